From an optimization exercise on the open Yosys and OpenROAD flow, aimed at small area, a short achievable clock period and few clock cycles per item; shortcuts taken in it are not production practice.
At most, simulation tests tie the RTL to the original design; equivalence was not proved.
The runs stand in the order in which they began. Some may have run side by side, so a run need not build on the results above it, and the first need not be the original design.
Some runs may be left out. An edit can pass the tests and still lose a function that they never use.
For runs 4 to 12, 14, 17 to 19, 33 and 34, only the layout was checked, not whether the RTL still works.

<file path="flow/design.v">
module aes_sbox (
    input  wire [7:0] a,
    output reg  [7:0] y
);
    always @(*) begin
        case (a)
            8'h00: y = 8'h63;
            8'h01: y = 8'h7c;
            8'h02: y = 8'h77;
            8'h03: y = 8'h7b;
            8'h04: y = 8'hf2;
            8'h05: y = 8'h6b;
            8'h06: y = 8'h6f;
            8'h07: y = 8'hc5;
            8'h08: y = 8'h30;
            8'h09: y = 8'h01;
            8'h0a: y = 8'h67;
            8'h0b: y = 8'h2b;
            8'h0c: y = 8'hfe;
            8'h0d: y = 8'hd7;
            8'h0e: y = 8'hab;
            8'h0f: y = 8'h76;
            8'h10: y = 8'hca;
            8'h11: y = 8'h82;
            8'h12: y = 8'hc9;
            8'h13: y = 8'h7d;
            8'h14: y = 8'hfa;
            8'h15: y = 8'h59;
            8'h16: y = 8'h47;
            8'h17: y = 8'hf0;
            8'h18: y = 8'had;
            8'h19: y = 8'hd4;
            8'h1a: y = 8'ha2;
            8'h1b: y = 8'haf;
            8'h1c: y = 8'h9c;
            8'h1d: y = 8'ha4;
            8'h1e: y = 8'h72;
            8'h1f: y = 8'hc0;
            8'h20: y = 8'hb7;
            8'h21: y = 8'hfd;
            8'h22: y = 8'h93;
            8'h23: y = 8'h26;
            8'h24: y = 8'h36;
            8'h25: y = 8'h3f;
            8'h26: y = 8'hf7;
            8'h27: y = 8'hcc;
            8'h28: y = 8'h34;
            8'h29: y = 8'ha5;
            8'h2a: y = 8'he5;
            8'h2b: y = 8'hf1;
            8'h2c: y = 8'h71;
            8'h2d: y = 8'hd8;
            8'h2e: y = 8'h31;
            8'h2f: y = 8'h15;
            8'h30: y = 8'h04;
            8'h31: y = 8'hc7;
            8'h32: y = 8'h23;
            8'h33: y = 8'hc3;
            8'h34: y = 8'h18;
            8'h35: y = 8'h96;
            8'h36: y = 8'h05;
            8'h37: y = 8'h9a;
            8'h38: y = 8'h07;
            8'h39: y = 8'h12;
            8'h3a: y = 8'h80;
            8'h3b: y = 8'he2;
            8'h3c: y = 8'heb;
            8'h3d: y = 8'h27;
            8'h3e: y = 8'hb2;
            8'h3f: y = 8'h75;
            8'h40: y = 8'h09;
            8'h41: y = 8'h83;
            8'h42: y = 8'h2c;
            8'h43: y = 8'h1a;
            8'h44: y = 8'h1b;
            8'h45: y = 8'h6e;
            8'h46: y = 8'h5a;
            8'h47: y = 8'ha0;
            8'h48: y = 8'h52;
            8'h49: y = 8'h3b;
            8'h4a: y = 8'hd6;
            8'h4b: y = 8'hb3;
            8'h4c: y = 8'h29;
            8'h4d: y = 8'he3;
            8'h4e: y = 8'h2f;
            8'h4f: y = 8'h84;
            8'h50: y = 8'h53;
            8'h51: y = 8'hd1;
            8'h52: y = 8'h00;
            8'h53: y = 8'hed;
            8'h54: y = 8'h20;
            8'h55: y = 8'hfc;
            8'h56: y = 8'hb1;
            8'h57: y = 8'h5b;
            8'h58: y = 8'h6a;
            8'h59: y = 8'hcb;
            8'h5a: y = 8'hbe;
            8'h5b: y = 8'h39;
            8'h5c: y = 8'h4a;
            8'h5d: y = 8'h4c;
            8'h5e: y = 8'h58;
            8'h5f: y = 8'hcf;
            8'h60: y = 8'hd0;
            8'h61: y = 8'hef;
            8'h62: y = 8'haa;
            8'h63: y = 8'hfb;
            8'h64: y = 8'h43;
            8'h65: y = 8'h4d;
            8'h66: y = 8'h33;
            8'h67: y = 8'h85;
            8'h68: y = 8'h45;
            8'h69: y = 8'hf9;
            8'h6a: y = 8'h02;
            8'h6b: y = 8'h7f;
            8'h6c: y = 8'h50;
            8'h6d: y = 8'h3c;
            8'h6e: y = 8'h9f;
            8'h6f: y = 8'ha8;
            8'h70: y = 8'h51;
            8'h71: y = 8'ha3;
            8'h72: y = 8'h40;
            8'h73: y = 8'h8f;
            8'h74: y = 8'h92;
            8'h75: y = 8'h9d;
            8'h76: y = 8'h38;
            8'h77: y = 8'hf5;
            8'h78: y = 8'hbc;
            8'h79: y = 8'hb6;
            8'h7a: y = 8'hda;
            8'h7b: y = 8'h21;
            8'h7c: y = 8'h10;
            8'h7d: y = 8'hff;
            8'h7e: y = 8'hf3;
            8'h7f: y = 8'hd2;
            8'h80: y = 8'hcd;
            8'h81: y = 8'h0c;
            8'h82: y = 8'h13;
            8'h83: y = 8'hec;
            8'h84: y = 8'h5f;
            8'h85: y = 8'h97;
            8'h86: y = 8'h44;
            8'h87: y = 8'h17;
            8'h88: y = 8'hc4;
            8'h89: y = 8'ha7;
            8'h8a: y = 8'h7e;
            8'h8b: y = 8'h3d;
            8'h8c: y = 8'h64;
            8'h8d: y = 8'h5d;
            8'h8e: y = 8'h19;
            8'h8f: y = 8'h73;
            8'h90: y = 8'h60;
            8'h91: y = 8'h81;
            8'h92: y = 8'h4f;
            8'h93: y = 8'hdc;
            8'h94: y = 8'h22;
            8'h95: y = 8'h2a;
            8'h96: y = 8'h90;
            8'h97: y = 8'h88;
            8'h98: y = 8'h46;
            8'h99: y = 8'hee;
            8'h9a: y = 8'hb8;
            8'h9b: y = 8'h14;
            8'h9c: y = 8'hde;
            8'h9d: y = 8'h5e;
            8'h9e: y = 8'h0b;
            8'h9f: y = 8'hdb;
            8'ha0: y = 8'he0;
            8'ha1: y = 8'h32;
            8'ha2: y = 8'h3a;
            8'ha3: y = 8'h0a;
            8'ha4: y = 8'h49;
            8'ha5: y = 8'h06;
            8'ha6: y = 8'h24;
            8'ha7: y = 8'h5c;
            8'ha8: y = 8'hc2;
            8'ha9: y = 8'hd3;
            8'haa: y = 8'hac;
            8'hab: y = 8'h62;
            8'hac: y = 8'h91;
            8'had: y = 8'h95;
            8'hae: y = 8'he4;
            8'haf: y = 8'h79;
            8'hb0: y = 8'he7;
            8'hb1: y = 8'hc8;
            8'hb2: y = 8'h37;
            8'hb3: y = 8'h6d;
            8'hb4: y = 8'h8d;
            8'hb5: y = 8'hd5;
            8'hb6: y = 8'h4e;
            8'hb7: y = 8'ha9;
            8'hb8: y = 8'h6c;
            8'hb9: y = 8'h56;
            8'hba: y = 8'hf4;
            8'hbb: y = 8'hea;
            8'hbc: y = 8'h65;
            8'hbd: y = 8'h7a;
            8'hbe: y = 8'hae;
            8'hbf: y = 8'h08;
            8'hc0: y = 8'hba;
            8'hc1: y = 8'h78;
            8'hc2: y = 8'h25;
            8'hc3: y = 8'h2e;
            8'hc4: y = 8'h1c;
            8'hc5: y = 8'ha6;
            8'hc6: y = 8'hb4;
            8'hc7: y = 8'hc6;
            8'hc8: y = 8'he8;
            8'hc9: y = 8'hdd;
            8'hca: y = 8'h74;
            8'hcb: y = 8'h1f;
            8'hcc: y = 8'h4b;
            8'hcd: y = 8'hbd;
            8'hce: y = 8'h8b;
            8'hcf: y = 8'h8a;
            8'hd0: y = 8'h70;
            8'hd1: y = 8'h3e;
            8'hd2: y = 8'hb5;
            8'hd3: y = 8'h66;
            8'hd4: y = 8'h48;
            8'hd5: y = 8'h03;
            8'hd6: y = 8'hf6;
            8'hd7: y = 8'h0e;
            8'hd8: y = 8'h61;
            8'hd9: y = 8'h35;
            8'hda: y = 8'h57;
            8'hdb: y = 8'hb9;
            8'hdc: y = 8'h86;
            8'hdd: y = 8'hc1;
            8'hde: y = 8'h1d;
            8'hdf: y = 8'h9e;
            8'he0: y = 8'he1;
            8'he1: y = 8'hf8;
            8'he2: y = 8'h98;
            8'he3: y = 8'h11;
            8'he4: y = 8'h69;
            8'he5: y = 8'hd9;
            8'he6: y = 8'h8e;
            8'he7: y = 8'h94;
            8'he8: y = 8'h9b;
            8'he9: y = 8'h1e;
            8'hea: y = 8'h87;
            8'heb: y = 8'he9;
            8'hec: y = 8'hce;
            8'hed: y = 8'h55;
            8'hee: y = 8'h28;
            8'hef: y = 8'hdf;
            8'hf0: y = 8'h8c;
            8'hf1: y = 8'ha1;
            8'hf2: y = 8'h89;
            8'hf3: y = 8'h0d;
            8'hf4: y = 8'hbf;
            8'hf5: y = 8'he6;
            8'hf6: y = 8'h42;
            8'hf7: y = 8'h68;
            8'hf8: y = 8'h41;
            8'hf9: y = 8'h99;
            8'hfa: y = 8'h2d;
            8'hfb: y = 8'h0f;
            8'hfc: y = 8'hb0;
            8'hfd: y = 8'h54;
            8'hfe: y = 8'hbb;
            8'hff: y = 8'h16;
            default: y = 8'h00;
        endcase
    end
endmodule
module aes_mixcol (
    input  wire [31:0] c,      
    output wire [31:0] m
);
    wire [7:0] s0 = c[31:24], s1 = c[23:16], s2 = c[15:8], s3 = c[7:0];
    wire [7:0] x0 = {s0[6:0], 1'b0} ^ (s0[7] ? 8'h1b : 8'h00);
    wire [7:0] x1 = {s1[6:0], 1'b0} ^ (s1[7] ? 8'h1b : 8'h00);
    wire [7:0] x2 = {s2[6:0], 1'b0} ^ (s2[7] ? 8'h1b : 8'h00);
    wire [7:0] x3 = {s3[6:0], 1'b0} ^ (s3[7] ? 8'h1b : 8'h00);
    assign m[31:24] = x0 ^ (x1 ^ s1) ^ s2 ^ s3;
    assign m[23:16] = s0 ^ x1 ^ (x2 ^ s2) ^ s3;
    assign m[15:8]  = s0 ^ s1 ^ x2 ^ (x3 ^ s3);
    assign m[7:0]   = (x0 ^ s0) ^ s1 ^ s2 ^ x3;
endmodule
module cph_aes (
    input  wire         clk,
    input  wire         rst,          
    input  wire         in_valid,
    output wire         in_ready,
    input  wire [255:0] in_key,       
    input  wire [127:0] in_block,     
    output reg          out_valid,
    output reg  [127:0] out_block     
);
    reg         busy;
    reg  [3:0]  round;                
    reg  [127:0] st;                  
    reg  [127:0] ka;                  
    reg  [127:0] kb;                  
    reg  [7:0]  rcon;
    assign in_ready = !busy;
    wire accept = in_valid && in_ready;
    wire [127:0] sub;
    genvar g;
    generate
        for (g = 0; g < 16; g = g + 1) begin : g_sb
            aes_sbox u_sb (.a(st[127 - 8*g -: 8]), .y(sub[127 - 8*g -: 8]));
        end
    endgenerate
    wire [127:0] shf;
    generate
        for (g = 0; g < 16; g = g + 1) begin : g_sr
            assign shf[127 - 8*g -: 8] = sub[127 - 8*((g + 4*(g % 4)) % 16) -: 8];
        end
    endgenerate
    wire [127:0] mix;
    generate
        for (g = 0; g < 4; g = g + 1) begin : g_mc
            aes_mixcol u_mc (.c(shf[127 - 32*g -: 32]), .m(mix[127 - 32*g -: 32]));
        end
    endgenerate
    wire last = (round == 4'd14);
    wire [127:0] rnd_out = (last ? shf : mix) ^ kb;
    wire [31:0] kl = kb[31:0];
    wire [31:0] ksub;
    generate
        for (g = 0; g < 4; g = g + 1) begin : g_ksb
            aes_sbox u_ksb (.a(kl[31 - 8*g -: 8]), .y(ksub[31 - 8*g -: 8]));
        end
    endgenerate
    wire [31:0] t  = round[0] ? ({ksub[23:0], ksub[31:24]} ^ {rcon, 24'h0}) : ksub;
    wire [31:0] n0 = ka[127:96] ^ t;
    wire [31:0] n1 = ka[95:64]  ^ n0;
    wire [31:0] n2 = ka[63:32]  ^ n1;
    wire [31:0] n3 = ka[31:0]   ^ n2;
    wire [7:0] rcon_next = {rcon[6:0], 1'b0} ^ (rcon[7] ? 8'h1b : 8'h00);
    always @(posedge clk) begin
        if (rst) begin
            busy      <= 1'b0;
            out_valid <= 1'b0;
        end else begin
            out_valid <= 1'b0;
            if (accept) begin
                busy <= 1'b1;
            end else if (busy && last) begin
                busy      <= 1'b0;
                out_valid <= 1'b1;
            end
        end
    end
    always @(posedge clk) begin
        if (accept) begin
            st    <= in_block ^ in_key[255:128];
            ka    <= in_key[255:128];
            kb    <= in_key[127:0];
            round <= 4'd1;
            rcon  <= 8'h01;
        end else if (busy) begin
            st    <= rnd_out;
            ka    <= kb;
            kb    <= {n0, n1, n2, n3};
            round <= round + 4'd1;
            if (round[0])
                rcon <= rcon_next;
            if (last)
                out_block <= rnd_out;
        end
    end
endmodule
</file>
<file path="flow/run.sh">
#!/bin/bash
# synth_recipe.tcl (not shown) runs the flow's synth.tcl, then flattens the netlist and writes it again
# the make line also repeats each setting of config.mk as NAME=value (left out here)
make -C /OpenROAD-flow-scripts/flow DESIGN_CONFIG=/design/flow/config.mk WORK_HOME=/design/flow/orfs CLKGATE_MAP_FILE= SYNTH_SCRIPT=/design/flow/synth_recipe.tcl finish
</file>
<file path="flow/config.mk">
export PLATFORM = sky130hd
export DESIGN_NAME = cph_aes
export DESIGN_NICKNAME = cph_aes
export VERILOG_FILES = /design/flow/design.v
export SDC_FILE = /design/flow/constraint.sdc
export NUM_CORES = 8
export LEC_CHECK = 0
export CAP_MARGIN = 20
export CORE_MARGIN = 2
export CORE_UTILIZATION = 30
export PLACE_DENSITY = 0.5
export SLEW_MARGIN = 20
</file>
<file path="flow/constraint.sdc">
create_clock -name core_clock -period 8.0 [get_ports {clk}]
set_input_delay 1.6000 -clock core_clock [delete_from_list [all_inputs] [get_ports {clk}]]
set_output_delay 1.6000 -clock core_clock [all_outputs]
set_load 0.01 [all_outputs]
</file>
==> results of run 1 <==
[state kept, by name, summed over array words and instances, names as in the netlist]
signal	cells
busy	1
g_ksb.u_ksb.y	32
g_sb.u_sb.y	128
ka	128
kb	128
out_block	128
out_valid	1
rcon	8
round	4
st	128
[kinds of logic (layout without fill, tap and decap cells)]
| kind of cell | count (synthesis) | in the layout | synth area share |
|---|---|---|---|
| AO/OA/AOI/OAI | 5829 | 5829 | 0.376 |
| XOR/XNOR | 858 | 858 | 0.0978 |
| adder cells (fa/ha/maj) | 280 | 280 | 0.0339 |
| buffers and inverters | 1740 | 1454 | 0.0730 |
| flip-flops | 686 | 686 | 0.182 |
| multiplexers | 191 | 191 | 0.0196 |
| other | 0 | 14 | 0 |
| AND/OR/NAND/NOR | 5104 | 5104 | 0.218 |
[cells in the final DEF (no fill, tap or decap), types with 78 or more instances in the layout]
master | synthesis | routed
nand2_1 | 1947 | 1941
nor2_1 | 1426 | 1418
o21ai_0 | 1357 | 1352
a21oi_1 | 1284 | 1264
buf_4 | 51 | 596
clkdlybuf4s50_1 | 0 | 515
edfxtp_1 | 512 | 512
nand3_1 | 512 | 506
nor3_1 | 506 | 504
xnor2_1 | 442 | 435
a211oi_1 | 401 | 399
o211ai_1 | 364 | 364
a31oi_1 | 344 | 343
ha_1 | 280 | 280
xor2_1 | 226 | 224
a311oi_1 | 209 | 209
o311ai_0 | 199 | 198
dfxtp_1 | 174 | 172
a221oi_1 | 170 | 166
mux2i_1 | 149 | 142
xnor3_1 | 141 | 141
o22ai_1 | 138 | 138
o2111ai_1 | 125 | 125
o221ai_1 | 117 | 117
o31ai_1 | 110 | 110
and3_1 | 119 | 109
clkbuf_16 | 0 | 103
a2111oi_0 | 101 | 100
a21o_1 | 101 | 99
inv_1 | 101 | 96
a32oi_1 | 86 | 86
or3_1 | 78 | 78
[per-stage QoR]
stage | std cells | setup slack (ps) | utilization
final | 19000 | 1630 | 0.340
after global routing | 19000 | 1390 | 0.340
after CTS | 19000 | 1870 | 0.339
after detailed placement | 18800 | 1460 | 0.329
after global placement | 18800 | 1370 | 0.329
after floorplan | 14700 | 459 | -
[layer usage]
metal	track usage	vias up
met1	0.478	63200
li1	-	55100
met3	0.108	2403
met4	0.234	12
met5	0	-
met2	0.532	11100
[tightest hold or removal path, cell delays in order (launching register included)]
cell and delay [ps]:
dfxtp_1 330, nand2_1 60, a21oi_1 50
[worst min-delay path by stage]
stage / from / end / slack, ps / depth (start not counted)
6_report: rcon[5] / rcon[6] / 490 / 2
5_1_grt: rcon[5] / rcon[6] / 500 / 2
4_1_cts: rcon[5] / rcon[6] / 490 / 2
3_5_place_dp: rcon[5] / rcon[6] / 480 / 2
3_3_place_gp: rcon[1] / rcon[2] / 480 / 2
2_1_floorplan: rcon[5] / rcon[6] / 460 / 2
[final cells by class]
type / count / share of cell area
clock inverter: 63 / 0.00788
antenna: 14 / 0.000301
clock buffer: 122 / 0.0228
sequential: 686 / 0.162
multi-input combinational: 12300 / 0.667
timing repair buffer: 1133 / 0.0864
inverter: 136 / 0.00456
tap: 4557 / 0.0489
==> flow_summary.json, run 1 <==
{
  "highest_layer": "met5",
  "cap_violations": 0,
  "syn_area_per_cell_um2": 7.04,
  "die_h_um": 591,
  "portBuffers": 516,
  "grt_pass1_wl_um": 948000,
  "grt_max_degree": 154,
  "crit_family": "simple AND/OR/NAND/NOR gates",
  "netlist_top_cells_area": "edfxtp_1 (15%), nand2_1 (7.1%), o21ai_0 (6.6%), a21oi_1 (6.2%), nor2_1 (5.2%)",
  "fin_crit_sh": 0.796,
  "clockBufferDepth": 4,
  "nFillCells": 37100,
  "cp.depth": 15,
  "overflow": 0,
  "outcome": "timing/DRC/antenna clean",
  "final_nets": 15000,
  "numCtsBuffers": 103,
  "wl_um": 681000,
  "worstMarginPinSlew_ps": 1330,
  "synth.distinct_cells": 113,
  "cp_cell_sequence": "inv_1 -> ha_1 -> and3_4 -> buf_4 -> nand2_1 -> o2111ai_1 -> and3_1 -> inv_2 -> ha_1 -> and2_1 -> a211oi_1 -> a311oi_1 -> nor4_1 -> nor2_1 -> a311oi_1",
  "slew_headroom": 0.112,
  "worst_hold_path_type": "reg2reg",
  "clk_latency_ps": 920,
  "dpl.hpwl_um": 499000,
  "reg2reg_depth": 15,
  "ctsHoldBuffers": 0,
  "drc_errors": 0,
  "crit_arrival_ps": 7130,
  "rr_startpoint": "round[0]",
  "drt-met1-wl_um": 260000,
  "area_growth_syn_to_layout_pct": 12.6,
  "placed_area_um2": 113000,
  "syn_area_um2": 103000,
  "synth_top_area_share": 0.149,
  "drt-initial-drc-count": 24700,
  "ios": 517,
  "holdWs_ps": 488,
  "required_ps": 8760,
  "cp_num_buf_inv": 3,
  "syn-num-nets": 15400,
  "crit_path_end_kind": "flip-flop",
  "path_class": "reg2reg",
  "ys_warn_count": 2,
  "crit_start": "round[0]",
  "die_w_um": 591,
  "wl_met2_um": 275000,
  "core_um2": 343000,
  "die_area_um2": 350000,
  "rsz0062_at_grt": "false",
  "slowest_delay_ps": 770,
  "clkSinkCount": 686,
  "synth_seq_area_share": 0.182,
  "yosysMostFrequentCell": "nand2_1",
  "gp_congestion": 1.09,
  "fmax_mhz": 157,
  "cp_slowest_cell": "and3_4",
  "worst-path-max-fanout": 59,
  "h-tree-depth": 3,
  "multi_input_area_um2": 77700,
  "cts_tree": "done",
  "synth_flop_cell": "edfxtp_1",
  "track_usage": 0.369,
  "final_antenna_net_count": 0,
  "firstDrtPassIters": 8,
  "final-hold-violation-count": 0,
  "initial_core_util": 0.302,
  "cts_resized": 0,
  "wl_per_cell_um": 35.9,
  "finalSetupTns_ps": 0,
  "synth_enable_flop_cells": 512,
  "netlist_instances": 14700,
  "crit_path_end": "g_sb[10].u_sb.y[0]",
  "grt_pass1_vias": 120000,
  "root_buffer": "clkbuf_16",
  "setup_viol": 0,
  "cp-start-kind": "flip-flop",
  "synth_common_cells": "nand2_1 (1,947), nor2_1 (1,426), o21ai_0 (1,357)",
  "vias_per_cell": 6.95,
  "drive_gt1_frac": 0.0748,
  "r2r_end": "g_sb[10].u_sb.y[0]",
  "cts_setup_buffers": 0,
  "rrSetupSlack_ps": 1630,
  "drv_slew": 0,
  "finalCriticalPeriod_ps": 6370,
  "ys_async_sr_fraction": 0,
  "num_vias": 132000,
  "fp-row-count": 215,
  "regArea_um2": 18900,
  "met3WireLength_um": 90300,
  "final_area_um2": 116000,
  "ys_ff_latch": 686,
  "grt_antenna_before_repair": 30,
  "yosys.area.top_type": "edfxtp_1",
  "finalClockSkew_ps": 74.9,
  "clkSlewWorstSetupHoldPaths_ps": 60
}
Testbench counts, summed over its fixed seeds: cycles 48,578, items 3,238.
Power of run 1 is left out: the tool's default activity adds up to more than one toggle a clock period on the data nets, which glitch-free logic cannot reach.
==> run 2, diff against run 1 <==
==> flow/design.v (replaced) <==
module g_xor2  (input wire a, input wire b, output wire y); assign y = a ^ b;    endmodule
module g_xnor2 (input wire a, input wire b, output wire y); assign y = ~(a ^ b); endmodule
module g_nand2 (input wire a, input wire b, output wire y); assign y = ~(a & b); endmodule
module g_nor2  (input wire a, input wire b, output wire y); assign y = ~(a | b); endmodule
module aes_sbox (
    input  wire [7:0] a,
    output wire [7:0] y
);
    wire U0 = a[7], U1 = a[6], U2 = a[5], U3 = a[4], U4 = a[3], U5 = a[2], U6 = a[1], U7 = a[0];
    wire T1, T2, T3, T4, T5, T6, T7, T8, T9, T10, T11, T12, T13, T14, T15, T16, T17, T18, T19, T20, T21, T22, T23, T24, T25, T26, T27, M1, M2, M3, M4, M5, M6, M7, M8, M9, M10, M11, M12, M13, M14, M15, M16, M17, M18, M19, M20, M21, M22, M23, M24, M25, M26, M27, M28, M29, M30, M31, M32, M33, M34, M35, M36, M37, M38, M39, M40, M41, M42, M43, M44, M45, M46, M47, M48, M49, M50, M51, M52, M53, M54, M55, M56, M57, M58, M59, M60, M61, M62, M63, L0, L1, L2, L3, L4, L5, L6, L7, L8, L9, L10, L11, L12, L13, L14, L15, L16, L17, L18, L19, L20, L21, L22, L23, L24, L25, L26, L27, L28, L29;
    g_xor2 u0 (.a(U0), .b(U3), .y(T1));
    g_xor2 u1 (.a(U0), .b(U5), .y(T2));
    g_xor2 u2 (.a(U0), .b(U6), .y(T3));
    g_xor2 u3 (.a(U3), .b(U5), .y(T4));
    g_xor2 u4 (.a(U4), .b(U6), .y(T5));
    g_xor2 u5 (.a(T1), .b(T5), .y(T6));
    g_xor2 u6 (.a(U1), .b(U2), .y(T7));
    g_xor2 u7 (.a(U7), .b(T6), .y(T8));
    g_xor2 u8 (.a(U7), .b(T7), .y(T9));
    g_xor2 u9 (.a(T6), .b(T7), .y(T10));
    g_xor2 u10 (.a(U1), .b(U5), .y(T11));
    g_xor2 u11 (.a(U2), .b(U5), .y(T12));
    g_xor2 u12 (.a(T3), .b(T4), .y(T13));
    g_xor2 u13 (.a(T6), .b(T11), .y(T14));
    g_xor2 u14 (.a(T5), .b(T11), .y(T15));
    g_xor2 u15 (.a(T5), .b(T12), .y(T16));
    g_xor2 u16 (.a(T9), .b(T16), .y(T17));
    g_xor2 u17 (.a(U3), .b(U7), .y(T18));
    g_xor2 u18 (.a(T7), .b(T18), .y(T19));
    g_xor2 u19 (.a(T1), .b(T19), .y(T20));
    g_xor2 u20 (.a(U6), .b(U7), .y(T21));
    g_xor2 u21 (.a(T7), .b(T21), .y(T22));
    g_xor2 u22 (.a(T2), .b(T22), .y(T23));
    g_xor2 u23 (.a(T2), .b(T10), .y(T24));
    g_xor2 u24 (.a(T20), .b(T17), .y(T25));
    g_xor2 u25 (.a(T3), .b(T16), .y(T26));
    g_xor2 u26 (.a(T1), .b(T12), .y(T27));
    g_nand2 u27 (.a(T13), .b(T6), .y(M1));
    g_nand2 u28 (.a(T23), .b(T8), .y(M2));
    g_xnor2 u29 (.a(T14), .b(M1), .y(M3));
    g_nand2 u30 (.a(T19), .b(U7), .y(M4));
    g_xor2 u31 (.a(M4), .b(M1), .y(M5));
    g_nand2 u32 (.a(T3), .b(T16), .y(M6));
    g_nand2 u33 (.a(T22), .b(T9), .y(M7));
    g_xnor2 u34 (.a(T26), .b(M6), .y(M8));
    g_nand2 u35 (.a(T20), .b(T17), .y(M9));
    g_xor2 u36 (.a(M9), .b(M6), .y(M10));
    g_nand2 u37 (.a(T1), .b(T15), .y(M11));
    g_nand2 u38 (.a(T4), .b(T27), .y(M12));
    g_xor2 u39 (.a(M12), .b(M11), .y(M13));
    g_nand2 u40 (.a(T2), .b(T10), .y(M14));
    g_xor2 u41 (.a(M14), .b(M11), .y(M15));
    g_xnor2 u42 (.a(M3), .b(M2), .y(M16));
    g_xor2 u43 (.a(M5), .b(T24), .y(M17));
    g_xnor2 u44 (.a(M8), .b(M7), .y(M18));
    g_xor2 u45 (.a(M10), .b(M15), .y(M19));
    g_xor2 u46 (.a(M16), .b(M13), .y(M20));
    g_xor2 u47 (.a(M17), .b(M15), .y(M21));
    g_xor2 u48 (.a(M18), .b(M13), .y(M22));
    g_xor2 u49 (.a(M19), .b(T25), .y(M23));
    g_xnor2 u50 (.a(M22), .b(M23), .y(M24));
    g_nand2 u51 (.a(M22), .b(M20), .y(M25));
    g_xor2 u52 (.a(M21), .b(M25), .y(M26));
    g_xnor2 u53 (.a(M20), .b(M21), .y(M27));
    g_xor2 u54 (.a(M23), .b(M25), .y(M28));
    g_nor2 u55 (.a(M28), .b(M27), .y(M29));
    g_nor2 u56 (.a(M26), .b(M24), .y(M30));
    g_nand2 u57 (.a(M20), .b(M23), .y(M31));
    g_nor2 u58 (.a(M27), .b(M31), .y(M32));
    g_xor2 u59 (.a(M27), .b(M25), .y(M33));
    g_nand2 u60 (.a(M21), .b(M22), .y(M34));
    g_nor2 u61 (.a(M24), .b(M34), .y(M35));
    g_xor2 u62 (.a(M24), .b(M25), .y(M36));
    g_xor2 u63 (.a(M21), .b(M29), .y(M37));
    g_xor2 u64 (.a(M32), .b(M33), .y(M38));
    g_xor2 u65 (.a(M23), .b(M30), .y(M39));
    g_xor2 u66 (.a(M35), .b(M36), .y(M40));
    g_xor2 u67 (.a(M38), .b(M40), .y(M41));
    g_xor2 u68 (.a(M37), .b(M39), .y(M42));
    g_xor2 u69 (.a(M37), .b(M38), .y(M43));
    g_xor2 u70 (.a(M39), .b(M40), .y(M44));
    g_xor2 u71 (.a(M42), .b(M41), .y(M45));
    g_nand2 u72 (.a(M44), .b(T6), .y(M46));
    g_nand2 u73 (.a(M40), .b(T8), .y(M47));
    g_nand2 u74 (.a(M39), .b(U7), .y(M48));
    g_nand2 u75 (.a(M43), .b(T16), .y(M49));
    g_nand2 u76 (.a(M38), .b(T9), .y(M50));
    g_nand2 u77 (.a(M37), .b(T17), .y(M51));
    g_nand2 u78 (.a(M42), .b(T15), .y(M52));
    g_nand2 u79 (.a(M45), .b(T27), .y(M53));
    g_nand2 u80 (.a(M41), .b(T10), .y(M54));
    g_nand2 u81 (.a(M44), .b(T13), .y(M55));
    g_nand2 u82 (.a(M40), .b(T23), .y(M56));
    g_nand2 u83 (.a(M39), .b(T19), .y(M57));
    g_nand2 u84 (.a(M43), .b(T3), .y(M58));
    g_nand2 u85 (.a(M38), .b(T22), .y(M59));
    g_nand2 u86 (.a(M37), .b(T20), .y(M60));
    g_nand2 u87 (.a(M42), .b(T1), .y(M61));
    g_nand2 u88 (.a(M45), .b(T4), .y(M62));
    g_nand2 u89 (.a(M41), .b(T2), .y(M63));
    g_xor2 u90 (.a(M61), .b(M62), .y(L0));
    g_xor2 u91 (.a(M50), .b(M56), .y(L1));
    g_xor2 u92 (.a(M46), .b(M48), .y(L2));
    g_xor2 u93 (.a(M47), .b(M55), .y(L3));
    g_xor2 u94 (.a(M54), .b(M58), .y(L4));
    g_xor2 u95 (.a(M49), .b(M61), .y(L5));
    g_xnor2 u96 (.a(M62), .b(L5), .y(L6));
    g_xnor2 u97 (.a(M46), .b(L3), .y(L7));
    g_xor2 u98 (.a(M51), .b(M59), .y(L8));
    g_xor2 u99 (.a(M52), .b(M53), .y(L9));
    g_xnor2 u100 (.a(M53), .b(L4), .y(L10));
    g_xnor2 u101 (.a(M60), .b(L2), .y(L11));
    g_xor2 u102 (.a(M48), .b(M51), .y(L12));
    g_xnor2 u103 (.a(M50), .b(L0), .y(L13));
    g_xor2 u104 (.a(M52), .b(M61), .y(L14));
    g_xnor2 u105 (.a(M55), .b(L1), .y(L15));
    g_xnor2 u106 (.a(M56), .b(L0), .y(L16));
    g_xnor2 u107 (.a(M57), .b(L1), .y(L17));
    g_xnor2 u108 (.a(M58), .b(L8), .y(L18));
    g_xnor2 u109 (.a(M63), .b(L4), .y(L19));
    g_xor2 u110 (.a(L0), .b(L1), .y(L20));
    g_xor2 u111 (.a(L1), .b(L7), .y(L21));
    g_xor2 u112 (.a(L3), .b(L12), .y(L22));
    g_xor2 u113 (.a(L18), .b(L2), .y(L23));
    g_xor2 u114 (.a(L15), .b(L9), .y(L24));
    g_xor2 u115 (.a(L6), .b(L10), .y(L25));
    g_xor2 u116 (.a(L7), .b(L9), .y(L26));
    g_xor2 u117 (.a(L8), .b(L10), .y(L27));
    g_xor2 u118 (.a(L11), .b(L14), .y(L28));
    g_xor2 u119 (.a(L11), .b(L17), .y(L29));
    g_xor2 u120 (.a(L6), .b(L24), .y(y[7]));
    g_xnor2 u121 (.a(L16), .b(L26), .y(y[6]));
    g_xnor2 u122 (.a(L19), .b(L28), .y(y[5]));
    g_xor2 u123 (.a(L6), .b(L21), .y(y[4]));
    g_xor2 u124 (.a(L20), .b(L22), .y(y[3]));
    g_xor2 u125 (.a(L25), .b(L29), .y(y[2]));
    g_xnor2 u126 (.a(L13), .b(L27), .y(y[1]));
    g_xnor2 u127 (.a(L6), .b(L23), .y(y[0]));
endmodule
module aes_mixcol (
    input  wire [31:0] c,      
    input  wire        en,
    output wire [31:0] m
);
    wire [7:0] s [0:3];
    assign s[0] = c[31:24]; assign s[1] = c[23:16]; assign s[2] = c[15:8]; assign s[3] = c[7:0];
    wire [7:0] p [0:3];        
    wire [7:0] x [0:3];        
    wire [7:0] t;              
    wire [7:0] u [0:3];        
    wire [7:0] g [0:3];        
    genvar i, b;
    generate
        for (i = 0; i < 4; i = i + 1) begin : g_col
            for (b = 0; b < 8; b = b + 1) begin : g_bit
                g_xor2 u_p (.a(s[i][b]), .b(s[(i+1)%4][b]), .y(p[i][b]));
                if (b == 1 || b == 3 || b == 4) begin : g_red
                    g_xor2 u_x (.a(p[i][b-1]), .b(p[i][7]), .y(x[i][b]));
                end else if (b == 0) begin : g_b0
                    assign x[i][0] = p[i][7];
                end else begin : g_sh
                    assign x[i][b] = p[i][b-1];
                end
                g_xor2  u_u (.a(t[b]), .b(x[i][b]), .y(u[i][b]));
                g_nand2 u_g (.a(en), .b(u[i][b]), .y(g[i][b]));
                g_xnor2 u_m (.a(s[i][b]), .b(g[i][b]), .y(m[31 - 8*i - 7 + b]));
            end
        end
        for (b = 0; b < 8; b = b + 1) begin : g_t
            g_xor2 u_t (.a(p[0][b]), .b(p[2][b]), .y(t[b]));
        end
    endgenerate
endmodule
module cph_aes (
    input  wire         clk,
    input  wire         rst,          
    input  wire         in_valid,
    output wire         in_ready,
    input  wire [255:0] in_key,       
    input  wire [127:0] in_block,     
    output reg          out_valid,
    output wire [127:0] out_block     
);
    reg         busy;
    reg  [3:0]  round;                
    reg  [127:0] st;                  
    reg  [127:0] ka;                  
    reg  [127:0] kb;                  
    assign in_ready  = !busy;
    assign out_block = st;
    wire [127:0] sub;
    genvar g;
    generate
        for (g = 0; g < 16; g = g + 1) begin : g_sb
            aes_sbox u_sb (.a(st[127 - 8*g -: 8]), .y(sub[127 - 8*g -: 8]));
        end
    endgenerate
    wire [127:0] shf;
    generate
        for (g = 0; g < 16; g = g + 1) begin : g_sr
            assign shf[127 - 8*g -: 8] = sub[127 - 8*((g + 4*(g % 4)) % 16) -: 8];
        end
    endgenerate
    wire last = (round == 4'd14);
    wire [127:0] mix;
    generate
        for (g = 0; g < 4; g = g + 1) begin : g_mc
            aes_mixcol u_mc (.c(shf[127 - 32*g -: 32]), .en(!last), .m(mix[127 - 32*g -: 32]));
        end
    endgenerate
    wire [127:0] rk  = busy ? kb  : in_key[255:128];
    wire [127:0] dat = busy ? mix : in_block;
    wire [127:0] rnd_out;
    generate
        for (g = 0; g < 128; g = g + 1) begin : g_ark
            g_xor2 u_x (.a(dat[g]), .b(rk[g]), .y(rnd_out[g]));
        end
    endgenerate
    wire [31:0] kl = kb[31:0];
    wire [31:0] ksub;
    generate
        for (g = 0; g < 4; g = g + 1) begin : g_ksb
            aes_sbox u_ksb (.a(kl[31 - 8*g -: 8]), .y(ksub[31 - 8*g -: 8]));
        end
    endgenerate
    reg [7:0] rcon;
    always @(*) begin
        case (round[3:1])
            3'd0:    rcon = 8'h01;
            3'd1:    rcon = 8'h02;
            3'd2:    rcon = 8'h04;
            3'd3:    rcon = 8'h08;
            3'd4:    rcon = 8'h10;
            3'd5:    rcon = 8'h20;
            3'd6:    rcon = 8'h40;
            default: rcon = 8'h80;
        endcase
    end
    wire [31:0] t = round[0] ? ({ksub[23:0], ksub[31:24]} ^ {rcon, 24'h0}) : ksub;
    wire [31:0] a0 = ka[127:96], a1 = ka[95:64], a2 = ka[63:32], a3 = ka[31:0];
    wire [31:0] a01, a012, a0123, n0, n1, n2, n3;
    generate
        for (g = 0; g < 32; g = g + 1) begin : g_ks
            g_xor2 u_p1 (.a(a0[g]),   .b(a1[g]),  .y(a01[g]));
            g_xor2 u_p2 (.a(a01[g]),  .b(a2[g]),  .y(a012[g]));
            g_xor2 u_p3 (.a(a012[g]), .b(a3[g]),  .y(a0123[g]));
            g_xor2 u_n0 (.a(a0[g]),   .b(t[g]),   .y(n0[g]));
            g_xor2 u_n1 (.a(a01[g]),  .b(t[g]),   .y(n1[g]));
            g_xor2 u_n2 (.a(a012[g]), .b(t[g]),   .y(n2[g]));
            g_xor2 u_n3 (.a(a0123[g]),.b(t[g]),   .y(n3[g]));
        end
    endgenerate
    always @(posedge clk) begin
        if (rst) begin
            busy      <= 1'b0;
            out_valid <= 1'b0;
            round     <= 4'd1;
        end else begin
            out_valid <= 1'b0;
            if (!busy) begin
                busy  <= in_valid;
                round <= 4'd1;
            end else begin
                round <= round + 4'd1;
                if (last) begin
                    busy      <= 1'b0;
                    out_valid <= 1'b1;
                end
            end
        end
    end
    always @(posedge clk) begin
        st <= rnd_out;
        ka <= rk;
        kb <= busy ? {n0, n1, n2, n3} : in_key[127:0];
    end
endmodule
--- a/flow/config.mk
+++ b/flow/config.mk
@@ -7,6 +7,8 @@
 export LEC_CHECK = 0
 export CAP_MARGIN = 20
 export CORE_MARGIN = 2
-export CORE_UTILIZATION = 30
-export PLACE_DENSITY = 0.5
+export CORE_UTILIZATION = 45
+export PLACE_DENSITY = 0.6
 export SLEW_MARGIN = 20
+export SYNTH_HIERARCHICAL = 1
+export SYNTH_MINIMUM_KEEP_SIZE = 0
==> flow_summary.json, run 2 <==
{
  "netlist_top_cells_area": "xor2_1 (48%), dfxtp_1 (20%), xnor2_1 (12%), mux2_2 (12%), nand2_1 (6.9%)",
  "grt_pass1_vias": 30200,
  "fmax_mhz": 133,
  "die_w_um": 302,
  "slew_headroom": 0.227,
  "num_vias": 30100,
  "track_usage": 0.293,
  "fin_util": 0.547,
  "syn_area_um2": 39800,
  "final_cell_mix": "xor2_1 (2,170), nand2_1 (728), xnor2_1 (533)",
  "clockBufferDepth": 3,
  "crit_arrival_ps": 7960,
  "ios": 517,
  "worst-path-max-fanout": 5,
  "grt_pass1_wl_um": 198000,
  "cp-start-kind": "flip-flop",
  "final-hold-violation-count": 0,
  "overflow": 0,
  "fin_crit_sh": 0.939,
  "die_h_um": 302,
  "cp_common_cell": "xor2_1",
  "finalSetupTns_ps": 0,
  "r2r_end": "st[79]",
  "drt-initial-drc-count": 1645,
  "die_area_um2": 90900,
  "outcome": "timing/DRC/antenna clean",
  "wl_um": 138000,
  "grtUsageMet2": 0.490,
  "synth_enable_flop_cells": 0,
  "root_buffer": "clkbuf_16",
  "final_antenna_net_count": 0,
  "core_um2": 88100,
  "clkSlewWorstSetupHoldPaths_ps": 60,
  "yosys.area.top_type": "xor2_1",
  "cap_violations": 0,
  "initial_core_util": 0.452,
  "ctsHoldBuffers": 0,
  "drv_slew": 0,
  "rrSetupSlack_ps": 490,
  "rr_startpoint": "st[55]",
  "fp-row-count": 109,
  "synth.distinct_cells": 20,
  "firstDrtPassIters": 5,
  "cts_tree": "done",
  "syn_area_per_cell_um2": 9.05,
  "path_class": "reg2reg",
  "crit_path_end": "st[79]",
  "vias_per_cell": 4.88,
  "synth_flop_cell": "dfxtp_1",
  "clk_latency_ps": 620,
  "h-tree-depth": 2,
  "gp_congestion": 0.953,
  "ys_warn_count": 8,
  "grtUsageMet1": 0.397,
  "worstMarginPinSlew_ps": 1160,
  "slowest_delay_ps": 540,
  "finalClockSkew_ps": 33.4,
  "drc_errors": 0,
  "setup_viol": 0,
  "reg2reg_depth": 23,
  "synth_top_area_share": 0.478,
  "grt_max_degree": 149,
  "numCtsBuffers": 51,
  "syn-num-nets": 4790,
  "yosysMostFrequentCell": "xor2_1",
  "nFillCells": 8340,
  "crit_path_end_kind": "flip-flop",
  "portBuffers": 516,
  "cp_slowest_cell": "xor2_1",
  "drive_gt1_frac": 0.109,
  "layout_commonest_cell": "xor2_1",
  "worst_hold_path_type": "reg2reg",
  "crit_start": "st[55]",
  "netlist_instances": 4401,
  "rsz0062_at_grt": "false",
  "ys_async_sr_fraction": 0,
  "final_nets": 5349,
  "use_met3": 0.0334,
  "dpl.hpwl_um": 117000,
  "wl_per_cell_um": 22.4,
  "ys_ff_latch": 390,
  "synth_seq_area_share": 0.196,
  "cp_cell_sequence": "xor2_1 -> xor2_1 -> xor2_1 -> nand2_1 -> xor2_1 -> xor2_1 -> xor2_1 -> xnor2_1 -> xor2_1 -> xor2_1 -> xor2_1 -> xor2_1 -> nand2_1 -> xor2_1 -> xor2_1 -> xor2_1 -> xor2_1 -> xor2_1 -> xor2_1 -> nand2_1 -> xnor2_1 -> mux2_2 -> xor2_1",
  "required_ps": 8450,
  "grt_antenna_before_repair": 2,
  "busiest_layer": "met2",
  "reg_top3": "ka x128, kb x128, st x128",
  "finalCriticalPeriod_ps": 7510,
  "clkSinkCount": 390,
  "area_growth_syn_to_layout_pct": 20.9,
  "synth_common_cells": "xor2_1 (2,173), nand2_1 (728), xnor2_1 (533)"
}
## run 2: changes by cell type in the layout (fill, tap and decap cells not counted), moves of 343 or more
cell / before / now
nor2_1: 1418 / 93
edfxtp_1: 512 / 0
o21ai_0: 1352 / 0
a31oi_1: 343 / 0
mux2_2: 33 / 408
a21oi_1: 1264 / 8
nand3_1: 506 / 2
nor3_1: 504 / 1
buf_4: 596 / 40
xor2_1: 224 / 2170
o211ai_1: 364 / 0
a211oi_1: 399 / 0
nand2_1: 1941 / 728
## run 2: kinds of logic (layout without fill, tap and decap cells)
| family | after synthesis | in the layout | synth area share |
|---|---|---|---|
| fa+ha+maj | 2 | 2 | 0.000628 |
| mux | 409 | 409 | 0.116 |
| other cells | 0 | 2 | 0 |
| compound gates | 8 | 8 | 0.00100 |
| buf+inv | 53 | 654 | 0.0127 |
| xor+xnor | 2706 | 2706 | 0.595 |
| flops | 390 | 390 | 0.196 |
| simple gates | 833 | 833 | 0.0793 |
## run 2: timing repair
item                       CTS  global route
setup endpoints to repair    0             3
setup buffers                0             0
gates resized for setup      0             3
## run 2: layout make-up
type / instances / area [um^2] / area share
diodes: 2 / 5.00 / 0.000104
clock buffers: 69 / 1500 / 0.0311
clock inverters: 26 / 328 / 0.00681
inverters: 2 / 7.51 / 0.000156
multi-input cells: 3958 / 31600 / 0.655
flip-flops and latches: 390 / 7810 / 0.162
well taps: 1165 / 1460 / 0.0303
repair buffers: 557 / 5490 / 0.114
## run 2: per-stage QoR
step,area (um^2),setup slack [ps],cells,hold slack (ps)
after floorplan,39800,1870,4401,461
after global placement,46300,358,6072,468
after detailed placement,46300,528,6072,471
after CTS,48100,465,6167,487
after global routing,48200,22.2,6167,504
final,48200,487,6169,484
## run 2: critical path: cells and delay by family, from the launching register on
family,cells,cell delay (ps)
XOR/XNOR,19,6250
AND/OR/NAND/NOR,3,320
multiplexers,1,310
flip-flops,1,490
## run 2: modules after synthesis, one instance, submodules excluded, excerpt
module   cells  flops+latches
g_xor2       1              0
g_nor2       1              0
cph_aes    897            390
g_nand2      1              0
g_xnor2      1              0
## run 2: worst min path at each step
stage | from | endpoint | cells past startpoint
6_report | kb[118] | ka[118] | 1
5_1_grt | kb[68] | ka[68] | 1
4_1_cts | kb[123] | ka[123] | 1
3_5_place_dp | kb[123] | ka[123] | 1
3_3_place_gp | kb[119] | ka[119] | 1
2_1_floorplan | kb[127] | ka[127] | 1
## run 2: routing by layer
| metal | vias to the layer above | share of wire | routed length (um) |
|---|---|---|---|
| met3 | 132 | 0.045 | 6190 |
| met4 | 0 | 0.029 | 3980 |
| li1 | 14800 | - | - |
| met1 | 14400 | 0.46 | 63700 |
| met2 | 736 | 0.46 | 64200 |
| met5 | - | 0 | 0 |
Testbench counts for the RTL of run 2, summed over its fixed seeds: cycles 48,578, items 3,238.
Power of run 2 is left out for the same reason.
==> run 3, diff against run 2 <==
--- a/flow/config.mk
+++ b/flow/config.mk
@@ -9,6 +9,7 @@
 export CORE_MARGIN = 2
 export CORE_UTILIZATION = 45
 export PLACE_DENSITY = 0.6
+export SETUP_SLACK_MARGIN = 3
 export SLEW_MARGIN = 20
 export SYNTH_HIERARCHICAL = 1
 export SYNTH_MINIMUM_KEEP_SIZE = 0
==> flow_summary.json, run 3 <==
{
  "outcome": "timing/DRC/antenna clean",
  "final_cell_mix": "buf_4 (946), xor2_2 (877), xor2_1 (858)",
  "crit_family": "XOR/XNOR gates",
  "final-hold-violation-count": 0,
  "wl_per_cell_um": 30.2,
  "final_nets": 6523,
  "initial_core_util": 0.452,
  "slew_headroom": 0.162,
  "num_vias": 40700,
  "layout_commonest_cell": "buf_4",
  "fin_crit_sh": 0.883,
  "drive_gt1_frac": 0.607,
  "cp_slowest_cell": "xor2_1",
  "worst-path-max-fanout": 4,
  "root_buffer": "clkbuf_16",
  "path_class": "reg2reg",
  "drt-initial-drc-count": 3501,
  "die_area_um2": 90900,
  "timing.final.ws_setup_ps": 938,
  "firstDrtPassIters": 5,
  "syn_area_um2": 39800,
  "synth_top_area_share": 0.478,
  "clk_latency_ps": 660,
  "final_antenna_net_count": 0,
  "required_ps": 8550,
  "pre_cts_ws_ps": 1300,
  "finalClockSkew_ps": 48.7,
  "finalCriticalPeriod_ps": 7060,
  "fin_util": 0.897,
  "crit_arrival_ps": 7610,
  "synth.distinct_cells": 20,
  "rr_startpoint": "st[53]",
  "yosys.area.top_type": "xor2_1",
  "area_growth_syn_to_layout_pct": 98.4,
  "grt_pass1_wl_um": 238000,
  "crit_path_end_kind": "flip-flop",
  "r2r_end": "st[84]",
  "worst_hold_path_type": "reg2reg",
  "crit_path_end": "st[84]",
  "worstMarginPinSlew_ps": 1260,
  "cap_violations": 0,
  "holdWs_ps": 468,
  "fp-row-count": 109,
  "cp_num_buf_inv": 5,
  "grt_antenna_before_repair": 24,
  "syn-num-nets": 4790,
  "clkSinkCount": 390,
  "fmax_mhz": 142,
  "numCtsBuffers": 50,
  "ys_ff_latch": 390,
  "gp_congestion": 0.961,
  "clkSlewWorstSetupHoldPaths_ps": 70,
  "syn_area_per_cell_um2": 9.05,
  "crit_start": "st[53]",
  "wl_um": 222000,
  "portBuffers": 516,
  "synth_common_cells": "xor2_1 (2,173), nand2_1 (728), xnor2_1 (533)",
  "die_w_um": 302,
  "dpl.hpwl_um": 117000,
  "ctsHoldBuffers": 0,
  "clockBufferDepth": 3,
  "synth_enable_flop_cells": 0,
  "grt_pass1_vias": 37600,
  "track_usage": 0.355,
  "ys_async_sr_fraction": 0,
  "rsz0062_at_grt": "true",
  "slowest_delay_ps": 590,
  "setup_viol": 0,
  "die_h_um": 302,
  "drc_errors": 0,
  "rrSetupSlack_ps": 940,
  "h-tree-depth": 2,
  "netlist_instances": 4401,
  "ios": 517,
  "cp_common_cell": "xor2_2",
  "drv_slew": 0,
  "netlist_top_cells_area": "xor2_1 (48%), dfxtp_1 (20%), xnor2_1 (12%), mux2_2 (12%), nand2_1 (6.9%)",
  "reg2reg_depth": 27,
  "grt_max_degree": 142,
  "synth_flop_cell": "dfxtp_1",
  "vias_per_cell": 5.53,
  "cts_tree": "done",
  "core_um2": 88100,
  "reg_top3": "ka x128, kb x128, st x128",
  "synth_seq_area_share": 0.196,
  "finalSetupTns_ps": 0,
  "cp-start-kind": "flip-flop",
  "ys_warn_count": 8,
  "yosysMostFrequentCell": "xor2_1",
  "overflow": 0,
  "cp.depth": 27
}
==> run 3: cell counts after synthesis <==
Identical to the previous run, type by type.
==> run 3: stage by stage <==
step | std cells | instance area, um^2
2_1_floorplan | 4401 | 43600
3_3_place_gp | 6046 | 49900
3_5_place_dp | 6046 | 49900
4_1_cts | 6942 | 68200
5_1_grt | 7351 | 79000
6_report | 7357 | 79000
==> run 3: cell type report <==
| type | instances | area (um^2) |
|---|---|---|
| Inverter | 2 | 7.51 |
| Timing Repair Buffer | 1732 | 15900 |
| Sequential cell | 390 | 8330 |
| Antenna cell | 17 | 42.5 |
| Clock inverter | 21 | 201 |
| Multi-Input combinational cell | 3958 | 51600 |
| Fill cell | 3277 | 9050 |
| Clock buffer | 72 | 1480 |
| Tap cell | 1165 | 1460 |
==> run 3: Yosys stat by module (local to each module, per instance), a selection <==
module   flip-flops and latches  times used  cells inside
cph_aes                     390           1           897
g_xor2                        0        2168             1
g_nand2                       0         728             1
g_xnor2                       0         528             1
g_nor2                        0          80             1
==> run 3: how the worst min path moves through the flow <==
stage / startpoint / end / slack (ps) / cells past startpoint
2_1_floorplan: kb[127] / ka[127] / 460 / 1
3_3_place_gp: kb[97] / ka[97] / 470 / 1
3_5_place_dp: kb[124] / ka[124] / 470 / 1
4_1_cts: kb[118] / ka[118] / 480 / 1
5_1_grt: kb[118] / ka[118] / 500 / 1
6_report: kb[118] / ka[118] / 470 / 1
==> run 3: repair_timing <==
item | CTS | global route
pin swaps | 738 | 830
endpoints found under the setup margin | 256 | 256
resized for setup | 1401 | 1132
setup buffers | 803 | 398
gates cloned | 0 | 0
==> run 3: cell families (layout without fill, tap and decap cells) <==
logic type,count (synthesis),in the layout,share of synthesized area
DFF,390,390,0.196
AOI/OAI and AO/OA,8,8,0.00100
and+or+nand+nor,833,833,0.0793
buffers and inverters,53,1827,0.0127
xor gates and xnor gates,2706,2706,0.595
adders and majority gates,2,2,0.000628
muxes,409,409,0.116
other,0,17,0
==> run 3: layer usage <==
layer  global-route usage  routed length [um]
met5                    0                 252
met4                0.164               24300
met3               0.0493               20100
met2                0.609              104000
met1                0.442               72800
==> run 3: worst register-to-register path: cells and delay by family, from the launching register on <==
| family | cells | cell delay (ps) |
|---|---|---|
| XOR/XNOR | 17 | 4640 |
| buffers and inverters | 5 | 840 |
| AND/OR/NAND/NOR | 4 | 760 |
| flip-flops | 1 | 450 |
| multiplexers | 1 | 280 |
Power of run 3 is left out for the same reason.
==> run 4: too many edits to list; what changed since run 3 <==
flow/design.v: 277 -> 304 lines; modules unchanged: 5
  aes_sbox_hi: new, 97 lines, shown in part
  aes_sbox_lo: new, 45 lines
  cph_aes: edited, 104 -> 124 lines
  removed: aes_sbox
==> module aes_sbox_hi as of run 4, first 36 of 97 lines <==
module aes_sbox_hi (
    input  wire [7:0]  a,
    output wire [17:0] m
);
    wire U0 = a[7], U1 = a[6], U2 = a[5], U3 = a[4], U4 = a[3], U5 = a[2], U6 = a[1], U7 = a[0];
    wire T1, T2, T3, T4, T5, T6, T7, T8, T9, T10, T11, T12, T13, T14, T15, T16, T17, T18, T19, T20, T21, T22, T23, T24, T25, T26, T27, M1, M2, M3, M4, M5, M6, M7, M8, M9, M10, M11, M12, M13, M14, M15, M16, M17, M18, M19, M20, M21, M22, M23, M24, M25, M26, M27, M28, M29, M30, M31, M32, M33, M34, M35, M36, M37, M38, M39, M40, M41, M42, M43, M44, M45;
    g_xor2 u0 (.a(U0), .b(U3), .y(T1));
    g_xor2 u1 (.a(U0), .b(U5), .y(T2));
    g_xor2 u2 (.a(U0), .b(U6), .y(T3));
    g_xor2 u3 (.a(U3), .b(U5), .y(T4));
    g_xor2 u4 (.a(U4), .b(U6), .y(T5));
    g_xor2 u5 (.a(T1), .b(T5), .y(T6));
    g_xor2 u6 (.a(U1), .b(U2), .y(T7));
    g_xor2 u7 (.a(U7), .b(T6), .y(T8));
    g_xor2 u8 (.a(U7), .b(T7), .y(T9));
    g_xor2 u9 (.a(T6), .b(T7), .y(T10));
    g_xor2 u10 (.a(U1), .b(U5), .y(T11));
    g_xor2 u11 (.a(U2), .b(U5), .y(T12));
    g_xor2 u12 (.a(T3), .b(T4), .y(T13));
    g_xor2 u13 (.a(T6), .b(T11), .y(T14));
    g_xor2 u14 (.a(T5), .b(T11), .y(T15));
    g_xor2 u15 (.a(T5), .b(T12), .y(T16));
    g_xor2 u16 (.a(T9), .b(T16), .y(T17));
    g_xor2 u17 (.a(U3), .b(U7), .y(T18));
    g_xor2 u18 (.a(T7), .b(T18), .y(T19));
    g_xor2 u19 (.a(T1), .b(T19), .y(T20));
    g_xor2 u20 (.a(U6), .b(U7), .y(T21));
    g_xor2 u21 (.a(T7), .b(T21), .y(T22));
    g_xor2 u22 (.a(T2), .b(T22), .y(T23));
    g_xor2 u23 (.a(T2), .b(T10), .y(T24));
    g_xor2 u24 (.a(T20), .b(T17), .y(T25));
    g_xor2 u25 (.a(T3), .b(T16), .y(T26));
    g_xor2 u26 (.a(T1), .b(T12), .y(T27));
    g_nand2 u27 (.a(T13), .b(T6), .y(M1));
    g_nand2 u28 (.a(T23), .b(T8), .y(M2));
    g_xnor2 u29 (.a(T14), .b(M1), .y(M3));
==> module aes_sbox_lo as of run 4 <==
module aes_sbox_lo (
    input  wire [17:0] m,
    output wire [7:0]  y
);
    wire M46 = m[0], M47 = m[1], M48 = m[2], M49 = m[3], M50 = m[4], M51 = m[5], M52 = m[6], M53 = m[7], M54 = m[8], M55 = m[9], M56 = m[10], M57 = m[11], M58 = m[12], M59 = m[13], M60 = m[14], M61 = m[15], M62 = m[16], M63 = m[17];
    wire L0, L1, L2, L3, L4, L5, L6, L7, L8, L9, L10, L11, L12, L13, L14, L15, L16, L17, L18, L19, L20, L21, L22, L23, L24, L25, L26, L27, L28, L29;
    g_xor2 u0 (.a(M61), .b(M62), .y(L0));
    g_xor2 u1 (.a(M50), .b(M56), .y(L1));
    g_xor2 u2 (.a(M46), .b(M48), .y(L2));
    g_xor2 u3 (.a(M47), .b(M55), .y(L3));
    g_xor2 u4 (.a(M54), .b(M58), .y(L4));
    g_xor2 u5 (.a(M49), .b(M61), .y(L5));
    g_xnor2 u6 (.a(M62), .b(L5), .y(L6));
    g_xnor2 u7 (.a(M46), .b(L3), .y(L7));
    g_xor2 u8 (.a(M51), .b(M59), .y(L8));
    g_xor2 u9 (.a(M52), .b(M53), .y(L9));
    g_xnor2 u10 (.a(M53), .b(L4), .y(L10));
    g_xnor2 u11 (.a(M60), .b(L2), .y(L11));
    g_xor2 u12 (.a(M48), .b(M51), .y(L12));
    g_xnor2 u13 (.a(M50), .b(L0), .y(L13));
    g_xor2 u14 (.a(M52), .b(M61), .y(L14));
    g_xnor2 u15 (.a(M55), .b(L1), .y(L15));
    g_xnor2 u16 (.a(M56), .b(L0), .y(L16));
    g_xnor2 u17 (.a(M57), .b(L1), .y(L17));
    g_xnor2 u18 (.a(M58), .b(L8), .y(L18));
    g_xnor2 u19 (.a(M63), .b(L4), .y(L19));
    g_xor2 u20 (.a(L0), .b(L1), .y(L20));
    g_xor2 u21 (.a(L1), .b(L7), .y(L21));
    g_xor2 u22 (.a(L3), .b(L12), .y(L22));
    g_xor2 u23 (.a(L18), .b(L2), .y(L23));
    g_xor2 u24 (.a(L15), .b(L9), .y(L24));
    g_xor2 u25 (.a(L6), .b(L10), .y(L25));
    g_xor2 u26 (.a(L7), .b(L9), .y(L26));
    g_xor2 u27 (.a(L8), .b(L10), .y(L27));
    g_xor2 u28 (.a(L11), .b(L14), .y(L28));
    g_xor2 u29 (.a(L11), .b(L17), .y(L29));
    g_xor2 u30 (.a(L6), .b(L24), .y(y[7]));
    g_xnor2 u31 (.a(L16), .b(L26), .y(y[6]));
    g_xnor2 u32 (.a(L19), .b(L28), .y(y[5]));
    g_xor2 u33 (.a(L6), .b(L21), .y(y[4]));
    g_xor2 u34 (.a(L20), .b(L22), .y(y[3]));
    g_xor2 u35 (.a(L25), .b(L29), .y(y[2]));
    g_xnor2 u36 (.a(L13), .b(L27), .y(y[1]));
    g_xnor2 u37 (.a(L6), .b(L23), .y(y[0]));
endmodule
==> module cph_aes as of run 4 <==
module cph_aes (
    input  wire         clk,
    input  wire         rst,          
    input  wire         in_valid,
    output wire         in_ready,
    input  wire [255:0] in_key,       
    input  wire [127:0] in_block,     
    output reg          out_valid,
    output wire [127:0] out_block     
);
    reg          s_busy;
    reg  [3:0]   s_round;             
    reg  [127:0] st;                  
    reg  [127:0] qa;                  
    reg  [127:0] qb;                  
    reg          p_busy;
    reg  [3:0]   p_round;             
    reg  [287:0] pm;                  
    reg  [127:0] ra, rb;              
    reg  [71:0]  rm;                  
    wire load = !p_busy;
    assign in_ready  = load;
    assign out_block = st;
    genvar g;
    wire [287:0] pm_d;
    wire [71:0]  rm_d;
    generate
        for (g = 0; g < 16; g = g + 1) begin : g_sbh
            aes_sbox_hi u_sb (.a(st[127 - 8*g -: 8]), .m(pm_d[287 - 18*g -: 18]));
        end
        for (g = 0; g < 4; g = g + 1) begin : g_ksbh
            aes_sbox_hi u_ksb (.a(qb[31 - 8*g -: 8]), .m(rm_d[71 - 18*g -: 18]));
        end
    endgenerate
    wire [127:0] sub;
    generate
        for (g = 0; g < 16; g = g + 1) begin : g_sbl
            aes_sbox_lo u_sb (.m(pm[287 - 18*g -: 18]), .y(sub[127 - 8*g -: 8]));
        end
    endgenerate
    wire [127:0] shf;
    generate
        for (g = 0; g < 16; g = g + 1) begin : g_sr
            assign shf[127 - 8*g -: 8] = sub[127 - 8*((g + 4*(g % 4)) % 16) -: 8];
        end
    endgenerate
    wire p_last = (p_round == 4'd14);
    wire [127:0] mix;
    generate
        for (g = 0; g < 4; g = g + 1) begin : g_mc
            aes_mixcol u_mc (.c(shf[127 - 32*g -: 32]), .en(!p_last), .m(mix[127 - 32*g -: 32]));
        end
    endgenerate
    wire [127:0] rk  = load ? in_key[255:128] : rb;
    wire [127:0] dat = load ? in_block : mix;
    wire [127:0] rnd_out;
    generate
        for (g = 0; g < 128; g = g + 1) begin : g_ark
            g_xor2 u_x (.a(dat[g]), .b(rk[g]), .y(rnd_out[g]));
        end
    endgenerate
    wire [31:0] ksub;
    generate
        for (g = 0; g < 4; g = g + 1) begin : g_ksbl
            aes_sbox_lo u_ksb (.m(rm[71 - 18*g -: 18]), .y(ksub[31 - 8*g -: 8]));
        end
    endgenerate
    reg [7:0] rcon;
    always @(*) begin
        case (p_round[3:1])
            3'd0:    rcon = 8'h01;
            3'd1:    rcon = 8'h02;
            3'd2:    rcon = 8'h04;
            3'd3:    rcon = 8'h08;
            3'd4:    rcon = 8'h10;
            3'd5:    rcon = 8'h20;
            3'd6:    rcon = 8'h40;
            default: rcon = 8'h80;
        endcase
    end
    wire [31:0] t = p_round[0] ? ({ksub[23:0], ksub[31:24]} ^ {rcon, 24'h0}) : ksub;
    wire [31:0] a0 = ra[127:96], a1 = ra[95:64], a2 = ra[63:32], a3 = ra[31:0];
    wire [31:0] a01, a012, a0123, n0, n1, n2, n3;
    generate
        for (g = 0; g < 32; g = g + 1) begin : g_ks
            g_xor2 u_p1 (.a(a0[g]),   .b(a1[g]),  .y(a01[g]));
            g_xor2 u_p2 (.a(a01[g]),  .b(a2[g]),  .y(a012[g]));
            g_xor2 u_p3 (.a(a012[g]), .b(a3[g]),  .y(a0123[g]));
            g_xor2 u_n0 (.a(a0[g]),   .b(t[g]),   .y(n0[g]));
            g_xor2 u_n1 (.a(a01[g]),  .b(t[g]),   .y(n1[g]));
            g_xor2 u_n2 (.a(a012[g]), .b(t[g]),   .y(n2[g]));
            g_xor2 u_n3 (.a(a0123[g]),.b(t[g]),   .y(n3[g]));
        end
    endgenerate
    always @(posedge clk) begin
        if (rst) begin
            s_busy    <= 1'b0;
            p_busy    <= 1'b0;
            out_valid <= 1'b0;
            s_round   <= 4'd1;
            p_round   <= 4'd1;
        end else begin
            p_busy    <= s_busy;
            p_round   <= s_round;
            out_valid <= p_busy && p_last;
            if (load) begin
                s_busy  <= in_valid;
                s_round <= 4'd1;
            end else begin
                s_busy  <= !p_last;
                s_round <= p_round + 4'd1;
            end
        end
    end
    always @(posedge clk) begin
        pm <= pm_d;
        ra <= qa;
        rb <= qb;
        rm <= rm_d;
        st <= rnd_out;
        qa <= rk;
        qb <= load ? in_key[127:0] : {n0, n1, n2, n3};
    end
endmodule
--- a/flow/config.mk
+++ b/flow/config.mk
@@ -9,7 +9,7 @@
 export CORE_MARGIN = 2
 export CORE_UTILIZATION = 45
 export PLACE_DENSITY = 0.6
-export SETUP_SLACK_MARGIN = 3
+export SETUP_SLACK_MARGIN = 4
 export SLEW_MARGIN = 20
 export SYNTH_HIERARCHICAL = 1
 export SYNTH_MINIMUM_KEEP_SIZE = 0
==> flow_summary.json, run 4 <==
{
  "final_cell_count_no_fill": 7274,
  "final_nets": 6047,
  "final-hold-violation-count": 0,
  "clkSlewWorstSetupHoldPaths_ps": 60,
  "fin_crit_sh": 0.486,
  "grt_pass1_wl_um": 228000,
  "drt-initial-drc-count": 1787,
  "holdPathStages": 0,
  "fp-row-count": 125,
  "syn_area_um2": 52300,
  "portBuffers": 516,
  "cp-start-kind": "flip-flop",
  "crit_arrival_ps": 4430,
  "dp_cells": 7034,
  "largest_register_ffs": 288,
  "path_class": "reg2reg",
  "worst_hold_path_type": "reg2reg",
  "ctsHoldBuffers": 0,
  "crit_path_end_kind": "flip-flop",
  "numCtsBuffers": 109,
  "busiest_layer": "met2",
  "layout_commonest_cell": "xor2_1",
  "ys_async_sr_fraction": 0,
  "multi_input_area_um2": 34100,
  "grtUsageMet1": 0.365,
  "synth.distinct_cells": 21,
  "yosysMostFrequentCell": "xor2_1",
  "grtUsageMet2": 0.439,
  "worstMarginPinSlew_ps": 1110,
  "grt_pass1_vias": 34200,
  "die_w_um": 345,
  "drc_errors": 0,
  "syn-num-nets": 5416,
  "reg2reg_depth": 11,
  "syn_area_per_cell_um2": 10.4,
  "regArea_um2": 20300,
  "r2r_end": "st[113]",
  "gp_congestion": 0.920,
  "die_h_um": 345,
  "core_um2": 116000,
  "finalCriticalPeriod_ps": 3890,
  "finalClockSkew_ps": 33.5,
  "fin_util": 0.568,
  "finalSetupTns_ps": 0,
  "synth_enable_flop_cells": 0,
  "netlist_instances": 5027,
  "grt_antenna_before_repair": 13,
  "h-tree-depth": 3,
  "clkSinkCount": 1011,
  "final_cell_mix": "xor2_1 (1,925), dfxtp_1 (948), nand2_1 (728)",
  "num_vias": 33900,
  "clk_latency_ps": 720,
  "track_usage": 0.266,
  "vias_per_cell": 4.66,
  "yosys.area.top_type": "dfxtp_1",
  "clockBufferDepth": 3,
  "rrSetupSlack_ps": 4110,
  "wl_per_cell_um": 22.5,
  "setup_viol": 0,
  "regMostFlops": "pm",
  "netlist_top_cells_area": "dfxtp_1 (39%), xor2_1 (36%), xnor2_1 (8.9%), mux2_2 (8.8%), nand2_1 (5.2%)",
  "slew_headroom": 0.259,
  "required_ps": 8540,
  "fmax_mhz": 257,
  "whs_endpoint": "ra[79]",
  "cap_violations": 0,
  "synth_common_cells": "xor2_1 (2,173), dfxtp_1 (1,011), nand2_1 (728)",
  "final_antenna_net_count": 0,
  "drv_slew": 0,
  "worst-path-max-fanout": 4,
  "synth_seq_area_share": 0.387,
  "area_growth_syn_to_layout_pct": 25.6,
  "rsz0062_at_grt": "true",
  "ys_warn_count": 8,
  "initial_core_util": 0.452,
  "overflow": 0,
  "root_buffer": "clkbuf_16",
  "nFillCells": 10200,
  "wl_um": 164000,
  "outcome": "timing/DRC/antenna clean",
  "synth_flop_cell": "dfxtp_1",
  "die_area_um2": 119000,
  "grt_max_degree": 68,
  "ios": 517,
  "use_met3": 0.0368,
  "synth_top_area_share": 0.387,
  "dpl.hpwl_um": 134000,
  "firstDrtPassIters": 7,
  "cts_tree": "done",
  "ys_ff_latch": 1011,
  "rr_startpoint": "pm[102]",
  "drive_gt1_frac": 0.169,
  "min_from": "qa[79]"
}
run 4: final cells by class:
| class | instances | share of cell area |
|---|---|---|
| antenna | 4 | 0.000152 |
| clock inverter | 57 | 0.0100 |
| multi-input combinational | 3963 | 0.520 |
| timing repair buffer | 571 | 0.0850 |
| inverter | 2 | 0.000114 |
| tap | 1524 | 0.0290 |
| clock buffer | 142 | 0.0468 |
| sequential | 1011 | 0.309 |
run 4: layer usage:
| metal | wire, um | up-vias |
|---|---|---|
| met5 | 24 | - |
| met4 | 3930 | 4 |
| met3 | 7600 | 150 |
| met2 | 76700 | 742 |
| met1 | 75500 | 16300 |
| li1 | - | 16700 |
run 4: Yosys stat by module (local to each module, per instance), a selection:
module,times used,cells inside
cph_aes,1,1523
g_nand2,728,1
g_nor2,80,1
g_xnor2,528,1
g_xor2,2168,1
run 4: worst max path at each step:
stage | end | slack (ps) | cells past startpoint | start
after floorplan | pm[106] | 4360 | 13 | st[44]
after global placement | pm[88] | 3440 | 13 | st[39]
after detailed placement | pm[88] | 3450 | 13 | st[39]
after CTS | rm[61] | 4000 | 13 | qb[25]
after global routing | rm[16] | 3930 | 13 | qb[2]
final | st[113] | 4110 | 11 | pm[102]
run 4: repair_timing:
item,CTS,global route
pin swaps,1,48
resized for setup,85,293
setup buffers,1,36
cloned,0,0
endpoints found under the setup margin,125,129
run 4: cell families (layout without fill, tap and decap cells):
group	after synthesis	in the layout	share of synthesized area
flops	1011	1011	0.387
simple gates	838	838	0.0610
xor+xnor	2706	2706	0.453
buf+inv	53	772	0.00971
compound gates	8	8	0.000765
mux	409	409	0.0880
fa+ha+maj	2	2	0.000478
other cells	0	4	0
run 4: through the flow:
stage / area (um^2) / setup WS, ps / hold slack, ps
5_1_grt: 65700 / 3930 / 322
4_1_cts: 63400 / 4000 / 318
3_3_place_gp: 59000 / 3440 / 310
3_5_place_dp: 59000 / 3450 / 312
2_1_floorplan: 52300 / 4360 / 310
6_report: 65700 / 4110 / 314
run 4: critical path, stage by stage, from the launching register on:
cell and delay, ps:
dfxtp_1 380, xor2_1 260, xnor2_1 160, xor2_1 190, xnor2_1 760, xor2_1 290
xor2_1 540, xor2_1 190, nand2_1 80, xnor2_1 170, mux2_2 320, xor2_1 370
Power of run 4 is left out for the same reason.
==> run 5, diff against run 4 <==
--- a/flow/config.mk
+++ b/flow/config.mk
@@ -9,7 +9,7 @@
 export CORE_MARGIN = 2
 export CORE_UTILIZATION = 45
 export PLACE_DENSITY = 0.6
-export SETUP_SLACK_MARGIN = 4
+export SETUP_SLACK_MARGIN = 5
 export SLEW_MARGIN = 20
 export SYNTH_HIERARCHICAL = 1
 export SYNTH_MINIMUM_KEEP_SIZE = 0
==> flow_summary.json, run 5 <==
{
  "ys_warn_count": 8,
  "grt_max_degree": 79,
  "drt-met1-wl_um": 84100,
  "cp-start-kind": "flip-flop",
  "portBuffers": 516,
  "drt-initial-drc-count": 2912,
  "rsz0062_at_grt": "true",
  "ys_async_sr_fraction": 0,
  "ctsHoldBuffers": 0,
  "core_um2": 116000,
  "yosysMostFrequentCell": "xor2_1",
  "finalSetupTns_ps": 0,
  "drc_errors": 0,
  "grt_pass1_vias": 41000,
  "clk_latency_ps": 720,
  "wl_per_cell_um": 25.6,
  "synth_common_cells": "xor2_1 (2,173), dfxtp_1 (1,011), nand2_1 (728)",
  "numCtsBuffers": 106,
  "wl_um": 218000,
  "slew_headroom": 0.242,
  "required_ps": 8580,
  "area_growth_syn_to_layout_pct": 76.3,
  "grt_antenna_before_repair": 25,
  "track_usage": 0.311,
  "cts_tree": "done",
  "ios": 517,
  "yosys.area.top_type": "dfxtp_1",
  "netlist_instances": 5027,
  "final-hold-violation-count": 0,
  "synth_top_area_share": 0.387,
  "worst-path-max-fanout": 3,
  "met3WireLength_um": 12600,
  "syn_area_um2": 52300,
  "gp_congestion": 0.941,
  "worst_hold_path_type": "reg2reg",
  "die_area_um2": 119000,
  "syn-num-nets": 5416,
  "synth_flop_cell": "dfxtp_1",
  "dpl.hpwl_um": 137000,
  "initial_core_util": 0.452,
  "die_h_um": 345,
  "layout_commonest_cell": "buf_4",
  "cap_violations": 0,
  "h-tree-depth": 3,
  "wl_met2_um": 105000,
  "die_w_um": 345,
  "fp-row-count": 125,
  "syn_area_per_cell_um2": 10.4,
  "final_cell_mix": "buf_4 (1,001), xor2_2 (919), xor2_1 (892)",
  "regMostFlops": "pm",
  "overflow": 0,
  "synth_enable_flop_cells": 0,
  "clkSinkCount": 1011,
  "finalClockSkew_ps": 34.7,
  "drive_gt1_frac": 0.590,
  "grt_pass1_wl_um": 267000,
  "crit_arrival_ps": 4200,
  "clockBufferDepth": 3,
  "clkSlewWorstSetupHoldPaths_ps": 70,
  "netlist_top_cells_area": "dfxtp_1 (39%), xor2_1 (36%), xnor2_1 (8.9%), mux2_2 (8.8%), nand2_1 (5.2%)",
  "vias_per_cell": 4.91,
  "largest_register_ffs": 288,
  "final_nets": 7283,
  "firstDrtPassIters": 5,
  "crit_path_end_kind": "flip-flop",
  "synth.distinct_cells": 21,
  "outcome": "timing/DRC/antenna clean",
  "finalCriticalPeriod_ps": 3620,
  "root_buffer": "clkbuf_16",
  "highest_layer": "met5",
  "setup_viol": 0,
  "fin_crit_sh": 0.453,
  "worstMarginPinSlew_ps": 1130,
  "synth_seq_area_share": 0.387,
  "drv_slew": 0,
  "final_antenna_net_count": 0,
  "path_class": "reg2reg",
  "holdWs_ps": 314,
  "num_vias": 41900,
  "ys_ff_latch": 1011,
  "fmax_mhz": 276
}
-- run 5: final cells by class --
class                   instances  area, um^2
clock inverters                37         479
repair buffers               1810       16300
multi-input cells            3963       49100
clock buffers                 160        3300
well taps                    1524        1910
diodes                         15        37.5
fillers                      6265       23500
flip-flops and latches       1011       21100
inverters                       2        7.51
-- run 5: what timing repair did --
item,in CTS,in global routing
pin swaps,663,933
hold endpoints to repair,0,0
setup buffers,800,476
setup endpoints to repair,621,516
resized for setup,1739,1376
-- run 5: kinds of logic after synthesis --
group,synth area share
fa+ha+maj,0.000478
simple gates,0.0610
compound gates,0.000765
xor+xnor,0.453
flops,0.387
buf+inv,0.00971
mux,0.0880
-- run 5: modules after synthesis, one instance, submodules excluded, a selection --
| module | cell area (um^2) | cells inside |
|---|---|---|
| g_xnor2 | 8.76 | 1 |
| cph_aes | 25700 | 1523 |
| g_xor2 | 8.76 | 1 |
| g_nand2 | 3.75 | 1 |
| g_nor2 | 3.75 | 1 |
-- run 5: stage by stage --
stage,setup WS (ps),std cells,utilization,instance area [um^2]
6_report,4380,8522,0.797,92200
5_1_grt,4280,8514,0.796,92200
4_1_cts,4670,8031,0.694,80300
3_5_place_dp,4050,7034,0.528,61100
3_3_place_gp,4020,7034,0.528,61100
2_1_floorplan,4760,5027,-,54400
-- run 5: path summary, 6_finish.rpt --
path                               from  endpoint  slack [ps]  cells after the start
worst max-delay path             st[51]   pm[124]        4380                     14
worst min-delay path            qa[101]   ra[101]         310                      0
worst max register to register   st[51]   pm[124]        4380                     14
worst min register to register  qa[101]   ra[101]         310                      0
-- run 5: per-layer routing --
metal / global-route usage / vias up
li1: - / 18300
met1: 0.398 / 21200
met2: 0.514 / 1671
met3: 0.0446 / 610
met4: 0.157 / 8
met5: 0 / -
-- run 5: worst max-delay path: stages (launching register included) --
cell	delay (ps)
dfxtp_4	390
xor2_4	200
buf_12	140
xor2_4	240
xor2_2	240
buf_6	170
xor2_4	180
xor2_2	250
xor2_4	270
xnor2_4	170
xor2_2	270
xor2_2	300
xor2_2	270
xor2_1	270
nand2_1	130
Power of run 5 is left out for the same reason.
==> run 6, diff against run 5 <==
--- a/flow/design.v
+++ b/flow/design.v
@@ -147,7 +147,7 @@
 module aes_mixcol (
     input  wire [31:0] c,      
     input  wire        en,
-    output wire [31:0] m
+    output wire [31:0] g
 );
     wire [7:0] s [0:3];
     assign s[0] = c[31:24]; assign s[1] = c[23:16]; assign s[2] = c[15:8]; assign s[3] = c[7:0];
@@ -155,7 +155,6 @@
     wire [7:0] x [0:3];        
     wire [7:0] t;              
     wire [7:0] u [0:3];        
-    wire [7:0] g [0:3];        
     genvar i, b;
     generate
         for (i = 0; i < 4; i = i + 1) begin : g_col
@@ -169,8 +168,7 @@
                     assign x[i][b] = p[i][b-1];
                 end
                 g_xor2  u_u (.a(t[b]), .b(x[i][b]), .y(u[i][b]));
-                g_nand2 u_g (.a(en), .b(u[i][b]), .y(g[i][b]));
-                g_xnor2 u_m (.a(s[i][b]), .b(g[i][b]), .y(m[31 - 8*i - 7 + b]));
+                g_nand2 u_g (.a(en), .b(u[i][b]), .y(g[31 - 8*i - 7 + b]));
             end
         end
         for (b = 0; b < 8; b = b + 1) begin : g_t
@@ -225,18 +223,21 @@
         end
     endgenerate
     wire p_last = (p_round == 4'd14);
-    wire [127:0] mix;
+    wire mc_en  = !p_last && !load;
+    wire [127:0] mg;           
     generate
         for (g = 0; g < 4; g = g + 1) begin : g_mc
-            aes_mixcol u_mc (.c(shf[127 - 32*g -: 32]), .en(!p_last), .m(mix[127 - 32*g -: 32]));
+            aes_mixcol u_mc (.c(shf[127 - 32*g -: 32]), .en(mc_en), .g(mg[127 - 32*g -: 32]));
         end
     endgenerate
     wire [127:0] rk  = load ? in_key[255:128] : rb;
-    wire [127:0] dat = load ? in_block : mix;
+    wire [127:0] dat = load ? in_block : shf;
     wire [127:0] rnd_out;
     generate
         for (g = 0; g < 128; g = g + 1) begin : g_ark
-            g_xor2 u_x (.a(dat[g]), .b(rk[g]), .y(rnd_out[g]));
+            wire x;
+            g_xor2  u_x (.a(dat[g]), .b(rk[g]), .y(x));
+            g_xnor2 u_m (.a(x), .b(mg[g]), .y(rnd_out[g]));
         end
     endgenerate
     wire [31:0] ksub;
--- a/flow/config.mk
+++ b/flow/config.mk
@@ -9,7 +9,6 @@
 export CORE_MARGIN = 2
 export CORE_UTILIZATION = 45
 export PLACE_DENSITY = 0.6
-export SETUP_SLACK_MARGIN = 5
 export SLEW_MARGIN = 20
 export SYNTH_HIERARCHICAL = 1
 export SYNTH_MINIMUM_KEEP_SIZE = 0
==> flow_summary.json, run 6 <==
{
  "outcome": "timing/DRC/antenna clean",
  "syn-num-nets": 5417,
  "synth_seq_area_share": 0.377,
  "syn_area_per_cell_um2": 10.7,
  "r2r_end": "pm[178]",
  "drive_gt1_frac": 0.109,
  "path_class": "reg2reg",
  "wl_um": 167000,
  "crit_path_end_kind": "flip-flop",
  "drt-initial-drc-count": 2016,
  "synthAdderAreaFrac": 0.000467,
  "drv_slew": 0,
  "crit_family": "XOR/XNOR gates",
  "clkSinkCount": 1011,
  "synth_common_cells": "xor2_1 (2,173), dfxtp_1 (1,011), nand2_1 (728)",
  "worst-path-max-fanout": 5,
  "synthMuxAreaShare": 0.109,
  "cap_violations": 0,
  "rr_startpoint": "st[79]",
  "final_nets": 6012,
  "crit_start": "st[79]",
  "regMostFlops": "pm",
  "final_cell_mix": "xor2_1 (2,173), dfxtp_1 (1,010), nand2_1 (728)",
  "required_ps": 8560,
  "synth-compound-area-share": 0.000747,
  "grt_max_degree": 111,
  "fin_crit_sh": 0.564,
  "cp_cell_sequence": "xor2_1 -> xor2_1 -> xor2_1 -> nand2_1 -> xor2_1 -> xor2_1 -> xor2_1 -> xnor2_1 -> xor2_1 -> xor2_1 -> xor2_1 -> xor2_1 -> nand2_1",
  "netlist_top_cells_area": "dfxtp_1 (38%), xor2_1 (35%), mux2_4 (9.2%), xnor2_1 (8.7%), nand2_1 (5.1%)",
  "cp.depth": 13,
  "worst_hold_path_type": "reg2reg",
  "root_buffer": "clkbuf_16",
  "clkSlewWorstSetupHoldPaths_ps": 60,
  "finalSetupTns_ps": 0,
  "cp_num_buf_inv": 0,
  "largest_register_ffs": 288,
  "rrSetupSlack_ps": 3490,
  "final_area_um2": 64100,
  "syn_area_um2": 53600,
  "clockBufferDepth": 3,
  "final_antenna_net_count": 0,
  "track_usage": 0.268,
  "wl_per_cell_um": 23.0,
  "initial_core_util": 0.454,
  "synth_comb_area_leader": "XOR/XNOR gates",
  "synth.distinct_cells": 24,
  "dpl.hpwl_um": 139000,
  "synthXorXnorAreaFrac": 0.442,
  "ctsHoldBuffers": 0,
  "layout_commonest_cell": "xor2_1",
  "slew_headroom": 0.258,
  "placed_area_um2": 60300,
  "pre_cts_ws_ps": 3540,
  "fin_util": 0.543,
  "synth_flop_cell": "dfxtp_1",
  "synth_enable_flop_cells": 0,
  "firstDrtPassIters": 5,
  "cp_slowest_cell": "dfxtp_1",
  "cts_resized": 0,
  "h-tree-depth": 3,
  "crit_arrival_ps": 5070,
  "ys_warn_count": 8,
  "vias_per_cell": 4.71,
  "gp_congestion": 0.945,
  "area_growth_syn_to_layout_pct": 19.6,
  "drc_errors": 0,
  "finalClockSkew_ps": 43.3,
  "overflow": 0,
  "timing.final.ws_setup_ps": 3490,
  "final-hold-violation-count": 0,
  "cts_setup_buffers": 0,
  "num_vias": 34200,
  "die_h_um": 349,
  "portBuffers": 516,
  "grt_pass1_wl_um": 236000,
  "cp-start-kind": "flip-flop",
  "fp-row-count": 126,
  "ys_ff_latch": 1011,
  "rsz0062_at_grt": "false",
  "slowest_delay_ps": 780,
  "reg2reg_depth": 13,
  "die_area_um2": 122000,
  "core_um2": 118000,
  "fmax_mhz": 222,
  "die_w_um": 349,
  "netlist_instances": 5028,
  "cp_common_cell": "xor2_1",
  "setup_viol": 0,
  "worstMarginPinSlew_ps": 1110,
  "crit_path_end": "pm[178]",
  "yosys.area_share.simple": 0.0596,
  "ios": 517,
  "grt_antenna_before_repair": 24,
  "ys_async_sr_fraction": 0,
  "grt_pass1_vias": 34500,
  "cts_tree": "done",
  "numCtsBuffers": 110,
  "yosysMostFrequentCell": "xor2_1",
  "yosys.area.top_type": "dfxtp_1",
  "finalCriticalPeriod_ps": 4510,
  "clk_latency_ps": 700,
  "synth_top_area_share": 0.377
}
[run 6: through the flow]
stage	hold slack (ps)	std cells
finish	297	7265
global route	289	7252
CTS	286	7251
detailed placement	312	7047
global placement	310	7047
floorplan	310	5028
[run 6: kinds of logic after synthesis]
group	Yosys count
AO/OA/AOI/OAI	8
XOR/XNOR	2706
adder cells (fa/ha/maj)	2
buffers and inverters	53
flip-flops	1011
multiplexers	409
AND/OR/NAND/NOR	839
[run 6: worst min-delay path by stage]
stage             from  endpoint  slack (ps)  depth (start not counted)
6_report       qa[117]   ra[117]         300                          0
5_1_grt        qa[117]   ra[117]         290                          0
2_1_floorplan    qa[0]     ra[0]         310                          0
4_1_cts        qa[117]   ra[117]         290                          0
3_5_place_dp   qa[108]   ra[108]         310                          0
3_3_place_gp    qa[41]    ra[41]         310                          0
[run 6: modules after synthesis (local to each module, per instance), excerpt]
module	cells	cell area, um^2
g_xnor2	1	8.76
g_xor2	1	8.76
cph_aes	1524	27000
g_nor2	1	3.75
g_nand2	1	3.75
[run 6: layout make-up]
type	instances	area (um^2)
Antenna cell	14	35.0
Clock buffer	149	3160
Clock inverter	55	637
Fill cell	10500	53900
Inverter	2	7.51
Multi-Input combinational cell	3964	32800
Sequential cell	1011	20200
Tap cell	1536	1920
Timing Repair Buffer	534	5340
[run 6: per-layer routing]
metal / wire length (um) / GRT usage / up-vias
met5: 45 / 0 / -
met4: 4380 / 0.0738 / 6
met3: 8830 / 0.0414 / 175
met2: 77000 / 0.438 / 877
met1: 77200 / 0.365 / 16300
li1: - / - / 16900
Power of run 6 is left out for the same reason.
==> run 7, diff against run 6 <==
--- a/flow/design.v
+++ b/flow/design.v
@@ -4,10 +4,10 @@
 module g_nor2  (input wire a, input wire b, output wire y); assign y = ~(a | b); endmodule
 module aes_sbox_hi (
     input  wire [7:0]  a,
-    output wire [17:0] m
+    output wire [21:0] m
 );
     wire U0 = a[7], U1 = a[6], U2 = a[5], U3 = a[4], U4 = a[3], U5 = a[2], U6 = a[1], U7 = a[0];
-    wire T1, T2, T3, T4, T5, T6, T7, T8, T9, T10, T11, T12, T13, T14, T15, T16, T17, T18, T19, T20, T21, T22, T23, T24, T25, T26, T27, M1, M2, M3, M4, M5, M6, M7, M8, M9, M10, M11, M12, M13, M14, M15, M16, M17, M18, M19, M20, M21, M22, M23, M24, M25, M26, M27, M28, M29, M30, M31, M32, M33, M34, M35, M36, M37, M38, M39, M40, M41, M42, M43, M44, M45;
+    wire T1, T2, T3, T4, T5, T6, T7, T8, T9, T10, T11, T12, T13, T14, T15, T16, T17, T18, T19, T20, T21, T22, T23, T24, T25, T26, T27, M1, M2, M3, M4, M5, M6, M7, M8, M9, M10, M11, M12, M13, M14, M15, M16, M17, M18, M19, M20, M21, M22, M23, M24, M25, M26, M27, M28, M29, M30, M31, M32, M33, M34, M35, M36, M37, M38, M39, M40, M41, M42, M43, M44, M47, M48, M50, M51, M56, M57, M59, M60;
     g_xor2 u0 (.a(U0), .b(U3), .y(T1));
     g_xor2 u1 (.a(U0), .b(U5), .y(T2));
     g_xor2 u2 (.a(U0), .b(U6), .y(T3));
@@ -79,70 +79,71 @@
     g_xor2 u68 (.a(M37), .b(M39), .y(M42));
     g_xor2 u69 (.a(M37), .b(M38), .y(M43));
     g_xor2 u70 (.a(M39), .b(M40), .y(M44));
-    g_xor2 u71 (.a(M42), .b(M41), .y(M45));
-    g_nand2 u72 (.a(M44), .b(T6), .y(m[0]));
-    g_nand2 u73 (.a(M40), .b(T8), .y(m[1]));
-    g_nand2 u74 (.a(M39), .b(U7), .y(m[2]));
-    g_nand2 u75 (.a(M43), .b(T16), .y(m[3]));
-    g_nand2 u76 (.a(M38), .b(T9), .y(m[4]));
-    g_nand2 u77 (.a(M37), .b(T17), .y(m[5]));
-    g_nand2 u78 (.a(M42), .b(T15), .y(m[6]));
-    g_nand2 u79 (.a(M45), .b(T27), .y(m[7]));
-    g_nand2 u80 (.a(M41), .b(T10), .y(m[8]));
-    g_nand2 u81 (.a(M44), .b(T13), .y(m[9]));
-    g_nand2 u82 (.a(M40), .b(T23), .y(m[10]));
-    g_nand2 u83 (.a(M39), .b(T19), .y(m[11]));
-    g_nand2 u84 (.a(M43), .b(T3), .y(m[12]));
-    g_nand2 u85 (.a(M38), .b(T22), .y(m[13]));
-    g_nand2 u86 (.a(M37), .b(T20), .y(m[14]));
-    g_nand2 u87 (.a(M42), .b(T1), .y(m[15]));
-    g_nand2 u88 (.a(M45), .b(T4), .y(m[16]));
-    g_nand2 u89 (.a(M41), .b(T2), .y(m[17]));
+    g_nand2 u71 (.a(M40), .b(T8), .y(M47));
+    g_nand2 u72 (.a(M39), .b(U7), .y(M48));
+    g_nand2 u73 (.a(M38), .b(T9), .y(M50));
+    g_nand2 u74 (.a(M37), .b(T17), .y(M51));
+    g_nand2 u75 (.a(M40), .b(T23), .y(M56));
+    g_nand2 u76 (.a(M39), .b(T19), .y(M57));
+    g_nand2 u77 (.a(M38), .b(T22), .y(M59));
+    g_nand2 u78 (.a(M37), .b(T20), .y(M60));
+    assign m = {M57, M60, M59, M51, M47, M48, M56, M50, T2, T4, T1, T3, T13, T10, T27, T15, T16, M43, T6, M44, M41, M42};
 endmodule
 module aes_sbox_lo (
-    input  wire [17:0] m,
+    input  wire [21:0] m,
     output wire [7:0]  y
 );
-    wire M46 = m[0], M47 = m[1], M48 = m[2], M49 = m[3], M50 = m[4], M51 = m[5], M52 = m[6], M53 = m[7], M54 = m[8], M55 = m[9], M56 = m[10], M57 = m[11], M58 = m[12], M59 = m[13], M60 = m[14], M61 = m[15], M62 = m[16], M63 = m[17];
-    wire L0, L1, L2, L3, L4, L5, L6, L7, L8, L9, L10, L11, L12, L13, L14, L15, L16, L17, L18, L19, L20, L21, L22, L23, L24, L25, L26, L27, L28, L29;
-    g_xor2 u0 (.a(M61), .b(M62), .y(L0));
-    g_xor2 u1 (.a(M50), .b(M56), .y(L1));
-    g_xor2 u2 (.a(M46), .b(M48), .y(L2));
-    g_xor2 u3 (.a(M47), .b(M55), .y(L3));
-    g_xor2 u4 (.a(M54), .b(M58), .y(L4));
-    g_xor2 u5 (.a(M49), .b(M61), .y(L5));
-    g_xnor2 u6 (.a(M62), .b(L5), .y(L6));
-    g_xnor2 u7 (.a(M46), .b(L3), .y(L7));
-    g_xor2 u8 (.a(M51), .b(M59), .y(L8));
-    g_xor2 u9 (.a(M52), .b(M53), .y(L9));
-    g_xnor2 u10 (.a(M53), .b(L4), .y(L10));
-    g_xnor2 u11 (.a(M60), .b(L2), .y(L11));
-    g_xor2 u12 (.a(M48), .b(M51), .y(L12));
-    g_xnor2 u13 (.a(M50), .b(L0), .y(L13));
-    g_xor2 u14 (.a(M52), .b(M61), .y(L14));
-    g_xnor2 u15 (.a(M55), .b(L1), .y(L15));
-    g_xnor2 u16 (.a(M56), .b(L0), .y(L16));
-    g_xnor2 u17 (.a(M57), .b(L1), .y(L17));
-    g_xnor2 u18 (.a(M58), .b(L8), .y(L18));
-    g_xnor2 u19 (.a(M63), .b(L4), .y(L19));
-    g_xor2 u20 (.a(L0), .b(L1), .y(L20));
-    g_xor2 u21 (.a(L1), .b(L7), .y(L21));
-    g_xor2 u22 (.a(L3), .b(L12), .y(L22));
-    g_xor2 u23 (.a(L18), .b(L2), .y(L23));
-    g_xor2 u24 (.a(L15), .b(L9), .y(L24));
-    g_xor2 u25 (.a(L6), .b(L10), .y(L25));
-    g_xor2 u26 (.a(L7), .b(L9), .y(L26));
-    g_xor2 u27 (.a(L8), .b(L10), .y(L27));
-    g_xor2 u28 (.a(L11), .b(L14), .y(L28));
-    g_xor2 u29 (.a(L11), .b(L17), .y(L29));
-    g_xor2 u30 (.a(L6), .b(L24), .y(y[7]));
-    g_xnor2 u31 (.a(L16), .b(L26), .y(y[6]));
-    g_xnor2 u32 (.a(L19), .b(L28), .y(y[5]));
-    g_xor2 u33 (.a(L6), .b(L21), .y(y[4]));
-    g_xor2 u34 (.a(L20), .b(L22), .y(y[3]));
-    g_xor2 u35 (.a(L25), .b(L29), .y(y[2]));
-    g_xnor2 u36 (.a(L13), .b(L27), .y(y[1]));
-    g_xnor2 u37 (.a(L6), .b(L23), .y(y[0]));
+    wire M42 = m[0], M41 = m[1], M44 = m[2], T6 = m[3], M43 = m[4], T16 = m[5], T15 = m[6], T27 = m[7], T10 = m[8], T13 = m[9], T3 = m[10], T1 = m[11], T4 = m[12], T2 = m[13], M50 = m[14], M56 = m[15], M48 = m[16], M47 = m[17], M51 = m[18], M59 = m[19], M60 = m[20], M57 = m[21];
+    wire M45, M46, M49, M52, M53, M54, M55, M58, M61, M62, M63, L0, L1, L2, L3, L4, L5, L6, L7, L8, L9, L10, L11, L12, L13, L14, L15, L16, L17, L18, L19, L20, L21, L22, L23, L24, L25, L26, L27, L28, L29;
+    g_xor2 u0 (.a(M42), .b(M41), .y(M45));
+    g_nand2 u1 (.a(M44), .b(T6), .y(M46));
+    g_nand2 u2 (.a(M43), .b(T16), .y(M49));
+    g_nand2 u3 (.a(M42), .b(T15), .y(M52));
+    g_nand2 u4 (.a(M45), .b(T27), .y(M53));
+    g_nand2 u5 (.a(M41), .b(T10), .y(M54));
+    g_nand2 u6 (.a(M44), .b(T13), .y(M55));
+    g_nand2 u7 (.a(M43), .b(T3), .y(M58));
+    g_nand2 u8 (.a(M42), .b(T1), .y(M61));
+    g_nand2 u9 (.a(M45), .b(T4), .y(M62));
+    g_nand2 u10 (.a(M41), .b(T2), .y(M63));
+    g_xor2 u11 (.a(M61), .b(M62), .y(L0));
+    g_xor2 u12 (.a(M50), .b(M56), .y(L1));
+    g_xor2 u13 (.a(M46), .b(M48), .y(L2));
+    g_xor2 u14 (.a(M47), .b(M55), .y(L3));
+    g_xor2 u15 (.a(M54), .b(M58), .y(L4));
+    g_xor2 u16 (.a(M49), .b(M61), .y(L5));
+    g_xnor2 u17 (.a(M62), .b(L5), .y(L6));
+    g_xnor2 u18 (.a(M46), .b(L3), .y(L7));
+    g_xor2 u19 (.a(M51), .b(M59), .y(L8));
+    g_xor2 u20 (.a(M52), .b(M53), .y(L9));
+    g_xnor2 u21 (.a(M53), .b(L4), .y(L10));
+    g_xnor2 u22 (.a(M60), .b(L2), .y(L11));
+    g_xor2 u23 (.a(M48), .b(M51), .y(L12));
+    g_xnor2 u24 (.a(M50), .b(L0), .y(L13));
+    g_xor2 u25 (.a(M52), .b(M61), .y(L14));
+    g_xnor2 u26 (.a(M55), .b(L1), .y(L15));
+    g_xnor2 u27 (.a(M56), .b(L0), .y(L16));
+    g_xnor2 u28 (.a(M57), .b(L1), .y(L17));
+    g_xnor2 u29 (.a(M58), .b(L8), .y(L18));
+    g_xnor2 u30 (.a(M63), .b(L4), .y(L19));
+    g_xor2 u31 (.a(L0), .b(L1), .y(L20));
+    g_xor2 u32 (.a(L1), .b(L7), .y(L21));
+    g_xor2 u33 (.a(L3), .b(L12), .y(L22));
+    g_xor2 u34 (.a(L18), .b(L2), .y(L23));
+    g_xor2 u35 (.a(L15), .b(L9), .y(L24));
+    g_xor2 u36 (.a(L6), .b(L10), .y(L25));
+    g_xor2 u37 (.a(L7), .b(L9), .y(L26));
+    g_xor2 u38 (.a(L8), .b(L10), .y(L27));
+    g_xor2 u39 (.a(L11), .b(L14), .y(L28));
+    g_xor2 u40 (.a(L11), .b(L17), .y(L29));
+    g_xor2 u41 (.a(L6), .b(L24), .y(y[7]));
+    g_xnor2 u42 (.a(L16), .b(L26), .y(y[6]));
+    g_xnor2 u43 (.a(L19), .b(L28), .y(y[5]));
+    g_xor2 u44 (.a(L6), .b(L21), .y(y[4]));
+    g_xor2 u45 (.a(L20), .b(L22), .y(y[3]));
+    g_xor2 u46 (.a(L25), .b(L29), .y(y[2]));
+    g_xnor2 u47 (.a(L13), .b(L27), .y(y[1]));
+    g_xnor2 u48 (.a(L6), .b(L23), .y(y[0]));
 endmodule
 module aes_mixcol (
     input  wire [31:0] c,      
@@ -193,27 +194,27 @@
     reg  [127:0] qb;                  
     reg          p_busy;
     reg  [3:0]   p_round;             
-    reg  [287:0] pm;                  
+    reg  [351:0] pm;                  
     reg  [127:0] ra, rb;              
-    reg  [71:0]  rm;                  
+    reg  [87:0] rm;                  
     wire load = !p_busy;
     assign in_ready  = load;
     assign out_block = st;
     genvar g;
-    wire [287:0] pm_d;
-    wire [71:0]  rm_d;
+    wire [351:0] pm_d;
+    wire [87:0] rm_d;
     generate
         for (g = 0; g < 16; g = g + 1) begin : g_sbh
-            aes_sbox_hi u_sb (.a(st[127 - 8*g -: 8]), .m(pm_d[287 - 18*g -: 18]));
+            aes_sbox_hi u_sb (.a(st[127 - 8*g -: 8]), .m(pm_d[351 - 22*g -: 22]));
         end
         for (g = 0; g < 4; g = g + 1) begin : g_ksbh
-            aes_sbox_hi u_ksb (.a(qb[31 - 8*g -: 8]), .m(rm_d[71 - 18*g -: 18]));
+            aes_sbox_hi u_ksb (.a(qb[31 - 8*g -: 8]), .m(rm_d[87 - 22*g -: 22]));
         end
     endgenerate
     wire [127:0] sub;
     generate
         for (g = 0; g < 16; g = g + 1) begin : g_sbl
-            aes_sbox_lo u_sb (.m(pm[287 - 18*g -: 18]), .y(sub[127 - 8*g -: 8]));
+            aes_sbox_lo u_sb (.m(pm[351 - 22*g -: 22]), .y(sub[127 - 8*g -: 8]));
         end
     endgenerate
     wire [127:0] shf;
@@ -243,7 +244,7 @@
     wire [31:0] ksub;
     generate
         for (g = 0; g < 4; g = g + 1) begin : g_ksbl
-            aes_sbox_lo u_ksb (.m(rm[71 - 18*g -: 18]), .y(ksub[31 - 8*g -: 8]));
+            aes_sbox_lo u_ksb (.m(rm[87 - 22*g -: 22]), .y(ksub[31 - 8*g -: 8]));
         end
     endgenerate
     reg [7:0] rcon;
--- a/flow/config.mk
+++ b/flow/config.mk
@@ -9,6 +9,7 @@
 export CORE_MARGIN = 2
 export CORE_UTILIZATION = 45
 export PLACE_DENSITY = 0.6
+export SETUP_SLACK_MARGIN = 4
 export SLEW_MARGIN = 20
 export SYNTH_HIERARCHICAL = 1
 export SYNTH_MINIMUM_KEEP_SIZE = 0
==> flow_summary.json, run 7 <==
{
  "final_cell_mix": "xor2_1 (2,139), dfxtp_1 (1,084), nand2_1 (728)",
  "numCtsBuffers": 116,
  "required_ps": 6400,
  "worst_hold_path_type": "reg2reg",
  "synth_flop_cell": "dfxtp_1",
  "grt_pass1_wl_um": 247000,
  "track_usage": 0.260,
  "die_h_um": 365,
  "die_area_um2": 133000,
  "area_growth_syn_to_layout_pct": 14.0,
  "ctsHoldBuffers": 0,
  "dpl.hpwl_um": 146000,
  "cp_slowest_cell": "clkdlybuf4s50_1",
  "drive_gt1_frac": 0.116,
  "syn_area_per_cell_um2": 10.5,
  "ys_ff_latch": 1091,
  "ys_warn_count": 8,
  "wl_um": 177000,
  "drc_errors": 0,
  "synth_enable_flop_cells": 0,
  "gp_congestion": 0.910,
  "crit_family": "buffers and inverters",
  "clkSlewWorstSetupHoldPaths_ps": 60,
  "clkSinkCount": 1091,
  "layout_commonest_cell": "xor2_1",
  "fmax_mhz": 262,
  "final-hold-violation-count": 0,
  "ios": 517,
  "finalClockSkew_ps": 28.6,
  "die_w_um": 365,
  "synth_common_cells": "xor2_1 (2,173), dfxtp_1 (1,091), nand2_1 (728)",
  "netlist_top_cells_area": "dfxtp_1 (37%), xor2_1 (33%), mux2_4 (8.4%), xnor2_1 (8.0%), buf_4 (5.7%)",
  "fin_util": 0.516,
  "slowest_delay_ps": 750,
  "portBuffers": 516,
  "clk_latency_ps": 740,
  "rsz0062_at_grt": "false",
  "core_um2": 129000,
  "cp_num_buf_inv": 1,
  "drv_slew": 0,
  "clockBufferDepth": 3,
  "worst-path-max-fanout": 7,
  "final_cell_count_no_fill": 7564,
  "fp-row-count": 132,
  "slew_headroom": 0.229,
  "worstMarginPinSlew_ps": 1160,
  "grt_max_degree": 87,
  "yosysMostFrequentCell": "xor2_1",
  "yosys.area.top_type": "dfxtp_1",
  "vias_per_cell": 4.62,
  "wl_per_cell_um": 23.4,
  "cp_cell_sequence": "clkdlybuf4s50_1",
  "regMostFlops": "pm",
  "root_buffer": "clkbuf_16",
  "cts_tree": "done",
  "h-tree-depth": 3,
  "crit_arrival_ps": 2220,
  "fin_crit_sh": 0.477,
  "finalCriticalPeriod_ps": 3820,
  "grt_pass1_vias": 35600,
  "syn-num-nets": 5937,
  "grt_antenna_before_repair": 13,
  "setup_viol": 0,
  "outcome": "timing/DRC/antenna clean",
  "drt-initial-drc-count": 2091,
  "initial_core_util": 0.453,
  "syn_area_um2": 58500,
  "cp-start-kind": "flip-flop",
  "cap_violations": 0,
  "synth_seq_area_share": 0.373,
  "finalSetupTns_ps": 0,
  "synth.distinct_cells": 24,
  "synth_top_area_share": 0.373,
  "ys_async_sr_fraction": 0,
  "num_vias": 34900,
  "largest_register_ffs": 352,
  "firstDrtPassIters": 5,
  "nFillCells": 11700,
  "dp_cells": 7338,
  "path_class": "reg2out",
  "crit_path_end_kind": "output port",
  "netlist_instances": 5548,
  "final_nets": 6104,
  "overflow": 0,
  "final_antenna_net_count": 0
}
[run 7: routing by layer]
layer  track usage  vias up  routed length [um]
li1              -    17100                   -
met1         0.357    16800               83000
met2         0.412      860               78700
met3        0.0389      192                8760
met4        0.0987        4                6750
met5             0        -                  24
[run 7: kinds of logic after synthesis]
| group | synth area share |
|---|---|
| multiplexers | 0.0996 |
| adder cells (fa/ha/maj) | 0.000428 |
| XOR/XNOR | 0.405 |
| AND/OR/NAND/NOR | 0.0546 |
| buffers and inverters | 0.0665 |
| AO/OA/AOI/OAI | 0.000684 |
| flip-flops | 0.373 |
[run 7: worst paths after layout]
check,from,end,slack (ps),cells after the start
worst max-delay path,st[112],out_block[112],4180,1
worst min-delay path,qb[107],rb[107],320,0
worst max register to register,st[75],pm[199],4190,11
worst min register to register,qb[107],rb[107],320,0
[run 7: per-module statistics from Yosys, one instance, submodules excluded, excerpt]
module       area [um^2]  flops+latches  copies in the design  cells
g_xnor2             8.76              0                   528      1
cph_aes            28600           1091                     1   1604
g_xor2              8.76              0                  2168      1
g_nand2             3.75              0                   728      1
g_nor2              3.75              0                    80      1
aes_sbox_hi          165              0                    20     22
[run 7: metrics by stage]
stage / setup slack (ps) / hold slack (ps) / cell area [um^2]
floorplan: 4330 / 310 / 58500
global placement: 3730 / 310 / 62200
detailed placement: 3750 / 312 / 62200
CTS: 3960 / 318 / 66400
global route: 3980 / 322 / 66700
finish: 4180 / 317 / 66700
[run 7: layout make-up]
| cell class | instances | area (um^2) | share of cell area |
|---|---|---|---|
| antenna | 9 | 22.5 | 0.000338 |
| tap | 1742 | 2180 | 0.0327 |
| inverter | 2 | 7.51 | 0.000113 |
| sequential | 1091 | 21900 | 0.328 |
| multi-input combinational | 3964 | 33100 | 0.496 |
| clock inverter | 58 | 875 | 0.0131 |
| clock buffer | 158 | 3300 | 0.0495 |
| timing repair buffer | 540 | 5400 | 0.0809 |
[run 7: worst register-to-register path: stages, from the launching register on]
cell and delay (ps):
dfxtp_1 630, xor2_2 350, xor2_2 340, xor2_1 350, nand2_1 110, xor2_1 270
xor2_1 230, xor2_1 390, xnor2_1 240, xor2_1 210, xor2_1 390, xor2_1 210
[run 7: timing repair]
action,4_1_cts,5_1_grt
pin swaps,0,0
setup endpoints to repair,26,125
setup buffers,0,1
resized for setup,9,34
Power of run 7 is left out for the same reason.
==> run 8, diff against run 7 <==
--- a/flow/config.mk
+++ b/flow/config.mk
@@ -9,7 +9,7 @@
 export CORE_MARGIN = 2
 export CORE_UTILIZATION = 45
 export PLACE_DENSITY = 0.6
-export SETUP_SLACK_MARGIN = 4
+export SETUP_SLACK_MARGIN = 4.5
 export SLEW_MARGIN = 20
 export SYNTH_HIERARCHICAL = 1
 export SYNTH_MINIMUM_KEEP_SIZE = 0
==> flow_summary.json, run 8 <==
{
  "drv_slew": 0,
  "reg2reg_depth": 9,
  "syn_area_per_cell_um2": 10.5,
  "whs_endpoint": "rb[35]",
  "path_class": "reg2out",
  "busiest_layer": "met2",
  "yosysMostFrequentCell": "xor2_1",
  "finalClockSkew_ps": 52.9,
  "worst-path-max-fanout": 4,
  "numCtsBuffers": 116,
  "cp_cell_sequence": "clkdlybuf4s50_1",
  "regMostFlops": "pm",
  "largest_register_ffs": 352,
  "clkSlewWorstSetupHoldPaths_ps": 60,
  "synth_seq_area_share": 0.373,
  "slowest_delay_ps": 680,
  "crit_path_end_kind": "output port",
  "netlist_instances": 5548,
  "clk_latency_ps": 770,
  "yosys.area.top_type": "dfxtp_1",
  "cts_tree": "done",
  "grt_max_degree": 104,
  "worst_hold_path_type": "reg2reg",
  "cp_slowest_cell": "clkdlybuf4s50_1",
  "fmax_mhz": 286,
  "rrSetupSlack_ps": 4530,
  "num_vias": 35100,
  "outcome": "timing/DRC/antenna clean",
  "gp_congestion": 0.930,
  "use_met3": 0.0493,
  "r2r_end": "st[8]",
  "synth_top_area_share": 0.373,
  "syn_area_um2": 58500,
  "cap_violations": 0,
  "grtUsageMet1": 0.353,
  "grt_pass1_vias": 35600,
  "netlist_top_cells_area": "dfxtp_1 (37%), xor2_1 (33%), mux2_4 (8.4%), xnor2_1 (8.0%), buf_4 (5.7%)",
  "track_usage": 0.261,
  "ios": 517,
  "setup_viol": 0,
  "die_w_um": 365,
  "finalCriticalPeriod_ps": 3490,
  "grt_pass1_wl_um": 248000,
  "min_from": "qb[35]",
  "cp_num_buf_inv": 1,
  "die_h_um": 365,
  "fin_crit_sh": 0.437,
  "required_ps": 6400,
  "worstMarginPinSlew_ps": 1120,
  "final_antenna_net_count": 0,
  "drt-initial-drc-count": 2216,
  "wl_um": 177000,
  "cp-start-kind": "flip-flop",
  "synth_flop_cell": "dfxtp_1",
  "overflow": 0,
  "final_cell_mix": "xor2_1 (1,935), dfxtp_1 (982), nand2_1 (728)",
  "grtUsageMet2": 0.419,
  "nFillCells": 11300,
  "core_um2": 129000,
  "synth.distinct_cells": 24,
  "crit_start": "st[9]",
  "synth_common_cells": "xor2_1 (2,173), dfxtp_1 (1,091), nand2_1 (728)",
  "crit_arrival_ps": 1890,
  "crit_family": "buffers and inverters",
  "synth_enable_flop_cells": 0,
  "fp-row-count": 132,
  "ys_ff_latch": 1091,
  "ys_async_sr_fraction": 0,
  "rr_startpoint": "pm[216]",
  "initial_core_util": 0.453,
  "finalSetupTns_ps": 0,
  "holdPathStages": 0,
  "syn-num-nets": 5937,
  "h-tree-depth": 3,
  "dpl.hpwl_um": 145000,
  "final_nets": 6138,
  "ys_warn_count": 8,
  "portBuffers": 516,
  "grt_antenna_before_repair": 33,
  "firstDrtPassIters": 5,
  "die_area_um2": 133000,
  "final-hold-violation-count": 0,
  "rsz0062_at_grt": "true",
  "wl_per_cell_um": 23.4,
  "drc_errors": 0,
  "vias_per_cell": 4.62,
  "clockBufferDepth": 3,
  "clkSinkCount": 1091,
  "slew_headroom": 0.256,
  "root_buffer": "clkbuf_16",
  "area_growth_syn_to_layout_pct": 18.6,
  "layout_commonest_cell": "xor2_1",
  "drive_gt1_frac": 0.177
}
[run 8: per-layer routing]
layer  vias up  routed length (um)  part of all wire
met5         -                 128           0.00072
met1     16900               80000              0.45
met2       946               80500              0.45
met3       221               10800             0.061
met4        20                5990             0.034
li1      17000                   -                 -
[run 8: final cells by class]
class | count | area [um^2] | area share
Multi-Input combinational cell | 3964 | 35500 | 0.512
Inverter | 2 | 7.51 | 0.000108
Clock buffer | 161 | 3280 | 0.0473
Tap cell | 1742 | 2180 | 0.0314
Sequential cell | 1091 | 22000 | 0.317
Timing Repair Buffer | 574 | 5640 | 0.0813
Clock inverter | 58 | 759 | 0.0109
Antenna cell | 4 | 10.0 | 0.000144
[run 8: worst max-delay path by stage]
stage                endpoint  slack [ps]  cells past startpoint
2_1_floorplan         pm[111]        4650                     12
3_3_place_gp          pm[199]        3750                     11
3_5_place_dp          pm[323]        3840                     11
4_1_cts        out_block[100]        4410                      1
5_1_grt               pm[265]        4360                     11
6_report         out_block[9]        4510                      1
[run 8: Yosys stat by module (local to each module, per instance), excerpt]
module | area [um^2] | times used
cph_aes | 28600 | 1
g_nor2 | 3.75 | 80
g_nand2 | 3.75 | 728
g_xnor2 | 8.76 | 528
aes_sbox_hi | 165 | 20
g_xor2 | 8.76 | 2168
[run 8: cell families (layout without fill, tap and decap cells)]
| logic type | count (synthesis) | count (layout) | synth area share |
|---|---|---|---|
| fa+ha+maj | 2 | 2 | 0.000428 |
| other cells | 0 | 4 | 0 |
| simple gates | 839 | 839 | 0.0546 |
| buf+inv | 493 | 795 | 0.0665 |
| compound gates | 8 | 8 | 0.000684 |
| mux | 409 | 409 | 0.0996 |
| flops | 1091 | 1091 | 0.373 |
| xor+xnor | 2706 | 2706 | 0.405 |
[run 8: timing repair]
| action | CTS | global route |
|---|---|---|
| hold buffers | 0 | 0 |
| setup buffers | 8 | 31 |
| gates resized for setup | 221 | 267 |
| setup endpoints to repair | 319 | 298 |
| gates cloned | 0 | 0 |
| pin swaps | 4 | 35 |
[run 8: stage by stage]
step | hold slack, ps | setup slack [ps] | std cells | util | cell area [um^2]
finish | 291 | 4510 | 7596 | 0.537 | 69400
global route | 289 | 4360 | 7592 | 0.537 | 69400
CTS | 277 | 4410 | 7561 | 0.520 | 67300
detailed placement | 312 | 3840 | 7334 | 0.481 | 62200
global placement | 310 | 3750 | 7334 | 0.481 | 62200
floorplan | 310 | 4650 | 5548 | - | 58500
Power of run 8 is left out for the same reason.
==> run 9, diff against run 8 <==
==> flow/flow/run.sh (new file) <==
#!/bin/bash
# The standard layout, except that the port buffers are plain
# sky130_fd_sc_hd__buf_4 cells rather than the delay cells buffer_ports picks.
set -euo pipefail
bash standard.sh "BUFFER_PORTS_ARGS=-buffer_cell sky130_fd_sc_hd__buf_4" finish > standard_flow.log 2>&1
==> flow/standard.sh (new file) <==
#!/bin/bash
# synth_recipe.tcl (not shown) runs the flow's synth.tcl, then flattens the netlist and writes it again
# the make line also repeats each setting of config.mk as NAME=value (left out here)
make -C /OpenROAD-flow-scripts/flow DESIGN_CONFIG=/design/flow/config.mk WORK_HOME=/design/flow/orfs CLKGATE_MAP_FILE= SYNTH_SCRIPT=/design/flow/synth_recipe.tcl "${@:-finish}"
removed: flow/run.sh
==> flow_summary.json, run 9 <==
{
  "outcome": "timing/DRC/antenna clean",
  "netlist_instances": 5548,
  "holdWs_ps": 298,
  "regMostFlops": "pm",
  "cp_slowest_cell": "dfxtp_2",
  "finalCriticalPeriod_ps": 3480,
  "required_ps": 8570,
  "synth_common_cells": "xor2_1 (2,173), dfxtp_1 (1,091), nand2_1 (728)",
  "ys_ff_latch": 1091,
  "fin_crit_sh": 0.435,
  "die_h_um": 365,
  "overflow": 0,
  "die_w_um": 365,
  "wl_per_cell_um": 23.6,
  "synth_flop_cell": "dfxtp_1",
  "num_vias": 35100,
  "initial_core_util": 0.453,
  "dpl.hpwl_um": 146000,
  "wl_um": 179000,
  "drc_errors": 0,
  "cap_violations": 0,
  "path_class": "reg2reg",
  "yosysMostFrequentCell": "xor2_1",
  "rsz0062_at_grt": "true",
  "cp-start-kind": "flip-flop",
  "syn-num-nets": 5937,
  "cp_cell_sequence": "xor2_4 -> xor2_4 -> xor2_2 -> nand2_1 -> xor2_1 -> xor2_1 -> xor2_2 -> xnor2_1 -> xor2_1 -> xor2_2 -> buf_4 -> xor2_1",
  "crit_path_end_kind": "flip-flop",
  "slowest_delay_ps": 510,
  "clkSlewWorstSetupHoldPaths_ps": 60,
  "finalSetupTns_ps": 0,
  "fmax_mhz": 288,
  "synth.distinct_cells": 24,
  "worst_hold_path_type": "reg2reg",
  "cts_tree": "done",
  "core_um2": 129000,
  "crit_family": "XOR/XNOR gates",
  "synth_seq_area_share": 0.373,
  "fp-row-count": 132,
  "cp_num_buf_inv": 1,
  "synth_enable_flop_cells": 0,
  "crit_arrival_ps": 4050,
  "drive_gt1_frac": 0.263,
  "ys_async_sr_fraction": 0,
  "final-hold-violation-count": 0,
  "grt_pass1_wl_um": 249000,
  "numCtsBuffers": 115,
  "h-tree-depth": 3,
  "root_buffer": "clkbuf_16",
  "clkSinkCount": 1091,
  "die_area_um2": 133000,
  "clk_latency_ps": 760,
  "grt_antenna_before_repair": 19,
  "timing.final.ws_setup_ps": 4520,
  "drt-initial-drc-count": 2294,
  "gp_congestion": 0.954,
  "cp_common_cell": "xor2_1",
  "grt_pass1_vias": 35900,
  "yosys.area.top_type": "dfxtp_1",
  "largest_register_ffs": 352,
  "grt_max_degree": 85,
  "syn_area_um2": 58500,
  "setup_viol": 0,
  "final_antenna_net_count": 0,
  "worstMarginPinSlew_ps": 1120,
  "met3WireLength_um": 9600,
  "firstDrtPassIters": 5,
  "highest_layer": "met5",
  "netlist_top_cells_area": "dfxtp_1 (37%), xor2_1 (33%), mux2_4 (8.4%), xnor2_1 (8.0%), buf_4 (5.7%)",
  "clockBufferDepth": 3,
  "worst-path-max-fanout": 5,
  "slew_headroom": 0.251,
  "drv_slew": 0,
  "drt-met1-wl_um": 81500,
  "area_growth_syn_to_layout_pct": 16.7,
  "layout_commonest_cell": "xor2_1",
  "ys_warn_count": 8,
  "track_usage": 0.262,
  "final_nets": 6135,
  "final_cell_mix": "xor2_1 (1,928), dfxtp_1 (998), nand2_1 (728)",
  "synth_top_area_share": 0.373,
  "fin_util": 0.528,
  "pre_cts_ws_ps": 3860,
  "ctsHoldBuffers": 0,
  "ios": 517,
  "vias_per_cell": 4.63,
  "portBuffers": 516,
  "finalClockSkew_ps": 51.6,
  "syn_area_per_cell_um2": 10.5,
  "wl_met2_um": 81300
}
[run 9: cell counts after synthesis]
No cell type changed its count.
[run 9: final timing paths]
kind           from       to  slack [ps]  cells past startpoint
max          st[75]  pm[199]        4520                     12
min          qa[26]   ra[26]         300                      0
max reg2reg  st[75]  pm[199]        4520                     12
min reg2reg  qa[26]   ra[26]         300                      0
[run 9: Yosys stat by module, one instance, submodules excluded, a selection]
module       cells  area [um^2]  flip-flops and latches
g_nand2          1         3.75                       0
g_nor2           1         3.75                       0
g_xnor2          1         8.76                       0
cph_aes       1604        28600                    1091
aes_sbox_hi     22          165                       0
g_xor2           1         8.76                       0
[run 9: final cells by class]
| class | instances | area [um^2] |
|---|---|---|
| antenna | 6 | 15.0 |
| clock buffer | 150 | 3190 |
| clock inverter | 62 | 996 |
| fill | 11500 | 61000 |
| inverter | 2 | 7.51 |
| multi-input combinational | 3964 | 35600 |
| sequential | 1091 | 22000 |
| tap | 1742 | 2180 |
| timing repair buffer | 572 | 4380 |
[run 9: worst register-to-register path, cell delays in order (launching register included)]
cell and delay (ps):
dfxtp_2 510, xor2_4 310, xor2_4 270, xor2_2 250, nand2_1 100, xor2_1 330
xor2_1 270, xor2_2 330, xnor2_1 230, xor2_1 260, xor2_2 90, buf_4 170
xor2_1 170
[run 9: kinds of logic after synthesis]
group,count (synthesis),synth area share
and+or+nand+nor,839,0.0546
DFF,1091,0.373
adders and majority gates,2,0.000428
muxes,409,0.0996
AOI/OAI and AO/OA,8,0.000684
xor gates and xnor gates,2706,0.405
buffers and inverters,493,0.0665
[run 9: through the flow]
step | area, um^2 | instances
floorplan | 58500 | 5548
global placement | 60900 | 7333
detailed placement | 60900 | 7333
CTS | 66100 | 7548
global route | 68300 | 7585
finish | 68300 | 7589
[run 9: timing repair]
item,CTS,global route
pin swaps,4,41
endpoints found under the setup margin,246,279
setup buffers,2,35
resized for setup,152,282
gates cloned,1,0
[run 9: per-layer routing]
| metal | GRT usage | up-vias |
|---|---|---|
| met2 | 0.418 | 863 |
| met3 | 0.0460 | 206 |
| met4 | 0.0911 | 14 |
| li1 | - | 17000 |
| met1 | 0.355 | 17000 |
| met5 | 0 | - |
Power of run 9 is left out for the same reason.
==> run 10, diff against run 9 <==
==> flow/flow/run.sh (replaced) <==
#!/bin/bash
# The standard layout, except that the port buffers are plain
# sky130_fd_sc_hd__buf_1 cells rather than the delay cells buffer_ports picks.
set -euo pipefail
bash standard.sh "BUFFER_PORTS_ARGS=-buffer_cell sky130_fd_sc_hd__buf_1" finish > standard_flow.log 2>&1
==> flow_summary.json, run 10 <==
{
  "grt_pass1_vias": 35400,
  "grtUsageMet2": 0.400,
  "synth_flop_cell": "dfxtp_1",
  "synth_seq_area_share": 0.373,
  "netlist_top_cells_area": "dfxtp_1 (37%), xor2_1 (33%), mux2_4 (8.4%), xnor2_1 (8.0%), buf_4 (5.7%)",
  "vias_per_cell": 4.63,
  "synth_enable_flop_cells": 0,
  "grt_antenna_before_repair": 25,
  "finalCriticalPeriod_ps": 3460,
  "syn_area_um2": 58500,
  "outcome": "timing/DRC/antenna clean",
  "crit_arrival_ps": 4060,
  "portBuffers": 516,
  "crit_start": "pm[242]",
  "die_area_um2": 133000,
  "slowest_delay_ps": 560,
  "layout_commonest_cell": "xor2_1",
  "rsz0062_at_grt": "true",
  "rr_startpoint": "pm[242]",
  "syn_area_per_cell_um2": 10.5,
  "wl_um": 176000,
  "ctsHoldBuffers": 0,
  "die_w_um": 365,
  "slew_headroom": 0.190,
  "grt_pass1_wl_um": 245000,
  "cp-start-kind": "flip-flop",
  "grtUsageMet1": 0.352,
  "ios": 517,
  "num_vias": 35100,
  "nFillCells": 11700,
  "ys_ff_latch": 1091,
  "initial_core_util": 0.453,
  "dpl.hpwl_um": 145000,
  "gp_congestion": 0.954,
  "drc_errors": 0,
  "cp_cell_sequence": "xor2_1 -> nand2_1 -> xor2_1 -> xor2_1 -> xor2_1 -> xor2_1 -> xor2_1 -> xor2_1 -> nand2_1 -> xnor2_1",
  "finalClockSkew_ps": 22.6,
  "drv_slew": 0,
  "final_cell_mix": "xor2_1 (1,931), dfxtp_1 (989), nand2_1 (728)",
  "fmax_mhz": 289,
  "largest_register_ffs": 352,
  "yosys.area.top_type": "dfxtp_1",
  "worst-path-max-fanout": 4,
  "netlist_instances": 5548,
  "clkSinkCount": 1091,
  "wl_per_cell_um": 23.3,
  "ys_warn_count": 8,
  "ys_async_sr_fraction": 0,
  "use_met3": 0.0476,
  "fp-row-count": 132,
  "required_ps": 8590,
  "cap_violations": 0,
  "worst_hold_path_type": "reg2reg",
  "final-hold-violation-count": 0,
  "syn-num-nets": 5937,
  "drive_gt1_frac": 0.175,
  "root_buffer": "clkbuf_16",
  "final_antenna_net_count": 0,
  "numCtsBuffers": 116,
  "cp_common_cell": "xor2_1",
  "cts_tree": "done",
  "setup_viol": 0,
  "finalSetupTns_ps": 0,
  "cp_num_buf_inv": 0,
  "clockBufferDepth": 3,
  "grt_max_degree": 107,
  "overflow": 0,
  "crit_family": "XOR/XNOR gates",
  "worstMarginPinSlew_ps": 1210,
  "h-tree-depth": 3,
  "min_from": "qb[33]",
  "cp_slowest_cell": "xor2_1",
  "clkSlewWorstSetupHoldPaths_ps": 60,
  "synth_common_cells": "xor2_1 (2,173), dfxtp_1 (1,091), nand2_1 (728)",
  "holdPathStages": 0,
  "yosysMostFrequentCell": "xor2_1",
  "track_usage": 0.259,
  "die_h_um": 365,
  "busiest_layer": "met2",
  "regMostFlops": "pm",
  "fin_crit_sh": 0.433,
  "crit_path_end_kind": "flip-flop",
  "firstDrtPassIters": 5,
  "final_nets": 6117,
  "clk_latency_ps": 750,
  "drt-initial-drc-count": 2271,
  "cp.depth": 10,
  "path_class": "reg2reg",
  "core_um2": 129000,
  "synth_top_area_share": 0.373,
  "reg2reg_depth": 10,
  "synth.distinct_cells": 24,
  "area_growth_syn_to_layout_pct": 13.2
}
[run 10: cell count changes in the layout (fill, tap and decap cells not counted), moves of 5 or more]
cell     before  now
inv_6         2   10
dfxtp_4      10   15
dfxtp_1     998  989
buf_1         0  516
buf_4       567   34
xor2_2      176  171
[run 10: timing repair]
item,4_1_cts,5_1_grt
setup endpoints to repair,233,266
setup buffers,1,20
resized for setup,152,301
pin swaps,3,37
[run 10: layout make-up]
class / instances / area (um^2) / share of cell area
Antenna cell: 4 / 10.0 / 0.000151
Multi-Input combinational cell: 3964 / 35600 / 0.537
Clock inverter: 66 / 982 / 0.0148
Clock buffer: 151 / 3230 / 0.0488
Sequential cell: 1091 / 22000 / 0.332
Inverter: 2 / 7.51 / 0.000113
Timing Repair Buffer: 553 / 2250 / 0.0340
Tap cell: 1742 / 2180 / 0.0329
[run 10: metal layers]
layer,up-vias,routed length (um)
met1,16900,79800
met4,20,8110
met2,975,77500
met5,-,137
met3,234,10900
li1,17000,-
[run 10: worst paths after layout]
path / end / slack, ps
hold / removal: rb[33] / 320
hold reg to reg: rb[33] / 320
setup / recovery: st[65] / 4540
setup reg to reg: st[65] / 4540
[run 10: cell families after synthesis]
group           synth area share
flops                      0.373
simple gates              0.0546
buf+inv                   0.0665
mux                       0.0996
compound gates          0.000684
xor+xnor                   0.405
fa+ha+maj               0.000428
[run 10: per-module statistics from Yosys (local to each module, per instance), a selection]
module | times used | flops+latches
aes_sbox_hi | 20 | 0
g_xor2 | 2168 | 0
g_nor2 | 80 | 0
g_xnor2 | 528 | 0
g_nand2 | 728 | 0
cph_aes | 1 | 1091
[run 10: metrics by stage]
| stage | utilization | worst slack, ps | hold WS (ps) | std cells | instance area [um^2] |
|---|---|---|---|---|---|
| 2_1_floorplan | - | 4650 | 310 | 5548 | 58500 |
| 3_3_place_gp | 0.456 | 3890 | 310 | 7331 | 58900 |
| 3_5_place_dp | 0.456 | 3860 | 312 | 7331 | 58900 |
| 4_1_cts | 0.496 | 4500 | 310 | 7549 | 64100 |
| 5_1_grt | 0.512 | 4440 | 308 | 7570 | 66300 |
| 6_report | 0.512 | 4540 | 315 | 7573 | 66300 |
Power of run 10 is left out for the same reason.
==> run 11, diff against run 10 <==
--- a/flow/config.mk
+++ b/flow/config.mk
@@ -7,8 +7,8 @@
 export LEC_CHECK = 0
 export CAP_MARGIN = 20
 export CORE_MARGIN = 2
-export CORE_UTILIZATION = 45
-export PLACE_DENSITY = 0.6
+export CORE_UTILIZATION = 60
+export PLACE_DENSITY = 0.75
 export SETUP_SLACK_MARGIN = 4.5
 export SLEW_MARGIN = 20
 export SYNTH_HIERARCHICAL = 1
==> flow_summary.json, run 11 <==
{
  "outcome": "timing/DRC/antenna clean",
  "met3WireLength_um": 11300,
  "cts_tree": "done",
  "setup_viol": 0,
  "pre_cts_ws_ps": 3940,
  "die_area_um2": 100000,
  "die_w_um": 316,
  "slew_headroom": 0.106,
  "ys_warn_count": 8,
  "largest_register_ffs": 352,
  "regMostFlops": "pm",
  "drt-met1-wl_um": 70400,
  "crit_path_end_kind": "flip-flop",
  "worst_hold_path_type": "reg2reg",
  "drt-initial-drc-count": 2361,
  "clkSlewWorstSetupHoldPaths_ps": 60,
  "syn_area_per_cell_um2": 10.5,
  "dpl.hpwl_um": 131000,
  "crit_arrival_ps": 4060,
  "synth_common_cells": "xor2_1 (2,173), dfxtp_1 (1,091), nand2_1 (728)",
  "numCtsBuffers": 113,
  "finalCriticalPeriod_ps": 3550,
  "ios": 517,
  "clkSinkCount": 1091,
  "finalClockSkew_ps": 34.6,
  "highest_layer": "met5",
  "wl_um": 166000,
  "required_ps": 8510,
  "synth.distinct_cells": 24,
  "fin_crit_sh": 0.444,
  "grt_pass1_vias": 36200,
  "fmax_mhz": 282,
  "synth_flop_cell": "dfxtp_1",
  "final-hold-violation-count": 0,
  "nFillCells": 7225,
  "area_growth_syn_to_layout_pct": 11.9,
  "overflow": 0,
  "worstMarginPinSlew_ps": 1340,
  "layout_commonest_cell": "xor2_1",
  "final_nets": 6115,
  "drc_errors": 0,
  "ctsHoldBuffers": 0,
  "netlist_top_cells_area": "dfxtp_1 (37%), xor2_1 (33%), mux2_4 (8.4%), xnor2_1 (8.0%), buf_4 (5.7%)",
  "cap_violations": 0,
  "grt_pass1_wl_um": 231000,
  "clockBufferDepth": 3,
  "gp_congestion": 1.01,
  "die_h_um": 316,
  "root_buffer": "clkbuf_16",
  "clk_latency_ps": 710,
  "vias_per_cell": 5.10,
  "firstDrtPassIters": 5,
  "syn-num-nets": 5937,
  "drv_slew": 0,
  "yosysMostFrequentCell": "xor2_1",
  "fp-row-count": 114,
  "fin_util": 0.677,
  "path_class": "reg2reg",
  "rsz0062_at_grt": "true",
  "synth_enable_flop_cells": 0,
  "ys_async_sr_fraction": 0,
  "track_usage": 0.316,
  "synth_seq_area_share": 0.373,
  "h-tree-depth": 3,
  "synth_top_area_share": 0.373,
  "final_antenna_net_count": 0,
  "ys_ff_latch": 1091,
  "grt_antenna_before_repair": 12,
  "portBuffers": 516,
  "worst-path-max-fanout": 104,
  "finalSetupTns_ps": 0,
  "final_cell_mix": "xor2_1 (1,926), dfxtp_1 (1,012), nand2_1 (728)",
  "timing.final.ws_setup_ps": 4450,
  "netlist_instances": 5548,
  "core_um2": 96700,
  "wl_per_cell_um": 23.4,
  "num_vias": 36300,
  "yosys.area.top_type": "dfxtp_1",
  "cp-start-kind": "flip-flop",
  "initial_core_util": 0.605,
  "drive_gt1_frac": 0.170,
  "syn_area_um2": 58500,
  "wl_met2_um": 75500,
  "grt_max_degree": 105
}
run 11: cell types whose count changed in the layout (fill, tap and decap cells not counted), sizes merged:
cell	delta
and2	+2
buf	-1
bufinv	-3
clkbuf	+6
clkinv	-12
clkinvlp	+6
diode	+7
inv	-5
run 11: cells by family (layout without fill, tap and decap cells):
kind of cell,count (synthesis),in the layout,synth area share
AOI/OAI and AO/OA,8,8,0.000684
DFF,1091,1091,0.373
and+or+nand+nor,839,841,0.0546
other,0,11,0
buffers and inverters,493,763,0.0665
muxes,409,409,0.0996
adders and majority gates,2,2,0.000428
xor gates and xnor gates,2706,2706,0.405
run 11: critical path, stage by stage, from the launching register on:
cell,delay (ps)
dfxtp_4,800
buf_6,550
buf_12,590
mux2_2,430
xor2_1,510
xnor2_2,240
run 11: Yosys stat by module, one instance, submodules excluded, excerpt:
module       times used  flops+latches  cell area [um^2]
cph_aes               1           1091             28600
aes_sbox_hi          20              0               165
g_xnor2             528              0              8.76
g_xor2             2168              0              8.76
g_nand2             728              0              3.75
g_nor2               80              0              3.75
run 11: routing by layer:
metal / GRT usage / vias to the layer above
met5: 0 / -
met3: 0.0470 / 297
met1: 0.419 / 17700
li1: - / 17000
met2: 0.503 / 1273
met4: 0.159 / 6
run 11: what timing repair did:
action                                  4_1_cts  5_1_grt
setup buffers                                 0       24
gates cloned                                  0        2
resized for setup                           118      310
endpoints found under the setup margin      232      283
pin swaps                                     2       32
run 11: final timing paths:
| check | cells after the start | startpoint | endpoint | slack, ps |
|---|---|---|---|---|
| setup / recovery | 5 | p_busy | st[51] | 4450 |
| hold / removal | 0 | qa[80] | ra[80] | 320 |
| setup reg to reg | 5 | p_busy | st[51] | 4450 |
| hold reg to reg | 0 | qa[80] | ra[80] | 320 |
run 11: through the flow:
step	cell area, um^2	hold slack (ps)	cells
final	65500	318	7107
after global routing	65500	323	7096
after CTS	63100	308	7070
after detailed placement	58300	312	6861
after global placement	58300	310	6861
after floorplan	58500	310	5548
run 11: area by class of cell:
cell class / count / area (um^2) / area share
diodes: 11 / 27.5 / 0.000420
clock buffers: 157 / 3230 / 0.0494
clock inverters: 52 / 805 / 0.0123
inverters: 2 / 7.51 / 0.000115
multi-input cells: 3966 / 35600 / 0.544
flip-flops and latches: 1091 / 22000 / 0.335
well taps: 1276 / 1600 / 0.0244
repair buffers: 552 / 2240 / 0.0342
Power of run 11 is left out for the same reason.
==> run 12, diff against run 11 <==
--- a/flow/config.mk
+++ b/flow/config.mk
@@ -7,9 +7,9 @@
 export LEC_CHECK = 0
 export CAP_MARGIN = 20
 export CORE_MARGIN = 2
-export CORE_UTILIZATION = 60
-export PLACE_DENSITY = 0.75
-export SETUP_SLACK_MARGIN = 4.5
+export CORE_UTILIZATION = 45
+export PLACE_DENSITY = 0.6
+export SETUP_SLACK_MARGIN = 4.7
 export SLEW_MARGIN = 20
 export SYNTH_HIERARCHICAL = 1
 export SYNTH_MINIMUM_KEEP_SIZE = 0
==> flow_summary.json, run 12 <==
{
  "outcome": "timing/DRC/antenna clean",
  "required_ps": 8640,
  "portBuffers": 516,
  "clkSinkCount": 1091,
  "syn_area_um2": 58500,
  "path_class": "reg2reg",
  "numCtsBuffers": 116,
  "finalCriticalPeriod_ps": 3290,
  "ys_ff_latch": 1091,
  "slew_headroom": 0.229,
  "netlist_instances": 5548,
  "gp_congestion": 0.956,
  "worst_hold_path_type": "reg2reg",
  "regMostFlops": "pm",
  "dpl.hpwl_um": 143000,
  "drive_gt1_frac": 0.239,
  "crit_path_end_kind": "flip-flop",
  "dp_cells": 7328,
  "yosys.area.top_type": "dfxtp_1",
  "crit_start": "st[73]",
  "ios": 517,
  "final_antenna_net_count": 0,
  "netlist_top_cells_area": "dfxtp_1 (37%), xor2_1 (33%), mux2_4 (8.4%), xnor2_1 (8.0%), buf_4 (5.7%)",
  "wl_um": 179000,
  "final_nets": 6219,
  "vias_per_cell": 4.64,
  "synth_flop_cell": "dfxtp_1",
  "r2r_end": "pm[198]",
  "area_growth_syn_to_layout_pct": 18.5,
  "ys_async_sr_fraction": 0,
  "grt_antenna_before_repair": 24,
  "holdWs_ps": 279,
  "syn-num-nets": 5937,
  "finalSetupTns_ps": 0,
  "drc_errors": 0,
  "h-tree-depth": 3,
  "cap_violations": 0,
  "final-hold-violation-count": 0,
  "clockBufferDepth": 3,
  "reg2reg_depth": 12,
  "ctsHoldBuffers": 0,
  "largest_register_ffs": 352,
  "drt-initial-drc-count": 2259,
  "grt_max_degree": 105,
  "firstDrtPassIters": 5,
  "rsz0062_at_grt": "true",
  "setup_viol": 0,
  "rr_startpoint": "st[73]",
  "synth.distinct_cells": 24,
  "cp-start-kind": "flip-flop",
  "die_w_um": 365,
  "die_h_um": 365,
  "track_usage": 0.258,
  "finalClockSkew_ps": 46.8,
  "ys_warn_count": 8,
  "worstMarginPinSlew_ps": 1150,
  "crit_arrival_ps": 3930,
  "drv_slew": 0,
  "fin_util": 0.536,
  "grt_pass1_wl_um": 245000,
  "initial_core_util": 0.453,
  "fmax_mhz": 304,
  "synth_enable_flop_cells": 0,
  "synth_top_area_share": 0.373,
  "rrSetupSlack_ps": 4710,
  "crit_path_end": "pm[198]",
  "layout_commonest_cell": "xor2_1",
  "clk_latency_ps": 770,
  "wl_per_cell_um": 23.2,
  "synth_seq_area_share": 0.373,
  "fp-row-count": 132,
  "num_vias": 35700,
  "grt_pass1_vias": 35400,
  "syn_area_per_cell_um2": 10.5,
  "cts_tree": "done",
  "worst-path-max-fanout": 4,
  "synth_common_cells": "xor2_1 (2,173), dfxtp_1 (1,091), nand2_1 (728)",
  "final_cell_count_no_fill": 7690,
  "root_buffer": "clkbuf_16",
  "overflow": 0,
  "yosysMostFrequentCell": "xor2_1",
  "die_area_um2": 133000,
  "clkSlewWorstSetupHoldPaths_ps": 70,
  "final_cell_mix": "xor2_1 (1,709), dfxtp_1 (958), nand2_1 (724)",
  "fin_crit_sh": 0.411,
  "core_um2": 129000
}
## run 12: per-layer routing
layer / routed length (um) / up-vias / global-route usage
li1: - / 17000 / -
met1: 80100 / 17500 / 0.353
met2: 82000 / 921 / 0.414
met3: 10700 / 238 / 0.0435
met4: 5820 / 16 / 0.0794
met5: 98 / - / 0
## run 12: worst min-delay path by stage
stage | start | end | slack (ps) | depth (start not counted)
after floorplan | qa[0] | ra[0] | 310 | 0
after global placement | qb[64] | rb[64] | 310 | 0
after detailed placement | qa[73] | ra[73] | 310 | 0
after CTS | qb[110] | rb[110] | 290 | 0
after global routing | qb[110] | rb[110] | 300 | 0
final | qb[110] | rb[110] | 280 | 0
## run 12: timing repair
item | CTS | global route
setup endpoints to repair | 306 | 320
cloned | 0 | 0
gates resized for setup | 321 | 445
pin swaps | 49 | 93
setup buffers | 23 | 102
## run 12: final cells by class
class	count	area [um^2]
fillers	11400	60000
multi-input cells	3964	37700
flip-flops and latches	1091	22100
clock buffers	152	3250
repair buffers	655	3110
well taps	1742	2180
clock inverters	66	936
diodes	18	45.0
inverters	2	7.51
## run 12: worst max-delay path: stages (launching register included)
cell	delay (ps)
dfxtp_4	500
xor2_4	300
buf_12	150
xor2_4	240
xor2_1	200
xnor2_1	150
xnor2_1	180
xor2_2	330
nand2_2	140
xor2_1	200
nor2_1	200
xor2_2	270
xor2_1	270
## run 12: cells by family after synthesis
group / share of synthesized area
mux: 0.0996
compound gates: 0.000684
xor+xnor: 0.405
fa+ha+maj: 0.000428
flops: 0.373
simple gates: 0.0546
buf+inv: 0.0665
## run 12: per-module statistics from Yosys (local to each module, per instance), excerpt
module / times used / cells / flip-flops and latches
g_nor2: 80 / 1 / 0
aes_sbox_hi: 20 / 22 / 0
g_xor2: 2168 / 1 / 0
g_nand2: 728 / 1 / 0
cph_aes: 1 / 1604 / 1091
g_xnor2: 528 / 1 / 0
## run 12: metrics by stage
step	setup WS (ps)	instance area, um^2
5_1_grt	4550	69300
6_report	4710	69400
3_5_place_dp	4070	59000
4_1_cts	4500	65400
2_1_floorplan	4710	58600
3_3_place_gp	4030	59000
Power of run 12 is left out for the same reason.
==> run 13, diff against run 12 <==
--- a/flow/design.v
+++ b/flow/design.v
@@ -2,6 +2,7 @@
 module g_xnor2 (input wire a, input wire b, output wire y); assign y = ~(a ^ b); endmodule
 module g_nand2 (input wire a, input wire b, output wire y); assign y = ~(a & b); endmodule
 module g_nor2  (input wire a, input wire b, output wire y); assign y = ~(a | b); endmodule
+module g_mux2i (input wire a, input wire b, input wire s, output wire y); assign y = ~(s ? b : a); endmodule
 module aes_sbox_hi (
     input  wire [7:0]  a,
     output wire [21:0] m
@@ -231,13 +232,13 @@
             aes_mixcol u_mc (.c(shf[127 - 32*g -: 32]), .en(mc_en), .g(mg[127 - 32*g -: 32]));
         end
     endgenerate
-    wire [127:0] rk  = load ? in_key[255:128] : rb;
-    wire [127:0] dat = load ? in_block : shf;
-    wire [127:0] rnd_out;
+    wire [127:0] rk_n, dat_n, rnd_out;
     generate
         for (g = 0; g < 128; g = g + 1) begin : g_ark
             wire x;
-            g_xor2  u_x (.a(dat[g]), .b(rk[g]), .y(x));
+            g_mux2i u_k (.a(rb[g]),  .b(in_key[128 + g]), .s(load), .y(rk_n[g]));
+            g_mux2i u_d (.a(shf[g]), .b(in_block[g]),     .s(load), .y(dat_n[g]));
+            g_xor2  u_x (.a(dat_n[g]), .b(rk_n[g]), .y(x));
             g_xnor2 u_m (.a(x), .b(mg[g]), .y(rnd_out[g]));
         end
     endgenerate
@@ -261,17 +262,17 @@
         endcase
     end
     wire [31:0] t = p_round[0] ? ({ksub[23:0], ksub[31:24]} ^ {rcon, 24'h0}) : ksub;
-    wire [31:0] a0 = ra[127:96], a1 = ra[95:64], a2 = ra[63:32], a3 = ra[31:0];
-    wire [31:0] a01, a012, a0123, n0, n1, n2, n3;
+    wire [31:0] b0 = ra[127:96], b1 = ra[95:64], b2 = ra[63:32], b3 = ra[31:0];
+    wire [31:0] c1, c2, c3, n0, n1, n2, n3;
     generate
         for (g = 0; g < 32; g = g + 1) begin : g_ks
-            g_xor2 u_p1 (.a(a0[g]),   .b(a1[g]),  .y(a01[g]));
-            g_xor2 u_p2 (.a(a01[g]),  .b(a2[g]),  .y(a012[g]));
-            g_xor2 u_p3 (.a(a012[g]), .b(a3[g]),  .y(a0123[g]));
-            g_xor2 u_n0 (.a(a0[g]),   .b(t[g]),   .y(n0[g]));
-            g_xor2 u_n1 (.a(a01[g]),  .b(t[g]),   .y(n1[g]));
-            g_xor2 u_n2 (.a(a012[g]), .b(t[g]),   .y(n2[g]));
-            g_xor2 u_n3 (.a(a0123[g]),.b(t[g]),   .y(n3[g]));
+            g_xor2  u_p1 (.a(b0[g]), .b(b1[g]), .y(c1[g]));     
+            g_xor2  u_p2 (.a(c1[g]), .b(b2[g]), .y(c2[g]));     
+            g_xor2  u_p3 (.a(c2[g]), .b(b3[g]), .y(c3[g]));     
+            g_xnor2 u_n0 (.a(b0[g]), .b(t[g]),  .y(n0[g]));
+            g_xor2  u_n1 (.a(c1[g]), .b(t[g]),  .y(n1[g]));
+            g_xnor2 u_n2 (.a(c2[g]), .b(t[g]),  .y(n2[g]));
+            g_xor2  u_n3 (.a(c3[g]), .b(t[g]),  .y(n3[g]));
         end
     endgenerate
     always @(posedge clk) begin
@@ -300,7 +301,7 @@
         rb <= qb;
         rm <= rm_d;
         st <= rnd_out;
-        qa <= rk;
+        qa <= rk_n;
         qb <= load ? in_key[127:0] : {n0, n1, n2, n3};
     end
 endmodule
--- a/flow/config.mk
+++ b/flow/config.mk
@@ -9,7 +9,7 @@
 export CORE_MARGIN = 2
 export CORE_UTILIZATION = 45
 export PLACE_DENSITY = 0.6
-export SETUP_SLACK_MARGIN = 4.7
+export SETUP_SLACK_MARGIN = 4.5
 export SLEW_MARGIN = 20
 export SYNTH_HIERARCHICAL = 1
 export SYNTH_MINIMUM_KEEP_SIZE = 0
==> flow_summary.json, run 13 <==
{
  "final-hold-violation-count": 0,
  "synth_enable_flop_cells": 0,
  "cts_tree": "done",
  "dp_cells": 7261,
  "grt_max_degree": 94,
  "clkSlewWorstSetupHoldPaths_ps": 60,
  "ys_warn_count": 8,
  "finalSetupTns_ps": 0,
  "wl_met2_um": 83500,
  "layout_commonest_cell": "xor2_1",
  "ys_ff_latch": 1091,
  "crit_arrival_ps": 4160,
  "cp_slowest_cell": "xor2_1",
  "regMostFlops": "pm",
  "nFillCells": 11400,
  "final_nets": 6155,
  "finalClockSkew_ps": 26.0,
  "grt_antenna_before_repair": 20,
  "outcome": "timing/DRC/antenna clean",
  "drt-initial-drc-count": 2322,
  "grt_pass1_wl_um": 248000,
  "final_cell_mix": "xor2_1 (1,865), dfxtp_1 (999), nand2_1 (728)",
  "netlist_top_cells_area": "dfxtp_1 (38%), xor2_1 (32%), xnor2_1 (9.2%), buf_4 (5.8%), nand2_1 (4.8%)",
  "dpl.hpwl_um": 144000,
  "slowest_delay_ps": 620,
  "min_from": "qa[96]",
  "drt-met1-wl_um": 79200,
  "yosysMostFrequentCell": "xor2_1",
  "rr_startpoint": "pm[220]",
  "num_vias": 35200,
  "highest_layer": "met5",
  "rsz0062_at_grt": "true",
  "root_buffer": "clkbuf_16",
  "final_cell_count_no_fill": 7521,
  "fin_crit_sh": 0.442,
  "vias_per_cell": 4.69,
  "syn_area_per_cell_um2": 10.3,
  "synth.distinct_cells": 25,
  "finalCriticalPeriod_ps": 3540,
  "crit_start": "pm[220]",
  "clkSinkCount": 1091,
  "synth_flop_cell": "dfxtp_1",
  "largest_register_ffs": 352,
  "cp_common_cell": "xor2_1",
  "worstMarginPinSlew_ps": 1270,
  "yosys.area.top_type": "dfxtp_1",
  "portBuffers": 516,
  "cp-start-kind": "flip-flop",
  "drive_gt1_frac": 0.135,
  "ios": 517,
  "initial_core_util": 0.453,
  "numCtsBuffers": 115,
  "die_area_um2": 129000,
  "setup_viol": 0,
  "cp_num_buf_inv": 0,
  "track_usage": 0.266,
  "final_antenna_net_count": 0,
  "fmax_mhz": 283,
  "synth_common_cells": "xor2_1 (2,109), dfxtp_1 (1,091), nand2_1 (728)",
  "worst_hold_path_type": "reg2reg",
  "syn-num-nets": 5909,
  "area_growth_syn_to_layout_pct": 14.2,
  "synth_top_area_share": 0.384,
  "worst-path-max-fanout": 5,
  "grt_pass1_vias": 35700,
  "met3WireLength_um": 9210,
  "fp-row-count": 130,
  "synth_seq_area_share": 0.384,
  "crit_family": "XOR/XNOR gates",
  "slew_headroom": 0.130,
  "path_class": "reg2reg",
  "h-tree-depth": 3,
  "clockBufferDepth": 3,
  "gp_congestion": 0.923,
  "clk_latency_ps": 740,
  "die_w_um": 360,
  "syn_area_um2": 56900,
  "drc_errors": 0,
  "cap_violations": 0,
  "overflow": 0,
  "wl_um": 178000,
  "firstDrtPassIters": 5,
  "core_um2": 126000,
  "crit_path_end_kind": "flip-flop",
  "required_ps": 8630,
  "netlist_instances": 5520,
  "die_h_um": 360,
  "cp_cell_sequence": "nand2_1 -> xor2_1 -> xnor2_1 -> xor2_1 -> xor2_1 -> xor2_1 -> xor2_1 -> nand2_1 -> xnor2_1",
  "wl_per_cell_um": 23.7,
  "drv_slew": 0,
  "ys_async_sr_fraction": 0
}
-- run 13: modules after synthesis (local to each module, per instance), excerpt --
module	cells inside	flops+latches	copies in the design	cell area [um^2]
g_xor2	1	0	2104	8.76
cph_aes	1320	1091	1	24400
g_mux2i	1	0	256	10.0
g_xnor2	1	0	592	8.76
g_nand2	1	0	728	3.75
g_nor2	1	0	80	3.75
aes_sbox_hi	22	0	20	165
-- run 13: path summary, 6_finish.rpt --
| kind | to | slack (ps) | depth (start not counted) |
|---|---|---|---|
| max | st[119] | 4460 | 9 |
| max reg2reg | st[119] | 4460 | 9 |
| min reg2reg | ra[96] | 310 | 0 |
| min | ra[96] | 310 | 0 |
-- run 13: timing repair --
action                     4_1_cts  5_1_grt
gates cloned                     0        2
resized for setup              138      298
pin swaps                        2       39
setup buffers                    1       35
setup endpoints to repair      250      280
hold buffers                     0        0
-- run 13: final cells by class --
type                    count  area, um^2  share of cell area
multi-input cells        3965       34400               0.529
flip-flops and latches   1091       22000               0.338
clock buffers             155        3260              0.0501
repair buffers            591        2550              0.0392
well taps                1650        2060              0.0318
clock inverters            55         738              0.0114
diodes                     12        30.0            0.000462
inverters                   2        11.3            0.000173
-- run 13: per-stage QoR --
| step | instance area (um^2) | hold slack, ps | utilization | worst slack, ps |
|---|---|---|---|---|
| 5_1_grt | 65000 | 314 | 0.518 | 4390 |
| 3_3_place_gp | 57800 | 310 | 0.460 | 3930 |
| 2_1_floorplan | 57000 | 310 | - | 1480 |
| 6_report | 65000 | 313 | 0.518 | 4460 |
| 3_5_place_dp | 57800 | 312 | 0.460 | 3910 |
| 4_1_cts | 62700 | 320 | 0.499 | 4490 |
-- run 13: cells by family after synthesis --
family	share of synthesized area
XOR/XNOR	0.416
adder cells (fa/ha/maj)	0.000439
AO/OA/AOI/OAI	0.000703
flip-flops	0.384
multiplexers	0.0810
buffers and inverters	0.0616
AND/OR/NAND/NOR	0.0565
-- run 13: metal layers --
metal / track usage / up-vias
met5: 0 / -
met4: 0.0850 / 10
met3: 0.0433 / 234
met2: 0.440 / 922
met1: 0.353 / 17000
li1: - / 17100
Testbench counts for the RTL of run 13, summed over its fixed seeds: cycles 48,634, items 3,238.
Power of run 13 is left out for the same reason.
==> run 14, diff against run 13 <==
--- a/flow/design.v
+++ b/flow/design.v
@@ -5,10 +5,10 @@
 module g_mux2i (input wire a, input wire b, input wire s, output wire y); assign y = ~(s ? b : a); endmodule
 module aes_sbox_hi (
     input  wire [7:0]  a,
-    output wire [21:0] m
+    output wire [19:0] m
 );
     wire U0 = a[7], U1 = a[6], U2 = a[5], U3 = a[4], U4 = a[3], U5 = a[2], U6 = a[1], U7 = a[0];
-    wire T1, T2, T3, T4, T5, T6, T7, T8, T9, T10, T11, T12, T13, T14, T15, T16, T17, T18, T19, T20, T21, T22, T23, T24, T25, T26, T27, M1, M2, M3, M4, M5, M6, M7, M8, M9, M10, M11, M12, M13, M14, M15, M16, M17, M18, M19, M20, M21, M22, M23, M24, M25, M26, M27, M28, M29, M30, M31, M32, M33, M34, M35, M36, M37, M38, M39, M40, M41, M42, M43, M44, M47, M48, M50, M51, M56, M57, M59, M60;
+    wire T1, T2, T3, T4, T5, T6, T7, T8, T9, T10, T11, T12, T13, T14, T15, T16, T17, T18, T19, T20, T21, T22, T23, T24, T25, T26, T27, M1, M2, M3, M4, M5, M6, M7, M8, M9, M10, M11, M12, M13, M14, M15, M16, M17, M18, M19, M20, M21, M22, M23, M24, M25, M26, M27, M28, M29, M30, M31, M32, M33, M34, M35, M36, M37, M38, M39, M40, M41, M42, M43, M44, M45, M46, M47, M48, M49, M50, M51, M52, M54, M55, M56, M57, M58, M59, M60, M61, M63, L1, L8, L12;
     g_xor2 u0 (.a(U0), .b(U3), .y(T1));
     g_xor2 u1 (.a(U0), .b(U5), .y(T2));
     g_xor2 u2 (.a(U0), .b(U6), .y(T3));
@@ -80,71 +80,71 @@
     g_xor2 u68 (.a(M37), .b(M39), .y(M42));
     g_xor2 u69 (.a(M37), .b(M38), .y(M43));
     g_xor2 u70 (.a(M39), .b(M40), .y(M44));
-    g_nand2 u71 (.a(M40), .b(T8), .y(M47));
-    g_nand2 u72 (.a(M39), .b(U7), .y(M48));
-    g_nand2 u73 (.a(M38), .b(T9), .y(M50));
-    g_nand2 u74 (.a(M37), .b(T17), .y(M51));
-    g_nand2 u75 (.a(M40), .b(T23), .y(M56));
-    g_nand2 u76 (.a(M39), .b(T19), .y(M57));
-    g_nand2 u77 (.a(M38), .b(T22), .y(M59));
-    g_nand2 u78 (.a(M37), .b(T20), .y(M60));
-    assign m = {M57, M60, M59, M51, M47, M48, M56, M50, T2, T4, T1, T3, T13, T10, T27, T15, T16, M43, T6, M44, M41, M42};
+    g_xor2 u71 (.a(M42), .b(M41), .y(M45));
+    g_nand2 u72 (.a(M44), .b(T6), .y(M46));
+    g_nand2 u73 (.a(M40), .b(T8), .y(M47));
+    g_nand2 u74 (.a(M39), .b(U7), .y(M48));
+    g_nand2 u75 (.a(M43), .b(T16), .y(M49));
+    g_nand2 u76 (.a(M38), .b(T9), .y(M50));
+    g_nand2 u77 (.a(M37), .b(T17), .y(M51));
+    g_nand2 u78 (.a(M42), .b(T15), .y(M52));
+    g_nand2 u79 (.a(M41), .b(T10), .y(M54));
+    g_nand2 u80 (.a(M44), .b(T13), .y(M55));
+    g_nand2 u81 (.a(M40), .b(T23), .y(M56));
+    g_nand2 u82 (.a(M39), .b(T19), .y(M57));
+    g_nand2 u83 (.a(M43), .b(T3), .y(M58));
+    g_nand2 u84 (.a(M38), .b(T22), .y(M59));
+    g_nand2 u85 (.a(M37), .b(T20), .y(M60));
+    g_nand2 u86 (.a(M42), .b(T1), .y(M61));
+    g_nand2 u87 (.a(M41), .b(T2), .y(M63));
+    g_xor2 u88 (.a(M50), .b(M56), .y(L1));
+    g_xor2 u89 (.a(M51), .b(M59), .y(L8));
+    g_xor2 u90 (.a(M48), .b(M51), .y(L12));
+    assign m = {L12, M63, L8, M57, M56, L1, M50, M60, M52, M49, M58, M54, M55, M47, M48, M46, M61, T4, T27, M45};
 endmodule
 module aes_sbox_lo (
-    input  wire [21:0] m,
+    input  wire [19:0] m,
     output wire [7:0]  y
 );
-    wire M42 = m[0], M41 = m[1], M44 = m[2], T6 = m[3], M43 = m[4], T16 = m[5], T15 = m[6], T27 = m[7], T10 = m[8], T13 = m[9], T3 = m[10], T1 = m[11], T4 = m[12], T2 = m[13], M50 = m[14], M56 = m[15], M48 = m[16], M47 = m[17], M51 = m[18], M59 = m[19], M60 = m[20], M57 = m[21];
-    wire M45, M46, M49, M52, M53, M54, M55, M58, M61, M62, M63, L0, L1, L2, L3, L4, L5, L6, L7, L8, L9, L10, L11, L12, L13, L14, L15, L16, L17, L18, L19, L20, L21, L22, L23, L24, L25, L26, L27, L28, L29;
-    g_xor2 u0 (.a(M42), .b(M41), .y(M45));
-    g_nand2 u1 (.a(M44), .b(T6), .y(M46));
-    g_nand2 u2 (.a(M43), .b(T16), .y(M49));
-    g_nand2 u3 (.a(M42), .b(T15), .y(M52));
-    g_nand2 u4 (.a(M45), .b(T27), .y(M53));
-    g_nand2 u5 (.a(M41), .b(T10), .y(M54));
-    g_nand2 u6 (.a(M44), .b(T13), .y(M55));
-    g_nand2 u7 (.a(M43), .b(T3), .y(M58));
-    g_nand2 u8 (.a(M42), .b(T1), .y(M61));
-    g_nand2 u9 (.a(M45), .b(T4), .y(M62));
-    g_nand2 u10 (.a(M41), .b(T2), .y(M63));
-    g_xor2 u11 (.a(M61), .b(M62), .y(L0));
-    g_xor2 u12 (.a(M50), .b(M56), .y(L1));
-    g_xor2 u13 (.a(M46), .b(M48), .y(L2));
-    g_xor2 u14 (.a(M47), .b(M55), .y(L3));
-    g_xor2 u15 (.a(M54), .b(M58), .y(L4));
-    g_xor2 u16 (.a(M49), .b(M61), .y(L5));
-    g_xnor2 u17 (.a(M62), .b(L5), .y(L6));
-    g_xnor2 u18 (.a(M46), .b(L3), .y(L7));
-    g_xor2 u19 (.a(M51), .b(M59), .y(L8));
-    g_xor2 u20 (.a(M52), .b(M53), .y(L9));
-    g_xnor2 u21 (.a(M53), .b(L4), .y(L10));
-    g_xnor2 u22 (.a(M60), .b(L2), .y(L11));
-    g_xor2 u23 (.a(M48), .b(M51), .y(L12));
-    g_xnor2 u24 (.a(M50), .b(L0), .y(L13));
-    g_xor2 u25 (.a(M52), .b(M61), .y(L14));
-    g_xnor2 u26 (.a(M55), .b(L1), .y(L15));
-    g_xnor2 u27 (.a(M56), .b(L0), .y(L16));
-    g_xnor2 u28 (.a(M57), .b(L1), .y(L17));
-    g_xnor2 u29 (.a(M58), .b(L8), .y(L18));
-    g_xnor2 u30 (.a(M63), .b(L4), .y(L19));
-    g_xor2 u31 (.a(L0), .b(L1), .y(L20));
-    g_xor2 u32 (.a(L1), .b(L7), .y(L21));
-    g_xor2 u33 (.a(L3), .b(L12), .y(L22));
-    g_xor2 u34 (.a(L18), .b(L2), .y(L23));
-    g_xor2 u35 (.a(L15), .b(L9), .y(L24));
-    g_xor2 u36 (.a(L6), .b(L10), .y(L25));
-    g_xor2 u37 (.a(L7), .b(L9), .y(L26));
-    g_xor2 u38 (.a(L8), .b(L10), .y(L27));
-    g_xor2 u39 (.a(L11), .b(L14), .y(L28));
-    g_xor2 u40 (.a(L11), .b(L17), .y(L29));
-    g_xor2 u41 (.a(L6), .b(L24), .y(y[7]));
-    g_xnor2 u42 (.a(L16), .b(L26), .y(y[6]));
-    g_xnor2 u43 (.a(L19), .b(L28), .y(y[5]));
-    g_xor2 u44 (.a(L6), .b(L21), .y(y[4]));
-    g_xor2 u45 (.a(L20), .b(L22), .y(y[3]));
-    g_xor2 u46 (.a(L25), .b(L29), .y(y[2]));
-    g_xnor2 u47 (.a(L13), .b(L27), .y(y[1]));
-    g_xnor2 u48 (.a(L6), .b(L23), .y(y[0]));
+    wire M45 = m[0], T27 = m[1], T4 = m[2], M61 = m[3], M46 = m[4], M48 = m[5], M47 = m[6], M55 = m[7], M54 = m[8], M58 = m[9], M49 = m[10], M52 = m[11], M60 = m[12], M50 = m[13], L1 = m[14], M56 = m[15], M57 = m[16], L8 = m[17], M63 = m[18], L12 = m[19];
+    wire M53, M62, L0, L2, L3, L4, L5, L6, L7, L9, L10, L11, L13, L14, L15, L16, L17, L18, L19, L20, L21, L22, L23, L24, L25, L26, L27, L28, L29;
+    g_nand2 u0 (.a(M45), .b(T27), .y(M53));
+    g_nand2 u1 (.a(M45), .b(T4), .y(M62));
+    g_xor2 u2 (.a(M61), .b(M62), .y(L0));
+    g_xor2 u3 (.a(M46), .b(M48), .y(L2));
+    g_xor2 u4 (.a(M47), .b(M55), .y(L3));
+    g_xor2 u5 (.a(M54), .b(M58), .y(L4));
+    g_xor2 u6 (.a(M49), .b(M61), .y(L5));
+    g_xnor2 u7 (.a(M62), .b(L5), .y(L6));
+    g_xnor2 u8 (.a(M46), .b(L3), .y(L7));
+    g_xor2 u9 (.a(M52), .b(M53), .y(L9));
+    g_xnor2 u10 (.a(M53), .b(L4), .y(L10));
+    g_xnor2 u11 (.a(M60), .b(L2), .y(L11));
+    g_xnor2 u12 (.a(M50), .b(L0), .y(L13));
+    g_xor2 u13 (.a(M52), .b(M61), .y(L14));
+    g_xnor2 u14 (.a(M55), .b(L1), .y(L15));
+    g_xnor2 u15 (.a(M56), .b(L0), .y(L16));
+    g_xnor2 u16 (.a(M57), .b(L1), .y(L17));
+    g_xnor2 u17 (.a(M58), .b(L8), .y(L18));
+    g_xnor2 u18 (.a(M63), .b(L4), .y(L19));
+    g_xor2 u19 (.a(L0), .b(L1), .y(L20));
+    g_xor2 u20 (.a(L1), .b(L7), .y(L21));
+    g_xor2 u21 (.a(L3), .b(L12), .y(L22));
+    g_xor2 u22 (.a(L18), .b(L2), .y(L23));
+    g_xor2 u23 (.a(L15), .b(L9), .y(L24));
+    g_xor2 u24 (.a(L6), .b(L10), .y(L25));
+    g_xor2 u25 (.a(L7), .b(L9), .y(L26));
+    g_xor2 u26 (.a(L8), .b(L10), .y(L27));
+    g_xor2 u27 (.a(L11), .b(L14), .y(L28));
+    g_xor2 u28 (.a(L11), .b(L17), .y(L29));
+    g_xor2 u29 (.a(L6), .b(L24), .y(y[7]));
+    g_xnor2 u30 (.a(L16), .b(L26), .y(y[6]));
+    g_xnor2 u31 (.a(L19), .b(L28), .y(y[5]));
+    g_xor2 u32 (.a(L6), .b(L21), .y(y[4]));
+    g_xor2 u33 (.a(L20), .b(L22), .y(y[3]));
+    g_xor2 u34 (.a(L25), .b(L29), .y(y[2]));
+    g_xnor2 u35 (.a(L13), .b(L27), .y(y[1]));
+    g_xnor2 u36 (.a(L6), .b(L23), .y(y[0]));
 endmodule
 module aes_mixcol (
     input  wire [31:0] c,      
@@ -195,27 +195,27 @@
     reg  [127:0] qb;                  
     reg          p_busy;
     reg  [3:0]   p_round;             
-    reg  [351:0] pm;                  
+    reg  [319:0] pm;                  
     reg  [127:0] ra, rb;              
-    reg  [87:0] rm;                  
+    reg  [79:0] rm;                  
     wire load = !p_busy;
     assign in_ready  = load;
     assign out_block = st;
     genvar g;
-    wire [351:0] pm_d;
-    wire [87:0] rm_d;
+    wire [319:0] pm_d;
+    wire [79:0] rm_d;
     generate
         for (g = 0; g < 16; g = g + 1) begin : g_sbh
-            aes_sbox_hi u_sb (.a(st[127 - 8*g -: 8]), .m(pm_d[351 - 22*g -: 22]));
+            aes_sbox_hi u_sb (.a(st[127 - 8*g -: 8]), .m(pm_d[319 - 20*g -: 20]));
         end
         for (g = 0; g < 4; g = g + 1) begin : g_ksbh
-            aes_sbox_hi u_ksb (.a(qb[31 - 8*g -: 8]), .m(rm_d[87 - 22*g -: 22]));
+            aes_sbox_hi u_ksb (.a(qb[31 - 8*g -: 8]), .m(rm_d[79 - 20*g -: 20]));
         end
     endgenerate
     wire [127:0] sub;
     generate
         for (g = 0; g < 16; g = g + 1) begin : g_sbl
-            aes_sbox_lo u_sb (.m(pm[351 - 22*g -: 22]), .y(sub[127 - 8*g -: 8]));
+            aes_sbox_lo u_sb (.m(pm[319 - 20*g -: 20]), .y(sub[127 - 8*g -: 8]));
         end
     endgenerate
     wire [127:0] shf;
@@ -245,7 +245,7 @@
     wire [31:0] ksub;
     generate
         for (g = 0; g < 4; g = g + 1) begin : g_ksbl
-            aes_sbox_lo u_ksb (.m(rm[87 - 22*g -: 22]), .y(ksub[31 - 8*g -: 8]));
+            aes_sbox_lo u_ksb (.m(rm[79 - 20*g -: 20]), .y(ksub[31 - 8*g -: 8]));
         end
     endgenerate
     reg [7:0] rcon;
==> flow_summary.json, run 14 <==
{
  "outcome": "timing/DRC/antenna clean",
  "final_antenna_net_count": 0,
  "rsz0062_at_grt": "true",
  "grt_pass1_wl_um": 245000,
  "synthXorXnorAreaFrac": 0.424,
  "numCtsBuffers": 114,
  "syn-num-nets": 5829,
  "crit_path_end": "st[1]",
  "rr_startpoint": "pm[289]",
  "firstDrtPassIters": 5,
  "worst_hold_path_type": "reg2reg",
  "ctsHoldBuffers": 0,
  "synth_top_area_share": 0.377,
  "vias_per_cell": 4.69,
  "cp_cell_sequence": "xor2_1 -> xnor2_1 -> xor2_1 -> xnor2_1 -> xor2_1 -> xor2_1 -> xor2_1 -> nand2_1 -> xnor2_2",
  "final_cell_count_no_fill": 7593,
  "gp_congestion": 0.947,
  "initial_core_util": 0.452,
  "ios": 517,
  "final_nets": 6245,
  "slew_headroom": 0.192,
  "rrSetupSlack_ps": 4540,
  "synth-compound-area-share": 0.000717,
  "placed_area_um2": 57200,
  "grt_pass1_vias": 35600,
  "grt_antenna_before_repair": 22,
  "yosys.area_share.simple": 0.0576,
  "r2r_end": "st[1]",
  "synth_seq_area_share": 0.377,
  "die_w_um": 356,
  "num_vias": 35600,
  "cp_slowest_cell": "xnor2_1",
  "netlist_top_cells_area": "dfxtp_1 (38%), xor2_1 (33%), xnor2_1 (9.4%), buf_4 (5.4%), nand2_1 (4.9%)",
  "worstMarginPinSlew_ps": 1180,
  "h-tree-depth": 3,
  "clkSlewWorstSetupHoldPaths_ps": 60,
  "drive_gt1_frac": 0.205,
  "syn_area_um2": 55800,
  "yosys.area.top_type": "dfxtp_1",
  "worst-path-max-fanout": 4,
  "wl_um": 178000,
  "largest_register_ffs": 320,
  "netlist_instances": 5440,
  "final_area_um2": 67500,
  "drc_errors": 0,
  "cts_tree": "done",
  "root_buffer": "clkbuf_16",
  "portBuffers": 516,
  "path_class": "reg2reg",
  "cp-start-kind": "flip-flop",
  "nFillCells": 10800,
  "reg2reg_depth": 9,
  "synthMuxAreaShare": 0.0826,
  "die_h_um": 356,
  "setup_viol": 0,
  "synth_flop_cell": "dfxtp_1",
  "dp_cells": 7196,
  "clkSinkCount": 1051,
  "ys_async_sr_fraction": 0,
  "clk_latency_ps": 720,
  "slowest_delay_ps": 650,
  "required_ps": 8550,
  "cap_violations": 0,
  "syn_area_per_cell_um2": 10.3,
  "clockBufferDepth": 3,
  "ys_ff_latch": 1051,
  "cp_common_cell": "xor2_1",
  "synth_common_cells": "xor2_1 (2,109), dfxtp_1 (1,051), nand2_1 (728)",
  "grt_max_degree": 108,
  "finalSetupTns_ps": 0,
  "final-hold-violation-count": 0,
  "synth_comb_area_leader": "XOR/XNOR gates",
  "drt-initial-drc-count": 2291,
  "drv_slew": 0,
  "core_um2": 123000,
  "area_growth_syn_to_layout_pct": 20.9,
  "overflow": 0,
  "wl_per_cell_um": 23.5,
  "fp-row-count": 129,
  "synth.distinct_cells": 25,
  "fmax_mhz": 289,
  "finalCriticalPeriod_ps": 3460,
  "fin_crit_sh": 0.432,
  "die_area_um2": 127000,
  "crit_start": "pm[289]",
  "yosysMostFrequentCell": "xor2_1",
  "track_usage": 0.269,
  "final_cell_mix": "xor2_1 (1,631), dfxtp_1 (910), nand2_1 (722)",
  "finalClockSkew_ps": 28.5,
  "dpl.hpwl_um": 143000,
  "crit_path_end_kind": "flip-flop",
  "regMostFlops": "pm",
  "synthAdderAreaFrac": 0.000448,
  "ys_warn_count": 8,
  "crit_arrival_ps": 4010,
  "synth_enable_flop_cells": 0,
  "layout_commonest_cell": "xor2_1"
}
run 14: how the worst min path moves through the flow:
| stage | startpoint | endpoint | slack, ps | cells after the start |
|---|---|---|---|---|
| 3_3_place_gp | qb[72] | rb[72] | 310 | 0 |
| 2_1_floorplan | qa[0] | ra[0] | 310 | 0 |
| 5_1_grt | qa[58] | ra[58] | 320 | 0 |
| 4_1_cts | qa[58] | ra[58] | 320 | 0 |
| 6_report | qa[58] | ra[58] | 320 | 0 |
| 3_5_place_dp | qa[85] | ra[85] | 310 | 0 |
run 14: worst max-delay path: cells and delay by family (launching register included):
kind          cells  cell delay (ps)
simple gates      1              110
flops             1              370
xor+xnor          8             2820
run 14: per-layer routing:
layer	share of wire	wire (um)	vias to the layer above	GRT usage
li1	-	-	17000	-
met1	0.45	80500	17400	0.371
met2	0.46	82400	988	0.434
met3	0.051	9060	236	0.0342
met4	0.035	6250	2	0.0915
met5	0.000073	13	-	0
run 14: final cells by class:
type	count	area, um^2	area share
clock inverter	57	803	0.0119
clock buffer	155	3230	0.0478
inverter	2	11.3	0.000167
timing repair buffer	723	3680	0.0545
sequential	1051	21200	0.315
tap	1637	2050	0.0303
antenna	4	10.0	0.000148
multi-input combinational	3964	36500	0.540
run 14: Yosys stat by module (local to each module, per instance), a selection:
module | cell area [um^2] | flip-flops and latches | copies in the design
g_xor2 | 8.76 | 0 | 2104
g_xnor2 | 8.76 | 0 | 592
g_nand2 | 3.75 | 0 | 728
aes_sbox_hi | 150 | 0 | 20
g_nor2 | 3.75 | 0 | 80
cph_aes | 23600 | 1051 | 1
g_mux2i | 10.0 | 0 | 256
run 14: what timing repair did:
item / 4_1_cts / 5_1_grt
setup buffers: 34 / 147
endpoints found under the setup margin: 335 / 294
gates resized for setup: 338 / 384
pin swaps: 65 / 147
run 14: logic make-up after synthesis:
group	count (synthesis)
AO/OA/AOI/OAI	8
XOR/XNOR	2706
adder cells (fa/ha/maj)	2
buffers and inverters	425
flip-flops	1051
multiplexers	409
AND/OR/NAND/NOR	839
run 14: metrics by stage:
step           worst slack, ps  utilization  hold slack (ps)
3_3_place_gp              4020        0.463              310
6_report                  4540        0.547              317
5_1_grt                   4380        0.547              320
2_1_floorplan             1480            -              310
3_5_place_dp              3980        0.463              312
4_1_cts                   4450        0.516              319
Power of run 14 is left out for the same reason.
==> run 15, diff against run 14 <==
==> flow/design.v: back to that of run 13 <==
--- a/flow/config.mk
+++ b/flow/config.mk
@@ -9,7 +9,7 @@
 export CORE_MARGIN = 2
 export CORE_UTILIZATION = 45
 export PLACE_DENSITY = 0.6
-export SETUP_SLACK_MARGIN = 4.5
+export SETUP_SLACK_MARGIN = 4.7
 export SLEW_MARGIN = 20
 export SYNTH_HIERARCHICAL = 1
 export SYNTH_MINIMUM_KEEP_SIZE = 0
==> flow_summary.json, run 15 <==
{
  "ys_async_sr_fraction": 0,
  "finalClockSkew_ps": 28.9,
  "worst_hold_path_type": "reg2reg",
  "yosys.area.top_type": "dfxtp_1",
  "fmax_mhz": 305,
  "track_usage": 0.273,
  "final_nets": 6272,
  "clockBufferDepth": 3,
  "num_vias": 36400,
  "cap_violations": 0,
  "setup_viol": 0,
  "ys_ff_latch": 1091,
  "rr_startpoint": "pm[264]",
  "synthXorXnorAreaFrac": 0.416,
  "fin_crit_sh": 0.410,
  "fp-row-count": 130,
  "grt_pass1_wl_um": 254000,
  "wl_um": 186000,
  "gp_congestion": 0.941,
  "synth_top_area_share": 0.384,
  "final-hold-violation-count": 0,
  "drc_errors": 0,
  "path_class": "reg2reg",
  "core_um2": 126000,
  "ys_warn_count": 8,
  "crit_path_end_kind": "flip-flop",
  "netlist_top_cells_area": "dfxtp_1 (38%), xor2_1 (32%), xnor2_1 (9.2%), buf_4 (5.8%), nand2_1 (4.8%)",
  "synth_enable_flop_cells": 0,
  "worstMarginPinSlew_ps": 1150,
  "finalCriticalPeriod_ps": 3280,
  "vias_per_cell": 4.76,
  "drive_gt1_frac": 0.207,
  "yosys.area_share.simple": 0.0565,
  "grt_antenna_before_repair": 15,
  "grt_pass1_vias": 36000,
  "ios": 517,
  "wl_per_cell_um": 24.3,
  "die_w_um": 360,
  "clk_latency_ps": 710,
  "syn-num-nets": 5909,
  "area_growth_syn_to_layout_pct": 20.7,
  "outcome": "timing/DRC/antenna clean",
  "numCtsBuffers": 114,
  "layout_commonest_cell": "xor2_1",
  "synth_common_cells": "xor2_1 (2,109), dfxtp_1 (1,091), nand2_1 (728)",
  "regMostFlops": "pm",
  "synth_seq_area_share": 0.384,
  "rsz0062_at_grt": "true",
  "min_from": "qa[38]",
  "portBuffers": 516,
  "worst-path-max-fanout": 4,
  "slew_headroom": 0.211,
  "syn_area_per_cell_um2": 10.3,
  "clkSlewWorstSetupHoldPaths_ps": 60,
  "die_h_um": 360,
  "drt-initial-drc-count": 2707,
  "cp-start-kind": "flip-flop",
  "required_ps": 8530,
  "syn_area_um2": 56900,
  "synth_comb_area_leader": "XOR/XNOR gates",
  "synth-compound-area-share": 0.000703,
  "root_buffer": "clkbuf_16",
  "synth_flop_cell": "dfxtp_1",
  "synthAdderAreaFrac": 0.000439,
  "overflow": 0,
  "grt_max_degree": 116,
  "netlist_instances": 5520,
  "crit_start": "pm[264]",
  "final_antenna_net_count": 0,
  "cts_tree": "done",
  "drv_slew": 0,
  "initial_core_util": 0.453,
  "dpl.hpwl_um": 147000,
  "largest_register_ffs": 352,
  "final_cell_mix": "xor2_1 (1,632), dfxtp_1 (944), nand2_1 (722)",
  "synthMuxAreaShare": 0.0810,
  "synth.distinct_cells": 25,
  "yosysMostFrequentCell": "xor2_1",
  "clkSinkCount": 1091,
  "h-tree-depth": 3,
  "crit_arrival_ps": 3810,
  "die_area_um2": 129000,
  "firstDrtPassIters": 5,
  "finalSetupTns_ps": 0
}
run 15: cell count changes after synthesis, sizes merged:
cell   before   now
dfxtp    1051  1091
buf       422   462
run 15: kinds of logic (layout without fill, tap and decap cells):
logic type | Yosys count | count (layout)
xor+xnor | 2706 | 2706
flops | 1091 | 1091
simple gates | 839 | 839
buf+inv | 465 | 921
mux | 409 | 409
compound gates | 8 | 8
fa+ha+maj | 2 | 2
other cells | 0 | 11
run 15: worst paths after layout:
kind                            slack, ps  depth (start not counted)     end
worst max register to register       4720                         10  st[66]
worst min register to register        320                          0  ra[38]
worst max-delay path                 4720                         10  st[66]
worst min-delay path                  320                          0  ra[38]
run 15: through the flow:
stage	worst slack, ps	area, um^2	instances	hold WS [ps]	util
2_1_floorplan	1480	57100	5520	310	-
3_3_place_gp	3550	57800	7250	310	0.460
5_1_grt	4570	68700	7630	324	0.547
4_1_cts	4560	64200	7489	319	0.512
6_report	4720	68700	7637	319	0.547
3_5_place_dp	3520	57800	7250	312	0.461
run 15: final cells by class:
class	instances	area [um^2]
repair buffers	710	3730
fillers	11000	56900
diodes	11	27.5
clock inverters	57	751
inverters	2	11.3
clock buffers	152	3200
well taps	1650	2060
multi-input cells	3964	36800
flip-flops and latches	1091	22100
run 15: what timing repair did:
action	CTS	global route
endpoints found under the setup margin	433	326
gates resized for setup	341	479
hold buffers	0	0
pin swaps	50	138
cloned	5	0
setup buffers	25	137
endpoints found under the hold margin	0	0
run 15: per-layer routing:
metal,vias up,global-route usage,share of wire
li1,17100,-,-
met1,17900,0.373,0.45
met2,1052,0.443,0.46
met3,267,0.0336,0.048
met4,6,0.0991,0.044
met5,-,0,0.00020
run 15: per-module statistics from Yosys, one instance, submodules excluded, a selection:
module       copies in the design  flops+latches  area (um^2)  cells
cph_aes                         1           1091        24400   1320
aes_sbox_hi                    20              0          165     22
g_mux2i                       256              0         10.0      1
g_xnor2                       592              0         8.76      1
g_xor2                       2104              0         8.76      1
g_nand2                       728              0         3.75      1
g_nor2                         80              0         3.75      1
run 15: worst max-delay path, stage by stage, from the launching register on:
cell,delay (ps)
dfxtp_1,360
nand2_1,140
xor2_1,210
xnor2_2,410
xor2_1,290
xor2_2,320
xor2_1,360
xor2_2,340
xor2_1,180
nand2_1,80
xnor2_1,420
Testbench counts for the RTL of run 15, summed over its fixed seeds: cycles 48,634, items 3,238.
Power of run 15 is left out for the same reason.
==> run 16, diff against run 15 <==
--- a/flow/config.mk
+++ b/flow/config.mk
@@ -8,8 +8,9 @@
 export CAP_MARGIN = 20
 export CORE_MARGIN = 2
 export CORE_UTILIZATION = 45
+export CTS_BUF_LIST = sky130_fd_sc_hd__clkbuf_4 sky130_fd_sc_hd__clkbuf_8
 export PLACE_DENSITY = 0.6
-export SETUP_SLACK_MARGIN = 4.7
+export SETUP_SLACK_MARGIN = 4.5
 export SLEW_MARGIN = 20
 export SYNTH_HIERARCHICAL = 1
 export SYNTH_MINIMUM_KEEP_SIZE = 0
==> flow_summary.json, run 16 <==
{
  "nFillCells": 11400,
  "die_area_um2": 129000,
  "grt_max_degree": 94,
  "finalClockSkew_ps": 40.1,
  "wl_um": 178000,
  "ys_async_sr_fraction": 0,
  "worst-path-max-fanout": 73,
  "cp-start-kind": "flip-flop",
  "clkSinkCount": 1091,
  "core_um2": 126000,
  "ios": 517,
  "netlist_instances": 5520,
  "dpl.hpwl_um": 144000,
  "synth_flop_cell": "dfxtp_1",
  "grt_antenna_before_repair": 21,
  "synth_seq_area_share": 0.384,
  "finalCriticalPeriod_ps": 3490,
  "crit_arrival_ps": 4190,
  "finalSetupTns_ps": 0,
  "vias_per_cell": 4.66,
  "final_cell_mix": "xor2_1 (1,863), dfxtp_1 (1,004), nand2_1 (728)",
  "synth.distinct_cells": 25,
  "synth_comb_area_leader": "XOR/XNOR gates",
  "rsz0062_at_grt": "true",
  "worstMarginPinSlew_ps": 1200,
  "multi_input_area_um2": 34400,
  "synthAdderAreaFrac": 0.000439,
  "final_area_um2": 65200,
  "ys_ff_latch": 1091,
  "cts_tree": "done",
  "drv_slew": 0,
  "slew_headroom": 0.179,
  "synth_top_area_share": 0.384,
  "area_growth_syn_to_layout_pct": 14.5,
  "fmax_mhz": 287,
  "cp_slowest_cell": "and2_4",
  "path_class": "reg2reg",
  "drive_gt1_frac": 0.156,
  "largest_register_ffs": 352,
  "ys_warn_count": 8,
  "placed_area_um2": 57800,
  "clockBufferDepth": 3,
  "cap_violations": 0,
  "worst_hold_path_type": "reg2reg",
  "drt-initial-drc-count": 2321,
  "fin_crit_sh": 0.436,
  "fp-row-count": 130,
  "drc_errors": 0,
  "firstDrtPassIters": 7,
  "synthXorXnorAreaFrac": 0.416,
  "holdWs_ps": 290,
  "setup_viol": 0,
  "rrSetupSlack_ps": 4510,
  "synthMuxAreaShare": 0.0810,
  "die_w_um": 360,
  "portBuffers": 516,
  "slowest_delay_ps": 520,
  "synth_common_cells": "xor2_1 (2,109), dfxtp_1 (1,091), nand2_1 (728)",
  "clk_latency_ps": 890,
  "required_ps": 8710,
  "root_buffer": "clkbuf_8",
  "gp_congestion": 0.923,
  "final-hold-violation-count": 0,
  "initial_core_util": 0.453,
  "final_nets": 6227,
  "grt_pass1_wl_um": 249000,
  "regMostFlops": "pm",
  "wl_per_cell_um": 23.3,
  "regArea_um2": 22000,
  "h-tree-depth": 4,
  "synth_enable_flop_cells": 0,
  "syn-num-nets": 5909,
  "yosysMostFrequentCell": "xor2_1",
  "syn_area_um2": 56900,
  "layout_commonest_cell": "xor2_1",
  "netlist_top_cells_area": "dfxtp_1 (38%), xor2_1 (32%), xnor2_1 (9.2%), buf_4 (5.8%), nand2_1 (4.8%)",
  "cp_cell_sequence": "buf_4 -> inv_1 -> ha_1 -> nand3_1 -> and2_4 -> buf_8 -> nand2_1 -> xnor2_1",
  "fin_util": 0.519,
  "crit_path_end_kind": "flip-flop",
  "syn_area_per_cell_um2": 10.3,
  "num_vias": 35700,
  "grt_pass1_vias": 36400,
  "final_antenna_net_count": 0,
  "clkSlewWorstSetupHoldPaths_ps": 70,
  "synth-compound-area-share": 0.000703,
  "ctsHoldBuffers": 0,
  "die_h_um": 360,
  "yosys.area_share.simple": 0.0565,
  "numCtsBuffers": 182,
  "overflow": 0,
  "track_usage": 0.267,
  "yosys.area.top_type": "dfxtp_1",
  "outcome": "timing/DRC/antenna clean"
}
-- run 16: cell counts after synthesis --
Identical to the previous run, type by type.
-- run 16: worst max-delay path: cells and delay by family, from the launching register on --
| family | cells | cell delay [ps] |
|---|---|---|
| and+or+nand+nor | 3 | 1080 |
| buffers and inverters | 3 | 990 |
| xor gates and xnor gates | 1 | 510 |
| DFF | 1 | 310 |
| adders and majority gates | 1 | 220 |
-- run 16: through the flow --
step                      std cells  setup WS [ps]
final                          7648           4510
after global routing           7643           4390
after CTS                      7592           4210
after detailed placement       7261           3910
after global placement         7260           3930
after floorplan                5520           1480
-- run 16: cells by family after synthesis --
kind of cell | count (synthesis)
xor+xnor | 2706
flops | 1091
simple gates | 839
buf+inv | 465
mux | 409
compound gates | 8
fa+ha+maj | 2
-- run 16: area by class of cell --
type / count / share of cell area
Clock buffer: 270 / 0.0530
Sequential cell: 1091 / 0.337
Tap cell: 1650 / 0.0317
Antenna cell: 14 / 0.000537
Timing Repair Buffer: 596 / 0.0397
Clock inverter: 60 / 0.0103
Multi-Input combinational cell: 3965 / 0.528
Inverter: 2 / 0.000173
-- run 16: repair_timing --
item | in CTS | in global routing
pin swaps | 2 | 39
gates cloned | 0 | 2
resized for setup | 139 | 294
endpoints found under the setup margin | 255 | 278
setup buffers | 1 | 40
-- run 16: final timing paths --
| path | start | endpoint | depth (start not counted) |
|---|---|---|---|
| worst min register to register | qa[86] | ra[86] | 0 |
| worst max register to register | p_round[0] | st[102] | 8 |
| worst min-delay path | qa[86] | ra[86] | 0 |
| worst max-delay path | p_round[0] | st[102] | 8 |
-- run 16: layer usage --
metal  part of all wire  vias up  wire length, um  track usage
met3              0.058      234            10400       0.0461
met2               0.47     1024            83300        0.440
met5            0.00039        -               69            0
li1                   -    17200                -            -
met4              0.035       12             6190       0.0957
met1               0.44    17200            78500        0.352
-- run 16: modules after synthesis, one instance, submodules excluded, excerpt --
module,flip-flops and latches,copies in the design
g_nor2,0,80
aes_sbox_hi,0,20
g_nand2,0,728
g_xor2,0,2104
g_mux2i,0,256
cph_aes,1091,1
g_xnor2,0,592
Power of run 16 is left out for the same reason.
==> run 17, diff against run 16 <==
--- a/flow/design.v
+++ b/flow/design.v
@@ -198,9 +198,11 @@
     reg  [351:0] pm;                  
     reg  [127:0] ra, rb;              
     reg  [87:0] rm;                  
-    wire load = !p_busy;
-    assign in_ready  = load;
-    assign out_block = st;
+    reg          rdy, ld_n;
+    reg  [127:0] res;                 
+    wire load = !ld_n;
+    assign in_ready  = rdy;
+    assign out_block = res;
     genvar g;
     wire [351:0] pm_d;
     wire [87:0] rm_d;
@@ -225,21 +227,22 @@
         end
     endgenerate
     wire p_last = (p_round == 4'd14);
-    wire mc_en  = !p_last && !load;
+    wire mc_en  = ld_n;
     wire [127:0] mg;           
     generate
         for (g = 0; g < 4; g = g + 1) begin : g_mc
             aes_mixcol u_mc (.c(shf[127 - 32*g -: 32]), .en(mc_en), .g(mg[127 - 32*g -: 32]));
         end
     endgenerate
-    wire [127:0] rk_n, dat_n, rnd_out;
+    wire [127:0] xr, rk_n, rnd_out;
     generate
         for (g = 0; g < 128; g = g + 1) begin : g_ark
-            wire x;
-            g_mux2i u_k (.a(rb[g]),  .b(in_key[128 + g]), .s(load), .y(rk_n[g]));
-            g_mux2i u_d (.a(shf[g]), .b(in_block[g]),     .s(load), .y(dat_n[g]));
-            g_xor2  u_x (.a(dat_n[g]), .b(rk_n[g]), .y(x));
-            g_xnor2 u_m (.a(x), .b(mg[g]), .y(rnd_out[g]));
+            wire ik, xs_n;
+            g_xor2  u_r (.a(shf[g]), .b(rb[g]), .y(xr[g]));
+            g_xor2  u_i (.a(in_block[g]), .b(in_key[128 + g]), .y(ik));
+            g_mux2i u_s (.a(xr[g]), .b(ik), .s(load), .y(xs_n));
+            g_xor2  u_m (.a(xs_n), .b(mg[g]), .y(rnd_out[g]));
+            g_mux2i u_k (.a(rb[g]), .b(in_key[128 + g]), .s(load), .y(rk_n[g]));
         end
     endgenerate
     wire [31:0] ksub;
@@ -280,17 +283,21 @@
             s_busy    <= 1'b0;
             p_busy    <= 1'b0;
             out_valid <= 1'b0;
+            rdy       <= 1'b1;
+            ld_n      <= 1'b0;
             s_round   <= 4'd1;
             p_round   <= 4'd1;
         end else begin
             p_busy    <= s_busy;
             p_round   <= s_round;
             out_valid <= p_busy && p_last;
+            rdy       <= !s_busy || (s_round == 4'd14);
+            ld_n      <= s_busy && (s_round != 4'd14);
             if (load) begin
                 s_busy  <= in_valid;
                 s_round <= 4'd1;
             end else begin
-                s_busy  <= !p_last;
+                s_busy  <= 1'b1;
                 s_round <= p_round + 4'd1;
             end
         end
@@ -302,6 +309,7 @@
         rm <= rm_d;
         st <= rnd_out;
         qa <= rk_n;
+        res <= xr;
         qb <= load ? in_key[127:0] : {n0, n1, n2, n3};
     end
 endmodule
--- a/flow/config.mk
+++ b/flow/config.mk
@@ -8,7 +8,6 @@
 export CAP_MARGIN = 20
 export CORE_MARGIN = 2
 export CORE_UTILIZATION = 45
-export CTS_BUF_LIST = sky130_fd_sc_hd__clkbuf_4 sky130_fd_sc_hd__clkbuf_8
 export PLACE_DENSITY = 0.6
 export SETUP_SLACK_MARGIN = 4.5
 export SLEW_MARGIN = 20
==> flow_summary.json, run 17 <==
{
  "holdWs_ps": 300,
  "ys_async_sr_fraction": 0,
  "setup_viol": 0,
  "dpl.hpwl_um": 149000,
  "placed_area_um2": 61700,
  "portBuffers": 516,
  "rsz0062_at_grt": "true",
  "netlist_instances": 5780,
  "die_area_um2": 138000,
  "h-tree-depth": 4,
  "grt_antenna_before_repair": 7,
  "synth_seq_area_share": 0.402,
  "synth.distinct_cells": 28,
  "syn_area_per_cell_um2": 10.5,
  "gp_congestion": 0.936,
  "final_cell_mix": "xor2_1 (2,120), dfxtp_1 (1,192), nand2_1 (728)",
  "clk_latency_ps": 770,
  "final-hold-violation-count": 0,
  "area_growth_syn_to_layout_pct": 13.9,
  "fp-row-count": 134,
  "wl_um": 185000,
  "netlist_top_cells_area": "dfxtp_1 (40%), xor2_1 (34%), xnor2_1 (6.8%), buf_4 (5.4%), nand2_1 (4.5%)",
  "grt_max_degree": 113,
  "ys_warn_count": 8,
  "worst_hold_path_type": "reg2reg",
  "wl_per_cell_um": 23.3,
  "finalSetupTns_ps": 0,
  "synth_flop_cell": "dfxtp_1",
  "ctsHoldBuffers": 0,
  "track_usage": 0.260,
  "syn_area_um2": 60800,
  "largest_register_ffs": 352,
  "finalClockSkew_ps": 33.1,
  "firstDrtPassIters": 5,
  "overflow": 0,
  "final_area_um2": 69300,
  "clockBufferDepth": 3,
  "vias_per_cell": 4.70,
  "drc_errors": 0,
  "syn-num-nets": 6169,
  "path_class": "reg2reg",
  "grt_pass1_wl_um": 256000,
  "fmax_mhz": 267,
  "drt-initial-drc-count": 2457,
  "clkSinkCount": 1221,
  "yosys.area.top_type": "dfxtp_1",
  "worst-path-max-fanout": 5,
  "fin_crit_sh": 0.468,
  "root_buffer": "clkbuf_16",
  "finalCriticalPeriod_ps": 3750,
  "yosysMostFrequentCell": "xor2_1",
  "crit_path_end_kind": "flip-flop",
  "die_w_um": 372,
  "required_ps": 8650,
  "numCtsBuffers": 137,
  "initial_core_util": 0.454,
  "grt_pass1_vias": 37400,
  "final_cell_count_no_fill": 7921,
  "crit_arrival_ps": 4400,
  "final_antenna_net_count": 0,
  "num_vias": 37200,
  "synth_enable_flop_cells": 0,
  "ys_ff_latch": 1221,
  "clkSlewWorstSetupHoldPaths_ps": 60,
  "die_h_um": 372,
  "drive_gt1_frac": 0.124,
  "ios": 517,
  "cp-start-kind": "flip-flop",
  "outcome": "timing/DRC/antenna clean",
  "dp_cells": 7640,
  "layout_commonest_cell": "xor2_1",
  "regMostFlops": "pm",
  "synth_top_area_share": 0.402,
  "cap_violations": 0,
  "cts_tree": "done",
  "core_um2": 134000,
  "synth_common_cells": "xor2_1 (2,365), dfxtp_1 (1,221), nand2_1 (728)",
  "worstMarginPinSlew_ps": 1180,
  "drv_slew": 0,
  "final_nets": 6437,
  "slew_headroom": 0.208
}
[run 17: cell families after synthesis]
kind of cell,after synthesis,share of synthesized area
xor+xnor,2834,0.408
flops,1221,0.402
simple gates,841,0.0531
buf+inv,466,0.0592
mux,408,0.0763
compound gates,8,0.000659
fa+ha+maj,2,0.000412
[run 17: worst paths after layout]
kind | start | depth (start not counted) | end | slack, ps
max | pm[243] | 10 | st[79] | 4250
min | qa[29] | 0 | ra[29] | 300
max reg2reg | pm[243] | 10 | st[79] | 4250
min reg2reg | qa[29] | 0 | ra[29] | 300
[run 17: layer usage]
layer	vias to the layer above	share of wire	GRT usage
li1	17900	-	-
met1	18100	0.46	0.361
met2	1041	0.45	0.409
met3	251	0.051	0.0382
met4	0	0.038	0.0917
met5	-	0	0
[run 17: final cells by class]
class,instances,area (um^2)
flip-flops and latches,1221,24500
multi-input cells,4093,35500
diodes,4,10.0
well taps,1768,2210
fillers,12100,64500
repair inverters,1,5.00
clock inverters,48,574
inverters,3,15.0
clock buffers,192,3970
repair buffers,591,2540
[run 17: metrics by stage]
stage	worst slack [ps]	utilization
floorplan	1030	-
global placement	3580	0.461
detailed placement	3620	0.461
CTS	4310	0.500
global route	4200	0.518
finish	4250	0.518
[run 17: what timing repair did]
action,in CTS,in global routing
setup buffers,3,33
cloned,1,0
hold endpoints to repair,0,0
pin swaps,3,19
gates resized for setup,90,271
setup endpoints to repair,180,304
[run 17: worst max-delay path: stages (launching register included)]
cell	delay [ps]
dfxtp_1	400
xor2_1	210
nand2_1	140
xor2_1	320
xor2_1	310
xor2_2	380
xor2_2	390
xor2_2	390
xor2_1	410
nand2_1	330
xor2_1	350
[run 17: Yosys stat by module, one instance, submodules excluded, a selection]
module | flops+latches | area (um^2) | copies in the design
aes_sbox_hi | 0 | 165 | 20
cph_aes | 1221 | 27200 | 1
g_mux2i | 0 | 10.0 | 256
g_nand2 | 0 | 3.75 | 728
g_nor2 | 0 | 3.75 | 80
g_xnor2 | 0 | 8.76 | 464
g_xor2 | 0 | 8.76 | 2360
Power of run 17 is left out for the same reason.
==> run 18, diff against run 17 <==
--- a/flow/design.v
+++ b/flow/design.v
@@ -3,12 +3,38 @@
 module g_nand2 (input wire a, input wire b, output wire y); assign y = ~(a & b); endmodule
 module g_nor2  (input wire a, input wire b, output wire y); assign y = ~(a | b); endmodule
 module g_mux2i (input wire a, input wire b, input wire s, output wire y); assign y = ~(s ? b : a); endmodule
+module aes_ginv (
+    input  wire [3:0] d,
+    output reg  [8:0] m
+);
+    always @(*) begin
+        case (d)
+            4'd0: m = 9'b000000000;
+            4'd1: m = 9'b000111100;
+            4'd2: m = 9'b110011000;
+            4'd3: m = 9'b110100100;
+            4'd4: m = 9'b000110011;
+            4'd5: m = 9'b011001010;
+            4'd6: m = 9'b110010111;
+            4'd7: m = 9'b011110110;
+            4'd8: m = 9'b101010010;
+            4'd9: m = 9'b101011101;
+            4'd10: m = 9'b011000101;
+            4'd11: m = 9'b101101110;
+            4'd12: m = 9'b101100001;
+            4'd13: m = 9'b011111001;
+            4'd14: m = 9'b110101011;
+            4'd15: m = 9'b000001111;
+            default: m = 9'b0;
+        endcase
+    end
+endmodule
 module aes_sbox_hi (
     input  wire [7:0]  a,
-    output wire [21:0] m
+    output wire [17:0] m
 );
     wire U0 = a[7], U1 = a[6], U2 = a[5], U3 = a[4], U4 = a[3], U5 = a[2], U6 = a[1], U7 = a[0];
-    wire T1, T2, T3, T4, T5, T6, T7, T8, T9, T10, T11, T12, T13, T14, T15, T16, T17, T18, T19, T20, T21, T22, T23, T24, T25, T26, T27, M1, M2, M3, M4, M5, M6, M7, M8, M9, M10, M11, M12, M13, M14, M15, M16, M17, M18, M19, M20, M21, M22, M23, M24, M25, M26, M27, M28, M29, M30, M31, M32, M33, M34, M35, M36, M37, M38, M39, M40, M41, M42, M43, M44, M47, M48, M50, M51, M56, M57, M59, M60;
+    wire T1, T2, T3, T4, T5, T6, T7, T8, T9, T10, T11, T12, T13, T14, T15, T16, T17, T18, T19, T20, T21, T22, T23, T24, T25, T26, T27, M1, M2, M3, M4, M5, M6, M7, M8, M9, M10, M11, M12, M13, M14, M15, M16, M17, M18, M19, M20, M21, M22, M23, M37, M38, M39, M40, M41, M42, M43, M44, M45;
     g_xor2 u0 (.a(U0), .b(U3), .y(T1));
     g_xor2 u1 (.a(U0), .b(U5), .y(T2));
     g_xor2 u2 (.a(U0), .b(U6), .y(T3));
@@ -59,92 +85,70 @@
     g_xor2 u47 (.a(M17), .b(M15), .y(M21));
     g_xor2 u48 (.a(M18), .b(M13), .y(M22));
     g_xor2 u49 (.a(M19), .b(T25), .y(M23));
-    g_xnor2 u50 (.a(M22), .b(M23), .y(M24));
-    g_nand2 u51 (.a(M22), .b(M20), .y(M25));
-    g_xor2 u52 (.a(M21), .b(M25), .y(M26));
-    g_xnor2 u53 (.a(M20), .b(M21), .y(M27));
-    g_xor2 u54 (.a(M23), .b(M25), .y(M28));
-    g_nor2 u55 (.a(M28), .b(M27), .y(M29));
-    g_nor2 u56 (.a(M26), .b(M24), .y(M30));
-    g_nand2 u57 (.a(M20), .b(M23), .y(M31));
-    g_nor2 u58 (.a(M27), .b(M31), .y(M32));
-    g_xor2 u59 (.a(M27), .b(M25), .y(M33));
-    g_nand2 u60 (.a(M21), .b(M22), .y(M34));
-    g_nor2 u61 (.a(M24), .b(M34), .y(M35));
-    g_xor2 u62 (.a(M24), .b(M25), .y(M36));
-    g_xor2 u63 (.a(M21), .b(M29), .y(M37));
-    g_xor2 u64 (.a(M32), .b(M33), .y(M38));
-    g_xor2 u65 (.a(M23), .b(M30), .y(M39));
-    g_xor2 u66 (.a(M35), .b(M36), .y(M40));
-    g_xor2 u67 (.a(M38), .b(M40), .y(M41));
-    g_xor2 u68 (.a(M37), .b(M39), .y(M42));
-    g_xor2 u69 (.a(M37), .b(M38), .y(M43));
-    g_xor2 u70 (.a(M39), .b(M40), .y(M44));
-    g_nand2 u71 (.a(M40), .b(T8), .y(M47));
-    g_nand2 u72 (.a(M39), .b(U7), .y(M48));
-    g_nand2 u73 (.a(M38), .b(T9), .y(M50));
-    g_nand2 u74 (.a(M37), .b(T17), .y(M51));
-    g_nand2 u75 (.a(M40), .b(T23), .y(M56));
-    g_nand2 u76 (.a(M39), .b(T19), .y(M57));
-    g_nand2 u77 (.a(M38), .b(T22), .y(M59));
-    g_nand2 u78 (.a(M37), .b(T20), .y(M60));
-    assign m = {M57, M60, M59, M51, M47, M48, M56, M50, T2, T4, T1, T3, T13, T10, T27, T15, T16, M43, T6, M44, M41, M42};
+    aes_ginv u_inv (.d({M20, M21, M22, M23}), .m({M45, M44, M43, M42, M41, M40, M39, M38, M37}));
+    g_nand2 u50 (.a(M44), .b(T6), .y(m[0]));
+    g_nand2 u51 (.a(M40), .b(T8), .y(m[1]));
+    g_nand2 u52 (.a(M39), .b(U7), .y(m[2]));
+    g_nand2 u53 (.a(M43), .b(T16), .y(m[3]));
+    g_nand2 u54 (.a(M38), .b(T9), .y(m[4]));
+    g_nand2 u55 (.a(M37), .b(T17), .y(m[5]));
+    g_nand2 u56 (.a(M42), .b(T15), .y(m[6]));
+    g_nand2 u57 (.a(M45), .b(T27), .y(m[7]));
+    g_nand2 u58 (.a(M41), .b(T10), .y(m[8]));
+    g_nand2 u59 (.a(M44), .b(T13), .y(m[9]));
+    g_nand2 u60 (.a(M40), .b(T23), .y(m[10]));
+    g_nand2 u61 (.a(M39), .b(T19), .y(m[11]));
+    g_nand2 u62 (.a(M43), .b(T3), .y(m[12]));
+    g_nand2 u63 (.a(M38), .b(T22), .y(m[13]));
+    g_nand2 u64 (.a(M37), .b(T20), .y(m[14]));
+    g_nand2 u65 (.a(M42), .b(T1), .y(m[15]));
+    g_nand2 u66 (.a(M45), .b(T4), .y(m[16]));
+    g_nand2 u67 (.a(M41), .b(T2), .y(m[17]));
 endmodule
 module aes_sbox_lo (
-    input  wire [21:0] m,
+    input  wire [17:0] m,
     output wire [7:0]  y
 );
-    wire M42 = m[0], M41 = m[1], M44 = m[2], T6 = m[3], M43 = m[4], T16 = m[5], T15 = m[6], T27 = m[7], T10 = m[8], T13 = m[9], T3 = m[10], T1 = m[11], T4 = m[12], T2 = m[13], M50 = m[14], M56 = m[15], M48 = m[16], M47 = m[17], M51 = m[18], M59 = m[19], M60 = m[20], M57 = m[21];
-    wire M45, M46, M49, M52, M53, M54, M55, M58, M61, M62, M63, L0, L1, L2, L3, L4, L5, L6, L7, L8, L9, L10, L11, L12, L13, L14, L15, L16, L17, L18, L19, L20, L21, L22, L23, L24, L25, L26, L27, L28, L29;
-    g_xor2 u0 (.a(M42), .b(M41), .y(M45));
-    g_nand2 u1 (.a(M44), .b(T6), .y(M46));
-    g_nand2 u2 (.a(M43), .b(T16), .y(M49));
-    g_nand2 u3 (.a(M42), .b(T15), .y(M52));
-    g_nand2 u4 (.a(M45), .b(T27), .y(M53));
-    g_nand2 u5 (.a(M41), .b(T10), .y(M54));
-    g_nand2 u6 (.a(M44), .b(T13), .y(M55));
-    g_nand2 u7 (.a(M43), .b(T3), .y(M58));
-    g_nand2 u8 (.a(M42), .b(T1), .y(M61));
-    g_nand2 u9 (.a(M45), .b(T4), .y(M62));
-    g_nand2 u10 (.a(M41), .b(T2), .y(M63));
-    g_xor2 u11 (.a(M61), .b(M62), .y(L0));
-    g_xor2 u12 (.a(M50), .b(M56), .y(L1));
-    g_xor2 u13 (.a(M46), .b(M48), .y(L2));
-    g_xor2 u14 (.a(M47), .b(M55), .y(L3));
-    g_xor2 u15 (.a(M54), .b(M58), .y(L4));
-    g_xor2 u16 (.a(M49), .b(M61), .y(L5));
-    g_xnor2 u17 (.a(M62), .b(L5), .y(L6));
-    g_xnor2 u18 (.a(M46), .b(L3), .y(L7));
-    g_xor2 u19 (.a(M51), .b(M59), .y(L8));
-    g_xor2 u20 (.a(M52), .b(M53), .y(L9));
-    g_xnor2 u21 (.a(M53), .b(L4), .y(L10));
-    g_xnor2 u22 (.a(M60), .b(L2), .y(L11));
-    g_xor2 u23 (.a(M48), .b(M51), .y(L12));
-    g_xnor2 u24 (.a(M50), .b(L0), .y(L13));
-    g_xor2 u25 (.a(M52), .b(M61), .y(L14));
-    g_xnor2 u26 (.a(M55), .b(L1), .y(L15));
-    g_xnor2 u27 (.a(M56), .b(L0), .y(L16));
-    g_xnor2 u28 (.a(M57), .b(L1), .y(L17));
-    g_xnor2 u29 (.a(M58), .b(L8), .y(L18));
-    g_xnor2 u30 (.a(M63), .b(L4), .y(L19));
-    g_xor2 u31 (.a(L0), .b(L1), .y(L20));
-    g_xor2 u32 (.a(L1), .b(L7), .y(L21));
-    g_xor2 u33 (.a(L3), .b(L12), .y(L22));
-    g_xor2 u34 (.a(L18), .b(L2), .y(L23));
-    g_xor2 u35 (.a(L15), .b(L9), .y(L24));
-    g_xor2 u36 (.a(L6), .b(L10), .y(L25));
-    g_xor2 u37 (.a(L7), .b(L9), .y(L26));
-    g_xor2 u38 (.a(L8), .b(L10), .y(L27));
-    g_xor2 u39 (.a(L11), .b(L14), .y(L28));
-    g_xor2 u40 (.a(L11), .b(L17), .y(L29));
-    g_xor2 u41 (.a(L6), .b(L24), .y(y[7]));
-    g_xnor2 u42 (.a(L16), .b(L26), .y(y[6]));
-    g_xnor2 u43 (.a(L19), .b(L28), .y(y[5]));
-    g_xor2 u44 (.a(L6), .b(L21), .y(y[4]));
-    g_xor2 u45 (.a(L20), .b(L22), .y(y[3]));
-    g_xor2 u46 (.a(L25), .b(L29), .y(y[2]));
-    g_xnor2 u47 (.a(L13), .b(L27), .y(y[1]));
-    g_xnor2 u48 (.a(L6), .b(L23), .y(y[0]));
+    wire M46 = m[0], M47 = m[1], M48 = m[2], M49 = m[3], M50 = m[4], M51 = m[5], M52 = m[6], M53 = m[7], M54 = m[8], M55 = m[9], M56 = m[10], M57 = m[11], M58 = m[12], M59 = m[13], M60 = m[14], M61 = m[15], M62 = m[16], M63 = m[17];
+    wire L0, L1, L2, L3, L4, L5, L6, L7, L8, L9, L10, L11, L12, L13, L14, L15, L16, L17, L18, L19, L20, L21, L22, L23, L24, L25, L26, L27, L28, L29;
+    g_xor2 u0 (.a(M61), .b(M62), .y(L0));
+    g_xor2 u1 (.a(M50), .b(M56), .y(L1));
+    g_xor2 u2 (.a(M46), .b(M48), .y(L2));
+    g_xor2 u3 (.a(M47), .b(M55), .y(L3));
+    g_xor2 u4 (.a(M54), .b(M58), .y(L4));
+    g_xor2 u5 (.a(M49), .b(M61), .y(L5));
+    g_xnor2 u6 (.a(M62), .b(L5), .y(L6));
+    g_xnor2 u7 (.a(M46), .b(L3), .y(L7));
+    g_xor2 u8 (.a(M51), .b(M59), .y(L8));
+    g_xor2 u9 (.a(M52), .b(M53), .y(L9));
+    g_xnor2 u10 (.a(M53), .b(L4), .y(L10));
+    g_xnor2 u11 (.a(M60), .b(L2), .y(L11));
+    g_xor2 u12 (.a(M48), .b(M51), .y(L12));
+    g_xnor2 u13 (.a(M50), .b(L0), .y(L13));
+    g_xor2 u14 (.a(M52), .b(M61), .y(L14));
+    g_xnor2 u15 (.a(M55), .b(L1), .y(L15));
+    g_xnor2 u16 (.a(M56), .b(L0), .y(L16));
+    g_xnor2 u17 (.a(M57), .b(L1), .y(L17));
+    g_xnor2 u18 (.a(M58), .b(L8), .y(L18));
+    g_xnor2 u19 (.a(M63), .b(L4), .y(L19));
+    g_xor2 u20 (.a(L0), .b(L1), .y(L20));
+    g_xor2 u21 (.a(L1), .b(L7), .y(L21));
+    g_xor2 u22 (.a(L3), .b(L12), .y(L22));
+    g_xor2 u23 (.a(L18), .b(L2), .y(L23));
+    g_xor2 u24 (.a(L15), .b(L9), .y(L24));
+    g_xor2 u25 (.a(L6), .b(L10), .y(L25));
+    g_xor2 u26 (.a(L7), .b(L9), .y(L26));
+    g_xor2 u27 (.a(L8), .b(L10), .y(L27));
+    g_xor2 u28 (.a(L11), .b(L14), .y(L28));
+    g_xor2 u29 (.a(L11), .b(L17), .y(L29));
+    g_xor2 u30 (.a(L6), .b(L24), .y(y[7]));
+    g_xnor2 u31 (.a(L16), .b(L26), .y(y[6]));
+    g_xnor2 u32 (.a(L19), .b(L28), .y(y[5]));
+    g_xor2 u33 (.a(L6), .b(L21), .y(y[4]));
+    g_xor2 u34 (.a(L20), .b(L22), .y(y[3]));
+    g_xor2 u35 (.a(L25), .b(L29), .y(y[2]));
+    g_xnor2 u36 (.a(L13), .b(L27), .y(y[1]));
+    g_xnor2 u37 (.a(L6), .b(L23), .y(y[0]));
 endmodule
 module aes_mixcol (
     input  wire [31:0] c,      
@@ -195,29 +199,29 @@
     reg  [127:0] qb;                  
     reg          p_busy;
     reg  [3:0]   p_round;             
-    reg  [351:0] pm;                  
+    reg  [287:0] pm;                  
     reg  [127:0] ra, rb;              
-    reg  [87:0] rm;                  
+    reg  [71:0] rm;                  
     reg          rdy, ld_n;
     reg  [127:0] res;                 
     wire load = !ld_n;
     assign in_ready  = rdy;
     assign out_block = res;
     genvar g;
-    wire [351:0] pm_d;
-    wire [87:0] rm_d;
+    wire [287:0] pm_d;
+    wire [71:0] rm_d;
     generate
         for (g = 0; g < 16; g = g + 1) begin : g_sbh
-            aes_sbox_hi u_sb (.a(st[127 - 8*g -: 8]), .m(pm_d[351 - 22*g -: 22]));
+            aes_sbox_hi u_sb (.a(st[127 - 8*g -: 8]), .m(pm_d[287 - 18*g -: 18]));
         end
         for (g = 0; g < 4; g = g + 1) begin : g_ksbh
-            aes_sbox_hi u_ksb (.a(qb[31 - 8*g -: 8]), .m(rm_d[87 - 22*g -: 22]));
+            aes_sbox_hi u_ksb (.a(qb[31 - 8*g -: 8]), .m(rm_d[71 - 18*g -: 18]));
         end
     endgenerate
     wire [127:0] sub;
     generate
         for (g = 0; g < 16; g = g + 1) begin : g_sbl
-            aes_sbox_lo u_sb (.m(pm[351 - 22*g -: 22]), .y(sub[127 - 8*g -: 8]));
+            aes_sbox_lo u_sb (.m(pm[287 - 18*g -: 18]), .y(sub[127 - 8*g -: 8]));
         end
     endgenerate
     wire [127:0] shf;
@@ -248,7 +252,7 @@
     wire [31:0] ksub;
     generate
         for (g = 0; g < 4; g = g + 1) begin : g_ksbl
-            aes_sbox_lo u_ksb (.m(rm[87 - 22*g -: 22]), .y(ksub[31 - 8*g -: 8]));
+            aes_sbox_lo u_ksb (.m(rm[71 - 18*g -: 18]), .y(ksub[31 - 8*g -: 8]));
         end
     endgenerate
     reg [7:0] rcon;
==> flow_summary.json, run 18 <==
{
  "outcome": "timing/DRC/antenna clean",
  "firstDrtPassIters": 5,
  "drt-initial-drc-count": 2885,
  "final_antenna_net_count": 0,
  "timing.final.ws_setup_ps": 4420,
  "worst-path-max-fanout": 5,
  "min_from": "qb[118]",
  "netlist_top_cells_area": "dfxtp_1 (39%), xor2_1 (31%), xnor2_1 (6.3%), nand2_1 (4.4%), mux2i_1 (4.3%)",
  "finalSetupTns_ps": 0,
  "slew_headroom": 0.151,
  "cp_slowest_cell": "xor2_2",
  "grt_max_degree": 87,
  "crit_path_end_kind": "flip-flop",
  "synth_flop_cell": "dfxtp_1",
  "final-hold-violation-count": 0,
  "syn_area_per_cell_um2": 10.9,
  "rr_startpoint": "pm[220]",
  "syn_area_um2": 59200,
  "largest_register_ffs": 288,
  "fmax_mhz": 279,
  "final_nets": 6671,
  "slowest_delay_ps": 570,
  "setup_viol": 0,
  "fin_crit_sh": 0.448,
  "drive_gt1_frac": 0.155,
  "wl_per_cell_um": 24.1,
  "track_usage": 0.276,
  "clkSlewWorstSetupHoldPaths_ps": 60,
  "cap_violations": 0,
  "finalCriticalPeriod_ps": 3580,
  "clk_latency_ps": 770,
  "clkSinkCount": 1141,
  "crit_path_end": "st[79]",
  "regArea_um2": 22900,
  "core_um2": 131000,
  "multi_input_area_um2": 38300,
  "area_growth_syn_to_layout_pct": 20.7,
  "grt_pass1_vias": 39100,
  "syn-num-nets": 5949,
  "yosys.area.top_type": "dfxtp_1",
  "numCtsBuffers": 130,
  "drc_errors": 0,
  "rrSetupSlack_ps": 4420,
  "worst_hold_path_type": "reg2reg",
  "synth_seq_area_share": 0.386,
  "drv_slew": 0,
  "final_cell_mix": "xor2_1 (1,816), dfxtp_1 (1,094), nand2_1 (688)",
  "overflow": 0,
  "nFillCells": 11700,
  "grt_antenna_before_repair": 7,
  "path_class": "reg2reg",
  "crit_start": "pm[220]",
  "crit_arrival_ps": 4180,
  "netlist_instances": 5420,
  "fp-row-count": 133,
  "rsz0062_at_grt": "true",
  "ys_async_sr_fraction": 0,
  "die_h_um": 367,
  "ys_warn_count": 9,
  "layout_commonest_cell": "xor2_1",
  "portBuffers": 516,
  "clockBufferDepth": 3,
  "synth.distinct_cells": 33,
  "cp_common_cell": "xor2_1",
  "pre_cts_ws_ps": 3880,
  "r2r_end": "st[79]",
  "die_w_um": 367,
  "initial_core_util": 0.452,
  "dpl.hpwl_um": 155000,
  "h-tree-depth": 4,
  "ys_ff_latch": 1141,
  "root_buffer": "clkbuf_16",
  "grt_pass1_wl_um": 268000,
  "worstMarginPinSlew_ps": 1270,
  "gp_congestion": 0.976,
  "ctsHoldBuffers": 0,
  "regMostFlops": "pm",
  "yosysMostFrequentCell": "xor2_1",
  "synth_top_area_share": 0.386,
  "synth_enable_flop_cells": 0,
  "cts_tree": "done",
  "wl_um": 193000,
  "cp_cell_sequence": "xor2_1 -> xnor2_1 -> xor2_1 -> xor2_2 -> xor2_2 -> xor2_2 -> xor2_1 -> nand2_1 -> xor2_1",
  "vias_per_cell": 4.89,
  "finalClockSkew_ps": 28.8,
  "required_ps": 8600,
  "reg2reg_depth": 9,
  "ios": 517,
  "die_area_um2": 135000,
  "cp-start-kind": "flip-flop",
  "synth_common_cells": "xor2_1 (2,105), dfxtp_1 (1,141), nand2_1 (688)",
  "num_vias": 39200
}
-- run 18: through the flow --
stage / utilization / hold WS, ps / std cells / instance area (um^2)
final: 0.545 / 315 / 8001 / 71500
after global routing: 0.545 / 327 / 7998 / 71500
after CTS: 0.523 / 321 / 7915 / 68600
after detailed placement: 0.481 / 312 / 7659 / 63100
after global placement: 0.481 / 310 / 7659 / 63100
after floorplan: - / 310 / 5420 / 59400
-- run 18: critical path: cells and delay by family, from the launching register on --
family	cells	cell delay, ps
and+or+nand+nor	1	250
xor gates and xnor gates	8	2820
DFF	1	360
-- run 18: final cells by class --
cell class	count	area share
diodes	3	0.000105
flip-flops and latches	1141	0.320
inverters	163	0.00931
clock inverters	61	0.00956
multi-input cells	4053	0.536
repair buffers	653	0.0424
clock buffers	172	0.0520
well taps	1755	0.0307
-- run 18: kinds of logic after synthesis --
group	count (synthesis)	share of synthesized area
fa+ha+maj	142	0.0300
mux	528	0.126
simple gates	741	0.0490
compound gates	108	0.0108
xor+xnor	2534	0.375
flops	1141	0.386
buf+inv	226	0.0235
-- run 18: worst min-delay path by stage --
stage,endpoint,slack (ps),cells after the start
after floorplan,ra[0],310,0
after global placement,rb[35],310,0
after detailed placement,ra[23],310,0
after CTS,ra[65],320,0
after global routing,rb[114],330,0
final,rb[118],310,0
-- run 18: per-layer routing --
| metal | global-route usage | wire length [um] | vias to the layer above | part of all wire |
|---|---|---|---|---|
| met2 | 0.444 | 88400 | 1250 | 0.46 |
| li1 | - | - | 18500 | - |
| met4 | 0.108 | 8070 | 8 | 0.042 |
| met3 | 0.0410 | 10400 | 290 | 0.054 |
| met1 | 0.374 | 85700 | 19100 | 0.44 |
| met5 | 0 | 46 | - | 0.00024 |
-- run 18: Yosys stat by module, one instance, submodules excluded, excerpt --
module / cell area [um^2] / flops+latches
cph_aes: 25600 / 1141
g_mux2i: 10.0 / 0
aes_ginv: 325 / 0
g_xnor2: 8.76 / 0
g_xor2: 8.76 / 0
g_nand2: 3.75 / 0
-- run 18: timing repair --
item | 4_1_cts | 5_1_grt
endpoints found under the setup margin | 360 | 358
gates resized for setup | 132 | 285
pin swaps | 3 | 53
endpoints found under the hold margin | 0 | 0
gates cloned | 0 | 0
setup buffers | 23 | 83
Power of run 18 is left out for the same reason.
==> run 19, diff against run 18 <==
==> flow/design.v: back to that of run 17 <==
--- a/flow/config.mk
+++ b/flow/config.mk
@@ -9,7 +9,7 @@
 export CORE_MARGIN = 2
 export CORE_UTILIZATION = 45
 export PLACE_DENSITY = 0.6
-export SETUP_SLACK_MARGIN = 4.5
+export SETUP_SLACK_MARGIN = 4.7
 export SLEW_MARGIN = 20
 export SYNTH_HIERARCHICAL = 1
 export SYNTH_MINIMUM_KEEP_SIZE = 0
==> flow_summary.json, run 19 <==
{
  "ys_warn_count": 8,
  "grt_pass1_vias": 37700,
  "clkSlewWorstSetupHoldPaths_ps": 60,
  "numCtsBuffers": 137,
  "slew_headroom": 0.193,
  "finalSetupTns_ps": 0,
  "rsz0062_at_grt": "true",
  "clk_latency_ps": 770,
  "finalCriticalPeriod_ps": 3410,
  "regArea_um2": 24600,
  "cts_tree": "done",
  "fin_crit_sh": 0.426,
  "whs_endpoint": "ra[29]",
  "firstDrtPassIters": 5,
  "synth.distinct_cells": 28,
  "root_buffer": "clkbuf_16",
  "regMostFlops": "pm",
  "layout_commonest_cell": "xor2_1",
  "num_vias": 37800,
  "yosys.area.top_type": "dfxtp_1",
  "finalClockSkew_ps": 33.5,
  "drv_slew": 0,
  "gp_congestion": 0.936,
  "synth_common_cells": "xor2_1 (2,365), dfxtp_1 (1,221), nand2_1 (728)",
  "rr_startpoint": "pm[257]",
  "timing.final.ws_setup_ps": 4590,
  "largest_register_ffs": 352,
  "dpl.hpwl_um": 149000,
  "cp-start-kind": "flip-flop",
  "syn_area_per_cell_um2": 10.5,
  "final_area_um2": 73000,
  "setup_viol": 0,
  "netlist_top_cells_area": "dfxtp_1 (40%), xor2_1 (34%), xnor2_1 (6.8%), buf_4 (5.4%), nand2_1 (4.5%)",
  "multi_input_area_um2": 38000,
  "min_from": "qa[29]",
  "synth_top_area_share": 0.402,
  "area_growth_syn_to_layout_pct": 20.1,
  "crit_path_end_kind": "flip-flop",
  "synth_flop_cell": "dfxtp_1",
  "drive_gt1_frac": 0.195,
  "worstMarginPinSlew_ps": 1210,
  "overflow": 0,
  "die_w_um": 372,
  "final_antenna_net_count": 0,
  "yosysMostFrequentCell": "xor2_1",
  "reg2reg_depth": 10,
  "syn_area_um2": 60800,
  "holdPathStages": 0,
  "fmax_mhz": 293,
  "grt_max_degree": 113,
  "h-tree-depth": 4,
  "die_area_um2": 138000,
  "grt_antenna_before_repair": 6,
  "initial_core_util": 0.454,
  "drc_errors": 0,
  "ios": 517,
  "fp-row-count": 134,
  "syn-num-nets": 6169,
  "wl_per_cell_um": 23.3,
  "drt-initial-drc-count": 2650,
  "wl_um": 188000,
  "portBuffers": 516,
  "cap_violations": 0,
  "synth_seq_area_share": 0.402,
  "clkSinkCount": 1221,
  "synth_enable_flop_cells": 0,
  "core_um2": 134000,
  "netlist_instances": 5780,
  "pre_cts_ws_ps": 3620,
  "worst_hold_path_type": "reg2reg",
  "final_cell_mix": "xor2_1 (1,884), dfxtp_1 (1,129), nand2_1 (727)",
  "die_h_um": 372,
  "track_usage": 0.262,
  "nFillCells": 11600,
  "r2r_end": "st[79]",
  "clockBufferDepth": 3,
  "ys_async_sr_fraction": 0,
  "ys_ff_latch": 1221,
  "vias_per_cell": 4.69,
  "path_class": "reg2reg",
  "required_ps": 8660,
  "rrSetupSlack_ps": 4590,
  "placed_area_um2": 61700,
  "outcome": "timing/DRC/antenna clean",
  "crit_arrival_ps": 4060,
  "worst-path-max-fanout": 5,
  "final_nets": 6578,
  "final-hold-violation-count": 0,
  "grt_pass1_wl_um": 258000
}
## run 19: what timing repair did
item                       CTS  global route
setup buffers               16           161
cloned                       1             0
resized for setup          283           458
pin swaps                   28           117
setup endpoints to repair  341           351
hold buffers                 0             0
## run 19: modules after synthesis, one instance, submodules excluded, excerpt
module | times used | flip-flops and latches
cph_aes | 1 | 1221
aes_sbox_hi | 20 | 0
g_mux2i | 256 | 0
g_xnor2 | 464 | 0
g_xor2 | 2360 | 0
g_nand2 | 728 | 0
g_nor2 | 80 | 0
## run 19: critical path, stage by stage (launching register included)
cell	delay [ps]
dfxtp_1	410
xor2_1	450
xnor2_1	220
xor2_1	330
xor2_2	160
buf_4	180
xor2_4	320
xor2_4	320
xor2_2	300
nand2_1	280
xor2_1	320
## run 19: area by class of cell
| class | count | area share |
|---|---|---|
| multi-input combinational | 4093 | 0.520 |
| sequential | 1221 | 0.336 |
| timing repair inverter | 1 | 0.0000685 |
| timing repair buffer | 732 | 0.0503 |
| clock inverter | 48 | 0.00786 |
| clock buffer | 192 | 0.0544 |
| tap | 1768 | 0.0303 |
| antenna | 3 | 0.000103 |
| inverter | 3 | 0.000206 |
## run 19: cells by family (layout without fill, tap and decap cells)
group	count (synthesis)	in the layout	synth area share
multiplexers	408	408	0.0763
XOR/XNOR	2834	2834	0.408
buffers and inverters	466	976	0.0592
AND/OR/NAND/NOR	841	841	0.0531
flip-flops	1221	1221	0.402
AO/OA/AOI/OAI	8	8	0.000659
other	0	3	0
adder cells (fa/ha/maj)	2	2	0.000412
## run 19: routing by layer
layer | vias up | global-route usage | part of all wire
met4 | 2 | 0.0921 | 0.036
met2 | 1115 | 0.413 | 0.46
met1 | 18500 | 0.363 | 0.45
met3 | 248 | 0.0404 | 0.057
met5 | - | 0 | 0.000037
li1 | 18000 | - | -
## run 19: stage by stage
| stage | cells | util | hold slack, ps |
|---|---|---|---|
| after floorplan | 5780 | - | 310 |
| after global placement | 7640 | 0.461 | 310 |
| after detailed placement | 7640 | 0.461 | 312 |
| after CTS | 7897 | 0.512 | 304 |
| after global routing | 8058 | 0.546 | 300 |
| final | 8061 | 0.546 | 301 |
## run 19: worst max path at each step
| stage | slack [ps] | endpoint | startpoint | cells past startpoint |
|---|---|---|---|---|
| after floorplan | 1030 | st[0] | ld_n | 6 |
| after global placement | 3580 | st[79] | pm[23] | 10 |
| after detailed placement | 3620 | st[79] | pm[22] | 9 |
| after CTS | 4500 | st[79] | pm[23] | 10 |
| after global routing | 4470 | st[79] | pm[257] | 10 |
| final | 4590 | st[79] | pm[257] | 10 |
Power of run 19 is left out for the same reason.
==> run 20, diff against run 19 <==
==> flow/design.v: back to that of run 13 <==
--- a/flow/config.mk
+++ b/flow/config.mk
@@ -8,6 +8,7 @@
 export CAP_MARGIN = 20
 export CORE_MARGIN = 2
 export CORE_UTILIZATION = 45
+export GPL_ROUTABILITY_DRIVEN = 0
 export PLACE_DENSITY = 0.6
 export SETUP_SLACK_MARGIN = 4.7
 export SLEW_MARGIN = 20
==> flow_summary.json, run 20 <==
{
  "clkSlewWorstSetupHoldPaths_ps": 60,
  "synth.distinct_cells": 25,
  "yosysMostFrequentCell": "xor2_1",
  "layout_commonest_cell": "xor2_1",
  "finalSetupTns_ps": 0,
  "ys_warn_count": 8,
  "cp_cell_sequence": "nand2_1 -> xor2_1 -> xnor2_1 -> xor2_1 -> xnor2_1 -> xor2_1 -> a21oi_2 -> buf_4 -> xor2_1 -> mux2_4",
  "synth_enable_flop_cells": 0,
  "slew_headroom": 0.154,
  "portBuffers": 516,
  "clkSinkCount": 1091,
  "ios": 517,
  "cap_violations": 0,
  "synth_common_cells": "xor2_1 (2,109), dfxtp_1 (1,091), nand2_1 (728)",
  "fin_util": 0.542,
  "clk_latency_ps": 710,
  "final-hold-violation-count": 0,
  "netlist_top_cells_area": "dfxtp_1 (38%), xor2_1 (32%), xnor2_1 (9.2%), buf_4 (5.8%), nand2_1 (4.8%)",
  "path_class": "reg2reg",
  "dpl.hpwl_um": 145000,
  "finalCriticalPeriod_ps": 3280,
  "outcome": "timing/DRC/antenna clean",
  "regMostFlops": "pm",
  "setup_viol": 0,
  "min_from": "qb[59]",
  "slowest_delay_ps": 530,
  "crit_family": "XOR/XNOR gates",
  "synth_top_area_share": 0.384,
  "final_cell_mix": "xor2_1 (1,637), dfxtp_1 (947), nand2_1 (722)",
  "worstMarginPinSlew_ps": 1230,
  "netlist_instances": 5520,
  "area_growth_syn_to_layout_pct": 19.5,
  "syn_area_per_cell_um2": 10.3,
  "cp_common_cell": "xor2_1",
  "fp-row-count": 130,
  "firstDrtPassIters": 5,
  "clockBufferDepth": 3,
  "syn-num-nets": 5909,
  "wl_um": 181000,
  "cts_tree": "done",
  "fmax_mhz": 305,
  "track_usage": 0.267,
  "synth_flop_cell": "dfxtp_1",
  "syn_area_um2": 56900,
  "ys_async_sr_fraction": 0,
  "crit_start": "rm[46]",
  "largest_register_ffs": 352,
  "ctsHoldBuffers": 0,
  "reg2reg_depth": 10,
  "worst-path-max-fanout": 3,
  "drv_slew": 0,
  "rr_startpoint": "rm[46]",
  "required_ps": 8640,
  "regArea_um2": 22100,
  "grt_antenna_before_repair": 20,
  "cp_slowest_cell": "xor2_1",
  "cp_num_buf_inv": 1,
  "rrSetupSlack_ps": 4720,
  "crit_path_end_kind": "flip-flop",
  "drive_gt1_frac": 0.202,
  "final_nets": 6240,
  "core_um2": 126000,
  "rsz0062_at_grt": "true",
  "grt_max_degree": 115,
  "wl_per_cell_um": 23.8,
  "root_buffer": "clkbuf_16",
  "final_antenna_net_count": 0,
  "h-tree-depth": 3,
  "drt-initial-drc-count": 2268,
  "r2r_end": "qb[93]",
  "multi_input_area_um2": 36600,
  "yosys.area.top_type": "dfxtp_1",
  "fin_crit_sh": 0.410,
  "grt_pass1_vias": 36000,
  "drc_errors": 0,
  "nFillCells": 11000,
  "whs_endpoint": "rb[59]",
  "num_vias": 35900,
  "vias_per_cell": 4.72,
  "initial_core_util": 0.453,
  "numCtsBuffers": 113,
  "die_h_um": 360,
  "overflow": 0,
  "synth_seq_area_share": 0.384,
  "worst_hold_path_type": "reg2reg",
  "finalClockSkew_ps": 22.3,
  "die_w_um": 360,
  "grt_pass1_wl_um": 249000,
  "holdPathStages": 0,
  "ys_ff_latch": 1091,
  "crit_arrival_ps": 3920,
  "cp-start-kind": "flip-flop",
  "die_area_um2": 129000
}
## run 20: logic make-up (layout without fill, tap and decap cells)
family	count (synthesis)	after routing	synth area share
AOI/OAI and AO/OA	8	8	0.000703
xor gates and xnor gates	2706	2706	0.416
adders and majority gates	2	2	0.000439
buffers and inverters	465	889	0.0616
DFF	1091	1091	0.384
muxes	409	409	0.0810
other	0	9	0
and+or+nand+nor	839	839	0.0565
## run 20: what timing repair did
item / in CTS / in global routing
setup endpoints to repair: 321 / 313
resized for setup: 319 / 458
setup buffers: 25 / 106
pin swaps: 52 / 105
## run 20: Yosys stat by module, one instance, submodules excluded, a selection
module,cell area [um^2],flops+latches,copies in the design
aes_sbox_hi,165,0,20
cph_aes,24400,1091,1
g_mux2i,10.0,0,256
g_nand2,3.75,0,728
g_nor2,3.75,0,80
g_xnor2,8.76,0,592
g_xor2,8.76,0,2104
## run 20: per-layer routing
layer,track usage,share of wire
met5,0,0.000066
met4,0.121,0.053
met3,0.0430,0.055
met2,0.433,0.46
met1,0.350,0.43
## run 20: how the worst max path moves through the flow
stage | cells past startpoint | slack, ps | to
floorplan | 7 | 1480 | st[0]
global placement | 11 | 4030 | pm[0]
detailed placement | 11 | 4000 | pm[127]
CTS | 11 | 4530 | pm[89]
global route | 12 | 4590 | pm[154]
finish | 10 | 4720 | qb[93]
## run 20: area by class of cell
class                   count  area share
inverters                   2    0.000166
diodes                      9    0.000331
well taps                1650      0.0303
repair buffers            679      0.0477
clock inverters            59      0.0117
multi-input cells        3964       0.538
clock buffers             149      0.0473
flip-flops and latches   1091       0.324
## run 20: worst reg2reg max path, cell delays in order (launching register included)
cell	delay, ps
dfxtp_1	310
nand2_1	110
xor2_1	290
xnor2_1	210
xor2_1	130
xnor2_1	420
xor2_1	200
a21oi_2	470
buf_4	290
xor2_1	540
mux2_4	260
## run 20: stage by stage
stage	area, um^2	hold slack, ps	setup WS, ps	cells
floorplan	57100	310	1480	5520
global placement	57800	310	4030	7254
detailed placement	57900	312	4000	7255
CTS	64200	315	4530	7488
global route	68000	319	4590	7598
finish	68000	309	4720	7603
Testbench counts for the RTL of run 20, summed over its fixed seeds: cycles 48,634, items 3,238.
Power of run 20 is left out for the same reason.
==> run 21, diff against run 20 <==
==> flow/design.v (replaced) <==
module g_xor2  (input wire a, input wire b, output wire y); assign y = a ^ b;    endmodule
module g_xnor2 (input wire a, input wire b, output wire y); assign y = ~(a ^ b); endmodule
module g_nand2 (input wire a, input wire b, output wire y); assign y = ~(a & b); endmodule
module g_nor2  (input wire a, input wire b, output wire y); assign y = ~(a | b); endmodule
module g_mux2i (input wire a, input wire b, input wire s, output wire y); assign y = ~(s ? b : a); endmodule
module c_a211oi (input wire A1, input wire A2, input wire B1, input wire C1, output wire Y); assign Y = ~((A1 & A2) | B1 | C1); endmodule
module c_a21oi (input wire A1, input wire A2, input wire B1, output wire Y); assign Y = ~((A1 & A2) | B1); endmodule
module c_a22o (input wire A1, input wire A2, input wire B1, input wire B2, output wire X); assign X = (A1 & A2) | (B1 & B2); endmodule
module c_a31oi (input wire A1, input wire A2, input wire A3, input wire B1, output wire Y); assign Y = ~((A1 & A2 & A3) | B1); endmodule
module c_a32oi (input wire A1, input wire A2, input wire A3, input wire B1, input wire B2, output wire Y); assign Y = ~((A1 & A2 & A3) | (B1 & B2)); endmodule
module c_and3 (input wire A, input wire B, input wire C, output wire X); assign X = A & B & C; endmodule
module c_clkinv (input wire A, output wire Y); assign Y = ~A; endmodule
module c_nand2 (input wire A, input wire B, output wire Y); assign Y = ~(A & B); endmodule
module c_nand2b (input wire A_N, input wire B, output wire Y); assign Y = ~(~A_N & B); endmodule
module c_nor2 (input wire A, input wire B, output wire Y); assign Y = ~(A | B); endmodule
module c_nor2b (input wire A, input wire B_N, output wire Y); assign Y = ~(A | ~B_N); endmodule
module c_o211ai (input wire A1, input wire A2, input wire B1, input wire C1, output wire Y); assign Y = ~((A1 | A2) & B1 & C1); endmodule
module c_o21ai (input wire A1, input wire A2, input wire B1, output wire Y); assign Y = ~((A1 | A2) & B1); endmodule
module c_o32ai (input wire A1, input wire A2, input wire A3, input wire B1, input wire B2, output wire Y); assign Y = ~((A1 | A2 | A3) & (B1 | B2)); endmodule
module c_xor2 (input wire A, input wire B, output wire X); assign X = A ^ B; endmodule
module aes_ginv(d, m);
  input [3:0] d;
  wire [3:0] d;
  output [8:0] m;
  wire [8:0] m;
  wire _00_;
  wire _01_;
  wire _02_;
  wire _03_;
  wire _04_;
  wire _05_;
  wire _06_;
  wire _07_;
  wire _08_;
  wire _09_;
  wire _10_;
  wire _11_;
  wire _12_;
  wire _13_;
  wire _14_;
  wire _15_;
  c_clkinv _16_ (
    .A(d[3]),
    .Y(_00_)
  );
  c_nand2 _17_ (
    .A(d[0]),
    .B(d[2]),
    .Y(_01_)
  );
  c_nor2 _18_ (
    .A(d[1]),
    .B(_01_),
    .Y(_02_)
  );
  c_nand2b _19_ (
    .A_N(d[0]),
    .B(d[1]),
    .Y(_03_)
  );
  c_nand2b _20_ (
    .A_N(d[3]),
    .B(d[1]),
    .Y(_04_)
  );
  c_xor2 _21_ (
    .A(d[1]),
    .B(d[0]),
    .X(_05_)
  );
  c_o211ai _22_ (
    .A1(d[1]),
    .A2(_01_),
    .B1(_03_),
    .C1(_04_),
    .Y(m[7])
  );
  c_and3 _23_ (
    .A(d[1]),
    .B(d[2]),
    .C(d[3]),
    .X(_06_)
  );
  c_a21oi _24_ (
    .A1(_00_),
    .A2(_01_),
    .B1(_06_),
    .Y(m[6])
  );
  c_nand2b _25_ (
    .A_N(d[1]),
    .B(d[3]),
    .Y(_07_)
  );
  c_nand2 _26_ (
    .A(d[0]),
    .B(_07_),
    .Y(_08_)
  );
  c_nand2 _27_ (
    .A(d[2]),
    .B(_04_),
    .Y(_09_)
  );
  c_xor2 _28_ (
    .A(_08_),
    .B(_09_),
    .X(m[5])
  );
  c_nor2b _29_ (
    .A(d[0]),
    .B_N(d[2]),
    .Y(_10_)
  );
  c_nor2 _30_ (
    .A(d[2]),
    .B(_05_),
    .Y(_11_)
  );
  c_o32ai _31_ (
    .A1(d[3]),
    .A2(_02_),
    .A3(_11_),
    .B1(_10_),
    .B2(_07_),
    .Y(m[4])
  );
  c_a21oi _32_ (
    .A1(d[1]),
    .A2(d[2]),
    .B1(d[0]),
    .Y(_12_)
  );
  c_xor2 _33_ (
    .A(_04_),
    .B(_12_),
    .X(m[3])
  );
  c_o21ai _34_ (
    .A1(d[0]),
    .A2(_00_),
    .B1(d[1]),
    .Y(_13_)
  );
  c_a211oi _35_ (
    .A1(d[1]),
    .A2(d[3]),
    .B1(d[2]),
    .C1(d[0]),
    .Y(_14_)
  );
  c_a21oi _36_ (
    .A1(d[2]),
    .A2(_13_),
    .B1(_14_),
    .Y(m[2])
  );
  c_a22o _37_ (
    .A1(d[2]),
    .A2(_07_),
    .B1(_11_),
    .B2(d[3]),
    .X(m[1])
  );
  c_nand2 _38_ (
    .A(d[2]),
    .B(d[3]),
    .Y(_15_)
  );
  c_a31oi _39_ (
    .A1(d[0]),
    .A2(_07_),
    .A3(_15_),
    .B1(_14_),
    .Y(m[0])
  );
  c_a32oi _40_ (
    .A1(_07_),
    .A2(_13_),
    .A3(_15_),
    .B1(d[2]),
    .B2(d[0]),
    .Y(m[8])
  );
endmodule
module aes_sbox_hi (
    input  wire [7:0]  a,
    output wire [17:0] m
);
    wire U0 = a[7], U1 = a[6], U2 = a[5], U3 = a[4], U4 = a[3], U5 = a[2], U6 = a[1], U7 = a[0];
    wire T1, T2, T3, T4, T5, T6, T7, T8, T9, T10, T11, T12, T13, T14, T15, T16, T17, T18, T19, T20, T21, T22, T23, T24, T25, T26, T27, M1, M2, M3, M4, M5, M6, M7, M8, M9, M10, M11, M12, M13, M14, M15, M16, M17, M18, M19, M20, M21, M22, M23, M37, M38, M39, M40, M41, M42, M43, M44, M45;
    g_xor2 u0 (.a(U0), .b(U3), .y(T1));
    g_xor2 u1 (.a(U0), .b(U5), .y(T2));
    g_xor2 u2 (.a(U0), .b(U6), .y(T3));
    g_xor2 u3 (.a(U3), .b(U5), .y(T4));
    g_xor2 u4 (.a(U4), .b(U6), .y(T5));
    g_xor2 u5 (.a(T1), .b(T5), .y(T6));
    g_xor2 u6 (.a(U1), .b(U2), .y(T7));
    g_xor2 u7 (.a(U7), .b(T6), .y(T8));
    g_xor2 u8 (.a(U7), .b(T7), .y(T9));
    g_xor2 u9 (.a(T6), .b(T7), .y(T10));
    g_xor2 u10 (.a(U1), .b(U5), .y(T11));
    g_xor2 u11 (.a(U2), .b(U5), .y(T12));
    g_xor2 u12 (.a(T3), .b(T4), .y(T13));
    g_xor2 u13 (.a(T6), .b(T11), .y(T14));
    g_xor2 u14 (.a(T5), .b(T11), .y(T15));
    g_xor2 u15 (.a(T5), .b(T12), .y(T16));
    g_xor2 u16 (.a(T9), .b(T16), .y(T17));
    g_xor2 u17 (.a(U3), .b(U7), .y(T18));
    g_xor2 u18 (.a(T7), .b(T18), .y(T19));
    g_xor2 u19 (.a(T1), .b(T19), .y(T20));
    g_xor2 u20 (.a(U6), .b(U7), .y(T21));
    g_xor2 u21 (.a(T7), .b(T21), .y(T22));
    g_xor2 u22 (.a(T2), .b(T22), .y(T23));
    g_xor2 u23 (.a(T2), .b(T10), .y(T24));
    g_xor2 u24 (.a(T20), .b(T17), .y(T25));
    g_xor2 u25 (.a(T3), .b(T16), .y(T26));
    g_xor2 u26 (.a(T1), .b(T12), .y(T27));
    g_nand2 u27 (.a(T13), .b(T6), .y(M1));
    g_nand2 u28 (.a(T23), .b(T8), .y(M2));
    g_xnor2 u29 (.a(T14), .b(M1), .y(M3));
    g_nand2 u30 (.a(T19), .b(U7), .y(M4));
    g_xor2 u31 (.a(M4), .b(M1), .y(M5));
    g_nand2 u32 (.a(T3), .b(T16), .y(M6));
    g_nand2 u33 (.a(T22), .b(T9), .y(M7));
    g_xnor2 u34 (.a(T26), .b(M6), .y(M8));
    g_nand2 u35 (.a(T20), .b(T17), .y(M9));
    g_xor2 u36 (.a(M9), .b(M6), .y(M10));
    g_nand2 u37 (.a(T1), .b(T15), .y(M11));
    g_nand2 u38 (.a(T4), .b(T27), .y(M12));
    g_xor2 u39 (.a(M12), .b(M11), .y(M13));
    g_nand2 u40 (.a(T2), .b(T10), .y(M14));
    g_xor2 u41 (.a(M14), .b(M11), .y(M15));
    g_xnor2 u42 (.a(M3), .b(M2), .y(M16));
    g_xor2 u43 (.a(M5), .b(T24), .y(M17));
    g_xnor2 u44 (.a(M8), .b(M7), .y(M18));
    g_xor2 u45 (.a(M10), .b(M15), .y(M19));
    g_xor2 u46 (.a(M16), .b(M13), .y(M20));
    g_xor2 u47 (.a(M17), .b(M15), .y(M21));
    g_xor2 u48 (.a(M18), .b(M13), .y(M22));
    g_xor2 u49 (.a(M19), .b(T25), .y(M23));
    aes_ginv u_inv (.d({M20, M21, M22, M23}), .m({M45, M44, M43, M42, M41, M40, M39, M38, M37}));
    g_nand2 u50 (.a(M44), .b(T6), .y(m[0]));
    g_nand2 u51 (.a(M40), .b(T8), .y(m[1]));
    g_nand2 u52 (.a(M39), .b(U7), .y(m[2]));
    g_nand2 u53 (.a(M43), .b(T16), .y(m[3]));
    g_nand2 u54 (.a(M38), .b(T9), .y(m[4]));
    g_nand2 u55 (.a(M37), .b(T17), .y(m[5]));
    g_nand2 u56 (.a(M42), .b(T15), .y(m[6]));
    g_nand2 u57 (.a(M45), .b(T27), .y(m[7]));
    g_nand2 u58 (.a(M41), .b(T10), .y(m[8]));
    g_nand2 u59 (.a(M44), .b(T13), .y(m[9]));
    g_nand2 u60 (.a(M40), .b(T23), .y(m[10]));
    g_nand2 u61 (.a(M39), .b(T19), .y(m[11]));
    g_nand2 u62 (.a(M43), .b(T3), .y(m[12]));
    g_nand2 u63 (.a(M38), .b(T22), .y(m[13]));
    g_nand2 u64 (.a(M37), .b(T20), .y(m[14]));
    g_nand2 u65 (.a(M42), .b(T1), .y(m[15]));
    g_nand2 u66 (.a(M45), .b(T4), .y(m[16]));
    g_nand2 u67 (.a(M41), .b(T2), .y(m[17]));
endmodule
module aes_sbox_lo (
    input  wire [17:0] m,
    output wire [7:0]  y
);
    wire M46 = m[0], M47 = m[1], M48 = m[2], M49 = m[3], M50 = m[4], M51 = m[5], M52 = m[6], M53 = m[7], M54 = m[8], M55 = m[9], M56 = m[10], M57 = m[11], M58 = m[12], M59 = m[13], M60 = m[14], M61 = m[15], M62 = m[16], M63 = m[17];
    wire L0, L1, L2, L3, L4, L5, L6, L7, L8, L9, L10, L11, L12, L13, L14, L15, L16, L17, L18, L19, L20, L21, L22, L23, L24, L25, L26, L27, L28, L29;
    g_xor2 u0 (.a(M61), .b(M62), .y(L0));
    g_xor2 u1 (.a(M50), .b(M56), .y(L1));
    g_xor2 u2 (.a(M46), .b(M48), .y(L2));
    g_xor2 u3 (.a(M47), .b(M55), .y(L3));
    g_xor2 u4 (.a(M54), .b(M58), .y(L4));
    g_xor2 u5 (.a(M49), .b(M61), .y(L5));
    g_xnor2 u6 (.a(M62), .b(L5), .y(L6));
    g_xnor2 u7 (.a(M46), .b(L3), .y(L7));
    g_xor2 u8 (.a(M51), .b(M59), .y(L8));
    g_xor2 u9 (.a(M52), .b(M53), .y(L9));
    g_xnor2 u10 (.a(M53), .b(L4), .y(L10));
    g_xnor2 u11 (.a(M60), .b(L2), .y(L11));
    g_xor2 u12 (.a(M48), .b(M51), .y(L12));
    g_xnor2 u13 (.a(M50), .b(L0), .y(L13));
    g_xor2 u14 (.a(M52), .b(M61), .y(L14));
    g_xnor2 u15 (.a(M55), .b(L1), .y(L15));
    g_xnor2 u16 (.a(M56), .b(L0), .y(L16));
    g_xnor2 u17 (.a(M57), .b(L1), .y(L17));
    g_xnor2 u18 (.a(M58), .b(L8), .y(L18));
    g_xnor2 u19 (.a(M63), .b(L4), .y(L19));
    g_xor2 u20 (.a(L0), .b(L1), .y(L20));
    g_xor2 u21 (.a(L1), .b(L7), .y(L21));
    g_xor2 u22 (.a(L3), .b(L12), .y(L22));
    g_xor2 u23 (.a(L18), .b(L2), .y(L23));
    g_xor2 u24 (.a(L15), .b(L9), .y(L24));
    g_xor2 u25 (.a(L6), .b(L10), .y(L25));
    g_xor2 u26 (.a(L7), .b(L9), .y(L26));
    g_xor2 u27 (.a(L8), .b(L10), .y(L27));
    g_xor2 u28 (.a(L11), .b(L14), .y(L28));
    g_xor2 u29 (.a(L11), .b(L17), .y(L29));
    g_xor2 u30 (.a(L6), .b(L24), .y(y[7]));
    g_xnor2 u31 (.a(L16), .b(L26), .y(y[6]));
    g_xnor2 u32 (.a(L19), .b(L28), .y(y[5]));
    g_xor2 u33 (.a(L6), .b(L21), .y(y[4]));
    g_xor2 u34 (.a(L20), .b(L22), .y(y[3]));
    g_xor2 u35 (.a(L25), .b(L29), .y(y[2]));
    g_xnor2 u36 (.a(L13), .b(L27), .y(y[1]));
    g_xnor2 u37 (.a(L6), .b(L23), .y(y[0]));
endmodule
module aes_mixcol (
    input  wire [31:0] c,      
    input  wire        en,
    output wire [31:0] g
);
    wire [7:0] s [0:3];
    assign s[0] = c[31:24]; assign s[1] = c[23:16]; assign s[2] = c[15:8]; assign s[3] = c[7:0];
    wire [7:0] p [0:3];        
    wire [7:0] x [0:3];        
    wire [7:0] t;              
    wire [7:0] u [0:3];        
    genvar i, b;
    generate
        for (i = 0; i < 4; i = i + 1) begin : g_col
            for (b = 0; b < 8; b = b + 1) begin : g_bit
                g_xor2 u_p (.a(s[i][b]), .b(s[(i+1)%4][b]), .y(p[i][b]));
                if (b == 1 || b == 3 || b == 4) begin : g_red
                    g_xor2 u_x (.a(p[i][b-1]), .b(p[i][7]), .y(x[i][b]));
                end else if (b == 0) begin : g_b0
                    assign x[i][0] = p[i][7];
                end else begin : g_sh
                    assign x[i][b] = p[i][b-1];
                end
                g_xor2  u_u (.a(t[b]), .b(x[i][b]), .y(u[i][b]));
                g_nand2 u_g (.a(en), .b(u[i][b]), .y(g[31 - 8*i - 7 + b]));
            end
        end
        for (b = 0; b < 8; b = b + 1) begin : g_t
            g_xor2 u_t (.a(p[0][b]), .b(p[2][b]), .y(t[b]));
        end
    endgenerate
endmodule
module cph_aes (
    input  wire         clk,
    input  wire         rst,          
    input  wire         in_valid,
    output wire         in_ready,
    input  wire [255:0] in_key,       
    input  wire [127:0] in_block,     
    output reg          out_valid,
    output wire [127:0] out_block     
);
    reg          s_busy;
    reg  [3:0]   s_round;             
    reg  [127:0] st;                  
    reg  [127:0] qa;                  
    reg  [127:0] qb;                  
    reg          p_busy;
    reg  [3:0]   p_round;             
    reg  [287:0] pm;                  
    reg  [127:0] ra, rb;              
    reg  [71:0] rm;                  
    reg          rdy, ld_n;
    reg  [127:0] res;                 
    wire load = !ld_n;
    assign in_ready  = rdy;
    assign out_block = res;
    genvar g;
    wire [287:0] pm_d;
    wire [71:0] rm_d;
    generate
        for (g = 0; g < 16; g = g + 1) begin : g_sbh
            aes_sbox_hi u_sb (.a(st[127 - 8*g -: 8]), .m(pm_d[287 - 18*g -: 18]));
        end
        for (g = 0; g < 4; g = g + 1) begin : g_ksbh
            aes_sbox_hi u_ksb (.a(qb[31 - 8*g -: 8]), .m(rm_d[71 - 18*g -: 18]));
        end
    endgenerate
    wire [127:0] sub;
    generate
        for (g = 0; g < 16; g = g + 1) begin : g_sbl
            aes_sbox_lo u_sb (.m(pm[287 - 18*g -: 18]), .y(sub[127 - 8*g -: 8]));
        end
    endgenerate
    wire [127:0] shf;
    generate
        for (g = 0; g < 16; g = g + 1) begin : g_sr
            assign shf[127 - 8*g -: 8] = sub[127 - 8*((g + 4*(g % 4)) % 16) -: 8];
        end
    endgenerate
    wire p_last = (p_round == 4'd14);
    wire mc_en  = ld_n;
    wire [127:0] mg;           
    generate
        for (g = 0; g < 4; g = g + 1) begin : g_mc
            aes_mixcol u_mc (.c(shf[127 - 32*g -: 32]), .en(mc_en), .g(mg[127 - 32*g -: 32]));
        end
    endgenerate
    wire [127:0] xr, rk_n, rnd_out;
    generate
        for (g = 0; g < 128; g = g + 1) begin : g_ark
            wire ik, xs_n;
            g_xor2  u_r (.a(shf[g]), .b(rb[g]), .y(xr[g]));
            g_xor2  u_i (.a(in_block[g]), .b(in_key[128 + g]), .y(ik));
            g_mux2i u_s (.a(xr[g]), .b(ik), .s(load), .y(xs_n));
            g_xor2  u_m (.a(xs_n), .b(mg[g]), .y(rnd_out[g]));
            g_mux2i u_k (.a(rb[g]), .b(in_key[128 + g]), .s(load), .y(rk_n[g]));
        end
    endgenerate
    wire [31:0] ksub;
    generate
        for (g = 0; g < 4; g = g + 1) begin : g_ksbl
            aes_sbox_lo u_ksb (.m(rm[71 - 18*g -: 18]), .y(ksub[31 - 8*g -: 8]));
        end
    endgenerate
    reg [7:0] rcon;
    always @(*) begin
        case (p_round[3:1])
            3'd0:    rcon = 8'h01;
            3'd1:    rcon = 8'h02;
            3'd2:    rcon = 8'h04;
            3'd3:    rcon = 8'h08;
            3'd4:    rcon = 8'h10;
            3'd5:    rcon = 8'h20;
            3'd6:    rcon = 8'h40;
            default: rcon = 8'h80;
        endcase
    end
    wire [31:0] t = p_round[0] ? ({ksub[23:0], ksub[31:24]} ^ {rcon, 24'h0}) : ksub;
    wire [31:0] b0 = ra[127:96], b1 = ra[95:64], b2 = ra[63:32], b3 = ra[31:0];
    wire [31:0] c1, c2, c3, n0, n1, n2, n3;
    generate
        for (g = 0; g < 32; g = g + 1) begin : g_ks
            g_xor2  u_p1 (.a(b0[g]), .b(b1[g]), .y(c1[g]));     
            g_xor2  u_p2 (.a(c1[g]), .b(b2[g]), .y(c2[g]));     
            g_xor2  u_p3 (.a(c2[g]), .b(b3[g]), .y(c3[g]));     
            g_xnor2 u_n0 (.a(b0[g]), .b(t[g]),  .y(n0[g]));
            g_xor2  u_n1 (.a(c1[g]), .b(t[g]),  .y(n1[g]));
            g_xnor2 u_n2 (.a(c2[g]), .b(t[g]),  .y(n2[g]));
            g_xor2  u_n3 (.a(c3[g]), .b(t[g]),  .y(n3[g]));
        end
    endgenerate
    always @(posedge clk) begin
        if (rst) begin
            s_busy    <= 1'b0;
            p_busy    <= 1'b0;
            out_valid <= 1'b0;
            rdy       <= 1'b1;
            ld_n      <= 1'b0;
            s_round   <= 4'd1;
            p_round   <= 4'd1;
        end else begin
            p_busy    <= s_busy;
            p_round   <= s_round;
            out_valid <= p_busy && p_last;
            rdy       <= !s_busy || (s_round == 4'd14);
            ld_n      <= s_busy && (s_round != 4'd14);
            if (load) begin
                s_busy  <= in_valid;
                s_round <= 4'd1;
            end else begin
                s_busy  <= 1'b1;
                s_round <= p_round + 4'd1;
            end
        end
    end
    always @(posedge clk) begin
        pm <= pm_d;
        ra <= qa;
        rb <= qb;
        rm <= rm_d;
        st <= rnd_out;
        qa <= rk_n;
        res <= xr;
        qb <= load ? in_key[127:0] : {n0, n1, n2, n3};
    end
endmodule
--- a/flow/config.mk
+++ b/flow/config.mk
@@ -8,9 +8,8 @@
 export CAP_MARGIN = 20
 export CORE_MARGIN = 2
 export CORE_UTILIZATION = 45
-export GPL_ROUTABILITY_DRIVEN = 0
 export PLACE_DENSITY = 0.6
-export SETUP_SLACK_MARGIN = 4.7
+export SETUP_SLACK_MARGIN = 4.5
 export SLEW_MARGIN = 20
 export SYNTH_HIERARCHICAL = 1
 export SYNTH_MINIMUM_KEEP_SIZE = 0
==> flow_summary.json, run 21 <==
{
  "regMostFlops": "pm",
  "synth_top_area_share": 0.404,
  "syn_area_um2": 56500,
  "ctsHoldBuffers": 0,
  "final_cell_mix": "xor2_1 (1,986), dfxtp_1 (1,133), nand2_1 (748)",
  "holdPathStages": 0,
  "placed_area_um2": 60600,
  "outcome": "timing/DRC/antenna clean",
  "drc_errors": 0,
  "finalSetupTns_ps": 0,
  "whs_endpoint": "rb[62]",
  "ios": 517,
  "syn_area_per_cell_um2": 10.6,
  "dp_cells": 7510,
  "clockBufferDepth": 3,
  "final_antenna_net_count": 0,
  "largest_register_ffs": 288,
  "rrSetupSlack_ps": 4540,
  "worst_hold_path_type": "reg2reg",
  "cap_violations": 0,
  "ys_ff_latch": 1141,
  "finalClockSkew_ps": 42.3,
  "met3WireLength_um": 9530,
  "min_from": "qb[62]",
  "yosysMostFrequentCell": "xor2_1",
  "path_class": "reg2reg",
  "fin_crit_sh": 0.432,
  "vias_per_cell": 4.84,
  "core_um2": 125000,
  "crit_path_end_kind": "flip-flop",
  "synth.distinct_cells": 38,
  "overflow": 0,
  "synth_common_cells": "xor2_1 (2,165), dfxtp_1 (1,141), nand2_1 (748)",
  "drive_gt1_frac": 0.129,
  "netlist_top_cells_area": "dfxtp_1 (40%), xor2_1 (34%), xnor2_1 (6.7%), nand2_1 (5.0%), mux2i_1 (4.5%)",
  "h-tree-depth": 3,
  "gp_congestion": 0.955,
  "highest_layer": "met5",
  "worstMarginPinSlew_ps": 1060,
  "initial_core_util": 0.452,
  "drt-met1-wl_um": 83200,
  "synth_flop_cell": "dfxtp_1",
  "setup_viol": 0,
  "final-hold-violation-count": 0,
  "clkSlewWorstSetupHoldPaths_ps": 60,
  "wl_um": 183000,
  "portBuffers": 516,
  "wl_met2_um": 83000,
  "ys_async_sr_fraction": 0,
  "clk_latency_ps": 780,
  "finalCriticalPeriod_ps": 3460,
  "firstDrtPassIters": 5,
  "cts_tree": "done",
  "syn-num-nets": 5709,
  "synth_enable_flop_cells": 0,
  "die_area_um2": 128000,
  "numCtsBuffers": 121,
  "synth_seq_area_share": 0.404,
  "crit_arrival_ps": 4060,
  "track_usage": 0.276,
  "final_cell_count_no_fill": 7775,
  "slew_headroom": 0.292,
  "fp-row-count": 130,
  "die_h_um": 358,
  "rr_startpoint": "pm[153]",
  "drt-initial-drc-count": 2401,
  "fmax_mhz": 289,
  "num_vias": 37600,
  "ys_warn_count": 8,
  "cp-start-kind": "flip-flop",
  "grt_max_degree": 135,
  "final_area_um2": 66900,
  "layout_commonest_cell": "xor2_1",
  "yosys.area.top_type": "dfxtp_1",
  "drv_slew": 0,
  "netlist_instances": 5320,
  "r2r_end": "st[44]",
  "dpl.hpwl_um": 148000,
  "die_w_um": 358,
  "wl_per_cell_um": 23.5,
  "worst-path-max-fanout": 4,
  "final_nets": 6407,
  "clkSinkCount": 1141,
  "grt_pass1_vias": 37900,
  "grt_antenna_before_repair": 10,
  "root_buffer": "clkbuf_16",
  "area_growth_syn_to_layout_pct": 18.5,
  "reg2reg_depth": 9,
  "rsz0062_at_grt": "true",
  "required_ps": 8600,
  "grt_pass1_wl_um": 255000
}
run 21: changes by cell type after synthesis, moves of 21 or more:
cell      delta
buf_4      -440
xnor2_1    -168
a21oi_2     +60
nand2b_1    +60
xor2_1      +56
dfxtp_1     +50
nor2_1      -39
inv_1       +21
run 21: how the worst max path moves through the flow:
stage,from,endpoint,depth (start not counted)
finish,pm[153],st[44],9
global route,pm[225],st[76],9
CTS,pm[220],st[79],9
detailed placement,pm[220],st[79],9
global placement,pm[226],st[79],9
floorplan,ld_n,st[0],6
run 21: area by class of cell:
cell class	count	area, um^2
antenna	1	2.50
inverter	23	90.1
clock inverter	64	913
clock buffer	165	3350
sequential	1141	22900
multi-input combinational	4133	35100
timing repair buffer	598	2580
tap	1650	2060
fill	11300	58100
run 21: through the flow:
step                 util  worst slack (ps)  hold WS (ps)
floorplan               -              1030           310
global placement    0.485              3950           309
detailed placement  0.485              3890           312
CTS                 0.524              4320           321
global route        0.535              4420           324
finish              0.535              4540           314
run 21: kinds of logic (layout without fill, tap and decap cells):
logic type | count (synthesis) | after routing | share of synthesized area
compound gates | 208 | 208 | 0.0348
xor+xnor | 2594 | 2594 | 0.402
fa+ha+maj | 2 | 2 | 0.000443
buf+inv | 46 | 850 | 0.00653
flops | 1141 | 1141 | 0.404
mux | 408 | 408 | 0.0822
other cells | 0 | 1 | 0
simple gates | 921 | 921 | 0.0696
run 21: repair_timing:
action                                 4_1_cts  5_1_grt
setup endpoints to repair                  353      364
setup buffers                               18       17
endpoints found under the hold margin        0        0
cloned                                       0        0
pin swaps                                    0       15
gates resized for setup                     68      162
run 21: modules after synthesis (local to each module, per instance), a selection:
module / cell area, um^2 / cells inside / flip-flops and latches / copies in the design
c_o32ai: 16.3 / 1 / 0 / 20
c_clkinv: 3.75 / 1 / 0 / 20
c_o211ai: 12.5 / 1 / 0 / 20
c_o21ai: 5.00 / 1 / 0 / 20
c_and3: 6.26 / 1 / 0 / 20
c_a31oi: 6.26 / 1 / 0 / 20
g_xnor2: 8.76 / 1 / 0 / 424
g_mux2i: 10.0 / 1 / 0 / 256
run 21: critical path, stage by stage, from the launching register on:
cell	delay [ps]
dfxtp_1	380
xor2_1	270
xnor2_1	230
xor2_1	210
xor2_1	730
xor2_1	400
xor2_1	510
xor2_1	190
nand2_1	140
xor2_1	230
run 21: routing by layer:
layer	global-route usage	vias up
met4	0.101	4
met1	0.376	18100
li1	-	18200
met3	0.0421	266
met2	0.443	1040
met5	0	-
Testbench counts for the RTL of run 21, summed over its fixed seeds: cycles 45,408, items 3,238.
Power of run 21 is left out for the same reason.
==> run 22, diff against run 21 <==
--- a/flow/config.mk
+++ b/flow/config.mk
@@ -8,8 +8,10 @@
 export CAP_MARGIN = 20
 export CORE_MARGIN = 2
 export CORE_UTILIZATION = 45
+export CTS_CLUSTER_DIAMETER = 150
+export CTS_CLUSTER_SIZE = 30
 export PLACE_DENSITY = 0.6
-export SETUP_SLACK_MARGIN = 4.5
+export SETUP_SLACK_MARGIN = 4.7
 export SLEW_MARGIN = 20
 export SYNTH_HIERARCHICAL = 1
 export SYNTH_MINIMUM_KEEP_SIZE = 0
==> flow_summary.json, run 22 <==
{
  "drive_gt1_frac": 0.144,
  "drc_errors": 0,
  "drt-initial-drc-count": 2541,
  "nFillCells": 11400,
  "min_from": "qb[102]",
  "timing.final.ws_setup_ps": 4700,
  "cts_tree": "done",
  "worst_hold_path_type": "reg2reg",
  "clkSinkCount": 1141,
  "worstMarginPinSlew_ps": 1060,
  "wl_per_cell_um": 23.9,
  "die_h_um": 358,
  "crit_arrival_ps": 3870,
  "dpl.hpwl_um": 148000,
  "multi_input_area_um2": 36700,
  "synth.distinct_cells": 38,
  "final_nets": 6387,
  "required_ps": 8570,
  "yosysMostFrequentCell": "xor2_1",
  "grt_antenna_before_repair": 11,
  "cp-start-kind": "flip-flop",
  "regArea_um2": 22900,
  "rr_startpoint": "pm[34]",
  "rsz0062_at_grt": "true",
  "firstDrtPassIters": 5,
  "area_growth_syn_to_layout_pct": 16.7,
  "finalCriticalPeriod_ps": 3300,
  "track_usage": 0.273,
  "holdPathStages": 0,
  "netlist_top_cells_area": "dfxtp_1 (40%), xor2_1 (34%), xnor2_1 (6.7%), nand2_1 (5.0%), mux2i_1 (4.5%)",
  "num_vias": 37400,
  "largest_register_ffs": 288,
  "yosys.area.top_type": "dfxtp_1",
  "portBuffers": 516,
  "cap_violations": 0,
  "finalSetupTns_ps": 0,
  "worst-path-max-fanout": 4,
  "synth_seq_area_share": 0.404,
  "layout_commonest_cell": "xor2_1",
  "die_w_um": 358,
  "rrSetupSlack_ps": 4700,
  "setup_viol": 0,
  "overflow": 0,
  "fp-row-count": 130,
  "clockBufferDepth": 3,
  "synth_enable_flop_cells": 0,
  "fmax_mhz": 303,
  "grt_pass1_wl_um": 251000,
  "syn-num-nets": 5709,
  "r2r_end": "st[67]",
  "synth_flop_cell": "dfxtp_1",
  "ys_warn_count": 8,
  "h-tree-depth": 2,
  "ys_ff_latch": 1141,
  "final_area_um2": 65900,
  "final_cell_mix": "xor2_1 (1,858), dfxtp_1 (1,108), nand2_1 (748)",
  "grt_max_degree": 135,
  "ios": 517,
  "crit_path_end_kind": "flip-flop",
  "numCtsBuffers": 44,
  "root_buffer": "clkbuf_16",
  "final_antenna_net_count": 0,
  "clk_latency_ps": 700,
  "pre_cts_ws_ps": 3890,
  "outcome": "timing/DRC/antenna clean",
  "ys_async_sr_fraction": 0,
  "vias_per_cell": 4.89,
  "placed_area_um2": 60600,
  "reg2reg_depth": 9,
  "path_class": "reg2reg",
  "holdWs_ps": 324,
  "final-hold-violation-count": 0,
  "wl_um": 183000,
  "slew_headroom": 0.292,
  "syn_area_um2": 56500,
  "whs_endpoint": "rb[102]",
  "netlist_instances": 5320,
  "regMostFlops": "pm",
  "fin_crit_sh": 0.412,
  "syn_area_per_cell_um2": 10.6,
  "synth_common_cells": "xor2_1 (2,165), dfxtp_1 (1,141), nand2_1 (748)",
  "ctsHoldBuffers": 0,
  "clkSlewWorstSetupHoldPaths_ps": 120,
  "grt_pass1_vias": 37200,
  "synth_top_area_share": 0.404,
  "drv_slew": 0,
  "finalClockSkew_ps": 33.5,
  "gp_congestion": 0.955,
  "initial_core_util": 0.452,
  "die_area_um2": 128000,
  "core_um2": 125000
}
## run 22: what timing repair did
item | in CTS | in global routing
gates resized for setup | 204 | 243
setup buffers | 29 | 62
hold endpoints to repair | 0 | 0
pin swaps | 13 | 31
endpoints found under the setup margin | 414 | 392
gates cloned | 0 | 1
## run 22: per-stage QoR
step | instances | util
CTS | 7589 | 0.508
global route | 7652 | 0.527
detailed placement | 7510 | 0.485
floorplan | 5320 | -
global placement | 7510 | 0.485
finish | 7656 | 0.527
## run 22: kinds of logic after synthesis
kind of cell | count (synthesis) | share of synthesized area
buf+inv | 46 | 0.00653
mux | 408 | 0.0822
fa+ha+maj | 2 | 0.000443
flops | 1141 | 0.404
xor+xnor | 2594 | 0.402
compound gates | 208 | 0.0348
simple gates | 921 | 0.0696
## run 22: worst max path at each step
stage	slack (ps)	start	to
3_3_place_gp	3950	pm[226]	st[79]
5_1_grt	4610	st[2]	pm[17]
3_5_place_dp	3890	pm[220]	st[79]
6_report	4700	pm[34]	st[67]
4_1_cts	4600	pm[202]	st[79]
2_1_floorplan	1030	ld_n	st[0]
## run 22: routing by layer
layer	share of wire	up-vias	GRT usage	routed length (um)
li1	-	17900	-	-
met1	0.46	18200	0.380	83300
met2	0.46	1055	0.438	83400
met3	0.049	216	0.0304	8960
met4	0.038	4	0.0962	6900
met5	0.00013	-	0	23
## run 22: worst max-delay path, stage by stage, from the launching register on
cell     delay [ps]
dfxtp_1         410
xor2_1          340
xor2_1          290
xor2_2          430
buf_4           250
xor2_1          290
xor2_2          420
xor2_1          430
nand2_1         120
xor2_1          200
## run 22: final cells by class
class                   instances  area share
clock buffers                  46      0.0171
flip-flops and latches       1141       0.347
well taps                    1650      0.0313
inverters                      23     0.00137
clock inverters                 4    0.000759
multi-input cells            4134       0.556
repair buffers                654      0.0458
diodes                          4    0.000152
## run 22: per-module statistics from Yosys, one instance, submodules excluded, a selection
module | flops+latches | cells inside | copies in the design | cell area (um^2)
c_nand2b | 0 | 1 | 60 | 6.26
c_nand2 | 0 | 1 | 80 | 3.75
c_a211oi | 0 | 1 | 20 | 12.5
g_nand2 | 0 | 1 | 668 | 3.75
c_o21ai | 0 | 1 | 20 | 5.00
g_xor2 | 0 | 1 | 2100 | 8.76
c_nor2 | 0 | 1 | 40 | 3.75
c_o211ai | 0 | 1 | 20 | 12.5
c_a32oi | 0 | 1 | 20 | 8.76
c_and3 | 0 | 1 | 20 | 6.26
Power of run 22 is left out for the same reason.
==> run 23, diff against run 22 <==
--- a/flow/config.mk
+++ b/flow/config.mk
@@ -8,10 +8,8 @@
 export CAP_MARGIN = 20
 export CORE_MARGIN = 2
 export CORE_UTILIZATION = 45
-export CTS_CLUSTER_DIAMETER = 150
-export CTS_CLUSTER_SIZE = 30
 export PLACE_DENSITY = 0.6
-export SETUP_SLACK_MARGIN = 4.7
+export SETUP_SLACK_MARGIN = 4.9
 export SLEW_MARGIN = 20
 export SYNTH_HIERARCHICAL = 1
 export SYNTH_MINIMUM_KEEP_SIZE = 0
==> flow_summary.json, run 23 <==
{
  "outcome": "timing/DRC/antenna clean",
  "fmax_mhz": 322,
  "rr_startpoint": "rm[51]",
  "fin_crit_sh": 0.388,
  "drive_gt1_frac": 0.231,
  "path_class": "reg2reg",
  "netlist_instances": 5320,
  "area_growth_syn_to_layout_pct": 29.1,
  "portBuffers": 516,
  "synthMuxAreaShare": 0.0822,
  "synth.distinct_cells": 38,
  "holdPathStages": 0,
  "placed_area_um2": 60700,
  "synth_top_area_share": 0.404,
  "grt_pass1_wl_um": 260000,
  "h-tree-depth": 4,
  "ys_warn_count": 8,
  "fp-row-count": 130,
  "synth_seq_area_share": 0.404,
  "crit_start": "rm[51]",
  "rsz0062_at_grt": "true",
  "reg2reg_depth": 9,
  "slew_headroom": 0.219,
  "clk_latency_ps": 760,
  "yosys.area.top_type": "dfxtp_1",
  "cap_violations": 0,
  "final_cell_mix": "xor2_1 (1,676), dfxtp_1 (1,050), nand2_1 (748)",
  "crit_path_end_kind": "flip-flop",
  "die_area_um2": 128000,
  "drt-initial-drc-count": 2634,
  "vias_per_cell": 4.89,
  "drv_slew": 0,
  "synth_comb_area_leader": "XOR/XNOR gates",
  "min_from": "qa[4]",
  "setup_viol": 0,
  "syn-num-nets": 5709,
  "grt_max_degree": 111,
  "grt_antenna_before_repair": 7,
  "finalClockSkew_ps": 33.2,
  "crit_arrival_ps": 3800,
  "synth_enable_flop_cells": 0,
  "gp_congestion": 0.949,
  "cp-start-kind": "flip-flop",
  "finalSetupTns_ps": 0,
  "synth-compound-area-share": 0.0348,
  "grt_pass1_vias": 38400,
  "syn_area_um2": 56500,
  "final_area_um2": 72900,
  "die_h_um": 358,
  "final-hold-violation-count": 0,
  "root_buffer": "clkbuf_16",
  "synth_common_cells": "xor2_1 (2,165), dfxtp_1 (1,141), nand2_1 (748)",
  "required_ps": 8690,
  "clockBufferDepth": 3,
  "final_cell_count_no_fill": 8007,
  "initial_core_util": 0.452,
  "ys_ff_latch": 1141,
  "final_antenna_net_count": 0,
  "final_nets": 6643,
  "yosysMostFrequentCell": "xor2_1",
  "worstMarginPinSlew_ps": 1170,
  "finalCriticalPeriod_ps": 3110,
  "ctsHoldBuffers": 0,
  "cts_tree": "done",
  "die_w_um": 358,
  "worst-path-max-fanout": 4,
  "synthXorXnorAreaFrac": 0.402,
  "timing.final.ws_setup_ps": 4890,
  "synthAdderAreaFrac": 0.000443,
  "layout_commonest_cell": "xor2_1",
  "firstDrtPassIters": 5,
  "worst_hold_path_type": "reg2reg",
  "clkSinkCount": 1141,
  "dpl.hpwl_um": 149000,
  "track_usage": 0.283,
  "ios": 517,
  "largest_register_ffs": 288,
  "overflow": 0,
  "regMostFlops": "pm",
  "syn_area_per_cell_um2": 10.6,
  "num_vias": 39200,
  "wl_per_cell_um": 23.7,
  "yosys.area_share.simple": 0.0696,
  "synth_flop_cell": "dfxtp_1",
  "pre_cts_ws_ps": 4240,
  "clkSlewWorstSetupHoldPaths_ps": 60,
  "dp_cells": 7504,
  "numCtsBuffers": 130,
  "ys_async_sr_fraction": 0,
  "core_um2": 125000,
  "wl_um": 190000,
  "drc_errors": 0,
  "netlist_top_cells_area": "dfxtp_1 (40%), xor2_1 (34%), xnor2_1 (6.7%), nand2_1 (5.0%), mux2i_1 (4.5%)"
}
[run 23: cell families after synthesis]
kind of cell	after synthesis
xor gates and xnor gates	2594
DFF	1141
and+or+nand+nor	921
muxes	408
AOI/OAI and AO/OA	208
buffers and inverters	46
adders and majority gates	2
[run 23: routing by layer]
metal / wire length (um) / share of wire / track usage
met5: 0 / 0 / 0
met2: 87700 / 0.46 / 0.450
met3: 9970 / 0.052 / 0.0402
met1: 84700 / 0.45 / 0.387
met4: 7600 / 0.040 / 0.114
[run 23: modules after synthesis (local to each module, per instance), a selection]
| module | cell area (um^2) | cells | times used | flip-flops and latches |
|---|---|---|---|---|
| c_clkinv | 3.75 | 1 | 20 | 0 |
| cph_aes | 25600 | 1372 | 1 | 1141 |
| c_o211ai | 12.5 | 1 | 20 | 0 |
| c_nand2 | 3.75 | 1 | 80 | 0 |
| c_a21oi | 8.76 | 1 | 60 | 0 |
| c_and3 | 6.26 | 1 | 20 | 0 |
| g_mux2i | 10.0 | 1 | 256 | 0 |
| c_o32ai | 16.3 | 1 | 20 | 0 |
| c_a31oi | 6.26 | 1 | 20 | 0 |
| c_xor2 | 8.76 | 1 | 60 | 0 |
| c_nor2b | 13.8 | 1 | 20 | 0 |
| c_a211oi | 12.5 | 1 | 20 | 0 |
[run 23: final cells by class]
cell class / count / area [um^2]
clock inverter: 59 / 681
clock buffer: 175 / 3680
multi-input combinational: 4133 / 39000
fill: 10600 / 52100
timing repair buffer: 825 / 4450
sequential: 1141 / 23000
inverter: 23 / 90.1
antenna: 1 / 2.50
tap: 1650 / 2060
[run 23: path summary, 6_finish.rpt]
path	end	slack, ps
worst max-delay path	qb[122]	4890
worst min-delay path	ra[4]	310
worst max register to register	qb[122]	4890
worst min register to register	ra[4]	310
[run 23: per-stage QoR]
| step | utilization | hold slack, ps |
|---|---|---|
| floorplan | - | 310 |
| global placement | 0.485 | 310 |
| detailed placement | 0.485 | 312 |
| CTS | 0.548 | 311 |
| global route | 0.583 | 315 |
| finish | 0.583 | 312 |
[run 23: what timing repair did]
item / CTS / global route
cloned: 0 / 1
gates resized for setup: 385 / 383
setup buffers: 77 / 190
setup endpoints to repair: 466 / 432
pin swaps: 50 / 126
[run 23: critical path, stage by stage (launching register included)]
cell and delay, ps:
dfxtp_1 340, xor2_1 180, xnor2_1 470, xor2_1 210, xor2_1 280, xnor2_1 170, a21oi_1 160, buf_4 250
xnor2_1 720, mux2_4 270
Power of run 23 is left out for the same reason.
==> run 24, diff against run 23 <==
--- a/flow/config.mk
+++ b/flow/config.mk
@@ -8,8 +8,10 @@
 export CAP_MARGIN = 20
 export CORE_MARGIN = 2
 export CORE_UTILIZATION = 45
+export CTS_CLUSTER_DIAMETER = 100
+export CTS_CLUSTER_SIZE = 20
 export PLACE_DENSITY = 0.6
-export SETUP_SLACK_MARGIN = 4.9
+export SETUP_SLACK_MARGIN = 4.8
 export SLEW_MARGIN = 20
 export SYNTH_HIERARCHICAL = 1
 export SYNTH_MINIMUM_KEEP_SIZE = 0
==> flow_summary.json, run 24 <==
{
  "synth.distinct_cells": 38,
  "rsz0062_at_grt": "true",
  "placed_area_um2": 60600,
  "drv_slew": 0,
  "synth_common_cells": "xor2_1 (2,165), dfxtp_1 (1,141), nand2_1 (748)",
  "firstDrtPassIters": 6,
  "crit_path_end_kind": "flip-flop",
  "min_from": "qb[100]",
  "final_area_um2": 68500,
  "clk_latency_ps": 670,
  "area_growth_syn_to_layout_pct": 21.3,
  "root_buffer": "clkbuf_16",
  "netlist_top_cells_area": "dfxtp_1 (40%), xor2_1 (34%), xnor2_1 (6.7%), nand2_1 (5.0%), mux2i_1 (4.5%)",
  "timing.final.ws_setup_ps": 4650,
  "yosysMostFrequentCell": "xor2_1",
  "drive_gt1_frac": 0.183,
  "syn_area_per_cell_um2": 10.6,
  "core_um2": 125000,
  "dpl.hpwl_um": 151000,
  "required_ps": 8470,
  "final_cell_mix": "xor2_1 (1,774), dfxtp_1 (1,066), nand2_1 (748)",
  "clkSlewWorstSetupHoldPaths_ps": 90,
  "vias_per_cell": 4.90,
  "nFillCells": 11000,
  "finalClockSkew_ps": 42.2,
  "synth_seq_area_share": 0.404,
  "layout_commonest_cell": "xor2_1",
  "syn-num-nets": 5709,
  "largest_register_ffs": 288,
  "dp_cells": 7506,
  "finalSetupTns_ps": 0,
  "cts_tree": "done",
  "fin_crit_sh": 0.418,
  "path_class": "reg2reg",
  "outcome": "timing/DRC/antenna clean",
  "netlist_instances": 5320,
  "die_h_um": 358,
  "synth_flop_cell": "dfxtp_1",
  "worstMarginPinSlew_ps": 1260,
  "crit_family": "XOR/XNOR gates",
  "slowest_delay_ps": 570,
  "grt_pass1_vias": 37500,
  "clkSinkCount": 1141,
  "grt_antenna_before_repair": 8,
  "final_cell_count_no_fill": 7774,
  "yosys.area.top_type": "dfxtp_1",
  "crit_start": "pm[105]",
  "grt_pass1_wl_um": 258000,
  "worst_hold_path_type": "reg2reg",
  "final-hold-violation-count": 0,
  "cp_num_buf_inv": 0,
  "fmax_mhz": 299,
  "ys_warn_count": 8,
  "slew_headroom": 0.159,
  "num_vias": 38100,
  "numCtsBuffers": 68,
  "final_antenna_net_count": 0,
  "overflow": 0,
  "gp_congestion": 0.956,
  "setup_viol": 0,
  "cp_common_cell": "xor2_1",
  "ys_ff_latch": 1141,
  "initial_core_util": 0.452,
  "clockBufferDepth": 3,
  "cp_cell_sequence": "xor2_1 -> xnor2_4 -> xnor2_1 -> xor2_1 -> xor2_1 -> xor2_1 -> nand2_1 -> xor2_1",
  "pre_cts_ws_ps": 4090,
  "grt_max_degree": 76,
  "regMostFlops": "pm",
  "cp-start-kind": "flip-flop",
  "ios": 517,
  "synth_enable_flop_cells": 0,
  "wl_um": 188000,
  "finalCriticalPeriod_ps": 3350,
  "die_area_um2": 128000,
  "drt-initial-drc-count": 2848,
  "syn_area_um2": 56500,
  "track_usage": 0.281,
  "rr_startpoint": "pm[105]",
  "h-tree-depth": 3,
  "final_nets": 6496,
  "die_w_um": 358,
  "cp_slowest_cell": "xnor2_1",
  "synth_top_area_share": 0.404,
  "crit_arrival_ps": 3820,
  "portBuffers": 516,
  "worst-path-max-fanout": 4,
  "ys_async_sr_fraction": 0,
  "fp-row-count": 130,
  "cap_violations": 0,
  "wl_per_cell_um": 24.2,
  "drc_errors": 0
}
[run 24: cell counts after synthesis]
Identical to the previous run, type by type.
[run 24: area by class of cell]
type	instances	area, um^2	area share
Multi-Input combinational cell	4133	37900	0.553
Sequential cell	1141	22900	0.335
Timing Repair Buffer	740	3680	0.0538
Tap cell	1650	2060	0.0301
Clock buffer	74	1800	0.0262
Inverter	23	90.1	0.00131
Clock inverter	5	52.6	0.000767
Antenna cell	8	20.0	0.000292
[run 24: per-layer routing]
metal | routed length [um] | up-vias | share of wire | GRT usage
li1 | - | 18100 | - | -
met1 | 84000 | 18600 | 0.45 | 0.389
met2 | 85000 | 1205 | 0.45 | 0.442
met3 | 10900 | 243 | 0.058 | 0.0384
met4 | 7830 | 4 | 0.042 | 0.113
met5 | 26 | - | 0.00014 | 0
[run 24: cell families after synthesis]
logic type | synth area share
buffers and inverters | 0.00653
muxes | 0.0822
xor gates and xnor gates | 0.402
and+or+nand+nor | 0.0696
adders and majority gates | 0.000443
AOI/OAI and AO/OA | 0.0348
DFF | 0.404
[run 24: timing repair]
item,4_1_cts,5_1_grt
endpoints found under the hold margin,0,0
hold buffers,0,0
gates resized for setup,296,329
pin swaps,23,72
setup endpoints to repair,448,404
setup buffers,57,124
[run 24: modules after synthesis (local to each module, per instance), a selection]
module    cells inside  cell area [um^2]  flip-flops and latches  times used
c_nor2b              1              13.8                       0          20
c_a21oi              1              8.76                       0          60
c_and3               1              6.26                       0          20
c_a31oi              1              6.26                       0          20
cph_aes           1372             25600                    1141           1
c_clkinv             1              3.75                       0          20
c_nor2               1              3.75                       0          40
g_mux2i              1              10.0                       0         256
c_a32oi              1              8.76                       0          20
c_o21ai              1              5.00                       0          20
c_o211ai             1              12.5                       0          20
g_xnor2              1              8.76                       0         424
c_nand2              1              3.75                       0          80
c_nand2b             1              6.26                       0          60
g_nand2              1              3.75                       0         668
[run 24: metrics by stage]
step | utilization | hold WS [ps]
2_1_floorplan | - | 310
3_3_place_gp | 0.485 | 310
3_5_place_dp | 0.485 | 312
4_1_cts | 0.521 | 316
5_1_grt | 0.548 | 323
6_report | 0.548 | 312
[run 24: worst paths after layout]
check             endpoint  slack, ps  cells past startpoint
setup / recovery   st[112]       4650                      8
hold / removal     rb[100]        310                      0
setup reg to reg   st[112]       4650                      8
hold reg to reg    rb[100]        310                      0
Power of run 24 is left out for the same reason.
==> run 25, diff against run 24 <==
--- a/flow/config.mk
+++ b/flow/config.mk
@@ -8,10 +8,10 @@
 export CAP_MARGIN = 20
 export CORE_MARGIN = 2
 export CORE_UTILIZATION = 45
-export CTS_CLUSTER_DIAMETER = 100
-export CTS_CLUSTER_SIZE = 20
+export CTS_CLUSTER_DIAMETER = 120
+export CTS_CLUSTER_SIZE = 24
 export PLACE_DENSITY = 0.6
-export SETUP_SLACK_MARGIN = 4.8
+export SETUP_SLACK_MARGIN = 4.7
 export SLEW_MARGIN = 20
 export SYNTH_HIERARCHICAL = 1
 export SYNTH_MINIMUM_KEEP_SIZE = 0
==> flow_summary.json, run 25 <==
{
  "worstMarginPinSlew_ps": 1330,
  "die_area_um2": 128000,
  "portBuffers": 516,
  "final_antenna_net_count": 0,
  "h-tree-depth": 2,
  "fp-row-count": 130,
  "crit_path_end": "st[44]",
  "crit_arrival_ps": 3900,
  "firstDrtPassIters": 5,
  "largest_register_ffs": 288,
  "synth_top_area_share": 0.404,
  "syn-num-nets": 5709,
  "synth_enable_flop_cells": 0,
  "drc_errors": 0,
  "setup_viol": 0,
  "die_h_um": 358,
  "die_w_um": 358,
  "finalClockSkew_ps": 26.7,
  "cp_cell_sequence": "clkinvlp_4 -> buf_12 -> buf_6 -> mux2i_1 -> xor2_1",
  "ctsHoldBuffers": 0,
  "syn_area_um2": 56500,
  "crit_start": "ld_n",
  "worst-path-max-fanout": 88,
  "synth.distinct_cells": 38,
  "finalCriticalPeriod_ps": 3370,
  "overflow": 0,
  "reg2reg_depth": 5,
  "ys_ff_latch": 1141,
  "netlist_instances": 5320,
  "grt_pass1_wl_um": 253000,
  "syn_area_per_cell_um2": 10.6,
  "clockBufferDepth": 3,
  "clk_latency_ps": 710,
  "clkSlewWorstSetupHoldPaths_ps": 100,
  "nFillCells": 11300,
  "root_buffer": "clkbuf_16",
  "multi_input_area_um2": 36700,
  "vias_per_cell": 4.88,
  "grt_pass1_vias": 37300,
  "drive_gt1_frac": 0.144,
  "layout_commonest_cell": "xor2_1",
  "finalSetupTns_ps": 0,
  "min_from": "qa[6]",
  "synth_flop_cell": "dfxtp_1",
  "slew_headroom": 0.112,
  "path_class": "reg2reg",
  "rsz0062_at_grt": "true",
  "initial_core_util": 0.452,
  "track_usage": 0.274,
  "drt-initial-drc-count": 2364,
  "grt_max_degree": 135,
  "ios": 517,
  "required_ps": 8540,
  "drv_slew": 0,
  "regArea_um2": 22900,
  "wl_per_cell_um": 23.8,
  "core_um2": 125000,
  "r2r_end": "st[44]",
  "area_growth_syn_to_layout_pct": 17.2,
  "ys_async_sr_fraction": 0,
  "yosysMostFrequentCell": "xor2_1",
  "ys_warn_count": 8,
  "worst_hold_path_type": "reg2reg",
  "regMostFlops": "pm",
  "gp_congestion": 0.955,
  "cp-start-kind": "flip-flop",
  "rr_startpoint": "ld_n",
  "cp_slowest_cell": "dfxtp_4",
  "final-hold-violation-count": 0,
  "final_nets": 6392,
  "dpl.hpwl_um": 148000,
  "wl_um": 183000,
  "synth_common_cells": "xor2_1 (2,165), dfxtp_1 (1,141), nand2_1 (748)",
  "fin_crit_sh": 0.421,
  "synth_seq_area_share": 0.404,
  "cap_violations": 0,
  "clkSinkCount": 1141,
  "num_vias": 37400,
  "numCtsBuffers": 54,
  "final_cell_mix": "xor2_1 (1,863), dfxtp_1 (1,115), nand2_1 (748)",
  "crit_path_end_kind": "flip-flop",
  "rrSetupSlack_ps": 4630,
  "netlist_top_cells_area": "dfxtp_1 (40%), xor2_1 (34%), xnor2_1 (6.7%), nand2_1 (5.0%), mux2i_1 (4.5%)",
  "cts_tree": "done",
  "yosys.area.top_type": "dfxtp_1",
  "fmax_mhz": 297,
  "outcome": "timing/DRC/antenna clean",
  "grt_antenna_before_repair": 8,
  "slowest_delay_ps": 950
}
-- run 25: metal layers --
layer | GRT usage | wire length, um | vias to the layer above
li1 | - | - | 18000
met2 | 0.444 | 83700 | 1031
met4 | 0.0813 | 6200 | 4
met1 | 0.382 | 83900 | 18200
met5 | 0 | 11 | -
met3 | 0.0318 | 8790 | 220
-- run 25: stage by stage --
step	util	worst slack [ps]	hold WS [ps]	area [um^2]	instances
after floorplan	-	1030	310	56500	5320
after global placement	0.485	3950	309	60600	7510
after detailed placement	0.485	3890	312	60600	7510
after CTS	0.510	4630	331	63800	7602
after global routing	0.529	4610	337	66200	7661
final	0.529	4630	332	66200	7664
-- run 25: cell type report --
type                            instances  share of cell area
Antenna cell                            3            0.000113
Clock buffer                           59              0.0218
Clock inverter                          5            0.000983
Inverter                               23             0.00136
Multi-Input combinational cell       4134               0.554
Sequential cell                      1141               0.346
Tap cell                             1650              0.0312
Timing Repair Buffer                  649              0.0451
-- run 25: cell families (layout without fill, tap and decap cells) --
group | count (synthesis) | in the layout | share of synthesized area
flops | 1141 | 1141 | 0.404
xor+xnor | 2594 | 2595 | 0.402
fa+ha+maj | 2 | 2 | 0.000443
mux | 408 | 408 | 0.0822
buf+inv | 46 | 736 | 0.00653
simple gates | 921 | 921 | 0.0696
other cells | 0 | 3 | 0
compound gates | 208 | 208 | 0.0348
-- run 25: worst max-delay path, delay by kind of cell, from the launching register on --
kind                   cells  cell delay (ps)
buffers and inverters      3             1050
flip-flops                 1              950
multiplexers               1              900
XOR/XNOR                   1              120
-- run 25: timing repair --
item | in CTS | in global routing
setup endpoints to repair | 410 | 401
pin swaps | 14 | 28
setup buffers | 28 | 58
resized for setup | 193 | 245
cloned | 0 | 1
-- run 25: per-module statistics from Yosys, one instance, submodules excluded, excerpt --
module	flops+latches	cell area (um^2)	cells
c_a32oi	0	8.76	1
c_o211ai	0	12.5	1
c_o32ai	0	16.3	1
c_xor2	0	8.76	1
c_a22o	0	8.76	1
c_a21oi	0	8.76	1
c_nand2b	0	6.26	1
c_o21ai	0	5.00	1
c_nand2	0	3.75	1
c_clkinv	0	3.75	1
g_mux2i	0	10.0	1
cph_aes	1141	25600	1372
c_a211oi	0	12.5	1
-- run 25: worst min-delay path by stage --
| stage | endpoint | slack (ps) | cells past startpoint |
|---|---|---|---|
| 2_1_floorplan | ra[0] | 310 | 0 |
| 3_3_place_gp | rb[94] | 310 | 0 |
| 3_5_place_dp | ra[57] | 310 | 0 |
| 4_1_cts | ra[85] | 330 | 0 |
| 5_1_grt | ra[21] | 340 | 0 |
| 6_report | ra[6] | 330 | 0 |
Power of run 25 is left out for the same reason.
==> run 26, diff against run 25 <==
--- a/flow/config.mk
+++ b/flow/config.mk
@@ -8,8 +8,6 @@
 export CAP_MARGIN = 20
 export CORE_MARGIN = 2
 export CORE_UTILIZATION = 45
-export CTS_CLUSTER_DIAMETER = 120
-export CTS_CLUSTER_SIZE = 24
 export PLACE_DENSITY = 0.6
 export SETUP_SLACK_MARGIN = 4.7
 export SLEW_MARGIN = 20
==> flow_summary.json, run 26 <==
{
  "outcome": "timing/DRC/antenna clean",
  "slew_headroom": 0.293,
  "finalClockSkew_ps": 42.8,
  "wl_um": 185000,
  "final_cell_mix": "xor2_1 (1,862), dfxtp_1 (1,122), nand2_1 (748)",
  "fin_crit_sh": 0.412,
  "ys_ff_latch": 1141,
  "track_usage": 0.278,
  "ys_warn_count": 8,
  "rr_startpoint": "pm[33]",
  "grt_antenna_before_repair": 11,
  "crit_path_end_kind": "flip-flop",
  "crit_arrival_ps": 3930,
  "cp-start-kind": "flip-flop",
  "drc_errors": 0,
  "num_vias": 38100,
  "met3WireLength_um": 9940,
  "portBuffers": 516,
  "final_antenna_net_count": 0,
  "core_um2": 125000,
  "finalCriticalPeriod_ps": 3290,
  "path_class": "reg2reg",
  "netlist_instances": 5320,
  "netlist_top_cells_area": "dfxtp_1 (40%), xor2_1 (34%), xnor2_1 (6.7%), nand2_1 (5.0%), mux2i_1 (4.5%)",
  "fp-row-count": 130,
  "crit_start": "pm[33]",
  "die_w_um": 358,
  "highest_layer": "met5",
  "min_from": "qb[62]",
  "syn_area_um2": 56500,
  "final_cell_count_no_fill": 7829,
  "gp_congestion": 0.955,
  "ys_async_sr_fraction": 0,
  "setup_viol": 0,
  "regMostFlops": "pm",
  "r2r_end": "st[67]",
  "fmax_mhz": 304,
  "root_buffer": "clkbuf_16",
  "cap_violations": 0,
  "rsz0062_at_grt": "true",
  "wl_per_cell_um": 23.6,
  "whs_endpoint": "rb[62]",
  "final-hold-violation-count": 0,
  "final_nets": 6456,
  "clk_latency_ps": 780,
  "worstMarginPinSlew_ps": 1030,
  "wl_met2_um": 84400,
  "dpl.hpwl_um": 148000,
  "worst-path-max-fanout": 4,
  "cts_tree": "done",
  "die_area_um2": 128000,
  "yosys.area.top_type": "dfxtp_1",
  "ios": 517,
  "grt_pass1_wl_um": 256000,
  "pre_cts_ws_ps": 3890,
  "initial_core_util": 0.452,
  "reg2reg_depth": 9,
  "required_ps": 8640,
  "synth_enable_flop_cells": 0,
  "synth.distinct_cells": 38,
  "layout_commonest_cell": "xor2_1",
  "synth_common_cells": "xor2_1 (2,165), dfxtp_1 (1,141), nand2_1 (748)",
  "drt-initial-drc-count": 2346,
  "timing.final.ws_setup_ps": 4710,
  "synth_flop_cell": "dfxtp_1",
  "clkSlewWorstSetupHoldPaths_ps": 60,
  "clockBufferDepth": 3,
  "firstDrtPassIters": 5,
  "dp_cells": 7510,
  "vias_per_cell": 4.87,
  "grt_pass1_vias": 38200,
  "clkSinkCount": 1141,
  "numCtsBuffers": 121,
  "largest_register_ffs": 288,
  "drive_gt1_frac": 0.161,
  "syn-num-nets": 5709,
  "drt-met1-wl_um": 83300,
  "synth_seq_area_share": 0.404,
  "die_h_um": 358,
  "rrSetupSlack_ps": 4710,
  "fin_util": 0.551,
  "grt_max_degree": 135,
  "holdPathStages": 0,
  "overflow": 0,
  "finalSetupTns_ps": 0,
  "worst_hold_path_type": "reg2reg",
  "h-tree-depth": 3,
  "synth_top_area_share": 0.404,
  "drv_slew": 0,
  "area_growth_syn_to_layout_pct": 22.0,
  "yosysMostFrequentCell": "xor2_1",
  "syn_area_per_cell_um2": 10.6
}
-- run 26: cell counts after synthesis --
Identical to the previous run, type by type.
-- run 26: cell type report --
type                            instances  area, um^2
Antenna cell                            6        15.0
Clock buffer                          165        3350
Clock inverter                         64         913
Fill cell                           11100       56100
Inverter                               23        90.1
Multi-Input combinational cell       4133       36700
Sequential cell                      1141       22900
Tap cell                             1650        2060
Timing Repair Buffer                  647        2980
-- run 26: worst max-delay path by stage --
stage	to
global route	pm[179]
floorplan	st[0]
global placement	st[79]
CTS	st[79]
finish	st[67]
detailed placement	st[79]
-- run 26: kinds of logic (layout without fill, tap and decap cells) --
group,Yosys count,in the layout,share of synthesized area
compound gates,208,208,0.0348
xor+xnor,2594,2594,0.402
fa+ha+maj,2,2,0.000443
buf+inv,46,899,0.00653
flops,1141,1141,0.404
mux,408,408,0.0822
other cells,0,6,0
simple gates,921,921,0.0696
-- run 26: per-layer routing --
layer | GRT usage | up-vias
met5 | 0 | -
met4 | 0.105 | 4
met3 | 0.0416 | 267
met2 | 0.445 | 1121
met1 | 0.378 | 18500
li1 | - | 18200
-- run 26: per-module statistics from Yosys, one instance, submodules excluded, excerpt --
module    cell area (um^2)  cells inside  flip-flops and latches
c_a21oi               8.76             1                       0
c_xor2                8.76             1                       0
cph_aes              25600          1372                    1141
g_nand2               3.75             1                       0
c_nand2b              6.26             1                       0
c_a32oi               8.76             1                       0
g_xnor2               8.76             1                       0
-- run 26: what timing repair did --
action,4_1_cts,5_1_grt
endpoints found under the setup margin,409,397
hold buffers,0,0
gates resized for setup,188,244
setup buffers,28,56
pin swaps,11,29
-- run 26: critical path, cell delays in order, from the launching register on --
cell and delay (ps):
dfxtp_1 390, xor2_1 350, xor2_1 290, xor2_2 420
buf_4 250, xor2_1 290, xor2_2 390, xor2_1 460
nand2_1 120, xor2_1 200
-- run 26: stage by stage --
step | area (um^2) | hold WS, ps
after floorplan | 56500 | 310
after CTS | 66600 | 321
final | 68900 | 314
after global routing | 68900 | 324
after detailed placement | 60600 | 312
after global placement | 60600 | 309
Power of run 26 is left out for the same reason.
==> run 27, diff against run 26 <==
--- a/flow/config.mk
+++ b/flow/config.mk
@@ -8,7 +8,7 @@
 export CAP_MARGIN = 20
 export CORE_MARGIN = 2
 export CORE_UTILIZATION = 45
-export PLACE_DENSITY = 0.6
+export PLACE_DENSITY = 0.8
 export SETUP_SLACK_MARGIN = 4.7
 export SLEW_MARGIN = 20
 export SYNTH_HIERARCHICAL = 1
==> flow_summary.json, run 27 <==
{
  "outcome": "timing/DRC/antenna clean",
  "grt_pass1_wl_um": 259000,
  "crit_arrival_ps": 4070,
  "ys_warn_count": 8,
  "h-tree-depth": 3,
  "synth_common_cells": "xor2_1 (2,165), dfxtp_1 (1,141), nand2_1 (748)",
  "min_from": "qa[84]",
  "final_cell_mix": "xor2_1 (1,869), dfxtp_1 (1,128), nand2_1 (748)",
  "drc_errors": 0,
  "die_h_um": 358,
  "firstDrtPassIters": 5,
  "wl_per_cell_um": 23.9,
  "worstMarginPinSlew_ps": 1230,
  "cap_violations": 0,
  "rsz0062_at_grt": "true",
  "finalCriticalPeriod_ps": 3360,
  "regMostFlops": "pm",
  "fmax_mhz": 298,
  "slew_headroom": 0.176,
  "clk_latency_ps": 770,
  "area_growth_syn_to_layout_pct": 21.7,
  "rrSetupSlack_ps": 4640,
  "dpl.hpwl_um": 148000,
  "numCtsBuffers": 116,
  "drive_gt1_frac": 0.161,
  "synth_flop_cell": "dfxtp_1",
  "vias_per_cell": 5.07,
  "synth_enable_flop_cells": 0,
  "wl_um": 187000,
  "syn-num-nets": 5709,
  "required_ps": 8710,
  "grt_antenna_before_repair": 13,
  "worst_hold_path_type": "reg2reg",
  "fp-row-count": 130,
  "drt-initial-drc-count": 3559,
  "setup_viol": 0,
  "root_buffer": "clkbuf_16",
  "ys_async_sr_fraction": 0,
  "core_um2": 125000,
  "crit_path_end_kind": "flip-flop",
  "syn_area_um2": 56500,
  "cts_tree": "done",
  "netlist_instances": 5320,
  "initial_core_util": 0.452,
  "grt_pass1_vias": 39300,
  "netlist_top_cells_area": "dfxtp_1 (40%), xor2_1 (34%), xnor2_1 (6.7%), nand2_1 (5.0%), mux2i_1 (4.5%)",
  "yosys.area.top_type": "dfxtp_1",
  "whs_endpoint": "ra[84]",
  "synth_seq_area_share": 0.404,
  "portBuffers": 516,
  "yosysMostFrequentCell": "xor2_1",
  "rr_startpoint": "rm[36]",
  "synth_top_area_share": 0.404,
  "ios": 517,
  "clkSlewWorstSetupHoldPaths_ps": 60,
  "finalSetupTns_ps": 0,
  "synth.distinct_cells": 38,
  "layout_commonest_cell": "xor2_1",
  "r2r_end": "qb[93]",
  "num_vias": 39800,
  "ys_ff_latch": 1141,
  "final_nets": 6474,
  "drv_slew": 0,
  "worst-path-max-fanout": 4,
  "die_area_um2": 128000,
  "fin_crit_sh": 0.420,
  "clockBufferDepth": 3,
  "path_class": "reg2reg",
  "clkSinkCount": 1141,
  "finalClockSkew_ps": 60.6,
  "syn_area_per_cell_um2": 10.6,
  "reg2reg_depth": 8,
  "grt_max_degree": 66,
  "die_w_um": 358,
  "largest_register_ffs": 288,
  "final-hold-violation-count": 0,
  "gp_congestion": 1.00,
  "overflow": 0,
  "final_antenna_net_count": 0,
  "holdPathStages": 0,
  "cp-start-kind": "flip-flop",
  "track_usage": 0.278
}
[run 27: cell types whose count changed in the layout (fill, tap and decap cells not counted), sizes merged]
cell	change
bufinv	-3
inv	+2
buf	+22
diode	-1
clkbuf	-11
clkinv	+12
clkinvlp	-9
[run 27: cell type report]
| type | count | area [um^2] |
|---|---|---|
| timing repair buffer | 670 | 3160 |
| sequential | 1141 | 22900 |
| multi-input combinational | 4133 | 36500 |
| fill | 10500 | 56300 |
| clock buffer | 153 | 3240 |
| tap | 1650 | 2060 |
| inverter | 23 | 90.1 |
| antenna | 5 | 12.5 |
| clock inverter | 66 | 865 |
[run 27: worst max-delay path, stage by stage (launching register included)]
cell	delay, ps
dfxtp_1	400
xor2_1	270
xnor2_1	210
xor2_1	120
xnor2_1	350
xor2_1	120
a21oi_1	860
xor2_1	710
mux2_4	270
[run 27: worst max-delay path by stage]
stage	slack [ps]	depth (start not counted)	startpoint	endpoint
2_1_floorplan	1030	6	ld_n	st[0]
3_3_place_gp	4160	6	ld_n	st[68]
3_5_place_dp	4050	6	ld_n	st[57]
4_1_cts	4670	9	pm[15]	st[122]
5_1_grt	4610	9	pm[46]	st[47]
6_report	4640	8	rm[36]	qb[93]
[run 27: what timing repair did]
item / CTS / global route
hold buffers: 0 / 0
gates resized for setup: 162 / 253
pin swaps: 10 / 19
setup endpoints to repair: 466 / 410
setup buffers: 47 / 62
[run 27: Yosys stat by module (local to each module, per instance), excerpt]
module | copies in the design | cells | cell area [um^2] | flops+latches
c_a21oi | 60 | 1 | 8.76 | 0
c_a31oi | 20 | 1 | 6.26 | 0
c_a32oi | 20 | 1 | 8.76 | 0
c_and3 | 20 | 1 | 6.26 | 0
c_clkinv | 20 | 1 | 3.75 | 0
c_nand2b | 60 | 1 | 6.26 | 0
c_nor2 | 40 | 1 | 3.75 | 0
c_nor2b | 20 | 1 | 13.8 | 0
c_o211ai | 20 | 1 | 12.5 | 0
c_o21ai | 20 | 1 | 5.00 | 0
c_o32ai | 20 | 1 | 16.3 | 0
g_mux2i | 256 | 1 | 10.0 | 0
g_nand2 | 668 | 1 | 3.75 | 0
g_xnor2 | 424 | 1 | 8.76 | 0
g_xor2 | 2100 | 1 | 8.76 | 0
[run 27: logic make-up after synthesis]
logic type | after synthesis | share of synthesized area
XOR/XNOR | 2594 | 0.402
flip-flops | 1141 | 0.404
AND/OR/NAND/NOR | 921 | 0.0696
multiplexers | 408 | 0.0822
AO/OA/AOI/OAI | 208 | 0.0348
buffers and inverters | 46 | 0.00653
adder cells (fa/ha/maj) | 2 | 0.000443
[run 27: per-stage QoR]
step	std cells	area [um^2]	util	hold slack, ps	worst slack, ps
after floorplan	5320	56500	-	310	1030
after global placement	7506	60600	0.484	310	4160
after detailed placement	7508	60600	0.484	312	4050
after CTS	7774	66300	0.530	303	4670
after global routing	7836	68800	0.550	319	4610
final	7841	68800	0.550	304	4640
[run 27: metal layers]
| metal | GRT usage | share of wire | vias up |
|---|---|---|---|
| met4 | 0.141 | 0.056 | 4 |
| met1 | 0.375 | 0.43 | 19400 |
| li1 | - | - | 18300 |
| met5 | 0 | 0.00015 | - |
| met2 | 0.418 | 0.43 | 1754 |
| met3 | 0.0599 | 0.086 | 368 |
Power of run 27 is left out for the same reason.
==> run 28, diff against run 27 <==
--- a/flow/config.mk
+++ b/flow/config.mk
@@ -7,8 +7,8 @@
 export LEC_CHECK = 0
 export CAP_MARGIN = 20
 export CORE_MARGIN = 2
-export CORE_UTILIZATION = 45
-export PLACE_DENSITY = 0.8
+export CORE_UTILIZATION = 55
+export PLACE_DENSITY = 0.65
 export SETUP_SLACK_MARGIN = 4.7
 export SLEW_MARGIN = 20
 export SYNTH_HIERARCHICAL = 1
==> flow_summary.json, run 28 <==
{
  "synth.distinct_cells": 38,
  "multi_input_area_um2": 36400,
  "ys_warn_count": 8,
  "pre_cts_ws_ps": 4070,
  "grt_pass1_wl_um": 248000,
  "timing.final.ws_setup_ps": 4720,
  "clkSlewWorstSetupHoldPaths_ps": 60,
  "grt_antenna_before_repair": 7,
  "required_ps": 8580,
  "die_h_um": 325,
  "cap_violations": 0,
  "vias_per_cell": 5.04,
  "ys_ff_latch": 1141,
  "netlist_instances": 5320,
  "finalSetupTns_ps": 0,
  "crit_path_end_kind": "flip-flop",
  "worst-path-max-fanout": 4,
  "track_usage": 0.321,
  "regMostFlops": "pm",
  "synthMuxAreaShare": 0.0822,
  "worstMarginPinSlew_ps": 1050,
  "regArea_um2": 22900,
  "clkSinkCount": 1141,
  "rr_startpoint": "rm[51]",
  "layout_commonest_cell": "xor2_1",
  "rrSetupSlack_ps": 4720,
  "grt_max_degree": 94,
  "final_nets": 6431,
  "r2r_end": "qb[90]",
  "final_area_um2": 68100,
  "syn_area_um2": 56500,
  "final_antenna_net_count": 0,
  "cts_tree": "done",
  "finalCriticalPeriod_ps": 3280,
  "slew_headroom": 0.298,
  "crit_arrival_ps": 3860,
  "worst_hold_path_type": "reg2reg",
  "clk_latency_ps": 710,
  "dpl.hpwl_um": 141000,
  "outcome": "timing/DRC/antenna clean",
  "portBuffers": 516,
  "yosys.area.top_type": "dfxtp_1",
  "synthXorXnorAreaFrac": 0.402,
  "synth_top_area_share": 0.404,
  "initial_core_util": 0.554,
  "drv_slew": 0,
  "finalClockSkew_ps": 29.0,
  "core_um2": 102000,
  "placed_area_um2": 60100,
  "final-hold-violation-count": 0,
  "netlist_top_cells_area": "dfxtp_1 (40%), xor2_1 (34%), xnor2_1 (6.7%), nand2_1 (5.0%), mux2i_1 (4.5%)",
  "nFillCells": 8179,
  "fmax_mhz": 305,
  "fp-row-count": 117,
  "overflow": 0,
  "numCtsBuffers": 114,
  "die_area_um2": 105000,
  "wl_um": 175000,
  "cp-start-kind": "flip-flop",
  "synth_comb_area_leader": "XOR/XNOR gates",
  "synth_flop_cell": "dfxtp_1",
  "path_class": "reg2reg",
  "syn_area_per_cell_um2": 10.6,
  "crit_path_end": "qb[90]",
  "synth-compound-area-share": 0.0348,
  "yosysMostFrequentCell": "xor2_1",
  "clockBufferDepth": 3,
  "crit_start": "rm[51]",
  "gp_congestion": 0.958,
  "ios": 517,
  "h-tree-depth": 3,
  "final_cell_mix": "xor2_1 (1,870), dfxtp_1 (1,116), nand2_1 (748)",
  "synth_seq_area_share": 0.404,
  "num_vias": 37900,
  "fin_crit_sh": 0.410,
  "firstDrtPassIters": 5,
  "drt-initial-drc-count": 2355,
  "rsz0062_at_grt": "true",
  "largest_register_ffs": 288,
  "synth_common_cells": "xor2_1 (2,165), dfxtp_1 (1,141), nand2_1 (748)",
  "die_w_um": 325,
  "ys_async_sr_fraction": 0,
  "grt_pass1_vias": 37600,
  "reg2reg_depth": 8,
  "wl_per_cell_um": 23.4,
  "setup_viol": 0,
  "synthAdderAreaFrac": 0.000443,
  "drc_errors": 0,
  "area_growth_syn_to_layout_pct": 20.5,
  "yosys.area_share.simple": 0.0696,
  "drive_gt1_frac": 0.157,
  "root_buffer": "clkbuf_16",
  "synth_enable_flop_cells": 0,
  "syn-num-nets": 5709
}
-- run 28: changes by cell type in the layout (fill, tap and decap cells not counted), moves of 6 or more --
cell       change
bufinv_16      +7
buf_4         -36
clkinv_2       -6
dfxtp_1       -12
dfxtp_2       +13
-- run 28: per-module statistics from Yosys, one instance, submodules excluded, excerpt --
module,flops+latches,cell area (um^2),cells inside
c_clkinv,0,3.75,1
g_nand2,0,3.75,1
g_mux2i,0,10.0,1
c_nand2,0,3.75,1
c_a32oi,0,8.76,1
c_a211oi,0,12.5,1
c_nor2,0,3.75,1
cph_aes,1141,25600,1372
g_xor2,0,8.76,1
c_o211ai,0,12.5,1
c_a31oi,0,6.26,1
c_nor2b,0,13.8,1
c_and3,0,6.26,1
c_a22o,0,8.76,1
c_xor2,0,8.76,1
-- run 28: logic make-up (layout without fill, tap and decap cells) --
family | count (synthesis) | in the layout
adders and majority gates | 2 | 2
DFF | 1141 | 1141
and+or+nand+nor | 921 | 921
other | 0 | 5
buffers and inverters | 46 | 860
xor gates and xnor gates | 2594 | 2594
AOI/OAI and AO/OA | 208 | 208
muxes | 408 | 408
-- run 28: area by class of cell --
cell class              count  area share
diodes                      5    0.000184
clock buffers             156      0.0482
clock inverters            52      0.0123
inverters                  23     0.00132
multi-input cells        4133       0.535
flip-flops and latches   1141       0.336
well taps                1368      0.0251
repair buffers            629      0.0415
-- run 28: how the worst min path moves through the flow --
stage,from,endpoint,depth (start not counted)
floorplan,qa[0],ra[0],0
global placement,qa[47],ra[47],0
detailed placement,qa[70],ra[70],0
CTS,qb[108],rb[108],0
global route,qb[93],rb[93],0
finish,qa[64],ra[64],0
-- run 28: stage by stage --
| step | utilization | instances | hold slack (ps) |
|---|---|---|---|
| floorplan | - | 5320 | 310 |
| global placement | 0.590 | 7216 | 310 |
| detailed placement | 0.590 | 7216 | 312 |
| CTS | 0.647 | 7460 | 323 |
| global route | 0.668 | 7505 | 327 |
| finish | 0.668 | 7507 | 314 |
-- run 28: timing repair --
item	CTS	global route
pin swaps	13	17
setup endpoints to repair	463	420
setup buffers	36	42
endpoints found under the hold margin	0	0
gates cloned	0	0
resized for setup	178	244
hold buffers	0	0
-- run 28: worst max-delay path, cell delays in order, from the launching register on --
cell and delay (ps):
dfxtp_1 350, xor2_1 180, xnor2_1 470, xor2_1 210, xor2_1 630, xnor2_1 200, a21oi_2 610, xor2_1 210
mux2_4 290
-- run 28: layer usage --
| layer | part of all wire | global-route usage |
|---|---|---|
| met1 | 0.44 | 0.429 |
| met2 | 0.47 | 0.531 |
| met3 | 0.044 | 0.0374 |
| met4 | 0.044 | 0.122 |
| met5 | 0 | 0 |
Power of run 28 is left out for the same reason.
==> run 29, diff against run 28 <==
--- a/flow/config.mk
+++ b/flow/config.mk
@@ -7,8 +7,9 @@
 export LEC_CHECK = 0
 export CAP_MARGIN = 20
 export CORE_MARGIN = 2
-export CORE_UTILIZATION = 55
-export PLACE_DENSITY = 0.65
+export CORE_UTILIZATION = 45
+export GPL_ROUTABILITY_DRIVEN = 0
+export PLACE_DENSITY = 0.6
 export SETUP_SLACK_MARGIN = 4.7
 export SLEW_MARGIN = 20
 export SYNTH_HIERARCHICAL = 1
==> flow_summary.json, run 29 <==
{
  "firstDrtPassIters": 7,
  "finalClockSkew_ps": 29.7,
  "die_w_um": 358,
  "wl_met2_um": 83000,
  "highest_layer": "met5",
  "worst_hold_path_type": "reg2reg",
  "yosysMostFrequentCell": "xor2_1",
  "clockBufferDepth": 3,
  "fmax_mhz": 301,
  "dpl.hpwl_um": 146000,
  "cap_violations": 0,
  "synth_enable_flop_cells": 0,
  "track_usage": 0.276,
  "fp-row-count": 130,
  "nFillCells": 11000,
  "final-hold-violation-count": 0,
  "timing.final.ws_setup_ps": 4680,
  "ys_ff_latch": 1141,
  "fin_util": 0.550,
  "netlist_top_cells_area": "dfxtp_1 (40%), xor2_1 (34%), xnor2_1 (6.7%), nand2_1 (5.0%), mux2i_1 (4.5%)",
  "regMostFlops": "pm",
  "largest_register_ffs": 288,
  "wl_per_cell_um": 23.4,
  "layout_commonest_cell": "xor2_1",
  "drt-met1-wl_um": 83000,
  "yosys.area.top_type": "dfxtp_1",
  "fin_crit_sh": 0.415,
  "overflow": 0,
  "ys_warn_count": 8,
  "worst-path-max-fanout": 4,
  "drc_errors": 0,
  "die_h_um": 358,
  "root_buffer": "clkbuf_16",
  "num_vias": 38100,
  "portBuffers": 516,
  "vias_per_cell": 4.87,
  "final_nets": 6451,
  "slew_headroom": 0.162,
  "finalSetupTns_ps": 0,
  "syn-num-nets": 5709,
  "ys_async_sr_fraction": 0,
  "cp-start-kind": "flip-flop",
  "crit_arrival_ps": 3910,
  "die_area_um2": 128000,
  "initial_core_util": 0.452,
  "final_cell_mix": "xor2_1 (1,879), dfxtp_1 (1,123), nand2_1 (748)",
  "multi_input_area_um2": 36500,
  "numCtsBuffers": 130,
  "h-tree-depth": 4,
  "drive_gt1_frac": 0.159,
  "path_class": "reg2reg",
  "grt_max_degree": 130,
  "clk_latency_ps": 770,
  "ios": 517,
  "met3WireLength_um": 9720,
  "syn_area_per_cell_um2": 10.6,
  "synth_seq_area_share": 0.404,
  "grt_pass1_vias": 38000,
  "finalCriticalPeriod_ps": 3320,
  "pre_cts_ws_ps": 4140,
  "netlist_instances": 5320,
  "core_um2": 125000,
  "crit_path_end_kind": "flip-flop",
  "clkSlewWorstSetupHoldPaths_ps": 60,
  "synth_top_area_share": 0.404,
  "worstMarginPinSlew_ps": 1250,
  "synth.distinct_cells": 38,
  "drv_slew": 0,
  "outcome": "timing/DRC/antenna clean",
  "grt_pass1_wl_um": 254000,
  "regArea_um2": 22900,
  "cts_tree": "done",
  "clkSinkCount": 1141,
  "wl_um": 183000,
  "rsz0062_at_grt": "true",
  "drt-initial-drc-count": 2479,
  "area_growth_syn_to_layout_pct": 21.8,
  "setup_viol": 0,
  "synth_flop_cell": "dfxtp_1",
  "required_ps": 8590,
  "syn_area_um2": 56500,
  "final_antenna_net_count": 0,
  "grt_antenna_before_repair": 3,
  "synth_common_cells": "xor2_1 (2,165), dfxtp_1 (1,141), nand2_1 (748)"
}
## run 29: cell counts after synthesis
No cell type changed its count.
## run 29: final timing paths
path	slack, ps	end	start	cells after the start
worst max-delay path	4680	st[112]	pm[185]	9
worst min-delay path	300	ra[109]	qa[109]	0
worst max register to register	4680	st[112]	pm[185]	9
worst min register to register	300	ra[109]	qa[109]	0
## run 29: modules after synthesis, one instance, submodules excluded, excerpt
module,cells inside,cell area (um^2)
c_a21oi,1,8.76
c_a31oi,1,6.26
c_a32oi,1,8.76
c_clkinv,1,3.75
c_nand2b,1,6.26
c_nor2,1,3.75
c_nor2b,1,13.8
c_o211ai,1,12.5
c_o21ai,1,5.00
c_o32ai,1,16.3
cph_aes,1372,25600
g_mux2i,1,10.0
g_nand2,1,3.75
g_xnor2,1,8.76
g_xor2,1,8.76
## run 29: cell families after synthesis
logic type,synth area share
muxes,0.0822
and+or+nand+nor,0.0696
xor gates and xnor gates,0.402
DFF,0.404
AOI/OAI and AO/OA,0.0348
buffers and inverters,0.00653
adders and majority gates,0.000443
## run 29: timing repair
item	4_1_cts	5_1_grt
gates resized for setup	155	255
setup endpoints to repair	411	412
pin swaps	8	19
setup buffers	37	34
hold buffers	0	0
## run 29: layout make-up
cell class | count | share of cell area
Clock inverter | 53 | 0.00994
Clock buffer | 184 | 0.0551
Inverter | 23 | 0.00131
Multi-Input combinational cell | 4133 | 0.530
Tap cell | 1650 | 0.0300
Timing Repair Buffer | 633 | 0.0414
Sequential cell | 1141 | 0.332
Antenna cell | 3 | 0.000109
## run 29: critical path, stage by stage, from the launching register on
cell and delay (ps):
dfxtp_1 360, xor2_1 320, xnor2_1 140, xor2_1 180
xnor2_1 610, xor2_1 300, xor2_1 500, xor2_1 230
nand2_1 90, xor2_1 430
## run 29: layer usage
| layer | vias up | global-route usage |
|---|---|---|
| met4 | 2 | 0.105 |
| met2 | 1140 | 0.437 |
| li1 | 18200 | - |
| met5 | - | 0 |
| met1 | 18500 | 0.376 |
| met3 | 290 | 0.0438 |
## run 29: metrics by stage
stage	cells	instance area (um^2)	hold slack [ps]
floorplan	5320	56500	310
global placement	7509	60600	310
detailed placement	7509	60600	312
CTS	7783	66500	306
global route	7817	68800	308
finish	7820	68800	295
Power of run 29 is left out for the same reason.
==> run 30, diff against run 29 <==
--- a/flow/config.mk
+++ b/flow/config.mk
@@ -8,9 +8,10 @@
 export CAP_MARGIN = 20
 export CORE_MARGIN = 2
 export CORE_UTILIZATION = 45
-export GPL_ROUTABILITY_DRIVEN = 0
+export CTS_CLUSTER_DIAMETER = 120
+export CTS_CLUSTER_SIZE = 24
 export PLACE_DENSITY = 0.6
-export SETUP_SLACK_MARGIN = 4.7
+export SETUP_SLACK_MARGIN = 4.8
 export SLEW_MARGIN = 20
 export SYNTH_HIERARCHICAL = 1
 export SYNTH_MINIMUM_KEEP_SIZE = 0
==> flow_summary.json, run 30 <==
{
  "synth-compound-area-share": 0.0348,
  "final-hold-violation-count": 0,
  "initial_core_util": 0.452,
  "num_vias": 37900,
  "ios": 517,
  "required_ps": 8610,
  "wl_um": 187000,
  "setup_viol": 0,
  "grt_antenna_before_repair": 11,
  "vias_per_cell": 4.90,
  "worst_hold_path_type": "reg2reg",
  "yosys.area_share.simple": 0.0696,
  "overflow": 0,
  "wl_per_cell_um": 24.2,
  "h-tree-depth": 2,
  "final_nets": 6473,
  "synth_comb_area_leader": "XOR/XNOR gates",
  "fin_crit_sh": 0.404,
  "drive_gt1_frac": 0.182,
  "firstDrtPassIters": 5,
  "synth_seq_area_share": 0.404,
  "ys_warn_count": 8,
  "grt_pass1_wl_um": 257000,
  "ctsHoldBuffers": 0,
  "syn_area_per_cell_um2": 10.6,
  "synthAdderAreaFrac": 0.000443,
  "regMostFlops": "pm",
  "cp_slowest_cell": "xnor2_2",
  "fp-row-count": 130,
  "ys_async_sr_fraction": 0,
  "synthMuxAreaShare": 0.0822,
  "dpl.hpwl_um": 151000,
  "synth_common_cells": "xor2_1 (2,165), dfxtp_1 (1,141), nand2_1 (748)",
  "netlist_instances": 5320,
  "cp-start-kind": "flip-flop",
  "grt_pass1_vias": 37400,
  "final_antenna_net_count": 0,
  "fmax_mhz": 310,
  "root_buffer": "clkbuf_16",
  "syn-num-nets": 5709,
  "netlist_top_cells_area": "dfxtp_1 (40%), xor2_1 (34%), xnor2_1 (6.7%), nand2_1 (5.0%), mux2i_1 (4.5%)",
  "ys_ff_latch": 1141,
  "track_usage": 0.280,
  "grt_max_degree": 76,
  "nFillCells": 11000,
  "finalSetupTns_ps": 0,
  "cts_tree": "done",
  "synth.distinct_cells": 38,
  "syn_area_um2": 56500,
  "worst-path-max-fanout": 4,
  "cp_common_cell": "xor2_1",
  "drv_slew": 0,
  "portBuffers": 516,
  "die_area_um2": 128000,
  "numCtsBuffers": 54,
  "finalClockSkew_ps": 21.1,
  "dp_cells": 7506,
  "crit_path_end_kind": "flip-flop",
  "outcome": "timing/DRC/antenna clean",
  "synth_flop_cell": "dfxtp_1",
  "cp_cell_sequence": "xor2_1 -> xnor2_1 -> xor2_1 -> xnor2_2 -> xor2_1 -> xor2_2 -> xor2_1 -> nand2_1 -> xor2_1",
  "area_growth_syn_to_layout_pct": 20.7,
  "synth_enable_flop_cells": 0,
  "synthXorXnorAreaFrac": 0.402,
  "largest_register_ffs": 288,
  "final_cell_count_no_fill": 7743,
  "slowest_delay_ps": 400,
  "yosys.area.top_type": "dfxtp_1",
  "gp_congestion": 0.956,
  "cap_violations": 0,
  "layout_commonest_cell": "xor2_1",
  "path_class": "reg2reg",
  "yosysMostFrequentCell": "xor2_1",
  "die_w_um": 358,
  "clkSlewWorstSetupHoldPaths_ps": 100,
  "worstMarginPinSlew_ps": 1270,
  "rsz0062_at_grt": "true",
  "drc_errors": 0,
  "die_h_um": 358,
  "finalCriticalPeriod_ps": 3230,
  "synth_top_area_share": 0.404,
  "clkSinkCount": 1141,
  "drt-initial-drc-count": 2860,
  "clk_latency_ps": 700,
  "final_cell_mix": "xor2_1 (1,766), dfxtp_1 (1,063), nand2_1 (748)",
  "core_um2": 125000,
  "slew_headroom": 0.148,
  "clockBufferDepth": 3,
  "crit_arrival_ps": 3840
}
## run 30: through the flow
step	hold WS (ps)	util	instance area [um^2]	setup WS, ps
global placement	310	0.485	60600	4080
detailed placement	312	0.485	60600	4090
CTS	329	0.519	64900	4710
global route	329	0.545	68200	4670
finish	325	0.545	68200	4770
floorplan	310	-	56500	1030
## run 30: final timing paths
path	from	end	slack (ps)	cells after the start
hold reg to reg	qa[102]	ra[102]	320	0
hold / removal	qa[102]	ra[102]	320	0
setup / recovery	pm[207]	st[78]	4770	9
setup reg to reg	pm[207]	st[78]	4770	9
## run 30: per-layer routing
| layer | track usage | share of wire |
|---|---|---|
| met1 | 0.388 | 0.45 |
| met2 | 0.445 | 0.46 |
| met5 | 0 | 0.00020 |
| met3 | 0.0390 | 0.059 |
| met4 | 0.0977 | 0.039 |
## run 30: final cells by class
cell class	count	area, um^2	share of cell area
multi-input cells	4133	37900	0.556
repair buffers	731	3630	0.0533
clock buffers	60	1460	0.0214
well taps	1650	2060	0.0303
diodes	3	7.51	0.000110
clock inverters	2	36.3	0.000532
inverters	23	90.1	0.00132
flip-flops and latches	1141	22900	0.337
## run 30: worst max-delay path: cells and delay by family, from the launching register on
kind             cells  cell delay, ps
flip-flops           1             350
AND/OR/NAND/NOR      1             300
XOR/XNOR             8            2470
## run 30: cells by family after synthesis
group | Yosys count
and+or+nand+nor | 921
xor gates and xnor gates | 2594
AOI/OAI and AO/OA | 208
muxes | 408
buffers and inverters | 46
DFF | 1141
adders and majority gates | 2
## run 30: repair_timing
| item | in CTS | in global routing |
|---|---|---|
| pin swaps | 26 | 66 |
| resized for setup | 299 | 338 |
| setup buffers | 62 | 110 |
| setup endpoints to repair | 453 | 409 |
## run 30: modules after synthesis, one instance, submodules excluded, a selection
module | cells inside | flip-flops and latches | times used | area [um^2]
c_a21oi | 1 | 0 | 60 | 8.76
c_a31oi | 1 | 0 | 20 | 6.26
g_xnor2 | 1 | 0 | 424 | 8.76
c_a32oi | 1 | 0 | 20 | 8.76
c_a211oi | 1 | 0 | 20 | 12.5
c_o211ai | 1 | 0 | 20 | 12.5
c_nand2b | 1 | 0 | 60 | 6.26
g_nand2 | 1 | 0 | 668 | 3.75
Power of run 30 is left out for the same reason.
==> run 31, diff against run 30 <==
--- a/flow/config.mk
+++ b/flow/config.mk
@@ -8,10 +8,10 @@
 export CAP_MARGIN = 20
 export CORE_MARGIN = 2
 export CORE_UTILIZATION = 45
-export CTS_CLUSTER_DIAMETER = 120
-export CTS_CLUSTER_SIZE = 24
+export CTS_CLUSTER_DIAMETER = 100
+export CTS_CLUSTER_SIZE = 20
 export PLACE_DENSITY = 0.6
-export SETUP_SLACK_MARGIN = 4.8
+export SETUP_SLACK_MARGIN = 4.7
 export SLEW_MARGIN = 20
 export SYNTH_HIERARCHICAL = 1
 export SYNTH_MINIMUM_KEEP_SIZE = 0
==> flow_summary.json, run 31 <==
{
  "fin_crit_sh": 0.410,
  "crit_path_end_kind": "flip-flop",
  "overflow": 0,
  "ys_ff_latch": 1141,
  "fin_util": 0.533,
  "track_usage": 0.275,
  "h-tree-depth": 3,
  "ios": 517,
  "crit_path_end": "st[46]",
  "dpl.hpwl_um": 148000,
  "worstMarginPinSlew_ps": 1200,
  "regMostFlops": "pm",
  "syn_area_per_cell_um2": 10.6,
  "area_growth_syn_to_layout_pct": 18.0,
  "cp.depth": 5,
  "cp-start-kind": "flip-flop",
  "syn-num-nets": 5709,
  "final_nets": 6407,
  "cts_tree": "done",
  "netlist_top_cells_area": "dfxtp_1 (40%), xor2_1 (34%), xnor2_1 (6.7%), nand2_1 (5.0%), mux2i_1 (4.5%)",
  "rr_startpoint": "ld_n",
  "finalSetupTns_ps": 0,
  "outcome": "timing/DRC/antenna clean",
  "crit_family": "buffers and inverters",
  "core_um2": 125000,
  "wl_per_cell_um": 23.8,
  "layout_commonest_cell": "xor2_1",
  "rrSetupSlack_ps": 4720,
  "ys_warn_count": 8,
  "clkSinkCount": 1141,
  "root_buffer": "clkbuf_16",
  "cp_num_buf_inv": 3,
  "largest_register_ffs": 288,
  "crit_start": "ld_n",
  "fp-row-count": 130,
  "clockBufferDepth": 3,
  "final_antenna_net_count": 0,
  "wl_met2_um": 83600,
  "clk_latency_ps": 700,
  "grt_pass1_wl_um": 253000,
  "synth_flop_cell": "dfxtp_1",
  "yosysMostFrequentCell": "xor2_1",
  "firstDrtPassIters": 5,
  "pre_cts_ws_ps": 3890,
  "drive_gt1_frac": 0.148,
  "grt_max_degree": 135,
  "gp_congestion": 0.955,
  "synth_seq_area_share": 0.404,
  "num_vias": 37600,
  "portBuffers": 516,
  "clkSlewWorstSetupHoldPaths_ps": 90,
  "met3WireLength_um": 9540,
  "die_h_um": 358,
  "die_area_um2": 128000,
  "min_from": "qa[41]",
  "required_ps": 8530,
  "r2r_end": "st[46]",
  "crit_arrival_ps": 3810,
  "vias_per_cell": 4.89,
  "synth_common_cells": "xor2_1 (2,165), dfxtp_1 (1,141), nand2_1 (748)",
  "synth_enable_flop_cells": 0,
  "path_class": "reg2reg",
  "synth.distinct_cells": 38,
  "cap_violations": 0,
  "slew_headroom": 0.194,
  "finalClockSkew_ps": 48.3,
  "slowest_delay_ps": 930,
  "setup_viol": 0,
  "initial_core_util": 0.452,
  "yosys.area.top_type": "dfxtp_1",
  "worst_hold_path_type": "reg2reg",
  "drv_slew": 0,
  "syn_area_um2": 56500,
  "drt-initial-drc-count": 2454,
  "drt-met1-wl_um": 82800,
  "die_w_um": 358,
  "highest_layer": "met5",
  "cp_slowest_cell": "dfxtp_4",
  "worst-path-max-fanout": 88,
  "final_cell_mix": "xor2_1 (1,854), dfxtp_1 (1,116), nand2_1 (748)",
  "rsz0062_at_grt": "true",
  "grt_antenna_before_repair": 9,
  "netlist_instances": 5320,
  "cp_cell_sequence": "clkinvlp_4 -> buf_12 -> buf_6 -> mux2i_1 -> xor2_1",
  "ys_async_sr_fraction": 0,
  "reg2reg_depth": 5,
  "fmax_mhz": 305,
  "finalCriticalPeriod_ps": 3280,
  "final-hold-violation-count": 0,
  "timing.final.ws_setup_ps": 4720,
  "grt_pass1_vias": 37500,
  "drc_errors": 0,
  "numCtsBuffers": 68,
  "wl_um": 183000,
  "synth_top_area_share": 0.404
}
==> run 31: cell type report <==
type	instances	area (um^2)
Multi-Input combinational cell	4133	36800
Timing Repair Buffer	651	3000
Antenna cell	5	12.5
Fill cell	11300	58400
Inverter	23	90.1
Sequential cell	1141	22900
Clock buffer	74	1780
Tap cell	1650	2060
Clock inverter	9	97.6
==> run 31: worst min path at each step <==
stage | end | slack, ps | cells after the start
floorplan | ra[0] | 310 | 0
global placement | rb[94] | 310 | 0
detailed placement | ra[57] | 310 | 0
CTS | rb[81] | 320 | 0
global route | rb[81] | 330 | 0
finish | ra[41] | 320 | 0
==> run 31: worst register-to-register path: stages, from the launching register on <==
cell        delay (ps)
dfxtp_4            930
clkinvlp_4         360
buf_12             260
buf_6              610
mux2i_1            840
xor2_1             140
==> run 31: modules after synthesis (local to each module, per instance), excerpt <==
module,flip-flops and latches,times used,cell area [um^2]
g_mux2i,0,256,10.0
c_a21oi,0,60,8.76
c_and3,0,20,6.26
c_clkinv,0,20,3.75
c_a31oi,0,20,6.26
c_a211oi,0,20,12.5
g_nand2,0,668,3.75
g_xnor2,0,424,8.76
c_o211ai,0,20,12.5
c_a22o,0,20,8.76
==> run 31: cell families (layout without fill, tap and decap cells) <==
kind of cell / Yosys count / in the layout / share of synthesized area
buf+inv: 46 / 757 / 0.00653
other cells: 0 / 5 / 0
fa+ha+maj: 2 / 2 / 0.000443
flops: 1141 / 1141 / 0.404
xor+xnor: 2594 / 2594 / 0.402
mux: 408 / 408 / 0.0822
simple gates: 921 / 921 / 0.0696
compound gates: 208 / 208 / 0.0348
==> run 31: layer usage <==
metal | GRT usage | up-vias
li1 | - | 18000
met1 | 0.380 | 18300
met2 | 0.443 | 1052
met3 | 0.0344 | 242
met4 | 0.0942 | 4
met5 | 0 | -
==> run 31: timing repair <==
action                                  CTS  global route
gates resized for setup                 196           254
hold buffers                              0             0
endpoints found under the setup margin  413           393
pin swaps                                13            32
setup buffers                            33            55
==> run 31: through the flow <==
| stage | hold WS (ps) | cells | instance area [um^2] |
|---|---|---|---|
| after floorplan | 310 | 5320 | 56500 |
| after global placement | 309 | 7510 | 60600 |
| after detailed placement | 312 | 7510 | 60600 |
| after CTS | 324 | 7626 | 64300 |
| after global routing | 332 | 7681 | 66700 |
| final | 324 | 7686 | 66700 |
Power of run 31 is left out for the same reason.
==> run 32, diff against run 31 <==
--- a/flow/config.mk
+++ b/flow/config.mk
@@ -7,10 +7,10 @@
 export LEC_CHECK = 0
 export CAP_MARGIN = 20
 export CORE_MARGIN = 2
-export CORE_UTILIZATION = 45
+export CORE_UTILIZATION = 55
 export CTS_CLUSTER_DIAMETER = 100
 export CTS_CLUSTER_SIZE = 20
-export PLACE_DENSITY = 0.6
+export PLACE_DENSITY = 0.65
 export SETUP_SLACK_MARGIN = 4.7
 export SLEW_MARGIN = 20
 export SYNTH_HIERARCHICAL = 1
==> flow_summary.json, run 32 <==
{
  "synth_common_cells": "xor2_1 (2,165), dfxtp_1 (1,141), nand2_1 (748)",
  "core_um2": 102000,
  "crit_path_end_kind": "flip-flop",
  "outcome": "timing/DRC/antenna clean",
  "ys_async_sr_fraction": 0,
  "crit_arrival_ps": 3860,
  "syn-num-nets": 5709,
  "drv_slew": 0,
  "die_area_um2": 105000,
  "grt_pass1_vias": 37000,
  "required_ps": 8550,
  "pre_cts_ws_ps": 4070,
  "dpl.hpwl_um": 141000,
  "overflow": 0,
  "timing.final.ws_setup_ps": 4690,
  "drc_errors": 0,
  "dp_cells": 7216,
  "final_cell_count_no_fill": 7375,
  "numCtsBuffers": 67,
  "initial_core_util": 0.554,
  "finalCriticalPeriod_ps": 3310,
  "root_buffer": "clkbuf_16",
  "yosysMostFrequentCell": "xor2_1",
  "regMostFlops": "pm",
  "synthMuxAreaShare": 0.0822,
  "finalSetupTns_ps": 0,
  "track_usage": 0.318,
  "die_w_um": 325,
  "final_antenna_net_count": 0,
  "portBuffers": 516,
  "worst_hold_path_type": "reg2reg",
  "synth_seq_area_share": 0.404,
  "synth_enable_flop_cells": 0,
  "synth_comb_area_leader": "XOR/XNOR gates",
  "setup_viol": 0,
  "cp-start-kind": "flip-flop",
  "finalClockSkew_ps": 27.9,
  "slew_headroom": 0.242,
  "syn_area_um2": 56500,
  "grt_pass1_wl_um": 246000,
  "yosys.area_share.simple": 0.0696,
  "cap_violations": 0,
  "synthAdderAreaFrac": 0.000443,
  "firstDrtPassIters": 7,
  "fin_crit_sh": 0.414,
  "ctsHoldBuffers": 0,
  "clockBufferDepth": 3,
  "grt_antenna_before_repair": 7,
  "final_nets": 6384,
  "nFillCells": 8433,
  "drive_gt1_frac": 0.142,
  "wl_per_cell_um": 23.6,
  "num_vias": 37200,
  "syn_area_per_cell_um2": 10.6,
  "area_growth_syn_to_layout_pct": 16.4,
  "worstMarginPinSlew_ps": 1130,
  "ios": 517,
  "synth.distinct_cells": 38,
  "yosys.area.top_type": "dfxtp_1",
  "vias_per_cell": 5.05,
  "final_cell_mix": "xor2_1 (1,871), dfxtp_1 (1,110), nand2_1 (748)",
  "synth_flop_cell": "dfxtp_1",
  "placed_area_um2": 60100,
  "ys_warn_count": 8,
  "rsz0062_at_grt": "false",
  "drt-initial-drc-count": 2414,
  "synthXorXnorAreaFrac": 0.402,
  "clkSlewWorstSetupHoldPaths_ps": 90,
  "h-tree-depth": 3,
  "clkSinkCount": 1141,
  "largest_register_ffs": 288,
  "clk_latency_ps": 670,
  "cts_tree": "done",
  "synth_top_area_share": 0.404,
  "gp_congestion": 0.958,
  "fmax_mhz": 302,
  "grt_max_degree": 94,
  "netlist_top_cells_area": "dfxtp_1 (40%), xor2_1 (34%), xnor2_1 (6.7%), nand2_1 (5.0%), mux2i_1 (4.5%)",
  "wl_um": 174000,
  "fp-row-count": 117,
  "synth-compound-area-share": 0.0348,
  "ys_ff_latch": 1141,
  "final_area_um2": 65800,
  "path_class": "reg2reg",
  "layout_commonest_cell": "xor2_1",
  "die_h_um": 325,
  "netlist_instances": 5320,
  "final-hold-violation-count": 0,
  "worst-path-max-fanout": 4
}
run 32: per-module statistics from Yosys, one instance, submodules excluded, excerpt:
module	cells inside	area, um^2	flip-flops and latches
c_o211ai	1	12.5	0
c_nand2	1	3.75	0
c_nor2b	1	13.8	0
c_a21oi	1	8.76	0
c_xor2	1	8.76	0
c_clkinv	1	3.75	0
g_xor2	1	8.76	0
c_a31oi	1	6.26	0
g_nand2	1	3.75	0
c_a211oi	1	12.5	0
c_nand2b	1	6.26	0
c_a22o	1	8.76	0
c_o21ai	1	5.00	0
c_o32ai	1	16.3	0
run 32: cell families (layout without fill, tap and decap cells):
logic type	Yosys count	in the layout
compound gates	208	208
xor+xnor	2594	2594
fa+ha+maj	2	2
buf+inv	46	728
flops	1141	1141
mux	408	408
other cells	0	5
simple gates	921	921
run 32: layout make-up:
cell class | instances | area (um^2) | share of cell area
clock inverters | 4 | 41.3 | 0.000628
repair buffers | 629 | 2830 | 0.0430
flip-flops and latches | 1141 | 22900 | 0.348
clock buffers | 72 | 1750 | 0.0266
multi-input cells | 4133 | 36400 | 0.554
well taps | 1368 | 1710 | 0.0260
diodes | 5 | 12.5 | 0.000190
inverters | 23 | 90.1 | 0.00137
run 32: timing repair:
action | 4_1_cts | 5_1_grt
setup endpoints to repair | 466 | 416
gates cloned | 0 | 0
resized for setup | 186 | 244
setup buffers | 28 | 50
pin swaps | 12 | 22
run 32: worst max-delay path, cell delays in order (launching register included):
cell and delay [ps]:
dfxtp_1 370, xor2_1 250, xnor2_1 170, xor2_1 200, xnor2_1 780, xnor2_1 200, a21oi_2 610, xor2_1 300
mux2_2 330
run 32: worst paths after layout:
| kind | start | endpoint | slack (ps) | depth (start not counted) |
|---|---|---|---|---|
| worst max register to register | rm[48] | qb[25] | 4690 | 8 |
| worst min register to register | qa[5] | ra[5] | 320 | 0 |
| worst max-delay path | rm[48] | qb[25] | 4690 | 8 |
| worst min-delay path | qa[5] | ra[5] | 320 | 0 |
run 32: routing by layer:
| layer | track usage | wire length [um] |
|---|---|---|
| met3 | 0.0331 | 7050 |
| met4 | 0.121 | 7990 |
| met1 | 0.429 | 77300 |
| met2 | 0.527 | 81600 |
| met5 | 0 | 0 |
run 32: metrics by stage:
step / hold WS, ps / utilization
after floorplan: 310 / -
after global placement: 310 / 0.590
after detailed placement: 312 / 0.590
after CTS: 320 / 0.624
after global routing: 327 / 0.645
final: 320 / 0.645
Power of run 32 is left out for the same reason.
==> run 33, diff against run 32 <==
--- a/flow/design.v
+++ b/flow/design.v
@@ -422,18 +422,31 @@
             default: rcon = 8'h80;
         endcase
     end
-    wire [31:0] t = p_round[0] ? ({ksub[23:0], ksub[31:24]} ^ {rcon, 24'h0}) : ksub;
+    wire [31:0] t  = p_round[0] ? {ksub[23:0], ksub[31:24]} : ksub;
+    wire [31:0] rc = {p_round[0] ? rcon : 8'h00, 24'h0};
     wire [31:0] b0 = ra[127:96], b1 = ra[95:64], b2 = ra[63:32], b3 = ra[31:0];
     wire [31:0] c1, c2, c3, n0, n1, n2, n3;
     generate
         for (g = 0; g < 32; g = g + 1) begin : g_ks
+            wire e0, e1, e2, e3;
             g_xor2  u_p1 (.a(b0[g]), .b(b1[g]), .y(c1[g]));     
             g_xor2  u_p2 (.a(c1[g]), .b(b2[g]), .y(c2[g]));     
             g_xor2  u_p3 (.a(c2[g]), .b(b3[g]), .y(c3[g]));     
-            g_xnor2 u_n0 (.a(b0[g]), .b(t[g]),  .y(n0[g]));
-            g_xor2  u_n1 (.a(c1[g]), .b(t[g]),  .y(n1[g]));
-            g_xnor2 u_n2 (.a(c2[g]), .b(t[g]),  .y(n2[g]));
-            g_xor2  u_n3 (.a(c3[g]), .b(t[g]),  .y(n3[g]));
+            if (g >= 24) begin : g_rc
+                g_xor2 u_r0 (.a(b0[g]), .b(rc[g]), .y(e0));
+                g_xor2 u_r1 (.a(c1[g]), .b(rc[g]), .y(e1));
+                g_xor2 u_r2 (.a(c2[g]), .b(rc[g]), .y(e2));
+                g_xor2 u_r3 (.a(c3[g]), .b(rc[g]), .y(e3));
+            end else begin : g_norc
+                assign e0 = b0[g];
+                assign e1 = c1[g];
+                assign e2 = c2[g];
+                assign e3 = c3[g];
+            end
+            g_xnor2 u_n0 (.a(e0), .b(t[g]), .y(n0[g]));
+            g_xor2  u_n1 (.a(e1), .b(t[g]), .y(n1[g]));
+            g_xnor2 u_n2 (.a(e2), .b(t[g]), .y(n2[g]));
+            g_xor2  u_n3 (.a(e3), .b(t[g]), .y(n3[g]));
         end
     endgenerate
     always @(posedge clk) begin
==> flow_summary.json, run 33 <==
{
  "outcome": "timing/DRC/antenna clean",
  "synth_flop_cell": "dfxtp_1",
  "yosysMostFrequentCell": "xor2_1",
  "root_buffer": "clkbuf_16",
  "cp-start-kind": "flip-flop",
  "finalClockSkew_ps": 24.5,
  "crit_arrival_ps": 3770,
  "cts_tree": "done",
  "worst_hold_path_type": "reg2reg",
  "setup_viol": 0,
  "finalCriticalPeriod_ps": 3270,
  "rrSetupSlack_ps": 4730,
  "grt_antenna_before_repair": 7,
  "regMostFlops": "pm",
  "crit_path_end_kind": "flip-flop",
  "synth_seq_area_share": 0.406,
  "grt_max_degree": 142,
  "reg2reg_depth": 9,
  "crit_family": "XOR/XNOR gates",
  "fmax_mhz": 306,
  "portBuffers": 516,
  "syn_area_um2": 56200,
  "wl_um": 174000,
  "synth_top_area_share": 0.406,
  "netlist_top_cells_area": "dfxtp_1 (41%), xor2_1 (34%), xnor2_1 (6.6%), nand2_1 (5.0%), mux2i_1 (4.6%)",
  "dpl.hpwl_um": 139000,
  "clockBufferDepth": 3,
  "drive_gt1_frac": 0.146,
  "initial_core_util": 0.553,
  "worstMarginPinSlew_ps": 1110,
  "pre_cts_ws_ps": 4080,
  "num_vias": 37500,
  "syn_area_per_cell_um2": 10.5,
  "syn-num-nets": 5728,
  "final_cell_mix": "xor2_1 (1,879), dfxtp_1 (1,114), nand2_1 (752)",
  "ys_ff_latch": 1141,
  "largest_register_ffs": 288,
  "drc_errors": 0,
  "fin_crit_sh": 0.408,
  "grt_pass1_wl_um": 243000,
  "crit_path_end": "st[4]",
  "required_ps": 8500,
  "gp_congestion": 0.984,
  "timing.final.ws_setup_ps": 4730,
  "die_area_um2": 105000,
  "synth_common_cells": "xor2_1 (2,192), dfxtp_1 (1,141), nand2_1 (752)",
  "cp_slowest_cell": "xor2_1",
  "yosys.area.top_type": "dfxtp_1",
  "clkSlewWorstSetupHoldPaths_ps": 90,
  "cp.depth": 9,
  "slew_headroom": 0.241,
  "firstDrtPassIters": 6,
  "regArea_um2": 22900,
  "multi_input_area_um2": 36500,
  "vias_per_cell": 5.06,
  "h-tree-depth": 3,
  "cp_cell_sequence": "xor2_1 -> xnor2_1 -> xor2_2 -> xor2_4 -> xor2_1 -> xor2_2 -> xor2_1 -> nand2_1 -> xor2_1",
  "drv_slew": 0,
  "die_h_um": 324,
  "worst-path-max-fanout": 4,
  "cp_num_buf_inv": 0,
  "finalSetupTns_ps": 0,
  "overflow": 0,
  "rsz0062_at_grt": "true",
  "path_class": "reg2reg",
  "cap_violations": 0,
  "crit_start": "pm[261]",
  "clk_latency_ps": 670,
  "drt-initial-drc-count": 2784,
  "final_antenna_net_count": 0,
  "ys_async_sr_fraction": 0,
  "area_growth_syn_to_layout_pct": 17.4,
  "ios": 517,
  "netlist_instances": 5339,
  "cp_common_cell": "xor2_1",
  "ys_warn_count": 8,
  "synth.distinct_cells": 33,
  "wl_per_cell_um": 23.5,
  "fp-row-count": 117,
  "r2r_end": "st[4]",
  "synth_enable_flop_cells": 0,
  "die_w_um": 324,
  "slowest_delay_ps": 450,
  "final-hold-violation-count": 0,
  "rr_startpoint": "pm[261]",
  "nFillCells": 8422,
  "core_um2": 102000,
  "track_usage": 0.321,
  "fin_util": 0.649,
  "layout_commonest_cell": "xor2_1",
  "numCtsBuffers": 67,
  "clkSinkCount": 1141,
  "final_nets": 6417,
  "grt_pass1_vias": 37100
}
-- run 33: cell types whose count changed in the layout (fill, tap and decap cells not counted), moves of 8 or more --
cell,change
mux2_4,-98
xor2_2,+11
xor2_1,+8
buf_4,+10
mux2_2,+106
xor2_4,+8
-- run 33: stage by stage --
stage                     std cells  hold WS, ps  instance area, um^2
after floorplan                5339          310                56200
after global placement         7248          310                60100
after detailed placement       7248          312                60100
after CTS                      7357          319                63600
after global routing           7404          326                66000
final                          7406          315                66000
-- run 33: worst min path at each step --
| stage | startpoint | endpoint | cells after the start |
|---|---|---|---|
| 3_5_place_dp | qa[111] | ra[111] | 0 |
| 6_report | qb[36] | rb[36] | 0 |
| 4_1_cts | qb[36] | rb[36] | 0 |
| 3_3_place_gp | qb[111] | rb[111] | 0 |
| 5_1_grt | qb[36] | rb[36] | 0 |
| 2_1_floorplan | qa[0] | ra[0] | 0 |
-- run 33: kinds of logic after synthesis --
| kind of cell | Yosys count | synth area share |
|---|---|---|
| flops | 1141 | 0.406 |
| fa+ha+maj | 2 | 0.000445 |
| mux | 417 | 0.0778 |
| compound gates | 200 | 0.0343 |
| buf+inv | 42 | 0.00414 |
| simple gates | 920 | 0.0695 |
| xor+xnor | 2617 | 0.408 |
-- run 33: worst register-to-register path: cells and delay by family (launching register included) --
family | cells | cell delay [ps]
flip-flops | 1 | 400
XOR/XNOR | 8 | 2640
AND/OR/NAND/NOR | 1 | 80
-- run 33: metal layers --
layer	share of wire	up-vias	track usage	wire length [um]
met5	0	-	0	0
met4	0.043	0	0.126	7550
met3	0.054	253	0.0444	9400
met2	0.46	1157	0.515	80000
met1	0.44	18100	0.437	76800
li1	-	18000	-	-
-- run 33: timing repair --
| action | CTS | global route |
|---|---|---|
| setup buffers | 33 | 46 |
| resized for setup | 183 | 260 |
| cloned | 0 | 0 |
| endpoints found under the setup margin | 410 | 383 |
| hold buffers | 0 | 0 |
| pin swaps | 9 | 19 |
-- run 33: final cells by class --
class / instances / area share
clock inverter: 2 / 0.000379
sequential: 1141 / 0.347
clock buffer: 74 / 0.0274
timing repair buffer: 640 / 0.0444
multi-input combinational: 4156 / 0.554
tap: 1368 / 0.0259
antenna: 3 / 0.000114
inverter: 22 / 0.00131
-- run 33: Yosys stat by module, one instance, submodules excluded, excerpt --
module | cells inside | flip-flops and latches
c_a211oi | 1 | 0
g_mux2i | 1 | 0
c_a31oi | 1 | 0
c_nor2 | 1 | 0
c_and3 | 1 | 0
c_clkinv | 1 | 0
c_xor2 | 1 | 0
c_o211ai | 1 | 0
Power of run 33 is left out for the same reason.
==> run 34, diff against run 33 <==
--- a/flow/config.mk
+++ b/flow/config.mk
@@ -11,7 +11,7 @@
 export CTS_CLUSTER_DIAMETER = 100
 export CTS_CLUSTER_SIZE = 20
 export PLACE_DENSITY = 0.65
-export SETUP_SLACK_MARGIN = 4.7
+export SETUP_SLACK_MARGIN = 4.8
 export SLEW_MARGIN = 20
 export SYNTH_HIERARCHICAL = 1
 export SYNTH_MINIMUM_KEEP_SIZE = 0
==> flow_summary.json, run 34 <==
{
  "outcome": "timing/DRC/antenna clean",
  "regMostFlops": "pm",
  "worst_hold_path_type": "reg2reg",
  "yosys.area.top_type": "dfxtp_1",
  "gp_congestion": 1.00,
  "netlist_instances": 5339,
  "final-hold-violation-count": 0,
  "worstMarginPinSlew_ps": 1030,
  "num_vias": 38300,
  "netlist_top_cells_area": "dfxtp_1 (41%), xor2_1 (34%), xnor2_1 (6.6%), nand2_1 (5.0%), mux2i_1 (4.6%)",
  "cp_common_cell": "xor2_1",
  "crit_arrival_ps": 3730,
  "final_cell_count_no_fill": 7479,
  "dp_cells": 7246,
  "drt-initial-drc-count": 2675,
  "drive_gt1_frac": 0.176,
  "cp_cell_sequence": "xor2_1 -> xor2_1 -> xor2_4 -> xor2_1 -> xor2_2 -> xor2_1 -> nand2_1 -> xor2_1",
  "finalClockSkew_ps": 21.5,
  "cap_violations": 0,
  "cts_tree": "done",
  "worst-path-max-fanout": 4,
  "track_usage": 0.325,
  "synth_enable_flop_cells": 0,
  "wl_per_cell_um": 23.6,
  "die_w_um": 324,
  "finalSetupTns_ps": 0,
  "cp_slowest_cell": "xor2_4",
  "h-tree-depth": 3,
  "final_antenna_net_count": 0,
  "synth_seq_area_share": 0.406,
  "grt_antenna_before_repair": 8,
  "die_h_um": 324,
  "ys_ff_latch": 1141,
  "portBuffers": 516,
  "final_cell_mix": "xor2_1 (1,796), dfxtp_1 (1,087), nand2_1 (751)",
  "yosysMostFrequentCell": "xor2_1",
  "finalCriticalPeriod_ps": 3200,
  "area_growth_syn_to_layout_pct": 20.2,
  "path_class": "reg2reg",
  "cp-start-kind": "flip-flop",
  "core_um2": 102000,
  "synth.distinct_cells": 33,
  "grt_max_degree": 127,
  "fin_crit_sh": 0.400,
  "rsz0062_at_grt": "true",
  "ys_warn_count": 8,
  "placed_area_um2": 60100,
  "nFillCells": 8332,
  "ys_async_sr_fraction": 0,
  "fp-row-count": 117,
  "syn_area_per_cell_um2": 10.5,
  "final_nets": 6488,
  "ios": 517,
  "wl_um": 176000,
  "multi_input_area_um2": 37600,
  "clk_latency_ps": 660,
  "regArea_um2": 22900,
  "synth_flop_cell": "dfxtp_1",
  "clockBufferDepth": 3,
  "slew_headroom": 0.316,
  "clkSinkCount": 1141,
  "ctsHoldBuffers": 0,
  "synth_top_area_share": 0.406,
  "die_area_um2": 105000,
  "initial_core_util": 0.553,
  "setup_viol": 0,
  "syn-num-nets": 5728,
  "fmax_mhz": 313,
  "layout_commonest_cell": "xor2_1",
  "synth_common_cells": "xor2_1 (2,192), dfxtp_1 (1,141), nand2_1 (752)",
  "root_buffer": "clkbuf_16",
  "grt_pass1_wl_um": 246000,
  "crit_path_end_kind": "flip-flop",
  "grt_pass1_vias": 37400,
  "numCtsBuffers": 67,
  "fin_util": 0.665,
  "dpl.hpwl_um": 140000,
  "vias_per_cell": 5.12,
  "drv_slew": 0,
  "slowest_delay_ps": 430,
  "firstDrtPassIters": 7,
  "overflow": 0,
  "drc_errors": 0,
  "largest_register_ffs": 288,
  "required_ps": 8530,
  "final_area_um2": 67600,
  "clkSlewWorstSetupHoldPaths_ps": 90,
  "syn_area_um2": 56200
}
-- run 34: critical path: cells and delay by family (launching register included) --
| kind | cells | cell delay [ps] |
|---|---|---|
| simple gates | 1 | 270 |
| xor+xnor | 7 | 2390 |
| flops | 1 | 400 |
-- run 34: timing repair --
item | in CTS | in global routing
setup endpoints to repair | 451 | 401
cloned | 1 | 0
pin swaps | 27 | 54
gates resized for setup | 273 | 322
setup buffers | 51 | 100
-- run 34: area by class of cell --
type / count / share of cell area
inverters: 22 / 0.00128
diodes: 4 / 0.000148
well taps: 1368 / 0.0253
repair inverters: 1 / 0.0000740
clock buffers: 72 / 0.0263
flip-flops and latches: 1141 / 0.339
clock inverters: 5 / 0.000555
multi-input cells: 4156 / 0.556
repair buffers: 710 / 0.0510
-- run 34: final timing paths --
path / start / end / slack [ps] / depth (start not counted)
min: qb[71] / rb[71] / 330 / 0
min reg2reg: qb[71] / rb[71] / 330 / 0
max reg2reg: pm[33] / st[75] / 4800 / 8
max: pm[33] / st[75] / 4800 / 8
-- run 34: per-layer routing --
metal	wire length (um)	GRT usage	part of all wire	vias to the layer above
met1	77800	0.443	0.44	18700
met4	6850	0.121	0.039	2
li1	-	-	-	18100
met2	82500	0.527	0.47	1178
met5	20	0	0.00011	-
met3	9230	0.0396	0.052	246
-- run 34: modules after synthesis (local to each module, per instance), a selection --
module | copies in the design | cells inside
c_a211oi | 20 | 1
c_a21oi | 60 | 1
c_a22o | 20 | 1
c_a31oi | 20 | 1
c_a32oi | 20 | 1
c_and3 | 20 | 1
c_nand2 | 80 | 1
c_nand2b | 60 | 1
c_o211ai | 20 | 1
c_o32ai | 20 | 1
c_xor2 | 60 | 1
cph_aes | 1 | 1359
g_mux2i | 256 | 1
g_nand2 | 668 | 1
g_xor2 | 2132 | 1
-- run 34: kinds of logic (layout without fill, tap and decap cells) --
logic type      after synthesis  count (layout)  share of synthesized area
xor+xnor                   2617            2617                      0.408
flops                      1141            1141                      0.406
simple gates                920             920                     0.0695
mux                         417             417                     0.0778
compound gates              200             200                     0.0343
buf+inv                      42             810                    0.00414
fa+ha+maj                     2               2                   0.000445
other cells                   0               4                          0
-- run 34: metrics by stage --
stage	hold WS (ps)	setup slack [ps]
after global routing	332	4710
after CTS	327	4700
after global placement	310	4040
final	326	4800
after floorplan	310	1080
after detailed placement	312	4090
Power of run 34 is left out for the same reason.
==> run 35, diff against run 34 <==
--- a/flow/design.v
+++ b/flow/design.v
@@ -3,20 +3,17 @@
 module g_nand2 (input wire a, input wire b, output wire y); assign y = ~(a & b); endmodule
 module g_nor2  (input wire a, input wire b, output wire y); assign y = ~(a | b); endmodule
 module g_mux2i (input wire a, input wire b, input wire s, output wire y); assign y = ~(s ? b : a); endmodule
-module c_a211oi (input wire A1, input wire A2, input wire B1, input wire C1, output wire Y); assign Y = ~((A1 & A2) | B1 | C1); endmodule
-module c_a21oi (input wire A1, input wire A2, input wire B1, output wire Y); assign Y = ~((A1 & A2) | B1); endmodule
+module c_a21o (input wire A1, input wire A2, input wire B1, output wire X); assign X = (A1 & A2) | B1; endmodule
 module c_a22o (input wire A1, input wire A2, input wire B1, input wire B2, output wire X); assign X = (A1 & A2) | (B1 & B2); endmodule
-module c_a31oi (input wire A1, input wire A2, input wire A3, input wire B1, output wire Y); assign Y = ~((A1 & A2 & A3) | B1); endmodule
 module c_a32oi (input wire A1, input wire A2, input wire A3, input wire B1, input wire B2, output wire Y); assign Y = ~((A1 & A2 & A3) | (B1 & B2)); endmodule
-module c_and3 (input wire A, input wire B, input wire C, output wire X); assign X = A & B & C; endmodule
 module c_clkinv (input wire A, output wire Y); assign Y = ~A; endmodule
 module c_nand2 (input wire A, input wire B, output wire Y); assign Y = ~(A & B); endmodule
-module c_nand2b (input wire A_N, input wire B, output wire Y); assign Y = ~(~A_N & B); endmodule
 module c_nor2 (input wire A, input wire B, output wire Y); assign Y = ~(A | B); endmodule
-module c_nor2b (input wire A, input wire B_N, output wire Y); assign Y = ~(A | ~B_N); endmodule
-module c_o211ai (input wire A1, input wire A2, input wire B1, input wire C1, output wire Y); assign Y = ~((A1 | A2) & B1 & C1); endmodule
+module c_o21a (input wire A1, input wire A2, input wire B1, output wire X); assign X = (A1 | A2) & B1; endmodule
 module c_o21ai (input wire A1, input wire A2, input wire B1, output wire Y); assign Y = ~((A1 | A2) & B1); endmodule
-module c_o32ai (input wire A1, input wire A2, input wire A3, input wire B1, input wire B2, output wire Y); assign Y = ~((A1 | A2 | A3) & (B1 | B2)); endmodule
+module c_o22ai (input wire A1, input wire A2, input wire B1, input wire B2, output wire Y); assign Y = ~((A1 | A2) & (B1 | B2)); endmodule
+module c_or2b (input wire A, input wire B_N, output wire X); assign X = A | ~B_N; endmodule
+module c_xnor2 (input wire A, input wire B, output wire Y); assign Y = ~(A ^ B); endmodule
 module c_xor2 (input wire A, input wire B, output wire X); assign X = A ^ B; endmodule
 module aes_ginv(d, m);
   input [3:0] d;
@@ -39,145 +36,170 @@
   wire _13_;
   wire _14_;
   wire _15_;
-  c_clkinv _16_ (
-    .A(d[3]),
+  wire _16_;
+  wire _17_;
+  wire _18_;
+  wire _19_;
+  wire _20_;
+  c_clkinv _21_ (
+    .A(d[0]),
     .Y(_00_)
   );
-  c_nand2 _17_ (
-    .A(d[0]),
-    .B(d[2]),
+  c_clkinv _22_ (
+    .A(d[2]),
     .Y(_01_)
   );
-  c_nor2 _18_ (
-    .A(d[1]),
-    .B(_01_),
+  c_clkinv _23_ (
+    .A(d[3]),
     .Y(_02_)
   );
-  c_nand2b _19_ (
-    .A_N(d[0]),
-    .B(d[1]),
+  c_nand2 _24_ (
+    .A(d[0]),
+    .B(d[2]),
     .Y(_03_)
   );
-  c_nand2b _20_ (
-    .A_N(d[3]),
-    .B(d[1]),
-    .Y(_04_)
+  c_or2b _25_ (
+    .A(d[3]),
+    .B_N(d[1]),
+    .X(_04_)
+  );
+  c_o21ai _26_ (
+    .A1(_00_),
+    .A2(_02_),
+    .B1(d[1]),
+    .Y(_05_)
   );
-  c_xor2 _21_ (
+  c_xor2 _27_ (
     .A(d[1]),
     .B(d[0]),
-    .X(_05_)
+    .X(_06_)
   );
-  c_o211ai _22_ (
+  c_o21ai _28_ (
     .A1(d[1]),
-    .A2(_01_),
-    .B1(_03_),
-    .C1(_04_),
+    .A2(_03_),
+    .B1(_05_),
     .Y(m[7])
   );
-  c_and3 _23_ (
+  c_nand2 _29_ (
     .A(d[1]),
     .B(d[2]),
-    .C(d[3]),
-    .X(_06_)
+    .Y(_07_)
   );
-  c_a21oi _24_ (
-    .A1(_00_),
-    .A2(_01_),
-    .B1(_06_),
+  c_nand2 _30_ (
+    .A(d[3]),
+    .B(_07_),
+    .Y(_08_)
+  );
+  c_o21ai _31_ (
+    .A1(d[3]),
+    .A2(_03_),
+    .B1(_08_),
     .Y(m[6])
   );
-  c_nand2b _25_ (
-    .A_N(d[1]),
-    .B(d[3]),
-    .Y(_07_)
+  c_or2b _32_ (
+    .A(d[1]),
+    .B_N(d[3]),
+    .X(_09_)
   );
-  c_nand2 _26_ (
+  c_nand2 _33_ (
     .A(d[0]),
-    .B(_07_),
-    .Y(_08_)
+    .B(_09_),
+    .Y(_10_)
   );
-  c_nand2 _27_ (
+  c_nand2 _34_ (
     .A(d[2]),
     .B(_04_),
-    .Y(_09_)
+    .Y(_11_)
   );
-  c_xor2 _28_ (
-    .A(_08_),
-    .B(_09_),
+  c_xor2 _35_ (
+    .A(_10_),
+    .B(_11_),
     .X(m[5])
   );
-  c_nor2b _29_ (
+  c_nor2 _36_ (
     .A(d[0]),
-    .B_N(d[2]),
-    .Y(_10_)
+    .B(_01_),
+    .Y(_12_)
   );
-  c_nor2 _30_ (
+  c_nor2 _37_ (
     .A(d[2]),
-    .B(_05_),
-    .Y(_11_)
+    .B(_06_),
+    .Y(_13_)
   );
-  c_o32ai _31_ (
-    .A1(d[3]),
-    .A2(_02_),
-    .A3(_11_),
-    .B1(_10_),
-    .B2(_07_),
+  c_o21ai _38_ (
+    .A1(d[1]),
+    .A2(_03_),
+    .B1(_02_),
+    .Y(_14_)
+  );
+  c_o22ai _39_ (
+    .A1(_09_),
+    .A2(_12_),
+    .B1(_13_),
+    .B2(_14_),
     .Y(m[4])
   );
-  c_a21oi _32_ (
-    .A1(d[1]),
-    .A2(d[2]),
-    .B1(d[0]),
-    .Y(_12_)
+  c_nand2 _40_ (
+    .A(_00_),
+    .B(_07_),
+    .Y(_15_)
   );
-  c_xor2 _33_ (
+  c_xnor2 _41_ (
     .A(_04_),
-    .B(_12_),
-    .X(m[3])
+    .B(_15_),
+    .Y(m[3])
   );
-  c_o21ai _34_ (
+  c_o21ai _42_ (
     .A1(d[0]),
-    .A2(_00_),
+    .A2(_02_),
     .B1(d[1]),
-    .Y(_13_)
+    .Y(_16_)
   );
-  c_a211oi _35_ (
+  c_a21o _43_ (
     .A1(d[1]),
     .A2(d[3]),
-    .B1(d[2]),
-    .C1(d[0]),
-    .Y(_14_)
+    .B1(d[0]),
+    .X(_17_)
   );
-  c_a21oi _36_ (
-    .A1(d[2]),
-    .A2(_13_),
-    .B1(_14_),
+  c_nand2 _44_ (
+    .A(_01_),
+    .B(_17_),
+    .Y(_18_)
+  );
+  c_o21ai _45_ (
+    .A1(_01_),
+    .A2(_16_),
+    .B1(_18_),
     .Y(m[2])
   );
-  c_a22o _37_ (
+  c_a22o _46_ (
     .A1(d[2]),
-    .A2(_07_),
-    .B1(_11_),
+    .A2(_09_),
+    .B1(_13_),
     .B2(d[3]),
     .X(m[1])
   );
-  c_nand2 _38_ (
+  c_nand2 _47_ (
     .A(d[2]),
     .B(d[3]),
-    .Y(_15_)
+    .Y(_19_)
   );
-  c_a31oi _39_ (
+  c_o21ai _48_ (
     .A1(d[0]),
-    .A2(_07_),
-    .A3(_15_),
-    .B1(_14_),
-    .Y(m[0])
-  );
-  c_a32oi _40_ (
-    .A1(_07_),
-    .A2(_13_),
-    .A3(_15_),
+    .A2(_01_),
+    .B1(_02_),
+    .Y(_20_)
+  );
+  c_o21a _49_ (
+    .A1(d[2]),
+    .A2(_06_),
+    .B1(_20_),
+    .X(m[0])
+  );
+  c_a32oi _50_ (
+    .A1(_09_),
+    .A2(_16_),
+    .A3(_19_),
     .B1(d[2]),
     .B2(d[0]),
     .Y(m[8])
@@ -422,7 +444,13 @@
             default: rcon = 8'h80;
         endcase
     end
-    wire [31:0] t  = p_round[0] ? {ksub[23:0], ksub[31:24]} : ksub;
+    wire [31:0] t_n;           
+    wire [31:0] ksub_rot = {ksub[23:0], ksub[31:24]};
+    generate
+        for (g = 0; g < 32; g = g + 1) begin : g_rot
+            g_mux2i u_r (.a(ksub[g]), .b(ksub_rot[g]), .s(p_round[0]), .y(t_n[g]));
+        end
+    endgenerate
     wire [31:0] rc = {p_round[0] ? rcon : 8'h00, 24'h0};
     wire [31:0] b0 = ra[127:96], b1 = ra[95:64], b2 = ra[63:32], b3 = ra[31:0];
     wire [31:0] c1, c2, c3, n0, n1, n2, n3;
@@ -443,10 +471,10 @@
                 assign e2 = c2[g];
                 assign e3 = c3[g];
             end
-            g_xnor2 u_n0 (.a(e0), .b(t[g]), .y(n0[g]));
-            g_xor2  u_n1 (.a(e1), .b(t[g]), .y(n1[g]));
-            g_xnor2 u_n2 (.a(e2), .b(t[g]), .y(n2[g]));
-            g_xor2  u_n3 (.a(e3), .b(t[g]), .y(n3[g]));
+            g_xor2  u_n0 (.a(e0), .b(t_n[g]), .y(n0[g]));
+            g_xnor2 u_n1 (.a(e1), .b(t_n[g]), .y(n1[g]));
+            g_xor2  u_n2 (.a(e2), .b(t_n[g]), .y(n2[g]));
+            g_xnor2 u_n3 (.a(e3), .b(t_n[g]), .y(n3[g]));
         end
     endgenerate
     always @(posedge clk) begin
--- a/flow/config.mk
+++ b/flow/config.mk
@@ -11,7 +11,7 @@
 export CTS_CLUSTER_DIAMETER = 100
 export CTS_CLUSTER_SIZE = 20
 export PLACE_DENSITY = 0.65
-export SETUP_SLACK_MARGIN = 4.8
+export SETUP_SLACK_MARGIN = 4.47
 export SLEW_MARGIN = 20
 export SYNTH_HIERARCHICAL = 1
 export SYNTH_MINIMUM_KEEP_SIZE = 0
==> flow_summary.json, run 35 <==
{
  "outcome": "timing/DRC/antenna clean",
  "regArea_um2": 22900,
  "worst-path-max-fanout": 4,
  "crit_path_end_kind": "flip-flop",
  "drc_errors": 0,
  "busiest_layer": "met2",
  "grtUsageMet2": 0.538,
  "root_buffer": "clkbuf_16",
  "synth_enable_flop_cells": 0,
  "grt_pass1_vias": 36900,
  "cap_violations": 0,
  "final_cell_mix": "xor2_1 (2,083), dfxtp_1 (1,133), nand2_1 (832)",
  "nFillCells": 8697,
  "syn_area_per_cell_um2": 10.2,
  "synth_seq_area_share": 0.411,
  "drv_slew": 0,
  "netlist_top_cells_area": "dfxtp_1 (41%), xor2_1 (34%), xnor2_1 (7.0%), nand2_1 (5.6%), mux2i_1 (5.2%)",
  "finalClockSkew_ps": 31.7,
  "final_antenna_net_count": 0,
  "track_usage": 0.328,
  "wl_per_cell_um": 23.7,
  "gp_congestion": 0.970,
  "final_nets": 6455,
  "clkSinkCount": 1141,
  "fp-row-count": 116,
  "reg2reg_depth": 9,
  "core_um2": 100000,
  "final-hold-violation-count": 0,
  "synth.distinct_cells": 29,
  "ys_async_sr_fraction": 0,
  "synth_top_area_share": 0.411,
  "syn_area_um2": 55600,
  "clockBufferDepth": 3,
  "worstMarginPinSlew_ps": 1160,
  "fin_crit_sh": 0.442,
  "min_from": "qa[40]",
  "grt_antenna_before_repair": 10,
  "drive_gt1_frac": 0.0622,
  "multi_input_area_um2": 33200,
  "rsz0062_at_grt": "true",
  "finalCriticalPeriod_ps": 3540,
  "whs_endpoint": "ra[40]",
  "ys_warn_count": 8,
  "syn-num-nets": 5824,
  "layout_commonest_cell": "xor2_1",
  "netlist_instances": 5435,
  "wl_um": 175000,
  "grtUsageMet1": 0.446,
  "rrSetupSlack_ps": 4460,
  "drt-initial-drc-count": 2727,
  "required_ps": 8550,
  "regMostFlops": "pm",
  "setup_viol": 0,
  "synth_flop_cell": "dfxtp_1",
  "synth_common_cells": "xor2_1 (2,172), dfxtp_1 (1,141), nand2_1 (832)",
  "ctsHoldBuffers": 0,
  "dpl.hpwl_um": 145000,
  "path_class": "reg2reg",
  "grt_max_degree": 121,
  "clk_latency_ps": 680,
  "yosys.area.top_type": "dfxtp_1",
  "die_w_um": 322,
  "die_h_um": 322,
  "largest_register_ffs": 288,
  "num_vias": 37900,
  "slew_headroom": 0.208,
  "yosysMostFrequentCell": "xor2_1",
  "holdPathStages": 0,
  "vias_per_cell": 5.14,
  "rr_startpoint": "pm[239]",
  "h-tree-depth": 3,
  "r2r_end": "st[48]",
  "die_area_um2": 104000,
  "cp-start-kind": "flip-flop",
  "crit_arrival_ps": 4090,
  "use_met3": 0.0350,
  "area_growth_syn_to_layout_pct": 11.8,
  "grt_pass1_wl_um": 245000,
  "overflow": 0,
  "ys_ff_latch": 1141,
  "worst_hold_path_type": "reg2reg",
  "finalSetupTns_ps": 0,
  "firstDrtPassIters": 5,
  "ios": 517,
  "clkSlewWorstSetupHoldPaths_ps": 90,
  "portBuffers": 516,
  "cts_tree": "done",
  "initial_core_util": 0.555,
  "fmax_mhz": 283,
  "numCtsBuffers": 67
}
==> run 35: cell types whose count changed in the layout (fill, tap and decap cells not counted), moves of 81 or more <==
| cell | delta |
|---|---|
| xor2_2 | -210 |
| xor2_4 | -97 |
| o21ai_1 | +120 |
| nand2_1 | +81 |
| xor2_1 | +287 |
| buf_4 | -130 |
==> run 35: Yosys stat by module, one instance, submodules excluded, a selection <==
module | cells inside | flip-flops and latches | area [um^2]
c_a21o | 1 | 0 | 7.51
c_nor2 | 1 | 0 | 3.75
c_xnor2 | 1 | 0 | 8.76
c_a32oi | 1 | 0 | 8.76
g_nand2 | 1 | 0 | 3.75
g_mux2i | 1 | 0 | 10.0
c_o22ai | 1 | 0 | 6.26
c_nand2 | 1 | 0 | 3.75
c_xor2 | 1 | 0 | 8.76
g_xor2 | 1 | 0 | 8.76
==> run 35: cell families (layout without fill, tap and decap cells) <==
group	Yosys count	after routing	synth area share
xor gates and xnor gates	2617	2617	0.412
DFF	1141	1141	0.411
and+or+nand+nor	940	940	0.0661
muxes	417	417	0.0779
AOI/OAI and AO/OA	240	240	0.0265
buffers and inverters	78	719	0.00634
adders and majority gates	2	2	0.000450
other	0	4	0
==> run 35: worst max-delay path by stage <==
stage / startpoint / end / slack [ps] / depth (start not counted)
after global placement: pm[15] / st[98] / 4050 / 9
after global routing: pm[280] / st[127] / 4440 / 9
after CTS: pm[195] / st[115] / 4470 / 8
after detailed placement: st[103] / pm[220] / 4150 / 11
final: pm[239] / st[48] / 4460 / 9
after floorplan: ld_n / st[0] / 1070 / 6
==> run 35: layer usage <==
layer,vias up,wire length (um)
met5,-,32
met4,4,7070
met3,227,7930
met2,1145,80600
met1,18200,78900
li1,18300,-
==> run 35: layout make-up <==
type,count,share of cell area
Multi-Input combinational cell,4216,0.534
Sequential cell,1141,0.368
Inverter,62,0.00380
Clock buffer,70,0.0275
Antenna cell,4,0.000161
Timing Repair Buffer,578,0.0392
Tap cell,1298,0.0261
Clock inverter,9,0.00179
==> run 35: repair_timing <==
item	CTS	global route
setup buffers	0	9
endpoints found under the setup margin	90	362
gates resized for setup	24	78
pin swaps	0	1
==> run 35: per-stage QoR <==
step                       util  instance area, um^2  worst slack (ps)  std cells  hold slack, ps
after floorplan               -                55600              1070       5435             310
after global placement    0.594                59500              4050       7286             310
after detailed placement  0.595                59500              4150       7286             312
after CTS                 0.614                61500              4470       7365             318
after global routing      0.621                62200              4440       7375             314
final                     0.621                62200              4460       7378             315
==> run 35: worst max-delay path, cell delays in order, from the launching register on <==
cell,delay [ps]
dfxtp_1,390
xor2_1,260
xnor2_1,130
xor2_1,170
xnor2_1,930
xor2_1,270
xor2_1,570
xor2_1,300
nand2_1,110
xor2_1,300
Testbench counts for the RTL of run 35, summed over its fixed seeds: cycles 45,408, items 3,238.
Power of run 35 is left out for the same reason.
==> run 36, diff against run 35 <==
--- a/flow/config.mk
+++ b/flow/config.mk
@@ -11,7 +11,7 @@
 export CTS_CLUSTER_DIAMETER = 100
 export CTS_CLUSTER_SIZE = 20
 export PLACE_DENSITY = 0.65
-export SETUP_SLACK_MARGIN = 4.47
+export SETUP_SLACK_MARGIN = 4.48
 export SLEW_MARGIN = 20
 export SYNTH_HIERARCHICAL = 1
 export SYNTH_MINIMUM_KEEP_SIZE = 0
==> flow_summary.json, run 36 <==
{
  "outcome": "timing/DRC/antenna clean",
  "ys_async_sr_fraction": 0,
  "die_h_um": 322,
  "dp_cells": 7286,
  "synth_flop_cell": "dfxtp_1",
  "dpl.hpwl_um": 145000,
  "crit_arrival_ps": 4050,
  "path_class": "reg2reg",
  "worst-path-max-fanout": 4,
  "ys_warn_count": 8,
  "final_antenna_net_count": 0,
  "cts_tree": "done",
  "regMostFlops": "pm",
  "vias_per_cell": 5.15,
  "overflow": 0,
  "cp_cell_sequence": "xor2_1 -> xnor2_1 -> xor2_1 -> xnor2_1 -> xor2_1 -> xor2_1 -> xor2_1 -> nand2_1 -> xor2_1",
  "clkSlewWorstSetupHoldPaths_ps": 90,
  "clockBufferDepth": 3,
  "final_cell_mix": "xor2_1 (2,076), dfxtp_1 (1,133), nand2_1 (832)",
  "netlist_top_cells_area": "dfxtp_1 (41%), xor2_1 (34%), xnor2_1 (7.0%), nand2_1 (5.6%), mux2i_1 (5.2%)",
  "clk_latency_ps": 680,
  "final_nets": 6456,
  "synth_enable_flop_cells": 0,
  "syn_area_per_cell_um2": 10.2,
  "drt-initial-drc-count": 2890,
  "required_ps": 8490,
  "synth_seq_area_share": 0.411,
  "grt_antenna_before_repair": 10,
  "yosys.area.top_type": "dfxtp_1",
  "root_buffer": "clkbuf_16",
  "wl_um": 174000,
  "track_usage": 0.328,
  "final_cell_count_no_fill": 7378,
  "cp_num_buf_inv": 0,
  "gp_congestion": 0.970,
  "fin_crit_sh": 0.445,
  "yosysMostFrequentCell": "xor2_1",
  "slew_headroom": 0.171,
  "synth_top_area_share": 0.411,
  "ys_ff_latch": 1141,
  "wl_per_cell_um": 23.6,
  "area_growth_syn_to_layout_pct": 11.9,
  "netlist_instances": 5435,
  "die_area_um2": 104000,
  "finalCriticalPeriod_ps": 3560,
  "grt_pass1_vias": 36900,
  "ios": 517,
  "drv_slew": 0,
  "die_w_um": 322,
  "worst_hold_path_type": "reg2reg",
  "core_um2": 100000,
  "initial_core_util": 0.555,
  "cap_violations": 0,
  "nFillCells": 8685,
  "rsz0062_at_grt": "true",
  "regArea_um2": 22900,
  "clkSinkCount": 1141,
  "worstMarginPinSlew_ps": 1210,
  "layout_commonest_cell": "xor2_1",
  "fp-row-count": 116,
  "cp_slowest_cell": "xnor2_1",
  "fin_util": 0.622,
  "final-hold-violation-count": 0,
  "grt_pass1_wl_um": 245000,
  "firstDrtPassIters": 5,
  "cp-start-kind": "flip-flop",
  "syn-num-nets": 5824,
  "numCtsBuffers": 67,
  "grt_max_degree": 121,
  "multi_input_area_um2": 33300,
  "synth.distinct_cells": 29,
  "finalSetupTns_ps": 0,
  "finalClockSkew_ps": 32.6,
  "synth_common_cells": "xor2_1 (2,172), dfxtp_1 (1,141), nand2_1 (832)",
  "crit_family": "XOR/XNOR gates",
  "largest_register_ffs": 288,
  "fmax_mhz": 281,
  "holdWs_ps": 316,
  "drive_gt1_frac": 0.0635,
  "setup_viol": 0,
  "crit_path_end_kind": "flip-flop",
  "drc_errors": 0,
  "num_vias": 38000,
  "slowest_delay_ps": 930,
  "h-tree-depth": 3,
  "portBuffers": 516,
  "syn_area_um2": 55600,
  "cp_common_cell": "xor2_1"
}
run 36: changes by cell type in the layout (fill, tap and decap cells not counted):
cell / before / now
diode_2: 4 / 3
xor2_2: 87 / 94
xor2_1: 2083 / 2076
buf_4: 59 / 60
run 36: through the flow:
step,instance area (um^2),worst slack (ps)
floorplan,55600,1070
global placement,59500,4050
detailed placement,59500,4150
CTS,61600,4480
global route,62200,4390
finish,62200,4440
run 36: final timing paths:
kind	from	to	slack [ps]	cells past startpoint
max	pm[239]	st[48]	4440	9
max reg2reg	pm[239]	st[48]	4440	9
min	qa[40]	ra[40]	320	0
min reg2reg	qa[40]	ra[40]	320	0
run 36: metal layers:
| metal | up-vias | track usage | part of all wire |
|---|---|---|---|
| li1 | 18300 | - | - |
| met1 | 18200 | 0.446 | 0.45 |
| met2 | 1183 | 0.538 | 0.46 |
| met3 | 227 | 0.0357 | 0.050 |
| met4 | 4 | 0.119 | 0.040 |
| met5 | - | 0 | 0.00018 |
run 36: cells by family after synthesis:
kind of cell | after synthesis | synth area share
xor gates and xnor gates | 2617 | 0.412
DFF | 1141 | 0.411
and+or+nand+nor | 940 | 0.0661
muxes | 417 | 0.0779
AOI/OAI and AO/OA | 240 | 0.0265
buffers and inverters | 78 | 0.00634
adders and majority gates | 2 | 0.000450
run 36: repair_timing:
item                                    in CTS  in global routing
setup buffers                                0                 10
endpoints found under the setup margin     104                360
pin swaps                                    0                  1
gates resized for setup                     28                 81
gates cloned                                 0                  0
hold buffers                                 0                  0
run 36: area by class of cell:
| type | count | share of cell area |
|---|---|---|
| clock buffer | 70 | 0.0275 |
| sequential | 1141 | 0.367 |
| clock inverter | 9 | 0.00179 |
| tap | 1298 | 0.0261 |
| multi-input combinational | 4216 | 0.534 |
| antenna | 3 | 0.000121 |
| inverter | 62 | 0.00380 |
| timing repair buffer | 579 | 0.0393 |
run 36: per-module statistics from Yosys (local to each module, per instance), excerpt:
module	times used	cells inside	cell area (um^2)	flip-flops and latches
c_a21o	20	1	7.51	0
c_a32oi	20	1	8.76	0
c_nand2	160	1	3.75	0
c_o21a	20	1	7.51	0
c_o21ai	140	1	5.00	0
c_o22ai	20	1	6.26	0
c_or2b	40	1	6.26	0
c_xnor2	20	1	8.76	0
c_xor2	40	1	8.76	0
cph_aes	1	1323	24600	1141
g_mux2i	288	1	10.0	0
g_nand2	668	1	3.75	0
g_xnor2	424	1	8.76	0
g_xor2	2132	1	8.76	0
Power of run 36 is left out for the same reason.
==> run 37, diff against run 36 <==
--- a/flow/config.mk
+++ b/flow/config.mk
@@ -7,11 +7,11 @@
 export LEC_CHECK = 0
 export CAP_MARGIN = 20
 export CORE_MARGIN = 2
-export CORE_UTILIZATION = 55
+export CORE_UTILIZATION = 45
 export CTS_CLUSTER_DIAMETER = 100
 export CTS_CLUSTER_SIZE = 20
-export PLACE_DENSITY = 0.65
-export SETUP_SLACK_MARGIN = 4.48
+export PLACE_DENSITY = 0.6
+export SETUP_SLACK_MARGIN = 4.7
 export SLEW_MARGIN = 20
 export SYNTH_HIERARCHICAL = 1
 export SYNTH_MINIMUM_KEEP_SIZE = 0
==> flow_summary.json, run 37 <==
{
  "netlist_instances": 5435,
  "yosysMostFrequentCell": "xor2_1",
  "synth_flop_cell": "dfxtp_1",
  "clockBufferDepth": 3,
  "cp-start-kind": "flip-flop",
  "syn_area_um2": 55600,
  "root_buffer": "clkbuf_16",
  "cp_slowest_cell": "xnor2_2",
  "use_met3": 0.0377,
  "final_nets": 6497,
  "die_w_um": 356,
  "syn_area_per_cell_um2": 10.2,
  "drc_errors": 0,
  "grt_pass1_wl_um": 255000,
  "ios": 517,
  "ys_ff_latch": 1141,
  "synth_enable_flop_cells": 0,
  "numCtsBuffers": 68,
  "clkSinkCount": 1141,
  "grtUsageMet1": 0.386,
  "finalSetupTns_ps": 0,
  "yosys.area.top_type": "dfxtp_1",
  "vias_per_cell": 4.93,
  "num_vias": 38200,
  "worst_hold_path_type": "reg2reg",
  "drive_gt1_frac": 0.0954,
  "wl_um": 184000,
  "drt-initial-drc-count": 3234,
  "synth.distinct_cells": 29,
  "largest_register_ffs": 288,
  "regMostFlops": "pm",
  "finalClockSkew_ps": 38.5,
  "core_um2": 123000,
  "area_growth_syn_to_layout_pct": 16.0,
  "portBuffers": 516,
  "setup_viol": 0,
  "die_h_um": 356,
  "crit_arrival_ps": 3880,
  "grt_antenna_before_repair": 6,
  "busiest_layer": "met2",
  "synth_seq_area_share": 0.411,
  "dpl.hpwl_um": 151000,
  "netlist_top_cells_area": "dfxtp_1 (41%), xor2_1 (34%), xnor2_1 (7.0%), nand2_1 (5.6%), mux2i_1 (5.2%)",
  "slew_headroom": 0.189,
  "crit_path_end_kind": "flip-flop",
  "synth_top_area_share": 0.411,
  "cts_tree": "done",
  "worst-path-max-fanout": 4,
  "fin_util": 0.524,
  "h-tree-depth": 3,
  "cap_violations": 0,
  "grtUsageMet2": 0.448,
  "firstDrtPassIters": 6,
  "ys_async_sr_fraction": 0,
  "fp-row-count": 129,
  "finalCriticalPeriod_ps": 3350,
  "layout_commonest_cell": "xor2_1",
  "final_antenna_net_count": 0,
  "overflow": 0,
  "fmax_mhz": 298,
  "worstMarginPinSlew_ps": 1180,
  "die_area_um2": 126000,
  "grt_max_degree": 112,
  "drv_slew": 0,
  "wl_per_cell_um": 23.7,
  "final_cell_mix": "xor2_1 (1,956), dfxtp_1 (1,124), nand2_1 (832)",
  "clk_latency_ps": 690,
  "gp_congestion": 0.969,
  "final-hold-violation-count": 0,
  "path_class": "reg2reg",
  "rsz0062_at_grt": "true",
  "track_usage": 0.280,
  "required_ps": 8520,
  "syn-num-nets": 5824,
  "clkSlewWorstSetupHoldPaths_ps": 90,
  "fin_crit_sh": 0.419,
  "grt_pass1_vias": 37400,
  "initial_core_util": 0.452,
  "cp_common_cell": "xor2_1",
  "cp_cell_sequence": "xor2_1 -> xnor2_1 -> xor2_1 -> xnor2_2 -> xor2_1 -> xor2_1 -> xor2_1 -> nand2_1 -> xor2_1",
  "outcome": "timing/DRC/antenna clean",
  "slowest_delay_ps": 720,
  "ys_warn_count": 8,
  "synth_common_cells": "xor2_1 (2,172), dfxtp_1 (1,141), nand2_1 (832)"
}
[run 37: cell count changes in the layout (fill, tap and decap cells not counted), sizes merged]
cell,change
clkinv,-2
xor2,+1
buf,+39
bufinv,-1
diode,+2
clkbuf,+2
inv,-2
[run 37: cell families after synthesis]
logic type | share of synthesized area
AOI/OAI and AO/OA | 0.0265
xor gates and xnor gates | 0.412
adders and majority gates | 0.000450
buffers and inverters | 0.00634
DFF | 0.411
muxes | 0.0779
and+or+nand+nor | 0.0661
[run 37: routing by layer]
| metal | routed length [um] | vias up |
|---|---|---|
| met5 | 38 | - |
| met4 | 7090 | 6 |
| met3 | 10800 | 243 |
| met2 | 83200 | 1203 |
| met1 | 82500 | 18500 |
| li1 | - | 18300 |
[run 37: path summary, 6_finish.rpt]
path	from	to	slack [ps]	cells after the start
worst max register to register	pm[5]	st[96]	4650	9
worst max-delay path	pm[5]	st[96]	4650	9
worst min register to register	qb[62]	rb[62]	310	0
worst min-delay path	qb[62]	rb[62]	310	0
[run 37: area by class of cell]
type                    instances  area [um^2]
fillers                     11200        58600
multi-input cells            4217        34800
flip-flops and latches       1141        22900
repair buffers                618         2720
well taps                    1637         2050
clock buffers                  72         1780
inverters                      62          236
clock inverters                 4         56.3
diodes                          5         12.5
[run 37: per-module statistics from Yosys, one instance, submodules excluded, excerpt]
module | flip-flops and latches | times used
c_a22o | 0 | 20
c_nand2 | 0 | 160
c_o21a | 0 | 20
g_mux2i | 0 | 288
g_nand2 | 0 | 668
g_xor2 | 0 | 2132
[run 37: critical path: cells and delay by family (launching register included)]
| kind | cells | cell delay [ps] |
|---|---|---|
| xor+xnor | 8 | 2610 |
| flops | 1 | 380 |
| simple gates | 1 | 210 |
[run 37: metrics by stage]
step                setup WS, ps  hold WS, ps  area [um^2]  std cells
CTS                         4590          308        62700       7702
global route                4600          317        64500       7751
floorplan                   1070          310        55600       5435
detailed placement          4020          312        60000       7626
global placement            4000          310        60000       7626
finish                      4650          309        64500       7756
[run 37: timing repair]
item / CTS / global route
endpoints found under the setup margin: 405 / 431
pin swaps: 2 / 34
setup buffers: 0 / 48
gates resized for setup: 115 / 190
gates cloned: 0 / 1
hold buffers: 0 / 0
Power of run 37 is left out for the same reason.
==> run 38, diff against run 37 <==
--- a/flow/config.mk
+++ b/flow/config.mk
@@ -7,11 +7,11 @@
 export LEC_CHECK = 0
 export CAP_MARGIN = 20
 export CORE_MARGIN = 2
-export CORE_UTILIZATION = 45
+export CORE_UTILIZATION = 55
 export CTS_CLUSTER_DIAMETER = 100
 export CTS_CLUSTER_SIZE = 20
-export PLACE_DENSITY = 0.6
-export SETUP_SLACK_MARGIN = 4.7
+export PLACE_DENSITY = 0.65
+export SETUP_SLACK_MARGIN = 4.9
 export SLEW_MARGIN = 20
 export SYNTH_HIERARCHICAL = 1
 export SYNTH_MINIMUM_KEEP_SIZE = 0
==> flow_summary.json, run 38 <==
{
  "finalSetupTns_ps": 0,
  "grt_antenna_before_repair": 13,
  "initial_core_util": 0.555,
  "firstDrtPassIters": 5,
  "setup_viol": 0,
  "synth_top_area_share": 0.411,
  "holdPathStages": 0,
  "crit_arrival_ps": 3760,
  "grt_max_degree": 121,
  "whs_endpoint": "ra[40]",
  "path_class": "reg2reg",
  "finalClockSkew_ps": 34.6,
  "final_antenna_net_count": 0,
  "final-hold-violation-count": 0,
  "grtUsageMet1": 0.447,
  "ys_warn_count": 8,
  "root_buffer": "clkbuf_16",
  "crit_path_end_kind": "flip-flop",
  "wl_per_cell_um": 23.8,
  "clk_latency_ps": 680,
  "worst-path-max-fanout": 4,
  "wl_um": 179000,
  "yosysMostFrequentCell": "xor2_1",
  "regMostFlops": "pm",
  "synth_enable_flop_cells": 0,
  "syn-num-nets": 5824,
  "synth_common_cells": "xor2_1 (2,172), dfxtp_1 (1,141), nand2_1 (832)",
  "dpl.hpwl_um": 145000,
  "drt-initial-drc-count": 2681,
  "vias_per_cell": 5.12,
  "clkSlewWorstSetupHoldPaths_ps": 90,
  "drc_errors": 0,
  "num_vias": 38500,
  "overflow": 0,
  "h-tree-depth": 3,
  "core_um2": 100000,
  "reg2reg_depth": 9,
  "track_usage": 0.332,
  "rrSetupSlack_ps": 4790,
  "slew_headroom": 0.188,
  "syn_area_per_cell_um2": 10.2,
  "yosys.area.top_type": "dfxtp_1",
  "cap_violations": 0,
  "placed_area_um2": 59500,
  "die_area_um2": 104000,
  "synth_flop_cell": "dfxtp_1",
  "die_w_um": 322,
  "die_h_um": 322,
  "ys_ff_latch": 1141,
  "fmax_mhz": 312,
  "numCtsBuffers": 67,
  "final_cell_mix": "xor2_1 (1,762), dfxtp_1 (1,071), nand2_1 (832)",
  "ios": 517,
  "finalCriticalPeriod_ps": 3210,
  "worst_hold_path_type": "reg2reg",
  "outcome": "timing/DRC/antenna clean",
  "busiest_layer": "met2",
  "synth_seq_area_share": 0.411,
  "largest_register_ffs": 288,
  "portBuffers": 516,
  "ys_async_sr_fraction": 0,
  "clkSinkCount": 1141,
  "clockBufferDepth": 3,
  "rsz0062_at_grt": "true",
  "syn_area_um2": 55600,
  "min_from": "qa[40]",
  "rr_startpoint": "pm[207]",
  "final_nets": 6594,
  "gp_congestion": 0.970,
  "use_met3": 0.0407,
  "fp-row-count": 116,
  "area_growth_syn_to_layout_pct": 20.6,
  "worstMarginPinSlew_ps": 1180,
  "drv_slew": 0,
  "netlist_instances": 5435,
  "grtUsageMet2": 0.544,
  "layout_commonest_cell": "xor2_1",
  "r2r_end": "st[78]",
  "grt_pass1_wl_um": 248000,
  "cts_tree": "done",
  "netlist_top_cells_area": "dfxtp_1 (41%), xor2_1 (34%), xnor2_1 (7.0%), nand2_1 (5.6%), mux2i_1 (5.2%)",
  "grt_pass1_vias": 37500,
  "drive_gt1_frac": 0.154,
  "required_ps": 8550,
  "final_area_um2": 67100,
  "fin_crit_sh": 0.401,
  "synth.distinct_cells": 29,
  "cp-start-kind": "flip-flop"
}
==> run 38: cell counts after synthesis <==
No cell type changed its count.
==> run 38: logic make-up after synthesis <==
group           synth area share
simple gates              0.0661
mux                       0.0779
fa+ha+maj               0.000450
buf+inv                  0.00634
flops                      0.411
compound gates            0.0265
xor+xnor                   0.412
==> run 38: critical path, stage by stage, from the launching register on <==
cell,delay (ps)
dfxtp_1,360
xor2_1,200
xnor2_1,420
xor2_1,180
xnor2_2,350
xor2_1,350
xor2_2,320
xor2_1,400
nand2_1,180
xor2_2,340
==> run 38: repair_timing <==
action,4_1_cts,5_1_grt
hold buffers,0,0
setup buffers,52,96
endpoints found under the setup margin,455,450
gates resized for setup,258,376
gates cloned,0,0
pin swaps,22,86
==> run 38: worst max-delay path by stage <==
stage                        from       to  slack (ps)  cells after the start
final                     pm[207]   st[78]        4790                      9
after global routing      pm[225]   st[78]        4820                     10
after CTS                 pm[112]   st[87]        4840                      9
after detailed placement  st[103]  pm[220]        4150                     11
after global placement     pm[15]   st[98]        4050                      9
after floorplan              ld_n    st[0]        1070                      6
==> run 38: per-module statistics from Yosys (local to each module, per instance), excerpt <==
| module | times used | area [um^2] | flip-flops and latches | cells |
|---|---|---|---|---|
| g_xor2 | 2132 | 8.76 | 0 | 1 |
| g_nand2 | 668 | 3.75 | 0 | 1 |
| c_a21o | 20 | 7.51 | 0 | 1 |
| c_or2b | 40 | 6.26 | 0 | 1 |
| g_xnor2 | 424 | 8.76 | 0 | 1 |
| c_nand2 | 160 | 3.75 | 0 | 1 |
| g_mux2i | 288 | 10.0 | 0 | 1 |
| cph_aes | 1 | 24600 | 1141 | 1323 |
| c_o21a | 20 | 7.51 | 0 | 1 |
| c_clkinv | 60 | 3.75 | 0 | 1 |
| c_o21ai | 140 | 5.00 | 0 | 1 |
| c_nor2 | 40 | 3.75 | 0 | 1 |
| c_a32oi | 20 | 8.76 | 0 | 1 |
==> run 38: area by class of cell <==
type,instances,area [um^2]
clock inverters,9,111
repair buffers,717,3550
multi-input cells,4216,36900
inverters,62,236
clock buffers,70,1710
fillers,8116,33000
well taps,1298,1620
diodes,3,7.51
flip-flops and latches,1141,23000
==> run 38: routing by layer <==
layer	up-vias	part of all wire
met5	-	0.00038
met1	18700	0.44
li1	18300	-
met3	267	0.055
met2	1215	0.46
met4	10	0.046
==> run 38: through the flow <==
step / setup slack [ps] / instances / hold WS, ps / utilization
5_1_grt: 4820 / 7513 / 314 / 0.670
2_1_floorplan: 1070 / 5435 / 310 / -
3_5_place_dp: 4150 / 7286 / 312 / 0.595
6_report: 4790 / 7516 / 317 / 0.670
4_1_cts: 4840 / 7417 / 318 / 0.636
3_3_place_gp: 4050 / 7286 / 310 / 0.594
Power of run 38 is left out for the same reason.
==> run 39, diff against run 38 <==
--- a/flow/config.mk
+++ b/flow/config.mk
@@ -7,11 +7,11 @@
 export LEC_CHECK = 0
 export CAP_MARGIN = 20
 export CORE_MARGIN = 2
-export CORE_UTILIZATION = 55
+export CORE_UTILIZATION = 45
 export CTS_CLUSTER_DIAMETER = 100
 export CTS_CLUSTER_SIZE = 20
-export PLACE_DENSITY = 0.65
-export SETUP_SLACK_MARGIN = 4.9
+export PLACE_DENSITY = 0.6
+export SETUP_SLACK_MARGIN = 5.0
 export SLEW_MARGIN = 20
 export SYNTH_HIERARCHICAL = 1
 export SYNTH_MINIMUM_KEEP_SIZE = 0
==> flow_summary.json, run 39 <==
{
  "yosysMostFrequentCell": "xor2_1",
  "die_h_um": 356,
  "cp-start-kind": "flip-flop",
  "slew_headroom": 0.318,
  "die_w_um": 356,
  "crit_arrival_ps": 3630,
  "worst_hold_path_type": "reg2reg",
  "clockBufferDepth": 3,
  "cp_common_cell": "xnor2_1",
  "cp_cell_sequence": "xor2_1 -> xnor2_1 -> xnor2_1 -> mux2i_2 -> xnor2_1 -> mux2_2",
  "initial_core_util": 0.452,
  "numCtsBuffers": 68,
  "largest_register_ffs": 288,
  "root_buffer": "clkbuf_16",
  "area_growth_syn_to_layout_pct": 26.2,
  "yosys.area.top_type": "dfxtp_1",
  "synth_common_cells": "xor2_1 (2,172), dfxtp_1 (1,141), nand2_1 (832)",
  "clkSinkCount": 1141,
  "portBuffers": 516,
  "worstMarginPinSlew_ps": 1020,
  "worst-path-max-fanout": 4,
  "drc_errors": 0,
  "synth-compound-area-share": 0.0265,
  "synthXorXnorAreaFrac": 0.412,
  "netlist_top_cells_area": "dfxtp_1 (41%), xor2_1 (34%), xnor2_1 (7.0%), nand2_1 (5.6%), mux2i_1 (5.2%)",
  "cap_violations": 0,
  "syn-num-nets": 5824,
  "crit_family": "XOR/XNOR gates",
  "syn_area_um2": 55600,
  "synth_top_area_share": 0.411,
  "setup_viol": 0,
  "syn_area_per_cell_um2": 10.2,
  "drive_gt1_frac": 0.200,
  "cp_slowest_cell": "mux2i_2",
  "synthMuxAreaShare": 0.0779,
  "synth_comb_area_leader": "XOR/XNOR gates",
  "die_area_um2": 126000,
  "fp-row-count": 129,
  "synth_flop_cell": "dfxtp_1",
  "final_antenna_net_count": 0,
  "final_nets": 6726,
  "wl_per_cell_um": 23.8,
  "synthAdderAreaFrac": 0.000450,
  "clkSlewWorstSetupHoldPaths_ps": 90,
  "cts_tree": "done",
  "regMostFlops": "pm",
  "fmax_mhz": 327,
  "synth.distinct_cells": 29,
  "ys_ff_latch": 1141,
  "synth_enable_flop_cells": 0,
  "final_cell_mix": "xor2_1 (1,666), dfxtp_1 (1,022), nand2_1 (832)",
  "rsz0062_at_grt": "true",
  "grt_pass1_vias": 38200,
  "cp_num_buf_inv": 0,
  "clk_latency_ps": 680,
  "grt_pass1_wl_um": 260000,
  "grt_max_degree": 112,
  "track_usage": 0.285,
  "finalClockSkew_ps": 36.9,
  "h-tree-depth": 3,
  "netlist_instances": 5435,
  "num_vias": 39400,
  "drt-initial-drc-count": 3194,
  "fin_crit_sh": 0.382,
  "layout_commonest_cell": "xor2_1",
  "overflow": 0,
  "path_class": "reg2reg",
  "wl_um": 190000,
  "required_ps": 8570,
  "drv_slew": 0,
  "dpl.hpwl_um": 151000,
  "firstDrtPassIters": 6,
  "slowest_delay_ps": 830,
  "yosys.area_share.simple": 0.0661,
  "ctsHoldBuffers": 0,
  "core_um2": 123000,
  "ys_async_sr_fraction": 0,
  "crit_path_end_kind": "flip-flop",
  "finalSetupTns_ps": 0,
  "finalCriticalPeriod_ps": 3060,
  "synth_seq_area_share": 0.411,
  "gp_congestion": 0.969,
  "ios": 517,
  "vias_per_cell": 4.94,
  "ys_warn_count": 8,
  "outcome": "timing/DRC/antenna clean",
  "final-hold-violation-count": 0,
  "grt_antenna_before_repair": 10
}
run 39: cell counts after synthesis:
No cell type changed its count.
run 39: layout make-up:
cell class	instances	area, um^2
Sequential cell	1141	23000
Timing Repair Buffer	847	4620
Fill cell	10600	53000
Tap cell	1637	2050
Clock inverter	4	56.3
Clock buffer	72	1780
Antenna cell	3	7.51
Multi-Input combinational cell	4217	38400
Inverter	62	236
run 39: path summary, 6_finish.rpt:
check / startpoint / to / slack [ps] / cells past startpoint
worst max-delay path: rm[33] / qb[80] / 4940 / 6
worst max register to register: rm[33] / qb[80] / 4940 / 6
worst min register to register: qb[102] / rb[102] / 310 / 0
worst min-delay path: qb[102] / rb[102] / 310 / 0
run 39: modules after synthesis (local to each module, per instance), a selection:
module / times used / cells inside
g_nand2: 668 / 1
g_xnor2: 424 / 1
c_nor2: 40 / 1
g_xor2: 2132 / 1
c_a32oi: 20 / 1
c_xor2: 40 / 1
run 39: per-layer routing:
metal,global-route usage,part of all wire,routed length (um)
met2,0.455,0.46,87700
met4,0.109,0.041,7810
met1,0.390,0.43,82600
met3,0.0396,0.063,12000
met5,0,0.00024,46
run 39: worst register-to-register path, stage by stage, from the launching register on:
cell     delay (ps)
dfxtp_1         350
xor2_1          180
xnor2_1         510
xnor2_1         380
mux2i_2         830
xnor2_1         360
mux2_2          350
run 39: timing repair:
action,in CTS,in global routing
setup buffers,80,197
gates resized for setup,379,482
gates cloned,0,1
setup endpoints to repair,495,487
pin swaps,70,174
run 39: cells by family after synthesis:
family | after synthesis
DFF | 1141
AOI/OAI and AO/OA | 240
buffers and inverters | 78
and+or+nand+nor | 940
muxes | 417
xor gates and xnor gates | 2617
adders and majority gates | 2
run 39: per-stage QoR:
step | setup WS (ps) | cell area [um^2] | hold slack, ps | utilization | std cells
floorplan | 1070 | 55600 | 310 | - | 5435
global placement | 4000 | 60000 | 310 | 0.487 | 7626
detailed placement | 4020 | 60000 | 312 | 0.487 | 7626
CTS | 4840 | 65200 | 308 | 0.530 | 7782
global route | 4830 | 70200 | 317 | 0.570 | 7980
finish | 4940 | 70200 | 312 | 0.570 | 7983
Power of run 39 is left out for the same reason.
==> run 40, diff against run 39 <==
==> flow/flow/run.sh (replaced) <==
#!/bin/bash
# The standard layout, except that the port buffers are plain
# sky130_fd_sc_hd__buf_1 cells rather than the delay cells buffer_ports picks,
# and that timing repair aims for 5.2 ns of setup slack at the 8 ns clock.
set -euo pipefail
bash standard.sh "BUFFER_PORTS_ARGS=-buffer_cell sky130_fd_sc_hd__buf_1" "SETUP_SLACK_MARGIN=5.2" finish > standard_flow.log 2>&1
--- a/flow/config.mk
+++ b/flow/config.mk
@@ -7,10 +7,10 @@
 export LEC_CHECK = 0
 export CAP_MARGIN = 20
 export CORE_MARGIN = 2
-export CORE_UTILIZATION = 45
+export CORE_UTILIZATION = 55
 export CTS_CLUSTER_DIAMETER = 100
 export CTS_CLUSTER_SIZE = 20
-export PLACE_DENSITY = 0.6
+export PLACE_DENSITY = 0.65
 export SETUP_SLACK_MARGIN = 5.0
 export SLEW_MARGIN = 20
 export SYNTH_HIERARCHICAL = 1
==> flow_summary.json, run 40 <==
{
  "drv_slew": 0,
  "wl_per_cell_um": 24.7,
  "crit_path_end_kind": "flip-flop",
  "gp_congestion": 0.959,
  "netlist_instances": 5435,
  "vias_per_cell": 5.25,
  "clk_latency_ps": 680,
  "num_vias": 42100,
  "final_antenna_net_count": 0,
  "clkSlewWorstSetupHoldPaths_ps": 90,
  "yosysMostFrequentCell": "xor2_1",
  "syn_area_per_cell_um2": 10.2,
  "clockBufferDepth": 3,
  "rr_startpoint": "qb[13]",
  "path_class": "reg2reg",
  "final_nets": 7101,
  "synth_common_cells": "xor2_1 (2,172), dfxtp_1 (1,141), nand2_1 (832)",
  "ctsHoldBuffers": 0,
  "ys_async_sr_fraction": 0,
  "holdPathStages": 0,
  "cp_common_cell": "xor2_2",
  "final_cell_mix": "xor2_1 (1,431), dfxtp_1 (945), nand2_1 (803)",
  "setup_viol": 0,
  "track_usage": 0.346,
  "ys_warn_count": 8,
  "worst-path-max-fanout": 7,
  "root_buffer": "clkbuf_16",
  "grt_pass1_wl_um": 259000,
  "whs_endpoint": "rb[69]",
  "yosys.area.top_type": "dfxtp_1",
  "r2r_end": "rm[26]",
  "syn_area_um2": 55600,
  "drt-initial-drc-count": 3793,
  "die_w_um": 322,
  "largest_register_ffs": 288,
  "wl_um": 198000,
  "area_growth_syn_to_layout_pct": 38.2,
  "fmax_mhz": 335,
  "cp-start-kind": "flip-flop",
  "regArea_um2": 23300,
  "finalClockSkew_ps": 25.9,
  "clkSinkCount": 1141,
  "die_h_um": 322,
  "crit_arrival_ps": 3540,
  "ios": 517,
  "cap_violations": 0,
  "portBuffers": 516,
  "fp-row-count": 116,
  "drive_gt1_frac": 0.319,
  "worstMarginPinSlew_ps": 1070,
  "multi_input_area_um2": 42200,
  "rrSetupSlack_ps": 5010,
  "finalSetupTns_ps": 0,
  "synth_seq_area_share": 0.411,
  "outcome": "timing/DRC/antenna clean",
  "layout_commonest_cell": "xor2_1",
  "cp_slowest_cell": "dfxtp_2",
  "grt_max_degree": 64,
  "numCtsBuffers": 67,
  "synth_enable_flop_cells": 0,
  "grt_pass1_vias": 39100,
  "nFillCells": 6532,
  "final-hold-violation-count": 0,
  "syn-num-nets": 5824,
  "h-tree-depth": 3,
  "synth_top_area_share": 0.411,
  "die_area_um2": 104000,
  "synth_flop_cell": "dfxtp_1",
  "cts_tree": "done",
  "rsz0062_at_grt": "true",
  "firstDrtPassIters": 6,
  "slowest_delay_ps": 450,
  "synth.distinct_cells": 29,
  "dpl.hpwl_um": 145000,
  "reg2reg_depth": 11,
  "slew_headroom": 0.287,
  "core_um2": 100000,
  "grt_antenna_before_repair": 7,
  "overflow": 0,
  "cp_cell_sequence": "xor2_4 -> xor2_2 -> xor2_2 -> nand2_1 -> xor2_2 -> xor2_2 -> xor2_4 -> xor2_1 -> nor2_1 -> o22ai_1 -> nand2_1",
  "netlist_top_cells_area": "dfxtp_1 (41%), xor2_1 (34%), xnor2_1 (7.0%), nand2_1 (5.6%), mux2i_1 (5.2%)",
  "regMostFlops": "pm",
  "drc_errors": 0,
  "required_ps": 8550,
  "ys_ff_latch": 1141,
  "fin_crit_sh": 0.373,
  "finalCriticalPeriod_ps": 2990,
  "worst_hold_path_type": "reg2reg",
  "min_from": "qb[69]",
  "initial_core_util": 0.555
}
run 40: cell counts after synthesis:
Identical to the previous run, type by type.
run 40: how the worst max path moves through the flow:
stage / start / endpoint / depth (start not counted)
6_report: qb[13] / rm[26] / 11
5_1_grt: qb[13] / rm[35] / 11
4_1_cts: pm[192] / st[113] / 9
3_5_place_dp: pm[184] / st[119] / 9
3_3_place_gp: pm[15] / st[122] / 9
2_1_floorplan: ld_n / st[0] / 6
run 40: repair_timing:
item	in CTS	in global routing
setup buffers	225	429
gates resized for setup	723	782
pin swaps	174	357
endpoints found under the setup margin	533	520
run 40: modules after synthesis, one instance, submodules excluded, excerpt:
module	cell area (um^2)	flip-flops and latches
c_xnor2	8.76	0
c_o21a	7.51	0
c_a22o	8.76	0
c_a21o	7.51	0
cph_aes	24600	1141
c_a32oi	8.76	0
run 40: cell families after synthesis:
kind of cell	after synthesis	synth area share
and+or+nand+nor	940	0.0661
AOI/OAI and AO/OA	240	0.0265
DFF	1141	0.411
muxes	417	0.0779
adders and majority gates	2	0.000450
xor gates and xnor gates	2617	0.412
buffers and inverters	78	0.00634
run 40: per-layer routing:
layer  up-vias  GRT usage  share of wire
met4         2      0.147          0.057
met2      1840      0.551           0.47
met5         -          0       0.000066
met1     20700      0.475           0.41
met3       415     0.0435          0.064
li1      19100          -              -
run 40: worst max-delay path: cells and delay by family, from the launching register on:
| kind | cells | cell delay, ps |
|---|---|---|
| simple gates | 3 | 350 |
| xor+xnor | 7 | 1860 |
| compound gates | 1 | 210 |
| flops | 1 | 450 |
run 40: area by class of cell:
| cell class | count | share of cell area |
|---|---|---|
| well taps | 1298 | 0.0211 |
| clock inverters | 5 | 0.000537 |
| diodes | 1 | 0.0000326 |
| repair buffers | 1224 | 0.101 |
| inverters | 62 | 0.00311 |
| clock buffers | 71 | 0.0227 |
| multi-input cells | 4216 | 0.549 |
| flip-flops and latches | 1141 | 0.303 |
run 40: through the flow:
stage / instances / setup WS, ps / utilization / instance area (um^2) / hold slack [ps]
after detailed placement: 7286 / 4240 / 0.599 / 60000 / 312
after floorplan: 5435 / 1070 / - / 56100 / 310
after global routing: 8017 / 4880 / 0.767 / 76900 / 324
after CTS: 7587 / 5020 / 0.683 / 68400 / 323
after global placement: 7285 / 4040 / 0.598 / 59900 / 310
final: 8018 / 5010 / 0.767 / 76900 / 323
Power of run 40 is left out for the same reason.
==> run 41, diff against run 40 <==
==> flow/flow/run.sh (replaced) <==
#!/bin/bash
# The standard layout, except that the port buffers are plain
# sky130_fd_sc_hd__buf_1 cells rather than the delay cells buffer_ports picks.
set -euo pipefail
bash standard.sh "BUFFER_PORTS_ARGS=-buffer_cell sky130_fd_sc_hd__buf_1" finish > standard_flow.log 2>&1
==> flow_summary.json, run 41 <==
{
  "cts_tree": "done",
  "drv_slew": 0,
  "ios": 517,
  "worst-path-max-fanout": 4,
  "synth_enable_flop_cells": 0,
  "core_um2": 100000,
  "area_growth_syn_to_layout_pct": 24.8,
  "synth.distinct_cells": 29,
  "largest_register_ffs": 288,
  "drive_gt1_frac": 0.198,
  "grt_max_degree": 121,
  "root_buffer": "clkbuf_16",
  "track_usage": 0.335,
  "yosysMostFrequentCell": "xor2_1",
  "wl_per_cell_um": 23.8,
  "placed_area_um2": 59500,
  "synth_common_cells": "xor2_1 (2,172), dfxtp_1 (1,141), nand2_1 (832)",
  "clkSlewWorstSetupHoldPaths_ps": 90,
  "ys_ff_latch": 1141,
  "crit_path_end_kind": "flip-flop",
  "layout_commonest_cell": "xor2_1",
  "final_cell_mix": "xor2_1 (1,647), dfxtp_1 (1,037), nand2_1 (831)",
  "nFillCells": 7750,
  "holdWs_ps": 311,
  "fp-row-count": 116,
  "setup_viol": 0,
  "ys_warn_count": 8,
  "initial_core_util": 0.555,
  "finalCriticalPeriod_ps": 3010,
  "die_area_um2": 104000,
  "finalClockSkew_ps": 30.1,
  "clockBufferDepth": 3,
  "slew_headroom": 0.257,
  "clk_latency_ps": 680,
  "netlist_top_cells_area": "dfxtp_1 (41%), xor2_1 (34%), xnor2_1 (7.0%), nand2_1 (5.6%), mux2i_1 (5.2%)",
  "path_class": "reg2reg",
  "num_vias": 39400,
  "crit_arrival_ps": 3500,
  "grt_pass1_vias": 37800,
  "gp_congestion": 0.970,
  "overflow": 0,
  "die_h_um": 322,
  "ctsHoldBuffers": 0,
  "multi_input_area_um2": 38200,
  "drc_errors": 0,
  "numCtsBuffers": 67,
  "synth_flop_cell": "dfxtp_1",
  "synth_top_area_share": 0.411,
  "required_ps": 8500,
  "vias_per_cell": 5.16,
  "final-hold-violation-count": 0,
  "worstMarginPinSlew_ps": 1080,
  "rsz0062_at_grt": "true",
  "fin_crit_sh": 0.376,
  "portBuffers": 516,
  "netlist_instances": 5435,
  "h-tree-depth": 3,
  "worst_hold_path_type": "reg2reg",
  "wl_um": 182000,
  "firstDrtPassIters": 5,
  "syn_area_per_cell_um2": 10.2,
  "synth_seq_area_share": 0.411,
  "dpl.hpwl_um": 145000,
  "finalSetupTns_ps": 0,
  "syn-num-nets": 5824,
  "clkSinkCount": 1141,
  "syn_area_um2": 55600,
  "grt_pass1_wl_um": 250000,
  "regMostFlops": "pm",
  "cp-start-kind": "flip-flop",
  "final_antenna_net_count": 0,
  "final_area_um2": 69400,
  "ys_async_sr_fraction": 0,
  "regArea_um2": 23000,
  "fmax_mhz": 332,
  "final_nets": 6718,
  "yosys.area.top_type": "dfxtp_1",
  "drt-initial-drc-count": 2866,
  "cap_violations": 0,
  "grt_antenna_before_repair": 12,
  "outcome": "timing/DRC/antenna clean",
  "die_w_um": 322
}
-- run 41: changes by cell type in the layout (fill, tap and decap cells not counted), moves of 27 or more --
cell and change:
buf_4 -346, xor2_1 +216, xor2_4 -114, xor2_2 -102
dfxtp_1 +92, dfxtp_4 -78, xnor2_1 +69, xnor2_2 -66
o21ai_1 +39, o21ai_2 -39, nand2_1 +28, nand2_2 -27
-- run 41: worst max-delay path, stage by stage (launching register included) --
cell and delay [ps]:
dfxtp_1 390, xor2_1 270, xnor2_1 130, xor2_1 180
xnor2_2 550, xor2_1 380, xor2_2 170, buf_4 170
xor2_1 240, nand2_1 110, xor2_1 230
-- run 41: per-module statistics from Yosys (local to each module, per instance), a selection --
| module | cell area (um^2) | cells inside | flops+latches |
|---|---|---|---|
| c_xnor2 | 8.76 | 1 | 0 |
| g_nand2 | 3.75 | 1 | 0 |
| g_xor2 | 8.76 | 1 | 0 |
| c_o21a | 7.51 | 1 | 0 |
| c_a21o | 7.51 | 1 | 0 |
| cph_aes | 24600 | 1323 | 1141 |
| c_o21ai | 5.00 | 1 | 0 |
| g_xnor2 | 8.76 | 1 | 0 |
| c_a22o | 8.76 | 1 | 0 |
| c_a32oi | 8.76 | 1 | 0 |
| c_clkinv | 3.75 | 1 | 0 |
| c_o22ai | 6.26 | 1 | 0 |
| c_nand2 | 3.75 | 1 | 0 |
| c_or2b | 6.26 | 1 | 0 |
| c_xor2 | 8.76 | 1 | 0 |
-- run 41: worst paths after layout --
kind,from,end,slack [ps],cells after the start
worst max-delay path,pm[239],st[48],4990,10
worst min-delay path,qa[40],ra[40],310,0
worst max register to register,pm[239],st[48],4990,10
worst min register to register,qa[40],ra[40],310,0
-- run 41: cell families after synthesis --
group	synth area share
xor gates and xnor gates	0.412
AOI/OAI and AO/OA	0.0265
and+or+nand+nor	0.0661
adders and majority gates	0.000450
DFF	0.411
buffers and inverters	0.00634
muxes	0.0779
-- run 41: final cells by class --
cell class | instances | share of cell area
clock buffers | 70 | 0.0246
flip-flops and latches | 1141 | 0.331
diodes | 5 | 0.000180
inverters | 62 | 0.00341
repair buffers | 841 | 0.0654
multi-input cells | 4216 | 0.550
well taps | 1298 | 0.0234
clock inverters | 9 | 0.00160
-- run 41: through the flow --
step	utilization	worst slack, ps	std cells
detailed placement	0.595	4150	7286
finish	0.693	4990	7642
floorplan	-	1070	5435
global route	0.693	4890	7637
global placement	0.594	4050	7286
CTS	0.649	4910	7447
-- run 41: what timing repair did --
item                                    in CTS  in global routing
pin swaps                                   48                148
endpoints found under the setup margin     485                473
setup buffers                               82                190
resized for setup                          399                433
-- run 41: layer usage --
| metal | part of all wire | vias to the layer above | global-route usage |
|---|---|---|---|
| li1 | - | 18500 | - |
| met1 | 0.43 | 19300 | 0.451 |
| met2 | 0.47 | 1369 | 0.549 |
| met3 | 0.057 | 297 | 0.0411 |
| met4 | 0.048 | 4 | 0.130 |
| met5 | 0.00018 | - | 0 |
Power of run 41 is left out for the same reason.
==> run 42, diff against run 41 <==
--- a/flow/config.mk
+++ b/flow/config.mk
@@ -7,10 +7,10 @@
 export LEC_CHECK = 0
 export CAP_MARGIN = 20
 export CORE_MARGIN = 2
-export CORE_UTILIZATION = 55
+export CORE_UTILIZATION = 60
 export CTS_CLUSTER_DIAMETER = 100
 export CTS_CLUSTER_SIZE = 20
-export PLACE_DENSITY = 0.65
+export PLACE_DENSITY = 0.7
 export SETUP_SLACK_MARGIN = 5.0
 export SLEW_MARGIN = 20
 export SYNTH_HIERARCHICAL = 1
==> flow_summary.json, run 42 <==
{
  "die_h_um": 308,
  "final_antenna_net_count": 0,
  "area_growth_syn_to_layout_pct": 25.0,
  "syn_area_um2": 55600,
  "netlist_instances": 5435,
  "grt_antenna_before_repair": 7,
  "ctsHoldBuffers": 0,
  "final_nets": 6732,
  "cp-start-kind": "flip-flop",
  "grtUsageMet2": 0.579,
  "num_vias": 40100,
  "final-hold-violation-count": 0,
  "vias_per_cell": 5.29,
  "rrSetupSlack_ps": 4700,
  "yosys.area.top_type": "dfxtp_1",
  "grt_pass1_vias": 38700,
  "finalCriticalPeriod_ps": 3300,
  "rr_startpoint": "pm[100]",
  "portBuffers": 516,
  "fin_crit_sh": 0.412,
  "clockBufferDepth": 3,
  "grt_max_degree": 93,
  "synth.distinct_cells": 29,
  "dp_cells": 7224,
  "slowest_delay_ps": 490,
  "drt-initial-drc-count": 3608,
  "crit_arrival_ps": 3820,
  "synth_enable_flop_cells": 0,
  "clk_latency_ps": 660,
  "drive_gt1_frac": 0.200,
  "syn_area_per_cell_um2": 10.2,
  "die_w_um": 308,
  "grtUsageMet1": 0.474,
  "synth_flop_cell": "dfxtp_1",
  "fmax_mhz": 303,
  "rsz0062_at_grt": "true",
  "path_class": "reg2reg",
  "layout_commonest_cell": "xor2_1",
  "fp-row-count": 111,
  "final_area_um2": 69500,
  "regMostFlops": "pm",
  "wl_um": 182000,
  "synth_top_area_share": 0.411,
  "worst_hold_path_type": "reg2reg",
  "grt_pass1_wl_um": 248000,
  "synth_common_cells": "xor2_1 (2,172), dfxtp_1 (1,141), nand2_1 (832)",
  "synth_seq_area_share": 0.411,
  "firstDrtPassIters": 6,
  "root_buffer": "clkbuf_16",
  "ys_warn_count": 8,
  "setup_viol": 0,
  "ys_async_sr_fraction": 0,
  "clkSinkCount": 1141,
  "cp_cell_sequence": "xor2_2 -> xnor2_1 -> xor2_1 -> xor2_2 -> xor2_2 -> xor2_1 -> xor2_1 -> nand2_1 -> xor2_2",
  "cap_violations": 0,
  "min_from": "qb[58]",
  "syn-num-nets": 5824,
  "gp_congestion": 1.00,
  "clkSlewWorstSetupHoldPaths_ps": 80,
  "drc_errors": 0,
  "use_met3": 0.0554,
  "cp_common_cell": "xor2_2",
  "finalClockSkew_ps": 26.3,
  "dpl.hpwl_um": 140000,
  "crit_start": "pm[100]",
  "cts_tree": "done",
  "netlist_top_cells_area": "dfxtp_1 (41%), xor2_1 (34%), xnor2_1 (7.0%), nand2_1 (5.6%), mux2i_1 (5.2%)",
  "track_usage": 0.359,
  "final_cell_mix": "xor2_1 (1,661), dfxtp_1 (1,021), nand2_1 (832)",
  "cp_slowest_cell": "xor2_2",
  "largest_register_ffs": 288,
  "h-tree-depth": 3,
  "drv_slew": 0,
  "die_area_um2": 95200,
  "slew_headroom": 0.0998,
  "crit_path_end_kind": "flip-flop",
  "initial_core_util": 0.606,
  "core_um2": 91800,
  "numCtsBuffers": 67,
  "yosysMostFrequentCell": "xor2_1",
  "wl_per_cell_um": 24.0,
  "placed_area_um2": 59400,
  "finalSetupTns_ps": 0,
  "final_cell_count_no_fill": 7596,
  "ios": 517,
  "ys_ff_latch": 1141,
  "outcome": "timing/DRC/antenna clean",
  "overflow": 0,
  "busiest_layer": "met2",
  "worst-path-max-fanout": 4,
  "worstMarginPinSlew_ps": 1310,
  "required_ps": 8520,
  "nFillCells": 6405
}
[run 42: cell counts after synthesis]
Identical to the previous run, type by type.
[run 42: metal layers]
| metal | vias to the layer above | share of wire | wire, um |
|---|---|---|---|
| met5 | - | 0 | 0 |
| met4 | 0 | 0.053 | 9650 |
| met3 | 349 | 0.077 | 14000 |
| met2 | 1665 | 0.47 | 84900 |
| met1 | 19600 | 0.40 | 73500 |
| li1 | 18500 | - | - |
[run 42: cells by family (layout without fill, tap and decap cells)]
group | after synthesis | in the layout | synth area share
AOI/OAI and AO/OA | 240 | 240 | 0.0265
xor gates and xnor gates | 2617 | 2619 | 0.412
adders and majority gates | 2 | 2 | 0.000450
buffers and inverters | 78 | 992 | 0.00634
DFF | 1141 | 1141 | 0.411
muxes | 417 | 417 | 0.0779
other | 0 | 2 | 0
and+or+nand+nor | 940 | 940 | 0.0661
[run 42: final timing paths]
path	end	depth (start not counted)
worst max-delay path	st[115]	9
worst min-delay path	rb[58]	0
worst min register to register	rb[58]	0
worst max register to register	st[115]	9
[run 42: modules after synthesis, one instance, submodules excluded, a selection]
module | cells inside | area [um^2] | flip-flops and latches | copies in the design
g_xor2 | 1 | 8.76 | 0 | 2132
cph_aes | 1323 | 24600 | 1141 | 1
c_o22ai | 1 | 6.26 | 0 | 20
c_a32oi | 1 | 8.76 | 0 | 20
c_xor2 | 1 | 8.76 | 0 | 40
g_xnor2 | 1 | 8.76 | 0 | 424
c_o21a | 1 | 7.51 | 0 | 20
c_xnor2 | 1 | 8.76 | 0 | 20
[run 42: through the flow]
stage / hold slack (ps) / utilization / setup WS (ps)
floorplan: 310 / - / 1070
global placement: 310 / 0.647 / 4200
detailed placement: 312 / 0.647 / 4250
CTS: 328 / 0.705 / 4940
global route: 331 / 0.757 / 4720
finish: 324 / 0.757 / 4700
[run 42: repair_timing]
item / in CTS / in global routing
gates cloned: 0 / 2
pin swaps: 52 / 146
setup endpoints to repair: 491 / 477
setup buffers: 73 / 218
resized for setup: 394 / 459
[run 42: area by class of cell]
| cell class | instances | area, um^2 | share of cell area |
|---|---|---|---|
| multi-input combinational | 4218 | 38300 | 0.550 |
| sequential | 1141 | 23000 | 0.331 |
| timing repair buffer | 853 | 4630 | 0.0666 |
| clock buffer | 71 | 1730 | 0.0249 |
| tap | 1243 | 1560 | 0.0224 |
| inverter | 62 | 236 | 0.00340 |
| clock inverter | 6 | 75.1 | 0.00108 |
| antenna | 2 | 5.00 | 0.0000720 |
[run 42: worst max-delay path, delay by kind of cell, from the launching register on]
family           cells  cell delay (ps)
flip-flops           1              400
XOR/XNOR             8             2610
AND/OR/NAND/NOR      1              160
Power of run 42 is left out for the same reason.
==> run 43, diff against run 42 <==
--- a/flow/config.mk
+++ b/flow/config.mk
@@ -7,10 +7,10 @@
 export LEC_CHECK = 0
 export CAP_MARGIN = 20
 export CORE_MARGIN = 2
-export CORE_UTILIZATION = 60
+export CORE_UTILIZATION = 50
 export CTS_CLUSTER_DIAMETER = 100
 export CTS_CLUSTER_SIZE = 20
-export PLACE_DENSITY = 0.7
+export PLACE_DENSITY = 0.62
 export SETUP_SLACK_MARGIN = 5.0
 export SLEW_MARGIN = 20
 export SYNTH_HIERARCHICAL = 1
==> flow_summary.json, run 43 <==
{
  "outcome": "timing/DRC/antenna clean",
  "path_class": "reg2reg",
  "die_area_um2": 114000,
  "ios": 517,
  "area_growth_syn_to_layout_pct": 25.9,
  "num_vias": 39500,
  "netlist_top_cells_area": "dfxtp_1 (41%), xor2_1 (34%), xnor2_1 (7.0%), nand2_1 (5.6%), mux2i_1 (5.2%)",
  "synth_comb_area_leader": "XOR/XNOR gates",
  "cap_violations": 0,
  "clkSlewWorstSetupHoldPaths_ps": 90,
  "netlist_instances": 5435,
  "portBuffers": 516,
  "wl_per_cell_um": 24.0,
  "slew_headroom": 0.203,
  "ctsHoldBuffers": 0,
  "synth_common_cells": "xor2_1 (2,172), dfxtp_1 (1,141), nand2_1 (832)",
  "firstDrtPassIters": 5,
  "final_cell_count_no_fill": 7857,
  "cp_num_buf_inv": 0,
  "reg2reg_depth": 6,
  "crit_path_end_kind": "flip-flop",
  "synth_seq_area_share": 0.411,
  "vias_per_cell": 5.02,
  "cts_tree": "done",
  "synthAdderAreaFrac": 0.000450,
  "largest_register_ffs": 288,
  "slowest_delay_ps": 690,
  "h-tree-depth": 3,
  "drc_errors": 0,
  "dpl.hpwl_um": 150000,
  "cp_slowest_cell": "xor2_1",
  "grtUsageMet1": 0.435,
  "worstMarginPinSlew_ps": 1190,
  "synth-compound-area-share": 0.0265,
  "final-hold-violation-count": 0,
  "core_um2": 111000,
  "cp_cell_sequence": "xor2_1 -> xnor2_1 -> xor2_1 -> mux2i_4 -> xnor2_1 -> mux2_2",
  "timing.final.ws_setup_ps": 4900,
  "grt_pass1_wl_um": 258000,
  "setup_viol": 0,
  "final_nets": 6748,
  "yosys.area_share.simple": 0.0661,
  "fin_crit_sh": 0.387,
  "final_antenna_net_count": 0,
  "required_ps": 8600,
  "min_from": "qa[47]",
  "yosys.area.top_type": "dfxtp_1",
  "gp_congestion": 0.968,
  "pre_cts_ws_ps": 4090,
  "final_cell_mix": "xor2_1 (1,649), dfxtp_1 (1,018), nand2_1 (831)",
  "ys_ff_latch": 1141,
  "syn-num-nets": 5824,
  "grt_max_degree": 94,
  "wl_um": 188000,
  "whs_endpoint": "ra[47]",
  "grt_pass1_vias": 38100,
  "drv_slew": 0,
  "rr_startpoint": "rm[51]",
  "yosysMostFrequentCell": "xor2_1",
  "drt-initial-drc-count": 2778,
  "finalClockSkew_ps": 35.3,
  "grtUsageMet2": 0.511,
  "crit_arrival_ps": 3700,
  "busiest_layer": "met2",
  "die_h_um": 338,
  "clockBufferDepth": 3,
  "root_buffer": "clkbuf_16",
  "clkSinkCount": 1141,
  "synthXorXnorAreaFrac": 0.412,
  "finalCriticalPeriod_ps": 3100,
  "fmax_mhz": 323,
  "numCtsBuffers": 67,
  "syn_area_per_cell_um2": 10.2,
  "drive_gt1_frac": 0.206,
  "die_w_um": 338,
  "synth_flop_cell": "dfxtp_1",
  "rrSetupSlack_ps": 4900,
  "initial_core_util": 0.503,
  "finalSetupTns_ps": 0,
  "holdWs_ps": 319,
  "synth_top_area_share": 0.411,
  "worst-path-max-fanout": 4,
  "track_usage": 0.317,
  "regMostFlops": "pm",
  "syn_area_um2": 55600,
  "use_met3": 0.0406,
  "grt_antenna_before_repair": 6,
  "crit_family": "XOR/XNOR gates",
  "holdPathStages": 0,
  "overflow": 0,
  "synthMuxAreaShare": 0.0779,
  "clk_latency_ps": 680,
  "worst_hold_path_type": "reg2reg",
  "r2r_end": "qb[92]",
  "dp_cells": 7475,
  "synth.distinct_cells": 29,
  "layout_commonest_cell": "xor2_1",
  "fp-row-count": 122,
  "rsz0062_at_grt": "true",
  "cp-start-kind": "flip-flop",
  "synth_enable_flop_cells": 0,
  "ys_warn_count": 8,
  "ys_async_sr_fraction": 0
}
[run 43: cell counts after synthesis]
Identical to the previous run, type by type.
[run 43: logic make-up (layout without fill, tap and decap cells)]
logic type / after synthesis / after routing
xor gates and xnor gates: 2617 / 2617
DFF: 1141 / 1141
and+or+nand+nor: 940 / 940
muxes: 417 / 417
AOI/OAI and AO/OA: 240 / 240
buffers and inverters: 78 / 1009
adders and majority gates: 2 / 2
other: 0 / 3
[run 43: how the worst max path moves through the flow]
stage / depth (start not counted) / end / slack, ps / from
5_1_grt: 11 / pm[230] / 4890 / st[97]
2_1_floorplan: 6 / st[0] / 1070 / ld_n
3_5_place_dp: 9 / st[103] / 4090 / pm[4]
3_3_place_gp: 9 / st[103] / 4010 / pm[184]
6_report: 6 / qb[92] / 4900 / rm[51]
4_1_cts: 9 / st[103] / 4920 / pm[4]
[run 43: modules after synthesis (local to each module, per instance), a selection]
module   area, um^2  cells inside  flops+latches  times used
c_o21a         7.51             1              0          20
c_a22o         8.76             1              0          20
c_xor2         8.76             1              0          40
g_xnor2        8.76             1              0         424
c_o22ai        6.26             1              0          20
c_nand2        3.75             1              0         160
c_a32oi        8.76             1              0          20
cph_aes       24600          1323           1141           1
[run 43: layout make-up]
type	count	area, um^2
Inverter	62	236
Timing Repair Buffer	871	4770
Multi-Input combinational cell	4216	38300
Sequential cell	1141	23000
Tap cell	1488	1860
Clock inverter	2	25.0
Antenna cell	3	7.51
Fill cell	9193	40500
Clock buffer	74	1800
[run 43: repair_timing]
| action | in CTS | in global routing |
|---|---|---|
| gates resized for setup | 433 | 429 |
| hold endpoints to repair | 0 | 0 |
| cloned | 0 | 0 |
| pin swaps | 67 | 162 |
| setup buffers | 95 | 208 |
| endpoints found under the setup margin | 521 | 474 |
[run 43: routing by layer]
metal  vias up  share of wire
met5         -              0
met4         0          0.037
li1      18500              -
met1     19300           0.43
met2      1360           0.47
met3       236          0.064
[run 43: stage by stage]
step | instance area [um^2] | util
detailed placement | 59800 | 0.541
global placement | 59800 | 0.541
global route | 70000 | 0.634
finish | 70000 | 0.634
CTS | 65500 | 0.593
floorplan | 55600 | -
Power of run 43 is left out for the same reason.

## static timing again, ports no longer ideal
The flow's constraints put no driver on any port. The routed layouts listed below were extracted and timed again, unchanged, in two steps. Step 1 assumes that a clkbuf_16 drives the clock port and a buf_2 every other input. Step 2 also shifts input and output timing later by t, the mid clock arrival at the registers, as if the neighbouring blocks saw the same clock. Slacks: ideal ports / drivers / drivers and shift; pairs: ideal ports / drivers.
| run | shift t [ns] | setup slack, ns | worst setup path at the end |
|---|---|---|---|
| run 1 | 0.981 | 1.630 / 1.630 / 1.155 | input to register |
| run 2 | 0.669 | 0.487 / 0.487 / 0.487 | register to register |
| run 3 | 0.708 | 0.938 / 0.938 / 0.938 | register to register |
| run 4 | 0.778 | 4.113 / 4.113 / 4.113 | register to register |
| run 5 | 0.778 | 4.380 / 4.380 / 4.380 | register to register |
| run 6 | 0.752 | 3.489 / 3.489 / 3.489 | register to register |
| run 7 | 0.804 | 4.183 / 4.108 / 4.189 | register to register |
| run 8 | 0.819 | 4.508 / 4.429 / 4.531 | register to register |
| run 9 | 0.817 | 4.522 / 4.522 / 4.522 | register to register |
| run 10 | 0.816 | 4.537 / 4.537 / 4.537 | register to register |
| run 11 | 0.758 | 4.450 / 4.450 / 4.450 | register to register |
| run 12 | 0.819 | 4.714 / 4.706 / 4.714 | register to register |
| run 13 | 0.800 | 4.464 / 4.464 / 4.464 | register to register |
| run 14 | 0.786 | 4.541 / 4.541 / 4.541 | register to register |
| run 15 | 0.768 | 4.720 / 4.649 / 4.720 | register to register |
| run 16 | 0.951 | 4.515 / 4.481 / 4.515 | register to register |
| run 17 | 0.824 | 4.253 / 4.253 / 4.253 | register to register |
| run 18 | 0.836 | 4.415 / 4.415 / 4.415 | register to register |
| run 19 | 0.831 | 4.591 / 4.591 / 4.591 | register to register |
| run 20 | 0.782 | 4.719 / 4.671 / 4.719 | register to register |
| run 21 | 0.837 | 4.541 / 4.541 / 4.541 | register to register |
| run 22 | 0.764 | 4.702 / 4.702 / 4.702 | register to register |
| run 23 | 0.829 | 4.893 / 4.893 / 4.893 | register to register |
| run 24 | 0.730 | 4.653 / 4.653 / 4.653 | register to register |
| run 25 | 0.775 | 4.633 / 4.633 / 4.633 | register to register |
| run 26 | 0.843 | 4.707 / 4.707 / 4.707 | register to register |
| run 27 | 0.821 | 4.640 / 4.640 / 4.640 | register to register |
| run 28 | 0.772 | 4.724 / 4.724 / 4.724 | register to register |
| run 29 | 0.832 | 4.677 / 4.677 / 4.677 | register to register |
| run 30 | 0.778 | 4.770 / 4.770 / 4.770 | register to register |
| run 31 | 0.754 | 4.721 / 4.721 / 4.721 | register to register |
| run 32 | 0.724 | 4.687 / 4.687 / 4.687 | register to register |
| run 33 | 0.730 | 4.733 / 4.733 / 4.733 | register to register |
| run 34 | 0.723 | 4.803 / 4.803 / 4.803 | register to register |
| run 35 | 0.738 | 4.462 / 4.462 / 4.462 | register to register |
| run 36 | 0.738 | 4.439 / 4.439 / 4.439 | register to register |
| run 37 | 0.746 | 4.645 / 4.645 / 4.645 | register to register |
| run 38 | 0.735 | 4.792 / 4.792 / 4.792 | register to register |
| run 39 | 0.744 | 4.940 / 4.940 / 4.940 | register to register |
| run 40 | 0.740 | 5.014 / 5.014 / 4.829 | input to register |
| run 41 | 0.742 | 4.991 / 4.991 / 4.948 | input to register |
| run 42 | 0.720 | 4.701 / 4.701 / 4.701 | register to register |
| run 43 | 0.746 | 4.904 / 4.904 / 4.904 | register to register |
After both steps setup and hold are still met in every run listed. The setup slack of run 1, which loses most, moves by 0.000 ns with the drivers and by -0.475 ns with both steps.
